What follows belongs to an exercise in optimizing a design on an open flow for small area; a production flow would make more cautious choices. At most, simulation tests tie the RTL to the original design; equivalence was not proved. Order is by start time. A run may have started before the one above it ended, and the first run may already hold edits. Some runs may be left out. An edit can pass the tests and still lose a function that they never use. The RTL of runs 5 to 8 was laid out without a check of its function. Power figures rest on the tool's default switching activity, not on a simulated workload.

`flow/run.sh`:
```
#!/bin/bash
# synth_recipe.tcl (not shown) runs the flow's synth.tcl, then flattens the netlist and writes it again
# the make line also repeats each setting of config.mk as NAME=value (left out here)
make -C /OpenROAD-flow-scripts/flow DESIGN_CONFIG=/design/flow/config.mk WORK_HOME=/design/flow/orfs CLKGATE_MAP_FILE= SYNTH_SCRIPT=/design/flow/synth_recipe.tcl finish
```
`flow/config.mk`:
```
export PLATFORM = sky130hd
export DESIGN_NAME = mod_decim
export DESIGN_NICKNAME = mod_decim
export VERILOG_FILES = /design/flow/design.v
export SDC_FILE = /design/flow/constraint.sdc
export NUM_CORES = 8
export LEC_CHECK = 0
export CAP_MARGIN = 20
export CORE_MARGIN = 2
export CORE_UTILIZATION = 25
export PLACE_DENSITY = 0.45
export SLEW_MARGIN = 20
```
`flow/constraint.sdc`:
```
create_clock -name core_clock -period 24.0 [get_ports {clk}]
set_input_delay 4.8000 -clock core_clock [delete_from_list [all_inputs] [get_ports {clk}]]
set_output_delay 4.8000 -clock core_clock [all_outputs]
set_load 0.01 [all_outputs]
```
`flow/design.v`:
```
module mod_decim (
    input  wire        clk,
    input  wire        rst_n,         
    input  wire        en,            
    input  wire [2:0]  cfg_k,         
    input  wire [8:0]  cfg_d,         
    input  wire        cfg_fir,       
    input  wire [15:0] trim_gain,     
    input  wire [15:0] trim_offset,   
    input  wire        tap_we,        
    input  wire [3:0]  tap_addr,
    input  wire [15:0] tap_wdata,     
    input  wire        code_valid,
    input  wire [3:0]  code,
    output reg         smp_valid,
    output reg  [23:0] smp_value,
    output reg  [1:0]  smp_qual,
    output reg  [15:0] smp_seq
);
    localparam integer W = 37;    
    reg en_q;
    wire run   = rst_n & en;
    wire start = run & ~en_q;     
    always @(posedge clk) begin
        if (!rst_n) en_q <= 1'b0;
        else        en_q <= en;
    end
    reg signed [15:0] taps [0:15];
    integer ti;
    always @(posedge clk) begin
        if (!rst_n) begin
            for (ti = 0; ti < 16; ti = ti + 1) taps[ti] <= 16'sd0;
        end else if (tap_we && !en) begin
            taps[tap_addr] <= tap_wdata;
        end
    end
    localparam [1:0] PS_IDLE = 2'd0, PS_MUL = 2'd1, PS_DIV = 2'd2;
    reg [1:0]  ps_state;
    reg [1:0]  ps_cnt;
    reg [32:0] ps_e;
    reg [35:0] ps_div;
    reg [36:0] ps_rem;
    reg [60:0] ps_q;
    reg [5:0]  ps_bit;
    reg [5:0]  ps_m;
    reg [25:0] recip;
    reg [5:0]  recip_m;
    reg [32:0] e_m1;
    reg [5:0]  e_len;
    integer    li;
    always @* begin
        e_m1  = ps_e - 33'd1;
        e_len = 6'd0;
        for (li = 0; li < 33; li = li + 1)
            if (e_m1[li]) e_len = li[5:0] + 6'd1;
    end
    wire [36:0] rem_sh  = {ps_rem[35:0], (ps_bit == ps_m + 6'd28)};
    wire        rem_ge  = rem_sh >= {1'b0, ps_div};
    always @(posedge clk) begin
        if (!run) begin
            ps_state <= PS_IDLE;
            ps_cnt   <= 2'd0;
            ps_e     <= 33'd0;
            ps_div   <= 36'd0;
            ps_rem   <= 37'd0;
            ps_q     <= 61'd0;
            ps_bit   <= 6'd0;
            ps_m     <= 6'd0;
            recip    <= 26'd0;
            recip_m  <= 6'd0;
        end else begin
            case (ps_state)
                PS_IDLE: begin
                    if (start) begin
                        ps_e     <= {24'd0, cfg_d};
                        ps_cnt   <= cfg_k[1:0] - 2'd1;
                        ps_state <= PS_MUL;
                    end
                end
                PS_MUL: begin
                    if (ps_cnt != 2'd0) begin
                        ps_e   <= ps_e * {24'd0, cfg_d};
                        ps_cnt <= ps_cnt - 2'd1;
                    end else begin
                        ps_div   <= ps_e * 36'd15;
                        ps_m     <= e_len;
                        ps_rem   <= 37'd0;
                        ps_q     <= 61'd0;
                        ps_bit   <= 6'd60;
                        ps_state <= PS_DIV;
                    end
                end
                PS_DIV: begin
                    if (rem_ge) begin
                        ps_rem <= rem_sh - {1'b0, ps_div};
                        ps_q   <= ps_q | (61'd1 << ps_bit);
                    end else begin
                        ps_rem <= rem_sh;
                    end
                    if (ps_bit == 6'd0) begin
                        recip    <= (rem_ge ? (ps_q[25:0] | 26'd1) : ps_q[25:0]);
                        recip_m  <= ps_m;
                        ps_state <= PS_IDLE;
                    end else begin
                        ps_bit <= ps_bit - 6'd1;
                    end
                end
                default: ps_state <= PS_IDLE;
            endcase
        end
    end
    wire signed [5:0]   x6 = $signed({1'b0, code, 1'b0}) - 6'sd15;    
    wire signed [4:0]   x  = x6[4:0];
    reg  signed [W-1:0] i1, i2, i3, i4;
    wire signed [W-1:0] i1n = i1 + {{(W-5){x[4]}}, x};
    wire signed [W-1:0] i2n = i2 + i1n;
    wire signed [W-1:0] i3n = i3 + i2n;
    wire signed [W-1:0] i4n = i4 + i3n;
    reg [8:0] ccnt;                   
    reg [4:0] bcnt;                   
    wire      bnd = code_valid && (ccnt == cfg_d - 9'd1);
    reg signed [W-1:0] ik_sel;
    always @* begin
        case (cfg_k)
            3'd1:    ik_sel = i1n;
            3'd2:    ik_sel = i2n;
            3'd3:    ik_sel = i3n;
            default: ik_sel = i4n;
        endcase
    end
    reg                s1_v;
    reg                s1_q3;
    reg signed [W-1:0] s1_i;
    wire [4:0] need = {2'b00, cfg_k} + (cfg_fir ? 5'd15 : 5'd0);
    always @(posedge clk) begin
        if (!run) begin
            i1 <= 0; i2 <= 0; i3 <= 0; i4 <= 0;
            ccnt  <= 9'd0;
            bcnt  <= 5'd0;
            s1_v  <= 1'b0;
            s1_q3 <= 1'b0;
            s1_i  <= 0;
        end else begin
            s1_v <= bnd;
            if (code_valid) begin
                i1 <= i1n; i2 <= i2n; i3 <= i3n; i4 <= i4n;
                ccnt <= bnd ? 9'd0 : ccnt + 9'd1;
            end
            if (bnd) begin
                s1_i  <= ik_sel;
                s1_q3 <= ({1'b0, bcnt} + 6'd1) < {1'b0, need};
                if (bcnt != 5'd31) bcnt <= bcnt + 5'd1;
            end
        end
    end
    reg signed [W-1:0] d1, d2, d3, d4;
    wire signed [W-1:0] c1 = s1_i - d1;
    wire signed [W-1:0] c2 = c1 - d2;
    wire signed [W-1:0] c3 = c2 - d3;
    wire signed [W-1:0] c4 = c3 - d4;
    reg signed [W-1:0] ck_sel;
    always @* begin
        case (cfg_k)
            3'd1:    ck_sel = c1;
            3'd2:    ck_sel = c2;
            3'd3:    ck_sel = c3;
            default: ck_sel = c4;
        endcase
    end
    reg                s2_v;
    reg                s2_q3;
    reg signed [W-1:0] s2_a;
    always @(posedge clk) begin
        if (!run) begin
            d1 <= 0; d2 <= 0; d3 <= 0; d4 <= 0;
            s2_v  <= 1'b0;
            s2_q3 <= 1'b0;
            s2_a  <= 0;
        end else begin
            s2_v <= s1_v;
            if (s1_v) begin
                d1 <= s1_i; d2 <= c1; d3 <= c2; d4 <= c3;
                s2_a  <= ck_sel;
                s2_q3 <= s1_q3;
            end
        end
    end
    wire signed [63:0] prod_ar = s2_a * $signed({1'b0, recip});
    wire signed [21:0] gfac    = 22'sd1048576 + {{6{trim_gain[15]}}, trim_gain};
    wire signed [85:0] prod_g  = prod_ar * gfac;
    wire signed [85:0] rnd     = 86'sd1 <<< (recip_m + 6'd24);
    wire signed [85:0] shifted = (prod_g + rnd) >>> (recip_m + 6'd25);
    wire signed [28:0] ypre    = shifted[28:0] - {{13{trim_offset[15]}}, trim_offset};
    wire        ysat_hi = (ypre > 29'sd8388607);
    wire        ysat_lo = (ypre < -29'sd8388608);
    wire [23:0] ysat    = ysat_hi ? 24'h7FFFFF : ysat_lo ? 24'h800000 : ypre[23:0];
    reg         s3_v;
    reg         s3_q3;
    reg         s3_sat;
    reg  [23:0] s3_y;
    always @(posedge clk) begin
        if (!run) begin
            s3_v   <= 1'b0;
            s3_q3  <= 1'b0;
            s3_sat <= 1'b0;
            s3_y   <= 24'd0;
        end else begin
            s3_v <= s2_v;
            if (s2_v) begin
                s3_y   <= ysat;
                s3_sat <= ysat_hi | ysat_lo;
                s3_q3  <= s2_q3;
            end
        end
    end
    reg signed [23:0] yh [0:14];      
    reg signed [44:0] acc;
    integer fi;
    always @* begin
        acc = $signed(taps[0]) * $signed(s3_y);
        for (fi = 1; fi < 16; fi = fi + 1)
            acc = acc + $signed(taps[fi]) * yh[fi-1];
    end
    wire signed [44:0] fsh     = (acc + 45'sd8192) >>> 14;
    wire               fsat_hi = (fsh > 45'sd8388607);
    wire               fsat_lo = (fsh < -45'sd8388608);
    wire        [23:0] fsat    = fsat_hi ? 24'h7FFFFF : fsat_lo ? 24'h800000 : fsh[23:0];
    wire        [23:0] outv  = cfg_fir ? fsat : s3_y;
    wire               osat  = s3_sat | (cfg_fir & (fsat_hi | fsat_lo));
    wire        [1:0]  outq  = s3_q3 ? 2'd3 : (osat ? 2'd1 : 2'd0);
    reg [15:0] scount;
    always @(posedge clk) begin
        if (!run) begin
            for (fi = 0; fi < 15; fi = fi + 1) yh[fi] <= 24'sd0;
            scount    <= 16'd0;
            smp_valid <= 1'b0;
            smp_value <= 24'd0;
            smp_qual  <= 2'd0;
            smp_seq   <= 16'd0;
        end else begin
            smp_valid <= s3_v;
            if (s3_v) begin
                yh[0] <= s3_y;
                for (fi = 1; fi < 15; fi = fi + 1) yh[fi] <= yh[fi-1];
                smp_value <= outv;
                smp_qual  <= outq;
                if (outq != 2'd3) begin
                    scount  <= scount + 16'd1;
                    smp_seq <= scount + 16'd1;
                end else begin
                    smp_seq <= scount;
                end
            end
        end
    end
endmodule
```
==> out/qor.csv, run 1 <==
stage,metric,value,unit
outcome,outcome,no timing/DRC/antenna violations,
die,Starting Density,0.2505,
synth,sequential share of the synthesized area,0.07300,
worst_setup_path,reg2reg start,recip[3],
timing,fmax,45.57,MHz
worst_setup_path,Startpoint Class,register,
worst_setup_path,WS Path Type,register to register,
pwr,pwr dens,48.35,nW/um2
worst_setup_path,WP buf/inv,10,
route,final WL,1371,mm
timing,Final Hold Fails,0,
global_routing,GR Util All Layers,0.1808,
synth,gate count after technology mapping,40490,
synth,Netlist Area Pre-Place,379000,um2
clocking,CTS Sinks,1254,
worst_setup_path,Worst Reg2Reg Path Length in Cells,72,
die,die height,1.235,mm
pwr,maximum vdd drop,839.2,uV
timing,worst slew pin tran,1263,ps
route,DRC viols,0,
pwr,Seq pwr share,0.114,
finish,Synth-to-Final Area Change,8.492,%
global_routing,"Remaining Overflow, GRT",0,
hold_path,min-delay src,ps_q[2],
clocking,clk buf depth,5,
synth,Synth Area per Inst,9.360,um2
route,1st-iter DRT viols,17920,
finish,Filler Cells Inserted,162800,
worst_setup_path,cell family with most CP delay,adder cells,
global_routing,initial antenna violation count,65,
route,WL/cell,22.83,um
worst_setup_path,most frequent CP cell,fa_1,
finish,nets,51400,
finish,share of layout cells above drive strength 1,0.03590,
die,num rows,452,
worst_setup_path,crit path max fanout,22,
route,TritonRoute pass-1 iters,8,
pwr,clock power share,0.162,
worst_setup_path,crit-path max cell delay,920,ps
synth,Synth Flop Type,dfxtp_1,
place,gpl congestion,0.9368,
die,die width,1.235,mm
clocking,hold-fix buffers at CTS,0,
worst_setup_path,CP Data Required Time,25060,ps
clocking,CTS resizes,0,
clocking,CTS Buf Count,196,
timing,fin crit share,0.9143,
pwr,leakage,185.2,nW
flow_run,maxcap violations,0,
clocking,H-tree depth,4,
pwr,Comb power frac,0.724,
synth,number of synthesis warnings,2,
route,Antenna Nets Post-Route,0,
clocking,clock slew at reported path FFs,60,ps
timing,setup violators final,0,
clocking,"Setup Fix Bufs, Post-CTS",0,
hold_path,hold path depth,2,
route,Vias,264900,
synth,"FF+latch count, synth",1254,
clocking,Clk Tree Root Cell,clkbuf_16,
worst_setup_path,Critical R2R Capture,s3_y[22],
route,vias per inst,4.409,
place,Buffers on Ports,116,
hold_path,HP Class,register to register,
worst_setup_path,Critical Path Sink Type,register,
die,DIE AREA,1526000,um2
pwr,sw frac,0.5358,
hold_path,Hold EP,recip[2],
timing,Pins Over Slew Limit,0,
timing,Worst slew margin,0.1577,
finish,final core occ,0.2718,
pwr,internal power,9.228,mW
timing,setup TNS,0,ps
clocking,TritonCTS clock tree,built,
timing,RSZ-0062 raised after global routing,false,
global_routing,first-pass GRT wire length,2041,mm
die,Core Box Area,1513000,um2
synth,count of different cell masters after synthesis,123,
global_routing,largest net degree at the start of global routing,105,
clocking,clock latency (worst-skew pair),1130,ps
timing,Layout Skew,197.9,ps
pwr,Switch Pwr,10.65,mW
global_routing,vias in the first global route,287600,
timing,final worst path period need,21940,ps
worst_setup_path,Worst path slowest cell,xor2_2,
place,HPWL Detailed,1133,mm
die,Top Ports,117,
worst_setup_path,crit path DAT,23000,ps
synth,number of synthesized flops with an enable pin,256,
worst_setup_path,FF-to-FF setup slack,2060,ps
synth,async set-or-reset flop fraction in the synthesized netlist,0,
==> registers in the layout (all words and copies together) (netlist names), 33 cells and up <==
register  cells
d2           37
yh          360
i4           37
i1           37
i2           37
ps_rem       36
s1_i         37
d3           37
d4           37
ps_div       36
taps        256
i3           37
s2_a         37
d1           37
ps_e         33
==> cell usage after synthesis, types with 18 or more instances <==
master	count	area (um2)
a311oi_1	21	183.9
a22oi_1	71	533.0
mux4_2	28	630.6
fa_1	9966	199500
mux2_2	51	574.3
a22o_1	23	201.4
a221oi_1	18	157.7
nand3_1	182	910.9
o21ai_0	428	2142
clkbuf_1	1918	7199
or3_1	43	269.0
nand4_1	55	344.1
o31ai_1	37	277.8
o211ai_1	70	525.5
nor2_1	1336	5015
o21a_1	90	675.7
edfxtp_1	256	7687
nor2b_1	165	1032
nor3_1	149	745.7
o221ai_1	39	341.6
buf_1	62	232.7
a31oi_1	66	412.9
a211o_1	20	175.2
a21oi_2	29	254.0
and2_1	3072	19220
and3_1	81	506.7
buf_2	28	140.1
or2_2	35	219.0
xor2_1	207	1813
ha_1	1766	22100
nand2b_1	382	2390
nor4_1	19	118.9
o21bai_1	72	540.5
xnor2_1	476	4169
a21boi_0	34	255.2
a21o_1	252	1892
inv_1	10010	37570
dfxtp_1	998	19980
a21oi_1	712	3563
a41oi_1	19	166.4
mux2i_1	784	7848
nand2_1	5980	22450
o21ai_1	18	90.09
o2111ai_1	18	157.7
a211oi_1	112	840.8
==> power groups by stage <==
stage	logic, mW	registers, mW	clock network [mW]
floorplan	8.80	2.28	0
global placement	14.0	2.32	0
detailed placement	14.1	2.32	0
CTS	14.2	2.27	3.32
global route	15.5	2.28	3.37
finish	14.4	2.27	3.22
==> cells by family after synthesis <==
| logic type | after synthesis | synth area share |
|---|---|---|
| compound gates | 2352 | 0.04088 |
| xor+xnor | 690 | 0.01617 |
| fa+ha+maj | 11730 | 0.5847 |
| buf+inv | 12030 | 0.1193 |
| flops | 1254 | 0.07300 |
| mux | 863 | 0.02389 |
| other cells | 2 | 0.00001982 |
| simple gates | 11570 | 0.1420 |
==> final cells by class <==
class	instances	area, um2	area share
Clock inverter	94	1195	0.002906
Antenna cell	120	300.3	0.0007303
Tap cell	20200	25280	0.06148
Multi-Input combinational cell	27260	306800	0.7461
Sequential cell	1254	27700	0.06737
Timing Repair Buffer	871	6879	0.01673
Clock buffer	255	5473	0.01331
Inverter	10010	37580	0.09141
==> worst register-to-register path, delay by kind of cell, from the launching register on <==
family / cells / cell delay, ps
adder cells (fa/ha/maj): 17 / 8270
AO/OA/AOI/OAI: 26 / 6460
AND/OR/NAND/NOR: 13 / 2330
XOR/XNOR: 3 / 1680
multiplexers: 3 / 1280
buffers and inverters: 10 / 1120
flip-flops: 1 / 860
==> placed cells by master (no fill, tap or decap), types with 252 or more instances in the layout <==
cell and instances:
nand2b_1 381, inv_1 10000, fa_1 9966, a21o_1 252, buf_4 754, nor2_1 1324
mux2i_1 784, edfxtp_1 256, nand2_1 5977, and2_1 3071, a21oi_1 711, o21ai_0 416
xnor2_1 442, ha_1 1764, dfxtp_1 976
==> stage by stage <==
stage	cell area, um2	hold WS, ps	instances	total power [mW]	setup WS [ps]
3_5_place_dp	404000	442.9	59590	16.42	1948
2_1_floorplan	379200	424.9	40540	11.09	5517
4_1_cts	410600	451.8	59940	19.78	2031
5_1_grt	410900	470.0	59980	21.18	665.2
3_3_place_gp	403900	437.7	59590	16.37	1839
6_report	411200	451.0	60070	19.88	2057
==> worst max-delay path by stage <==
stage | start | endpoint | slack, ps | depth (start not counted)
after floorplan | recip[6] | s3_y[10] | 5520 | 75
after global placement | recip[4] | s3_y[0] | 1840 | 69
after detailed placement | recip[3] | s3_y[22] | 1950 | 72
after CTS | recip[3] | s3_y[22] | 2030 | 72
after global routing | recip[4] | s3_y[22] | 670 | 72
final | recip[3] | s3_y[22] | 2060 | 72
==> metal layers <==
metal / routed length (um) / GRT usage / part of all wire
met3: 80460 / 0.02636 / 0.059
met1: 604200 / 0.2479 / 0.44
met5: 132 / 0 / 0.000096
met2: 640400 / 0.2969 / 0.47
met4: 45950 / 0.05135 / 0.034
## Run 2: large edit since run 1, in outline
flow/design.v: 256 -> 4731 lines; modules unchanged: 0
  mod_decim: edited, 256 -> 4723 lines, shown in part
  md_fa: new, 4 lines
  md_ha: new, 4 lines
==> module mod_decim, changes in run 2, first 59 of 4927 lines <==
@@ -12,245 +12,4712 @@
     input  wire [15:0] tap_wdata,     
     input  wire        code_valid,
     input  wire [3:0]  code,
-    output reg         smp_valid,
-    output reg  [23:0] smp_value,
-    output reg  [1:0]  smp_qual,
-    output reg  [15:0] smp_seq
+    output wire        smp_valid,
+    output wire [23:0] smp_value,
+    output wire [1:0]  smp_qual,
+    output wire [15:0] smp_seq
 );
-    localparam integer W = 37;    
-    reg en_q;
-    wire run   = rst_n & en;
-    wire start = run & ~en_q;     
-    always @(posedge clk) begin
-        if (!rst_n) en_q <= 1'b0;
-        else        en_q <= en;
-    end
-    reg signed [15:0] taps [0:15];
-    integer ti;
+    integer i;
+    reg  en_q;
+    wire run = rst_n & en;
+    always @(posedge clk) en_q <= run;
+    reg [15:0] taps [0:15];
     always @(posedge clk) begin
         if (!rst_n) begin
-            for (ti = 0; ti < 16; ti = ti + 1) taps[ti] <= 16'sd0;
+            for (i = 0; i < 16; i = i + 1) taps[i] <= 16'd0;
         end else if (tap_we && !en) begin
             taps[tap_addr] <= tap_wdata;
         end
     end
-    localparam [1:0] PS_IDLE = 2'd0, PS_MUL = 2'd1, PS_DIV = 2'd2;
-    reg [1:0]  ps_state;
-    reg [1:0]  ps_cnt;
-    reg [32:0] ps_e;
-    reg [35:0] ps_div;
-    reg [36:0] ps_rem;
-    reg [60:0] ps_q;
-    reg [5:0]  ps_bit;
-    reg [5:0]  ps_m;
-    reg [25:0] recip;
-    reg [5:0]  recip_m;
-    reg [32:0] e_m1;
-    reg [5:0]  e_len;
-    integer    li;
+    reg        cv_q;
+    reg [3:0]  code_q;
+    reg [8:0]  ccnt;
+    reg        v2, v3, v4, v5, v6, v7, v8;
+    reg [36:0] i1, i2, i3, i4;        
+    reg [36:0] d1, d2, d3, d4;        
+    reg [36:0] ap;                    
+    reg [49:0] sacc;                  
+    reg [45:0] rg;                    
==> module md_fa as of run 2 <==
module md_fa (input a, input b, input c, output s, output co);
    assign s  = a ^ b ^ c;
    assign co = (a & b) | (a & c) | (b & c);
endmodule
==> module md_ha as of run 2 <==
module md_ha (input a, input b, output s, output co);
    assign s  = a ^ b;
    assign co = a & b;
endmodule
--- a/flow/config.mk
+++ b/flow/config.mk
@@ -10,3 +10,5 @@
 export CORE_UTILIZATION = 25
 export PLACE_DENSITY = 0.45
 export SLEW_MARGIN = 20
+export SYNTH_HIERARCHICAL = 1
+export SYNTH_MINIMUM_KEEP_SIZE = 0
==> run 2 against run 1 <==
Still clean on timing, DRC and antenna. Critical path depth down 27. Utilization is 0.84 points higher. Register-to-register slack better by 4200 ps. Sequential power is 11% higher. Clock skew shrank 80 ps. Area after synthesis down 73%. Largest cell class unchanged.
==> out/qor.csv, run 2 <==
stage,metric,value,unit,change
worst_setup_path,Startpoint Class,register,,
route,1st-iter DRT viols,8834,,-51%
worst_setup_path,most frequent CP cell,fa_1,,
clocking,Clk Tree Root Cell,clkbuf_16,,
clocking,H-tree depth,4,,unchanged
route,WL/cell,28.15,um,+23%
finish,register area,29910,um2,+8.0%
pwr,pwr dens,79.18,nW/um2,+64%
timing,setup violators final,0,,unchanged
clocking,CTS resizes,0,,unchanged
synth,count of different cell masters after synthesis,81,,-34%
die,num rows,236,,-48%
global_routing,vias in the first global route,79280,,-72%
clocking,clock slew at reported path FFs,60,ps,about the same
synth,commonest cells in the netlist,"fa_1, mux2i_1, clkbuf_1, nand2_1, edfxtp_1",,
flow_run,maxcap violations,0,,unchanged
synth,number of synthesis warnings,8,,+6
route,final WL,414.3,mm,-70%
timing,worst slew pin tran,1226,ps,-37.62 ps
die,Starting Density,0.2507,,about the same
place,gpl congestion,0.9536,,+1.8%
hold_path,HP Class,register to register,,
synth,Yosys top cell by area,fa_1,,
worst_setup_path,crit-path max cell delay,580,ps,-340 ps
synth,"FF+latch count, synth",1166,,-7.0%
clocking,CTS Sinks,1166,,-7.0%
route,Antenna Nets Post-Route,0,,unchanged
worst_setup_path,CP Data Required Time,24750,ps,-310 ps
finish,nets,10860,,-79%
clocking,TritonCTS clock tree,built,,
timing,Worst slew margin,0.1765,,+0.01880
synth,gate count after technology mapping,9473,,-77%
worst_setup_path,cell family with most CP delay,adder cells,,
pwr,sw frac,0.3962,,-0.1397
clocking,clk buf depth,4,,-1
global_routing,"Remaining Overflow, GRT",0,,unchanged
synth,synth top area cells,"fa_1, edfxtp_1, dfxtp_1",,
place,Placed Instance Area,110600,um2,-73%
die,die height,646.9,um,-48%
route,DRC viols,0,,unchanged
timing,fin crit share,0.7386,,-0.1757
synth,Netlist Area Pre-Place,103300,um2,-73%
clocking,"Setup Fix Bufs, Post-CTS",0,,unchanged
timing,final worst path period need,17730,ps,-4217 ps
clocking,CTS Buf Count,150,,-23%
synth,async set-or-reset flop fraction in the synthesized netlist,0,,unchanged
finish,Filler Cells Inserted,42670,,-74%
finish,Synth-to-Final Area Change,11.80,%,
timing,RSZ-0062 raised after global routing,false,,
timing,Pins Over Slew Limit,0,,unchanged
finish,most frequent cells in the layout,"fa_1, mux2i_1, nand2_1",,
finish,share of layout cells above drive strength 1,0.09867,,+0.06277
finish,Largest register FFs,360,,unchanged
worst_setup_path,Worst path slowest cell,dfxtp_1,,
synth,number of synthesized flops with an enable pin,654,,+160%
die,Top Ports,117,,unchanged
worst_setup_path,WP buf/inv,1,,-9
finish,largest register by flop count,ring,,
die,DIE AREA,418500,um2,-73%
timing,setup TNS,0,ps,unchanged
route,TritonRoute pass-1 iters,7,,-1
finish,footprint of the multi-input gates,68630,um2,-78%
finish,"most common cell after layout, fill and taps aside",fa_1,,
finish,final core occ,0.2802,,+0.008444
pwr,Seq pwr share,0.275,,+0.161
finish,Top Registers,"ring: 360 flops, taps: 256 flops, rg: 46 flops",,
global_routing,initial antenna violation count,29,,-55%
timing,fmax,56.42,MHz,+24%
synth,Synth Area per Inst,10.91,um2,+17%
worst_setup_path,crit path max fanout,14,,-36%
die,Core Box Area,412200,um2,-73%
die,die width,646.9,um,-48%
route,Vias,77630,,-71%
synth,share of the synthesized area in the top cell type,0.2854,,-0.2410
worst_setup_path,Critical Path Sink Type,register,,
global_routing,largest net degree at the start of global routing,240,,+130%
place,HPWL Detailed,296.8,mm,-74%
pwr,internal power,5.523,mW,-40%
synth,most common cell in the netlist,fa_1,,
worst_setup_path,WS Path Type,register to register,,
synth,sequential share of the synthesized area,0.2893,,+0.2163
global_routing,GR Util All Layers,0.1943,,+0.01353
route,vias per inst,5.274,,+20%
worst_setup_path,crit path DAT,18480,ps,-4520 ps
place,Buffers on Ports,116,,unchanged
pwr,Comb power frac,0.480,,-0.244
pwr,maximum vdd drop,77.96,uV,-91%
pwr,Switch Pwr,3.624,mW,-66%
global_routing,first-pass GRT wire length,593.7,mm,-71%
synth,Synth Flop Type,edfxtp_1,,
clocking,hold-fix buffers at CTS,0,,unchanged
pwr,leakage,47.90,nW,-74%
clocking,clock latency (worst-skew pair),900,ps,-230 ps
timing,Final Hold Fails,0,,unchanged
outcome,outcome,no timing/DRC/antenna violations,,
timing,Layout Skew,117.8,ps,-80.13 ps
pwr,clock power share,0.245,,+0.083
finish,cell area after layout,115500,um2,-72%
run 2: changes by cell type in the layout (fill, tap and decap cells not counted), sizes merged, moves of 246 or more:
cell and delta:
inv -9675, fa -8493, nand2 -5252, and2 -2784, ha -1580, nor2 -833
a22oi +574, dfxtp -486, buf -412, edfxtp +398, xnor2 -324, nand2b -306
a21o -246
run 2: path summary, 6_finish.rpt:
check,startpoint,endpoint,slack (ps),depth (start not counted)
worst max register to register,shf[0],i4[36],6270,45
worst min register to register,ring[13][11],ring[2][11],350,0
worst max-delay path,shf[0],i4[36],6270,45
worst min-delay path,ring[13][11],ring[2][11],350,0
run 2: cells by family after synthesis:
family	Yosys count	share of synthesized area
xor+xnor	189	0.01602
fa+ha+maj	1660	0.3080
compound gates	2104	0.1434
buf+inv	1331	0.05080
simple gates	1999	0.09128
flops	1166	0.2893
mux	1024	0.1013
run 2: layout make-up:
type	instances	area share
diodes	11	0.0002383
clock buffers	183	0.03471
clock inverters	79	0.006347
inverters	334	0.01085
multi-input cells	6976	0.5941
flip-flops and latches	1166	0.2589
well taps	5474	0.05929
repair buffers	495	0.03555
run 2: power by group through the flow:
| stage | logic [mW] | registers (mW) | clock network, mW |
|---|---|---|---|
| 2_1_floorplan | 3.07 | 2.44 | 0 |
| 3_3_place_gp | 4.31 | 2.56 | 0 |
| 3_5_place_dp | 4.38 | 2.56 | 0 |
| 4_1_cts | 4.42 | 2.51 | 2.32 |
| 5_1_grt | 4.90 | 2.52 | 2.39 |
| 6_report | 4.39 | 2.51 | 2.24 |
run 2: Yosys stat by module, one instance, submodules excluded:
module     cells inside  cell area [um2]  flops+latches  copies in the design
md_ha                 1            12.51              0                   106
md_fa                 1            20.02              0                  1472
mod_decim          7895            72530           1166                     1
run 2: metrics by stage:
stage / setup WS (ps) / total power [mW] / instances / hold slack [ps]
final: 6274 / 9.147 / 14720 / 346.2
after global routing: 5527 / 9.808 / 14710 / 374.2
after floorplan: 7020 / 5.505 / 9473 / 400.3
after detailed placement: 5872 / 6.934 / 14440 / 404.5
after global placement: 5553 / 6.864 / 14440 / 400.7
after CTS: 6250 / 9.258 / 14700 / 342.3
run 2: per-layer routing:
| layer | part of all wire | global-route usage | vias up |
|---|---|---|---|
| li1 | - | - | 32640 |
| met1 | 0.42 | 0.2585 | 39970 |
| met2 | 0.42 | 0.2871 | 4108 |
| met3 | 0.095 | 0.05203 | 896 |
| met4 | 0.063 | 0.1026 | 16 |
| met5 | 0.00024 | 0.0008094 | - |
==> run 3, diff against run 2 <==
--- a/flow/design.v
+++ b/flow/design.v
@@ -18,16 +18,12 @@
     output wire [15:0] smp_seq
 );
     integer i;
-    reg  en_q;
     wire run = rst_n & en;
-    always @(posedge clk) en_q <= run;
-    reg [15:0] taps [0:15];
+    reg  [15:0] taps [0:15];
+    wire [15:0] tap_d = rst_n ? tap_wdata : 16'd0;
     always @(posedge clk) begin
-        if (!rst_n) begin
-            for (i = 0; i < 16; i = i + 1) taps[i] <= 16'd0;
-        end else if (tap_we && !en) begin
-            taps[tap_addr] <= tap_wdata;
-        end
+        for (i = 0; i < 16; i = i + 1)
+            if (!rst_n || (tap_we && !en && tap_addr == i)) taps[i] <= tap_d;
     end
     reg        cv_q;
     reg [3:0]  code_q;
@@ -48,7 +44,7 @@
     reg        s1;                    
     reg [4:0]  nsamp;                 
     reg [15:0] scount;                
-    localparam [2:0] ST_LOAD = 3'd0, ST_POW = 3'd1, ST_NORM = 3'd2, ST_DIV = 3'd3, ST_DONE = 3'd4;
+    localparam [2:0] ST_LOAD = 3'd0, ST_POW = 3'd1, ST_NORM = 3'd2, ST_DIV = 3'd3, ST_DONE = 3'd4, ST_CLR = 3'd5;
     wire [4:0]  x5 = {~code_q[3], code_q[2:0], 1'b1};           
     wire [36:0] xs = {{32{x5[4]}}, x5} << shf;
     wire        sfb   = v4 | v5 | v6;
@@ -1510,7 +1506,7 @@
     wire gs_812, gs_813;
     md_fa ugs_812 (.a(gs_719), .b(gs_718), .c(gs_811), .s(gs_812), .co(gs_813));
     wire gs_814, gs_815;
-    md_ha ugs_814 (.a(gs_721), .b(gs_720), .s(gs_814), .co(gs_815));
+    md_fa ugs_814 (.a(gs_721), .b(gs_720), .c(gs_813), .s(gs_814), .co(gs_815));
     wire gs_816, gs_817;
     md_fa ugs_816 (.a(gs_723), .b(gs_722), .c(gs_815), .s(gs_816), .co(gs_817));
     wire gs_818, gs_819;
@@ -1526,7 +1522,7 @@
     wire gs_828, gs_829;
     md_fa ugs_828 (.a(gs_735), .b(gs_734), .c(gs_827), .s(gs_828), .co(gs_829));
     wire gs_830, gs_831;
-    md_fa ugs_830 (.a(gs_737), .b(gs_736), .c(gs_829), .s(gs_830), .co(gs_831));
+    md_ha ugs_830 (.a(gs_737), .b(gs_736), .s(gs_830), .co(gs_831));
     wire gs_832, gs_833;
     md_fa ugs_832 (.a(gs_739), .b(gs_738), .c(gs_831), .s(gs_832), .co(gs_833));
     wire gs_834, gs_835;
@@ -1543,136 +1539,111 @@
     md_fa ugs_844 (.a(gs_751), .b(gs_750), .c(gs_843), .s(gs_844), .co(gs_845));
     wire gs_846, gs_847;
     md_fa ugs_846 (.a(gs_753), .b(gs_752), .c(gs_845), .s(gs_846), .co(gs_847));
-    wire gs_848 = ~(gs_721 ^ gs_720);
-    wire gs_849 = gs_721 | gs_720;
+    wire gs_848, gs_849;
+    md_fa ugs_848 (.a(gs_755), .b(gs_754), .c(gs_847), .s(gs_848), .co(gs_849));
     wire gs_850, gs_851;
-    md_fa ugs_850 (.a(gs_723), .b(gs_722), .c(gs_849), .s(gs_850), .co(gs_851));
+    md_fa ugs_850 (.a(gs_757), .b(gs_756), .c(gs_849), .s(gs_850), .co(gs_851));
     wire gs_852, gs_853;
-    md_fa ugs_852 (.a(gs_725), .b(gs_724), .c(gs_851), .s(gs_852), .co(gs_853));
+    md_fa ugs_852 (.a(gs_759), .b(gs_758), .c(gs_851), .s(gs_852), .co(gs_853));
     wire gs_854, gs_855;
-    md_fa ugs_854 (.a(gs_727), .b(gs_726), .c(gs_853), .s(gs_854), .co(gs_855));
+    md_fa ugs_854 (.a(gs_761), .b(gs_760), .c(gs_853), .s(gs_854), .co(gs_855));
     wire gs_856, gs_857;
-    md_fa ugs_856 (.a(gs_729), .b(gs_728), .c(gs_855), .s(gs_856), .co(gs_857));
+    md_fa ugs_856 (.a(gs_763), .b(gs_762), .c(gs_855), .s(gs_856), .co(gs_857));
     wire gs_858, gs_859;
-    md_fa ugs_858 (.a(gs_731), .b(gs_730), .c(gs_857), .s(gs_858), .co(gs_859));
+    md_fa ugs_858 (.a(gs_765), .b(gs_764), .c(gs_857), .s(gs_858), .co(gs_859));
     wire gs_860, gs_861;
-    md_fa ugs_860 (.a(gs_733), .b(gs_732), .c(gs_859), .s(gs_860), .co(gs_861));
+    md_fa ugs_860 (.a(gs_767), .b(gs_766), .c(gs_859), .s(gs_860), .co(gs_861));
     wire gs_862, gs_863;
-    md_fa ugs_862 (.a(gs_735), .b(gs_734), .c(gs_861), .s(gs_862), .co(gs_863));
+    md_fa ugs_862 (.a(gs_769), .b(gs_768), .c(gs_861), .s(gs_862), .co(gs_863));
     wire gs_864, gs_865;
-    md_fa ugs_864 (.a(gs_737), .b(gs_736), .c(gs_863), .s(gs_864), .co(gs_865));
+    md_fa ugs_864 (.a(gs_771), .b(gs_770), .c(gs_863), .s(gs_864), .co(gs_865));
     wire gs_866, gs_867;
-    md_fa ugs_866 (.a(gs_739), .b(gs_738), .c(gs_865), .s(gs_866), .co(gs_867));
+    md_fa ugs_866 (.a(gs_773), .b(gs_772), .c(gs_865), .s(gs_866), .co(gs_867));
     wire gs_868, gs_869;
-    md_fa ugs_868 (.a(gs_741), .b(gs_740), .c(gs_867), .s(gs_868), .co(gs_869));
+    md_fa ugs_868 (.a(gs_775), .b(gs_774), .c(gs_867), .s(gs_868), .co(gs_869));
     wire gs_870, gs_871;
-    md_fa ugs_870 (.a(gs_743), .b(gs_742), .c(gs_869), .s(gs_870), .co(gs_871));
+    md_fa ugs_870 (.a(gs_777), .b(gs_776), .c(gs_869), .s(gs_870), .co(gs_871));
     wire gs_872, gs_873;
-    md_fa ugs_872 (.a(gs_745), .b(gs_744), .c(gs_871), .s(gs_872), .co(gs_873));
+    md_fa ugs_872 (.a(gs_779), .b(gs_778), .c(gs_871), .s(gs_872), .co(gs_873));
     wire gs_874, gs_875;
-    md_fa ugs_874 (.a(gs_747), .b(gs_746), .c(gs_873), .s(gs_874), .co(gs_875));
-    wire gs_876, gs_877;
-    md_fa ugs_876 (.a(gs_749), .b(gs_748), .c(gs_875), .s(gs_876), .co(gs_877));
-    wire gs_878, gs_879;
-    md_fa ugs_878 (.a(gs_751), .b(gs_750), .c(gs_877), .s(gs_878), .co(gs_879));
+    md_fa ugs_874 (.a(gs_284), .b(gs_283), .c(gs_873), .s(gs_874), .co(gs_875));
+    wire gs_876 = ~gs_875;
+    wire gs_877 = ~gs_875;
+    wire gs_878 = ~(gs_737 ^ gs_736);
+    wire gs_879 = gs_737 | gs_736;
     wire gs_880, gs_881;
-    md_fa ugs_880 (.a(gs_753), .b(gs_752), .c(gs_879), .s(gs_880), .co(gs_881));
-    wire gs_882 = gs_813 ? gs_848 : gs_814;
-    wire gs_883 = gs_813 ? gs_850 : gs_816;
-    wire gs_884 = gs_813 ? gs_852 : gs_818;
-    wire gs_885 = gs_813 ? gs_854 : gs_820;
-    wire gs_886 = gs_813 ? gs_856 : gs_822;
-    wire gs_887 = gs_813 ? gs_858 : gs_824;
-    wire gs_888 = gs_813 ? gs_860 : gs_826;
-    wire gs_889 = gs_813 ? gs_862 : gs_828;
-    wire gs_890 = gs_813 ? gs_864 : gs_830;
-    wire gs_891 = gs_813 ? gs_866 : gs_832;
-    wire gs_892 = gs_813 ? gs_868 : gs_834;
-    wire gs_893 = gs_813 ? gs_870 : gs_836;
-    wire gs_894 = gs_813 ? gs_872 : gs_838;
-    wire gs_895 = gs_813 ? gs_874 : gs_840;
-    wire gs_896 = gs_813 ? gs_876 : gs_842;
-    wire gs_897 = gs_813 ? gs_878 : gs_844;
-    wire gs_898 = gs_813 ? gs_880 : gs_846;
-    wire gs_899 = gs_813 ? gs_881 : gs_847;
+    md_fa ugs_880 (.a(gs_739), .b(gs_738), .c(gs_879), .s(gs_880), .co(gs_881));
+    wire gs_882, gs_883;
+    md_fa ugs_882 (.a(gs_741), .b(gs_740), .c(gs_881), .s(gs_882), .co(gs_883));
+    wire gs_884, gs_885;
+    md_fa ugs_884 (.a(gs_743), .b(gs_742), .c(gs_883), .s(gs_884), .co(gs_885));
+    wire gs_886, gs_887;
+    md_fa ugs_886 (.a(gs_745), .b(gs_744), .c(gs_885), .s(gs_886), .co(gs_887));
+    wire gs_888, gs_889;
+    md_fa ugs_888 (.a(gs_747), .b(gs_746), .c(gs_887), .s(gs_888), .co(gs_889));
+    wire gs_890, gs_891;
+    md_fa ugs_890 (.a(gs_749), .b(gs_748), .c(gs_889), .s(gs_890), .co(gs_891));
+    wire gs_892, gs_893;
+    md_fa ugs_892 (.a(gs_751), .b(gs_750), .c(gs_891), .s(gs_892), .co(gs_893));
+    wire gs_894, gs_895;
+    md_fa ugs_894 (.a(gs_753), .b(gs_752), .c(gs_893), .s(gs_894), .co(gs_895));
+    wire gs_896, gs_897;
+    md_fa ugs_896 (.a(gs_755), .b(gs_754), .c(gs_895), .s(gs_896), .co(gs_897));
+    wire gs_898, gs_899;
+    md_fa ugs_898 (.a(gs_757), .b(gs_756), .c(gs_897), .s(gs_898), .co(gs_899));
     wire gs_900, gs_901;
-    md_ha ugs_900 (.a(gs_755), .b(gs_754), .s(gs_900), .co(gs_901));
+    md_fa ugs_900 (.a(gs_759), .b(gs_758), .c(gs_899), .s(gs_900), .co(gs_901));
     wire gs_902, gs_903;
-    md_fa ugs_902 (.a(gs_757), .b(gs_756), .c(gs_901), .s(gs_902), .co(gs_903));
+    md_fa ugs_902 (.a(gs_761), .b(gs_760), .c(gs_901), .s(gs_902), .co(gs_903));
     wire gs_904, gs_905;
-    md_fa ugs_904 (.a(gs_759), .b(gs_758), .c(gs_903), .s(gs_904), .co(gs_905));
+    md_fa ugs_904 (.a(gs_763), .b(gs_762), .c(gs_903), .s(gs_904), .co(gs_905));
     wire gs_906, gs_907;
-    md_fa ugs_906 (.a(gs_761), .b(gs_760), .c(gs_905), .s(gs_906), .co(gs_907));
+    md_fa ugs_906 (.a(gs_765), .b(gs_764), .c(gs_905), .s(gs_906), .co(gs_907));
     wire gs_908, gs_909;
-    md_fa ugs_908 (.a(gs_763), .b(gs_762), .c(gs_907), .s(gs_908), .co(gs_909));
+    md_fa ugs_908 (.a(gs_767), .b(gs_766), .c(gs_907), .s(gs_908), .co(gs_909));
     wire gs_910, gs_911;
-    md_fa ugs_910 (.a(gs_765), .b(gs_764), .c(gs_909), .s(gs_910), .co(gs_911));
+    md_fa ugs_910 (.a(gs_769), .b(gs_768), .c(gs_909), .s(gs_910), .co(gs_911));
     wire gs_912, gs_913;
-    md_fa ugs_912 (.a(gs_767), .b(gs_766), .c(gs_911), .s(gs_912), .co(gs_913));
+    md_fa ugs_912 (.a(gs_771), .b(gs_770), .c(gs_911), .s(gs_912), .co(gs_913));
     wire gs_914, gs_915;
-    md_fa ugs_914 (.a(gs_769), .b(gs_768), .c(gs_913), .s(gs_914), .co(gs_915));
+    md_fa ugs_914 (.a(gs_773), .b(gs_772), .c(gs_913), .s(gs_914), .co(gs_915));
     wire gs_916, gs_917;
-    md_fa ugs_916 (.a(gs_771), .b(gs_770), .c(gs_915), .s(gs_916), .co(gs_917));
+    md_fa ugs_916 (.a(gs_775), .b(gs_774), .c(gs_915), .s(gs_916), .co(gs_917));
     wire gs_918, gs_919;
-    md_fa ugs_918 (.a(gs_773), .b(gs_772), .c(gs_917), .s(gs_918), .co(gs_919));
+    md_fa ugs_918 (.a(gs_777), .b(gs_776), .c(gs_917), .s(gs_918), .co(gs_919));
     wire gs_920, gs_921;
-    md_fa ugs_920 (.a(gs_775), .b(gs_774), .c(gs_919), .s(gs_920), .co(gs_921));
+    md_fa ugs_920 (.a(gs_779), .b(gs_778), .c(gs_919), .s(gs_920), .co(gs_921));
     wire gs_922, gs_923;
-    md_fa ugs_922 (.a(gs_777), .b(gs_776), .c(gs_921), .s(gs_922), .co(gs_923));
-    wire gs_924, gs_925;
-    md_fa ugs_924 (.a(gs_779), .b(gs_778), .c(gs_923), .s(gs_924), .co(gs_925));
-    wire gs_926, gs_927;
-    md_fa ugs_926 (.a(gs_284), .b(gs_283), .c(gs_925), .s(gs_926), .co(gs_927));
-    wire gs_928 = ~gs_927;
-    wire gs_929 = ~gs_927;
-    wire gs_930 = ~(gs_755 ^ gs_754);
-    wire gs_931 = gs_755 | gs_754;
-    wire gs_932, gs_933;
-    md_fa ugs_932 (.a(gs_757), .b(gs_756), .c(gs_931), .s(gs_932), .co(gs_933));
-    wire gs_934, gs_935;
-    md_fa ugs_934 (.a(gs_759), .b(gs_758), .c(gs_933), .s(gs_934), .co(gs_935));
-    wire gs_936, gs_937;
-    md_fa ugs_936 (.a(gs_761), .b(gs_760), .c(gs_935), .s(gs_936), .co(gs_937));
-    wire gs_938, gs_939;
-    md_fa ugs_938 (.a(gs_763), .b(gs_762), .c(gs_937), .s(gs_938), .co(gs_939));
-    wire gs_940, gs_941;
-    md_fa ugs_940 (.a(gs_765), .b(gs_764), .c(gs_939), .s(gs_940), .co(gs_941));
-    wire gs_942, gs_943;
-    md_fa ugs_942 (.a(gs_767), .b(gs_766), .c(gs_941), .s(gs_942), .co(gs_943));
-    wire gs_944, gs_945;
-    md_fa ugs_944 (.a(gs_769), .b(gs_768), .c(gs_943), .s(gs_944), .co(gs_945));
-    wire gs_946, gs_947;
-    md_fa ugs_946 (.a(gs_771), .b(gs_770), .c(gs_945), .s(gs_946), .co(gs_947));
-    wire gs_948, gs_949;
-    md_fa ugs_948 (.a(gs_773), .b(gs_772), .c(gs_947), .s(gs_948), .co(gs_949));
-    wire gs_950, gs_951;
-    md_fa ugs_950 (.a(gs_775), .b(gs_774), .c(gs_949), .s(gs_950), .co(gs_951));
-    wire gs_952, gs_953;
-    md_fa ugs_952 (.a(gs_777), .b(gs_776), .c(gs_951), .s(gs_952), .co(gs_953));
-    wire gs_954, gs_955;
-    md_fa ugs_954 (.a(gs_779), .b(gs_778), .c(gs_953), .s(gs_954), .co(gs_955));
-    wire gs_956, gs_957;
-    md_fa ugs_956 (.a(gs_284), .b(gs_283), .c(gs_955), .s(gs_956), .co(gs_957));
-    wire gs_958 = ~gs_957;
-    wire gs_959 = ~gs_957;
-    wire gs_960 = gs_899 ? gs_930 : gs_900;
-    wire gs_961 = gs_899 ? gs_932 : gs_902;
-    wire gs_962 = gs_899 ? gs_934 : gs_904;
-    wire gs_963 = gs_899 ? gs_936 : gs_906;
-    wire gs_964 = gs_899 ? gs_938 : gs_908;
-    wire gs_965 = gs_899 ? gs_940 : gs_910;
-    wire gs_966 = gs_899 ? gs_942 : gs_912;
-    wire gs_967 = gs_899 ? gs_944 : gs_914;
-    wire gs_968 = gs_899 ? gs_946 : gs_916;
-    wire gs_969 = gs_899 ? gs_948 : gs_918;
-    wire gs_970 = gs_899 ? gs_950 : gs_920;
-    wire gs_971 = gs_899 ? gs_952 : gs_922;
-    wire gs_972 = gs_899 ? gs_954 : gs_924;
-    wire gs_973 = gs_899 ? gs_956 : gs_926;
-    wire gs_974 = gs_899 ? gs_958 : gs_928;
-    wire gs_975 = gs_899 ? gs_959 : gs_929;
-    wire gs_976 = gs_899 ? gs_957 : gs_927;
-    wire [49:0] ssum = {gs_975, gs_974, gs_973, gs_972, gs_971, gs_970, gs_969, gs_968, gs_967, gs_966, gs_965, gs_964, gs_963, gs_962, gs_961, gs_960, gs_898, gs_897, gs_896, gs_895, gs_894, gs_893, gs_892, gs_891, gs_890, gs_889, gs_888, gs_887, gs_886, gs_885, gs_884, gs_883, gs_882, gs_812, gs_810, gs_808, gs_806, gs_804, gs_802, gs_800, gs_798, gs_796, gs_794, gs_792, gs_790, gs_788, gs_786, gs_784, gs_782, gs_780};
+    md_fa ugs_922 (.a(gs_284), .b(gs_283), .c(gs_921), .s(gs_922), .co(gs_923));
+    wire gs_924 = ~gs_923;
+    wire gs_925 = ~gs_923;
+    wire gs_926 = gs_829 ? gs_878 : gs_830;
+    wire gs_927 = gs_829 ? gs_880 : gs_832;
+    wire gs_928 = gs_829 ? gs_882 : gs_834;
+    wire gs_929 = gs_829 ? gs_884 : gs_836;
+    wire gs_930 = gs_829 ? gs_886 : gs_838;
+    wire gs_931 = gs_829 ? gs_888 : gs_840;
+    wire gs_932 = gs_829 ? gs_890 : gs_842;
+    wire gs_933 = gs_829 ? gs_892 : gs_844;
+    wire gs_934 = gs_829 ? gs_894 : gs_846;
+    wire gs_935 = gs_829 ? gs_896 : gs_848;
+    wire gs_936 = gs_829 ? gs_898 : gs_850;
+    wire gs_937 = gs_829 ? gs_900 : gs_852;
+    wire gs_938 = gs_829 ? gs_902 : gs_854;
+    wire gs_939 = gs_829 ? gs_904 : gs_856;
+    wire gs_940 = gs_829 ? gs_906 : gs_858;
+    wire gs_941 = gs_829 ? gs_908 : gs_860;
+    wire gs_942 = gs_829 ? gs_910 : gs_862;
+    wire gs_943 = gs_829 ? gs_912 : gs_864;
+    wire gs_944 = gs_829 ? gs_914 : gs_866;
+    wire gs_945 = gs_829 ? gs_916 : gs_868;
+    wire gs_946 = gs_829 ? gs_918 : gs_870;
+    wire gs_947 = gs_829 ? gs_920 : gs_872;
+    wire gs_948 = gs_829 ? gs_922 : gs_874;
+    wire gs_949 = gs_829 ? gs_924 : gs_876;
+    wire gs_950 = gs_829 ? gs_925 : gs_877;
+    wire gs_951 = gs_829 ? gs_923 : gs_875;
+    wire [49:0] ssum = {gs_950, gs_949, gs_948, gs_947, gs_946, gs_945, gs_944, gs_943, gs_942, gs_941, gs_940, gs_939, gs_938, gs_937, gs_936, gs_935, gs_934, gs_933, gs_932, gs_931, gs_930, gs_929, gs_928, gs_927, gs_926, gs_828, gs_826, gs_824, gs_822, gs_820, gs_818, gs_816, gs_814, gs_812, gs_810, gs_808, gs_806, gs_804, gs_802, gs_800, gs_798, gs_796, gs_794, gs_792, gs_790, gs_788, gs_786, gs_784, gs_782, gs_780};
     wire gf_1 = facc[0] & ffb;
     wire gf_2 = facc[1] & ffb;
     wire gf_3 = facc[2] & ffb;
@@ -4312,7 +4283,7 @@
     wire gf_2637, gf_2638;
     md_fa ugf_2637 (.a(gf_2553), .b(gf_2552), .c(gf_2636), .s(gf_2637), .co(gf_2638));
     wire gf_2639, gf_2640;
-    md_ha ugf_2639 (.a(gf_2555), .b(gf_2554), .s(gf_2639), .co(gf_2640));
+    md_fa ugf_2639 (.a(gf_2555), .b(gf_2554), .c(gf_2638), .s(gf_2639), .co(gf_2640));
     wire gf_2641, gf_2642;
     md_fa ugf_2641 (.a(gf_2557), .b(gf_2556), .c(gf_2640), .s(gf_2641), .co(gf_2642));
     wire gf_2643, gf_2644;
@@ -4326,7 +4297,7 @@
     wire gf_2651, gf_2652;
     md_fa ugf_2651 (.a(gf_2567), .b(gf_2566), .c(gf_2650), .s(gf_2651), .co(gf_2652));
     wire gf_2653, gf_2654;
-    md_fa ugf_2653 (.a(gf_2569), .b(gf_2568), .c(gf_2652), .s(gf_2653), .co(gf_2654));
+    md_ha ugf_2653 (.a(gf_2569), .b(gf_2568), .s(gf_2653), .co(gf_2654));
     wire gf_2655, gf_2656;
     md_fa ugf_2655 (.a(gf_2571), .b(gf_2570), .c(gf_2654), .s(gf_2655), .co(gf_2656));
     wire gf_2657, gf_2658;
@@ -4341,124 +4312,102 @@
     md_fa ugf_2665 (.a(gf_2581), .b(gf_2580), .c(gf_2664), .s(gf_2665), .co(gf_2666));
     wire gf_2667, gf_2668;
     md_fa ugf_2667 (.a(gf_2583), .b(gf_2582), .c(gf_2666), .s(gf_2667), .co(gf_2668));
-    wire gf_2669 = ~(gf_2555 ^ gf_2554);
-    wire gf_2670 = gf_2555 | gf_2554;
+    wire gf_2669, gf_2670;
+    md_fa ugf_2669 (.a(gf_2585), .b(gf_2584), .c(gf_2668), .s(gf_2669), .co(gf_2670));
     wire gf_2671, gf_2672;
-    md_fa ugf_2671 (.a(gf_2557), .b(gf_2556), .c(gf_2670), .s(gf_2671), .co(gf_2672));
+    md_fa ugf_2671 (.a(gf_2587), .b(gf_2586), .c(gf_2670), .s(gf_2671), .co(gf_2672));
     wire gf_2673, gf_2674;
-    md_fa ugf_2673 (.a(gf_2559), .b(gf_2558), .c(gf_2672), .s(gf_2673), .co(gf_2674));
+    md_fa ugf_2673 (.a(gf_2589), .b(gf_2588), .c(gf_2672), .s(gf_2673), .co(gf_2674));
     wire gf_2675, gf_2676;
-    md_fa ugf_2675 (.a(gf_2561), .b(gf_2560), .c(gf_2674), .s(gf_2675), .co(gf_2676));
+    md_fa ugf_2675 (.a(gf_2591), .b(gf_2590), .c(gf_2674), .s(gf_2675), .co(gf_2676));
     wire gf_2677, gf_2678;
-    md_fa ugf_2677 (.a(gf_2563), .b(gf_2562), .c(gf_2676), .s(gf_2677), .co(gf_2678));
+    md_fa ugf_2677 (.a(gf_2593), .b(gf_2592), .c(gf_2676), .s(gf_2677), .co(gf_2678));
     wire gf_2679, gf_2680;
-    md_fa ugf_2679 (.a(gf_2565), .b(gf_2564), .c(gf_2678), .s(gf_2679), .co(gf_2680));
+    md_fa ugf_2679 (.a(gf_2595), .b(gf_2594), .c(gf_2678), .s(gf_2679), .co(gf_2680));
     wire gf_2681, gf_2682;
-    md_fa ugf_2681 (.a(gf_2567), .b(gf_2566), .c(gf_2680), .s(gf_2681), .co(gf_2682));
+    md_fa ugf_2681 (.a(gf_2597), .b(gf_2596), .c(gf_2680), .s(gf_2681), .co(gf_2682));
     wire gf_2683, gf_2684;
-    md_fa ugf_2683 (.a(gf_2569), .b(gf_2568), .c(gf_2682), .s(gf_2683), .co(gf_2684));
+    md_fa ugf_2683 (.a(gf_2599), .b(gf_2598), .c(gf_2682), .s(gf_2683), .co(gf_2684));
     wire gf_2685, gf_2686;
-    md_fa ugf_2685 (.a(gf_2571), .b(gf_2570), .c(gf_2684), .s(gf_2685), .co(gf_2686));
+    md_fa ugf_2685 (.a(gf_2601), .b(gf_2600), .c(gf_2684), .s(gf_2685), .co(gf_2686));
     wire gf_2687, gf_2688;
-    md_fa ugf_2687 (.a(gf_2573), .b(gf_2572), .c(gf_2686), .s(gf_2687), .co(gf_2688));
+    md_fa ugf_2687 (.a(gf_2603), .b(gf_2602), .c(gf_2686), .s(gf_2687), .co(gf_2688));
     wire gf_2689, gf_2690;
-    md_fa ugf_2689 (.a(gf_2575), .b(gf_2574), .c(gf_2688), .s(gf_2689), .co(gf_2690));
+    md_fa ugf_2689 (.a(gf_2605), .b(gf_2604), .c(gf_2688), .s(gf_2689), .co(gf_2690));
     wire gf_2691, gf_2692;
-    md_fa ugf_2691 (.a(gf_2577), .b(gf_2576), .c(gf_2690), .s(gf_2691), .co(gf_2692));
+    md_fa ugf_2691 (.a(gf_2607), .b(gf_2606), .c(gf_2690), .s(gf_2691), .co(gf_2692));
     wire gf_2693, gf_2694;
-    md_fa ugf_2693 (.a(gf_2579), .b(gf_2578), .c(gf_2692), .s(gf_2693), .co(gf_2694));
+    md_fa ugf_2693 (.a(gf_2608), .b(gf_42), .c(gf_2692), .s(gf_2693), .co(gf_2694));
     wire gf_2695, gf_2696;
-    md_fa ugf_2695 (.a(gf_2581), .b(gf_2580), .c(gf_2694), .s(gf_2695), .co(gf_2696));
-    wire gf_2697, gf_2698;
-    md_fa ugf_2697 (.a(gf_2583), .b(gf_2582), .c(gf_2696), .s(gf_2697), .co(gf_2698));
-    wire gf_2699 = gf_2638 ? gf_2669 : gf_2639;
-    wire gf_2700 = gf_2638 ? gf_2671 : gf_2641;
-    wire gf_2701 = gf_2638 ? gf_2673 : gf_2643;
-    wire gf_2702 = gf_2638 ? gf_2675 : gf_2645;
-    wire gf_2703 = gf_2638 ? gf_2677 : gf_2647;
-    wire gf_2704 = gf_2638 ? gf_2679 : gf_2649;
-    wire gf_2705 = gf_2638 ? gf_2681 : gf_2651;
-    wire gf_2706 = gf_2638 ? gf_2683 : gf_2653;
-    wire gf_2707 = gf_2638 ? gf_2685 : gf_2655;
-    wire gf_2708 = gf_2638 ? gf_2687 : gf_2657;
-    wire gf_2709 = gf_2638 ? gf_2689 : gf_2659;
-    wire gf_2710 = gf_2638 ? gf_2691 : gf_2661;
-    wire gf_2711 = gf_2638 ? gf_2693 : gf_2663;
-    wire gf_2712 = gf_2638 ? gf_2695 : gf_2665;
-    wire gf_2713 = gf_2638 ? gf_2697 : gf_2667;
-    wire gf_2714 = gf_2638 ? gf_2698 : gf_2668;
+    md_fa ugf_2695 (.a(~gf_44), .b(gf_43), .c(gf_2694), .s(gf_2695), .co(gf_2696));
+    wire gf_2697 = ~(gf_2569 ^ gf_2568);
+    wire gf_2698 = gf_2569 | gf_2568;
+    wire gf_2699, gf_2700;
+    md_fa ugf_2699 (.a(gf_2571), .b(gf_2570), .c(gf_2698), .s(gf_2699), .co(gf_2700));
+    wire gf_2701, gf_2702;
+    md_fa ugf_2701 (.a(gf_2573), .b(gf_2572), .c(gf_2700), .s(gf_2701), .co(gf_2702));
+    wire gf_2703, gf_2704;
+    md_fa ugf_2703 (.a(gf_2575), .b(gf_2574), .c(gf_2702), .s(gf_2703), .co(gf_2704));
+    wire gf_2705, gf_2706;
+    md_fa ugf_2705 (.a(gf_2577), .b(gf_2576), .c(gf_2704), .s(gf_2705), .co(gf_2706));
+    wire gf_2707, gf_2708;
+    md_fa ugf_2707 (.a(gf_2579), .b(gf_2578), .c(gf_2706), .s(gf_2707), .co(gf_2708));
+    wire gf_2709, gf_2710;
+    md_fa ugf_2709 (.a(gf_2581), .b(gf_2580), .c(gf_2708), .s(gf_2709), .co(gf_2710));
+    wire gf_2711, gf_2712;
+    md_fa ugf_2711 (.a(gf_2583), .b(gf_2582), .c(gf_2710), .s(gf_2711), .co(gf_2712));
+    wire gf_2713, gf_2714;
+    md_fa ugf_2713 (.a(gf_2585), .b(gf_2584), .c(gf_2712), .s(gf_2713), .co(gf_2714));
     wire gf_2715, gf_2716;
-    md_ha ugf_2715 (.a(gf_2585), .b(gf_2584), .s(gf_2715), .co(gf_2716));
+    md_fa ugf_2715 (.a(gf_2587), .b(gf_2586), .c(gf_2714), .s(gf_2715), .co(gf_2716));
     wire gf_2717, gf_2718;
-    md_fa ugf_2717 (.a(gf_2587), .b(gf_2586), .c(gf_2716), .s(gf_2717), .co(gf_2718));
+    md_fa ugf_2717 (.a(gf_2589), .b(gf_2588), .c(gf_2716), .s(gf_2717), .co(gf_2718));
     wire gf_2719, gf_2720;
-    md_fa ugf_2719 (.a(gf_2589), .b(gf_2588), .c(gf_2718), .s(gf_2719), .co(gf_2720));
+    md_fa ugf_2719 (.a(gf_2591), .b(gf_2590), .c(gf_2718), .s(gf_2719), .co(gf_2720));
     wire gf_2721, gf_2722;
-    md_fa ugf_2721 (.a(gf_2591), .b(gf_2590), .c(gf_2720), .s(gf_2721), .co(gf_2722));
+    md_fa ugf_2721 (.a(gf_2593), .b(gf_2592), .c(gf_2720), .s(gf_2721), .co(gf_2722));
     wire gf_2723, gf_2724;
-    md_fa ugf_2723 (.a(gf_2593), .b(gf_2592), .c(gf_2722), .s(gf_2723), .co(gf_2724));
+    md_fa ugf_2723 (.a(gf_2595), .b(gf_2594), .c(gf_2722), .s(gf_2723), .co(gf_2724));
     wire gf_2725, gf_2726;
-    md_fa ugf_2725 (.a(gf_2595), .b(gf_2594), .c(gf_2724), .s(gf_2725), .co(gf_2726));
+    md_fa ugf_2725 (.a(gf_2597), .b(gf_2596), .c(gf_2724), .s(gf_2725), .co(gf_2726));
     wire gf_2727, gf_2728;
-    md_fa ugf_2727 (.a(gf_2597), .b(gf_2596), .c(gf_2726), .s(gf_2727), .co(gf_2728));
+    md_fa ugf_2727 (.a(gf_2599), .b(gf_2598), .c(gf_2726), .s(gf_2727), .co(gf_2728));
     wire gf_2729, gf_2730;
-    md_fa ugf_2729 (.a(gf_2599), .b(gf_2598), .c(gf_2728), .s(gf_2729), .co(gf_2730));
+    md_fa ugf_2729 (.a(gf_2601), .b(gf_2600), .c(gf_2728), .s(gf_2729), .co(gf_2730));
     wire gf_2731, gf_2732;
-    md_fa ugf_2731 (.a(gf_2601), .b(gf_2600), .c(gf_2730), .s(gf_2731), .co(gf_2732));
+    md_fa ugf_2731 (.a(gf_2603), .b(gf_2602), .c(gf_2730), .s(gf_2731), .co(gf_2732));
     wire gf_2733, gf_2734;
-    md_fa ugf_2733 (.a(gf_2603), .b(gf_2602), .c(gf_2732), .s(gf_2733), .co(gf_2734));
+    md_fa ugf_2733 (.a(gf_2605), .b(gf_2604), .c(gf_2732), .s(gf_2733), .co(gf_2734));
     wire gf_2735, gf_2736;
-    md_fa ugf_2735 (.a(gf_2605), .b(gf_2604), .c(gf_2734), .s(gf_2735), .co(gf_2736));
+    md_fa ugf_2735 (.a(gf_2607), .b(gf_2606), .c(gf_2734), .s(gf_2735), .co(gf_2736));
     wire gf_2737, gf_2738;
-    md_fa ugf_2737 (.a(gf_2607), .b(gf_2606), .c(gf_2736), .s(gf_2737), .co(gf_2738));
+    md_fa ugf_2737 (.a(gf_2608), .b(gf_42), .c(gf_2736), .s(gf_2737), .co(gf_2738));
     wire gf_2739, gf_2740;
-    md_fa ugf_2739 (.a(gf_2608), .b(gf_42), .c(gf_2738), .s(gf_2739), .co(gf_2740));
-    wire gf_2741, gf_2742;
-    md_fa ugf_2741 (.a(~gf_44), .b(gf_43), .c(gf_2740), .s(gf_2741), .co(gf_2742));
-    wire gf_2743 = ~(gf_2585 ^ gf_2584);
-    wire gf_2744 = gf_2585 | gf_2584;
-    wire gf_2745, gf_2746;
-    md_fa ugf_2745 (.a(gf_2587), .b(gf_2586), .c(gf_2744), .s(gf_2745), .co(gf_2746));
-    wire gf_2747, gf_2748;
-    md_fa ugf_2747 (.a(gf_2589), .b(gf_2588), .c(gf_2746), .s(gf_2747), .co(gf_2748));
-    wire gf_2749, gf_2750;
-    md_fa ugf_2749 (.a(gf_2591), .b(gf_2590), .c(gf_2748), .s(gf_2749), .co(gf_2750));
-    wire gf_2751, gf_2752;
-    md_fa ugf_2751 (.a(gf_2593), .b(gf_2592), .c(gf_2750), .s(gf_2751), .co(gf_2752));
-    wire gf_2753, gf_2754;
-    md_fa ugf_2753 (.a(gf_2595), .b(gf_2594), .c(gf_2752), .s(gf_2753), .co(gf_2754));
-    wire gf_2755, gf_2756;
-    md_fa ugf_2755 (.a(gf_2597), .b(gf_2596), .c(gf_2754), .s(gf_2755), .co(gf_2756));
-    wire gf_2757, gf_2758;
-    md_fa ugf_2757 (.a(gf_2599), .b(gf_2598), .c(gf_2756), .s(gf_2757), .co(gf_2758));
-    wire gf_2759, gf_2760;
-    md_fa ugf_2759 (.a(gf_2601), .b(gf_2600), .c(gf_2758), .s(gf_2759), .co(gf_2760));
-    wire gf_2761, gf_2762;
-    md_fa ugf_2761 (.a(gf_2603), .b(gf_2602), .c(gf_2760), .s(gf_2761), .co(gf_2762));
-    wire gf_2763, gf_2764;
-    md_fa ugf_2763 (.a(gf_2605), .b(gf_2604), .c(gf_2762), .s(gf_2763), .co(gf_2764));
-    wire gf_2765, gf_2766;
-    md_fa ugf_2765 (.a(gf_2607), .b(gf_2606), .c(gf_2764), .s(gf_2765), .co(gf_2766));
-    wire gf_2767, gf_2768;
-    md_fa ugf_2767 (.a(gf_2608), .b(gf_42), .c(gf_2766), .s(gf_2767), .co(gf_2768));
-    wire gf_2769, gf_2770;
-    md_fa ugf_2769 (.a(~gf_44), .b(gf_43), .c(gf_2768), .s(gf_2769), .co(gf_2770));
-    wire gf_2771 = gf_2714 ? gf_2743 : gf_2715;
-    wire gf_2772 = gf_2714 ? gf_2745 : gf_2717;
-    wire gf_2773 = gf_2714 ? gf_2747 : gf_2719;
-    wire gf_2774 = gf_2714 ? gf_2749 : gf_2721;
-    wire gf_2775 = gf_2714 ? gf_2751 : gf_2723;
-    wire gf_2776 = gf_2714 ? gf_2753 : gf_2725;
-    wire gf_2777 = gf_2714 ? gf_2755 : gf_2727;
-    wire gf_2778 = gf_2714 ? gf_2757 : gf_2729;
-    wire gf_2779 = gf_2714 ? gf_2759 : gf_2731;
-    wire gf_2780 = gf_2714 ? gf_2761 : gf_2733;
-    wire gf_2781 = gf_2714 ? gf_2763 : gf_2735;
-    wire gf_2782 = gf_2714 ? gf_2765 : gf_2737;
-    wire gf_2783 = gf_2714 ? gf_2767 : gf_2739;
-    wire gf_2784 = gf_2714 ? gf_2769 : gf_2741;
-    wire gf_2785 = gf_2714 ? gf_2770 : gf_2742;
-    wire [43:0] fsum = {gf_2784, gf_2783, gf_2782, gf_2781, gf_2780, gf_2779, gf_2778, gf_2777, gf_2776, gf_2775, gf_2774, gf_2773, gf_2772, gf_2771, gf_2713, gf_2712, gf_2711, gf_2710, gf_2709, gf_2708, gf_2707, gf_2706, gf_2705, gf_2704, gf_2703, gf_2702, gf_2701, gf_2700, gf_2699, gf_2637, gf_2635, gf_2633, gf_2631, gf_2629, gf_2627, gf_2625, gf_2623, gf_2621, gf_2619, gf_2617, gf_2615, gf_2613, gf_2611, gf_2609};
+    md_fa ugf_2739 (.a(~gf_44), .b(gf_43), .c(gf_2738), .s(gf_2739), .co(gf_2740));
+    wire gf_2741 = gf_2652 ? gf_2697 : gf_2653;
+    wire gf_2742 = gf_2652 ? gf_2699 : gf_2655;
+    wire gf_2743 = gf_2652 ? gf_2701 : gf_2657;
+    wire gf_2744 = gf_2652 ? gf_2703 : gf_2659;
+    wire gf_2745 = gf_2652 ? gf_2705 : gf_2661;
+    wire gf_2746 = gf_2652 ? gf_2707 : gf_2663;
+    wire gf_2747 = gf_2652 ? gf_2709 : gf_2665;
+    wire gf_2748 = gf_2652 ? gf_2711 : gf_2667;
+    wire gf_2749 = gf_2652 ? gf_2713 : gf_2669;
+    wire gf_2750 = gf_2652 ? gf_2715 : gf_2671;
+    wire gf_2751 = gf_2652 ? gf_2717 : gf_2673;
+    wire gf_2752 = gf_2652 ? gf_2719 : gf_2675;
+    wire gf_2753 = gf_2652 ? gf_2721 : gf_2677;
+    wire gf_2754 = gf_2652 ? gf_2723 : gf_2679;
+    wire gf_2755 = gf_2652 ? gf_2725 : gf_2681;
+    wire gf_2756 = gf_2652 ? gf_2727 : gf_2683;
+    wire gf_2757 = gf_2652 ? gf_2729 : gf_2685;
+    wire gf_2758 = gf_2652 ? gf_2731 : gf_2687;
+    wire gf_2759 = gf_2652 ? gf_2733 : gf_2689;
+    wire gf_2760 = gf_2652 ? gf_2735 : gf_2691;
+    wire gf_2761 = gf_2652 ? gf_2737 : gf_2693;
+    wire gf_2762 = gf_2652 ? gf_2739 : gf_2695;
+    wire gf_2763 = gf_2652 ? gf_2740 : gf_2696;
+    wire [43:0] fsum = {gf_2762, gf_2761, gf_2760, gf_2759, gf_2758, gf_2757, gf_2756, gf_2755, gf_2754, gf_2753, gf_2752, gf_2751, gf_2750, gf_2749, gf_2748, gf_2747, gf_2746, gf_2745, gf_2744, gf_2743, gf_2742, gf_2741, gf_2651, gf_2649, gf_2647, gf_2645, gf_2643, gf_2641, gf_2639, gf_2637, gf_2635, gf_2633, gf_2631, gf_2629, gf_2627, gf_2625, gf_2623, gf_2621, gf_2619, gf_2617, gf_2615, gf_2613, gf_2611, gf_2609};
     wire gd_1 = ~(dw ^ ~ap[0]);
     wire gd_2 = dw | ~ap[0];
     wire gd_3, gd_4;
@@ -4643,14 +4592,13 @@
             i4 <= i4n;
         end
     end
+    wire dclr = (st == ST_CLR);
     always @(posedge clk) begin
-        if (!run) begin
-            d1 <= 37'd0; d2 <= 37'd0; d3 <= 37'd0; d4 <= 37'd0;
-        end else if (v2) begin
+        if (v2 | dclr) begin
             d1 <= i4;
-            if (kk >= 3'd2) d2 <= c1;
-            if (kk >= 3'd3) d3 <= c2;
-            if (kk == 3'd4) d4 <= c3;
+            if (dclr | (kk >= 3'd2)) d2 <= c1;
+            if (dclr | (kk >= 3'd3)) d3 <= c2;
+            if (dclr | (kk == 3'd4)) d4 <= c3;
         end
     end
     wire setup_mul = (st == ST_LOAD) | (st == ST_POW) | ((st == ST_NORM) & ~normd);
@@ -4664,13 +4612,17 @@
         hq <= dge;
         if (run & hv) rg <= rgn;
         if (!run) begin
-            st  <= ST_LOAD;
-            cnt <= 5'd0;
+            st  <= ST_CLR;
+            cnt <= 5'd3;
             shf <= 5'd0;
             rem <= 32'h44444444;
             rg  <= 46'd0;
         end else begin
             case (st)
+                ST_CLR: begin
+                    cnt <= cnt - 5'd1;
+                    if (cnt[1:0] == 2'd0) st <= ST_LOAD;
+                end
                 ST_LOAD: begin
                     cnt <= {3'd0, kk[1:0] - 2'd1};
                     st  <= ST_POW;
--- a/flow/config.mk
+++ b/flow/config.mk
@@ -8,6 +8,7 @@
 export CAP_MARGIN = 20
 export CORE_MARGIN = 2
 export CORE_UTILIZATION = 25
+export CTS_BUF_LIST = sky130_fd_sc_hd__clkbuf_4 sky130_fd_sc_hd__clkbuf_8
 export PLACE_DENSITY = 0.45
 export SLEW_MARGIN = 20
 export SYNTH_HIERARCHICAL = 1
==> run 3 against run 2 <==
Largest power group unchanged. Critical path type is now input pin to register. Global-route usage decreased by 0.63 points. Total power increased by 1.1%. Non-clock buffer count decreased by 14. Critical path depth decreased by 8. Flip-flop and latch count unchanged. Critical endpoint is now ap[32].
==> out/qor.csv, run 3 <==
stage,metric,value,unit,change
outcome,outcome,no timing/DRC/antenna violations,,
flow_run,maxcap violations,0,,unchanged
timing,Pins Over Slew Limit,0,,unchanged
finish,final core occ,0.2799,,-0.0003690
finish,nets,10080,,-7.1%
route,DRC viols,0,,unchanged
clocking,clk buf depth,4,,unchanged
die,die width,638.1,um,-1.4%
finish,"most common cell after layout, fill and taps aside",fa_1,,
global_routing,vias in the first global route,75320,,-5.0%
pwr,pwr dens,82.70,nW/um2,+4.4%
timing,fmax,54.61,MHz,-3.2%
worst_setup_path,crit-path max cell delay,680,ps,+100 ps
die,die height,638.1,um,-1.4%
hold_path,HP Class,register to register,,
place,Buffers on Ports,116,,unchanged
route,final WL,390.4,mm,-5.8%
clocking,CTS Buf Count,222,,+48%
route,TritonRoute pass-1 iters,8,,+1
route,Antenna Nets Post-Route,0,,unchanged
synth,most common cell in the netlist,fa_1,,
place,Placed Instance Area,107300,um2,-3.0%
worst_setup_path,crit path max fanout,39,,+25
timing,fin crit share,0.7630,,+0.02442
timing,Layout Skew,126.3,ps,+8.515 ps
finish,share of layout cells above drive strength 1,0.1139,,+0.01528
route,1st-iter DRT viols,8109,,-8.2%
worst_setup_path,Worst path slowest cell,clkdlybuf4s50_1,,
die,num rows,232,,-1.7%
pwr,total power,9.251,mW,+1.1%
worst_setup_path,WS Path Type,input pin to register,,
synth,Yosys top cell by area,fa_1,,
clocking,H-tree depth,4,,unchanged
synth,number of synthesized flops with an enable pin,802,,+23%
route,Vias,73530,,-5.3%
clocking,TritonCTS clock tree,built,,
timing,hold slack,358.9,ps,+12.64 ps
route,vias per inst,5.319,,+0.85%
finish,Synth-to-Final Area Change,11.28,%,
pwr,leakage,46.16,nW,-3.6%
synth,async set-or-reset flop fraction in the synthesized netlist,0,,unchanged
clocking,hold-fix buffers at CTS,0,,unchanged
place,HPWL Detailed,283.6,mm,-4.4%
timing,setup TNS,0,ps,unchanged
timing,setup violators final,0,,unchanged
finish,Top Registers,"ring: 360 flops, taps: 256 flops, rg: 46 flops",,
synth,Netlist Area Pre-Place,100500,um2,-2.7%
global_routing,initial antenna violation count,25,,-14%
finish,Largest register FFs,360,,unchanged
worst_setup_path,most frequent CP cell,fa_1,,
clocking,Clk Tree Root Cell,clkbuf_8,,
finish,final non-filler cell total,13820,,-6.1%
clocking,clock latency (worst-skew pair),1120,ps,+220 ps
pwr,maximum vdd drop,233.1,uV,+200%
synth,"FF+latch count, synth",1166,,unchanged
finish,footprint of the multi-input gates,63980,um2,-6.8%
finish,cell area after layout,111900,um2,-3.2%
finish,register area,31390,um2,+5.0%
clocking,CTS resizes,0,,unchanged
die,Starting Density,0.2515,,+0.0008379
die,DIE AREA,407200,um2,-2.7%
global_routing,first-pass GRT wire length,560.5,mm,-5.6%
timing,final worst setup slack,5688,ps,-586.0 ps
die,Top Ports,117,,unchanged
finish,Filler Cells Inserted,40860,,-4.3%
worst_setup_path,CP Data Required Time,24750,ps,about the same
global_routing,GR Util All Layers,0.1880,,-0.006302
timing,worst slew pin tran,1279,ps,+52.85 ps
clocking,CTS Sinks,1166,,unchanged
finish,most frequent cells in the layout,"fa_1, edfxtp_1, mux2i_1",,
synth,sequential share of the synthesized area,0.3120,,+0.02279
global_routing,largest net degree at the start of global routing,90,,-63%
synth,count of different cell masters after synthesis,92,,+14%
timing,Final Hold Fails,0,,unchanged
place,gpl congestion,0.9165,,-3.9%
timing,final worst path period need,18310,ps,+586.0 ps
worst_setup_path,crit path DAT,19060,ps,+580 ps
finish,largest register by flop count,ring,,
place,post-place setup slack,4685,ps,-1187 ps
place,placed cell count,13400,,-7.2%
synth,commonest cells in the netlist,"fa_1, edfxtp_1, mux2i_1, clkbuf_1, a22oi_1",,
worst_setup_path,Critical Path Sink Type,register,,
synth,gate count after technology mapping,8626,,-8.9%
clocking,"Setup Fix Bufs, Post-CTS",0,,unchanged
synth,synth top area cells,"fa_1, edfxtp_1, mux2i_1",,
synth,Synth Flop Type,edfxtp_1,,
route,WL/cell,28.24,um,+0.33%
synth,share of the synthesized area in the top cell type,0.2911,,+0.005755
timing,Worst slew margin,0.1415,,-0.03507
global_routing,"Remaining Overflow, GRT",0,,unchanged
timing,RSZ-0062 raised after global routing,false,,
worst_setup_path,Startpoint Class,input pin,,
clocking,clock slew at reported path FFs,60,ps,about the same
die,Core Box Area,399700,um2,-3.0%
synth,Synth Area per Inst,11.65,um2,+6.8%
synth,number of synthesis warnings,9,,+1
run 3: layer usage:
metal	vias up	track usage	routed length (um)
met1	38090	0.2511	163800
met5	-	0.0004726	89
li1	30700	-	-
met2	3864	0.2820	169300
met4	14	0.1057	25240
met3	865	0.03992	31970
run 3: layout make-up:
cell class,count,area share
Inverter,382,0.01283
Tap cell,5265,0.05889
Timing Repair Buffer,481,0.03500
Multi-Input combinational cell,6111,0.5720
Clock inverter,99,0.006454
Clock buffer,309,0.03405
Antenna cell,11,0.0002461
Sequential cell,1166,0.2806
run 3: final timing paths:
kind	from	endpoint	slack (ps)	cells after the start
setup / recovery	cfg_d[0]	ap[32]	5690	37
hold / removal	ring[10][23]	ring[14][23]	360	0
setup reg to reg	shf[0]	i4[36]	6230	44
hold reg to reg	ring[10][23]	ring[14][23]	360	0
run 3: cell families after synthesis:
group | count (synthesis) | synth area share
buffers and inverters | 1349 | 0.05417
AND/OR/NAND/NOR | 1371 | 0.06318
AO/OA/AOI/OAI | 2050 | 0.1524
flip-flops | 1166 | 0.3120
XOR/XNOR | 139 | 0.01211
adder cells (fa/ha/maj) | 1645 | 0.3139
multiplexers | 906 | 0.09225
run 3: power breakdown:
part / internal (mW) / switching (mW)
combinational: 1.80 / 2.86
sequential: 2.45 / 0.0677
clock: 1.11 / 0.951
run 3: worst max-delay path, delay by kind of cell:
kind	cells	cell delay, ps
muxes	2	590
buffers and inverters	4	1710
AOI/OAI and AO/OA	2	450
and+or+nand+nor	3	790
adders and majority gates	26	10610
run 3: modules after synthesis (local to each module, per instance):
| module | times used | cells inside | flip-flops and latches | cell area [um2] |
|---|---|---|---|---|
| md_ha | 104 | 1 | 0 | 12.51 |
| md_fa | 1461 | 1 | 0 | 20.02 |
| mod_decim | 1 | 7061 | 1166 | 69980 |
==> run 4, diff against run 3 <==
--- a/flow/config.mk
+++ b/flow/config.mk
@@ -8,7 +8,8 @@
 export CAP_MARGIN = 20
 export CORE_MARGIN = 2
 export CORE_UTILIZATION = 25
-export CTS_BUF_LIST = sky130_fd_sc_hd__clkbuf_4 sky130_fd_sc_hd__clkbuf_8
+export CTS_BUF_LIST = sky130_fd_sc_hd__clkbuf_4
+export CTS_CLUSTER_SIZE = 30
 export PLACE_DENSITY = 0.45
 export SLEW_MARGIN = 20
 export SYNTH_HIERARCHICAL = 1
==> run 4 against run 3 <==
Flip-flop and latch count unchanged. Combinational power about the same. Non-clock buffer count unchanged. Sequential share of layout area about the same. Highest routed layer unchanged. Critical endpoint is now ap[36]. Maximum frequency up 1.3%. Final cell count up 1.4%. Setup slack better by 240 ps. Synthesized cell count unchanged. Clock power down 3%.
==> out/qor.csv, run 4 <==
stage,metric,value,unit,change
outcome,outcome,no timing/DRC/antenna violations,,
clocking,CTS Buf Count,345,,+55%
route,vias per inst,5.312,,-0.13%
clocking,Clk Tree Root Cell,clkbuf_4,,
timing,setup violators final,0,,unchanged
route,Antenna Nets Post-Route,0,,unchanged
pwr,Switch Pwr,3.898,mW,+0.39%
finish,final core occ,0.2797,,about the same
die,die width,638.1,um,unchanged
synth,gate count after technology mapping,8626,,unchanged
pwr,sw frac,0.4232,,+0.003460
finish,Largest register FFs,360,,unchanged
route,TritonRoute pass-1 iters,8,,unchanged
timing,Layout Skew,256.8,ps,+130.5 ps
finish,Synth-to-Final Area Change,11.22,%,about the same
global_routing,GR Util All Layers,0.1884,,+0.0003363
die,Core Box Area,399700,um2,unchanged
pwr,pwr dens,82.39,nW/um2,-0.38%
place,gpl congestion,0.9165,,unchanged
finish,footprint of the multi-input gates,63980,um2,unchanged
global_routing,"Remaining Overflow, GRT",0,,unchanged
synth,share of the synthesized area in the top cell type,0.2911,,unchanged
timing,Worst slew margin,0.1642,,+0.02269
die,die height,638.1,um,unchanged
timing,setup TNS,0,ps,unchanged
route,1st-iter DRT viols,8215,,+1.3%
clocking,"Setup Fix Bufs, Post-CTS",0,,unchanged
timing,worst slew pin tran,1245,ps,-33.79 ps
pwr,leakage,46.42,nW,+0.58%
place,HPWL Detailed,283.6,mm,unchanged
global_routing,initial antenna violation count,30,,+20%
clocking,CTS Sinks,1166,,unchanged
worst_setup_path,Worst Reg2Reg Path Length in Cells,44,,unchanged
timing,final worst path period need,18080,ps,-235.3 ps
worst_setup_path,FF-to-FF setup slack,6210,ps,-20 ps
worst_setup_path,WS Path Type,input pin to register,,
synth,number of synthesis warnings,9,,unchanged
finish,share of layout cells above drive strength 1,0.1332,,+0.01928
global_routing,largest net degree at the start of global routing,90,,unchanged
worst_setup_path,most frequent CP cell,fa_1,,
synth,sequential share of the synthesized area,0.3120,,unchanged
synth,"FF+latch count, synth",1166,,unchanged
die,Top Ports,117,,unchanged
clocking,clock slew at reported path FFs,60,ps,about the same
synth,async set-or-reset flop fraction in the synthesized netlist,0,,unchanged
synth,Synth Area per Inst,11.65,um2,unchanged
worst_setup_path,Critical R2R Capture,i4[36],,
finish,"most common cell after layout, fill and taps aside",fa_1,,
worst_setup_path,cell family with most CP delay,adder cells,,
worst_setup_path,crit path max fanout,39,,unchanged
timing,Pins Over Slew Limit,0,,unchanged
worst_setup_path,Startpoint Class,input pin,,
clocking,clk buf depth,4,,unchanged
clocking,TritonCTS clock tree,built,,
place,Buffers on Ports,116,,unchanged
pwr,Seq pwr share,0.273,,about the same
global_routing,vias in the first global route,76230,,+1.2%
synth,Yosys top cell by area,fa_1,,
synth,Netlist Area Pre-Place,100500,um2,unchanged
worst_setup_path,reg2reg start,shf[0],,
route,DRC viols,0,,unchanged
synth,number of synthesized flops with an enable pin,802,,unchanged
synth,most common cell in the netlist,fa_1,,
clocking,H-tree depth,5,,+1
worst_setup_path,Worst path slowest cell,clkdlybuf4s50_1,,
synth,Synth Flop Type,edfxtp_1,,
route,WL/cell,27.86,um,-1.4%
worst_setup_path,Critical Path Sink Type,register,,
hold_path,hold path depth,0,,unchanged
global_routing,first-pass GRT wire length,562.2,mm,+0.31%
die,Starting Density,0.2515,,unchanged
timing,fmax,55.32,MHz,+1.3%
pwr,maximum vdd drop,242.9,uV,+4.2%
finish,largest register by flop count,ring,,
synth,count of different cell masters after synthesis,92,,unchanged
die,DIE AREA,407200,um2,unchanged
hold_path,Hold EP,ring[13][4],,
route,Vias,74470,,+1.3%
worst_setup_path,crit-path max cell delay,690,ps,about the same
timing,Final Hold Fails,0,,unchanged
finish,Filler Cells Inserted,41000,,+0.36%
hold_path,HP Class,register to register,,
hold_path,min-delay src,ring[9][4],,
finish,register area,31390,um2,unchanged
finish,nets,10210,,+1.2%
clocking,clock latency (worst-skew pair),1490,ps,+370 ps
route,final WL,390.5,mm,about the same
timing,RSZ-0062 raised after global routing,false,,
worst_setup_path,crit path DAT,19080,ps,+20 ps
synth,commonest cells in the netlist,"fa_1, edfxtp_1, mux2i_1, clkbuf_1, a22oi_1",,
clocking,CTS resizes,0,,unchanged
worst_setup_path,WP buf/inv,4,,unchanged
timing,fin crit share,0.7532,,-0.009803
pwr,Comb power frac,0.510,,+0.006
flow_run,maxcap violations,0,,unchanged
die,num rows,232,,unchanged
pwr,internal power,5.313,mW,-1.0%
worst_setup_path,CP Data Required Time,25000,ps,+250 ps
synth,synth top area cells,"fa_1, edfxtp_1, mux2i_1",,
finish,Top Registers,"ring: 360 flops, taps: 256 flops, rg: 46 flops",,
clocking,hold-fix buffers at CTS,0,,unchanged
finish,most frequent cells in the layout,"fa_1, edfxtp_1, mux2i_1",,
pwr,clock power share,0.217,,-0.006
## run 4: kinds of logic (layout without fill, tap and decap cells)
logic type / Yosys count / after routing / share of synthesized area
and+or+nand+nor: 1371 / 1371 / 0.06318
other: 0 / 16 / 0
DFF: 1166 / 1166 / 0.3120
muxes: 906 / 906 / 0.09225
adders and majority gates: 1645 / 1645 / 0.3139
xor gates and xnor gates: 139 / 139 / 0.01211
buffers and inverters: 1349 / 1460 / 0.05417
AOI/OAI and AO/OA: 2050 / 2050 / 0.1524
## run 4: layout make-up
| cell class | instances | area share |
|---|---|---|
| clock buffers | 506 | 0.03398 |
| multi-input cells | 6111 | 0.5723 |
| well taps | 5265 | 0.05892 |
| inverters | 382 | 0.01284 |
| flip-flops and latches | 1166 | 0.2807 |
| repair buffers | 481 | 0.03502 |
| clock inverters | 91 | 0.005875 |
| diodes | 16 | 0.0003581 |
## run 4: routing by layer
layer | track usage | up-vias | share of wire | routed length, um
met2 | 0.2826 | 4091 | 0.43 | 169500
met4 | 0.1054 | 16 | 0.064 | 24830
li1 | - | 31130 | - | -
met3 | 0.04142 | 922 | 0.086 | 33460
met5 | 0.0004726 | - | 0.00029 | 114
met1 | 0.2507 | 38310 | 0.42 | 162600
## run 4: worst max path at each step
stage	from	end	cells after the start
3_5_place_dp	cfg_d[8]	sacc[47]	38
6_report	cfg_d[0]	ap[36]	37
3_3_place_gp	cfg_d[1]	sacc[47]	40
2_1_floorplan	cfg_d[8]	sacc[47]	39
5_1_grt	shf[0]	i4[36]	44
4_1_cts	shf[0]	i4[36]	44
## run 4: worst register-to-register path: cells and delay by family (launching register included)
| family | cells | cell delay (ps) |
|---|---|---|
| muxes | 1 | 140 |
| and+or+nand+nor | 4 | 890 |
| DFF | 1 | 560 |
| adders and majority gates | 39 | 16030 |
## run 4: per-module statistics from Yosys (local to each module, per instance)
module / cells inside / cell area (um2) / flops+latches
md_fa: 1 / 20.02 / 0
md_ha: 1 / 12.51 / 0
mod_decim: 7061 / 69980 / 1166
## run 4: through the flow
step	instances	setup WS (ps)	power, mW	hold WS [ps]	area [um2]
after floorplan	8626	6336	5.091	400.3	100500
after global placement	13400	4551	7.193	400.9	107300
after detailed placement	13400	4685	7.240	404.5	107300
after CTS	14000	6142	9.312	295.0	111700
after global routing	14000	5381	9.840	341.2	111800
final	14020	5923	9.212	276.1	111800
## run 4: power by group through the flow
stage	registers, mW	clock network, mW	logic [mW]
floorplan	2.53	0	2.56
finish	2.52	2.00	4.70
global route	2.53	2.19	5.12
detailed placement	2.56	0	4.68
global placement	2.56	0	4.64
CTS	2.52	2.09	4.70
==> run 5, diff against run 4 <==
--- a/flow/design.v
+++ b/flow/design.v
@@ -30,23 +30,27 @@
     reg [8:0]  ccnt;
     reg        v2, v3, v4, v5, v6, v7, v8;
     reg [36:0] i1, i2, i3, i4;        
-    reg [36:0] d1, d2, d3, d4;        
+    reg [36:0] d2, d3, d4;            
+    reg        wstart;                
     reg [36:0] ap;                    
     reg [49:0] sacc;                  
     reg [45:0] rg;                    
-    reg [31:0] rem;                   
     reg [4:0]  shf;                   
     reg [2:0]  st;                    
     reg        hv, hq;                 
     reg [4:0]  cnt;
     reg [23:0] ring [0:14];           
     reg [43:0] facc;                  
+    wire [31:0] rem = facc[31:0];
     reg        s1;                    
     reg [4:0]  nsamp;                 
     reg [15:0] scount;                
     localparam [2:0] ST_LOAD = 3'd0, ST_POW = 3'd1, ST_NORM = 3'd2, ST_DIV = 3'd3, ST_DONE = 3'd4, ST_CLR = 3'd5;
     wire [4:0]  x5 = {~code_q[3], code_q[2:0], 1'b1};           
     wire [36:0] xs = {{32{x5[4]}}, x5} << shf;
+    wire [36:0] i4g = wstart ? 37'd0 : i4;       
+    wire        dclr = (st == ST_CLR);
+    wire [36:0] c1  = dclr ? 37'd0 : i4;
     wire        sfb   = v4 | v5 | v6;
     wire        slast = v6;
     wire        sinit = (st == ST_LOAD);
@@ -318,380 +322,305 @@
     md_fa ugi_221 (.a(i3[36]), .b(i2n[36]), .c(gi_220), .s(gi_221), .co(gi_222));
     wire [36:0] i3n = {gi_221, gi_219, gi_217, gi_215, gi_213, gi_211, gi_209, gi_207, gi_205, gi_203, gi_201, gi_199, gi_197, gi_195, gi_193, gi_191, gi_189, gi_187, gi_185, gi_183, gi_181, gi_179, gi_177, gi_175, gi_173, gi_171, gi_169, gi_167, gi_165, gi_163, gi_161, gi_159, gi_157, gi_155, gi_153, gi_151, gi_149};
     wire gi_223, gi_224;
-    md_ha ugi_223 (.a(i4[0]), .b(i3n[0]), .s(gi_223), .co(gi_224));
+    md_ha ugi_223 (.a(i4g[0]), .b(i3n[0]), .s(gi_223), .co(gi_224));
     wire gi_225, gi_226;
-    md_fa ugi_225 (.a(i4[1]), .b(i3n[1]), .c(gi_224), .s(gi_225), .co(gi_226));
+    md_fa ugi_225 (.a(i4g[1]), .b(i3n[1]), .c(gi_224), .s(gi_225), .co(gi_226));
     wire gi_227, gi_228;
-    md_fa ugi_227 (.a(i4[2]), .b(i3n[2]), .c(gi_226), .s(gi_227), .co(gi_228));
+    md_fa ugi_227 (.a(i4g[2]), .b(i3n[2]), .c(gi_226), .s(gi_227), .co(gi_228));
     wire gi_229, gi_230;
-    md_fa ugi_229 (.a(i4[3]), .b(i3n[3]), .c(gi_228), .s(gi_229), .co(gi_230));
+    md_fa ugi_229 (.a(i4g[3]), .b(i3n[3]), .c(gi_228), .s(gi_229), .co(gi_230));
     wire gi_231, gi_232;
-    md_fa ugi_231 (.a(i4[4]), .b(i3n[4]), .c(gi_230), .s(gi_231), .co(gi_232));
+    md_fa ugi_231 (.a(i4g[4]), .b(i3n[4]), .c(gi_230), .s(gi_231), .co(gi_232));
     wire gi_233, gi_234;
-    md_fa ugi_233 (.a(i4[5]), .b(i3n[5]), .c(gi_232), .s(gi_233), .co(gi_234));
+    md_fa ugi_233 (.a(i4g[5]), .b(i3n[5]), .c(gi_232), .s(gi_233), .co(gi_234));
     wire gi_235, gi_236;
-    md_fa ugi_235 (.a(i4[6]), .b(i3n[6]), .c(gi_234), .s(gi_235), .co(gi_236));
+    md_fa ugi_235 (.a(i4g[6]), .b(i3n[6]), .c(gi_234), .s(gi_235), .co(gi_236));
     wire gi_237, gi_238;
-    md_fa ugi_237 (.a(i4[7]), .b(i3n[7]), .c(gi_236), .s(gi_237), .co(gi_238));
+    md_fa ugi_237 (.a(i4g[7]), .b(i3n[7]), .c(gi_236), .s(gi_237), .co(gi_238));
     wire gi_239, gi_240;
-    md_fa ugi_239 (.a(i4[8]), .b(i3n[8]), .c(gi_238), .s(gi_239), .co(gi_240));
+    md_fa ugi_239 (.a(i4g[8]), .b(i3n[8]), .c(gi_238), .s(gi_239), .co(gi_240));
     wire gi_241, gi_242;
-    md_fa ugi_241 (.a(i4[9]), .b(i3n[9]), .c(gi_240), .s(gi_241), .co(gi_242));
+    md_fa ugi_241 (.a(i4g[9]), .b(i3n[9]), .c(gi_240), .s(gi_241), .co(gi_242));
     wire gi_243, gi_244;
-    md_fa ugi_243 (.a(i4[10]), .b(i3n[10]), .c(gi_242), .s(gi_243), .co(gi_244));
+    md_fa ugi_243 (.a(i4g[10]), .b(i3n[10]), .c(gi_242), .s(gi_243), .co(gi_244));
     wire gi_245, gi_246;
-    md_fa ugi_245 (.a(i4[11]), .b(i3n[11]), .c(gi_244), .s(gi_245), .co(gi_246));
+    md_fa ugi_245 (.a(i4g[11]), .b(i3n[11]), .c(gi_244), .s(gi_245), .co(gi_246));
     wire gi_247, gi_248;
-    md_fa ugi_247 (.a(i4[12]), .b(i3n[12]), .c(gi_246), .s(gi_247), .co(gi_248));
+    md_fa ugi_247 (.a(i4g[12]), .b(i3n[12]), .c(gi_246), .s(gi_247), .co(gi_248));
     wire gi_249, gi_250;
-    md_fa ugi_249 (.a(i4[13]), .b(i3n[13]), .c(gi_248), .s(gi_249), .co(gi_250));
+    md_fa ugi_249 (.a(i4g[13]), .b(i3n[13]), .c(gi_248), .s(gi_249), .co(gi_250));
     wire gi_251, gi_252;
-    md_fa ugi_251 (.a(i4[14]), .b(i3n[14]), .c(gi_250), .s(gi_251), .co(gi_252));
+    md_fa ugi_251 (.a(i4g[14]), .b(i3n[14]), .c(gi_250), .s(gi_251), .co(gi_252));
     wire gi_253, gi_254;
-    md_fa ugi_253 (.a(i4[15]), .b(i3n[15]), .c(gi_252), .s(gi_253), .co(gi_254));
+    md_fa ugi_253 (.a(i4g[15]), .b(i3n[15]), .c(gi_252), .s(gi_253), .co(gi_254));
     wire gi_255, gi_256;
-    md_fa ugi_255 (.a(i4[16]), .b(i3n[16]), .c(gi_254), .s(gi_255), .co(gi_256));
+    md_fa ugi_255 (.a(i4g[16]), .b(i3n[16]), .c(gi_254), .s(gi_255), .co(gi_256));
     wire gi_257, gi_258;
-    md_fa ugi_257 (.a(i4[17]), .b(i3n[17]), .c(gi_256), .s(gi_257), .co(gi_258));
+    md_fa ugi_257 (.a(i4g[17]), .b(i3n[17]), .c(gi_256), .s(gi_257), .co(gi_258));
     wire gi_259, gi_260;
-    md_fa ugi_259 (.a(i4[18]), .b(i3n[18]), .c(gi_258), .s(gi_259), .co(gi_260));
+    md_fa ugi_259 (.a(i4g[18]), .b(i3n[18]), .c(gi_258), .s(gi_259), .co(gi_260));
     wire gi_261, gi_262;
-    md_fa ugi_261 (.a(i4[19]), .b(i3n[19]), .c(gi_260), .s(gi_261), .co(gi_262));
+    md_fa ugi_261 (.a(i4g[19]), .b(i3n[19]), .c(gi_260), .s(gi_261), .co(gi_262));
     wire gi_263, gi_264;
-    md_fa ugi_263 (.a(i4[20]), .b(i3n[20]), .c(gi_262), .s(gi_263), .co(gi_264));
+    md_fa ugi_263 (.a(i4g[20]), .b(i3n[20]), .c(gi_262), .s(gi_263), .co(gi_264));
     wire gi_265, gi_266;
-    md_fa ugi_265 (.a(i4[21]), .b(i3n[21]), .c(gi_264), .s(gi_265), .co(gi_266));
+    md_fa ugi_265 (.a(i4g[21]), .b(i3n[21]), .c(gi_264), .s(gi_265), .co(gi_266));
     wire gi_267, gi_268;
-    md_fa ugi_267 (.a(i4[22]), .b(i3n[22]), .c(gi_266), .s(gi_267), .co(gi_268));
+    md_fa ugi_267 (.a(i4g[22]), .b(i3n[22]), .c(gi_266), .s(gi_267), .co(gi_268));
     wire gi_269, gi_270;
-    md_fa ugi_269 (.a(i4[23]), .b(i3n[23]), .c(gi_268), .s(gi_269), .co(gi_270));
+    md_fa ugi_269 (.a(i4g[23]), .b(i3n[23]), .c(gi_268), .s(gi_269), .co(gi_270));
     wire gi_271, gi_272;
-    md_fa ugi_271 (.a(i4[24]), .b(i3n[24]), .c(gi_270), .s(gi_271), .co(gi_272));
+    md_fa ugi_271 (.a(i4g[24]), .b(i3n[24]), .c(gi_270), .s(gi_271), .co(gi_272));
     wire gi_273, gi_274;
-    md_fa ugi_273 (.a(i4[25]), .b(i3n[25]), .c(gi_272), .s(gi_273), .co(gi_274));
+    md_fa ugi_273 (.a(i4g[25]), .b(i3n[25]), .c(gi_272), .s(gi_273), .co(gi_274));
     wire gi_275, gi_276;
-    md_fa ugi_275 (.a(i4[26]), .b(i3n[26]), .c(gi_274), .s(gi_275), .co(gi_276));
+    md_fa ugi_275 (.a(i4g[26]), .b(i3n[26]), .c(gi_274), .s(gi_275), .co(gi_276));
     wire gi_277, gi_278;
-    md_fa ugi_277 (.a(i4[27]), .b(i3n[27]), .c(gi_276), .s(gi_277), .co(gi_278));
+    md_fa ugi_277 (.a(i4g[27]), .b(i3n[27]), .c(gi_276), .s(gi_277), .co(gi_278));
     wire gi_279, gi_280;
-    md_fa ugi_279 (.a(i4[28]), .b(i3n[28]), .c(gi_278), .s(gi_279), .co(gi_280));
+    md_fa ugi_279 (.a(i4g[28]), .b(i3n[28]), .c(gi_278), .s(gi_279), .co(gi_280));
     wire gi_281, gi_282;
-    md_fa ugi_281 (.a(i4[29]), .b(i3n[29]), .c(gi_280), .s(gi_281), .co(gi_282));
+    md_fa ugi_281 (.a(i4g[29]), .b(i3n[29]), .c(gi_280), .s(gi_281), .co(gi_282));
     wire gi_283, gi_284;
-    md_fa ugi_283 (.a(i4[30]), .b(i3n[30]), .c(gi_282), .s(gi_283), .co(gi_284));
+    md_fa ugi_283 (.a(i4g[30]), .b(i3n[30]), .c(gi_282), .s(gi_283), .co(gi_284));
     wire gi_285, gi_286;
-    md_fa ugi_285 (.a(i4[31]), .b(i3n[31]), .c(gi_284), .s(gi_285), .co(gi_286));
+    md_fa ugi_285 (.a(i4g[31]), .b(i3n[31]), .c(gi_284), .s(gi_285), .co(gi_286));
     wire gi_287, gi_288;
-    md_fa ugi_287 (.a(i4[32]), .b(i3n[32]), .c(gi_286), .s(gi_287), .co(gi_288));
+    md_fa ugi_287 (.a(i4g[32]), .b(i3n[32]), .c(gi_286), .s(gi_287), .co(gi_288));
     wire gi_289, gi_290;
-    md_fa ugi_289 (.a(i4[33]), .b(i3n[33]), .c(gi_288), .s(gi_289), .co(gi_290));
+    md_fa ugi_289 (.a(i4g[33]), .b(i3n[33]), .c(gi_288), .s(gi_289), .co(gi_290));
     wire gi_291, gi_292;
-    md_fa ugi_291 (.a(i4[34]), .b(i3n[34]), .c(gi_290), .s(gi_291), .co(gi_292));
+    md_fa ugi_291 (.a(i4g[34]), .b(i3n[34]), .c(gi_290), .s(gi_291), .co(gi_292));
     wire gi_293, gi_294;
-    md_fa ugi_293 (.a(i4[35]), .b(i3n[35]), .c(gi_292), .s(gi_293), .co(gi_294));
+    md_fa ugi_293 (.a(i4g[35]), .b(i3n[35]), .c(gi_292), .s(gi_293), .co(gi_294));
     wire gi_295, gi_296;
-    md_fa ugi_295 (.a(i4[36]), .b(i3n[36]), .c(gi_294), .s(gi_295), .co(gi_296));
+    md_fa ugi_295 (.a(i4g[36]), .b(i3n[36]), .c(gi_294), .s(gi_295), .co(gi_296));
     wire [36:0] i4n = {gi_295, gi_293, gi_291, gi_289, gi_287, gi_285, gi_283, gi_281, gi_279, gi_277, gi_275, gi_273, gi_271, gi_269, gi_267, gi_265, gi_263, gi_261, gi_259, gi_257, gi_255, gi_253, gi_251, gi_249, gi_247, gi_245, gi_243, gi_241, gi_239, gi_237, gi_235, gi_233, gi_231, gi_229, gi_227, gi_225, gi_223};
-    wire gc_1 = ~(i4[0] ^ ~d1[0]);
-    wire gc_2 = i4[0] | ~d1[0];
+    wire gc_1 = ~(c1[0] ^ ~d2[0]);
+    wire gc_2 = c1[0] | ~d2[0];
     wire gc_3, gc_4;
-    md_fa ugc_3 (.a(i4[1]), .b(~d1[1]), .c(gc_2), .s(gc_3), .co(gc_4));
+    md_fa ugc_3 (.a(c1[1]), .b(~d2[1]), .c(gc_2), .s(gc_3), .co(gc_4));
     wire gc_5, gc_6;
-    md_fa ugc_5 (.a(i4[2]), .b(~d1[2]), .c(gc_4), .s(gc_5), .co(gc_6));
+    md_fa ugc_5 (.a(c1[2]), .b(~d2[2]), .c(gc_4), .s(gc_5), .co(gc_6));
     wire gc_7, gc_8;
-    md_fa ugc_7 (.a(i4[3]), .b(~d1[3]), .c(gc_6), .s(gc_7), .co(gc_8));
+    md_fa ugc_7 (.a(c1[3]), .b(~d2[3]), .c(gc_6), .s(gc_7), .co(gc_8));
     wire gc_9, gc_10;
-    md_fa ugc_9 (.a(i4[4]), .b(~d1[4]), .c(gc_8), .s(gc_9), .co(gc_10));
+    md_fa ugc_9 (.a(c1[4]), .b(~d2[4]), .c(gc_8), .s(gc_9), .co(gc_10));
     wire gc_11, gc_12;
-    md_fa ugc_11 (.a(i4[5]), .b(~d1[5]), .c(gc_10), .s(gc_11), .co(gc_12));
+    md_fa ugc_11 (.a(c1[5]), .b(~d2[5]), .c(gc_10), .s(gc_11), .co(gc_12));
     wire gc_13, gc_14;
-    md_fa ugc_13 (.a(i4[6]), .b(~d1[6]), .c(gc_12), .s(gc_13), .co(gc_14));
+    md_fa ugc_13 (.a(c1[6]), .b(~d2[6]), .c(gc_12), .s(gc_13), .co(gc_14));
     wire gc_15, gc_16;
-    md_fa ugc_15 (.a(i4[7]), .b(~d1[7]), .c(gc_14), .s(gc_15), .co(gc_16));
+    md_fa ugc_15 (.a(c1[7]), .b(~d2[7]), .c(gc_14), .s(gc_15), .co(gc_16));
     wire gc_17, gc_18;
-    md_fa ugc_17 (.a(i4[8]), .b(~d1[8]), .c(gc_16), .s(gc_17), .co(gc_18));
+    md_fa ugc_17 (.a(c1[8]), .b(~d2[8]), .c(gc_16), .s(gc_17), .co(gc_18));
     wire gc_19, gc_20;
-    md_fa ugc_19 (.a(i4[9]), .b(~d1[9]), .c(gc_18), .s(gc_19), .co(gc_20));
+    md_fa ugc_19 (.a(c1[9]), .b(~d2[9]), .c(gc_18), .s(gc_19), .co(gc_20));
     wire gc_21, gc_22;
-    md_fa ugc_21 (.a(i4[10]), .b(~d1[10]), .c(gc_20), .s(gc_21), .co(gc_22));
+    md_fa ugc_21 (.a(c1[10]), .b(~d2[10]), .c(gc_20), .s(gc_21), .co(gc_22));
     wire gc_23, gc_24;
-    md_fa ugc_23 (.a(i4[11]), .b(~d1[11]), .c(gc_22), .s(gc_23), .co(gc_24));
+    md_fa ugc_23 (.a(c1[11]), .b(~d2[11]), .c(gc_22), .s(gc_23), .co(gc_24));
     wire gc_25, gc_26;
-    md_fa ugc_25 (.a(i4[12]), .b(~d1[12]), .c(gc_24), .s(gc_25), .co(gc_26));
+    md_fa ugc_25 (.a(c1[12]), .b(~d2[12]), .c(gc_24), .s(gc_25), .co(gc_26));
     wire gc_27, gc_28;
-    md_fa ugc_27 (.a(i4[13]), .b(~d1[13]), .c(gc_26), .s(gc_27), .co(gc_28));
+    md_fa ugc_27 (.a(c1[13]), .b(~d2[13]), .c(gc_26), .s(gc_27), .co(gc_28));
     wire gc_29, gc_30;
-    md_fa ugc_29 (.a(i4[14]), .b(~d1[14]), .c(gc_28), .s(gc_29), .co(gc_30));
+    md_fa ugc_29 (.a(c1[14]), .b(~d2[14]), .c(gc_28), .s(gc_29), .co(gc_30));
     wire gc_31, gc_32;
-    md_fa ugc_31 (.a(i4[15]), .b(~d1[15]), .c(gc_30), .s(gc_31), .co(gc_32));
+    md_fa ugc_31 (.a(c1[15]), .b(~d2[15]), .c(gc_30), .s(gc_31), .co(gc_32));
     wire gc_33, gc_34;
-    md_fa ugc_33 (.a(i4[16]), .b(~d1[16]), .c(gc_32), .s(gc_33), .co(gc_34));
+    md_fa ugc_33 (.a(c1[16]), .b(~d2[16]), .c(gc_32), .s(gc_33), .co(gc_34));
     wire gc_35, gc_36;
-    md_fa ugc_35 (.a(i4[17]), .b(~d1[17]), .c(gc_34), .s(gc_35), .co(gc_36));
+    md_fa ugc_35 (.a(c1[17]), .b(~d2[17]), .c(gc_34), .s(gc_35), .co(gc_36));
     wire gc_37, gc_38;
-    md_fa ugc_37 (.a(i4[18]), .b(~d1[18]), .c(gc_36), .s(gc_37), .co(gc_38));
+    md_fa ugc_37 (.a(c1[18]), .b(~d2[18]), .c(gc_36), .s(gc_37), .co(gc_38));
     wire gc_39, gc_40;
-    md_fa ugc_39 (.a(i4[19]), .b(~d1[19]), .c(gc_38), .s(gc_39), .co(gc_40));
+    md_fa ugc_39 (.a(c1[19]), .b(~d2[19]), .c(gc_38), .s(gc_39), .co(gc_40));
     wire gc_41, gc_42;
-    md_fa ugc_41 (.a(i4[20]), .b(~d1[20]), .c(gc_40), .s(gc_41), .co(gc_42));
+    md_fa ugc_41 (.a(c1[20]), .b(~d2[20]), .c(gc_40), .s(gc_41), .co(gc_42));
     wire gc_43, gc_44;
-    md_fa ugc_43 (.a(i4[21]), .b(~d1[21]), .c(gc_42), .s(gc_43), .co(gc_44));
+    md_fa ugc_43 (.a(c1[21]), .b(~d2[21]), .c(gc_42), .s(gc_43), .co(gc_44));
     wire gc_45, gc_46;
-    md_fa ugc_45 (.a(i4[22]), .b(~d1[22]), .c(gc_44), .s(gc_45), .co(gc_46));
+    md_fa ugc_45 (.a(c1[22]), .b(~d2[22]), .c(gc_44), .s(gc_45), .co(gc_46));
     wire gc_47, gc_48;
-    md_fa ugc_47 (.a(i4[23]), .b(~d1[23]), .c(gc_46), .s(gc_47), .co(gc_48));
+    md_fa ugc_47 (.a(c1[23]), .b(~d2[23]), .c(gc_46), .s(gc_47), .co(gc_48));
     wire gc_49, gc_50;
-    md_fa ugc_49 (.a(i4[24]), .b(~d1[24]), .c(gc_48), .s(gc_49), .co(gc_50));
+    md_fa ugc_49 (.a(c1[24]), .b(~d2[24]), .c(gc_48), .s(gc_49), .co(gc_50));
     wire gc_51, gc_52;
-    md_fa ugc_51 (.a(i4[25]), .b(~d1[25]), .c(gc_50), .s(gc_51), .co(gc_52));
+    md_fa ugc_51 (.a(c1[25]), .b(~d2[25]), .c(gc_50), .s(gc_51), .co(gc_52));
     wire gc_53, gc_54;
-    md_fa ugc_53 (.a(i4[26]), .b(~d1[26]), .c(gc_52), .s(gc_53), .co(gc_54));
+    md_fa ugc_53 (.a(c1[26]), .b(~d2[26]), .c(gc_52), .s(gc_53), .co(gc_54));
     wire gc_55, gc_56;
-    md_fa ugc_55 (.a(i4[27]), .b(~d1[27]), .c(gc_54), .s(gc_55), .co(gc_56));
+    md_fa ugc_55 (.a(c1[27]), .b(~d2[27]), .c(gc_54), .s(gc_55), .co(gc_56));
     wire gc_57, gc_58;
-    md_fa ugc_57 (.a(i4[28]), .b(~d1[28]), .c(gc_56), .s(gc_57), .co(gc_58));
+    md_fa ugc_57 (.a(c1[28]), .b(~d2[28]), .c(gc_56), .s(gc_57), .co(gc_58));
     wire gc_59, gc_60;
-    md_fa ugc_59 (.a(i4[29]), .b(~d1[29]), .c(gc_58), .s(gc_59), .co(gc_60));
+    md_fa ugc_59 (.a(c1[29]), .b(~d2[29]), .c(gc_58), .s(gc_59), .co(gc_60));
     wire gc_61, gc_62;
-    md_fa ugc_61 (.a(i4[30]), .b(~d1[30]), .c(gc_60), .s(gc_61), .co(gc_62));
+    md_fa ugc_61 (.a(c1[30]), .b(~d2[30]), .c(gc_60), .s(gc_61), .co(gc_62));
     wire gc_63, gc_64;
-    md_fa ugc_63 (.a(i4[31]), .b(~d1[31]), .c(gc_62), .s(gc_63), .co(gc_64));
+    md_fa ugc_63 (.a(c1[31]), .b(~d2[31]), .c(gc_62), .s(gc_63), .co(gc_64));
     wire gc_65, gc_66;
-    md_fa ugc_65 (.a(i4[32]), .b(~d1[32]), .c(gc_64), .s(gc_65), .co(gc_66));
+    md_fa ugc_65 (.a(c1[32]), .b(~d2[32]), .c(gc_64), .s(gc_65), .co(gc_66));
     wire gc_67, gc_68;
-    md_fa ugc_67 (.a(i4[33]), .b(~d1[33]), .c(gc_66), .s(gc_67), .co(gc_68));
+    md_fa ugc_67 (.a(c1[33]), .b(~d2[33]), .c(gc_66), .s(gc_67), .co(gc_68));
     wire gc_69, gc_70;
-    md_fa ugc_69 (.a(i4[34]), .b(~d1[34]), .c(gc_68), .s(gc_69), .co(gc_70));
+    md_fa ugc_69 (.a(c1[34]), .b(~d2[34]), .c(gc_68), .s(gc_69), .co(gc_70));
     wire gc_71, gc_72;
-    md_fa ugc_71 (.a(i4[35]), .b(~d1[35]), .c(gc_70), .s(gc_71), .co(gc_72));
+    md_fa ugc_71 (.a(c1[35]), .b(~d2[35]), .c(gc_70), .s(gc_71), .co(gc_72));
     wire gc_73, gc_74;
-    md_fa ugc_73 (.a(i4[36]), .b(~d1[36]), .c(gc_72), .s(gc_73), .co(gc_74));
-    wire [36:0] c1 = {gc_73, gc_71, gc_69, gc_67, gc_65, gc_63, gc_61, gc_59, gc_57, gc_55, gc_53, gc_51, gc_49, gc_47, gc_45, gc_43, gc_41, gc_39, gc_37, gc_35, gc_33, gc_31, gc_29, gc_27, gc_25, gc_23, gc_21, gc_19, gc_17, gc_15, gc_13, gc_11, gc_9, gc_7, gc_5, gc_3, gc_1};
-    wire gc_75 = ~(c1[0] ^ ~d2[0]);
-    wire gc_76 = c1[0] | ~d2[0];
+    md_fa ugc_73 (.a(c1[36]), .b(~d2[36]), .c(gc_72), .s(gc_73), .co(gc_74));
+    wire [36:0] c2 = {gc_73, gc_71, gc_69, gc_67, gc_65, gc_63, gc_61, gc_59, gc_57, gc_55, gc_53, gc_51, gc_49, gc_47, gc_45, gc_43, gc_41, gc_39, gc_37, gc_35, gc_33, gc_31, gc_29, gc_27, gc_25, gc_23, gc_21, gc_19, gc_17, gc_15, gc_13, gc_11, gc_9, gc_7, gc_5, gc_3, gc_1};
+    wire gc_75 = ~(c2[0] ^ ~d3[0]);
+    wire gc_76 = c2[0] | ~d3[0];
     wire gc_77, gc_78;
-    md_fa ugc_77 (.a(c1[1]), .b(~d2[1]), .c(gc_76), .s(gc_77), .co(gc_78));
+    md_fa ugc_77 (.a(c2[1]), .b(~d3[1]), .c(gc_76), .s(gc_77), .co(gc_78));
     wire gc_79, gc_80;
-    md_fa ugc_79 (.a(c1[2]), .b(~d2[2]), .c(gc_78), .s(gc_79), .co(gc_80));
+    md_fa ugc_79 (.a(c2[2]), .b(~d3[2]), .c(gc_78), .s(gc_79), .co(gc_80));
     wire gc_81, gc_82;
-    md_fa ugc_81 (.a(c1[3]), .b(~d2[3]), .c(gc_80), .s(gc_81), .co(gc_82));
+    md_fa ugc_81 (.a(c2[3]), .b(~d3[3]), .c(gc_80), .s(gc_81), .co(gc_82));
     wire gc_83, gc_84;
-    md_fa ugc_83 (.a(c1[4]), .b(~d2[4]), .c(gc_82), .s(gc_83), .co(gc_84));
+    md_fa ugc_83 (.a(c2[4]), .b(~d3[4]), .c(gc_82), .s(gc_83), .co(gc_84));
     wire gc_85, gc_86;
-    md_fa ugc_85 (.a(c1[5]), .b(~d2[5]), .c(gc_84), .s(gc_85), .co(gc_86));
+    md_fa ugc_85 (.a(c2[5]), .b(~d3[5]), .c(gc_84), .s(gc_85), .co(gc_86));
     wire gc_87, gc_88;
-    md_fa ugc_87 (.a(c1[6]), .b(~d2[6]), .c(gc_86), .s(gc_87), .co(gc_88));
+    md_fa ugc_87 (.a(c2[6]), .b(~d3[6]), .c(gc_86), .s(gc_87), .co(gc_88));
     wire gc_89, gc_90;
-    md_fa ugc_89 (.a(c1[7]), .b(~d2[7]), .c(gc_88), .s(gc_89), .co(gc_90));
+    md_fa ugc_89 (.a(c2[7]), .b(~d3[7]), .c(gc_88), .s(gc_89), .co(gc_90));
     wire gc_91, gc_92;
-    md_fa ugc_91 (.a(c1[8]), .b(~d2[8]), .c(gc_90), .s(gc_91), .co(gc_92));
+    md_fa ugc_91 (.a(c2[8]), .b(~d3[8]), .c(gc_90), .s(gc_91), .co(gc_92));
     wire gc_93, gc_94;
-    md_fa ugc_93 (.a(c1[9]), .b(~d2[9]), .c(gc_92), .s(gc_93), .co(gc_94));
+    md_fa ugc_93 (.a(c2[9]), .b(~d3[9]), .c(gc_92), .s(gc_93), .co(gc_94));
     wire gc_95, gc_96;
-    md_fa ugc_95 (.a(c1[10]), .b(~d2[10]), .c(gc_94), .s(gc_95), .co(gc_96));
+    md_fa ugc_95 (.a(c2[10]), .b(~d3[10]), .c(gc_94), .s(gc_95), .co(gc_96));
     wire gc_97, gc_98;
-    md_fa ugc_97 (.a(c1[11]), .b(~d2[11]), .c(gc_96), .s(gc_97), .co(gc_98));
+    md_fa ugc_97 (.a(c2[11]), .b(~d3[11]), .c(gc_96), .s(gc_97), .co(gc_98));
     wire gc_99, gc_100;
-    md_fa ugc_99 (.a(c1[12]), .b(~d2[12]), .c(gc_98), .s(gc_99), .co(gc_100));
+    md_fa ugc_99 (.a(c2[12]), .b(~d3[12]), .c(gc_98), .s(gc_99), .co(gc_100));
     wire gc_101, gc_102;
-    md_fa ugc_101 (.a(c1[13]), .b(~d2[13]), .c(gc_100), .s(gc_101), .co(gc_102));
+    md_fa ugc_101 (.a(c2[13]), .b(~d3[13]), .c(gc_100), .s(gc_101), .co(gc_102));
     wire gc_103, gc_104;
-    md_fa ugc_103 (.a(c1[14]), .b(~d2[14]), .c(gc_102), .s(gc_103), .co(gc_104));
+    md_fa ugc_103 (.a(c2[14]), .b(~d3[14]), .c(gc_102), .s(gc_103), .co(gc_104));
     wire gc_105, gc_106;
-    md_fa ugc_105 (.a(c1[15]), .b(~d2[15]), .c(gc_104), .s(gc_105), .co(gc_106));
+    md_fa ugc_105 (.a(c2[15]), .b(~d3[15]), .c(gc_104), .s(gc_105), .co(gc_106));
     wire gc_107, gc_108;
-    md_fa ugc_107 (.a(c1[16]), .b(~d2[16]), .c(gc_106), .s(gc_107), .co(gc_108));
+    md_fa ugc_107 (.a(c2[16]), .b(~d3[16]), .c(gc_106), .s(gc_107), .co(gc_108));
     wire gc_109, gc_110;
-    md_fa ugc_109 (.a(c1[17]), .b(~d2[17]), .c(gc_108), .s(gc_109), .co(gc_110));
+    md_fa ugc_109 (.a(c2[17]), .b(~d3[17]), .c(gc_108), .s(gc_109), .co(gc_110));
     wire gc_111, gc_112;
-    md_fa ugc_111 (.a(c1[18]), .b(~d2[18]), .c(gc_110), .s(gc_111), .co(gc_112));
+    md_fa ugc_111 (.a(c2[18]), .b(~d3[18]), .c(gc_110), .s(gc_111), .co(gc_112));
     wire gc_113, gc_114;
-    md_fa ugc_113 (.a(c1[19]), .b(~d2[19]), .c(gc_112), .s(gc_113), .co(gc_114));
+    md_fa ugc_113 (.a(c2[19]), .b(~d3[19]), .c(gc_112), .s(gc_113), .co(gc_114));
     wire gc_115, gc_116;
-    md_fa ugc_115 (.a(c1[20]), .b(~d2[20]), .c(gc_114), .s(gc_115), .co(gc_116));
+    md_fa ugc_115 (.a(c2[20]), .b(~d3[20]), .c(gc_114), .s(gc_115), .co(gc_116));
     wire gc_117, gc_118;
-    md_fa ugc_117 (.a(c1[21]), .b(~d2[21]), .c(gc_116), .s(gc_117), .co(gc_118));
+    md_fa ugc_117 (.a(c2[21]), .b(~d3[21]), .c(gc_116), .s(gc_117), .co(gc_118));
     wire gc_119, gc_120;
-    md_fa ugc_119 (.a(c1[22]), .b(~d2[22]), .c(gc_118), .s(gc_119), .co(gc_120));
+    md_fa ugc_119 (.a(c2[22]), .b(~d3[22]), .c(gc_118), .s(gc_119), .co(gc_120));
     wire gc_121, gc_122;
-    md_fa ugc_121 (.a(c1[23]), .b(~d2[23]), .c(gc_120), .s(gc_121), .co(gc_122));
+    md_fa ugc_121 (.a(c2[23]), .b(~d3[23]), .c(gc_120), .s(gc_121), .co(gc_122));
     wire gc_123, gc_124;
-    md_fa ugc_123 (.a(c1[24]), .b(~d2[24]), .c(gc_122), .s(gc_123), .co(gc_124));
+    md_fa ugc_123 (.a(c2[24]), .b(~d3[24]), .c(gc_122), .s(gc_123), .co(gc_124));
     wire gc_125, gc_126;
-    md_fa ugc_125 (.a(c1[25]), .b(~d2[25]), .c(gc_124), .s(gc_125), .co(gc_126));
+    md_fa ugc_125 (.a(c2[25]), .b(~d3[25]), .c(gc_124), .s(gc_125), .co(gc_126));
     wire gc_127, gc_128;
-    md_fa ugc_127 (.a(c1[26]), .b(~d2[26]), .c(gc_126), .s(gc_127), .co(gc_128));
+    md_fa ugc_127 (.a(c2[26]), .b(~d3[26]), .c(gc_126), .s(gc_127), .co(gc_128));
     wire gc_129, gc_130;
-    md_fa ugc_129 (.a(c1[27]), .b(~d2[27]), .c(gc_128), .s(gc_129), .co(gc_130));
+    md_fa ugc_129 (.a(c2[27]), .b(~d3[27]), .c(gc_128), .s(gc_129), .co(gc_130));
     wire gc_131, gc_132;
-    md_fa ugc_131 (.a(c1[28]), .b(~d2[28]), .c(gc_130), .s(gc_131), .co(gc_132));
+    md_fa ugc_131 (.a(c2[28]), .b(~d3[28]), .c(gc_130), .s(gc_131), .co(gc_132));
     wire gc_133, gc_134;
-    md_fa ugc_133 (.a(c1[29]), .b(~d2[29]), .c(gc_132), .s(gc_133), .co(gc_134));
+    md_fa ugc_133 (.a(c2[29]), .b(~d3[29]), .c(gc_132), .s(gc_133), .co(gc_134));
     wire gc_135, gc_136;
-    md_fa ugc_135 (.a(c1[30]), .b(~d2[30]), .c(gc_134), .s(gc_135), .co(gc_136));
+    md_fa ugc_135 (.a(c2[30]), .b(~d3[30]), .c(gc_134), .s(gc_135), .co(gc_136));
     wire gc_137, gc_138;
-    md_fa ugc_137 (.a(c1[31]), .b(~d2[31]), .c(gc_136), .s(gc_137), .co(gc_138));
+    md_fa ugc_137 (.a(c2[31]), .b(~d3[31]), .c(gc_136), .s(gc_137), .co(gc_138));
     wire gc_139, gc_140;
-    md_fa ugc_139 (.a(c1[32]), .b(~d2[32]), .c(gc_138), .s(gc_139), .co(gc_140));
+    md_fa ugc_139 (.a(c2[32]), .b(~d3[32]), .c(gc_138), .s(gc_139), .co(gc_140));
     wire gc_141, gc_142;
-    md_fa ugc_141 (.a(c1[33]), .b(~d2[33]), .c(gc_140), .s(gc_141), .co(gc_142));
+    md_fa ugc_141 (.a(c2[33]), .b(~d3[33]), .c(gc_140), .s(gc_141), .co(gc_142));
     wire gc_143, gc_144;
-    md_fa ugc_143 (.a(c1[34]), .b(~d2[34]), .c(gc_142), .s(gc_143), .co(gc_144));
+    md_fa ugc_143 (.a(c2[34]), .b(~d3[34]), .c(gc_142), .s(gc_143), .co(gc_144));
     wire gc_145, gc_146;
-    md_fa ugc_145 (.a(c1[35]), .b(~d2[35]), .c(gc_144), .s(gc_145), .co(gc_146));
+    md_fa ugc_145 (.a(c2[35]), .b(~d3[35]), .c(gc_144), .s(gc_145), .co(gc_146));
     wire gc_147, gc_148;
-    md_fa ugc_147 (.a(c1[36]), .b(~d2[36]), .c(gc_146), .s(gc_147), .co(gc_148));
-    wire [36:0] c2 = {gc_147, gc_145, gc_143, gc_141, gc_139, gc_137, gc_135, gc_133, gc_131, gc_129, gc_127, gc_125, gc_123, gc_121, gc_119, gc_117, gc_115, gc_113, gc_111, gc_109, gc_107, gc_105, gc_103, gc_101, gc_99, gc_97, gc_95, gc_93, gc_91, gc_89, gc_87, gc_85, gc_83, gc_81, gc_79, gc_77, gc_75};
-    wire gc_149 = ~(c2[0] ^ ~d3[0]);
-    wire gc_150 = c2[0] | ~d3[0];
+    md_fa ugc_147 (.a(c2[36]), .b(~d3[36]), .c(gc_146), .s(gc_147), .co(gc_148));
+    wire [36:0] c3 = {gc_147, gc_145, gc_143, gc_141, gc_139, gc_137, gc_135, gc_133, gc_131, gc_129, gc_127, gc_125, gc_123, gc_121, gc_119, gc_117, gc_115, gc_113, gc_111, gc_109, gc_107, gc_105, gc_103, gc_101, gc_99, gc_97, gc_95, gc_93, gc_91, gc_89, gc_87, gc_85, gc_83, gc_81, gc_79, gc_77, gc_75};
+    wire gc_149 = ~(c3[0] ^ ~d4[0]);
+    wire gc_150 = c3[0] | ~d4[0];
     wire gc_151, gc_152;
-    md_fa ugc_151 (.a(c2[1]), .b(~d3[1]), .c(gc_150), .s(gc_151), .co(gc_152));
+    md_fa ugc_151 (.a(c3[1]), .b(~d4[1]), .c(gc_150), .s(gc_151), .co(gc_152));
     wire gc_153, gc_154;
-    md_fa ugc_153 (.a(c2[2]), .b(~d3[2]), .c(gc_152), .s(gc_153), .co(gc_154));
+    md_fa ugc_153 (.a(c3[2]), .b(~d4[2]), .c(gc_152), .s(gc_153), .co(gc_154));
     wire gc_155, gc_156;
-    md_fa ugc_155 (.a(c2[3]), .b(~d3[3]), .c(gc_154), .s(gc_155), .co(gc_156));
+    md_fa ugc_155 (.a(c3[3]), .b(~d4[3]), .c(gc_154), .s(gc_155), .co(gc_156));
     wire gc_157, gc_158;
-    md_fa ugc_157 (.a(c2[4]), .b(~d3[4]), .c(gc_156), .s(gc_157), .co(gc_158));
+    md_fa ugc_157 (.a(c3[4]), .b(~d4[4]), .c(gc_156), .s(gc_157), .co(gc_158));
     wire gc_159, gc_160;
-    md_fa ugc_159 (.a(c2[5]), .b(~d3[5]), .c(gc_158), .s(gc_159), .co(gc_160));
+    md_fa ugc_159 (.a(c3[5]), .b(~d4[5]), .c(gc_158), .s(gc_159), .co(gc_160));
     wire gc_161, gc_162;
-    md_fa ugc_161 (.a(c2[6]), .b(~d3[6]), .c(gc_160), .s(gc_161), .co(gc_162));
+    md_fa ugc_161 (.a(c3[6]), .b(~d4[6]), .c(gc_160), .s(gc_161), .co(gc_162));
     wire gc_163, gc_164;
-    md_fa ugc_163 (.a(c2[7]), .b(~d3[7]), .c(gc_162), .s(gc_163), .co(gc_164));
+    md_fa ugc_163 (.a(c3[7]), .b(~d4[7]), .c(gc_162), .s(gc_163), .co(gc_164));
     wire gc_165, gc_166;
-    md_fa ugc_165 (.a(c2[8]), .b(~d3[8]), .c(gc_164), .s(gc_165), .co(gc_166));
+    md_fa ugc_165 (.a(c3[8]), .b(~d4[8]), .c(gc_164), .s(gc_165), .co(gc_166));
     wire gc_167, gc_168;
-    md_fa ugc_167 (.a(c2[9]), .b(~d3[9]), .c(gc_166), .s(gc_167), .co(gc_168));
+    md_fa ugc_167 (.a(c3[9]), .b(~d4[9]), .c(gc_166), .s(gc_167), .co(gc_168));
     wire gc_169, gc_170;
-    md_fa ugc_169 (.a(c2[10]), .b(~d3[10]), .c(gc_168), .s(gc_169), .co(gc_170));
+    md_fa ugc_169 (.a(c3[10]), .b(~d4[10]), .c(gc_168), .s(gc_169), .co(gc_170));
     wire gc_171, gc_172;
-    md_fa ugc_171 (.a(c2[11]), .b(~d3[11]), .c(gc_170), .s(gc_171), .co(gc_172));
+    md_fa ugc_171 (.a(c3[11]), .b(~d4[11]), .c(gc_170), .s(gc_171), .co(gc_172));
     wire gc_173, gc_174;
-    md_fa ugc_173 (.a(c2[12]), .b(~d3[12]), .c(gc_172), .s(gc_173), .co(gc_174));
+    md_fa ugc_173 (.a(c3[12]), .b(~d4[12]), .c(gc_172), .s(gc_173), .co(gc_174));
     wire gc_175, gc_176;
-    md_fa ugc_175 (.a(c2[13]), .b(~d3[13]), .c(gc_174), .s(gc_175), .co(gc_176));
+    md_fa ugc_175 (.a(c3[13]), .b(~d4[13]), .c(gc_174), .s(gc_175), .co(gc_176));
     wire gc_177, gc_178;
-    md_fa ugc_177 (.a(c2[14]), .b(~d3[14]), .c(gc_176), .s(gc_177), .co(gc_178));
+    md_fa ugc_177 (.a(c3[14]), .b(~d4[14]), .c(gc_176), .s(gc_177), .co(gc_178));
     wire gc_179, gc_180;
-    md_fa ugc_179 (.a(c2[15]), .b(~d3[15]), .c(gc_178), .s(gc_179), .co(gc_180));
+    md_fa ugc_179 (.a(c3[15]), .b(~d4[15]), .c(gc_178), .s(gc_179), .co(gc_180));
     wire gc_181, gc_182;
-    md_fa ugc_181 (.a(c2[16]), .b(~d3[16]), .c(gc_180), .s(gc_181), .co(gc_182));
+    md_fa ugc_181 (.a(c3[16]), .b(~d4[16]), .c(gc_180), .s(gc_181), .co(gc_182));
     wire gc_183, gc_184;
-    md_fa ugc_183 (.a(c2[17]), .b(~d3[17]), .c(gc_182), .s(gc_183), .co(gc_184));
+    md_fa ugc_183 (.a(c3[17]), .b(~d4[17]), .c(gc_182), .s(gc_183), .co(gc_184));
     wire gc_185, gc_186;
-    md_fa ugc_185 (.a(c2[18]), .b(~d3[18]), .c(gc_184), .s(gc_185), .co(gc_186));
+    md_fa ugc_185 (.a(c3[18]), .b(~d4[18]), .c(gc_184), .s(gc_185), .co(gc_186));
     wire gc_187, gc_188;
-    md_fa ugc_187 (.a(c2[19]), .b(~d3[19]), .c(gc_186), .s(gc_187), .co(gc_188));
+    md_fa ugc_187 (.a(c3[19]), .b(~d4[19]), .c(gc_186), .s(gc_187), .co(gc_188));
     wire gc_189, gc_190;
-    md_fa ugc_189 (.a(c2[20]), .b(~d3[20]), .c(gc_188), .s(gc_189), .co(gc_190));
+    md_fa ugc_189 (.a(c3[20]), .b(~d4[20]), .c(gc_188), .s(gc_189), .co(gc_190));
     wire gc_191, gc_192;
-    md_fa ugc_191 (.a(c2[21]), .b(~d3[21]), .c(gc_190), .s(gc_191), .co(gc_192));
+    md_fa ugc_191 (.a(c3[21]), .b(~d4[21]), .c(gc_190), .s(gc_191), .co(gc_192));
     wire gc_193, gc_194;
-    md_fa ugc_193 (.a(c2[22]), .b(~d3[22]), .c(gc_192), .s(gc_193), .co(gc_194));
+    md_fa ugc_193 (.a(c3[22]), .b(~d4[22]), .c(gc_192), .s(gc_193), .co(gc_194));
     wire gc_195, gc_196;
-    md_fa ugc_195 (.a(c2[23]), .b(~d3[23]), .c(gc_194), .s(gc_195), .co(gc_196));
+    md_fa ugc_195 (.a(c3[23]), .b(~d4[23]), .c(gc_194), .s(gc_195), .co(gc_196));
     wire gc_197, gc_198;
-    md_fa ugc_197 (.a(c2[24]), .b(~d3[24]), .c(gc_196), .s(gc_197), .co(gc_198));
+    md_fa ugc_197 (.a(c3[24]), .b(~d4[24]), .c(gc_196), .s(gc_197), .co(gc_198));
     wire gc_199, gc_200;
-    md_fa ugc_199 (.a(c2[25]), .b(~d3[25]), .c(gc_198), .s(gc_199), .co(gc_200));
+    md_fa ugc_199 (.a(c3[25]), .b(~d4[25]), .c(gc_198), .s(gc_199), .co(gc_200));
     wire gc_201, gc_202;
-    md_fa ugc_201 (.a(c2[26]), .b(~d3[26]), .c(gc_200), .s(gc_201), .co(gc_202));
+    md_fa ugc_201 (.a(c3[26]), .b(~d4[26]), .c(gc_200), .s(gc_201), .co(gc_202));
     wire gc_203, gc_204;
-    md_fa ugc_203 (.a(c2[27]), .b(~d3[27]), .c(gc_202), .s(gc_203), .co(gc_204));
+    md_fa ugc_203 (.a(c3[27]), .b(~d4[27]), .c(gc_202), .s(gc_203), .co(gc_204));
     wire gc_205, gc_206;
-    md_fa ugc_205 (.a(c2[28]), .b(~d3[28]), .c(gc_204), .s(gc_205), .co(gc_206));
+    md_fa ugc_205 (.a(c3[28]), .b(~d4[28]), .c(gc_204), .s(gc_205), .co(gc_206));
     wire gc_207, gc_208;
-    md_fa ugc_207 (.a(c2[29]), .b(~d3[29]), .c(gc_206), .s(gc_207), .co(gc_208));
+    md_fa ugc_207 (.a(c3[29]), .b(~d4[29]), .c(gc_206), .s(gc_207), .co(gc_208));
     wire gc_209, gc_210;
-    md_fa ugc_209 (.a(c2[30]), .b(~d3[30]), .c(gc_208), .s(gc_209), .co(gc_210));
+    md_fa ugc_209 (.a(c3[30]), .b(~d4[30]), .c(gc_208), .s(gc_209), .co(gc_210));
     wire gc_211, gc_212;
-    md_fa ugc_211 (.a(c2[31]), .b(~d3[31]), .c(gc_210), .s(gc_211), .co(gc_212));
+    md_fa ugc_211 (.a(c3[31]), .b(~d4[31]), .c(gc_210), .s(gc_211), .co(gc_212));
     wire gc_213, gc_214;
-    md_fa ugc_213 (.a(c2[32]), .b(~d3[32]), .c(gc_212), .s(gc_213), .co(gc_214));
+    md_fa ugc_213 (.a(c3[32]), .b(~d4[32]), .c(gc_212), .s(gc_213), .co(gc_214));
     wire gc_215, gc_216;
-    md_fa ugc_215 (.a(c2[33]), .b(~d3[33]), .c(gc_214), .s(gc_215), .co(gc_216));
+    md_fa ugc_215 (.a(c3[33]), .b(~d4[33]), .c(gc_214), .s(gc_215), .co(gc_216));
     wire gc_217, gc_218;
-    md_fa ugc_217 (.a(c2[34]), .b(~d3[34]), .c(gc_216), .s(gc_217), .co(gc_218));
+    md_fa ugc_217 (.a(c3[34]), .b(~d4[34]), .c(gc_216), .s(gc_217), .co(gc_218));
     wire gc_219, gc_220;
-    md_fa ugc_219 (.a(c2[35]), .b(~d3[35]), .c(gc_218), .s(gc_219), .co(gc_220));
+    md_fa ugc_219 (.a(c3[35]), .b(~d4[35]), .c(gc_218), .s(gc_219), .co(gc_220));
     wire gc_221, gc_222;
-    md_fa ugc_221 (.a(c2[36]), .b(~d3[36]), .c(gc_220), .s(gc_221), .co(gc_222));
-    wire [36:0] c3 = {gc_221, gc_219, gc_217, gc_215, gc_213, gc_211, gc_209, gc_207, gc_205, gc_203, gc_201, gc_199, gc_197, gc_195, gc_193, gc_191, gc_189, gc_187, gc_185, gc_183, gc_181, gc_179, gc_177, gc_175, gc_173, gc_171, gc_169, gc_167, gc_165, gc_163, gc_161, gc_159, gc_157, gc_155, gc_153, gc_151, gc_149};
-    wire gc_223 = ~(c3[0] ^ ~d4[0]);
-    wire gc_224 = c3[0] | ~d4[0];
-    wire gc_225, gc_226;
-    md_fa ugc_225 (.a(c3[1]), .b(~d4[1]), .c(gc_224), .s(gc_225), .co(gc_226));
-    wire gc_227, gc_228;
-    md_fa ugc_227 (.a(c3[2]), .b(~d4[2]), .c(gc_226), .s(gc_227), .co(gc_228));
-    wire gc_229, gc_230;
-    md_fa ugc_229 (.a(c3[3]), .b(~d4[3]), .c(gc_228), .s(gc_229), .co(gc_230));
-    wire gc_231, gc_232;
-    md_fa ugc_231 (.a(c3[4]), .b(~d4[4]), .c(gc_230), .s(gc_231), .co(gc_232));
-    wire gc_233, gc_234;
-    md_fa ugc_233 (.a(c3[5]), .b(~d4[5]), .c(gc_232), .s(gc_233), .co(gc_234));
-    wire gc_235, gc_236;
-    md_fa ugc_235 (.a(c3[6]), .b(~d4[6]), .c(gc_234), .s(gc_235), .co(gc_236));
-    wire gc_237, gc_238;
-    md_fa ugc_237 (.a(c3[7]), .b(~d4[7]), .c(gc_236), .s(gc_237), .co(gc_238));
-    wire gc_239, gc_240;
-    md_fa ugc_239 (.a(c3[8]), .b(~d4[8]), .c(gc_238), .s(gc_239), .co(gc_240));
-    wire gc_241, gc_242;
-    md_fa ugc_241 (.a(c3[9]), .b(~d4[9]), .c(gc_240), .s(gc_241), .co(gc_242));
-    wire gc_243, gc_244;
-    md_fa ugc_243 (.a(c3[10]), .b(~d4[10]), .c(gc_242), .s(gc_243), .co(gc_244));
-    wire gc_245, gc_246;
-    md_fa ugc_245 (.a(c3[11]), .b(~d4[11]), .c(gc_244), .s(gc_245), .co(gc_246));
-    wire gc_247, gc_248;
-    md_fa ugc_247 (.a(c3[12]), .b(~d4[12]), .c(gc_246), .s(gc_247), .co(gc_248));
-    wire gc_249, gc_250;
-    md_fa ugc_249 (.a(c3[13]), .b(~d4[13]), .c(gc_248), .s(gc_249), .co(gc_250));
-    wire gc_251, gc_252;
-    md_fa ugc_251 (.a(c3[14]), .b(~d4[14]), .c(gc_250), .s(gc_251), .co(gc_252));
-    wire gc_253, gc_254;
-    md_fa ugc_253 (.a(c3[15]), .b(~d4[15]), .c(gc_252), .s(gc_253), .co(gc_254));
-    wire gc_255, gc_256;
-    md_fa ugc_255 (.a(c3[16]), .b(~d4[16]), .c(gc_254), .s(gc_255), .co(gc_256));
-    wire gc_257, gc_258;
-    md_fa ugc_257 (.a(c3[17]), .b(~d4[17]), .c(gc_256), .s(gc_257), .co(gc_258));
-    wire gc_259, gc_260;
-    md_fa ugc_259 (.a(c3[18]), .b(~d4[18]), .c(gc_258), .s(gc_259), .co(gc_260));
-    wire gc_261, gc_262;
-    md_fa ugc_261 (.a(c3[19]), .b(~d4[19]), .c(gc_260), .s(gc_261), .co(gc_262));
-    wire gc_263, gc_264;
-    md_fa ugc_263 (.a(c3[20]), .b(~d4[20]), .c(gc_262), .s(gc_263), .co(gc_264));
-    wire gc_265, gc_266;
-    md_fa ugc_265 (.a(c3[21]), .b(~d4[21]), .c(gc_264), .s(gc_265), .co(gc_266));
-    wire gc_267, gc_268;
-    md_fa ugc_267 (.a(c3[22]), .b(~d4[22]), .c(gc_266), .s(gc_267), .co(gc_268));
-    wire gc_269, gc_270;
-    md_fa ugc_269 (.a(c3[23]), .b(~d4[23]), .c(gc_268), .s(gc_269), .co(gc_270));
-    wire gc_271, gc_272;
-    md_fa ugc_271 (.a(c3[24]), .b(~d4[24]), .c(gc_270), .s(gc_271), .co(gc_272));
-    wire gc_273, gc_274;
-    md_fa ugc_273 (.a(c3[25]), .b(~d4[25]), .c(gc_272), .s(gc_273), .co(gc_274));
-    wire gc_275, gc_276;
-    md_fa ugc_275 (.a(c3[26]), .b(~d4[26]), .c(gc_274), .s(gc_275), .co(gc_276));
-    wire gc_277, gc_278;
-    md_fa ugc_277 (.a(c3[27]), .b(~d4[27]), .c(gc_276), .s(gc_277), .co(gc_278));
-    wire gc_279, gc_280;
-    md_fa ugc_279 (.a(c3[28]), .b(~d4[28]), .c(gc_278), .s(gc_279), .co(gc_280));
-    wire gc_281, gc_282;
-    md_fa ugc_281 (.a(c3[29]), .b(~d4[29]), .c(gc_280), .s(gc_281), .co(gc_282));
-    wire gc_283, gc_284;
-    md_fa ugc_283 (.a(c3[30]), .b(~d4[30]), .c(gc_282), .s(gc_283), .co(gc_284));
-    wire gc_285, gc_286;
-    md_fa ugc_285 (.a(c3[31]), .b(~d4[31]), .c(gc_284), .s(gc_285), .co(gc_286));
-    wire gc_287, gc_288;
-    md_fa ugc_287 (.a(c3[32]), .b(~d4[32]), .c(gc_286), .s(gc_287), .co(gc_288));
-    wire gc_289, gc_290;
-    md_fa ugc_289 (.a(c3[33]), .b(~d4[33]), .c(gc_288), .s(gc_289), .co(gc_290));
-    wire gc_291, gc_292;
-    md_fa ugc_291 (.a(c3[34]), .b(~d4[34]), .c(gc_290), .s(gc_291), .co(gc_292));
-    wire gc_293, gc_294;
-    md_fa ugc_293 (.a(c3[35]), .b(~d4[35]), .c(gc_292), .s(gc_293), .co(gc_294));
-    wire gc_295, gc_296;
-    md_fa ugc_295 (.a(c3[36]), .b(~d4[36]), .c(gc_294), .s(gc_295), .co(gc_296));
-    wire [36:0] c4 = {gc_295, gc_293, gc_291, gc_289, gc_287, gc_285, gc_283, gc_281, gc_279, gc_277, gc_275, gc_273, gc_271, gc_269, gc_267, gc_265, gc_263, gc_261, gc_259, gc_257, gc_255, gc_253, gc_251, gc_249, gc_247, gc_245, gc_243, gc_241, gc_239, gc_237, gc_235, gc_233, gc_231, gc_229, gc_227, gc_225, gc_223};
+    md_fa ugc_221 (.a(c3[36]), .b(~d4[36]), .c(gc_220), .s(gc_221), .co(gc_222));
+    wire [36:0] c4 = {gc_221, gc_219, gc_217, gc_215, gc_213, gc_211, gc_209, gc_207, gc_205, gc_203, gc_201, gc_199, gc_197, gc_195, gc_193, gc_191, gc_189, gc_187, gc_185, gc_183, gc_181, gc_179, gc_177, gc_175, gc_173, gc_171, gc_169, gc_167, gc_165, gc_163, gc_161, gc_159, gc_157, gc_155, gc_153, gc_151, gc_149};
     wire gs_1 = sacc[12] & sfb;
     wire gs_2 = sacc[13] & sfb;
     wire gs_3 = sacc[14] & sfb;
@@ -4584,18 +4513,18 @@
     end
     always @(posedge clk) begin
         if (!run) begin
-            i1 <= 37'd0; i2 <= 37'd0; i3 <= 37'd0; i4 <= 37'd0;
+            i1 <= 37'd0; i2 <= 37'd0; i3 <= 37'd0;
+            wstart <= 1'b1;
         end else if (cv_q) begin
+            wstart <= bnd1;
             if (kk == 3'd4) i1 <= i1n;
             if (kk >= 3'd3) i2 <= i2n;
             if (kk >= 3'd2) i3 <= i3n;
             i4 <= i4n;
         end
     end
-    wire dclr = (st == ST_CLR);
     always @(posedge clk) begin
         if (v2 | dclr) begin
-            d1 <= i4;
             if (dclr | (kk >= 3'd2)) d2 <= c1;
             if (dclr | (kk >= 3'd3)) d3 <= c2;
             if (dclr | (kk == 3'd4)) d4 <= c3;
@@ -4615,7 +4544,6 @@
             st  <= ST_CLR;
             cnt <= 5'd3;
             shf <= 5'd0;
-            rem <= 32'h44444444;
             rg  <= 46'd0;
         end else begin
             case (st)
@@ -4640,7 +4568,6 @@
                     end
                 end
                 ST_DIV: begin
-                    rem <= dge ? ddiff[31:0] : {rem[30:0], dw};
                     cnt <= cnt - 5'd1;
                     if (cnt == 5'd0) st <= ST_DONE;
                 end
@@ -4651,7 +4578,10 @@
     wire [4:0] nneed = {2'b00, cfg_k} + (cfg_fir ? 5'd15 : 5'd0);
     wire [5:0] nnext = {1'b0, nsamp} + 6'd1;
     always @(posedge clk) begin
-        facc <= fsum;
+        if (st == ST_DIV)       facc[31:0] <= dge ? ddiff[31:0] : {rem[30:0], dw};
+        else if (st == ST_NORM) facc[31:0] <= 32'h44444444;
+        else                    facc[31:0] <= fsum[31:0];
+        facc[43:32] <= fsum[43:32];
         if (v4 | v5 | v6 | v7) begin
             for (i = 1; i < 15; i = i + 1) ring[i] <= ring[(i + 11) % 15];
             ring[0] <= v7 ? yn : ring[11];
--- a/flow/config.mk
+++ b/flow/config.mk
@@ -7,10 +7,11 @@
 export LEC_CHECK = 0
 export CAP_MARGIN = 20
 export CORE_MARGIN = 2
-export CORE_UTILIZATION = 25
-export CTS_BUF_LIST = sky130_fd_sc_hd__clkbuf_4
+export CORE_UTILIZATION = 50
+export CTS_BUF_LIST = sky130_fd_sc_hd__clkbuf_16
+export CTS_CLUSTER_DIAMETER = 100
 export CTS_CLUSTER_SIZE = 30
-export PLACE_DENSITY = 0.45
+export PLACE_DENSITY = 0.6
 export SLEW_MARGIN = 20
 export SYNTH_HIERARCHICAL = 1
 export SYNTH_MINIMUM_KEEP_SIZE = 0
==> run 5 against run 4 <==
Critical path depth decreased by 1. Worst hold slack improved by 120 ps. Non-clock buffer count increased by 3. Synthesized cell count increased by 2.2%. Critical endpoint is now sacc[47]. Wire length decreased by 11%. Maximum frequency decreased by 3.2%. Utilization increased by 25 points. Clock skew decreased by 180 ps. Still clean on timing, DRC and antenna.
==> out/qor.csv, run 5 <==
stage,metric,value,unit,change
clocking,CTS Sinks,1098,,-5.8%
pwr,leakage,46.05,nW,-0.79%
route,Vias,73230,,-1.7%
worst_setup_path,FF-to-FF setup slack,6140,ps,-70 ps
clocking,H-tree depth,2,,-3
route,DRC viols,0,,unchanged
die,Starting Density,0.5045,,+0.2530
worst_setup_path,most frequent CP cell,fa_1,,
finish,Top Registers,"ring: 360 flops, taps: 256 flops, rg: 46 flops",,
synth,count of different cell masters after synthesis,88,,-4.3%
timing,final worst setup slack,5317,ps,-606.3 ps
synth,commonest cells in the netlist,"fa_1, edfxtp_1, mux2i_1, clkbuf_1, nand2_1",,
clocking,Clk Tree Root Cell,clkbuf_16,,
worst_setup_path,crit path DAT,19320,ps,+240 ps
synth,share of the synthesized area in the top cell type,0.2860,,-0.005104
synth,Synth Flop Type,edfxtp_1,,
timing,Layout Skew,71.99,ps,-184.8 ps
clocking,CTS resizes,0,,unchanged
synth,synth top area cells,"fa_1, edfxtp_1, mux2i_1",,
finish,Largest register FFs,360,,unchanged
global_routing,GR Util All Layers,0.3415,,+0.1531
worst_setup_path,crit path max fanout,36,,-7.7%
global_routing,"Remaining Overflow, GRT",0,,unchanged
synth,Synth Area per Inst,11.32,um2,-2.9%
clocking,hold-fix buffers at CTS,0,,unchanged
die,die height,450.8,um,-29%
hold_path,hold path depth,0,,unchanged
synth,XOR/XNOR share of the synthesized area,0.01492,,+0.002808
timing,final worst path period need,18680,ps,+606.3 ps
clocking,clock slew at reported path FFs,110,ps,+50 ps
place,post-place setup slack,4422,ps,-263.5 ps
die,num rows,163,,-30%
global_routing,vias in the first global route,74200,,-2.7%
timing,setup violators final,0,,unchanged
finish,cell area after layout,105500,um2,-5.6%
route,final WL,347.0,mm,-11%
worst_setup_path,WP buf/inv,3,,-1
synth,most common cell in the netlist,fa_1,,
finish,"most common cell after layout, fill and taps aside",fa_1,,
clocking,clk buf depth,3,,-1
finish,most frequent cells in the layout,"fa_1, edfxtp_1, mux2i_1",,
synth,Netlist Area Pre-Place,99800,um2,-0.72%
timing,Worst slew margin,0.2080,,+0.04385
clocking,TritonCTS clock tree,built,,
worst_setup_path,crit-path max cell delay,700,ps,about the same
worst_setup_path,Critical R2R Capture,i4[36],,
finish,Synth-to-Final Area Change,5.703,%,
timing,fmax,53.53,MHz,-3.2%
die,DIE AREA,203200,um2,-50%
synth,Compound-Gate Fraction of Synth Area,0.1525,,about the same
timing,Final Hold Fails,0,,unchanged
place,Buffers on Ports,116,,unchanged
synth,Adder-Cell Fraction of Synth Area,0.3087,,-0.005177
worst_setup_path,Worst path slowest cell,a221oi_4,,
outcome,outcome,no timing/DRC/antenna violations,,
synth,gate count after technology mapping,8819,,+2.2%
global_routing,largest net degree at the start of global routing,112,,+24%
worst_setup_path,Startpoint Class,input pin,,
finish,nets,10090,,-1.1%
finish,largest register by flop count,ring,,
timing,RSZ-0062 raised after global routing,false,,
route,1st-iter DRT viols,8531,,+3.8%
timing,worst slew pin tran,1187,ps,-58.14 ps
finish,Filler Cells Inserted,17200,,-58%
finish,share of layout cells above drive strength 1,0.08847,,-0.04476
hold_path,HP Class,register to register,,
route,Antenna Nets Post-Route,0,,unchanged
synth,fraction of synthesized area in multiplexers,0.09253,,+0.0002821
worst_setup_path,WS Path Type,input pin to register,,
synth,main combinational cell family by area after synthesis,adder cells,,
die,Core Box Area,197800,um2,-51%
clocking,clock latency (worst-skew pair),790,ps,-700 ps
synth,number of synthesized flops with an enable pin,802,,unchanged
synth,async set-or-reset flop fraction in the synthesized netlist,0,,unchanged
worst_setup_path,Worst path depth,36,,-2.7%
worst_setup_path,CP Capture Point,sacc[47],,
route,TritonRoute pass-1 iters,7,,-1
place,HPWL Detailed,257.2,mm,-9.3%
route,WL/cell,31.27,um,+12%
die,Top Ports,117,,unchanged
synth,Simple-Gate Fraction of Synth Area,0.08107,,+0.01790
die,die width,450.8,um,-29%
place,Placed Instance Area,103600,um2,-3.4%
place,gpl congestion,0.9997,,+9.1%
worst_setup_path,CP Data Required Time,24630,ps,-370 ps
pwr,maximum vdd drop,150.6,uV,-38%
worst_setup_path,reg2reg start,shf[3],,
pwr,pwr dens,64.11,nW/um2,-22%
timing,fin crit share,0.7785,,+0.02526
clocking,CTS Buf Count,53,,-85%
worst_setup_path,Critical Path Sink Type,register,,
flow_run,maxcap violations,0,,unchanged
worst_setup_path,cell family with most CP delay,adder cells,,
timing,Pins Over Slew Limit,0,,unchanged
route,vias per inst,6.598,,+24%
worst_setup_path,Crit. Startpoint,cfg_d[7],,
global_routing,initial antenna violation count,13,,-57%
worst_setup_path,Worst Reg2Reg Path Length in Cells,41,,-6.8%
global_routing,first-pass GRT wire length,513.9,mm,-8.6%
timing,setup TNS,0,ps,unchanged
synth,number of synthesis warnings,9,,unchanged
synth,sequential share of the synthesized area,0.3007,,-0.01137
synth,"FF+latch count, synth",1098,,-5.8%
clocking,"Setup Fix Bufs, Post-CTS",0,,unchanged
synth,Yosys top cell by area,fa_1,,
## run 5: changes by cell type after synthesis, moves of 76 or more
cell and change:
a221oi_1 -201, a221o_1 -156, o21ai_0 +78, a21oi_1 +76, a211oi_1 +86, nand2_1 +97
and3_1 +114, o211a_1 +107
## run 5: worst min path at each step
stage / endpoint / startpoint / slack, ps
3_5_place_dp: ring[1][5] / ring[12][5] / 400
3_3_place_gp: ring[1][8] / ring[12][8] / 400
6_report: ring[9][19] / ring[5][19] / 390
2_1_floorplan: ring[10][0] / ring[6][0] / 400
5_1_grt: ring[9][23] / ring[5][23] / 390
4_1_cts: ring[9][23] / ring[5][23] / 400
## run 5: modules after synthesis, one instance, submodules excluded
module / cell area (um2) / cells inside
md_fa: 20.02 / 1
md_ha: 12.51 / 1
mod_decim: 69980 / 7290
## run 5: report_power, final
part	internal, mW	switching (mW)
Clock	0.445	0.710
Combinational	1.34	1.93
Sequential	2.21	0.131
## run 5: final cells by class
| cell class | count | area [um2] | share of cell area |
|---|---|---|---|
| antenna | 4 | 10.01 | 0.00009488 |
| clock buffer | 53 | 1326 | 0.01257 |
| clock inverter | 44 | 525.5 | 0.004981 |
| inverter | 302 | 1134 | 0.01075 |
| multi-input combinational | 6474 | 65200 | 0.6180 |
| sequential | 1098 | 30020 | 0.2846 |
| tap | 2640 | 3303 | 0.03131 |
| timing repair buffer | 484 | 3973 | 0.03766 |
## run 5: cells by family (layout without fill, tap and decap cells)
family / count (synthesis) / after routing
AO/OA/AOI/OAI: 2081 / 2081
XOR/XNOR: 170 / 170
adder cells (fa/ha/maj): 1607 / 1607
buffers and inverters: 1247 / 883
flip-flops: 1098 / 1098
multiplexers: 904 / 904
other: 0 / 4
AND/OR/NAND/NOR: 1712 / 1712
## run 5: routing by layer
metal	wire length (um)	track usage	vias to the layer above
met3	38960	0.09861	774
met2	158500	0.5359	3936
li1	-	-	30770
met5	96	0.002604	-
met1	131300	0.4432	37740
met4	18140	0.1433	8
## run 5: stage by stage
stage / hold WS, ps / utilization / power [mW] / instances
2_1_floorplan: 400.3 / - / 4.329 / 8819
3_3_place_gp: 400.3 / 0.5237 / 5.563 / 11000
3_5_place_dp: 404.5 / 0.5237 / 5.627 / 11000
4_1_cts: 397.3 / 0.5331 / 6.805 / 11090
5_1_grt: 393.2 / 0.5332 / 7.166 / 11100
6_report: 392.5 / 0.5333 / 6.763 / 11100
==> run 6, diff against run 5 <==
--- a/flow/config.mk
+++ b/flow/config.mk
@@ -8,9 +8,9 @@
 export CAP_MARGIN = 20
 export CORE_MARGIN = 2
 export CORE_UTILIZATION = 50
-export CTS_BUF_LIST = sky130_fd_sc_hd__clkbuf_16
-export CTS_CLUSTER_DIAMETER = 100
-export CTS_CLUSTER_SIZE = 30
+export CTS_BUF_LIST = sky130_fd_sc_hd__clkbuf_8
+export CTS_CLUSTER_DIAMETER = 60
+export CTS_CLUSTER_SIZE = 15
 export PLACE_DENSITY = 0.6
 export SLEW_MARGIN = 20
 export SYNTH_HIERARCHICAL = 1
==> run 6 against run 5 <==
Setup slack better by 200 ps. Highest routed layer unchanged. First-iteration DRC count fell by 2.5%. Wire length rose by 0.33%. Largest cell class unchanged. Clock power is 15% higher. Critical path type unchanged. Synthesized cell count unchanged. Largest power group unchanged. Total power increased by 2.6%. Clock skew grew 15 ps. Critical path depth is the same. Global-route usage grew 0.20 points.
==> out/qor.csv, run 6 <==
stage,metric,value,unit,change
worst_setup_path,Worst Reg2Reg Path Length in Cells,41,,unchanged
global_routing,vias in the first global route,74780,,+0.79%
global_routing,initial antenna violation count,16,,+3
clocking,CTS Sinks,1098,,unchanged
worst_setup_path,WS Path Type,input pin to register,,
die,Starting Density,0.5045,,unchanged
worst_setup_path,Critical R2R Capture,i4[36],,
timing,Worst slew margin,0.1648,,-0.04322
route,1st-iter DRT viols,8316,,-2.5%
finish,Synth-to-Final Area Change,6.280,%,
worst_setup_path,most frequent CP cell,fa_1,,
synth,Yosys top cell by area,fa_1,,
route,TritonRoute pass-1 iters,9,,+2
worst_setup_path,crit path max fanout,36,,unchanged
synth,"FF+latch count, synth",1098,,unchanged
die,die width,450.8,um,unchanged
route,Antenna Nets Post-Route,0,,unchanged
die,die height,450.8,um,unchanged
synth,async set-or-reset flop fraction in the synthesized netlist,0,,unchanged
finish,Filler Cells Inserted,17160,,-0.23%
clocking,H-tree depth,3,,+1
clocking,clock latency (worst-skew pair),950,ps,+160 ps
pwr,pwr dens,65.43,nW/um2,+2.1%
finish,nets,10150,,+0.57%
place,gpl congestion,0.9997,,unchanged
synth,synth top area cells,"fa_1, edfxtp_1, mux2i_1",,
timing,Pins Over Slew Limit,0,,unchanged
timing,setup violators final,0,,unchanged
clocking,Clk Tree Root Cell,clkbuf_8,,
timing,Final Hold Fails,0,,unchanged
flow_run,maxcap violations,0,,unchanged
route,vias per inst,6.581,,-0.26%
timing,fmax,54.10,MHz,+1.1%
clocking,CTS resizes,0,,unchanged
finish,largest register by flop count,ring,,
route,final WL,348.2,mm,+0.33%
timing,fin crit share,0.7702,,-0.008301
hold_path,HP Class,register to register,,
place,HPWL Detailed,257.2,mm,unchanged
timing,Layout Skew,86.79,ps,+14.81 ps
clocking,clk buf depth,3,,unchanged
timing,hold slack,371.3,ps,-21.27 ps
worst_setup_path,Startpoint Class,input pin,,
synth,gate count after technology mapping,8819,,unchanged
finish,most frequent cells in the layout,"fa_1, edfxtp_1, mux2i_1",,
route,metal3 WL,38.41,mm,-1.4%
clocking,hold-fix buffers at CTS,0,,unchanged
pwr,total power,6.941,mW,+2.6%
synth,Netlist Area Pre-Place,99800,um2,unchanged
clocking,TritonCTS clock tree,built,,
die,Core Box Area,197800,um2,unchanged
clocking,"Setup Fix Bufs, Post-CTS",0,,unchanged
synth,number of synthesis warnings,9,,unchanged
worst_setup_path,Critical Path Sink Type,register,,
worst_setup_path,CP Data Required Time,24810,ps,+180 ps
route,DRC viols,0,,unchanged
synth,number of synthesized flops with an enable pin,802,,unchanged
synth,Synth Area per Inst,11.32,um2,unchanged
pwr,maximum vdd drop,149.4,uV,-0.81%
finish,footprint of the multi-input gates,65200,um2,unchanged
worst_setup_path,reg2reg start,shf[2],,
worst_setup_path,crit path DAT,19300,ps,-20 ps
outcome,outcome,no timing/DRC/antenna violations,,
worst_setup_path,Worst path slowest cell,a221oi_4,,
synth,commonest cells in the netlist,"fa_1, edfxtp_1, mux2i_1, clkbuf_1, nand2_1",,
timing,final worst path period need,18480,ps,-199.2 ps
place,Buffers on Ports,116,,unchanged
worst_setup_path,Crit. Startpoint,cfg_d[7],,
timing,setup TNS,0,ps,unchanged
global_routing,"Remaining Overflow, GRT",0,,unchanged
global_routing,GR Util All Layers,0.3435,,+0.001955
finish,Largest register FFs,360,,unchanged
worst_setup_path,FF-to-FF setup slack,6090,ps,-50 ps
route,Vias,73720,,+0.67%
worst_setup_path,CP Capture Point,sacc[47],,
worst_setup_path,crit-path max cell delay,710,ps,about the same
timing,RSZ-0062 raised after global routing,false,,
synth,share of the synthesized area in the top cell type,0.2860,,unchanged
finish,register area,30020,um2,unchanged
clocking,CTS Buf Count,111,,+110%
clocking,clock slew at reported path FFs,100,ps,about the same
synth,sequential share of the synthesized area,0.3007,,unchanged
route,M1 WL,132.8,mm,+1.1%
synth,count of different cell masters after synthesis,88,,unchanged
global_routing,first-pass GRT wire length,516.2,mm,+0.45%
die,Top Ports,117,,unchanged
synth,Synth Flop Type,edfxtp_1,,
route,Max Used Layer,met5,,
pwr,leakage,46.43,nW,+0.82%
route,WL/cell,31.08,um,-0.59%
die,num rows,163,,unchanged
synth,most common cell in the netlist,fa_1,,
die,DIE AREA,203200,um2,unchanged
finish,Top Registers,"ring: 360 flops, taps: 256 flops, rg: 46 flops",,
finish,"most common cell after layout, fill and taps aside",fa_1,,
finish,share of layout cells above drive strength 1,0.09783,,+0.009358
timing,worst slew pin tran,1237,ps,+50.44 ps
route,routed wl met2,158.2,mm,-0.18%
global_routing,largest net degree at the start of global routing,112,,unchanged
## run 6: cell counts after synthesis
Identical to the previous run, type by type.
## run 6: cell type report
type | count | area share
diodes | 6 | 0.0001415
clock buffers | 115 | 0.01492
clock inverters | 83 | 0.007915
inverters | 302 | 0.01069
multi-input cells | 6474 | 0.6147
flip-flops and latches | 1098 | 0.2831
well taps | 2640 | 0.03114
repair buffers | 484 | 0.03745
## run 6: worst max-delay path: cells and delay by family
kind | cells | cell delay [ps]
adders and majority gates | 27 | 11260
buffers and inverters | 3 | 1260
AOI/OAI and AO/OA | 2 | 1030
muxes | 2 | 520
and+or+nand+nor | 2 | 400
## run 6: Yosys stat by module, one instance, submodules excluded
module     flops+latches  cells inside  cell area, um2
md_fa                  0             1           20.02
md_ha                  0             1           12.51
mod_decim           1098          7290           69980
## run 6: logic make-up after synthesis
group           count (synthesis)  synth area share
compound gates               2081            0.1525
xor+xnor                      170           0.01492
fa+ha+maj                    1607            0.3087
buf+inv                      1247           0.04959
flops                        1098            0.3007
mux                           904           0.09253
simple gates                 1712           0.08107
## run 6: how the worst min path moves through the flow
stage | cells after the start | slack (ps) | start | end
floorplan | 0 | 400 | ring[6][0] | ring[10][0]
global placement | 0 | 400 | ring[12][8] | ring[1][8]
detailed placement | 0 | 400 | ring[12][5] | ring[1][5]
CTS | 0 | 370 | ring[5][21] | ring[9][21]
global route | 0 | 380 | ring[5][21] | ring[9][21]
finish | 0 | 370 | ring[9][23] | ring[13][23]
## run 6: through the flow
step                      setup WS [ps]  cells  area, um2  utilization
final                              5516  11200     106100       0.5362
after global routing               5169  11200     106100       0.5361
after CTS                          5504  11200     106000       0.5360
after detailed placement           4422  11000     103600       0.5237
after global placement             4651  11000     103600       0.5237
after floorplan                    6179   8819      99800            -
## run 6: routing by layer
layer,vias up,GRT usage
met1,38000,0.4447
met5,-,0.001420
met2,4011,0.5331
met4,10,0.1500
li1,30930,-
met3,766,0.1050
## run 6: where the power goes
| part | internal [mW] | total [mW] | switching (mW) |
|---|---|---|---|
| Sequential | 2.21 | 2.34 | 0.131 |
| Clock | 0.556 | 1.33 | 0.770 |
| Combinational | 1.34 | 3.27 | 1.93 |
==> run 7, diff against run 6 <==
==> flow/config.mk (replaced) <==
export PLATFORM = sky130hd
export DESIGN_NAME = mod_decim
export DESIGN_NICKNAME = mod_decim
export VERILOG_FILES = /design/flow/design.v
export SDC_FILE = /design/flow/constraint.sdc
export NUM_CORES = 8
export LEC_CHECK = 0
export CAP_MARGIN = 0
export CORE_MARGIN = 2
export CORE_UTILIZATION = 50
export CTS_BUF_LIST = sky130_fd_sc_hd__clkbuf_16
export CTS_CLUSTER_DIAMETER = 100
export CTS_CLUSTER_SIZE = 24
export GPL_ROUTABILITY_DRIVEN = 0
export GPL_TIMING_DRIVEN = 0
export PLACE_DENSITY = 0.6
export SLEW_MARGIN = 0
export SYNTH_HIERARCHICAL = 1
export SYNTH_MINIMUM_KEEP_SIZE = 0
==> run 7 against run 6 <==
The layout now fails its checks (capacitance limit, slew limit). Final cell count rose by 4.6%. Clock power fell by 11%. Maximum frequency fell by 7.6%. Clock skew fell by 16 ps. Utilization rose by 0.39 points. Total power barely moved. First-iteration DRC count rose by 18%. Register-to-register slack got worse by 1600 ps. Global-route usage rose by 4.1 points. Flip-flop and latch count did not move. Highest routed layer unchanged. Synthesized cell count did not move.
==> out/qor.csv, run 7 <==
stage,metric,value,unit,change
outcome,outcome,failed layout checks,,
outcome,Fail Reasons,"capacitance limit, slew limit",,
route,routed wl met2,170.0,mm,+7.4%
finish,Synth-to-Final Area Change,7.055,%,
worst_setup_path,cell family with most CP delay,adder cells,,
synth,fraction of synthesized area in multiplexers,0.09253,,unchanged
die,die height,450.8,um,unchanged
synth,most common cell in the netlist,fa_1,,
die,Core Box Area,197800,um2,unchanged
global_routing,GR Util All Layers,0.3848,,+0.04136
worst_setup_path,crit path DAT,20540,ps,+1240 ps
finish,share of layout cells above drive strength 1,0.05669,,-0.04114
finish,Filler Cells Inserted,17480,,+1.9%
worst_setup_path,FF-to-FF setup slack,4440,ps,-1650 ps
pwr,maximum vdd drop,142.3,uV,-4.8%
route,metal3 WL,51.57,mm,+34%
synth,Simple-Gate Fraction of Synth Area,0.08107,,unchanged
synth,synth top area cells,"fa_1, edfxtp_1, mux2i_1",,
die,Starting Density,0.5045,,unchanged
die,Top Ports,117,,unchanged
finish,largest register by flop count,ring,,
clocking,CTS Sinks,1098,,unchanged
finish,nets,10700,,+5.4%
die,DIE AREA,203200,um2,unchanged
route,vias per inst,6.698,,+1.8%
worst_setup_path,WP buf/inv,4,,+1
synth,Synth Area per Inst,11.32,um2,unchanged
route,Antenna Nets Post-Route,0,,unchanged
synth,Netlist Area Pre-Place,99800,um2,unchanged
timing,Layout Skew,71.13,ps,-15.67 ps
synth,count of different cell masters after synthesis,88,,unchanged
worst_setup_path,CP Data Required Time,24540,ps,-270 ps
route,Vias,78490,,+6.5%
timing,RSZ-0062 raised after global routing,false,,
synth,async set-or-reset flop fraction in the synthesized netlist,0,,unchanged
route,DRC viols,0,,unchanged
worst_setup_path,most frequent CP cell,fa_1,,
timing,final worst path period need,20000,ps,+1520 ps
route,final WL,393.4,mm,+13%
die,die width,450.8,um,unchanged
pwr,leakage,46.26,nW,-0.38%
timing,worst slew pin tran,1547,ps,+309.5 ps
finish,cell area after layout,106800,um2,+0.73%
worst_setup_path,WS Path Type,input pin to register,,
timing,setup violators final,0,,unchanged
worst_setup_path,Critical Path Sink Type,register,,
die,num rows,163,,unchanged
worst_setup_path,crit path max fanout,10,,-72%
clocking,clock latency (worst-skew pair),800,ps,-150 ps
synth,"FF+latch count, synth",1098,,unchanged
clocking,clk buf depth,3,,unchanged
timing,hold slack,418.4,ps,+47.19 ps
synth,share of the synthesized area in the top cell type,0.2860,,unchanged
worst_setup_path,Worst path slowest cell,a221oi_1,,
finish,Largest register FFs,360,,unchanged
place,placed cell count,11600,,+5.5%
synth,commonest cells in the netlist,"fa_1, edfxtp_1, mux2i_1, clkbuf_1, nand2_1",,
synth,number of synthesis warnings,9,,unchanged
finish,most frequent cells in the layout,"fa_1, edfxtp_1, mux2i_1",,
synth,XOR/XNOR share of the synthesized area,0.01492,,unchanged
hold_path,HP Class,register to register,,
synth,Yosys top cell by area,fa_1,,
timing,Pins Over Slew Limit,21,,+21
global_routing,"Remaining Overflow, GRT",0,,unchanged
worst_setup_path,Startpoint Class,input pin,,
worst_setup_path,crit-path max cell delay,1180,ps,+470 ps
place,Buffers on Ports,115,,-0.86%
finish,Top Registers,"ring: 360 flops, taps: 256 flops, rg: 46 flops",,
clocking,clock slew at reported path FFs,100,ps,about the same
route,M1 WL,136.5,mm,+2.8%
finish,final non-filler cell total,11720,,+4.6%
timing,Final Hold Fails,0,,unchanged
synth,Compound-Gate Fraction of Synth Area,0.1525,,unchanged
place,Placed Instance Area,104800,um2,+1.1%
finish,"most common cell after layout, fill and taps aside",fa_1,,
global_routing,initial antenna violation count,16,,unchanged
clocking,Clk Tree Root Cell,clkbuf_16,,
clocking,H-tree depth,2,,-1
place,HPWL Detailed,319.2,mm,+24%
timing,setup TNS,0,ps,unchanged
synth,Adder-Cell Fraction of Synth Area,0.3087,,unchanged
route,1st-iter DRT viols,9823,,+18%
route,TritonRoute pass-1 iters,18,,+9
synth,number of synthesized flops with an enable pin,802,,unchanged
synth,main combinational cell family by area after synthesis,adder cells,,
clocking,CTS resizes,0,,unchanged
global_routing,first-pass GRT wire length,566.3,mm,+9.7%
timing,fin crit share,0.8335,,+0.06333
clocking,hold-fix buffers at CTS,0,,unchanged
clocking,CTS Buf Count,61,,-45%
synth,sequential share of the synthesized area,0.3007,,unchanged
clocking,TritonCTS clock tree,built,,
synth,gate count after technology mapping,8819,,unchanged
route,WL/cell,33.57,um,+8.0%
global_routing,largest net degree at the start of global routing,65,,-42%
flow_run,maxcap violations,3,,+3
clocking,"Setup Fix Bufs, Post-CTS",0,,unchanged
timing,Worst slew margin,-0.03970,,-0.2045
synth,Synth Flop Type,edfxtp_1,,
global_routing,vias in the first global route,80060,,+7.1%
timing,fmax,49.99,MHz,-7.6%
pwr,pwr dens,64.91,nW/um2,-0.80%
route,Max Used Layer,met5,,
run 7: cell types whose count changed in the layout (fill, tap and decap cells not counted), moves of 24 or more:
cell	delta
clkbuf_8	-115
buf_2	+137
clkbuf_16	+61
mux2i_1	+24
buf_1	+98
buf_4	-346
clkbuf_1	+689
run 7: final timing paths:
check / from / cells past startpoint / end
min reg2reg: ring[5][6] / 0 / ring[9][6]
max reg2reg: v7 / 45 / facc[43]
min: ring[5][6] / 0 / ring[9][6]
max: cfg_d[0] / 38 / ap[35]
run 7: routing by layer:
metal / track usage / vias up
met5: 0.002841 / -
met4: 0.2714 / 6
met2: 0.5748 / 5419
li1: - / 32110
met3: 0.1415 / 1567
met1: 0.4602 / 39390
run 7: area by class of cell:
cell class,instances,area (um2),share of cell area
multi-input combinational,6474,64960,0.6080
sequential,1098,30010,0.2809
buffer,945,3816,0.03572
tap,2640,3303,0.03092
timing repair buffer,141,1589,0.01487
clock buffer,61,1526,0.01429
inverter,302,1134,0.01061
clock inverter,46,483.0,0.004520
antenna,11,27.53,0.0002576
run 7: modules after synthesis (local to each module, per instance):
module | cell area (um2) | cells | flops+latches
md_fa | 20.02 | 1 | 0
md_ha | 12.51 | 1 | 0
mod_decim | 69980 | 7290 | 1098
run 7: per-stage QoR:
step	utilization	setup slack, ps	power (mW)
after floorplan	-	6179	4.329
after global placement	0.5270	3232	5.539
after detailed placement	0.5297	3176	5.644
after CTS	0.5399	3966	6.846
after global routing	0.5400	3553	7.261
final	0.5401	3996	6.935
run 7: cell families after synthesis:
| kind of cell | Yosys count |
|---|---|
| adders and majority gates | 1607 |
| muxes | 904 |
| xor gates and xnor gates | 170 |
| and+or+nand+nor | 1712 |
| AOI/OAI and AO/OA | 2081 |
| DFF | 1098 |
| buffers and inverters | 1247 |
run 7: where the power goes:
| part | switching [mW] | internal [mW] |
|---|---|---|
| Clock | 0.703 | 0.492 |
| Sequential | 0.0993 | 2.21 |
| Combinational | 2.09 | 1.34 |
| Total | 2.89 | 4.04 |
run 7: worst register-to-register path, delay by kind of cell (launching register included):
kind	cells	cell delay, ps
AOI/OAI and AO/OA	3	1040
adders and majority gates	30	12910
buffers and inverters	10	4800
DFF	1	330
muxes	1	270
and+or+nand+nor	1	100
==> run 8, diff against run 7 <==
--- a/flow/config.mk
+++ b/flow/config.mk
@@ -10,8 +10,7 @@
 export CORE_UTILIZATION = 50
 export CTS_BUF_LIST = sky130_fd_sc_hd__clkbuf_16
 export CTS_CLUSTER_DIAMETER = 100
-export CTS_CLUSTER_SIZE = 24
-export GPL_ROUTABILITY_DRIVEN = 0
+export CTS_CLUSTER_SIZE = 30
 export GPL_TIMING_DRIVEN = 0
 export PLACE_DENSITY = 0.6
 export SLEW_MARGIN = 0
==> run 8 against run 7 <==
Sequential share of layout area rose by 0.063 points. Critical path depth fell by 2. Utilization fell by 0.12 points. Cell area fell by 0.22%. The layout still fails its checks (capacitance limit, slew limit). Non-clock buffer count rose by 2. Highest routed layer unchanged.
==> out/qor.csv, run 8 <==
stage,metric,value,unit,change
synth,most common cell in the netlist,fa_1,,
synth,synth top area cells,"fa_1, edfxtp_1, mux2i_1",,
route,TritonRoute pass-1 iters,9,,-9
timing,final worst path period need,20160,ps,+152.5 ps
timing,fin crit share,0.8398,,+0.006356
die,Core Box Area,197800,um2,unchanged
synth,commonest cells in the netlist,"fa_1, edfxtp_1, mux2i_1, clkbuf_1, nand2_1",,
route,DRC viols,0,,unchanged
finish,cell area after layout,106600,um2,-0.22%
finish,register area,30010,um2,unchanged
timing,worst slew pin tran,1587,ps,+40.15 ps
finish,Synth-to-Final Area Change,6.816,%,
pwr,maximum vdd drop,122.5,uV,-14%
worst_setup_path,crit path DAT,20820,ps,+280 ps
timing,setup violators final,0,,unchanged
global_routing,initial antenna violation count,24,,+8
synth,number of synthesis warnings,9,,unchanged
finish,"most common cell after layout, fill and taps aside",fa_1,,
place,post-place setup slack,3730,ps,+553.7 ps
timing,final worst setup slack,3844,ps,-152.5 ps
finish,largest register by flop count,ring,,
worst_setup_path,Worst Reg2Reg Path Length in Cells,45,,unchanged
synth,Synth Area per Inst,11.32,um2,unchanged
synth,sequential share of the synthesized area,0.3007,,unchanged
pwr,pwr dens,64.94,nW/um2,about the same
pwr,sw frac,0.4223,,+0.004953
hold_path,hold path depth,0,,unchanged
die,Top Ports,117,,unchanged
synth,"FF+latch count, synth",1098,,unchanged
worst_setup_path,Worst path slowest cell,a221oi_2,,
place,HPWL Detailed,358.1,mm,+12%
pwr,total power,6.923,mW,-0.17%
route,final WL,433.3,mm,+10%
pwr,Seq pwr share,0.340,,+0.007
place,gpl congestion,1.071,,
route,Vias,78320,,-0.22%
route,1st-iter DRT viols,10430,,+6.2%
outcome,outcome,failed layout checks,,
global_routing,first-pass GRT wire length,608.4,mm,+7.4%
worst_setup_path,crit-path max cell delay,1040,ps,-140 ps
clocking,CTS Buf Count,52,,-15%
global_routing,vias in the first global route,79450,,-0.77%
worst_setup_path,Critical Path Sink Type,register,,
clocking,TritonCTS clock tree,built,,
timing,hold slack,410.0,ps,-8.421 ps
clocking,hold-fix buffers at CTS,0,,unchanged
finish,final non-filler cell total,11700,,-0.15%
synth,share of the synthesized area in the top cell type,0.2860,,unchanged
clocking,H-tree depth,2,,unchanged
worst_setup_path,Startpoint Class,input pin,,
synth,async set-or-reset flop fraction in the synthesized netlist,0,,unchanged
finish,final core occ,0.5389,,-0.001208
synth,Yosys top cell by area,fa_1,,
place,Buffers on Ports,115,,unchanged
finish,Filler Cells Inserted,17090,,-2.2%
synth,number of synthesized flops with an enable pin,802,,unchanged
global_routing,largest net degree at the start of global routing,76,,+17%
timing,Worst slew margin,-0.06906,,-0.02936
place,placed cell count,11600,,+0.0086%
synth,Synth Flop Type,edfxtp_1,,
worst_setup_path,FF-to-FF setup slack,3890,ps,-550 ps
worst_setup_path,most frequent CP cell,fa_1,,
pwr,internal power,3.999,mW,-1.0%
finish,Largest register FFs,360,,unchanged
pwr,leakage,46.15,nW,-0.23%
finish,footprint of the multi-input gates,64970,um2,about the same
route,Antenna Nets Post-Route,0,,unchanged
pwr,clock power share,0.162,,-0.010
outcome,Fail Reasons,"capacitance limit, slew limit",,
flow_run,maxcap violations,2,,-1
hold_path,min-delay src,ring[12][10],,
route,WL/cell,37.03,um,+10%
hold_path,HP Class,register to register,,
finish,most frequent cells in the layout,"fa_1, edfxtp_1, mux2i_1",,
clocking,CTS resizes,0,,unchanged
finish,Top Registers,"ring: 360 flops, taps: 256 flops, rg: 46 flops",,
hold_path,Hold EP,ring[1][10],,
die,die height,450.8,um,unchanged
worst_setup_path,Critical R2R Capture,facc[43],,
finish,nets,10700,,-0.065%
clocking,"Setup Fix Bufs, Post-CTS",0,,unchanged
die,num rows,163,,unchanged
timing,fmax,49.61,MHz,-0.76%
die,die width,450.8,um,unchanged
global_routing,GR Util All Layers,0.4246,,+0.03978
route,vias per inst,6.693,,about the same
worst_setup_path,WS Path Type,input pin to register,,
die,DIE AREA,203200,um2,unchanged
clocking,clock latency (worst-skew pair),790,ps,about the same
timing,setup TNS,0,ps,unchanged
die,Starting Density,0.5045,,unchanged
worst_setup_path,crit path max fanout,10,,unchanged
synth,Netlist Area Pre-Place,99800,um2,unchanged
timing,Final Hold Fails,0,,unchanged
timing,Pins Over Slew Limit,17,,-19%
clocking,Clk Tree Root Cell,clkbuf_16,,
finish,share of layout cells above drive strength 1,0.05577,,-0.0009188
synth,gate count after technology mapping,8819,,unchanged
timing,Layout Skew,58.16,ps,-12.96 ps
clocking,clk buf depth,3,,unchanged
synth,count of different cell masters after synthesis,88,,unchanged
timing,RSZ-0062 raised after global routing,false,,
clocking,CTS Sinks,1098,,unchanged
pwr,Switch Pwr,2.924,mW,+1.0%
global_routing,"Remaining Overflow, GRT",0,,unchanged
pwr,Comb power frac,0.498,,+0.003
place,Placed Instance Area,104800,um2,about the same
clocking,clock slew at reported path FFs,110,ps,about the same
worst_setup_path,reg2reg start,v7,,
worst_setup_path,CP Data Required Time,24660,ps,+120 ps
## run 8: changes by cell type in the layout (fill, tap and decap cells not counted), moves of 3 or more
| cell | delta |
|---|---|
| clkinv_8 | -4 |
| clkbuf_16 | -9 |
| diode_2 | -5 |
| inv_1 | -4 |
| bufinv_8 | +3 |
## run 8: worst max path at each step
stage	from	endpoint	slack [ps]
6_report	cfg_d[1]	ap[25]	3840
5_1_grt	v7	facc[43]	3640
4_1_cts	v7	facc[43]	4140
3_5_place_dp	cfg_d[5]	sacc[47]	3730
3_3_place_gp	cfg_d[0]	ap[25]	3100
2_1_floorplan	cfg_d[2]	sacc[47]	6180
## run 8: layout make-up
| type | count | share of cell area |
|---|---|---|
| antenna | 6 | 0.0001408 |
| buffer | 945 | 0.03581 |
| clock buffer | 52 | 0.01221 |
| clock inverter | 41 | 0.004096 |
| inverter | 302 | 0.01063 |
| multi-input combinational | 6474 | 0.6095 |
| sequential | 1098 | 0.2815 |
| tap | 2640 | 0.03098 |
| timing repair buffer | 143 | 0.01516 |
## run 8: kinds of logic (layout without fill, tap and decap cells)
kind of cell	count (synthesis)	in the layout	share of synthesized area
buffers and inverters	1247	1483	0.04959
multiplexers	904	904	0.09253
XOR/XNOR	170	170	0.01492
AO/OA/AOI/OAI	2081	2081	0.1525
adder cells (fa/ha/maj)	1607	1607	0.3087
flip-flops	1098	1098	0.3007
AND/OR/NAND/NOR	1712	1712	0.08107
other	0	6	0
## run 8: power by group through the flow
stage	combinational [mW]	clock, mW	sequential (mW)
after floorplan	2.02	0	2.31
after global placement	3.26	0	2.38
after detailed placement	3.34	0	2.38
after CTS	3.37	1.13	2.34
after global routing	3.69	1.19	2.36
final	3.45	1.12	2.35
## run 8: Yosys stat by module (local to each module, per instance)
module	copies in the design	cells inside	cell area [um2]
md_fa	1425	1	20.02
md_ha	104	1	12.51
mod_decim	1	7290	69980
## run 8: worst max-delay path, delay by kind of cell
family | cells | cell delay [ps]
mux | 2 | 1250
buf+inv | 5 | 2750
compound gates | 1 | 1040
fa+ha+maj | 25 | 10410
xor+xnor | 1 | 230
simple gates | 2 | 280
## run 8: layer usage
metal	global-route usage	vias to the layer above	share of wire
met2	0.6673	4898	0.46
met5	0	-	0.000078
met3	0.1039	1193	0.10
li1	-	32060	-
met1	0.5182	40160	0.36
met4	0.2889	6	0.086
--- run 9: outline of the changes from run 8 ---
flow/design.v: 4613 -> 6675 lines; modules unchanged: 2
  mod_decim: edited, 4605 -> 6661 lines, shown in part
  md_bx: new, 3 lines
  md_bxn: new, 3 lines
==> module mod_decim as of run 9, first 49 of 6661 lines <==
module mod_decim (
    input  wire        clk,
    input  wire        rst_n,         
    input  wire        en,            
    input  wire [2:0]  cfg_k,         
    input  wire [8:0]  cfg_d,         
    input  wire        cfg_fir,       
    input  wire [15:0] trim_gain,     
    input  wire [15:0] trim_offset,   
    input  wire        tap_we,        
    input  wire [3:0]  tap_addr,
    input  wire [15:0] tap_wdata,     
    input  wire        code_valid,
    input  wire [3:0]  code,
    output wire        smp_valid,
    output wire [23:0] smp_value,
    output wire [1:0]  smp_qual,
    output wire [15:0] smp_seq
);
    integer i;
    wire run = rst_n & en;
    reg  [15:0] taps [0:15];
    wire [15:0] tap_d = rst_n ? tap_wdata : 16'd0;
    always @(posedge clk) begin
        for (i = 0; i < 16; i = i + 1)
            if (!rst_n || (tap_we && !en && tap_addr == i)) taps[i] <= tap_d;
    end
    reg        cv_q;
    reg [3:0]  code_q;
    reg [8:0]  ccnt;
    reg        v2, v3, v4, v5, v6, v7, v8;
    reg [36:0] i1, i2, i3, i4;        
    reg [36:0] d2, d3, d4;            
    reg        wstart;                
    reg [36:0] ap;                    
    reg [49:0] sacc;                  
    reg [45:0] rg;                    
    reg [4:0]  shf;                   
    reg [2:0]  st;                    
    reg        hv, hq;                 
    reg [4:0]  cnt;
    reg [23:0] ring [0:14];           
    reg [43:0] facc;                  
    wire [31:0] rem = facc[31:0];
    reg        s1;                    
    reg [4:0]  nsamp;                 
    reg [15:0] scount;                
    localparam [2:0] ST_LOAD = 3'd0, ST_POW = 3'd1, ST_NORM = 3'd2, ST_DIV = 3'd3, ST_DONE = 3'd4, ST_CLR = 3'd5;
    wire [4:0]  x5 = {~code_q[3], code_q[2:0], 1'b1};           
==> module md_bx as of run 9 <==
module md_bx (input n, input g, output p);
    assign p = ~(n ^ g);
endmodule
==> module md_bxn as of run 9 <==
module md_bxn (input n, input g, output p);
    assign p = n ^ g;
endmodule
==> flow/config.mk (replaced) <==
export PLATFORM = sky130hd
export DESIGN_NAME = mod_decim
export DESIGN_NICKNAME = mod_decim
export VERILOG_FILES = /design/flow/design.v
export SDC_FILE = /design/flow/constraint.sdc
export NUM_CORES = 8
export LEC_CHECK = 0
export CAP_MARGIN = 20
export CORE_MARGIN = 2
export CORE_UTILIZATION = 50
export CTS_BUF_LIST = sky130_fd_sc_hd__clkbuf_16
export CTS_CLUSTER_DIAMETER = 100
export CTS_CLUSTER_SIZE = 24
export PLACE_DENSITY = 0.6
export SLEW_MARGIN = 20
export SYNTH_HIERARCHICAL = 1
export SYNTH_MINIMUM_KEEP_SIZE = 0
==> run 9 against run 8 <==
Now clean on timing, DRC and antenna. Synthesized cell count decreased by 4.7%. Die area shrank 2.8%. Largest cell class unchanged. Global-route usage shrank 12 points. Register-to-register slack improved by 1700 ps. Sequential share of layout area rose by 1.0 points. Non-clock buffer count is 682 lower. Worst hold slack lost 67 ps. Clock power barely moved.
==> out/qor.csv, run 9 <==
stage,metric,value,unit,change
synth,share of the synthesized area in the top cell type,0.2942,,+0.008200
synth,sequential share of the synthesized area,0.3093,,+0.008620
pwr,Comb power frac,0.475,,-0.023
clocking,clock slew at reported path FFs,90,ps,-20 ps
hold_path,HP Class,register to register,,
timing,final worst path period need,18930,ps,-1224 ps
route,Vias,66910,,-15%
worst_setup_path,cell family with most CP delay,adder cells,,
route,1st-iter DRT viols,8574,,-18%
outcome,outcome,no timing/DRC/antenna violations,,
synth,synth top area cells,"fa_1, edfxtp_1, xnor2_1",,
die,die height,444.5,um,-1.4%
timing,Layout Skew,97.51,ps,+39.35 ps
finish,register area,30020,um2,about the same
pwr,total power,6.605,mW,-4.6%
finish,most frequent cells in the layout,"fa_1, xnor2_1, nand2_1",,
synth,"FF+latch count, synth",1098,,unchanged
global_routing,first-pass GRT wire length,453.6,mm,-25%
global_routing,"Remaining Overflow, GRT",0,,unchanged
worst_setup_path,CP Data Required Time,24680,ps,+20 ps
finish,Filler Cells Inserted,16660,,-2.6%
die,Core Box Area,192600,um2,-2.7%
die,Starting Density,0.5038,,-0.0006959
timing,setup TNS,0,ps,unchanged
finish,Synth-to-Final Area Change,6.008,%,
pwr,leakage,40.03,nW,-13%
timing,Final Hold Fails,0,,unchanged
finish,"most common cell after layout, fill and taps aside",fa_1,,
clocking,Clk Tree Root Cell,clkbuf_16,,
timing,fin crit share,0.7888,,-0.05101
clocking,H-tree depth,2,,unchanged
worst_setup_path,most frequent CP cell,fa_1,,
place,gpl congestion,0.9437,,-12%
pwr,maximum vdd drop,102.5,uV,-16%
finish,nets,9898,,-7.5%
place,HPWL Detailed,233.5,mm,-35%
clocking,CTS Sinks,1098,,unchanged
timing,Pins Over Slew Limit,0,,-17
worst_setup_path,Worst path slowest cell,ha_1,,
finish,Largest register FFs,360,,unchanged
route,TritonRoute pass-1 iters,22,,+13
clocking,clock latency (worst-skew pair),790,ps,about the same
synth,number of synthesized flops with an enable pin,802,,unchanged
place,placed cell count,10680,,-7.9%
pwr,internal power,3.967,mW,-0.82%
worst_setup_path,FF-to-FF setup slack,5600,ps,+1710 ps
global_routing,vias in the first global route,67960,,-14%
clocking,CTS Buf Count,58,,+12%
finish,footprint of the multi-input gates,63330,um2,-2.5%
die,DIE AREA,197600,um2,-2.8%
pwr,Seq pwr share,0.352,,+0.012
worst_setup_path,crit path DAT,19610,ps,-1210 ps
route,Antenna Nets Post-Route,0,,unchanged
clocking,clk buf depth,3,,unchanged
clocking,"Setup Fix Bufs, Post-CTS",0,,unchanged
synth,Netlist Area Pre-Place,97020,um2,-2.8%
global_routing,GR Util All Layers,0.3088,,-0.1159
die,die width,444.5,um,-1.4%
pwr,Switch Pwr,2.639,mW,-9.8%
timing,fmax,52.82,MHz,+6.5%
timing,Worst slew margin,0.2006,,+0.2696
synth,Yosys top cell by area,fa_1,,
route,final WL,304.9,mm,-30%
finish,final non-filler cell total,10800,,-7.7%
clocking,TritonCTS clock tree,built,,
worst_setup_path,crit-path max cell delay,950,ps,-90 ps
place,Buffers on Ports,116,,+0.87%
flow_run,maxcap violations,0,,-2
synth,number of synthesis warnings,9,,unchanged
finish,share of layout cells above drive strength 1,0.07103,,+0.01526
synth,most common cell in the netlist,fa_1,,
finish,Top Registers,"ring: 360 flops, taps: 256 flops, rg: 46 flops",,
pwr,clock power share,0.173,,+0.011
pwr,sw frac,0.3995,,-0.02287
worst_setup_path,Critical Path Sink Type,register,,
global_routing,largest net degree at the start of global routing,87,,+14%
route,vias per inst,6.196,,-7.4%
worst_setup_path,Startpoint Class,input pin,,
route,DRC viols,0,,unchanged
synth,Synth Area per Inst,11.54,um2,+2.0%
timing,setup violators final,0,,unchanged
worst_setup_path,WS Path Type,input pin to register,,
die,num rows,161,,-1.2%
timing,RSZ-0062 raised after global routing,false,,
worst_setup_path,crit path max fanout,39,,+29
worst_setup_path,WP buf/inv,4,,-1
finish,final core occ,0.5341,,-0.004814
die,Top Ports,117,,unchanged
synth,count of different cell masters after synthesis,89,,+1.1%
clocking,CTS resizes,0,,unchanged
synth,gate count after technology mapping,8407,,-4.7%
pwr,pwr dens,64.22,nW/um2,-1.1%
clocking,hold-fix buffers at CTS,0,,unchanged
finish,largest register by flop count,ring,,
timing,worst slew pin tran,1194,ps,-392.9 ps
synth,Synth Flop Type,edfxtp_1,,
synth,async set-or-reset flop fraction in the synthesized netlist,0,,unchanged
route,WL/cell,28.23,um,-24%
global_routing,initial antenna violation count,12,,-50%
synth,commonest cells in the netlist,"fa_1, xnor2_1, nand2_1, edfxtp_1, a22o_1",,
-- run 9: kinds of logic after synthesis --
family	Yosys count	synth area share
buf+inv	962	0.04125
mux	273	0.03167
simple gates	1910	0.08682
compound gates	1491	0.1171
xor+xnor	1065	0.09614
fa+ha+maj	1608	0.3177
flops	1098	0.3093
-- run 9: Yosys stat by module (local to each module, per instance) --
module / copies in the design / cell area (um2) / flip-flops and latches
md_bxn: 38 / 8.758 / 0
md_fa: 1425 / 20.02 / 0
md_ha: 104 / 12.51 / 0
mod_decim: 1 / 58190 / 1098
md_bx: 990 / 8.758 / 0
-- run 9: through the flow --
| step | setup slack, ps | hold slack [ps] | area, um2 |
|---|---|---|---|
| 2_1_floorplan | 4335 | 400.3 | 97020 |
| 3_3_place_gp | 4547 | 400.3 | 101000 |
| 3_5_place_dp | 4415 | 404.5 | 101000 |
| 4_1_cts | 5245 | 351.3 | 102800 |
| 5_1_grt | 4702 | 368.0 | 102800 |
| 6_report | 5068 | 342.6 | 102900 |
-- run 9: worst paths after layout --
check / startpoint / endpoint / cells after the start
setup / recovery: cfg_d[7] / sacc[47] / 36
setup reg to reg: st[0] / ap[36] / 45
hold reg to reg: ring[8][2] / ring[12][2] / 0
hold / removal: ring[8][2] / ring[12][2] / 0
-- run 9: per-layer routing --
metal | vias up | share of wire | GRT usage
met1 | 34320 | 0.41 | 0.4406
li1 | 28370 | - | -
met4 | 0 | 0.055 | 0.1409
met3 | 627 | 0.089 | 0.04821
met5 | - | 0 | 0
met2 | 3593 | 0.44 | 0.4662
-- run 9: layout make-up --
class / instances / area share
repair buffers: 406 / 0.03238
diodes: 9 / 0.0002190
inverters: 306 / 0.01117
multi-input cells: 6347 / 0.6157
clock inverters: 48 / 0.003516
clock buffers: 59 / 0.01435
flip-flops and latches: 1098 / 0.2919
well taps: 2526 / 0.03073
-- run 9: worst reg2reg max path: cells and delay by family (launching register included) --
family	cells	cell delay, ps
muxes	1	360
buffers and inverters	2	310
and+or+nand+nor	3	740
adders and majority gates	39	15840
DFF	1	920
-- run 9: power by group through the flow --
stage,Clock (mW),Combinational (mW),Sequential [mW]
CTS,1.18,3.12,2.32
global placement,0,3.03,2.36
detailed placement,0,3.11,2.36
floorplan,0,1.93,2.32
global route,1.24,3.45,2.34
finish,1.14,3.14,2.32
==> run 10, diff against run 9 <==
==> flow/config.mk (replaced) <==
export PLATFORM = sky130hd
export DESIGN_NAME = mod_decim
export DESIGN_NICKNAME = mod_decim
export VERILOG_FILES = /design/flow/design.v
export SDC_FILE = /design/flow/constraint.sdc
export NUM_CORES = 8
export LEC_CHECK = 0
export CAP_MARGIN = 10
export CORE_MARGIN = 2
export CORE_UTILIZATION = 65
export CTS_BUF_LIST = sky130_fd_sc_hd__clkbuf_16
export CTS_CLUSTER_DIAMETER = 100
export CTS_CLUSTER_SIZE = 24
export PLACE_DENSITY = 0.8
export SLEW_MARGIN = 10
export SYNTH_HIERARCHICAL = 1
export SYNTH_MINIMUM_KEEP_SIZE = 0
==> run 10 against run 9 <==
Highest routed layer is now met5. Setup slack better by 280 ps. Final cell count fell by 5.8%. Die area fell by 23%.
==> out/qor.csv, run 10 <==
stage,metric,value,unit,change
die,die height,390.4,um,-12%
finish,final non-filler cell total,10170,,-5.8%
place,HPWL Detailed,223.4,mm,-4.3%
synth,Netlist Area Pre-Place,97020,um2,unchanged
pwr,leakage,39.85,nW,-0.46%
clocking,hold-fix buffers at CTS,0,,unchanged
worst_setup_path,Critical Path Sink Type,register,,
worst_setup_path,most frequent CP cell,fa_1,,
synth,Compound-Gate Fraction of Synth Area,0.1171,,unchanged
timing,fmax,53.61,MHz,+1.5%
timing,setup TNS,0,ps,unchanged
route,final WL,300.2,mm,-1.5%
clocking,TritonCTS clock tree,built,,
finish,nets,9883,,-0.15%
worst_setup_path,Startpoint Class,input pin,,
place,gpl congestion,1.030,,+9.1%
finish,largest register by flop count,ring,,
synth,commonest cells in the netlist,"fa_1, xnor2_1, nand2_1, edfxtp_1, a22o_1",,
pwr,Comb power frac,0.484,,+0.009
die,Core Box Area,148000,um2,-23%
worst_setup_path,crit-path max cell delay,790,ps,-160 ps
finish,Synth-to-Final Area Change,4.927,%,
die,Top Ports,117,,unchanged
timing,Worst slew margin,0.1473,,-0.05322
die,die width,390.4,um,-12%
pwr,Seq pwr share,0.353,,about the same
route,vias per inst,6.841,,+10%
timing,Pins Over Slew Limit,0,,unchanged
finish,most frequent cells in the layout,"fa_1, xnor2_1, nand2_1",,
place,post-place setup slack,4576,ps,+160.4 ps
clocking,H-tree depth,2,,unchanged
worst_setup_path,crit path DAT,19300,ps,-310 ps
route,DRC viols,0,,unchanged
route,WL/cell,29.52,um,+4.6%
finish,Top Registers,"ring: 360 flops, taps: 256 flops, rg: 46 flops",,
worst_setup_path,crit path max fanout,39,,unchanged
pwr,total power,6.605,mW,about the same
clocking,Clk Tree Root Cell,clkbuf_16,,
place,placed cell count,10070,,-5.7%
timing,final worst path period need,18650,ps,-278.9 ps
global_routing,initial antenna violation count,11,,-1
clocking,clock slew at reported path FFs,90,ps,about the same
route,TritonRoute pass-1 iters,15,,-32%
pwr,clock power share,0.163,,-0.010
outcome,outcome,no timing/DRC/antenna violations,,
die,Starting Density,0.6555,,+0.1517
global_routing,largest net degree at the start of global routing,176,,+100%
finish,"most common cell after layout, fill and taps aside",fa_1,,
synth,gate count after technology mapping,8407,,unchanged
die,num rows,141,,-12%
route,1st-iter DRT viols,10810,,+26%
timing,setup violators final,0,,unchanged
worst_setup_path,CP Data Required Time,24640,ps,-40 ps
finish,footprint of the multi-input gates,63280,um2,about the same
synth,Synth Area per Inst,11.54,um2,unchanged
finish,Filler Cells Inserted,10600,,-36%
worst_setup_path,WP buf/inv,3,,-1
synth,count of different cell masters after synthesis,89,,unchanged
synth,Simple-Gate Fraction of Synth Area,0.08682,,unchanged
finish,Largest register FFs,360,,unchanged
worst_setup_path,Worst path slowest cell,nor2b_4,,
finish,share of layout cells above drive strength 1,0.06836,,-0.002673
synth,XOR/XNOR share of the synthesized area,0.09614,,unchanged
synth,number of synthesized flops with an enable pin,802,,unchanged
die,DIE AREA,152400,um2,-23%
synth,fraction of synthesized area in multiplexers,0.03167,,unchanged
route,Vias,69560,,+4.0%
clocking,"Setup Fix Bufs, Post-CTS",0,,unchanged
global_routing,vias in the first global route,71390,,+5.0%
synth,sequential share of the synthesized area,0.3093,,unchanged
synth,"FF+latch count, synth",1098,,unchanged
clocking,CTS Sinks,1098,,unchanged
global_routing,GR Util All Layers,0.3984,,+0.08958
pwr,pwr dens,64.88,nW/um2,+1.0%
timing,final worst setup slack,5347,ps,+278.9 ps
worst_setup_path,cell family with most CP delay,adder cells,,
timing,Final Hold Fails,0,,unchanged
place,Buffers on Ports,116,,unchanged
clocking,CTS Buf Count,55,,-5.2%
worst_setup_path,WS Path Type,input pin to register,,
synth,number of synthesis warnings,9,,unchanged
timing,RSZ-0062 raised after global routing,false,,
finish,register area,30020,um2,unchanged
synth,Yosys top cell by area,fa_1,,
synth,Synth Flop Type,edfxtp_1,,
timing,Layout Skew,69.29,ps,-28.22 ps
global_routing,first-pass GRT wire length,451.0,mm,-0.57%
finish,final core occ,0.6878,,+0.1537
hold_path,HP Class,register to register,,
clocking,clock latency (worst-skew pair),760,ps,-30 ps
pwr,Switch Pwr,2.641,mW,about the same
synth,Adder-Cell Fraction of Synth Area,0.3177,,unchanged
clocking,clk buf depth,3,,unchanged
clocking,CTS resizes,0,,unchanged
pwr,internal power,3.964,mW,about the same
timing,worst slew pin tran,1269,ps,+75.32 ps
flow_run,maxcap violations,0,,unchanged
synth,async set-or-reset flop fraction in the synthesized netlist,0,,unchanged
timing,fin crit share,0.7772,,-0.01162
synth,most common cell in the netlist,fa_1,,
pwr,maximum vdd drop,144.8,uV,+41%
pwr,sw frac,0.3999,,about the same
route,Antenna Nets Post-Route,0,,unchanged
global_routing,"Remaining Overflow, GRT",0,,unchanged
synth,main combinational cell family by area after synthesis,adder cells,,
synth,share of the synthesized area in the top cell type,0.2942,,unchanged
synth,synth top area cells,"fa_1, edfxtp_1, xnor2_1",,
run 10: per-stage QoR:
stage | cell area, um2 | hold slack, ps
final | 101800 | 382.4
after global routing | 101800 | 412.3
after CTS | 101800 | 392.9
after detailed placement | 100100 | 404.5
after global placement | 100100 | 400.3
after floorplan | 97020 | 400.3
run 10: power by group through the flow:
stage	combinational (mW)	clock (mW)	sequential, mW
floorplan	1.93	0	2.32
global placement	2.96	0	2.36
CTS	3.14	1.10	2.33
global route	3.49	1.15	2.34
detailed placement	3.13	0	2.37
finish	3.20	1.08	2.33
run 10: layer usage:
layer / vias to the layer above / share of wire / global-route usage
met3: 1240 / 0.13 / 0.1057
met5: - / 0.00014 / 0
li1: 28320 / - / -
met2: 5201 / 0.44 / 0.5843
met1: 34790 / 0.36 / 0.5378
met4: 8 / 0.075 / 0.2345
run 10: area by class of cell:
class                      count  area share
clock inverter                36    0.002913
inverter                     306     0.01128
timing repair buffer         394     0.03196
clock buffer                  55     0.01352
sequential                  1098      0.2949
multi-input combinational   6347      0.6216
antenna                        3  0.00007374
tap                         1930     0.02372
run 10: worst reg2reg max path: cells and delay by family, from the launching register on:
| family | cells | cell delay [ps] |
|---|---|---|
| adder cells (fa/ha/maj) | 39 | 15950 |
| multiplexers | 1 | 320 |
| AND/OR/NAND/NOR | 3 | 940 |
| flip-flops | 1 | 800 |
| buffers and inverters | 1 | 60 |
run 10: modules after synthesis (local to each module, per instance):
module	times used	cell area [um2]
md_ha	104	12.51
md_fa	1425	20.02
md_bx	990	8.758
mod_decim	1	58190
md_bxn	38	8.758
run 10: worst paths after layout:
path / startpoint / end / slack [ps] / depth (start not counted)
max: cfg_d[7] / sacc[47] / 5350 / 36
min: ring[8][2] / ring[12][2] / 380 / 0
max reg2reg: st[0] / ap[36] / 5720 / 44
min reg2reg: ring[8][2] / ring[12][2] / 380 / 0
run 10: cells by family after synthesis:
| logic type | Yosys count |
|---|---|
| adders and majority gates | 1608 |
| xor gates and xnor gates | 1065 |
| and+or+nand+nor | 1910 |
| buffers and inverters | 962 |
| AOI/OAI and AO/OA | 1491 |
| muxes | 273 |
| DFF | 1098 |
--- run 11: outline of the changes from run 10 ---
flow/design.v: 6675 -> 6662 lines; modules unchanged: 4
  mod_decim: edited, 6661 -> 6648 lines, shown in part
==> module mod_decim, changes in run 11, first 42 of 2461 lines <==
@@ -33,7 +33,7 @@
     reg [36:0] d2, d3, d4;            
     reg        wstart;                
     reg [36:0] ap;                    
-    reg [49:0] sacc;                  
+    reg [47:0] sacc;                  
     reg [45:0] rg;                    
     reg [4:0]  shf;                   
     reg [2:0]  st;                    
@@ -71,9 +71,9 @@
     wire [20:0] hg = hq ? {~trim_gain[15], {5{trim_gain[15]}}, trim_gain[14:0]} : 21'd0;
     wire        ffb = ~v4;
     wire        fc0 = v4;
-    wire [49:0] tq  = sacc;
-    wire        ysat = ~((&tq[49:44]) | ~(|tq[49:44]));
-    wire [23:0] yn  = ysat ? {tq[49], {23{~tq[49]}}} : tq[44:21];
+    wire [47:0] tq  = sacc;
+    wire        ysat = ~((&tq[47:44]) | ~(|tq[47:44]));
+    wire [23:0] yn  = ysat ? {tq[47], {23{~tq[47]}}} : tq[44:21];
     wire [23:0] fy0 = v7 ? yn : ring[0];
     wire [23:0] fy1 = ring[1];
     wire [23:0] fy2 = ring[2];
@@ -657,1378 +657,1365 @@
     wire gs_34 = sacc[45] & sfb;
     wire gs_35 = sacc[46] & sfb;
     wire gs_36 = sacc[47] & sfb;
-    wire gs_37 = sacc[48] & sfb;
-    wire gs_38 = sacc[49] & sfb;
-    wire gs_39 = swin[1] ^ swin[0];
-    wire gs_40 = (swin[2] & ~swin[1] & ~swin[0]) | (~swin[2] & swin[1] & swin[0]);
-    wire gs_41 = swin[2] & ~(swin[1] & swin[0]);
-    wire gs_42 = ~(gs_39 & ap[0]);
+    wire gs_37 = swin[1] ^ swin[0];
+    wire gs_38 = (swin[2] & ~swin[1] & ~swin[0]) | (~swin[2] & swin[1] & swin[0]);
+    wire gs_39 = swin[2] & ~(swin[1] & swin[0]);
+    wire gs_40 = ~(gs_37 & ap[0]);
+    wire gs_41;
+    md_bx ugs_41 (.n(gs_40), .g(gs_39), .p(gs_41));
+    wire gs_42 = ~((gs_37 & ap[1]) | (gs_38 & ap[0]));
     wire gs_43;
-    md_bx ugs_43 (.n(gs_42), .g(gs_41), .p(gs_43));
-    wire gs_44 = ~((gs_39 & ap[1]) | (gs_40 & ap[0]));
==> run 11 against run 10 <==
Setup slack improved by 430 ps. Total power shrank 1.4%. Wire length decreased by 5.8%. Largest power group unchanged.
==> out/qor.csv, run 11 <==
stage,metric,value,unit,change
worst_setup_path,crit path DAT,18850,ps,-450 ps
clocking,Clk Tree Root Cell,clkbuf_16,,
finish,Synth-to-Final Area Change,5.123,%,
worst_setup_path,cell family with most CP delay,adder cells,,
finish,final non-filler cell total,9722,,-4.4%
die,DIE AREA,148500,um2,-2.6%
pwr,internal power,3.960,mW,-0.10%
place,placed cell count,9618,,-4.5%
clocking,hold-fix buffers at CTS,0,,unchanged
worst_setup_path,Worst path slowest cell,a32oi_1,,
clocking,CTS Buf Count,54,,-1.8%
pwr,pwr dens,65.52,nW/um2,+0.99%
synth,gate count after technology mapping,7950,,-5.4%
timing,worst slew pin tran,1311,ps,+41.68 ps
route,Antenna Nets Post-Route,0,,unchanged
worst_setup_path,WS Path Type,input pin to register,,
route,TritonRoute pass-1 iters,8,,-7
synth,most common cell in the netlist,fa_1,,
hold_path,HP Class,register to register,,
synth,number of synthesized flops with an enable pin,802,,unchanged
place,gpl congestion,1.029,,about the same
timing,Layout Skew,75.52,ps,+6.226 ps
timing,Pins Over Slew Limit,0,,unchanged
synth,number of synthesis warnings,9,,unchanged
route,final WL,282.8,mm,-5.8%
timing,Final Hold Fails,0,,unchanged
route,DRC viols,0,,unchanged
finish,Top Registers,"ring: 360 flops, taps: 256 flops, rg: 46 flops",,
synth,Yosys top cell by area,fa_1,,
place,HPWL Detailed,211.9,mm,-5.2%
worst_setup_path,Critical Path Sink Type,register,,
synth,sequential share of the synthesized area,0.3173,,+0.007968
clocking,"Setup Fix Bufs, Post-CTS",0,,unchanged
timing,setup violators final,0,,unchanged
global_routing,largest net degree at the start of global routing,155,,-12%
timing,RSZ-0062 raised after global routing,false,,
worst_setup_path,most frequent CP cell,fa_1,,
pwr,Comb power frac,0.480,,-0.004
synth,commonest cells in the netlist,"fa_1, xnor2_1, edfxtp_1, nand2_1, a22oi_1",,
timing,Worst slew margin,0.1168,,-0.03051
synth,Synth Area per Inst,11.89,um2,+3.0%
clocking,clock latency (worst-skew pair),730,ps,-30 ps
die,die width,385.3,um,-1.3%
die,Starting Density,0.6564,,+0.0009050
global_routing,initial antenna violation count,13,,+2
route,1st-iter DRT viols,9699,,-10%
die,num rows,139,,-1.4%
timing,fmax,54.87,MHz,+2.4%
route,WL/cell,29.09,um,-1.5%
synth,synth top area cells,"fa_1, edfxtp_1, xnor2_1",,
outcome,outcome,no timing/DRC/antenna violations,,
die,die height,385.3,um,-1.3%
synth,Synth Flop Type,edfxtp_1,,
finish,"most common cell after layout, fill and taps aside",fa_1,,
synth,"FF+latch count, synth",1097,,-0.091%
worst_setup_path,Startpoint Class,input pin,,
die,Top Ports,117,,unchanged
clocking,CTS Sinks,1097,,-0.091%
global_routing,"Remaining Overflow, GRT",0,,unchanged
timing,final worst path period need,18220,ps,-429.6 ps
global_routing,GR Util All Layers,0.3854,,-0.01291
finish,largest register by flop count,ring,,
synth,share of the synthesized area in the top cell type,0.3014,,+0.007146
pwr,leakage,38.40,nW,-3.6%
worst_setup_path,WP buf/inv,3,,unchanged
synth,Netlist Area Pre-Place,94520,um2,-2.6%
finish,Largest register FFs,360,,unchanged
global_routing,first-pass GRT wire length,425.0,mm,-5.8%
synth,count of different cell masters after synthesis,88,,-1.1%
route,Vias,65630,,-5.6%
clocking,clk buf depth,3,,unchanged
route,vias per inst,6.751,,-1.3%
pwr,Switch Pwr,2.551,mW,-3.4%
worst_setup_path,crit-path max cell delay,830,ps,+40 ps
worst_setup_path,crit path max fanout,39,,unchanged
pwr,Seq pwr share,0.357,,+0.004
die,Core Box Area,144000,um2,-2.7%
global_routing,vias in the first global route,67260,,-5.8%
synth,async set-or-reset flop fraction in the synthesized netlist,0,,unchanged
pwr,clock power share,0.163,,about the same
finish,nets,9451,,-4.4%
finish,most frequent cells in the layout,"fa_1, xnor2_1, edfxtp_1",,
clocking,TritonCTS clock tree,built,,
worst_setup_path,CP Data Required Time,24620,ps,-20 ps
clocking,H-tree depth,2,,unchanged
clocking,clock slew at reported path FFs,100,ps,about the same
timing,fin crit share,0.7593,,-0.01790
finish,share of layout cells above drive strength 1,0.06784,,-0.0005228
place,Buffers on Ports,116,,unchanged
clocking,CTS resizes,0,,unchanged
flow_run,maxcap violations,0,,unchanged
pwr,sw frac,0.3918,,-0.008075
pwr,maximum vdd drop,132.2,uV,-8.7%
timing,setup TNS,0,ps,unchanged
## run 11: worst paths after layout
path	startpoint	slack (ps)	end	cells past startpoint
worst max-delay path	cfg_d[3]	5780	sacc[47]	35
worst min-delay path	ring[12][9]	380	ring[1][9]	0
worst min register to register	ring[12][9]	380	ring[1][9]	0
worst max register to register	shf[0]	6150	i4[36]	43
## run 11: cells by family after synthesis
family,share of synthesized area
compound gates,0.1145
xor+xnor,0.09924
fa+ha+maj,0.3256
buf+inv,0.03925
flops,0.3173
mux,0.03162
simple gates,0.07253
## run 11: area by class of cell
cell class / instances / area [um2]
Clock buffer: 55 / 1376
Fill cell: 10250 / 44640
Tap cell: 1903 / 2381
Sequential cell: 1097 / 30000
Inverter: 299 / 1122
Clock inverter: 42 / 267.8
Multi-Input combinational cell: 5950 / 61120
Antenna cell: 6 / 15.01
Timing Repair Buffer: 370 / 3075
## run 11: power by group through the flow
stage / combinational (mW) / sequential, mW / clock [mW]
global placement: 2.92 / 2.36 / 0
detailed placement: 3.06 / 2.37 / 0
finish: 3.13 / 2.32 / 1.06
global route: 3.39 / 2.34 / 1.13
CTS: 3.08 / 2.32 / 1.07
floorplan: 1.91 / 2.32 / 0
## run 11: Yosys stat by module (local to each module, per instance)
module,flip-flops and latches,cell area [um2],cells inside,times used
md_bxn,0,8.758,1,38
md_ha,0,12.51,1,104
md_fa,0,20.02,1,1422
mod_decim,1097,55750,5396,1
md_bx,0,8.758,1,990
## run 11: per-layer routing
metal  vias up  global-route usage  wire length [um]
met2      4833              0.5699            125000
met4        16              0.2255             20630
li1      26850                   -                 -
met3       994             0.07859             33890
met1     32940              0.5331            103100
met5         -                   0               116
## run 11: stage by stage
stage | hold slack (ps) | worst slack (ps) | power, mW | cell area (um2) | utilization
floorplan | 400.3 | 4768 | 4.232 | 94520 | -
global placement | 400.3 | 5325 | 5.278 | 97690 | 0.6784
detailed placement | 404.5 | 5096 | 5.428 | 97690 | 0.6784
CTS | 387.1 | 5832 | 6.475 | 99340 | 0.6898
global route | 407.1 | 5394 | 6.860 | 99360 | 0.6900
finish | 383.5 | 5777 | 6.510 | 99370 | 0.6900
==> run 12, diff against run 11 <==
--- a/flow/config.mk
+++ b/flow/config.mk
@@ -7,11 +7,11 @@
 export LEC_CHECK = 0
 export CAP_MARGIN = 10
 export CORE_MARGIN = 2
-export CORE_UTILIZATION = 65
+export CORE_UTILIZATION = 75
 export CTS_BUF_LIST = sky130_fd_sc_hd__clkbuf_16
 export CTS_CLUSTER_DIAMETER = 100
 export CTS_CLUSTER_SIZE = 24
-export PLACE_DENSITY = 0.8
+export PLACE_DENSITY = 0.88
 export SLEW_MARGIN = 10
 export SYNTH_HIERARCHICAL = 1
 export SYNTH_MINIMUM_KEEP_SIZE = 0
==> run 12 against run 11 <==
Still clean on timing, DRC and antenna. Wire length increased by 3.8%. Non-clock buffer count decreased by 1. Clock skew decreased by 0.78 ps. Global-route usage increased by 7.5 points. Sequential power about the same. Setup slack got worse by 77 ps. Clock power about the same. First-iteration DRC count increased by 16%. Critical path type unchanged. Critical endpoint unchanged.
==> out/qor.csv, run 12 <==
stage,metric,value,unit,change
route,DRC viols,0,,unchanged
finish,Filler Cells Inserted,7466,,-27%
synth,Synth Area per Inst,11.89,um2,unchanged
clocking,CTS resizes,0,,unchanged
hold_path,HP Class,register to register,,
synth,sequential share of the synthesized area,0.3173,,unchanged
die,Starting Density,0.7537,,+0.09733
timing,fin crit share,0.7625,,+0.003211
clocking,"Setup Fix Bufs, Post-CTS",0,,unchanged
clocking,H-tree depth,2,,unchanged
worst_setup_path,WS Path Type,input pin to register,,
place,gpl congestion,1.034,,+0.48%
clocking,clk buf depth,3,,unchanged
synth,gate count after technology mapping,7950,,unchanged
finish,Top Registers,"ring: 360 flops, taps: 256 flops, rg: 46 flops",,
synth,main combinational cell family by area after synthesis,adder cells,,
clocking,CTS Buf Count,55,,+1.9%
global_routing,GR Util All Layers,0.4605,,+0.07509
pwr,Switch Pwr,2.653,mW,+4.0%
clocking,Clk Tree Root Cell,clkbuf_16,,
finish,most frequent cells in the layout,"fa_1, xnor2_1, edfxtp_1",,
finish,share of layout cells above drive strength 1,0.06733,,-0.0005033
global_routing,first-pass GRT wire length,440.4,mm,+3.6%
pwr,sw frac,0.4000,,+0.008256
synth,Compound-Gate Fraction of Synth Area,0.1145,,unchanged
clocking,CTS Sinks,1097,,unchanged
global_routing,vias in the first global route,70260,,+4.4%
place,placed cell count,9363,,-2.7%
synth,number of synthesized flops with an enable pin,802,,unchanged
worst_setup_path,CP Data Required Time,24660,ps,+40 ps
pwr,clock power share,0.162,,about the same
synth,Adder-Cell Fraction of Synth Area,0.3256,,unchanged
finish,Largest register FFs,360,,unchanged
synth,fraction of synthesized area in multiplexers,0.03162,,unchanged
worst_setup_path,Startpoint Class,input pin,,
finish,register area,30000,um2,unchanged
route,vias per inst,7.129,,+5.6%
die,num rows,130,,-6.5%
timing,Worst slew margin,0.09125,,-0.02558
pwr,Comb power frac,0.486,,+0.006
global_routing,largest net degree at the start of global routing,157,,+1.3%
worst_setup_path,Critical Path Sink Type,register,,
synth,XOR/XNOR share of the synthesized area,0.09924,,unchanged
die,die width,359.0,um,-6.8%
die,die height,359.0,um,-6.8%
worst_setup_path,Worst path slowest cell,a32oi_1,,
timing,setup TNS,0,ps,unchanged
synth,Synth Flop Type,edfxtp_1,,
worst_setup_path,crit path DAT,18960,ps,+110 ps
clocking,clock latency (worst-skew pair),760,ps,+30 ps
worst_setup_path,crit-path max cell delay,850,ps,+20 ps
clocking,TritonCTS clock tree,built,,
synth,number of synthesis warnings,9,,unchanged
synth,share of the synthesized area in the top cell type,0.3014,,unchanged
place,post-place setup slack,5107,ps,+10.71 ps
flow_run,maxcap violations,0,,unchanged
synth,Yosys top cell by area,fa_1,,
synth,"FF+latch count, synth",1097,,unchanged
timing,final worst setup slack,5699,ps,-77.07 ps
synth,synth top area cells,"fa_1, edfxtp_1, xnor2_1",,
timing,worst slew pin tran,1353,ps,+41.82 ps
route,Vias,67520,,+2.9%
die,Top Ports,117,,unchanged
timing,final worst path period need,18300,ps,+77.07 ps
clocking,clock slew at reported path FFs,100,ps,about the same
pwr,maximum vdd drop,123.8,uV,-6.3%
route,TritonRoute pass-1 iters,9,,+1
synth,most common cell in the netlist,fa_1,,
worst_setup_path,most frequent CP cell,fa_1,,
synth,commonest cells in the netlist,"fa_1, xnor2_1, edfxtp_1, nand2_1, a22oi_1",,
timing,Layout Skew,74.74,ps,-0.7794 ps
clocking,hold-fix buffers at CTS,0,,unchanged
pwr,total power,6.633,mW,+1.9%
synth,Netlist Area Pre-Place,94520,um2,unchanged
route,1st-iter DRT viols,11250,,+16%
timing,fmax,54.64,MHz,-0.42%
global_routing,initial antenna violation count,16,,+3
place,Buffers on Ports,116,,unchanged
global_routing,"Remaining Overflow, GRT",0,,unchanged
pwr,leakage,38.39,nW,about the same
outcome,outcome,no timing/DRC/antenna violations,,
finish,largest register by flop count,ring,,
synth,async set-or-reset flop fraction in the synthesized netlist,0,,unchanged
finish,final non-filler cell total,9471,,-2.6%
finish,"most common cell after layout, fill and taps aside",fa_1,,
synth,count of different cell masters after synthesis,88,,unchanged
route,final WL,293.6,mm,+3.8%
synth,Simple-Gate Fraction of Synth Area,0.07253,,unchanged
finish,final core occ,0.7898,,+0.09979
place,HPWL Detailed,216.2,mm,+2.0%
timing,setup violators final,0,,unchanged
pwr,Seq pwr share,0.352,,-0.005
pwr,pwr dens,66.97,nW/um2,+2.2%
timing,RSZ-0062 raised after global routing,false,,
timing,Final Hold Fails,0,,unchanged
route,WL/cell,31.00,um,+6.6%
finish,nets,9451,,unchanged
finish,footprint of the multi-input gates,61110,um2,about the same
die,DIE AREA,128900,um2,-13%
route,Antenna Nets Post-Route,0,,unchanged
pwr,internal power,3.980,mW,+0.50%
finish,Synth-to-Final Area Change,4.788,%,
die,Core Box Area,125400,um2,-13%
worst_setup_path,crit path max fanout,39,,unchanged
timing,Pins Over Slew Limit,0,,unchanged
run 12: cell counts after synthesis:
No cell type changed its count.
run 12: path summary, 6_finish.rpt:
check / start / endpoint / slack (ps) / cells after the start
min: ring[8][1] / ring[12][1] / 380 / 0
min reg2reg: ring[8][1] / ring[12][1] / 380 / 0
max reg2reg: st[1] / ap[36] / 6020 / 44
max: cfg_d[3] / sacc[47] / 5700 / 35
run 12: Yosys stat by module, one instance, submodules excluded:
| module | flip-flops and latches | times used |
|---|---|---|
| md_bxn | 0 | 38 |
| md_ha | 0 | 104 |
| md_fa | 0 | 1422 |
| md_bx | 0 | 990 |
| mod_decim | 1097 | 1 |
run 12: metrics by stage:
stage / instance area (um2) / hold slack (ps)
after floorplan: 94520 / 400.3
after global placement: 97350 / 400.3
after global routing: 99040 / 403.4
after CTS: 99010 / 373.4
after detailed placement: 97350 / 404.5
final: 99050 / 381.0
run 12: cell type report:
cell class                 instances  area share
multi-input combinational       5950      0.6170
sequential                      1097      0.3029
timing repair buffer             369     0.03097
tap                             1650     0.02084
clock buffer                      55     0.01390
inverter                         299     0.01133
clock inverter                    42    0.002855
antenna                            9   0.0002274
run 12: cell families after synthesis:
kind of cell | count (synthesis)
simple gates | 1510
xor+xnor | 1071
mux | 272
buf+inv | 903
flops | 1097
fa+ha+maj | 1606
compound gates | 1491
run 12: worst max-delay path: cells and delay by family:
kind                     cells  cell delay (ps)
multiplexers                 1              270
buffers and inverters        3             1300
XOR/XNOR                     1              220
adder cells (fa/ha/maj)     28            11330
AO/OA/AOI/OAI                1              850
AND/OR/NAND/NOR              1              120
run 12: power groups by stage:
stage          Clock, mW  Combinational [mW]  Sequential, mW
2_1_floorplan          0                1.91            2.32
5_1_grt             1.13                3.45            2.35
4_1_cts             1.08                3.13            2.33
3_5_place_dp           0                3.10            2.37
3_3_place_gp           0                2.93            2.36
6_report            1.08                3.23            2.33
run 12: layer usage:
layer | vias to the layer above | global-route usage | wire length [um]
li1 | 26860 | - | -
met1 | 33550 | 0.6067 | 98730
met2 | 5786 | 0.6741 | 129200
met3 | 1313 | 0.1218 | 39700
met4 | 12 | 0.3212 | 25920
met5 | - | 0.002590 | 123
==> run 13, diff against run 12 <==
--- a/flow/design.v
+++ b/flow/design.v
@@ -39,6 +39,7 @@
     reg [2:0]  st;                    
     reg        hv, hq;                 
     reg [4:0]  cnt;
+    reg [8:0]  dq;                    
     reg [23:0] ring [0:14];           
     reg [43:0] facc;                  
     wire [31:0] rem = facc[31:0];
@@ -63,7 +64,7 @@
         if (v4) swin = rgx[24:12];
         if (v5) swin = rgx[36:24];
         if (v6) swin = rgx[48:36];
-        if (st == ST_POW) swin = {3'b000, cfg_d, 1'b0};
+        if (st == ST_POW) swin = {3'b000, dq, 1'b0};
         if (st == ST_NORM) swin = {12'd2, 1'b0};
     end
     wire        dge;
@@ -78,23 +79,24 @@
     wire [23:0] fy1 = ring[1];
     wire [23:0] fy2 = ring[2];
     wire [23:0] fy3 = ring[3];
-    reg  [15:0] fh0, fh1, fh2, fh3;
+    wire [15:0] fh0, fh1, fh2, fh3;
+    genvar gb;
+    generate for (gb = 0; gb < 16; gb = gb + 1) begin : g_tap
+        md_ao4 u_h0 (.a(taps[1][gb]), .b(taps[12][gb]), .c(taps[8][gb]),  .d(taps[0][gb]),
+                     .sa(v4), .sb(v5), .sc(v6), .sd(v7), .y(fh0[gb]));
+        md_ao4 u_h1 (.a(taps[2][gb]), .b(taps[13][gb]), .c(taps[9][gb]),  .d(taps[5][gb]),
+                     .sa(v4), .sb(v5), .sc(v6), .sd(v7), .y(fh1[gb]));
+        md_ao4 u_h2 (.a(taps[3][gb]), .b(taps[14][gb]), .c(taps[10][gb]), .d(taps[6][gb]),
+                     .sa(v4), .sb(v5), .sc(v6), .sd(v7), .y(fh2[gb]));
+        md_ao4 u_h3 (.a(taps[4][gb]), .b(taps[15][gb]), .c(taps[11][gb]), .d(taps[7][gb]),
+                     .sa(v4), .sb(v5), .sc(v6), .sd(v7), .y(fh3[gb]));
+    end endgenerate
     reg  [3:0]  fv;
     always @* begin
-        fh0 = taps[1];  fh1 = taps[2];  fh2 = taps[3];  fh3 = taps[4];
-        fv  = {nsamp >= 5'd4, nsamp >= 5'd3, nsamp >= 5'd2, nsamp >= 5'd1};
-        if (v5) begin
-            fh0 = taps[12]; fh1 = taps[13]; fh2 = taps[14]; fh3 = taps[15];
-            fv  = {nsamp >= 5'd15, nsamp >= 5'd14, nsamp >= 5'd13, nsamp >= 5'd12};
-        end
-        if (v6) begin
-            fh0 = taps[8];  fh1 = taps[9];  fh2 = taps[10]; fh3 = taps[11];
-            fv  = {nsamp >= 5'd11, nsamp >= 5'd10, nsamp >= 5'd9, nsamp >= 5'd8};
-        end
-        if (v7) begin
-            fh0 = taps[0];  fh1 = taps[5];  fh2 = taps[6];  fh3 = taps[7];
-            fv  = {nsamp >= 5'd7, nsamp >= 5'd6, nsamp >= 5'd5, 1'b1};
-        end
+        fv = {nsamp >= 5'd4, nsamp >= 5'd3, nsamp >= 5'd2, nsamp >= 5'd1};
+        if (v5) fv = {nsamp >= 5'd15, nsamp >= 5'd14, nsamp >= 5'd13, nsamp >= 5'd12};
+        if (v6) fv = {nsamp >= 5'd11, nsamp >= 5'd10, nsamp >= 5'd9, nsamp >= 5'd8};
+        if (v7) fv = {nsamp >= 5'd7, nsamp >= 5'd6, nsamp >= 5'd5, 1'b1};
     end
     wire gi_1, gi_2;
     md_ha ugi_1 (.a(i1[0]), .b(xs[0]), .s(gi_1), .co(gi_2));
@@ -657,9 +659,8 @@
     wire gs_34 = sacc[45] & sfb;
     wire gs_35 = sacc[46] & sfb;
     wire gs_36 = sacc[47] & sfb;
-    wire gs_37 = swin[1] ^ swin[0];
-    wire gs_38 = (swin[2] & ~swin[1] & ~swin[0]) | (~swin[2] & swin[1] & swin[0]);
-    wire gs_39 = swin[2] & ~(swin[1] & swin[0]);
+    wire gs_37, gs_38, gs_39;
+    md_benc ugs_37 (.b1(swin[2]), .b0(swin[1]), .bm1(swin[0]), .one(gs_37), .two(gs_38), .neg(gs_39));
     wire gs_40 = ~(gs_37 & ap[0]);
     wire gs_41;
     md_bx ugs_41 (.n(gs_40), .g(gs_39), .p(gs_41));
@@ -774,9 +775,8 @@
     wire gs_114 = ~((gs_37 & ap[36]) | (gs_38 & ap[36]));
     wire gs_115;
     md_bxn ugs_115 (.n(gs_114), .g(gs_39), .p(gs_115));
-    wire gs_116 = swin[3] ^ swin[2];
-    wire gs_117 = (swin[4] & ~swin[3] & ~swin[2]) | (~swin[4] & swin[3] & swin[2]);
-    wire gs_118 = swin[4] & ~(swin[3] & swin[2]);
+    wire gs_116, gs_117, gs_118;
+    md_benc ugs_116 (.b1(swin[4]), .b0(swin[3]), .bm1(swin[2]), .one(gs_116), .two(gs_117), .neg(gs_118));
     wire gs_119 = ~(gs_116 & ap[0]);
     wire gs_120;
     md_bx ugs_120 (.n(gs_119), .g(gs_118), .p(gs_120));
@@ -891,9 +891,8 @@
     wire gs_193 = ~((gs_116 & ap[36]) | (gs_117 & ap[36]));
     wire gs_194;
     md_bxn ugs_194 (.n(gs_193), .g(gs_118), .p(gs_194));
-    wire gs_195 = swin[5] ^ swin[4];
-    wire gs_196 = (swin[6] & ~swin[5] & ~swin[4]) | (~swin[6] & swin[5] & swin[4]);
-    wire gs_197 = swin[6] & ~(swin[5] & swin[4]);
+    wire gs_195, gs_196, gs_197;
+    md_benc ugs_195 (.b1(swin[6]), .b0(swin[5]), .bm1(swin[4]), .one(gs_195), .two(gs_196), .neg(gs_197));
     wire gs_198 = ~(gs_195 & ap[0]);
     wire gs_199;
     md_bx ugs_199 (.n(gs_198), .g(gs_197), .p(gs_199));
@@ -1008,9 +1007,8 @@
     wire gs_272 = ~((gs_195 & ap[36]) | (gs_196 & ap[36]));
     wire gs_273;
     md_bxn ugs_273 (.n(gs_272), .g(gs_197), .p(gs_273));
-    wire gs_274 = swin[7] ^ swin[6];
-    wire gs_275 = (swin[8] & ~swin[7] & ~swin[6]) | (~swin[8] & swin[7] & swin[6]);
-    wire gs_276 = swin[8] & ~(swin[7] & swin[6]);
+    wire gs_274, gs_275, gs_276;
+    md_benc ugs_274 (.b1(swin[8]), .b0(swin[7]), .bm1(swin[6]), .one(gs_274), .two(gs_275), .neg(gs_276));
     wire gs_277 = ~(gs_274 & ap[0]);
     wire gs_278;
     md_bx ugs_278 (.n(gs_277), .g(gs_276), .p(gs_278));
@@ -1125,9 +1123,8 @@
     wire gs_351 = ~((gs_274 & ap[36]) | (gs_275 & ap[36]));
     wire gs_352;
     md_bxn ugs_352 (.n(gs_351), .g(gs_276), .p(gs_352));
-    wire gs_353 = swin[9] ^ swin[8];
-    wire gs_354 = (swin[10] & ~swin[9] & ~swin[8]) | (~swin[10] & swin[9] & swin[8]);
-    wire gs_355 = swin[10] & ~(swin[9] & swin[8]);
+    wire gs_353, gs_354, gs_355;
+    md_benc ugs_353 (.b1(swin[10]), .b0(swin[9]), .bm1(swin[8]), .one(gs_353), .two(gs_354), .neg(gs_355));
     wire gs_356 = ~(gs_353 & ap[0]);
     wire gs_357;
     md_bx ugs_357 (.n(gs_356), .g(gs_355), .p(gs_357));
@@ -1242,9 +1239,8 @@
     wire gs_430 = ~((gs_353 & ap[36]) | (gs_354 & ap[36]));
     wire gs_431;
     md_bxn ugs_431 (.n(gs_430), .g(gs_355), .p(gs_431));
-    wire gs_432 = swin[11] ^ swin[10];
-    wire gs_433 = (swin[12] & ~swin[11] & ~swin[10]) | (~swin[12] & swin[11] & swin[10]);
-    wire gs_434 = swin[12] & ~(swin[11] & swin[10]);
+    wire gs_432, gs_433, gs_434;
+    md_benc ugs_432 (.b1(swin[12]), .b0(swin[11]), .bm1(swin[10]), .one(gs_432), .two(gs_433), .neg(gs_434));
     wire gs_435 = ~(gs_432 & ap[0]);
     wire gs_436;
     md_bx ugs_436 (.n(gs_435), .g(gs_434), .p(gs_436));
@@ -1890,7 +1886,7 @@
     wire gs_1039, gs_1040;
     md_fa ugs_1039 (.a(gs_946), .b(gs_945), .c(gs_1038), .s(gs_1039), .co(gs_1040));
     wire gs_1041, gs_1042;
-    md_fa ugs_1041 (.a(gs_948), .b(gs_947), .c(gs_1040), .s(gs_1041), .co(gs_1042));
+    md_ha ugs_1041 (.a(gs_948), .b(gs_947), .s(gs_1041), .co(gs_1042));
     wire gs_1043, gs_1044;
     md_fa ugs_1043 (.a(gs_950), .b(gs_949), .c(gs_1042), .s(gs_1043), .co(gs_1044));
     wire gs_1045, gs_1046;
@@ -1900,7 +1896,7 @@
     wire gs_1049, gs_1050;
     md_fa ugs_1049 (.a(gs_956), .b(gs_955), .c(gs_1048), .s(gs_1049), .co(gs_1050));
     wire gs_1051, gs_1052;
-    md_ha ugs_1051 (.a(gs_958), .b(gs_957), .s(gs_1051), .co(gs_1052));
+    md_fa ugs_1051 (.a(gs_958), .b(gs_957), .c(gs_1050), .s(gs_1051), .co(gs_1052));
     wire gs_1053, gs_1054;
     md_fa ugs_1053 (.a(gs_960), .b(gs_959), .c(gs_1052), .s(gs_1053), .co(gs_1054));
     wire gs_1055, gs_1056;
@@ -1945,77 +1941,63 @@
     md_fa ugs_1093 (.a(gs_1000), .b(gs_999), .c(gs_1092), .s(gs_1093), .co(gs_1094));
     wire gs_1095, gs_1096;
     md_fa ugs_1095 (.a(gs_510), .b(gs_508), .c(gs_1094), .s(gs_1095), .co(gs_1096));
-    wire gs_1097 = ~(gs_958 ^ gs_957);
-    wire gs_1098 = gs_958 | gs_957;
+    wire gs_1097, gs_1098;
+    md_ha ugs_1097 (.a(gs_1041), .b(gs_1040), .s(gs_1097), .co(gs_1098));
     wire gs_1099, gs_1100;
-    md_fa ugs_1099 (.a(gs_960), .b(gs_959), .c(gs_1098), .s(gs_1099), .co(gs_1100));
+    md_ha ugs_1099 (.a(gs_1043), .b(gs_1098), .s(gs_1099), .co(gs_1100));
     wire gs_1101, gs_1102;
-    md_fa ugs_1101 (.a(gs_962), .b(gs_961), .c(gs_1100), .s(gs_1101), .co(gs_1102));
+    md_ha ugs_1101 (.a(gs_1045), .b(gs_1100), .s(gs_1101), .co(gs_1102));
     wire gs_1103, gs_1104;
-    md_fa ugs_1103 (.a(gs_964), .b(gs_963), .c(gs_1102), .s(gs_1103), .co(gs_1104));
+    md_ha ugs_1103 (.a(gs_1047), .b(gs_1102), .s(gs_1103), .co(gs_1104));
     wire gs_1105, gs_1106;
-    md_fa ugs_1105 (.a(gs_966), .b(gs_965), .c(gs_1104), .s(gs_1105), .co(gs_1106));
+    md_ha ugs_1105 (.a(gs_1049), .b(gs_1104), .s(gs_1105), .co(gs_1106));
     wire gs_1107, gs_1108;
-    md_fa ugs_1107 (.a(gs_968), .b(gs_967), .c(gs_1106), .s(gs_1107), .co(gs_1108));
+    md_ha ugs_1107 (.a(gs_1051), .b(gs_1106), .s(gs_1107), .co(gs_1108));
     wire gs_1109, gs_1110;
-    md_fa ugs_1109 (.a(gs_970), .b(gs_969), .c(gs_1108), .s(gs_1109), .co(gs_1110));
+    md_ha ugs_1109 (.a(gs_1053), .b(gs_1108), .s(gs_1109), .co(gs_1110));
     wire gs_1111, gs_1112;
-    md_fa ugs_1111 (.a(gs_972), .b(gs_971), .c(gs_1110), .s(gs_1111), .co(gs_1112));
+    md_ha ugs_1111 (.a(gs_1055), .b(gs_1110), .s(gs_1111), .co(gs_1112));
     wire gs_1113, gs_1114;
-    md_fa ugs_1113 (.a(gs_974), .b(gs_973), .c(gs_1112), .s(gs_1113), .co(gs_1114));
+    md_ha ugs_1113 (.a(gs_1057), .b(gs_1112), .s(gs_1113), .co(gs_1114));
     wire gs_1115, gs_1116;
-    md_fa ugs_1115 (.a(gs_976), .b(gs_975), .c(gs_1114), .s(gs_1115), .co(gs_1116));
+    md_ha ugs_1115 (.a(gs_1059), .b(gs_1114), .s(gs_1115), .co(gs_1116));
     wire gs_1117, gs_1118;
-    md_fa ugs_1117 (.a(gs_978), .b(gs_977), .c(gs_1116), .s(gs_1117), .co(gs_1118));
+    md_ha ugs_1117 (.a(gs_1061), .b(gs_1116), .s(gs_1117), .co(gs_1118));
     wire gs_1119, gs_1120;
-    md_fa ugs_1119 (.a(gs_980), .b(gs_979), .c(gs_1118), .s(gs_1119), .co(gs_1120));
+    md_ha ugs_1119 (.a(gs_1063), .b(gs_1118), .s(gs_1119), .co(gs_1120));
     wire gs_1121, gs_1122;
-    md_fa ugs_1121 (.a(gs_982), .b(gs_981), .c(gs_1120), .s(gs_1121), .co(gs_1122));
+    md_ha ugs_1121 (.a(gs_1065), .b(gs_1120), .s(gs_1121), .co(gs_1122));
     wire gs_1123, gs_1124;
-    md_fa ugs_1123 (.a(gs_984), .b(gs_983), .c(gs_1122), .s(gs_1123), .co(gs_1124));
+    md_ha ugs_1123 (.a(gs_1067), .b(gs_1122), .s(gs_1123), .co(gs_1124));
     wire gs_1125, gs_1126;
-    md_fa ugs_1125 (.a(gs_986), .b(gs_985), .c(gs_1124), .s(gs_1125), .co(gs_1126));
+    md_ha ugs_1125 (.a(gs_1069), .b(gs_1124), .s(gs_1125), .co(gs_1126));
     wire gs_1127, gs_1128;
-    md_fa ugs_1127 (.a(gs_988), .b(gs_987), .c(gs_1126), .s(gs_1127), .co(gs_1128));
+    md_ha ugs_1127 (.a(gs_1071), .b(gs_1126), .s(gs_1127), .co(gs_1128));
     wire gs_1129, gs_1130;
-    md_fa ugs_1129 (.a(gs_990), .b(gs_989), .c(gs_1128), .s(gs_1129), .co(gs_1130));
+    md_ha ugs_1129 (.a(gs_1073), .b(gs_1128), .s(gs_1129), .co(gs_1130));
     wire gs_1131, gs_1132;
-    md_fa ugs_1131 (.a(gs_992), .b(gs_991), .c(gs_1130), .s(gs_1131), .co(gs_1132));
+    md_ha ugs_1131 (.a(gs_1075), .b(gs_1130), .s(gs_1131), .co(gs_1132));
     wire gs_1133, gs_1134;
-    md_fa ugs_1133 (.a(gs_994), .b(gs_993), .c(gs_1132), .s(gs_1133), .co(gs_1134));
+    md_ha ugs_1133 (.a(gs_1077), .b(gs_1132), .s(gs_1133), .co(gs_1134));
     wire gs_1135, gs_1136;
-    md_fa ugs_1135 (.a(gs_996), .b(gs_995), .c(gs_1134), .s(gs_1135), .co(gs_1136));
+    md_ha ugs_1135 (.a(gs_1079), .b(gs_1134), .s(gs_1135), .co(gs_1136));
     wire gs_1137, gs_1138;
-    md_fa ugs_1137 (.a(gs_998), .b(gs_997), .c(gs_1136), .s(gs_1137), .co(gs_1138));
+    md_ha ugs_1137 (.a(gs_1081), .b(gs_1136), .s(gs_1137), .co(gs_1138));
     wire gs_1139, gs_1140;
-    md_fa ugs_1139 (.a(gs_1000), .b(gs_999), .c(gs_1138), .s(gs_1139), .co(gs_1140));
+    md_ha ugs_1139 (.a(gs_1083), .b(gs_1138), .s(gs_1139), .co(gs_1140));
     wire gs_1141, gs_1142;
-    md_fa ugs_1141 (.a(gs_510), .b(gs_508), .c(gs_1140), .s(gs_1141), .co(gs_1142));
-    wire gs_1143 = gs_1050 ? gs_1097 : gs_1051;
-    wire gs_1144 = gs_1050 ? gs_1099 : gs_1053;
-    wire gs_1145 = gs_1050 ? gs_1101 : gs_1055;
-    wire gs_1146 = gs_1050 ? gs_1103 : gs_1057;
-    wire gs_1147 = gs_1050 ? gs_1105 : gs_1059;
-    wire gs_1148 = gs_1050 ? gs_1107 : gs_1061;
-    wire gs_1149 = gs_1050 ? gs_1109 : gs_1063;
-    wire gs_1150 = gs_1050 ? gs_1111 : gs_1065;
-    wire gs_1151 = gs_1050 ? gs_1113 : gs_1067;
-    wire gs_1152 = gs_1050 ? gs_1115 : gs_1069;
-    wire gs_1153 = gs_1050 ? gs_1117 : gs_1071;
-    wire gs_1154 = gs_1050 ? gs_1119 : gs_1073;
-    wire gs_1155 = gs_1050 ? gs_1121 : gs_1075;
-    wire gs_1156 = gs_1050 ? gs_1123 : gs_1077;
-    wire gs_1157 = gs_1050 ? gs_1125 : gs_1079;
-    wire gs_1158 = gs_1050 ? gs_1127 : gs_1081;
-    wire gs_1159 = gs_1050 ? gs_1129 : gs_1083;
-    wire gs_1160 = gs_1050 ? gs_1131 : gs_1085;
-    wire gs_1161 = gs_1050 ? gs_1133 : gs_1087;
-    wire gs_1162 = gs_1050 ? gs_1135 : gs_1089;
-    wire gs_1163 = gs_1050 ? gs_1137 : gs_1091;
-    wire gs_1164 = gs_1050 ? gs_1139 : gs_1093;
-    wire gs_1165 = gs_1050 ? gs_1141 : gs_1095;
-    wire gs_1166 = gs_1050 ? gs_1142 : gs_1096;
-    wire [47:0] ssum = {gs_1165, gs_1164, gs_1163, gs_1162, gs_1161, gs_1160, gs_1159, gs_1158, gs_1157, gs_1156, gs_1155, gs_1154, gs_1153, gs_1152, gs_1151, gs_1150, gs_1149, gs_1148, gs_1147, gs_1146, gs_1145, gs_1144, gs_1143, gs_1049, gs_1047, gs_1045, gs_1043, gs_1041, gs_1039, gs_1037, gs_1035, gs_1033, gs_1031, gs_1029, gs_1027, gs_1025, gs_1023, gs_1021, gs_1019, gs_1017, gs_1015, gs_1013, gs_1011, gs_1009, gs_1007, gs_1005, gs_1003, gs_1001};
+    md_ha ugs_1141 (.a(gs_1085), .b(gs_1140), .s(gs_1141), .co(gs_1142));
+    wire gs_1143, gs_1144;
+    md_ha ugs_1143 (.a(gs_1087), .b(gs_1142), .s(gs_1143), .co(gs_1144));
+    wire gs_1145, gs_1146;
+    md_ha ugs_1145 (.a(gs_1089), .b(gs_1144), .s(gs_1145), .co(gs_1146));
+    wire gs_1147, gs_1148;
+    md_ha ugs_1147 (.a(gs_1091), .b(gs_1146), .s(gs_1147), .co(gs_1148));
+    wire gs_1149, gs_1150;
+    md_ha ugs_1149 (.a(gs_1093), .b(gs_1148), .s(gs_1149), .co(gs_1150));
+    wire gs_1151, gs_1152;
+    md_ha ugs_1151 (.a(gs_1095), .b(gs_1150), .s(gs_1151), .co(gs_1152));
+    wire [47:0] ssum = {gs_1151, gs_1149, gs_1147, gs_1145, gs_1143, gs_1141, gs_1139, gs_1137, gs_1135, gs_1133, gs_1131, gs_1129, gs_1127, gs_1125, gs_1123, gs_1121, gs_1119, gs_1117, gs_1115, gs_1113, gs_1111, gs_1109, gs_1107, gs_1105, gs_1103, gs_1101, gs_1099, gs_1097, gs_1039, gs_1037, gs_1035, gs_1033, gs_1031, gs_1029, gs_1027, gs_1025, gs_1023, gs_1021, gs_1019, gs_1017, gs_1015, gs_1013, gs_1011, gs_1009, gs_1007, gs_1005, gs_1003, gs_1001};
     wire gf_1 = facc[0] & ffb;
     wire gf_2 = facc[1] & ffb;
     wire gf_3 = facc[2] & ffb;
@@ -2060,9 +2042,8 @@
     wire gf_42 = facc[41] & ffb;
     wire gf_43 = facc[42] & ffb;
     wire gf_44 = facc[43] & ffb;
-    wire gf_45 = (fh0[0] ^ 1'b0) & fv[0];
-    wire gf_46 = ((fh0[1] & ~fh0[0] & ~1'b0) | (~fh0[1] & fh0[0] & 1'b0)) & fv[0];
-    wire gf_47 = fh0[1] & fv[0] & ~(fh0[0] & 1'b0);
+    wire gf_45, gf_46, gf_47;
+    md_bencg ugf_45 (.b1(fh0[1]), .b0(fh0[0]), .bm1(1'b0), .g(fv[0]), .one(gf_45), .two(gf_46), .neg(gf_47));
     wire gf_48 = ~(gf_45 & fy0[0]);
     wire gf_49;
     md_bx ugf_49 (.n(gf_48), .g(gf_47), .p(gf_49));
@@ -2138,9 +2119,8 @@
     wire gf_96 = ~((gf_45 & fy0[23]) | (gf_46 & fy0[23]));
     wire gf_97;
     md_bxn ugf_97 (.n(gf_96), .g(gf_47), .p(gf_97));
-    wire gf_98 = (fh0[2] ^ fh0[1]) & fv[0];
-    wire gf_99 = ((fh0[3] & ~fh0[2] & ~fh0[1]) | (~fh0[3] & fh0[2] & fh0[1])) & fv[0];
-    wire gf_100 = fh0[3] & fv[0] & ~(fh0[2] & fh0[1]);
+    wire gf_98, gf_99, gf_100;
+    md_bencg ugf_98 (.b1(fh0[3]), .b0(fh0[2]), .bm1(fh0[1]), .g(fv[0]), .one(gf_98), .two(gf_99), .neg(gf_100));
     wire gf_101 = ~(gf_98 & fy0[0]);
     wire gf_102;
     md_bx ugf_102 (.n(gf_101), .g(gf_100), .p(gf_102));
@@ -2216,9 +2196,8 @@
     wire gf_149 = ~((gf_98 & fy0[23]) | (gf_99 & fy0[23]));
     wire gf_150;
     md_bxn ugf_150 (.n(gf_149), .g(gf_100), .p(gf_150));
-    wire gf_151 = (fh0[4] ^ fh0[3]) & fv[0];
-    wire gf_152 = ((fh0[5] & ~fh0[4] & ~fh0[3]) | (~fh0[5] & fh0[4] & fh0[3])) & fv[0];
-    wire gf_153 = fh0[5] & fv[0] & ~(fh0[4] & fh0[3]);
+    wire gf_151, gf_152, gf_153;
+    md_bencg ugf_151 (.b1(fh0[5]), .b0(fh0[4]), .bm1(fh0[3]), .g(fv[0]), .one(gf_151), .two(gf_152), .neg(gf_153));
     wire gf_154 = ~(gf_151 & fy0[0]);
     wire gf_155;
     md_bx ugf_155 (.n(gf_154), .g(gf_153), .p(gf_155));
@@ -2294,9 +2273,8 @@
     wire gf_202 = ~((gf_151 & fy0[23]) | (gf_152 & fy0[23]));
     wire gf_203;
     md_bxn ugf_203 (.n(gf_202), .g(gf_153), .p(gf_203));
-    wire gf_204 = (fh0[6] ^ fh0[5]) & fv[0];
-    wire gf_205 = ((fh0[7] & ~fh0[6] & ~fh0[5]) | (~fh0[7] & fh0[6] & fh0[5])) & fv[0];
-    wire gf_206 = fh0[7] & fv[0] & ~(fh0[6] & fh0[5]);
+    wire gf_204, gf_205, gf_206;
+    md_bencg ugf_204 (.b1(fh0[7]), .b0(fh0[6]), .bm1(fh0[5]), .g(fv[0]), .one(gf_204), .two(gf_205), .neg(gf_206));
     wire gf_207 = ~(gf_204 & fy0[0]);
     wire gf_208;
     md_bx ugf_208 (.n(gf_207), .g(gf_206), .p(gf_208));
@@ -2372,9 +2350,8 @@
     wire gf_255 = ~((gf_204 & fy0[23]) | (gf_205 & fy0[23]));
     wire gf_256;
     md_bxn ugf_256 (.n(gf_255), .g(gf_206), .p(gf_256));
-    wire gf_257 = (fh0[8] ^ fh0[7]) & fv[0];
-    wire gf_258 = ((fh0[9] & ~fh0[8] & ~fh0[7]) | (~fh0[9] & fh0[8] & fh0[7])) & fv[0];
-    wire gf_259 = fh0[9] & fv[0] & ~(fh0[8] & fh0[7]);
+    wire gf_257, gf_258, gf_259;
+    md_bencg ugf_257 (.b1(fh0[9]), .b0(fh0[8]), .bm1(fh0[7]), .g(fv[0]), .one(gf_257), .two(gf_258), .neg(gf_259));
     wire gf_260 = ~(gf_257 & fy0[0]);
     wire gf_261;
     md_bx ugf_261 (.n(gf_260), .g(gf_259), .p(gf_261));
@@ -2450,9 +2427,8 @@
     wire gf_308 = ~((gf_257 & fy0[23]) | (gf_258 & fy0[23]));
     wire gf_309;
     md_bxn ugf_309 (.n(gf_308), .g(gf_259), .p(gf_309));
-    wire gf_310 = (fh0[10] ^ fh0[9]) & fv[0];
-    wire gf_311 = ((fh0[11] & ~fh0[10] & ~fh0[9]) | (~fh0[11] & fh0[10] & fh0[9])) & fv[0];
-    wire gf_312 = fh0[11] & fv[0] & ~(fh0[10] & fh0[9]);
+    wire gf_310, gf_311, gf_312;
+    md_bencg ugf_310 (.b1(fh0[11]), .b0(fh0[10]), .bm1(fh0[9]), .g(fv[0]), .one(gf_310), .two(gf_311), .neg(gf_312));
     wire gf_313 = ~(gf_310 & fy0[0]);
     wire gf_314;
     md_bx ugf_314 (.n(gf_313), .g(gf_312), .p(gf_314));
@@ -2528,9 +2504,8 @@
     wire gf_361 = ~((gf_310 & fy0[23]) | (gf_311 & fy0[23]));
     wire gf_362;
     md_bxn ugf_362 (.n(gf_361), .g(gf_312), .p(gf_362));
-    wire gf_363 = (fh0[12] ^ fh0[11]) & fv[0];
-    wire gf_364 = ((fh0[13] & ~fh0[12] & ~fh0[11]) | (~fh0[13] & fh0[12] & fh0[11])) & fv[0];
-    wire gf_365 = fh0[13] & fv[0] & ~(fh0[12] & fh0[11]);
+    wire gf_363, gf_364, gf_365;
+    md_bencg ugf_363 (.b1(fh0[13]), .b0(fh0[12]), .bm1(fh0[11]), .g(fv[0]), .one(gf_363), .two(gf_364), .neg(gf_365));
     wire gf_366 = ~(gf_363 & fy0[0]);
     wire gf_367;
     md_bx ugf_367 (.n(gf_366), .g(gf_365), .p(gf_367));
@@ -2606,9 +2581,8 @@
     wire gf_414 = ~((gf_363 & fy0[23]) | (gf_364 & fy0[23]));
     wire gf_415;
     md_bxn ugf_415 (.n(gf_414), .g(gf_365), .p(gf_415));
-    wire gf_416 = (fh0[14] ^ fh0[13]) & fv[0];
-    wire gf_417 = ((fh0[15] & ~fh0[14] & ~fh0[13]) | (~fh0[15] & fh0[14] & fh0[13])) & fv[0];
-    wire gf_418 = fh0[15] & fv[0] & ~(fh0[14] & fh0[13]);
+    wire gf_416, gf_417, gf_418;
+    md_bencg ugf_416 (.b1(fh0[15]), .b0(fh0[14]), .bm1(fh0[13]), .g(fv[0]), .one(gf_416), .two(gf_417), .neg(gf_418));
     wire gf_419 = ~(gf_416 & fy0[0]);
     wire gf_420;
     md_bx ugf_420 (.n(gf_419), .g(gf_418), .p(gf_420));
@@ -2684,9 +2658,8 @@
     wire gf_467 = ~((gf_416 & fy0[23]) | (gf_417 & fy0[23]));
     wire gf_468;
     md_bxn ugf_468 (.n(gf_467), .g(gf_418), .p(gf_468));
-    wire gf_469 = (fh1[0] ^ 1'b0) & fv[1];
-    wire gf_470 = ((fh1[1] & ~fh1[0] & ~1'b0) | (~fh1[1] & fh1[0] & 1'b0)) & fv[1];
-    wire gf_471 = fh1[1] & fv[1] & ~(fh1[0] & 1'b0);
+    wire gf_469, gf_470, gf_471;
+    md_bencg ugf_469 (.b1(fh1[1]), .b0(fh1[0]), .bm1(1'b0), .g(fv[1]), .one(gf_469), .two(gf_470), .neg(gf_471));
     wire gf_472 = ~(gf_469 & fy1[0]);
     wire gf_473;
     md_bx ugf_473 (.n(gf_472), .g(gf_471), .p(gf_473));
@@ -2762,9 +2735,8 @@
     wire gf_520 = ~((gf_469 & fy1[23]) | (gf_470 & fy1[23]));
     wire gf_521;
     md_bxn ugf_521 (.n(gf_520), .g(gf_471), .p(gf_521));
-    wire gf_522 = (fh1[2] ^ fh1[1]) & fv[1];
-    wire gf_523 = ((fh1[3] & ~fh1[2] & ~fh1[1]) | (~fh1[3] & fh1[2] & fh1[1])) & fv[1];
-    wire gf_524 = fh1[3] & fv[1] & ~(fh1[2] & fh1[1]);
+    wire gf_522, gf_523, gf_524;
+    md_bencg ugf_522 (.b1(fh1[3]), .b0(fh1[2]), .bm1(fh1[1]), .g(fv[1]), .one(gf_522), .two(gf_523), .neg(gf_524));
     wire gf_525 = ~(gf_522 & fy1[0]);
     wire gf_526;
     md_bx ugf_526 (.n(gf_525), .g(gf_524), .p(gf_526));
@@ -2840,9 +2812,8 @@
     wire gf_573 = ~((gf_522 & fy1[23]) | (gf_523 & fy1[23]));
     wire gf_574;
     md_bxn ugf_574 (.n(gf_573), .g(gf_524), .p(gf_574));
-    wire gf_575 = (fh1[4] ^ fh1[3]) & fv[1];
-    wire gf_576 = ((fh1[5] & ~fh1[4] & ~fh1[3]) | (~fh1[5] & fh1[4] & fh1[3])) & fv[1];
-    wire gf_577 = fh1[5] & fv[1] & ~(fh1[4] & fh1[3]);
+    wire gf_575, gf_576, gf_577;
+    md_bencg ugf_575 (.b1(fh1[5]), .b0(fh1[4]), .bm1(fh1[3]), .g(fv[1]), .one(gf_575), .two(gf_576), .neg(gf_577));
     wire gf_578 = ~(gf_575 & fy1[0]);
     wire gf_579;
     md_bx ugf_579 (.n(gf_578), .g(gf_577), .p(gf_579));
@@ -2918,9 +2889,8 @@
     wire gf_626 = ~((gf_575 & fy1[23]) | (gf_576 & fy1[23]));
     wire gf_627;
     md_bxn ugf_627 (.n(gf_626), .g(gf_577), .p(gf_627));
-    wire gf_628 = (fh1[6] ^ fh1[5]) & fv[1];
-    wire gf_629 = ((fh1[7] & ~fh1[6] & ~fh1[5]) | (~fh1[7] & fh1[6] & fh1[5])) & fv[1];
-    wire gf_630 = fh1[7] & fv[1] & ~(fh1[6] & fh1[5]);
+    wire gf_628, gf_629, gf_630;
+    md_bencg ugf_628 (.b1(fh1[7]), .b0(fh1[6]), .bm1(fh1[5]), .g(fv[1]), .one(gf_628), .two(gf_629), .neg(gf_630));
     wire gf_631 = ~(gf_628 & fy1[0]);
     wire gf_632;
     md_bx ugf_632 (.n(gf_631), .g(gf_630), .p(gf_632));
@@ -2996,9 +2966,8 @@
     wire gf_679 = ~((gf_628 & fy1[23]) | (gf_629 & fy1[23]));
     wire gf_680;
     md_bxn ugf_680 (.n(gf_679), .g(gf_630), .p(gf_680));
-    wire gf_681 = (fh1[8] ^ fh1[7]) & fv[1];
-    wire gf_682 = ((fh1[9] & ~fh1[8] & ~fh1[7]) | (~fh1[9] & fh1[8] & fh1[7])) & fv[1];
-    wire gf_683 = fh1[9] & fv[1] & ~(fh1[8] & fh1[7]);
+    wire gf_681, gf_682, gf_683;
+    md_bencg ugf_681 (.b1(fh1[9]), .b0(fh1[8]), .bm1(fh1[7]), .g(fv[1]), .one(gf_681), .two(gf_682), .neg(gf_683));
     wire gf_684 = ~(gf_681 & fy1[0]);
     wire gf_685;
     md_bx ugf_685 (.n(gf_684), .g(gf_683), .p(gf_685));
@@ -3074,9 +3043,8 @@
     wire gf_732 = ~((gf_681 & fy1[23]) | (gf_682 & fy1[23]));
     wire gf_733;
     md_bxn ugf_733 (.n(gf_732), .g(gf_683), .p(gf_733));
-    wire gf_734 = (fh1[10] ^ fh1[9]) & fv[1];
-    wire gf_735 = ((fh1[11] & ~fh1[10] & ~fh1[9]) | (~fh1[11] & fh1[10] & fh1[9])) & fv[1];
-    wire gf_736 = fh1[11] & fv[1] & ~(fh1[10] & fh1[9]);
+    wire gf_734, gf_735, gf_736;
+    md_bencg ugf_734 (.b1(fh1[11]), .b0(fh1[10]), .bm1(fh1[9]), .g(fv[1]), .one(gf_734), .two(gf_735), .neg(gf_736));
     wire gf_737 = ~(gf_734 & fy1[0]);
     wire gf_738;
     md_bx ugf_738 (.n(gf_737), .g(gf_736), .p(gf_738));
@@ -3152,9 +3120,8 @@
     wire gf_785 = ~((gf_734 & fy1[23]) | (gf_735 & fy1[23]));
     wire gf_786;
     md_bxn ugf_786 (.n(gf_785), .g(gf_736), .p(gf_786));
-    wire gf_787 = (fh1[12] ^ fh1[11]) & fv[1];
-    wire gf_788 = ((fh1[13] & ~fh1[12] & ~fh1[11]) | (~fh1[13] & fh1[12] & fh1[11])) & fv[1];
-    wire gf_789 = fh1[13] & fv[1] & ~(fh1[12] & fh1[11]);
+    wire gf_787, gf_788, gf_789;
+    md_bencg ugf_787 (.b1(fh1[13]), .b0(fh1[12]), .bm1(fh1[11]), .g(fv[1]), .one(gf_787), .two(gf_788), .neg(gf_789));
     wire gf_790 = ~(gf_787 & fy1[0]);
     wire gf_791;
     md_bx ugf_791 (.n(gf_790), .g(gf_789), .p(gf_791));
@@ -3230,9 +3197,8 @@
     wire gf_838 = ~((gf_787 & fy1[23]) | (gf_788 & fy1[23]));
     wire gf_839;
     md_bxn ugf_839 (.n(gf_838), .g(gf_789), .p(gf_839));
-    wire gf_840 = (fh1[14] ^ fh1[13]) & fv[1];
-    wire gf_841 = ((fh1[15] & ~fh1[14] & ~fh1[13]) | (~fh1[15] & fh1[14] & fh1[13])) & fv[1];
-    wire gf_842 = fh1[15] & fv[1] & ~(fh1[14] & fh1[13]);
+    wire gf_840, gf_841, gf_842;
+    md_bencg ugf_840 (.b1(fh1[15]), .b0(fh1[14]), .bm1(fh1[13]), .g(fv[1]), .one(gf_840), .two(gf_841), .neg(gf_842));
     wire gf_843 = ~(gf_840 & fy1[0]);
     wire gf_844;
     md_bx ugf_844 (.n(gf_843), .g(gf_842), .p(gf_844));
@@ -3308,9 +3274,8 @@
     wire gf_891 = ~((gf_840 & fy1[23]) | (gf_841 & fy1[23]));
     wire gf_892;
     md_bxn ugf_892 (.n(gf_891), .g(gf_842), .p(gf_892));
-    wire gf_893 = (fh2[0] ^ 1'b0) & fv[2];
-    wire gf_894 = ((fh2[1] & ~fh2[0] & ~1'b0) | (~fh2[1] & fh2[0] & 1'b0)) & fv[2];
-    wire gf_895 = fh2[1] & fv[2] & ~(fh2[0] & 1'b0);
+    wire gf_893, gf_894, gf_895;
+    md_bencg ugf_893 (.b1(fh2[1]), .b0(fh2[0]), .bm1(1'b0), .g(fv[2]), .one(gf_893), .two(gf_894), .neg(gf_895));
     wire gf_896 = ~(gf_893 & fy2[0]);
     wire gf_897;
     md_bx ugf_897 (.n(gf_896), .g(gf_895), .p(gf_897));
@@ -3386,9 +3351,8 @@
     wire gf_944 = ~((gf_893 & fy2[23]) | (gf_894 & fy2[23]));
     wire gf_945;
     md_bxn ugf_945 (.n(gf_944), .g(gf_895), .p(gf_945));
-    wire gf_946 = (fh2[2] ^ fh2[1]) & fv[2];
-    wire gf_947 = ((fh2[3] & ~fh2[2] & ~fh2[1]) | (~fh2[3] & fh2[2] & fh2[1])) & fv[2];
-    wire gf_948 = fh2[3] & fv[2] & ~(fh2[2] & fh2[1]);
+    wire gf_946, gf_947, gf_948;
+    md_bencg ugf_946 (.b1(fh2[3]), .b0(fh2[2]), .bm1(fh2[1]), .g(fv[2]), .one(gf_946), .two(gf_947), .neg(gf_948));
     wire gf_949 = ~(gf_946 & fy2[0]);
     wire gf_950;
     md_bx ugf_950 (.n(gf_949), .g(gf_948), .p(gf_950));
@@ -3464,9 +3428,8 @@
     wire gf_997 = ~((gf_946 & fy2[23]) | (gf_947 & fy2[23]));
     wire gf_998;
     md_bxn ugf_998 (.n(gf_997), .g(gf_948), .p(gf_998));
-    wire gf_999 = (fh2[4] ^ fh2[3]) & fv[2];
-    wire gf_1000 = ((fh2[5] & ~fh2[4] & ~fh2[3]) | (~fh2[5] & fh2[4] & fh2[3])) & fv[2];
-    wire gf_1001 = fh2[5] & fv[2] & ~(fh2[4] & fh2[3]);
+    wire gf_999, gf_1000, gf_1001;
+    md_bencg ugf_999 (.b1(fh2[5]), .b0(fh2[4]), .bm1(fh2[3]), .g(fv[2]), .one(gf_999), .two(gf_1000), .neg(gf_1001));
     wire gf_1002 = ~(gf_999 & fy2[0]);
     wire gf_1003;
     md_bx ugf_1003 (.n(gf_1002), .g(gf_1001), .p(gf_1003));
@@ -3542,9 +3505,8 @@
     wire gf_1050 = ~((gf_999 & fy2[23]) | (gf_1000 & fy2[23]));
     wire gf_1051;
     md_bxn ugf_1051 (.n(gf_1050), .g(gf_1001), .p(gf_1051));
-    wire gf_1052 = (fh2[6] ^ fh2[5]) & fv[2];
-    wire gf_1053 = ((fh2[7] & ~fh2[6] & ~fh2[5]) | (~fh2[7] & fh2[6] & fh2[5])) & fv[2];
-    wire gf_1054 = fh2[7] & fv[2] & ~(fh2[6] & fh2[5]);
+    wire gf_1052, gf_1053, gf_1054;
+    md_bencg ugf_1052 (.b1(fh2[7]), .b0(fh2[6]), .bm1(fh2[5]), .g(fv[2]), .one(gf_1052), .two(gf_1053), .neg(gf_1054));
     wire gf_1055 = ~(gf_1052 & fy2[0]);
     wire gf_1056;
     md_bx ugf_1056 (.n(gf_1055), .g(gf_1054), .p(gf_1056));
@@ -3620,9 +3582,8 @@
     wire gf_1103 = ~((gf_1052 & fy2[23]) | (gf_1053 & fy2[23]));
     wire gf_1104;
     md_bxn ugf_1104 (.n(gf_1103), .g(gf_1054), .p(gf_1104));
-    wire gf_1105 = (fh2[8] ^ fh2[7]) & fv[2];
-    wire gf_1106 = ((fh2[9] & ~fh2[8] & ~fh2[7]) | (~fh2[9] & fh2[8] & fh2[7])) & fv[2];
-    wire gf_1107 = fh2[9] & fv[2] & ~(fh2[8] & fh2[7]);
+    wire gf_1105, gf_1106, gf_1107;
+    md_bencg ugf_1105 (.b1(fh2[9]), .b0(fh2[8]), .bm1(fh2[7]), .g(fv[2]), .one(gf_1105), .two(gf_1106), .neg(gf_1107));
     wire gf_1108 = ~(gf_1105 & fy2[0]);
     wire gf_1109;
     md_bx ugf_1109 (.n(gf_1108), .g(gf_1107), .p(gf_1109));
@@ -3698,9 +3659,8 @@
     wire gf_1156 = ~((gf_1105 & fy2[23]) | (gf_1106 & fy2[23]));
     wire gf_1157;
     md_bxn ugf_1157 (.n(gf_1156), .g(gf_1107), .p(gf_1157));
-    wire gf_1158 = (fh2[10] ^ fh2[9]) & fv[2];
-    wire gf_1159 = ((fh2[11] & ~fh2[10] & ~fh2[9]) | (~fh2[11] & fh2[10] & fh2[9])) & fv[2];
-    wire gf_1160 = fh2[11] & fv[2] & ~(fh2[10] & fh2[9]);
+    wire gf_1158, gf_1159, gf_1160;
+    md_bencg ugf_1158 (.b1(fh2[11]), .b0(fh2[10]), .bm1(fh2[9]), .g(fv[2]), .one(gf_1158), .two(gf_1159), .neg(gf_1160));
     wire gf_1161 = ~(gf_1158 & fy2[0]);
     wire gf_1162;
     md_bx ugf_1162 (.n(gf_1161), .g(gf_1160), .p(gf_1162));
@@ -3776,9 +3736,8 @@
     wire gf_1209 = ~((gf_1158 & fy2[23]) | (gf_1159 & fy2[23]));
     wire gf_1210;
     md_bxn ugf_1210 (.n(gf_1209), .g(gf_1160), .p(gf_1210));
-    wire gf_1211 = (fh2[12] ^ fh2[11]) & fv[2];
-    wire gf_1212 = ((fh2[13] & ~fh2[12] & ~fh2[11]) | (~fh2[13] & fh2[12] & fh2[11])) & fv[2];
-    wire gf_1213 = fh2[13] & fv[2] & ~(fh2[12] & fh2[11]);
+    wire gf_1211, gf_1212, gf_1213;
+    md_bencg ugf_1211 (.b1(fh2[13]), .b0(fh2[12]), .bm1(fh2[11]), .g(fv[2]), .one(gf_1211), .two(gf_1212), .neg(gf_1213));
     wire gf_1214 = ~(gf_1211 & fy2[0]);
     wire gf_1215;
     md_bx ugf_1215 (.n(gf_1214), .g(gf_1213), .p(gf_1215));
@@ -3854,9 +3813,8 @@
     wire gf_1262 = ~((gf_1211 & fy2[23]) | (gf_1212 & fy2[23]));
     wire gf_1263;
     md_bxn ugf_1263 (.n(gf_1262), .g(gf_1213), .p(gf_1263));
-    wire gf_1264 = (fh2[14] ^ fh2[13]) & fv[2];
-    wire gf_1265 = ((fh2[15] & ~fh2[14] & ~fh2[13]) | (~fh2[15] & fh2[14] & fh2[13])) & fv[2];
-    wire gf_1266 = fh2[15] & fv[2] & ~(fh2[14] & fh2[13]);
+    wire gf_1264, gf_1265, gf_1266;
+    md_bencg ugf_1264 (.b1(fh2[15]), .b0(fh2[14]), .bm1(fh2[13]), .g(fv[2]), .one(gf_1264), .two(gf_1265), .neg(gf_1266));
     wire gf_1267 = ~(gf_1264 & fy2[0]);
     wire gf_1268;
     md_bx ugf_1268 (.n(gf_1267), .g(gf_1266), .p(gf_1268));
@@ -3932,9 +3890,8 @@
     wire gf_1315 = ~((gf_1264 & fy2[23]) | (gf_1265 & fy2[23]));
     wire gf_1316;
     md_bxn ugf_1316 (.n(gf_1315), .g(gf_1266), .p(gf_1316));
-    wire gf_1317 = (fh3[0] ^ 1'b0) & fv[3];
-    wire gf_1318 = ((fh3[1] & ~fh3[0] & ~1'b0) | (~fh3[1] & fh3[0] & 1'b0)) & fv[3];
-    wire gf_1319 = fh3[1] & fv[3] & ~(fh3[0] & 1'b0);
+    wire gf_1317, gf_1318, gf_1319;
+    md_bencg ugf_1317 (.b1(fh3[1]), .b0(fh3[0]), .bm1(1'b0), .g(fv[3]), .one(gf_1317), .two(gf_1318), .neg(gf_1319));
     wire gf_1320 = ~(gf_1317 & fy3[0]);
     wire gf_1321;
     md_bx ugf_1321 (.n(gf_1320), .g(gf_1319), .p(gf_1321));
@@ -4010,9 +3967,8 @@
     wire gf_1368 = ~((gf_1317 & fy3[23]) | (gf_1318 & fy3[23]));
     wire gf_1369;
     md_bxn ugf_1369 (.n(gf_1368), .g(gf_1319), .p(gf_1369));
-    wire gf_1370 = (fh3[2] ^ fh3[1]) & fv[3];
-    wire gf_1371 = ((fh3[3] & ~fh3[2] & ~fh3[1]) | (~fh3[3] & fh3[2] & fh3[1])) & fv[3];
-    wire gf_1372 = fh3[3] & fv[3] & ~(fh3[2] & fh3[1]);
+    wire gf_1370, gf_1371, gf_1372;
+    md_bencg ugf_1370 (.b1(fh3[3]), .b0(fh3[2]), .bm1(fh3[1]), .g(fv[3]), .one(gf_1370), .two(gf_1371), .neg(gf_1372));
     wire gf_1373 = ~(gf_1370 & fy3[0]);
     wire gf_1374;
     md_bx ugf_1374 (.n(gf_1373), .g(gf_1372), .p(gf_1374));
@@ -4088,9 +4044,8 @@
     wire gf_1421 = ~((gf_1370 & fy3[23]) | (gf_1371 & fy3[23]));
     wire gf_1422;
     md_bxn ugf_1422 (.n(gf_1421), .g(gf_1372), .p(gf_1422));
-    wire gf_1423 = (fh3[4] ^ fh3[3]) & fv[3];
-    wire gf_1424 = ((fh3[5] & ~fh3[4] & ~fh3[3]) | (~fh3[5] & fh3[4] & fh3[3])) & fv[3];
-    wire gf_1425 = fh3[5] & fv[3] & ~(fh3[4] & fh3[3]);
+    wire gf_1423, gf_1424, gf_1425;
+    md_bencg ugf_1423 (.b1(fh3[5]), .b0(fh3[4]), .bm1(fh3[3]), .g(fv[3]), .one(gf_1423), .two(gf_1424), .neg(gf_1425));
     wire gf_1426 = ~(gf_1423 & fy3[0]);
     wire gf_1427;
     md_bx ugf_1427 (.n(gf_1426), .g(gf_1425), .p(gf_1427));
@@ -4166,9 +4121,8 @@
     wire gf_1474 = ~((gf_1423 & fy3[23]) | (gf_1424 & fy3[23]));
     wire gf_1475;
     md_bxn ugf_1475 (.n(gf_1474), .g(gf_1425), .p(gf_1475));
-    wire gf_1476 = (fh3[6] ^ fh3[5]) & fv[3];
-    wire gf_1477 = ((fh3[7] & ~fh3[6] & ~fh3[5]) | (~fh3[7] & fh3[6] & fh3[5])) & fv[3];
-    wire gf_1478 = fh3[7] & fv[3] & ~(fh3[6] & fh3[5]);
+    wire gf_1476, gf_1477, gf_1478;
+    md_bencg ugf_1476 (.b1(fh3[7]), .b0(fh3[6]), .bm1(fh3[5]), .g(fv[3]), .one(gf_1476), .two(gf_1477), .neg(gf_1478));
     wire gf_1479 = ~(gf_1476 & fy3[0]);
     wire gf_1480;
     md_bx ugf_1480 (.n(gf_1479), .g(gf_1478), .p(gf_1480));
@@ -4244,9 +4198,8 @@
     wire gf_1527 = ~((gf_1476 & fy3[23]) | (gf_1477 & fy3[23]));
     wire gf_1528;
     md_bxn ugf_1528 (.n(gf_1527), .g(gf_1478), .p(gf_1528));
-    wire gf_1529 = (fh3[8] ^ fh3[7]) & fv[3];
-    wire gf_1530 = ((fh3[9] & ~fh3[8] & ~fh3[7]) | (~fh3[9] & fh3[8] & fh3[7])) & fv[3];
-    wire gf_1531 = fh3[9] & fv[3] & ~(fh3[8] & fh3[7]);
+    wire gf_1529, gf_1530, gf_1531;
+    md_bencg ugf_1529 (.b1(fh3[9]), .b0(fh3[8]), .bm1(fh3[7]), .g(fv[3]), .one(gf_1529), .two(gf_1530), .neg(gf_1531));
     wire gf_1532 = ~(gf_1529 & fy3[0]);
     wire gf_1533;
     md_bx ugf_1533 (.n(gf_1532), .g(gf_1531), .p(gf_1533));
@@ -4322,9 +4275,8 @@
     wire gf_1580 = ~((gf_1529 & fy3[23]) | (gf_1530 & fy3[23]));
     wire gf_1581;
     md_bxn ugf_1581 (.n(gf_1580), .g(gf_1531), .p(gf_1581));
-    wire gf_1582 = (fh3[10] ^ fh3[9]) & fv[3];
-    wire gf_1583 = ((fh3[11] & ~fh3[10] & ~fh3[9]) | (~fh3[11] & fh3[10] & fh3[9])) & fv[3];
-    wire gf_1584 = fh3[11] & fv[3] & ~(fh3[10] & fh3[9]);
+    wire gf_1582, gf_1583, gf_1584;
+    md_bencg ugf_1582 (.b1(fh3[11]), .b0(fh3[10]), .bm1(fh3[9]), .g(fv[3]), .one(gf_1582), .two(gf_1583), .neg(gf_1584));
     wire gf_1585 = ~(gf_1582 & fy3[0]);
     wire gf_1586;
     md_bx ugf_1586 (.n(gf_1585), .g(gf_1584), .p(gf_1586));
@@ -4400,9 +4352,8 @@
     wire gf_1633 = ~((gf_1582 & fy3[23]) | (gf_1583 & fy3[23]));
     wire gf_1634;
     md_bxn ugf_1634 (.n(gf_1633), .g(gf_1584), .p(gf_1634));
-    wire gf_1635 = (fh3[12] ^ fh3[11]) & fv[3];
-    wire gf_1636 = ((fh3[13] & ~fh3[12] & ~fh3[11]) | (~fh3[13] & fh3[12] & fh3[11])) & fv[3];
-    wire gf_1637 = fh3[13] & fv[3] & ~(fh3[12] & fh3[11]);
+    wire gf_1635, gf_1636, gf_1637;
+    md_bencg ugf_1635 (.b1(fh3[13]), .b0(fh3[12]), .bm1(fh3[11]), .g(fv[3]), .one(gf_1635), .two(gf_1636), .neg(gf_1637));
     wire gf_1638 = ~(gf_1635 & fy3[0]);
     wire gf_1639;
     md_bx ugf_1639 (.n(gf_1638), .g(gf_1637), .p(gf_1639));
@@ -4478,9 +4429,8 @@
     wire gf_1686 = ~((gf_1635 & fy3[23]) | (gf_1636 & fy3[23]));
     wire gf_1687;
     md_bxn ugf_1687 (.n(gf_1686), .g(gf_1637), .p(gf_1687));
-    wire gf_1688 = (fh3[14] ^ fh3[13]) & fv[3];
-    wire gf_1689 = ((fh3[15] & ~fh3[14] & ~fh3[13]) | (~fh3[15] & fh3[14] & fh3[13])) & fv[3];
-    wire gf_1690 = fh3[15] & fv[3] & ~(fh3[14] & fh3[13]);
+    wire gf_1688, gf_1689, gf_1690;
+    md_bencg ugf_1688 (.b1(fh3[15]), .b0(fh3[14]), .bm1(fh3[13]), .g(fv[3]), .one(gf_1688), .two(gf_1689), .neg(gf_1690));
     wire gf_1691 = ~(gf_1688 & fy3[0]);
     wire gf_1692;
     md_bx ugf_1692 (.n(gf_1691), .g(gf_1690), .p(gf_1692));
@@ -6265,11 +6215,11 @@
     wire gf_3447, gf_3448;
     md_fa ugf_3447 (.a(gf_3363), .b(gf_3362), .c(gf_3446), .s(gf_3447), .co(gf_3448));
     wire gf_3449, gf_3450;
-    md_fa ugf_3449 (.a(gf_3365), .b(gf_3364), .c(gf_3448), .s(gf_3449), .co(gf_3450));
+    md_ha ugf_3449 (.a(gf_3365), .b(gf_3364), .s(gf_3449), .co(gf_3450));
     wire gf_3451, gf_3452;
     md_fa ugf_3451 (.a(gf_3367), .b(gf_3366), .c(gf_3450), .s(gf_3451), .co(gf_3452));
     wire gf_3453, gf_3454;
-    md_ha ugf_3453 (.a(gf_3369), .b(gf_3368), .s(gf_3453), .co(gf_3454));
+    md_fa ugf_3453 (.a(gf_3369), .b(gf_3368), .c(gf_3452), .s(gf_3453), .co(gf_3454));
     wire gf_3455, gf_3456;
     md_fa ugf_3455 (.a(gf_3371), .b(gf_3370), .c(gf_3454), .s(gf_3455), .co(gf_3456));
     wire gf_3457, gf_3458;
@@ -6312,74 +6262,55 @@
     md_fa ugf_3493 (.a(gf_3408), .b(gf_42), .c(gf_3492), .s(gf_3493), .co(gf_3494));
     wire gf_3495, gf_3496;
     md_fa ugf_3495 (.a(~gf_44), .b(gf_43), .c(gf_3494), .s(gf_3495), .co(gf_3496));
-    wire gf_3497 = ~(gf_3369 ^ gf_3368);
-    wire gf_3498 = gf_3369 | gf_3368;
+    wire gf_3497, gf_3498;
+    md_ha ugf_3497 (.a(gf_3449), .b(gf_3448), .s(gf_3497), .co(gf_3498));
     wire gf_3499, gf_3500;
-    md_fa ugf_3499 (.a(gf_3371), .b(gf_3370), .c(gf_3498), .s(gf_3499), .co(gf_3500));
+    md_ha ugf_3499 (.a(gf_3451), .b(gf_3498), .s(gf_3499), .co(gf_3500));
     wire gf_3501, gf_3502;
-    md_fa ugf_3501 (.a(gf_3373), .b(gf_3372), .c(gf_3500), .s(gf_3501), .co(gf_3502));
+    md_ha ugf_3501 (.a(gf_3453), .b(gf_3500), .s(gf_3501), .co(gf_3502));
     wire gf_3503, gf_3504;
-    md_fa ugf_3503 (.a(gf_3375), .b(gf_3374), .c(gf_3502), .s(gf_3503), .co(gf_3504));
+    md_ha ugf_3503 (.a(gf_3455), .b(gf_3502), .s(gf_3503), .co(gf_3504));
     wire gf_3505, gf_3506;
-    md_fa ugf_3505 (.a(gf_3377), .b(gf_3376), .c(gf_3504), .s(gf_3505), .co(gf_3506));
+    md_ha ugf_3505 (.a(gf_3457), .b(gf_3504), .s(gf_3505), .co(gf_3506));
     wire gf_3507, gf_3508;
-    md_fa ugf_3507 (.a(gf_3379), .b(gf_3378), .c(gf_3506), .s(gf_3507), .co(gf_3508));
+    md_ha ugf_3507 (.a(gf_3459), .b(gf_3506), .s(gf_3507), .co(gf_3508));
     wire gf_3509, gf_3510;
-    md_fa ugf_3509 (.a(gf_3381), .b(gf_3380), .c(gf_3508), .s(gf_3509), .co(gf_3510));
+    md_ha ugf_3509 (.a(gf_3461), .b(gf_3508), .s(gf_3509), .co(gf_3510));
     wire gf_3511, gf_3512;
-    md_fa ugf_3511 (.a(gf_3383), .b(gf_3382), .c(gf_3510), .s(gf_3511), .co(gf_3512));
+    md_ha ugf_3511 (.a(gf_3463), .b(gf_3510), .s(gf_3511), .co(gf_3512));
     wire gf_3513, gf_3514;
-    md_fa ugf_3513 (.a(gf_3385), .b(gf_3384), .c(gf_3512), .s(gf_3513), .co(gf_3514));
+    md_ha ugf_3513 (.a(gf_3465), .b(gf_3512), .s(gf_3513), .co(gf_3514));
     wire gf_3515, gf_3516;
-    md_fa ugf_3515 (.a(gf_3387), .b(gf_3386), .c(gf_3514), .s(gf_3515), .co(gf_3516));
+    md_ha ugf_3515 (.a(gf_3467), .b(gf_3514), .s(gf_3515), .co(gf_3516));
     wire gf_3517, gf_3518;
-    md_fa ugf_3517 (.a(gf_3389), .b(gf_3388), .c(gf_3516), .s(gf_3517), .co(gf_3518));
+    md_ha ugf_3517 (.a(gf_3469), .b(gf_3516), .s(gf_3517), .co(gf_3518));
     wire gf_3519, gf_3520;
-    md_fa ugf_3519 (.a(gf_3391), .b(gf_3390), .c(gf_3518), .s(gf_3519), .co(gf_3520));
+    md_ha ugf_3519 (.a(gf_3471), .b(gf_3518), .s(gf_3519), .co(gf_3520));
     wire gf_3521, gf_3522;
-    md_fa ugf_3521 (.a(gf_3393), .b(gf_3392), .c(gf_3520), .s(gf_3521), .co(gf_3522));
+    md_ha ugf_3521 (.a(gf_3473), .b(gf_3520), .s(gf_3521), .co(gf_3522));
     wire gf_3523, gf_3524;
-    md_fa ugf_3523 (.a(gf_3395), .b(gf_3394), .c(gf_3522), .s(gf_3523), .co(gf_3524));
+    md_ha ugf_3523 (.a(gf_3475), .b(gf_3522), .s(gf_3523), .co(gf_3524));
     wire gf_3525, gf_3526;
-    md_fa ugf_3525 (.a(gf_3397), .b(gf_3396), .c(gf_3524), .s(gf_3525), .co(gf_3526));
+    md_ha ugf_3525 (.a(gf_3477), .b(gf_3524), .s(gf_3525), .co(gf_3526));
     wire gf_3527, gf_3528;
-    md_fa ugf_3527 (.a(gf_3399), .b(gf_3398), .c(gf_3526), .s(gf_3527), .co(gf_3528));
+    md_ha ugf_3527 (.a(gf_3479), .b(gf_3526), .s(gf_3527), .co(gf_3528));
     wire gf_3529, gf_3530;
-    md_fa ugf_3529 (.a(gf_3401), .b(gf_3400), .c(gf_3528), .s(gf_3529), .co(gf_3530));
+    md_ha ugf_3529 (.a(gf_3481), .b(gf_3528), .s(gf_3529), .co(gf_3530));
     wire gf_3531, gf_3532;
-    md_fa ugf_3531 (.a(gf_3403), .b(gf_3402), .c(gf_3530), .s(gf_3531), .co(gf_3532));
+    md_ha ugf_3531 (.a(gf_3483), .b(gf_3530), .s(gf_3531), .co(gf_3532));
     wire gf_3533, gf_3534;
-    md_fa ugf_3533 (.a(gf_3405), .b(gf_3404), .c(gf_3532), .s(gf_3533), .co(gf_3534));
+    md_ha ugf_3533 (.a(gf_3485), .b(gf_3532), .s(gf_3533), .co(gf_3534));
     wire gf_3535, gf_3536;
-    md_fa ugf_3535 (.a(gf_3407), .b(gf_3406), .c(gf_3534), .s(gf_3535), .co(gf_3536));
+    md_ha ugf_3535 (.a(gf_3487), .b(gf_3534), .s(gf_3535), .co(gf_3536));
     wire gf_3537, gf_3538;
-    md_fa ugf_3537 (.a(gf_3408), .b(gf_42), .c(gf_3536), .s(gf_3537), .co(gf_3538));
+    md_ha ugf_3537 (.a(gf_3489), .b(gf_3536), .s(gf_3537), .co(gf_3538));
     wire gf_3539, gf_3540;
-    md_fa ugf_3539 (.a(~gf_44), .b(gf_43), .c(gf_3538), .s(gf_3539), .co(gf_3540));
-    wire gf_3541 = gf_3452 ? gf_3497 : gf_3453;
-    wire gf_3542 = gf_3452 ? gf_3499 : gf_3455;
-    wire gf_3543 = gf_3452 ? gf_3501 : gf_3457;
-    wire gf_3544 = gf_3452 ? gf_3503 : gf_3459;
-    wire gf_3545 = gf_3452 ? gf_3505 : gf_3461;
-    wire gf_3546 = gf_3452 ? gf_3507 : gf_3463;
-    wire gf_3547 = gf_3452 ? gf_3509 : gf_3465;
-    wire gf_3548 = gf_3452 ? gf_3511 : gf_3467;
-    wire gf_3549 = gf_3452 ? gf_3513 : gf_3469;
-    wire gf_3550 = gf_3452 ? gf_3515 : gf_3471;
-    wire gf_3551 = gf_3452 ? gf_3517 : gf_3473;
-    wire gf_3552 = gf_3452 ? gf_3519 : gf_3475;
-    wire gf_3553 = gf_3452 ? gf_3521 : gf_3477;
-    wire gf_3554 = gf_3452 ? gf_3523 : gf_3479;
-    wire gf_3555 = gf_3452 ? gf_3525 : gf_3481;
-    wire gf_3556 = gf_3452 ? gf_3527 : gf_3483;
-    wire gf_3557 = gf_3452 ? gf_3529 : gf_3485;
-    wire gf_3558 = gf_3452 ? gf_3531 : gf_3487;
-    wire gf_3559 = gf_3452 ? gf_3533 : gf_3489;
-    wire gf_3560 = gf_3452 ? gf_3535 : gf_3491;
-    wire gf_3561 = gf_3452 ? gf_3537 : gf_3493;
-    wire gf_3562 = gf_3452 ? gf_3539 : gf_3495;
-    wire gf_3563 = gf_3452 ? gf_3540 : gf_3496;
-    wire [43:0] fsum = {gf_3562, gf_3561, gf_3560, gf_3559, gf_3558, gf_3557, gf_3556, gf_3555, gf_3554, gf_3553, gf_3552, gf_3551, gf_3550, gf_3549, gf_3548, gf_3547, gf_3546, gf_3545, gf_3544, gf_3543, gf_3542, gf_3541, gf_3451, gf_3449, gf_3447, gf_3445, gf_3443, gf_3441, gf_3439, gf_3437, gf_3435, gf_3433, gf_3431, gf_3429, gf_3427, gf_3425, gf_3423, gf_3421, gf_3419, gf_3417, gf_3415, gf_3413, gf_3411, gf_3409};
+    md_ha ugf_3539 (.a(gf_3491), .b(gf_3538), .s(gf_3539), .co(gf_3540));
+    wire gf_3541, gf_3542;
+    md_ha ugf_3541 (.a(gf_3493), .b(gf_3540), .s(gf_3541), .co(gf_3542));
+    wire gf_3543, gf_3544;
+    md_ha ugf_3543 (.a(gf_3495), .b(gf_3542), .s(gf_3543), .co(gf_3544));
+    wire [43:0] fsum = {gf_3543, gf_3541, gf_3539, gf_3537, gf_3535, gf_3533, gf_3531, gf_3529, gf_3527, gf_3525, gf_3523, gf_3521, gf_3519, gf_3517, gf_3515, gf_3513, gf_3511, gf_3509, gf_3507, gf_3505, gf_3503, gf_3501, gf_3499, gf_3497, gf_3447, gf_3445, gf_3443, gf_3441, gf_3439, gf_3437, gf_3435, gf_3433, gf_3431, gf_3429, gf_3427, gf_3425, gf_3423, gf_3421, gf_3419, gf_3417, gf_3415, gf_3413, gf_3411, gf_3409};
     wire gd_1 = ~(dw ^ ~ap[0]);
     wire gd_2 = dw | ~ap[0];
     wire gd_3, gd_4;
@@ -6542,6 +6473,7 @@
     wire bnd1 = cv_q && (ccnt == cfg_d - 9'd1);
     wire [2:0] kk = cfg_k;
     always @(posedge clk) begin
+        dq     <= cfg_d;
         cv_q   <= code_valid & run;
         code_q <= code;
         if (!run) begin
@@ -6650,12 +6582,25 @@
     assign s  = a ^ b ^ c;
     assign co = (a & b) | (a & c) | (b & c);
 endmodule
+module md_benc (input b1, input b0, input bm1, output one, output two, output neg);
+    assign one = b0 ^ bm1;
+    assign two = (b1 & ~b0 & ~bm1) | (~b1 & b0 & bm1);
+    assign neg = b1 & ~(b0 & bm1);
+endmodule
+module md_bencg (input b1, input b0, input bm1, input g, output one, output two, output neg);
+    assign one = (b0 ^ bm1) & g;
+    assign two = ((b1 & ~b0 & ~bm1) | (~b1 & b0 & bm1)) & g;
+    assign neg = b1 & ~(b0 & bm1) & g;
+endmodule
 module md_bx (input n, input g, output p);
     assign p = ~(n ^ g);
 endmodule
 module md_bxn (input n, input g, output p);
     assign p = n ^ g;
 endmodule
+module md_ao4 (input a, input b, input c, input d, input sa, input sb, input sc, input sd, output y);
+    assign y = (a & sa) | (b & sb) | (c & sc) | (d & sd);
+endmodule
 module md_ha (input a, input b, output s, output co);
     assign s  = a ^ b;
     assign co = a & b;
==> flow/config.mk (replaced) <==
export PLATFORM = sky130hd
export DESIGN_NAME = mod_decim
export DESIGN_NICKNAME = mod_decim
export VERILOG_FILES = /design/flow/design.v
export SDC_FILE = /design/flow/constraint.sdc
export NUM_CORES = 8
export LEC_CHECK = 0
export CAP_MARGIN = 5
export CORE_MARGIN = 2
export CORE_UTILIZATION = 65
export CTS_BUF_LIST = sky130_fd_sc_hd__clkbuf_16
export CTS_CLUSTER_DIAMETER = 100
export CTS_CLUSTER_SIZE = 24
export PLACE_DENSITY = 0.8
export SLEW_MARGIN = 5
export SYNTH_HIERARCHICAL = 1
export SYNTH_MINIMUM_KEEP_SIZE = 0
==> run 13 against run 12 <==
Final cell count shrank 2.4%. Setup slack gained 420 ps. Cell area shrank 2.5%. First-iteration DRC count shrank 15%. Utilization shrank 9.8 points. Worst hold slack gained 9.1 ps. Clock skew grew 13 ps. Register-to-register slack gained 99 ps. Maximum frequency grew 2.3%. Total power shrank 18%. Synthesized cell count shrank 6.1%.
==> out/qor.csv, run 13 <==
stage,metric,value,unit,change
finish,"most common cell after layout, fill and taps aside",fa_1,,
place,post-place setup slack,5711,ps,+604.0 ps
synth,share of the synthesized area in the top cell type,0.3022,,+0.0007843
die,Top Ports,117,,unchanged
clocking,clk buf depth,3,,unchanged
worst_setup_path,Critical Path Sink Type,register,,
route,DRC viols,0,,unchanged
timing,Final Hold Fails,0,,unchanged
die,num rows,137,,+5.4%
global_routing,first-pass GRT wire length,407.5,mm,-7.5%
clocking,CTS Sinks,1106,,+0.82%
place,placed cell count,9139,,-2.4%
finish,most frequent cells in the layout,"fa_1, a22oi_1, xnor2_1",,
route,final WL,266.4,mm,-9.3%
global_routing,vias in the first global route,66950,,-4.7%
synth,async set-or-reset flop fraction in the synthesized netlist,0,,unchanged
worst_setup_path,crit-path max cell delay,590,ps,-260 ps
worst_setup_path,Worst path slowest cell,fa_1,,
finish,cell area after layout,96550,um2,-2.5%
timing,Pins Over Slew Limit,0,,unchanged
timing,worst slew pin tran,1168,ps,-185.0 ps
synth,gate count after technology mapping,7463,,-6.1%
worst_setup_path,most frequent CP cell,fa_1,,
finish,Largest register FFs,360,,unchanged
pwr,Comb power frac,0.371,,-0.115
synth,number of synthesis warnings,11,,+2
global_routing,GR Util All Layers,0.3790,,-0.08150
timing,RSZ-0062 raised after global routing,false,,
clocking,Clk Tree Root Cell,clkbuf_16,,
route,TritonRoute pass-1 iters,12,,+3
clocking,hold-fix buffers at CTS,0,,unchanged
synth,synth top area cells,"fa_1, edfxtp_1, xnor2_1",,
place,HPWL Detailed,191.7,mm,-11%
timing,final worst setup slack,6119,ps,+419.8 ps
synth,commonest cells in the netlist,"fa_1, a22oi_1, xnor2_1, edfxtp_1, nand2_1",,
finish,nets,9012,,-4.6%
synth,"FF+latch count, synth",1106,,+0.82%
route,WL/cell,28.81,um,-7.1%
synth,number of synthesized flops with an enable pin,802,,unchanged
synth,count of different cell masters after synthesis,76,,-14%
timing,hold slack,390.1,ps,+9.142 ps
worst_setup_path,Startpoint Class,register,,
clocking,clock latency (worst-skew pair),740,ps,-20 ps
clocking,"Setup Fix Bufs, Post-CTS",0,,unchanged
finish,largest register by flop count,ring,,
timing,Worst slew margin,0.2215,,+0.1303
worst_setup_path,CP Data Required Time,24500,ps,-160 ps
place,Buffers on Ports,116,,unchanged
route,vias per inst,6.889,,-3.4%
finish,share of layout cells above drive strength 1,0.06163,,-0.005698
pwr,Seq pwr share,0.427,,+0.075
timing,setup violators final,0,,unchanged
die,DIE AREA,143700,um2,+11%
pwr,sw frac,0.3415,,-0.05853
pwr,leakage,37.31,nW,-2.8%
global_routing,largest net degree at the start of global routing,153,,-2.5%
clocking,TritonCTS clock tree,built,,
flow_run,maxcap violations,0,,unchanged
outcome,outcome,no timing/DRC/antenna violations,,
worst_setup_path,crit path DAT,18380,ps,-580 ps
synth,Synth Area per Inst,12.25,um2,+3.0%
place,Placed Instance Area,94760,um2,-2.7%
clocking,H-tree depth,2,,unchanged
die,Core Box Area,139500,um2,+11%
clocking,CTS resizes,0,,unchanged
finish,final non-filler cell total,9246,,-2.4%
pwr,clock power share,0.201,,+0.039
timing,fmax,55.93,MHz,+2.3%
synth,Yosys top cell by area,fa_1,,
synth,Netlist Area Pre-Place,91430,um2,-3.3%
clocking,clock slew at reported path FFs,100,ps,about the same
synth,sequential share of the synthesized area,0.3300,,+0.01271
clocking,CTS Buf Count,56,,+1.8%
worst_setup_path,crit path max fanout,12,,-69%
worst_setup_path,FF-to-FF setup slack,6120,ps,+100 ps
route,1st-iter DRT viols,9540,,-15%
timing,Layout Skew,87.88,ps,+13.14 ps
pwr,pwr dens,56.10,nW/um2,-16%
synth,most common cell in the netlist,fa_1,,
synth,Synth Flop Type,edfxtp_1,,
die,die width,379.0,um,+5.6%
place,gpl congestion,1.019,,-1.5%
pwr,maximum vdd drop,75.68,uV,-39%
pwr,Switch Pwr,1.850,mW,-30%
global_routing,initial antenna violation count,6,,-10
finish,Synth-to-Final Area Change,5.604,%,
die,Starting Density,0.6553,,-0.09847
hold_path,HP Class,register to register,,
route,Antenna Nets Post-Route,0,,unchanged
die,die height,379.0,um,+5.6%
timing,fin crit share,0.7450,,-0.01749
finish,Top Registers,"ring: 360 flops, taps: 256 flops, rg: 46 flops",,
pwr,internal power,3.567,mW,-10%
route,Vias,63690,,-5.7%
finish,Filler Cells Inserted,9854,,+32%
global_routing,"Remaining Overflow, GRT",0,,unchanged
timing,setup TNS,0,ps,unchanged
timing,final worst path period need,17880,ps,-419.8 ps
worst_setup_path,WS Path Type,register to register,,
## run 13: changes by cell type in the layout (fill, tap and decap cells not counted), moves of 50 or more
cell     before   now
ha_1        181   236
nand2_1     758   492
a22oi_1     634  1081
mux2_2      101    37
mux2i_1     151    83
a22o_1      327     1
inv_1       320   270
## run 13: final cells by class
class | instances | area, um2 | area share
inverter | 237 | 889.6 | 0.009214
clock inverter | 45 | 331.6 | 0.003434
timing repair buffer | 341 | 2890 | 0.02993
tap | 1876 | 2347 | 0.02431
multi-input combinational | 5580 | 58470 | 0.6056
antenna | 4 | 10.01 | 0.0001037
clock buffer | 57 | 1426 | 0.01477
sequential | 1106 | 30190 | 0.3126
## run 13: critical path: cells and delay by family (launching register included)
kind,cells,cell delay (ps)
simple gates,1,170
flops,1,550
fa+ha+maj,41,16620
buf+inv,1,290
## run 13: cell families (layout without fill, tap and decap cells)
kind of cell             count (synthesis)  after routing  share of synthesized area
multiplexers                           121            121                    0.01381
buffers and inverters                  788            680                    0.03461
adder cells (fa/ha/maj)               1616           1616                     0.3345
flip-flops                            1106           1106                     0.3300
AND/OR/NAND/NOR                       1210           1210                    0.06566
other                                    1             16                 0.00004102
AO/OA/AOI/OAI                         1552           1552                     0.1190
XOR/XNOR                              1069           1069                     0.1024
## run 13: final timing paths
kind,startpoint,to,cells past startpoint
worst max-delay path,shf[0],i4[36],43
worst min-delay path,ring[8][1],ring[12][1],0
worst max register to register,shf[0],i4[36],43
worst min register to register,ring[8][1],ring[12][1],0
## run 13: metal layers
layer / vias up / GRT usage / wire length, um
met1: 31860 / 0.5031 / 93500
li1: 25600 / - / -
met2: 4958 / 0.5595 / 116900
met3: 1273 / 0.1095 / 36010
met4: 6 / 0.2206 / 19910
met5: - / 0.002058 / 58
## run 13: modules after synthesis (local to each module, per instance)
module     cells inside  flops+latches  times used  cell area, um2
md_ao4                3              0          64           18.77
md_bencg              7              0          32           50.05
md_ha                 1              0         156           12.51
md_fa                 1              0        1379           20.02
md_bxn                1              0          38           8.758
mod_decim          4454           1106           1           49820
md_benc               5              0           6           41.29
md_bx                 1              0         990           8.758
## run 13: metrics by stage
stage	util	power, mW
detailed placement	0.6791	4.364
finish	0.6920	5.417
global route	0.6919	5.754
CTS	0.6917	5.444
global placement	0.6791	4.268
floorplan	-	3.683
## run 13: power groups by stage
stage	combinational (mW)	clock (mW)	sequential [mW]
floorplan	1.37	0	2.32
global placement	1.92	0	2.35
detailed placement	2.01	0	2.36
CTS	2.02	1.11	2.31
global route	2.26	1.17	2.33
finish	2.01	1.09	2.31
==> run 14, diff against run 13 <==
--- a/flow/config.mk
+++ b/flow/config.mk
@@ -5,13 +5,13 @@
 export SDC_FILE = /design/flow/constraint.sdc
 export NUM_CORES = 8
 export LEC_CHECK = 0
-export CAP_MARGIN = 5
+export CAP_MARGIN = 10
 export CORE_MARGIN = 2
 export CORE_UTILIZATION = 65
 export CTS_BUF_LIST = sky130_fd_sc_hd__clkbuf_16
 export CTS_CLUSTER_DIAMETER = 100
 export CTS_CLUSTER_SIZE = 24
 export PLACE_DENSITY = 0.8
-export SLEW_MARGIN = 5
+export SLEW_MARGIN = 10
 export SYNTH_HIERARCHICAL = 1
 export SYNTH_MINIMUM_KEEP_SIZE = 0
==> run 14 against run 13 <==
Still clean on timing, DRC and antenna. Total power about the same. Synthesized cell count unchanged. Clock power about the same. Final cell count about the same. Clock skew up 1.7 ps. Sequential share of layout area about the same. Worst hold slack worse by 7.0 ps. Global-route usage unchanged. Maximum frequency about the same. Clock-buffer cell count unchanged. Critical endpoint unchanged. Largest cell class unchanged.
==> out/qor.csv, run 14 <==
stage,metric,value,unit,change
outcome,outcome,no timing/DRC/antenna violations,,
pwr,maximum vdd drop,73.78,uV,-2.5%
route,final WL,266.5,mm,about the same
route,1st-iter DRT viols,9435,,-1.1%
finish,share of layout cells above drive strength 1,0.06164,,about the same
worst_setup_path,Worst path slowest cell,fa_1,,
clocking,TritonCTS clock tree,built,,
place,HPWL Detailed,191.7,mm,unchanged
worst_setup_path,CP Data Required Time,24490,ps,about the same
synth,synth top area cells,"fa_1, edfxtp_1, xnor2_1",,
global_routing,first-pass GRT wire length,407.5,mm,unchanged
clocking,H-tree depth,2,,unchanged
clocking,clk buf depth,3,,unchanged
finish,register area,30190,um2,unchanged
synth,number of synthesis warnings,11,,unchanged
die,DIE AREA,143700,um2,unchanged
global_routing,initial antenna violation count,6,,unchanged
synth,async set-or-reset flop fraction in the synthesized netlist,0,,unchanged
flow_run,maxcap violations,0,,unchanged
synth,Yosys top cell by area,fa_1,,
hold_path,hold path depth,0,,unchanged
clocking,CTS Sinks,1106,,unchanged
pwr,pwr dens,56.09,nW/um2,about the same
worst_setup_path,WS Path Type,register to register,,
timing,RSZ-0062 raised after global routing,false,,
worst_setup_path,crit-path max cell delay,580,ps,about the same
synth,number of synthesized flops with an enable pin,802,,unchanged
timing,fin crit share,0.7456,,about the same
synth,count of different cell masters after synthesis,76,,unchanged
route,Vias,63720,,+0.042%
finish,most frequent cells in the layout,"fa_1, a22oi_1, xnor2_1",,
die,Starting Density,0.6553,,unchanged
die,num rows,137,,unchanged
worst_setup_path,crit path DAT,18390,ps,about the same
place,gpl congestion,1.019,,unchanged
synth,Synth Flop Type,edfxtp_1,,
synth,sequential share of the synthesized area,0.3300,,unchanged
synth,commonest cells in the netlist,"fa_1, a22oi_1, xnor2_1, edfxtp_1, nand2_1",,
worst_setup_path,Critical Path Sink Type,register,,
timing,setup violators final,0,,unchanged
finish,Top Registers,"ring: 360 flops, taps: 256 flops, rg: 46 flops",,
clocking,clock slew at reported path FFs,100,ps,about the same
timing,setup TNS,0,ps,unchanged
timing,Final Hold Fails,0,,unchanged
timing,Layout Skew,89.63,ps,+1.741 ps
place,Buffers on Ports,116,,unchanged
synth,share of the synthesized area in the top cell type,0.3022,,unchanged
die,die width,379.0,um,unchanged
finish,Largest register FFs,360,,unchanged
synth,gate count after technology mapping,7463,,unchanged
finish,largest register by flop count,ring,,
timing,Worst slew margin,0.2158,,-0.005747
clocking,hold-fix buffers at CTS,0,,unchanged
synth,"FF+latch count, synth",1106,,unchanged
route,WL/cell,28.83,um,about the same
hold_path,HP Class,register to register,,
pwr,total power,5.414,mW,about the same
synth,most common cell in the netlist,fa_1,,
timing,Pins Over Slew Limit,0,,unchanged
die,die height,379.0,um,unchanged
timing,worst slew pin tran,1176,ps,+8.620 ps
synth,Netlist Area Pre-Place,91430,um2,unchanged
die,Top Ports,117,,unchanged
global_routing,vias in the first global route,66950,,unchanged
clocking,Clk Tree Root Cell,clkbuf_16,,
global_routing,"Remaining Overflow, GRT",0,,unchanged
clocking,CTS Buf Count,56,,unchanged
finish,Synth-to-Final Area Change,5.571,%,about the same
worst_setup_path,Worst Reg2Reg Path Length in Cells,43,,unchanged
global_routing,GR Util All Layers,0.3790,,unchanged
worst_setup_path,crit path max fanout,12,,unchanged
clocking,clock latency (worst-skew pair),740,ps,about the same
finish,footprint of the multi-input gates,58470,um2,about the same
worst_setup_path,most frequent CP cell,fa_1,,
finish,"most common cell after layout, fill and taps aside",fa_1,,
finish,nets,9011,,-0.011%
route,DRC viols,0,,unchanged
finish,Filler Cells Inserted,9865,,+0.11%
clocking,"Setup Fix Bufs, Post-CTS",0,,unchanged
clocking,CTS resizes,0,,unchanged
timing,final worst path period need,17890,ps,+13.68 ps
worst_setup_path,FF-to-FF setup slack,6110,ps,about the same
timing,fmax,55.88,MHz,about the same
die,Core Box Area,139500,um2,unchanged
synth,Synth Area per Inst,12.25,um2,unchanged
worst_setup_path,Startpoint Class,register,,
global_routing,largest net degree at the start of global routing,153,,unchanged
pwr,leakage,37.29,nW,about the same
route,Antenna Nets Post-Route,0,,unchanged
route,TritonRoute pass-1 iters,9,,-3
route,vias per inst,6.894,,about the same
## run 14: cell families (layout without fill, tap and decap cells)
| kind of cell | count (synthesis) | count (layout) | synth area share |
|---|---|---|---|
| AOI/OAI and AO/OA | 1552 | 1552 | 0.1190 |
| buffers and inverters | 788 | 679 | 0.03461 |
| other | 1 | 14 | 0.00004102 |
| adders and majority gates | 1616 | 1616 | 0.3345 |
| DFF | 1106 | 1106 | 0.3300 |
| and+or+nand+nor | 1210 | 1210 | 0.06566 |
| xor gates and xnor gates | 1069 | 1069 | 0.1024 |
| muxes | 121 | 121 | 0.01381 |
## run 14: final timing paths
check                end        from
max               i4[36]      shf[0]
min          ring[12][1]  ring[8][1]
max reg2reg       i4[36]      shf[0]
min reg2reg  ring[12][1]  ring[8][1]
## run 14: metal layers
layer	GRT usage	wire, um	up-vias
li1	-	-	25580
met1	0.5031	94360	31950
met3	0.1095	35260	1256
met5	0.002058	48	-
met2	0.5595	117200	4932
met4	0.2206	19650	6
## run 14: per-stage QoR
step                      worst slack [ps]  hold WS, ps    util  cells  cell area, um2
after floorplan                       5549        400.3       -   7474           91470
after global placement                5722        400.2  0.6791   9139           94760
after detailed placement              5711        404.5  0.6791   9139           94760
after CTS                             6151        396.8  0.6917   9241           96520
after global routing                  5490        414.8  0.6918   9243           96520
final                                 6106        383.2  0.6918   9243           96520
## run 14: critical path: cells and delay by family (launching register included)
| kind | cells | cell delay (ps) |
|---|---|---|
| adders and majority gates | 41 | 16670 |
| DFF | 1 | 550 |
| buffers and inverters | 1 | 290 |
| and+or+nand+nor | 1 | 180 |
## run 14: power by group
part           switching, mW  internal (mW)  leakage (nW)  total [mW]
registers             0.0978           2.22          10.2        2.32
clock network          0.641          0.448         0.975        1.09
logic                   1.11          0.899          26.2        2.01
total                   1.85           3.57          37.3        5.41
## run 14: layout make-up
cell class | instances | area share
Inverter | 237 | 0.009217
Multi-Input combinational cell | 5580 | 0.6058
Clock inverter | 45 | 0.003435
Clock buffer | 57 | 0.01478
Sequential cell | 1106 | 0.3127
Antenna cell | 2 | 0.00005185
Timing Repair Buffer | 340 | 0.02966
Tap cell | 1876 | 0.02432
## run 14: modules after synthesis (local to each module, per instance), excerpt
module	cells	cell area, um2
mod_decim	4454	49820
md_bencg	7	50.05
md_ao4	3	18.77
md_benc	5	41.29
md_bxn	1	8.758
md_bx	1	8.758
==> run 15, diff against run 14 <==
--- a/flow/design.v
+++ b/flow/design.v
@@ -47,26 +47,25 @@
     reg [4:0]  nsamp;                 
     reg [15:0] scount;                
     localparam [2:0] ST_LOAD = 3'd0, ST_POW = 3'd1, ST_NORM = 3'd2, ST_DIV = 3'd3, ST_DONE = 3'd4, ST_CLR = 3'd5;
-    wire [4:0]  x5 = {~code_q[3], code_q[2:0], 1'b1};           
+    wire [4:0]  x5 = cv_q ? {~code_q[3], code_q[2:0], 1'b1} : 5'd0;    
     wire [36:0] xs = {{32{x5[4]}}, x5} << shf;
     wire [36:0] i4g = wstart ? 37'd0 : i4;       
     wire        dclr = (st == ST_CLR);
-    wire [36:0] c1  = dclr ? 37'd0 : i4;
+    wire [36:0] c1  = i4;
     wire        sfb   = v4 | v5 | v6;
     wire        slast = v6;
     wire        sinit = (st == ST_LOAD);
     wire        normd = ap[32] | (ap[31] & (|ap[30:0]));
     wire [48:0] rgx   = {2'b00, rg, 1'b0};
-    reg  [12:0] swin;
-    always @* begin
-        swin = 13'd0;
-        if (v3) swin = rgx[12:0];
-        if (v4) swin = rgx[24:12];
-        if (v5) swin = rgx[36:24];
-        if (v6) swin = rgx[48:36];
-        if (st == ST_POW) swin = {3'b000, dq, 1'b0};
-        if (st == ST_NORM) swin = {12'd2, 1'b0};
-    end
+    wire [12:0] swin_rg;
+    genvar gw;
+    generate for (gw = 0; gw < 13; gw = gw + 1) begin : g_swin
+        md_ao4 u_w (.a(rgx[gw]), .b(rgx[12 + gw]), .c(rgx[24 + gw]), .d(rgx[36 + gw]),
+                    .sa(v3), .sb(v4), .sc(v5), .sd(v6), .y(swin_rg[gw]));
+    end endgenerate
+    wire        s_pow  = (st == ST_POW);
+    wire        s_norm = (st == ST_NORM);
+    wire [12:0] swin = swin_rg | ({13{s_pow}} & {3'b000, dq, 1'b0}) | {10'd0, s_norm, 2'b00};
     wire        dge;
     wire        dw = (cnt[1:0] == 2'd0);
     wire [20:0] hg = hq ? {~trim_gain[15], {5{trim_gain[15]}}, trim_gain[14:0]} : 21'd0;
@@ -6496,6 +6495,8 @@
             if (kk >= 3'd3) i2 <= i2n;
             if (kk >= 3'd2) i3 <= i3n;
             i4 <= i4n;
+        end else if (dclr) begin
+            i4 <= i4n;                        
         end
     end
     always @(posedge clk) begin
@@ -6506,9 +6507,14 @@
         end
     end
     wire setup_mul = (st == ST_LOAD) | (st == ST_POW) | ((st == ST_NORM) & ~normd);
+    wire ap_s = run & setup_mul;
+    wire ap_h = ~v2 & ~ap_s;
+    wire [36:0] ap_d;
+    generate for (gw = 0; gw < 37; gw = gw + 1) begin : g_ap
+        md_ao3 u_a (.a(c4[gw]), .b(ssum[gw]), .c(ap[gw]), .sa(v2), .sb(ap_s), .sc(ap_h), .y(ap_d[gw]));
+    end endgenerate
     always @(posedge clk) begin
-        if (v2) ap <= c4;
-        else if (run & setup_mul) ap <= ssum[36:0];
+        ap   <= ap_d;
         sacc <= ssum;
     end
     always @(posedge clk) begin
@@ -6517,14 +6523,14 @@
         if (run & hv) rg <= rgn;
         if (!run) begin
             st  <= ST_CLR;
-            cnt <= 5'd3;
+            cnt <= 5'd4;
             shf <= 5'd0;
             rg  <= 46'd0;
         end else begin
             case (st)
                 ST_CLR: begin
                     cnt <= cnt - 5'd1;
-                    if (cnt[1:0] == 2'd0) st <= ST_LOAD;
+                    if (cnt[2:0] == 3'd0) st <= ST_LOAD;
                 end
                 ST_LOAD: begin
                     cnt <= {3'd0, kk[1:0] - 2'd1};
@@ -6601,6 +6607,9 @@
 module md_ao4 (input a, input b, input c, input d, input sa, input sb, input sc, input sd, output y);
     assign y = (a & sa) | (b & sb) | (c & sc) | (d & sd);
 endmodule
+module md_ao3 (input a, input b, input c, input sa, input sb, input sc, output y);
+    assign y = (a & sa) | (b & sb) | (c & sc);
+endmodule
 module md_ha (input a, input b, output s, output co);
     assign s  = a ^ b;
     assign co = a & b;
==> run 15 against run 14 <==
Flip-flop and latch count is the same. Register-to-register slack lost 170 ps. Clock-buffer cell count shrank 3. Sequential power is essentially flat. Setup slack lost 170 ps. Non-clock buffer count grew 25. Total power grew 2.5%. Critical path type unchanged. Critical endpoint is now facc[43]. Largest cell class unchanged. Largest power group unchanged. Highest routed layer unchanged.
==> out/qor.csv, run 15 <==
stage,metric,value,unit,change
outcome,outcome,no timing/DRC/antenna violations,,
route,Vias,63800,,+0.12%
worst_setup_path,WS Path Type,register to register,,
finish,Filler Cells Inserted,9617,,-2.5%
pwr,Switch Pwr,1.967,mW,+6.4%
route,1st-iter DRT viols,10100,,+7.0%
global_routing,met2 usage,0.5461,,-0.01337
worst_setup_path,Worst Reg2Reg Path Length in Cells,56,,+30%
finish,"most common cell after layout, fill and taps aside",fa_1,,
synth,Synth Flop Type,edfxtp_1,,
finish,share of layout cells above drive strength 1,0.05368,,-0.007967
clocking,CTS Sinks,1106,,unchanged
global_routing,first-pass GRT wire length,402.9,mm,-1.1%
synth,Yosys top cell by area,fa_1,,
die,die height,377.0,um,-0.55%
synth,Netlist Area Pre-Place,90420,um2,-1.1%
finish,nets,9004,,-0.078%
clocking,clock latency (worst-skew pair),750,ps,about the same
timing,setup violators final,0,,unchanged
route,TritonRoute pass-1 iters,10,,+1
finish,Top Registers,"ring: 360 flops, taps: 256 flops, rg: 46 flops",,
finish,Largest register FFs,360,,unchanged
timing,fmax,55.36,MHz,-0.93%
synth,fraction of synthesized area in multiplexers,0.009618,,-0.004191
worst_setup_path,most frequent CP cell,ha_1,,
synth,Simple-Gate Fraction of Synth Area,0.06122,,-0.004440
timing,Layout Skew,71.85,ps,-17.77 ps
clocking,hold-fix buffers at CTS,0,,unchanged
pwr,maximum vdd drop,121.6,uV,+65%
flow_run,maxcap violations,0,,unchanged
route,DRC viols,0,,unchanged
pwr,pwr dens,57.96,nW/um2,+3.3%
worst_setup_path,Worst path slowest cell,nand2_1,,
global_routing,met3 Usage GRT,0.1124,,+0.002897
pwr,internal power,3.580,mW,+0.40%
route,vias per inst,6.967,,+1.1%
clocking,CTS resizes,0,,unchanged
synth,share of the synthesized area in the top cell type,0.3055,,+0.003383
place,HPWL Detailed,192.4,mm,+0.37%
synth,number of synthesis warnings,11,,unchanged
pwr,Comb power frac,0.387,,+0.016
die,num rows,136,,-0.73%
synth,"FF+latch count, synth",1106,,unchanged
global_routing,GR Util All Layers,0.3773,,-0.001693
worst_setup_path,Critical Path Sink Type,register,,
die,DIE AREA,142100,um2,-1.1%
timing,Pins Over Slew Limit,0,,unchanged
finish,Synth-to-Final Area Change,5.845,%,
global_routing,most used routing layer,met2,,
route,Antenna Nets Post-Route,0,,unchanged
finish,footprint of the multi-input gates,57930,um2,-0.92%
synth,number of synthesized flops with an enable pin,765,,-4.6%
timing,hold slack,370.5,ps,-12.67 ps
synth,gate count after technology mapping,7417,,-0.62%
synth,async set-or-reset flop fraction in the synthesized netlist,0,,unchanged
timing,Worst slew margin,0.1699,,-0.04582
clocking,CTS Buf Count,54,,-3.6%
global_routing,"Remaining Overflow, GRT",0,,unchanged
clocking,TritonCTS clock tree,built,,
worst_setup_path,CP Data Required Time,24640,ps,+150 ps
finish,most frequent cells in the layout,"fa_1, a22oi_1, xnor2_1",,
synth,main combinational cell family by area after synthesis,adder cells,,
timing,final worst path period need,18060,ps,+168.5 ps
finish,register area,29810,um2,-1.2%
pwr,Seq pwr share,0.423,,-0.005
synth,sequential share of the synthesized area,0.3296,,-0.0004020
worst_setup_path,Crit. Startpoint,nsamp[1],,
clocking,clock slew at reported path FFs,100,ps,about the same
synth,XOR/XNOR share of the synthesized area,0.1021,,-0.0003066
hold_path,hold path depth,0,,unchanged
worst_setup_path,reg2reg start,nsamp[1],,
worst_setup_path,Startpoint Class,register,,
synth,Compound-Gate Fraction of Synth Area,0.1252,,+0.006121
finish,largest register by flop count,ring,,
synth,Adder-Cell Fraction of Synth Area,0.3382,,+0.003744
route,final WL,263.8,mm,-1.0%
global_routing,grt met1 use,0.4988,,-0.004276
synth,synth top area cells,"fa_1, edfxtp_1, xnor2_1",,
die,die width,377.0,um,-0.55%
timing,Final Hold Fails,0,,unchanged
global_routing,largest net degree at the start of global routing,161,,+5.2%
hold_path,min-delay src,ring[4][8],,
hold_path,HP Class,register to register,,
die,Top Ports,117,,unchanged
worst_setup_path,crit path DAT,18700,ps,+310 ps
synth,count of different cell masters after synthesis,70,,-7.9%
clocking,H-tree depth,2,,unchanged
worst_setup_path,crit path max fanout,32,,+20
timing,fin crit share,0.7526,,+0.007022
global_routing,initial antenna violation count,10,,+4
timing,worst slew pin tran,1242,ps,+65.73 ps
global_routing,vias in the first global route,66530,,-0.62%
timing,setup TNS,0,ps,unchanged
synth,commonest cells in the netlist,"fa_1, a22oi_1, xnor2_1, edfxtp_1, clkbuf_1",,
clocking,"Setup Fix Bufs, Post-CTS",0,,unchanged
pwr,clock power share,0.190,,-0.011
clocking,Clk Tree Root Cell,clkbuf_16,,
pwr,leakage,37.80,nW,+1.4%
place,gpl congestion,0.9843,,-3.4%
worst_setup_path,crit-path max cell delay,620,ps,+40 ps
timing,RSZ-0062 raised after global routing,false,,
die,Starting Density,0.6560,,+0.0007338
synth,most common cell in the netlist,fa_1,,
synth,Synth Area per Inst,12.19,um2,-0.49%
place,Buffers on Ports,116,,unchanged
die,Core Box Area,137800,um2,-1.2%
route,WL/cell,28.81,um,about the same
pwr,sw frac,0.3547,,+0.01322
clocking,clk buf depth,3,,unchanged
run 15: logic make-up after synthesis:
family | count (synthesis)
AND/OR/NAND/NOR | 1144
flip-flops | 1106
AO/OA/AOI/OAI | 1596
other | 1
XOR/XNOR | 1054
adder cells (fa/ha/maj) | 1616
buffers and inverters | 814
multiplexers | 86
run 15: critical path, delay by kind of cell, from the launching register on:
family	cells	cell delay (ps)
simple gates	4	1970
buf+inv	1	110
xor+xnor	1	180
fa+ha+maj	47	14350
compound gates	3	760
flops	1	550
run 15: path summary, 6_finish.rpt:
path	slack, ps	endpoint
worst max-delay path	5940	facc[43]
worst min-delay path	370	ring[8][8]
worst max register to register	5940	facc[43]
worst min register to register	370	ring[8][8]
run 15: area by class of cell:
| cell class | instances | area share |
|---|---|---|
| antenna | 4 | 0.0001046 |
| clock buffer | 54 | 0.01412 |
| multi-input combinational | 5511 | 0.6054 |
| inverter | 276 | 0.01083 |
| tap | 1794 | 0.02345 |
| clock inverter | 47 | 0.002876 |
| sequential | 1106 | 0.3115 |
| timing repair buffer | 365 | 0.03174 |
run 15: stage by stage:
| stage | std cells | setup WS, ps | util | area, um2 | total power, mW |
|---|---|---|---|---|---|
| 2_1_floorplan | 7431 | 4256 | - | 90470 | 3.689 |
| 3_3_place_gp | 9052 | 5690 | 0.6825 | 94070 | 4.404 |
| 3_5_place_dp | 9052 | 5586 | 0.6825 | 94070 | 4.500 |
| 4_1_cts | 9153 | 6051 | 0.6943 | 95690 | 5.549 |
| 5_1_grt | 9154 | 5188 | 0.6943 | 95690 | 5.859 |
| 6_report | 9157 | 5937 | 0.6943 | 95700 | 5.547 |
run 15: power by group through the flow:
stage | registers (mW) | logic (mW) | clock network [mW]
detailed placement | 2.39 | 2.11 | 0
global placement | 2.38 | 2.03 | 0
finish | 2.35 | 2.15 | 1.05
CTS | 2.34 | 2.13 | 1.07
global route | 2.36 | 2.36 | 1.13
floorplan | 2.34 | 1.35 | 0
run 15: routing by layer:
metal,vias up,share of wire
li1,25630,-
met4,8,0.083
met1,31830,0.35
met3,1251,0.14
met2,5087,0.43
met5,-,0.00017
run 15: modules after synthesis (local to each module, per instance), a selection:
| module | area, um2 | cells inside | flops+latches |
|---|---|---|---|
| md_bencg | 50.05 | 7 | 0 |
| md_ao4 | 18.77 | 3 | 0 |
| md_fa | 20.02 | 1 | 0 |
| md_bxn | 8.758 | 1 | 0 |
| mod_decim | 48050 | 4295 | 1106 |
| md_ao3 | 13.76 | 2 | 0 |
| md_ha | 12.51 | 1 | 0 |
| md_benc | 41.29 | 5 | 0 |
==> run 16, diff against run 15 <==
==> flow/config.mk (replaced) <==
export PLATFORM = sky130hd
export DESIGN_NAME = mod_decim
export DESIGN_NICKNAME = mod_decim
export VERILOG_FILES = /design/flow/design.v
export SDC_FILE = /design/flow/constraint.sdc
export NUM_CORES = 8
export LEC_CHECK = 0
export CAP_MARGIN = 10
export CORE_MARGIN = 2
export CORE_UTILIZATION = 60
export CTS_BUF_LIST = sky130_fd_sc_hd__clkbuf_8
export CTS_CLUSTER_DIAMETER = 80
export CTS_CLUSTER_SIZE = 16
export PLACE_DENSITY = 0.75
export SLEW_MARGIN = 10
export SYNTH_HIERARCHICAL = 1
export SYNTH_MINIMUM_KEEP_SIZE = 0
==> run 16 against run 15 <==
Still clean on timing, DRC and antenna. Cell area grew 0.49%. Global-route usage is 2.3 points lower. Utilization decreased by 5.2 points. Combinational power barely moved. Clock skew grew 14 ps. Worst hold slack better by 13 ps. Critical path type unchanged. Largest cell class unchanged.
==> out/qor.csv, run 16 <==
stage,metric,value,unit,change
global_routing,largest net degree at the start of global routing,159,,-1.2%
worst_setup_path,Worst path slowest cell,dfxtp_1,,
worst_setup_path,CP Data Required Time,24650,ps,about the same
timing,fmax,56.06,MHz,+1.3%
outcome,outcome,no timing/DRC/antenna violations,,
worst_setup_path,crit-path max cell delay,1010,ps,+390 ps
global_routing,initial antenna violation count,7,,-3
hold_path,min-delay src,ring[6][13],,
finish,largest register by flop count,ring,,
place,post-place setup slack,5498,ps,-88.60 ps
finish,Largest register FFs,360,,unchanged
die,die height,392.2,um,+4.0%
die,Core Box Area,149800,um2,+8.7%
finish,nets,9047,,+0.48%
worst_setup_path,crit path max fanout,34,,+6.3%
synth,most common cell in the netlist,fa_1,,
route,vias per inst,6.676,,-4.2%
route,Vias,63020,,-1.2%
global_routing,first-pass GRT wire length,407.0,mm,+1.0%
worst_setup_path,FF-to-FF setup slack,6160,ps,+230 ps
timing,Final Hold Fails,0,,unchanged
finish,Synth-to-Final Area Change,6.367,%,
worst_setup_path,crit path DAT,18490,ps,-210 ps
die,num rows,142,,+4.4%
worst_setup_path,cell family with most CP delay,adder cells,,
timing,Worst slew margin,0.2046,,+0.03462
die,DIE AREA,153800,um2,+8.2%
pwr,pwr dens,57.97,nW/um2,about the same
pwr,maximum vdd drop,99.51,uV,-18%
synth,Netlist Area Pre-Place,90420,um2,unchanged
worst_setup_path,WP buf/inv,0,,-1
synth,Yosys top cell by area,fa_1,,
hold_path,Hold EP,ring[10][13],,
pwr,leakage,37.93,nW,+0.35%
clocking,H-tree depth,3,,+1
worst_setup_path,Startpoint Class,register,,
route,1st-iter DRT viols,9022,,-11%
synth,share of the synthesized area in the top cell type,0.3055,,unchanged
synth,number of synthesis warnings,11,,unchanged
synth,synth top area cells,"fa_1, edfxtp_1, xnor2_1",,
clocking,TritonCTS clock tree,built,,
synth,number of synthesized flops with an enable pin,765,,unchanged
timing,Layout Skew,85.54,ps,+13.68 ps
route,WL/cell,28.37,um,-1.5%
clocking,clk buf depth,3,,unchanged
flow_run,maxcap violations,0,,unchanged
worst_setup_path,reg2reg start,shf[3],,
timing,Pins Over Slew Limit,0,,unchanged
timing,fin crit share,0.7432,,-0.009394
worst_setup_path,Worst Reg2Reg Path Length in Cells,42,,-25%
timing,final worst setup slack,6163,ps,+225.5 ps
hold_path,HP Class,register to register,,
route,Antenna Nets Post-Route,0,,unchanged
finish,final non-filler cell total,9440,,+3.1%
global_routing,GR Util All Layers,0.3547,,-0.02258
synth,commonest cells in the netlist,"fa_1, a22oi_1, xnor2_1, edfxtp_1, clkbuf_1",,
hold_path,hold path depth,0,,unchanged
worst_setup_path,most frequent CP cell,fa_1,,
die,Starting Density,0.6037,,-0.05231
timing,final worst path period need,17840,ps,-225.5 ps
clocking,clock latency (worst-skew pair),900,ps,+150 ps
die,die width,392.2,um,+4.0%
worst_setup_path,Critical R2R Capture,i4[36],,
clocking,Clk Tree Root Cell,clkbuf_8,,
synth,sequential share of the synthesized area,0.3296,,unchanged
clocking,CTS resizes,0,,unchanged
die,Top Ports,117,,unchanged
synth,Synth Area per Inst,12.19,um2,unchanged
finish,Filler Cells Inserted,11340,,+18%
clocking,"Setup Fix Bufs, Post-CTS",0,,unchanged
clocking,CTS Sinks,1106,,unchanged
clocking,hold-fix buffers at CTS,0,,unchanged
timing,setup TNS,0,ps,unchanged
synth,async set-or-reset flop fraction in the synthesized netlist,0,,unchanged
route,final WL,267.8,mm,+1.5%
finish,most frequent cells in the layout,"fa_1, a22oi_1, xnor2_1",,
route,DRC viols,0,,unchanged
synth,Synth Flop Type,edfxtp_1,,
place,Buffers on Ports,116,,unchanged
timing,worst slew pin tran,1193,ps,-48.93 ps
clocking,clock slew at reported path FFs,110,ps,about the same
worst_setup_path,WS Path Type,register to register,,
pwr,total power,5.575,mW,+0.51%
place,gpl congestion,0.9773,,-0.71%
place,HPWL Detailed,196.2,mm,+2.0%
synth,gate count after technology mapping,7417,,unchanged
global_routing,"Remaining Overflow, GRT",0,,unchanged
place,placed cell count,9283,,+2.6%
synth,"FF+latch count, synth",1106,,unchanged
finish,Top Registers,"ring: 360 flops, taps: 256 flops, rg: 46 flops",,
timing,setup violators final,0,,unchanged
clocking,CTS Buf Count,88,,+63%
finish,"most common cell after layout, fill and taps aside",fa_1,,
worst_setup_path,Critical Path Sink Type,register,,
timing,RSZ-0062 raised after global routing,false,,
finish,share of layout cells above drive strength 1,0.06133,,+0.007653
synth,count of different cell masters after synthesis,70,,unchanged
global_routing,vias in the first global route,65720,,-1.2%
route,TritonRoute pass-1 iters,8,,-2
timing,hold slack,383.7,ps,+13.17 ps
-- run 16: cell counts after synthesis --
Identical to the previous run, type by type.
-- run 16: layer usage --
metal | vias up | global-route usage | part of all wire
li1 | 25710 | - | -
met3 | 1099 | 0.09832 | 0.12
met5 | - | 0 | 0.000071
met4 | 2 | 0.2145 | 0.075
met1 | 31800 | 0.4741 | 0.36
met2 | 4408 | 0.5188 | 0.44
-- run 16: stage by stage --
step | area [um2] | util
6_report | 96170 | 0.6421
3_5_place_dp | 94410 | 0.6304
2_1_floorplan | 90470 | -
5_1_grt | 96170 | 0.6421
3_3_place_gp | 94410 | 0.6304
4_1_cts | 96150 | 0.6420
-- run 16: worst register-to-register path: cells and delay by family, from the launching register on --
family | cells | cell delay (ps)
flip-flops | 1 | 1010
AND/OR/NAND/NOR | 2 | 400
adder cells (fa/ha/maj) | 40 | 16180
-- run 16: how the worst max path moves through the flow --
stage / slack [ps] / end / cells after the start / startpoint
finish: 6160 / i4[36] / 42 / shf[3]
global route: 5580 / i4[36] / 42 / shf[3]
CTS: 6160 / i4[36] / 42 / shf[3]
detailed placement: 5500 / sacc[47] / 34 / trim_offset[0]
global placement: 5640 / sacc[47] / 34 / trim_offset[0]
floorplan: 4260 / facc[43] / 56 / v6
-- run 16: power by group --
part | internal (mW) | switching, mW | leakage (nW)
Clock | 0.410 | 0.678 | 1.02
Combinational | 0.919 | 1.20 | 26.9
Sequential | 2.23 | 0.133 | 10.0
Total | 3.56 | 2.01 | 37.9
-- run 16: logic make-up (layout without fill, tap and decap cells) --
group,count (synthesis),in the layout,share of synthesized area
adders and majority gates,1616,1616,0.3382
DFF,1106,1106,0.3296
other,1,20,0.00004147
and+or+nand+nor,1144,1144,0.06122
buffers and inverters,814,802,0.03408
xor gates and xnor gates,1054,1054,0.1021
AOI/OAI and AO/OA,1596,1596,0.1252
muxes,86,86,0.009618
-- run 16: Yosys stat by module (local to each module, per instance) --
module | area, um2 | times used | cells inside
mod_decim | 48050 | 1 | 4295
md_bencg | 50.05 | 32 | 7
md_benc | 41.29 | 6 | 5
md_fa | 20.02 | 1379 | 1
md_ao4 | 18.77 | 77 | 3
md_ao3 | 13.76 | 37 | 2
md_ha | 12.51 | 156 | 1
md_bx | 8.758 | 990 | 1
md_bxn | 8.758 | 38 | 1
-- run 16: final cells by class --
cell class | count | area, um2 | area share
Clock inverter | 62 | 500.5 | 0.005204
Timing Repair Buffer | 374 | 3105 | 0.03229
Tap cell | 2016 | 2522 | 0.02623
Sequential cell | 1106 | 29810 | 0.3100
Clock buffer | 90 | 1239 | 0.01288
Multi-Input combinational cell | 5511 | 57940 | 0.6025
Antenna cell | 5 | 12.51 | 0.0001301
Inverter | 276 | 1036 | 0.01077
==> run 17, diff against run 16 <==
==> flow/flow/run.sh (new file) <==
#!/bin/bash
set -e
cp standard.sh standard_sh.txt
cp config.mk config_orig.mk.txt
echo 'export BUFFER_PORTS_ARGS = -buffer_cell sky130_fd_sc_hd__buf_1' >> config.mk
bash standard.sh > standard.log 2>&1
==> flow/standard.sh (new file) <==
#!/bin/bash
# synth_recipe.tcl (not shown) runs the flow's synth.tcl, then flattens the netlist and writes it again
# the make line also repeats each setting of config.mk as NAME=value (left out here)
make -C /OpenROAD-flow-scripts/flow DESIGN_CONFIG=/design/flow/config.mk WORK_HOME=/design/flow/orfs CLKGATE_MAP_FILE= SYNTH_SCRIPT=/design/flow/synth_recipe.tcl "${@:-finish}"
==> flow/config.mk (replaced) <==
export PLATFORM = sky130hd
export DESIGN_NAME = mod_decim
export DESIGN_NICKNAME = mod_decim
export VERILOG_FILES = /design/flow/design.v
export SDC_FILE = /design/flow/constraint.sdc
export NUM_CORES = 8
export LEC_CHECK = 0
export CAP_MARGIN = 10
export CORE_MARGIN = 2
export CORE_UTILIZATION = 65
export CTS_BUF_LIST = sky130_fd_sc_hd__clkbuf_16
export CTS_CLUSTER_DIAMETER = 100
export CTS_CLUSTER_SIZE = 24
export PLACE_DENSITY = 0.8
export SLEW_MARGIN = 10
export SYNTH_HIERARCHICAL = 1
export SYNTH_MINIMUM_KEEP_SIZE = 0
export BUFFER_PORTS_ARGS = -buffer_cell sky130_fd_sc_hd__buf_1
removed: flow/run.sh
==> run 17 against run 16 <==
Clock power about the same. First-iteration DRC count increased by 3.5%. Flip-flop and latch count unchanged. Final cell count decreased by 2.9%. Non-clock buffer count increased by 6. Total power increased by 0.93%. Register-to-register slack about the same. Utilization increased by 4.9 points. Largest cell class unchanged. Largest power group unchanged.
==> out/qor.csv, run 17 <==
stage,metric,value,unit,change
synth,count of different cell masters after synthesis,70,,unchanged
clocking,hold-fix buffers at CTS,0,,unchanged
place,Buffers on Ports,116,,unchanged
timing,Layout Skew,70.80,ps,-14.74 ps
worst_setup_path,crit path max fanout,23,,-32%
global_routing,GR Util All Layers,0.3855,,+0.03072
clocking,CTS Sinks,1106,,unchanged
route,Antenna Nets Post-Route,0,,unchanged
timing,fin crit share,0.7428,,about the same
synth,Synth Area per Inst,12.19,um2,unchanged
worst_setup_path,FF-to-FF setup slack,6170,ps,about the same
synth,"FF+latch count, synth",1106,,unchanged
finish,Largest register FFs,360,,unchanged
finish,"most common cell after layout, fill and taps aside",fa_1,,
finish,Top Registers,"ring: 360 flops, taps: 256 flops, rg: 46 flops",,
place,HPWL Detailed,196.1,mm,about the same
timing,worst slew pin tran,1271,ps,+77.52 ps
synth,gate count after technology mapping,7417,,unchanged
die,Core Box Area,137800,um2,-8.0%
route,1st-iter DRT viols,9334,,+3.5%
die,die width,377.0,um,-3.9%
worst_setup_path,WP buf/inv,0,,unchanged
die,DIE AREA,142100,um2,-7.6%
synth,number of synthesis warnings,11,,unchanged
timing,Pins Over Slew Limit,0,,unchanged
synth,sequential share of the synthesized area,0.3296,,unchanged
synth,synth top area cells,"fa_1, edfxtp_1, xnor2_1",,
route,DRC viols,0,,unchanged
timing,RSZ-0062 raised after global routing,false,,
route,Vias,63960,,+1.5%
worst_setup_path,CP Data Required Time,24500,ps,-150 ps
finish,share of layout cells above drive strength 1,0.05689,,-0.004438
finish,nets,9021,,-0.29%
pwr,maximum vdd drop,93.96,uV,-5.6%
synth,Synth Flop Type,edfxtp_1,,
global_routing,first-pass GRT wire length,409.5,mm,+0.62%
synth,async set-or-reset flop fraction in the synthesized netlist,0,,unchanged
die,Top Ports,117,,unchanged
timing,Final Hold Fails,0,,unchanged
worst_setup_path,cell family with most CP delay,adder cells,,
flow_run,maxcap violations,0,,unchanged
worst_setup_path,crit path DAT,18320,ps,-170 ps
clocking,TritonCTS clock tree,built,,
clocking,"Setup Fix Bufs, Post-CTS",0,,unchanged
hold_path,HP Class,register to register,,
global_routing,initial antenna violation count,3,,-4
synth,Netlist Area Pre-Place,90420,um2,unchanged
finish,final non-filler cell total,9164,,-2.9%
global_routing,vias in the first global route,66610,,+1.3%
worst_setup_path,most frequent CP cell,fa_1,,
clocking,clock slew at reported path FFs,100,ps,about the same
clocking,H-tree depth,2,,-1
timing,setup TNS,0,ps,unchanged
place,gpl congestion,0.9997,,+2.3%
pwr,leakage,37.57,nW,-0.94%
clocking,clock latency (worst-skew pair),750,ps,-150 ps
worst_setup_path,crit-path max cell delay,780,ps,-230 ps
finish,largest register by flop count,ring,,
worst_setup_path,WS Path Type,register to register,,
route,WL/cell,29.37,um,+3.5%
die,Starting Density,0.6560,,+0.05231
synth,share of the synthesized area in the top cell type,0.3055,,unchanged
synth,most common cell in the netlist,fa_1,,
worst_setup_path,Startpoint Class,register,,
die,die height,377.0,um,-3.9%
timing,final worst path period need,17830,ps,-9.310 ps
worst_setup_path,Worst path slowest cell,dfxtp_1,,
global_routing,largest net degree at the start of global routing,188,,+18%
clocking,CTS resizes,0,,unchanged
clocking,Clk Tree Root Cell,clkbuf_16,,
worst_setup_path,Critical Path Sink Type,register,,
place,placed cell count,9067,,-2.3%
clocking,CTS Buf Count,56,,-36%
finish,most frequent cells in the layout,"fa_1, a22oi_1, xnor2_1",,
route,final WL,269.2,mm,+0.50%
synth,Yosys top cell by area,fa_1,,
route,TritonRoute pass-1 iters,11,,+3
synth,commonest cells in the netlist,"fa_1, a22oi_1, xnor2_1, edfxtp_1, clkbuf_1",,
die,num rows,136,,-4.2%
timing,Worst slew margin,0.1529,,-0.05168
route,vias per inst,6.980,,+4.5%
timing,setup violators final,0,,unchanged
finish,Synth-to-Final Area Change,5.326,%,
outcome,outcome,no timing/DRC/antenna violations,,
clocking,clk buf depth,3,,unchanged
global_routing,"Remaining Overflow, GRT",0,,unchanged
pwr,pwr dens,59.09,nW/um2,+1.9%
synth,number of synthesized flops with an enable pin,765,,unchanged
timing,fmax,56.09,MHz,about the same
-- run 17: changes by cell type in the layout (fill, tap and decap cells not counted), moves of 3 or more --
cell | before | now
buf_1 | 0 | 114
clkbuf_8 | 90 | 0
buf_4 | 257 | 263
inv_6 | 7 | 2
inv_8 | 3 | 0
clkdlybuf4s50_1 | 115 | 0
clkbuf_16 | 0 | 57
inv_1 | 311 | 295
clkinv_8 | 4 | 1
-- run 17: cell type report --
type                       instances  area, um2
fill                            9730      42600
clock inverter                    35      326.6
clock buffer                      57       1426
inverter                         276       1036
tap                             1794       2245
multi-input combinational       5511      57940
sequential                      1106      29820
antenna                            5      12.51
timing repair buffer             380       2432
-- run 17: cells by family after synthesis --
| family | after synthesis | synth area share |
|---|---|---|
| adders and majority gates | 1616 | 0.3382 |
| AOI/OAI and AO/OA | 1596 | 0.1252 |
| and+or+nand+nor | 1144 | 0.06122 |
| DFF | 1106 | 0.3296 |
| xor gates and xnor gates | 1054 | 0.1021 |
| buffers and inverters | 814 | 0.03408 |
| muxes | 86 | 0.009618 |
| other | 1 | 0.00004147 |
-- run 17: path summary, 6_finish.rpt --
| kind | from | endpoint | cells past startpoint |
|---|---|---|---|
| max | cv_q | i4[36] | 43 |
| min | ring[4][11] | ring[8][11] | 0 |
| max reg2reg | cv_q | i4[36] | 43 |
| min reg2reg | ring[4][11] | ring[8][11] | 0 |
-- run 17: power by group --
part           internal (mW)  switching [mW]  leakage, nW
registers               2.23           0.122         10.0
clock network          0.466           0.634        0.929
logic                  0.918            1.25         26.6
-- run 17: per-stage QoR --
stage               setup WS (ps)  power (mW)  area (um2)  hold WS, ps  utilization
floorplan                    4256       3.689       90470        400.3            -
global placement             6043       4.411       93460        400.1       0.6781
detailed placement           5987       4.509       93460        404.5       0.6781
CTS                          6141       5.612       95220        397.6       0.6908
global route                 5597       5.910       95220        411.3       0.6909
finish                       6172       5.627       95230        406.4       0.6909
-- run 17: worst reg2reg max path, delay by kind of cell, from the launching register on --
| kind | cells | cell delay, ps |
|---|---|---|
| flops | 1 | 780 |
| simple gates | 3 | 690 |
| fa+ha+maj | 40 | 16130 |
-- run 17: Yosys stat by module (local to each module, per instance) --
module,flops+latches,times used
md_ha,0,156
md_bx,0,990
md_fa,0,1379
md_bencg,0,32
mod_decim,1106,1
md_benc,0,6
md_ao3,0,37
md_ao4,0,77
md_bxn,0,38
-- run 17: per-layer routing --
layer,track usage,routed length (um)
met1,0.5049,93180
met4,0.2442,21730
met5,0,23
met2,0.5661,117600
met3,0.1136,36630
==> run 18, diff against run 17 <==
==> flow/run.sh (new file) <==
#!/bin/bash
# synth_recipe.tcl (not shown) runs the flow's synth.tcl, then flattens the netlist and writes it again
# the make line also repeats each setting of config.mk as NAME=value (left out here)
make -C /OpenROAD-flow-scripts/flow DESIGN_CONFIG=/design/flow/config.mk WORK_HOME=/design/flow/orfs CLKGATE_MAP_FILE= SYNTH_SCRIPT=/design/flow/synth_recipe.tcl finish
--- a/flow/config.mk
+++ b/flow/config.mk
@@ -10,9 +10,8 @@
 export CORE_UTILIZATION = 65
 export CTS_BUF_LIST = sky130_fd_sc_hd__clkbuf_16
 export CTS_CLUSTER_DIAMETER = 100
-export CTS_CLUSTER_SIZE = 24
+export CTS_CLUSTER_SIZE = 28
 export PLACE_DENSITY = 0.8
 export SLEW_MARGIN = 10
 export SYNTH_HIERARCHICAL = 1
 export SYNTH_MINIMUM_KEEP_SIZE = 0
-export BUFFER_PORTS_ARGS = -buffer_cell sky130_fd_sc_hd__buf_1
removed: flow/flow/run.sh
removed: flow/standard.sh
==> run 18 against run 17 <==
Still clean. Clock power fell by 7%. Non-clock buffer count down 15. Area after synthesis stayed put. Cell area is 0.40% higher. Critical endpoint is now facc[43].
==> out/qor.csv, run 18 <==
stage,metric,value,unit,change
hold_path,HP Class,register to register,,
worst_setup_path,most frequent CP cell,ha_1,,
pwr,maximum vdd drop,124.1,uV,+32%
route,Vias,63850,,-0.18%
global_routing,vias in the first global route,66600,,-0.0090%
route,WL/cell,28.78,um,-2.0%
synth,most common cell in the netlist,fa_1,,
route,final WL,263.2,mm,-2.2%
synth,commonest cells in the netlist,"fa_1, a22oi_1, xnor2_1, edfxtp_1, clkbuf_1",,
worst_setup_path,crit path max fanout,32,,+39%
place,Buffers on Ports,116,,unchanged
die,Core Box Area,137800,um2,unchanged
finish,"most common cell after layout, fill and taps aside",fa_1,,
global_routing,largest net degree at the start of global routing,161,,-14%
timing,Final Hold Fails,0,,unchanged
route,1st-iter DRT viols,10010,,+7.2%
route,TritonRoute pass-1 iters,10,,-1
synth,synth top area cells,"fa_1, edfxtp_1, xnor2_1",,
synth,sequential share of the synthesized area,0.3296,,unchanged
clocking,"Setup Fix Bufs, Post-CTS",0,,unchanged
timing,Worst slew margin,0.1814,,+0.02848
clocking,clock latency (worst-skew pair),730,ps,-20 ps
synth,Synth Area per Inst,12.19,um2,unchanged
clocking,CTS Buf Count,48,,-14%
synth,Compound-Gate Fraction of Synth Area,0.1252,,unchanged
synth,Simple-Gate Fraction of Synth Area,0.06122,,unchanged
worst_setup_path,crit-path max cell delay,660,ps,-120 ps
timing,setup TNS,0,ps,unchanged
clocking,Clk Tree Root Cell,clkbuf_16,,
timing,fin crit share,0.7522,,+0.009310
worst_setup_path,WS Path Type,register to register,,
pwr,pwr dens,57.82,nW/um2,-2.1%
outcome,outcome,no timing/DRC/antenna violations,,
clocking,TritonCTS clock tree,built,,
die,DIE AREA,142100,um2,unchanged
pwr,total power,5.528,mW,-1.8%
finish,most frequent cells in the layout,"fa_1, a22oi_1, xnor2_1",,
die,num rows,136,,unchanged
timing,RSZ-0062 raised after global routing,false,,
finish,Top Registers,"ring: 360 flops, taps: 256 flops, rg: 46 flops",,
route,DRC viols,0,,unchanged
finish,Largest register FFs,360,,unchanged
finish,nets,8998,,-0.25%
clocking,CTS Sinks,1106,,unchanged
synth,number of synthesis warnings,11,,unchanged
synth,count of different cell masters after synthesis,70,,unchanged
synth,main combinational cell family by area after synthesis,adder cells,,
pwr,leakage,37.70,nW,+0.34%
worst_setup_path,Worst path slowest cell,nand2_1,,
global_routing,"Remaining Overflow, GRT",0,,unchanged
timing,setup violators final,0,,unchanged
global_routing,initial antenna violation count,10,,+7
synth,number of synthesized flops with an enable pin,765,,unchanged
synth,"FF+latch count, synth",1106,,unchanged
worst_setup_path,crit path DAT,18680,ps,+360 ps
synth,gate count after technology mapping,7417,,unchanged
finish,largest register by flop count,ring,,
clocking,clk buf depth,3,,unchanged
clocking,H-tree depth,2,,unchanged
synth,XOR/XNOR share of the synthesized area,0.1021,,unchanged
route,vias per inst,6.980,,about the same
synth,fraction of synthesized area in multiplexers,0.009618,,unchanged
finish,share of layout cells above drive strength 1,0.05323,,-0.003664
die,die height,377.0,um,unchanged
clocking,CTS resizes,0,,unchanged
timing,final worst path period need,18050,ps,+223.4 ps
synth,Netlist Area Pre-Place,90420,um2,unchanged
timing,hold slack,413.0,ps,+6.542 ps
finish,cell area after layout,95610,um2,+0.40%
place,HPWL Detailed,192.4,mm,-1.9%
timing,Pins Over Slew Limit,0,,unchanged
global_routing,GR Util All Layers,0.3761,,-0.009396
synth,Adder-Cell Fraction of Synth Area,0.3382,,unchanged
timing,worst slew pin tran,1219,ps,-52.09 ps
synth,async set-or-reset flop fraction in the synthesized netlist,0,,unchanged
clocking,hold-fix buffers at CTS,0,,unchanged
worst_setup_path,CP Data Required Time,24630,ps,+130 ps
die,Top Ports,117,,unchanged
finish,Synth-to-Final Area Change,5.744,%,
timing,Layout Skew,51.38,ps,-19.42 ps
timing,fmax,55.40,MHz,-1.2%
synth,Yosys top cell by area,fa_1,,
synth,Synth Flop Type,edfxtp_1,,
route,Antenna Nets Post-Route,0,,unchanged
worst_setup_path,Critical Path Sink Type,register,,
worst_setup_path,Startpoint Class,register,,
die,die width,377.0,um,unchanged
finish,Filler Cells Inserted,9597,,-1.4%
finish,final core occ,0.6937,,+0.002742
synth,share of the synthesized area in the top cell type,0.3055,,unchanged
die,Starting Density,0.6560,,unchanged
flow_run,maxcap violations,0,,unchanged
place,gpl congestion,0.9843,,-1.5%
place,Placed Instance Area,94070,um2,+0.65%
clocking,clock slew at reported path FFs,110,ps,about the same
global_routing,first-pass GRT wire length,402.2,mm,-1.8%
-- run 18: layout make-up --
cell class / count / area (um2) / share of cell area
timing repair buffer: 365 / 3038 / 0.03177
tap: 1794 / 2245 / 0.02348
inverter: 276 / 1036 / 0.01084
sequential: 1106 / 29810 / 0.3118
antenna: 8 / 20.02 / 0.0002094
multi-input combinational: 5511 / 57930 / 0.6059
clock buffer: 49 / 1226 / 0.01282
clock inverter: 39 / 299.0 / 0.003128
-- run 18: Yosys stat by module, one instance, submodules excluded --
module     flops+latches  cells inside  times used
md_ao4                 0             3          77
md_bencg               0             7          32
md_fa                  0             1        1379
md_benc                0             5           6
md_ha                  0             1         156
md_bx                  0             1         990
md_bxn                 0             1          38
mod_decim           1106          4295           1
md_ao3                 0             2          37
-- run 18: cell families after synthesis --
| logic type | Yosys count |
|---|---|
| other | 1 |
| xor gates and xnor gates | 1054 |
| muxes | 86 |
| buffers and inverters | 814 |
| AOI/OAI and AO/OA | 1596 |
| and+or+nand+nor | 1144 |
| adders and majority gates | 1616 |
| DFF | 1106 |
-- run 18: path summary, 6_finish.rpt --
check | slack, ps | start | cells after the start | endpoint
min reg2reg | 410 | ring[7][11] | 0 | ring[11][11]
max | 5950 | nsamp[1] | 56 | facc[43]
max reg2reg | 5950 | nsamp[1] | 56 | facc[43]
min | 410 | ring[7][11] | 0 | ring[11][11]
-- run 18: critical path: cells and delay by family, from the launching register on --
kind,cells,cell delay [ps]
compound gates,3,740
xor+xnor,1,180
fa+ha+maj,47,14350
buf+inv,1,100
flops,1,540
simple gates,4,1980
-- run 18: report_power, final --
part	internal, mW	switching [mW]	total (mW)	leakage [nW]
sequential	2.23	0.115	2.35	10.0
combinational	0.931	1.23	2.16	26.8
clock	0.398	0.620	1.02	0.834
-- run 18: stage by stage --
step | setup slack, ps | std cells
after floorplan | 4256 | 7431
after global placement | 5690 | 9052
after detailed placement | 5586 | 9052
after CTS | 6079 | 9140
after global routing | 5201 | 9141
final | 5948 | 9148
-- run 18: per-layer routing --
| metal | vias up | track usage | part of all wire |
|---|---|---|---|
| met5 | - | 0.001029 | 0.00021 |
| met4 | 8 | 0.2405 | 0.083 |
| met3 | 1270 | 0.1068 | 0.13 |
| met2 | 5061 | 0.5471 | 0.43 |
| met1 | 31890 | 0.4991 | 0.35 |
| li1 | 25620 | - | - |
==> run 19, diff against run 18 <==
==> flow/flow/run.sh (new file) <==
#!/bin/bash
set -e
cp standard.sh standard_sh.txt
cp config.mk config_orig.mk.txt
echo 'export BUFFER_PORTS_ARGS = -buffer_cell sky130_fd_sc_hd__buf_1' >> config.mk
bash standard.sh > standard.log 2>&1
==> flow/standard.sh (new file) <==
#!/bin/bash
# synth_recipe.tcl (not shown) runs the flow's synth.tcl, then flattens the netlist and writes it again
# the make line also repeats each setting of config.mk as NAME=value (left out here)
make -C /OpenROAD-flow-scripts/flow DESIGN_CONFIG=/design/flow/config.mk WORK_HOME=/design/flow/orfs CLKGATE_MAP_FILE= SYNTH_SCRIPT=/design/flow/synth_recipe.tcl "${@:-finish}"
--- a/flow/config.mk
+++ b/flow/config.mk
@@ -15,3 +15,4 @@
 export SLEW_MARGIN = 10
 export SYNTH_HIERARCHICAL = 1
 export SYNTH_MINIMUM_KEEP_SIZE = 0
+export BUFFER_PORTS_ARGS = -buffer_cell sky130_fd_sc_hd__buf_1
removed: flow/run.sh
==> run 19 against run 18 <==
Via count fell by 0.29%. Total power is 0.69% higher. Sequential power barely moved. Critical path depth is 13 lower. First-iteration DRC count decreased by 5.2%. Sequential share of layout area grew 0.17 points. Area after synthesis unchanged. Clock power increased by 4%. Cell area decreased by 0.54%. Maximum frequency up 1.5%. Final cell count rose by 0.15%. Clock-buffer cell count increased by 1. Critical path type unchanged. Critical endpoint is now i4[36].
==> out/qor.csv, run 19 <==
stage,metric,value,unit,change
synth,"FF+latch count, synth",1106,,unchanged
finish,Largest register FFs,360,,unchanged
timing,fmax,56.21,MHz,+1.5%
clocking,clock slew at reported path FFs,110,ps,about the same
route,vias per inst,6.949,,-0.44%
finish,"most common cell after layout, fill and taps aside",fa_1,,
synth,share of the synthesized area in the top cell type,0.3055,,unchanged
route,Antenna Nets Post-Route,0,,unchanged
finish,footprint of the multi-input gates,57930,um2,unchanged
global_routing,vias in the first global route,66370,,-0.35%
timing,Final Hold Fails,0,,unchanged
synth,gate count after technology mapping,7417,,unchanged
worst_setup_path,crit path DAT,18290,ps,-390 ps
clocking,hold-fix buffers at CTS,0,,unchanged
finish,Top Registers,"ring: 360 flops, taps: 256 flops, rg: 46 flops",,
clocking,clk buf depth,3,,unchanged
finish,Synth-to-Final Area Change,5.173,%,
timing,worst slew pin tran,1347,ps,+128.6 ps
die,Core Box Area,137800,um2,unchanged
timing,final worst path period need,17790,ps,-260.3 ps
clocking,CTS Sinks,1106,,unchanged
worst_setup_path,CP Data Required Time,24500,ps,-130 ps
pwr,maximum vdd drop,95.39,uV,-23%
clocking,H-tree depth,2,,unchanged
clocking,TritonCTS clock tree,built,,
finish,Filler Cells Inserted,9724,,+1.3%
route,WL/cell,29.38,um,+2.1%
die,num rows,136,,unchanged
place,HPWL Detailed,196.1,mm,+1.9%
route,TritonRoute pass-1 iters,14,,+4
die,die width,377.0,um,unchanged
route,1st-iter DRT viols,9484,,-5.2%
pwr,leakage,37.52,nW,-0.49%
clocking,clock latency (worst-skew pair),750,ps,+20 ps
pwr,pwr dens,58.53,nW/um2,+1.2%
timing,setup violators final,0,,unchanged
finish,final core occ,0.6899,,-0.003749
global_routing,initial antenna violation count,6,,-4
route,DRC viols,0,,unchanged
clocking,CTS resizes,0,,unchanged
worst_setup_path,Worst path slowest cell,dfxtp_1,,
worst_setup_path,crit path max fanout,23,,-28%
die,die height,377.0,um,unchanged
synth,synth top area cells,"fa_1, edfxtp_1, xnor2_1",,
worst_setup_path,most frequent CP cell,fa_1,,
global_routing,first-pass GRT wire length,409.1,mm,+1.7%
synth,number of synthesis warnings,11,,unchanged
synth,commonest cells in the netlist,"fa_1, a22oi_1, xnor2_1, edfxtp_1, clkbuf_1",,
synth,async set-or-reset flop fraction in the synthesized netlist,0,,unchanged
synth,Yosys top cell by area,fa_1,,
clocking,"Setup Fix Bufs, Post-CTS",0,,unchanged
synth,Synth Area per Inst,12.19,um2,unchanged
synth,number of synthesized flops with an enable pin,765,,unchanged
timing,Layout Skew,62.74,ps,+11.36 ps
worst_setup_path,Startpoint Class,register,,
outcome,outcome,no timing/DRC/antenna violations,,
global_routing,GR Util All Layers,0.3855,,+0.009434
synth,Netlist Area Pre-Place,90420,um2,unchanged
hold_path,HP Class,register to register,,
worst_setup_path,WS Path Type,register to register,,
timing,Worst slew margin,0.1019,,-0.07949
place,gpl congestion,0.9997,,+1.6%
synth,Synth Flop Type,edfxtp_1,,
die,Starting Density,0.6560,,unchanged
worst_setup_path,crit-path max cell delay,770,ps,+110 ps
timing,RSZ-0062 raised after global routing,false,,
clocking,Clk Tree Root Cell,clkbuf_16,,
finish,share of layout cells above drive strength 1,0.05608,,+0.002857
synth,count of different cell masters after synthesis,70,,unchanged
flow_run,maxcap violations,0,,unchanged
finish,largest register by flop count,ring,,
global_routing,largest net degree at the start of global routing,188,,+17%
timing,setup TNS,0,ps,unchanged
die,DIE AREA,142100,um2,unchanged
route,final WL,269.2,mm,+2.2%
finish,nets,9015,,+0.19%
finish,register area,29820,um2,about the same
route,Vias,63660,,-0.29%
finish,most frequent cells in the layout,"fa_1, a22oi_1, xnor2_1",,
worst_setup_path,Critical Path Sink Type,register,,
synth,most common cell in the netlist,fa_1,,
place,Buffers on Ports,116,,unchanged
global_routing,"Remaining Overflow, GRT",0,,unchanged
timing,fin crit share,0.7413,,-0.01085
die,Top Ports,117,,unchanged
synth,sequential share of the synthesized area,0.3296,,unchanged
clocking,CTS Buf Count,50,,+4.2%
timing,Pins Over Slew Limit,0,,unchanged
run 19: final timing paths:
path,to,depth (start not counted),slack [ps],from
worst min register to register,ring[3][11],0,410,ring[14][11]
worst min-delay path,ring[3][11],0,410,ring[14][11]
worst max-delay path,i4[36],43,6210,cv_q
worst max register to register,i4[36],43,6210,cv_q
run 19: cells by family (layout without fill, tap and decap cells):
kind of cell	count (synthesis)	in the layout	share of synthesized area
XOR/XNOR	1054	1054	0.1021
flip-flops	1106	1106	0.3296
AND/OR/NAND/NOR	1144	1144	0.06122
other	1	19	0.00004147
buffers and inverters	814	747	0.03408
AO/OA/AOI/OAI	1596	1596	0.1252
adder cells (fa/ha/maj)	1616	1616	0.3382
multiplexers	86	86	0.009618
run 19: cell type report:
class	count	share of cell area
Antenna cell	4	0.0001053
Clock buffer	50	0.01316
Clock inverter	41	0.003895
Tap cell	1794	0.02360
Sequential cell	1106	0.3135
Inverter	276	0.01089
Multi-Input combinational cell	5511	0.6092
Timing Repair Buffer	380	0.02558
run 19: metal layers:
metal / GRT usage / wire length [um]
met1: 0.5077 / 93880
met2: 0.5648 / 117200
met3: 0.1132 / 36420
met4: 0.2414 / 21670
met5: 0 / 19
run 19: through the flow:
stage	setup WS [ps]	total power [mW]	cells	hold slack, ps	area (um2)
3_5_place_dp	5987	4.509	9067	404.5	93460
2_1_floorplan	4256	3.689	7431	400.3	90470
6_report	6209	5.566	9162	409.4	95090
3_3_place_gp	6043	4.411	9067	400.1	93460
5_1_grt	5593	5.853	9158	414.8	95080
4_1_cts	6134	5.556	9158	408.3	95080
run 19: power breakdown:
group          internal, mW  total [mW]  switching, mW
logic                 0.914        2.16           1.24
clock network         0.413        1.06          0.642
registers              2.23        2.35          0.122
total                  3.56        5.57           2.01
run 19: modules after synthesis (local to each module, per instance):
module	cells	area [um2]
md_ao3	2	13.76
md_fa	1	20.02
md_benc	5	41.29
md_bx	1	8.758
md_bxn	1	8.758
md_ha	1	12.51
md_bencg	7	50.05
mod_decim	4295	48050
md_ao4	3	18.77
run 19: critical path, delay by kind of cell (launching register included):
| kind | cells | cell delay [ps] |
|---|---|---|
| fa+ha+maj | 40 | 16090 |
| flops | 1 | 770 |
| simple gates | 3 | 680 |

[re-timing with driven ports]
Ports are ideal in the flow. The routed layouts listed here were re-timed in OpenROAD.
Step 1 sets driving cells, clkbuf_16 on the clock port and buf_2 on the other inputs (assumed; they add their load-dependent delay and slew).
Step 2 also shifts input and output timing later by t, the mid clock arrival at the registers, as if the neighbouring blocks saw the same clock.
a / b / c = ideal ports / drivers / drivers and shift; a / b = the first two.
run | shift t [ns] | setup WS [ns] | worst hold slack (ns) | worst data-port slew with drivers (ns) | pins driven straight from the clock port
run 1 | 1.185 | 2.057 / 2.057 / 2.057 | 0.451 / 0.451 / 0.451 | 0.19 | 1
run 2 | 0.971 | 6.274 / 6.274 / 5.869 | 0.346 / 0.346 / 0.346 | 0.19 | 1
run 3 | 1.147 | 5.688 / 5.759 / 4.611 | 0.359 / 0.359 / 0.359 | 0.09 | 1
run 4 | 1.466 | 5.923 / 5.996 / 4.529 | 0.276 / 0.276 / 0.276 | 0.09 | 1
run 5 | 0.840 | 5.317 / 5.386 / 4.546 | 0.393 / 0.393 / 0.393 | 0.06 | 1
run 6 | 1.001 | 5.516 / 5.581 / 4.580 | 0.371 / 0.371 / 0.371 | 0.06 | 1
run 7 | 0.859 | 3.996 / 4.064 / 3.206 | 0.418 / 0.418 / 0.418 | 0.06 | 1
run 8 | 0.863 | 3.844 / 3.889 / 3.044 | 0.410 / 0.410 / 0.410 | 0.06 | 1
run 9 | 0.832 | 5.068 / 5.127 / 4.295 | 0.343 / 0.343 / 0.343 | 0.07 | 1
run 10 | 0.807 | 5.347 / 5.396 / 4.589 | 0.382 / 0.382 / 0.382 | 0.11 | 1
run 11 | 0.775 | 5.777 / 5.832 / 5.057 | 0.383 / 0.383 / 0.383 | 0.14 | 1
run 12 | 0.807 | 5.699 / 5.746 / 4.939 | 0.381 / 0.381 / 0.381 | 0.13 | 1
run 13 | 0.787 | 6.119 / 6.119 / 5.733 | 0.390 / 0.390 / 0.390 | 0.14 | 1
run 14 | 0.786 | 6.106 / 6.106 / 5.722 | 0.383 / 0.383 / 0.383 | 0.13 | 1
run 15 | 0.794 | 5.937 / 5.937 / 5.660 | 0.370 / 0.370 / 0.370 | 0.12 | 1
run 16 | 0.934 | 6.163 / 6.163 / 5.593 | 0.384 / 0.384 / 0.384 | 0.15 | 1
run 17 | 0.798 | 6.172 / 6.172 / 6.069 | 0.406 / 0.406 / 0.406 | 0.06 | 1
run 18 | 0.788 | 5.948 / 5.948 / 5.712 | 0.413 / 0.413 / 0.413 | 0.10 | 1
run 19 | 0.805 | 6.209 / 6.209 / 6.047 | 0.409 / 0.409 / 0.409 | 0.07 | 1
The setup slack of run 4, which loses most, moves by +0.073 ns with the drivers and by -1.394 ns with both steps.
